Context: an optimization exercise on an open-source flow, tuned for small area, a short achievable clock period and few clock cycles per item. The choices shown serve that exercise and are no tape-out recipe.
In this exercise RTL edits were held to simulation tests only and were not proved equivalent to the original.
Runs are listed by start time; runs that overlapped did not see each other's results, and the first one shown may already differ from the original design.
Not every run is shown, and edits may drop behaviour that the tests do not exercise.

<file path="flow/config.mk">
export PLATFORM = sky130hd
export DESIGN_NAME = philox_lane
export DESIGN_NICKNAME = philox_lane
export VERILOG_FILES = /design/flow/design.v
export SDC_FILE = /design/flow/constraint.sdc
export NUM_CORES = 4
export LEC_CHECK = 0
export CAP_MARGIN = 20
export CORE_MARGIN = 2
export CORE_UTILIZATION = 40
export SLEW_MARGIN = 20
</file>
<file path="flow/constraint.sdc">
create_clock -name core_clock -period 10.0 [get_ports {clk}]
set_input_delay 2.0000 -clock core_clock [delete_from_list [all_inputs] [get_ports {clk}]]
set_output_delay 2.0000 -clock core_clock [all_outputs]
set_load 0.01 [all_outputs]
</file>
<file path="flow/design.v">
module philox_lane (
    input  wire         clk,
    input  wire         rst,           
    input  wire         d_load,
    input  wire [63:0]  d_in,
    output wire [63:0]  d_out,
    input  wire         req_valid,
    output wire         req_ready,
    input  wire [255:0] req_seed,
    input  wire [14:0]  req_sigma,
    input  wire         req_spaced,
    input  wire         req_hold,
    output wire         out_valid,
    input  wire         out_ready,
    output wire [127:0] out_x
);
    localparam [31:0] M0 = 32'hD2511F53;
    localparam [31:0] M1 = 32'hCD9E8D57;
    localparam [31:0] W0 = 32'h9E3779B9;
    localparam [31:0] W1 = 32'hBB67AE85;
    reg  [63:0] d_q;
    wire [63:0] d_eff  = d_load ? d_in : d_q;
    wire        accept = req_valid && req_ready;
    always @(posedge clk) begin
        if (rst)
            d_q <= 64'd0;
        else if (accept && !req_hold)
            d_q <= d_eff + 64'd1;
        else
            d_q <= d_eff;
    end
    assign d_out = d_q;
    wire [63:0]  key_k   = req_seed[63:0] ^ req_seed[255:192];
    wire [127:0] base_b  = req_seed[191:64];
    wire [127:0] ctr_new = req_spaced ? base_b + {49'd0, req_sigma, 64'd0} + {64'd0, d_eff}
                                      : base_b + {64'd0, d_eff};
    wire [31:0]  k0_new  = key_k[31:0];
    wire [31:0]  k1_new  = req_spaced ? key_k[63:32] : key_k[63:32] ^ {17'd0, req_sigma};
    reg         busy;
    reg  [3:0]  rnd;
    reg  [31:0] c0, c1, c2, c3;
    reg  [31:0] k0, k1;
    reg         ovalid;
    reg [127:0] x_q;
    wire [63:0] p0 = M0 * c0;
    wire [63:0] p1 = M1 * c2;
    wire [31:0] n0 = p1[63:32] ^ c1 ^ k0;
    wire [31:0] n1 = p1[31:0];
    wire [31:0] n2 = p0[63:32] ^ c3 ^ k1;
    wire [31:0] n3 = p0[31:0];
    assign req_ready = !busy && !ovalid;
    always @(posedge clk) begin
        if (rst) begin
            busy   <= 1'b0;
            rnd    <= 4'd0;
            ovalid <= 1'b0;
        end else begin
            if (accept) begin
                busy <= 1'b1;
                rnd  <= 4'd0;
                c0   <= ctr_new[31:0];
                c1   <= ctr_new[63:32];
                c2   <= ctr_new[95:64];
                c3   <= ctr_new[127:96];
                k0   <= k0_new;
                k1   <= k1_new;
            end else if (busy) begin
                c0  <= n0;
                c1  <= n1;
                c2  <= n2;
                c3  <= n3;
                k0  <= k0 + W0;
                k1  <= k1 + W1;
                rnd <= rnd + 4'd1;
                if (rnd == 4'd9) begin
                    busy   <= 1'b0;
                    ovalid <= 1'b1;
                    x_q    <= {n3, n2, n1, n0};
                end
            end
            if (ovalid && out_ready)
                ovalid <= 1'b0;
        end
    end
    assign out_valid = ovalid;
    assign out_x     = x_q;
endmodule
</file>
<file path="flow/run.sh">
#!/bin/bash
# synth_recipe.tcl (not shown) runs the flow's synth.tcl, then flattens the netlist and writes it again
# the make line also repeats each setting of config.mk as NAME=value (left out here)
make -C /OpenROAD-flow-scripts/flow DESIGN_CONFIG=/design/flow/config.mk WORK_HOME=/design/flow/orfs CLKGATE_MAP_FILE= SYNTH_SCRIPT=/design/flow/synth_recipe.tcl finish
</file>
==> run summary, run 1 <==
Run status
The flow ran to the end and the layout has no timing, DRC or antenna violations.

Setup path
Along the worst path, the maximum fanout reaches 9. The worst register-to-register path begins at c0[21]. For the worst setup path, the data required time is 10,380 ps. The setup check on the worst reg-to-reg path leaves a slack of 780 ps. The critical register-to-register path endpoint is c2[21]. The type of the worst setup path is reg -> reg. Tracing the worst setup path back leads to its startpoint at c0[21]. The critical path startpoint category is a flip-flop. The endpoint arrival time on the critical path is 9600 ps. The length in cells of the worst reg-to-reg path is 25. The capturing element of the worst setup path is c2[21].

The nature of the critical path endpoint is a flip-flop.

Synth
The most frequently used cell type in the post-synthesis netlist is inv_1. Counting instances in the post-synthesis netlist gives the leading cell types as inv_1, ha_1, fa_1, xnor2_1, nand2_1. The number of synthesized flops with an enable pin is 320.

The synthesized netlist occupies a cell area of 61,500 um2. The cell count after synthesis came out at 6,341. Counting distinct cell types in the post-synthesis netlist gives 98. Sequential cells were found to cover 17.9% of the synthesized design area.

The synthesis warning total is 1. In the post-synthesis netlist, the biggest area contributors are fa_1, ha_1, edfxtp_1. When the netlist entered floorplanning its net count stood at 8,375.

The most frequently used flop master after synthesis is edfxtp_1. Averaged over all synthesized cells, the footprint is 9.71 um2. The largest area contributor in the netlist is fa_1. The flop and latch count out of synthesis is 390. The fraction of registers with async set/reset is 0%. Of the post-synthesis cell area, the dominant cell type holds 26.2%.

Timing
For the pin with the worst max-slew slack, the measured transition is 1270 ps. The final number of max-transition violations was 0. Setup violations remaining at the end of the flow were counted as 0.

The headroom to the max-slew limit is 14.7%. Static timing analysis puts the maximum clock frequency at 108 MHz. Of the available clock period, the critical path in the final layout requires 92.2%. Setup repair after global routing left no endpoint under its margin. The final-layout setup total negative slack is 0 ps. The time the worst path needs with I/O delays and setup is 9220 ps. The clock arrives with 26.4 ps of skew. The number of hold violations in the final report came to 0. The final critical-path setup slack is 776 ps.

CTS
In this run the number of H-tree levels came out at 2. Clock-pin slew was measured on the worst setup and hold paths at 60 ps. Clock tree synthesis found a total of 390 sinks. The post-CTS repair timing setup buffer count is 0. The number of hold buffers added after cts is 0.

The number of buffers between clock root and the deepest sink is 3. In this run, post-CTS repair resized a total of 0 instances. The later pin in the worst-skew pair is clocked with a latency of 680 ps. The buffer cell driving the clock tree root is clkbuf_16. In this run, CTS created clock tree buffers numbering 53. The clock tree from TritonCTS is built.

Place
The count of port buffers added during placement is 535. The standard cell area after detailed placement is 69,300 um2. Summed over all nets, the half-perimeter wirelength after detailed placement is 228,000 um. Timing analysis after detailed placement gives a worst setup slack of 916 ps.

Routability-driven placement finished with a final weighted congestion of 1.00.

Flow run
The tool flagged a number of max-cap violations equal to 0.

Global routing
The maximum number of pins on one net before global-route repair is 112. The sum of overflow across all layers after global routing is 0. Global routing used 32.7% of the available tracks. The number of global-route vias before repair came to 50,200. The global-route wire length before repair is 365,000 um. The number of antenna violations at the first check in global routing is 45.

Floorplanning
The area of the core is 152,000 um2. Measured along the x axis, the die boundary spans 396 um. From bottom edge to top edge, the die measures 396 um.

The number of core rows is 143. For this configuration, the core starts out at a cell density of 40.4%. Pin placement for this block handled 536 I/O pins. The floorplan step defined a die boundary enclosing 157,000 um2.

Routing
The routed layout has 48,500 vias. The mean routed wirelength per cell is 28.9 um. The final antenna-violating net count is 0. The wire length reported by the detailed router is 258,000 um. The DRC violations left is 0. The total iterations of the first detailed-routing run is 5. The ratio of routed vias to standard cells is 5.43. The first routing iteration left 4,368 violations.

Finish
The final net count is 8,870. After routing the design area is 71,200 um2. Cells with a size suffix above 1 make up 3.88% of the layout. The area overhead of the layout relative to synthesis is 15.6%.

Worst hold path
The tightest min-delay check is of the reg -> reg type.
[through the flow]
| stage | std cells | util, % | hold WS [ps] |
|---|---|---|---|
| floorplan | 6341 | - | 484 |
| global placement | 8811 | 45.5 | 504 |
| detailed placement | 8811 | 45.5 | 517 |
| CTS | 8909 | 46.6 | 525 |
| global route | 8912 | 46.7 | 559 |
| finish | 8924 | 46.7 | 526 |
[sequential cells by signal, summed over array words and instances, names as in the netlist]
register	cells
x_q	128
d_q	64
c0	32
c1	32
c2	32
c3	32
k0	32
k1	32
rnd	4
busy	1
ovalid	1
[per-layer routing]
layer / vias up / GRT usage (%) / share of wire [%]
met4: 34 / 11.5 / 4.2
li1: 21800 / - / -
met1: 24300 / 44.9 / 43
met5: - / 0 / 0.092
met3: 353 / 7.73 / 8.6
met2: 1987 / 50.5 / 44
[cells in the final DEF, fill, tap and decap left out, types with 48 or more instances in the layout]
| cell | count |
|---|---|
| xor2_1 | 214 |
| mux2_2 | 52 |
| ha_1 | 886 |
| xnor2_1 | 361 |
| fa_1 | 806 |
| a21oi_1 | 319 |
| clkdlybuf4s50_1 | 532 |
| o21ai_0 | 219 |
| a21o_1 | 129 |
| and3_1 | 48 |
| nor2b_1 | 61 |
| clkbuf_16 | 53 |
| edfxtp_1 | 320 |
| buf_4 | 61 |
| o21bai_1 | 51 |
| inv_1 | 1314 |
| nand2_1 | 348 |
| nor3_1 | 70 |
| nor2_1 | 270 |
| dfxtp_1 | 70 |
| nand4_1 | 87 |
| nand3_1 | 84 |
[cell families (layout without fill, tap and decap cells)]
kind of cell	count (synthesis)	in the layout	synth area share (%)
AOI/OAI and AO/OA	998	998	10.4
xor gates and xnor gates	581	581	8.27
adders and majority gates	1692	1692	44.2
buffers and inverters	1470	2008	9.01
DFF	390	390	17.9
muxes	78	78	1.37
other	0	15	0
and+or+nand+nor	1132	1132	8.83
[worst min path at each step]
stage / to / depth (start not counted) / startpoint
after detailed placement: rnd[1] / 2 / rnd[1]
after global routing: rnd[1] / 2 / rnd[1]
after global placement: rnd[1] / 2 / rnd[1]
after floorplan: rnd[1] / 2 / rnd[1]
after CTS: rnd[1] / 2 / rnd[1]
final: rnd[1] / 2 / rnd[1]
[critical path, stage by stage, from the launching register on]
cell	delay (ps)
edfxtp_1	600
fa_1	720
inv_1	80
fa_1	490
inv_1	60
fa_1	410
fa_1	540
inv_1	50
fa_1	490
fa_1	570
fa_1	560
inv_1	60
fa_1	550
inv_1	50
ha_1	450
nand4_1	200
nor4_1	310
o221ai_1	190
a211oi_1	440
a311oi_2	160
o2bb2ai_1	260
o41ai_2	570
a21oi_1	290
xnor2_1	290
nand2_1	80
o21ai_1	440
[cell type report]
cell class                 instances  area (um2)
clock buffer                      58        1350
tap                             2030        2540
clock inverter                    40         427
fill                           14600       81300
antenna                           15        37.5
inverter                        1314        4930
timing repair buffer             596        5810
multi-input combinational       4481       45100
sequential                       390       11000
Testbench counts, summed over its fixed seeds: cycles 24,576, items 2,048.
Power of run 1 is left out: the tool's default activity adds up to more than one toggle a clock period on the data nets, which glitch-free logic cannot reach.
==> inputs of run 2 (changes only) <==
==> flow/design.v (replaced) <==
module philox_lane (
    input  wire         clk,
    input  wire         rst,           
    input  wire         d_load,
    input  wire [63:0]  d_in,
    output wire [63:0]  d_out,
    input  wire         req_valid,
    output wire         req_ready,
    input  wire [255:0] req_seed,
    input  wire [14:0]  req_sigma,
    input  wire         req_spaced,
    input  wire         req_hold,
    output wire         out_valid,
    input  wire         out_ready,
    output wire [127:0] out_x
);
    localparam [31:0] W0 = 32'h9E3779B9;
    localparam [31:0] W1 = 32'hBB67AE85;
    localparam [63:0] K0 = 64'hBFFFFEFF40000101;
    localparam [63:0] K1 = 64'hBD7DFD57428202A9;
    localparam        NS = 5;         
    reg         adv;                  
    reg         rdy;                  
    wire        accept = req_valid && rdy && !rst;
    reg  [63:0] d_q;
    wire [63:0] d_eff = d_load ? d_in : d_q;
    always @(posedge clk) begin
        if (rst)
            d_q <= 64'd0;
        else if (accept && !req_hold)
            d_q <= d_eff + 64'd1;
        else
            d_q <= d_eff;
    end
    assign d_out = d_q;
    reg          rv;
    reg  [127:0] r_b;
    reg  [31:0]  r_k0, r_k1;
    reg  [14:0]  r_sig;               
    reg  [63:0]  r_d;
    wire [63:0]  key_k = req_seed[63:0] ^ req_seed[255:192];
    wire [NS-1:0] ev, ep;
    wire [31:0]   ec0 [0:NS-1];
    wire [31:0]   ec1 [0:NS-1];
    wire [31:0]   ec2 [0:NS-1];
    wire [31:0]   ec3 [0:NS-1];
    wire [31:0]   ek0 [0:NS-1];
    wire [31:0]   ek1 [0:NS-1];
    wire [NS-1:0] bv, bp;
    wire [31:0]   bn0 [0:NS-1];
    wire [31:0]   bn1 [0:NS-1];
    wire [31:0]   bn2 [0:NS-1];
    wire [31:0]   bn3 [0:NS-1];
    wire [31:0]   bk0 [0:NS-1];
    wire [31:0]   bk1 [0:NS-1];
    wire recirc  = bv[NS-1] && !bp[NS-1];
    wire finish  = bv[NS-1] &&  bp[NS-1];
    wire consume = adv && !recirc && rv;      
    wire [127:0] ctr_new = r_b + {49'd0, r_sig, 64'd0} + {64'd0, r_d};
    genvar i;
    generate
        for (i = 0; i < NS; i = i + 1) begin : g_rs
            reg        v_e, p_e;
            reg [31:0] c0, c1, c2, c3, k0, k1;
            reg        v_m, p_m;
            reg [63:0] s0, t0, s1, t1;
            reg [31:0] x1, x3, kn0, kn1;
            wire [63:0] cs0, cc0, cs1, cc1;
            philox_csa_m0 u_m0 (.x(c0), .s(cs0), .c(cc0));
            philox_csa_m1 u_m1 (.x(c2), .s(cs1), .c(cc1));
            wire [63:0] p0 = s0 + t0 + K0;
            wire [63:0] p1 = s1 + t1 + K1;
            assign bv[i]  = v_m;
            assign bp[i]  = p_m;
            assign bn0[i] = p1[63:32] ^ x1;
            assign bn1[i] = p1[31:0];
            assign bn2[i] = p0[63:32] ^ x3;
            assign bn3[i] = p0[31:0];
            assign bk0[i] = kn0;
            assign bk1[i] = kn1;
            assign ev[i]  = v_e;
            assign ep[i]  = p_e;
            always @(posedge clk) begin
                if (rst) begin
                    v_e <= 1'b0;
                    v_m <= 1'b0;
                end else if (adv) begin
                    v_m <= v_e;
                    if (i == 0)
                        v_e <= recirc || rv;
                    else
                        v_e <= bv[i-1];
                end
            end
            always @(posedge clk) begin
                if (adv) begin
                    p_m <= p_e;
                    s0  <= cs0;
                    t0  <= cc0;
                    s1  <= cs1;
                    t1  <= cc1;
                    x1  <= c1 ^ k0;
                    x3  <= c3 ^ k1;
                    kn0 <= k0 + W0;
                    kn1 <= k1 + W1;
                    if (i == 0) begin
                        if (recirc) begin
                            p_e <= 1'b1;
                            c0 <= bn0[NS-1]; c1 <= bn1[NS-1];
                            c2 <= bn2[NS-1]; c3 <= bn3[NS-1];
                            k0 <= bk0[NS-1]; k1 <= bk1[NS-1];
                        end else begin
                            p_e <= 1'b0;
                            c0 <= ctr_new[31:0];  c1 <= ctr_new[63:32];
                            c2 <= ctr_new[95:64]; c3 <= ctr_new[127:96];
                            k0 <= r_k0; k1 <= r_k1;
                        end
                    end else begin
                        p_e <= bp[i-1];
                        c0 <= bn0[i-1]; c1 <= bn1[i-1];
                        c2 <= bn2[i-1]; c3 <= bn3[i-1];
                        k0 <= bk0[i-1]; k1 <= bk1[i-1];
                    end
                end
            end
        end
    endgenerate
    wire [127:0] res = {bn3[NS-1], bn2[NS-1], bn1[NS-1], bn0[NS-1]};
    reg          ov, kv;
    reg  [127:0] ox, kx;
    wire         arr  = adv && finish;
    wire         take = ov && out_ready;
    wire         ov_n = ov ? (!take || kv || arr) : arr;
    wire         kv_n = take ? (kv && arr) : (kv || (ov && arr));
    always @(posedge clk) begin
        if (rst) begin
            ov <= 1'b0;
            kv <= 1'b0;
        end else begin
            ov <= ov_n;
            kv <= kv_n;
        end
        if (!(ov && !out_ready))
            ox <= kv ? kx : res;
        if (arr)
            kx <= res;
    end
    assign out_valid = ov;
    assign out_x     = ox;
    wire rv_n   = accept || (rv && !consume);
    wire adv_n  = !(ov_n && kv_n);
    wire bv_n   = adv ? ev[NS-1] : bv[NS-1];
    wire bp_n   = adv ? ep[NS-1] : bp[NS-1];
    always @(posedge clk) begin
        if (rst) begin
            rv  <= 1'b0;
            adv <= 1'b1;
            rdy <= 1'b1;
        end else begin
            rv  <= rv_n;
            adv <= adv_n;
            rdy <= !rv_n || (adv_n && !(bv_n && !bp_n));
        end
        if (rdy) begin
            r_b   <= req_seed[191:64];
            r_k0  <= key_k[31:0];
            r_k1  <= req_spaced ? key_k[63:32] : key_k[63:32] ^ {17'd0, req_sigma};
            r_sig <= req_spaced ? req_sigma : 15'd0;
            r_d   <= d_eff;
        end
    end
    assign req_ready = rdy;
endmodule
module philox_csa_m0 (input wire [31:0] x, output wire [63:0] s, output wire [63:0] c);
  wire t1 = ~x[25] ^ x[23];
  wire t2 = ~x[25] & x[23];
  wire t3 = ~x[26] ^ x[24] ^ x[22];
  wire t4 = (~x[26] & x[24]) | (~x[26] & x[22]) | (x[24] & x[22]);
  wire t5 = ~x[27] ^ x[25] ^ x[23];
  wire t6 = (~x[27] & x[25]) | (~x[27] & x[23]) | (x[25] & x[23]);
  wire t7 = ~x[28] ^ x[26] ^ x[24];
  wire t8 = (~x[28] & x[26]) | (~x[28] & x[24]) | (x[26] & x[24]);
  wire t9 = x[22] ^ ~x[20];
  wire t10 = x[22] & ~x[20];
  wire t11 = ~x[29] ^ x[27] ^ x[25];
  wire t12 = (~x[29] & x[27]) | (~x[29] & x[25]) | (x[27] & x[25]);
  wire t13 = x[23] ^ ~x[21] ^ x[16];
  wire t14 = (x[23] & ~x[21]) | (x[23] & x[16]) | (~x[21] & x[16]);
  wire t15 = ~x[30] ^ x[28] ^ x[26];
  wire t16 = (~x[30] & x[28]) | (~x[30] & x[26]) | (x[28] & x[26]);
  wire t17 = x[24] ^ ~x[22] ^ x[17];
  wire t18 = (x[24] & ~x[22]) | (x[24] & x[17]) | (~x[22] & x[17]);
  wire t19 = x[14] ^ x[10];
  wire t20 = x[14] & x[10];
  wire t21 = ~x[31] ^ x[29] ^ x[27];
  wire t22 = (~x[31] & x[29]) | (~x[31] & x[27]) | (x[29] & x[27]);
  wire t23 = x[25] ^ ~x[23] ^ x[18];
  wire t24 = (x[25] & ~x[23]) | (x[25] & x[18]) | (~x[23] & x[18]);
  wire t25 = x[15] ^ x[11] ^ x[9];
  wire t26 = (x[15] & x[11]) | (x[15] & x[9]) | (x[11] & x[9]);
  wire t27 = x[30] ^ x[28] ^ x[26];
  wire t28 = (x[30] & x[28]) | (x[30] & x[26]) | (x[28] & x[26]);
  wire t29 = ~x[24] ^ x[19] ^ x[16];
  wire t30 = (~x[24] & x[19]) | (~x[24] & x[16]) | (x[19] & x[16]);
  wire t31 = x[12] ^ x[10] ^ x[7];
  wire t32 = (x[12] & x[10]) | (x[12] & x[7]) | (x[10] & x[7]);
  wire t33 = x[31] ^ x[29] ^ x[27];
  wire t34 = (x[31] & x[29]) | (x[31] & x[27]) | (x[29] & x[27]);
  wire t35 = ~x[25] ^ x[20] ^ x[17];
  wire t36 = (~x[25] & x[20]) | (~x[25] & x[17]) | (x[20] & x[17]);
  wire t37 = x[13] ^ x[11] ^ x[8];
  wire t38 = (x[13] & x[11]) | (x[13] & x[8]) | (x[11] & x[8]);
  wire t39 = x[30] ^ x[28] ^ ~x[26];
  wire t40 = (x[30] & x[28]) | (x[30] & ~x[26]) | (x[28] & ~x[26]);
  wire t41 = x[21] ^ x[18] ^ x[14];
  wire t42 = (x[21] & x[18]) | (x[21] & x[14]) | (x[18] & x[14]);
  wire t43 = x[12] ^ x[9];
  wire t44 = x[12] & x[9];
  wire t45 = x[31] ^ x[29] ^ ~x[27];
  wire t46 = (x[31] & x[29]) | (x[31] & ~x[27]) | (x[29] & ~x[27]);
  wire t47 = x[22] ^ x[19] ^ x[15];
  wire t48 = (x[22] & x[19]) | (x[22] & x[15]) | (x[19] & x[15]);
  wire t49 = x[13] ^ x[10];
  wire t50 = x[13] & x[10];
  wire t51 = x[30] ^ ~x[28] ^ x[23];
  wire t52 = (x[30] & ~x[28]) | (x[30] & x[23]) | (~x[28] & x[23]);
  wire t53 = x[20] ^ x[16] ^ x[14];
  wire t54 = (x[20] & x[16]) | (x[20] & x[14]) | (x[16] & x[14]);
  wire t55 = x[31] ^ ~x[29] ^ x[24];
  wire t56 = (x[31] & ~x[29]) | (x[31] & x[24]) | (~x[29] & x[24]);
  wire t57 = x[21] ^ x[17];
  wire t58 = x[21] & x[17];
  wire t59 = ~x[30] ^ x[25] ^ x[22];
  wire t60 = (~x[30] & x[25]) | (~x[30] & x[22]) | (x[25] & x[22]);
  wire t61 = ~x[31] ^ x[26];
  wire t62 = ~x[31] & x[26];
  wire t63 = ~x[16] ^ x[14];
  wire t64 = ~x[16] & x[14];
  wire t65 = ~x[17] ^ x[15] ^ x[13];
  wire t66 = (~x[17] & x[15]) | (~x[17] & x[13]) | (x[15] & x[13]);
  wire t67 = ~x[18] ^ x[16] ^ x[14];
  wire t68 = (~x[18] & x[16]) | (~x[18] & x[14]) | (x[16] & x[14]);
  wire t69 = ~x[19] ^ x[17] ^ x[15];
  wire t70 = (~x[19] & x[17]) | (~x[19] & x[15]) | (x[17] & x[15]);
  wire t71 = ~x[20] ^ x[18] ^ x[16];
  wire t72 = (~x[20] & x[18]) | (~x[20] & x[16]) | (x[18] & x[16]);
  wire t73 = x[14] ^ ~x[12];
  wire t74 = x[14] & ~x[12];
  wire t75 = ~x[21] ^ x[19] ^ x[17];
  wire t76 = (~x[21] & x[19]) | (~x[21] & x[17]) | (x[19] & x[17]);
  wire t77 = x[15] ^ ~x[13] ^ x[8];
  wire t78 = (x[15] & ~x[13]) | (x[15] & x[8]) | (~x[13] & x[8]);
  wire t79 = ~x[22] ^ x[20] ^ x[18];
  wire t80 = (~x[22] & x[20]) | (~x[22] & x[18]) | (x[20] & x[18]);
  wire t81 = x[16] ^ ~x[14] ^ x[9];
  wire t82 = (x[16] & ~x[14]) | (x[16] & x[9]) | (~x[14] & x[9]);
  wire t83 = x[6] ^ x[2];
  wire t84 = x[6] & x[2];
  wire t85 = ~x[23] ^ x[21] ^ x[19];
  wire t86 = (~x[23] & x[21]) | (~x[23] & x[19]) | (x[21] & x[19]);
  wire t87 = x[17] ^ ~x[15] ^ x[10];
  wire t88 = (x[17] & ~x[15]) | (x[17] & x[10]) | (~x[15] & x[10]);
  wire t89 = x[7] ^ x[3] ^ x[1];
  wire t90 = (x[7] & x[3]) | (x[7] & x[1]) | (x[3] & x[1]);
  wire t91 = ~x[24] ^ x[22] ^ x[20];
  wire t92 = (~x[24] & x[22]) | (~x[24] & x[20]) | (x[22] & x[20]);
  wire t93 = x[18] ^ ~x[16] ^ x[11];
  wire t94 = (x[18] & ~x[16]) | (x[18] & x[11]) | (~x[16] & x[11]);
  wire t95 = x[8] ^ x[4] ^ x[2];
  wire t96 = (x[8] & x[4]) | (x[8] & x[2]) | (x[4] & x[2]);
  wire t97 = t1 ^ x[21] ^ x[19];
  wire t98 = (t1 & x[21]) | (t1 & x[19]) | (x[21] & x[19]);
  wire t99 = ~x[17] ^ x[12] ^ x[9];
  wire t100 = (~x[17] & x[12]) | (~x[17] & x[9]) | (x[12] & x[9]);
  wire t101 = x[5] ^ x[3] ^ x[0];
  wire t102 = (x[5] & x[3]) | (x[5] & x[0]) | (x[3] & x[0]);
  wire t103 = t3 ^ x[20] ^ ~x[18];
  wire t104 = (t3 & x[20]) | (t3 & ~x[18]) | (x[20] & ~x[18]);
  wire t105 = x[13] ^ x[10] ^ x[6];
  wire t106 = (x[13] & x[10]) | (x[13] & x[6]) | (x[10] & x[6]);
  wire t107 = x[4] ^ x[1] ^ t2;
  wire t108 = (x[4] & x[1]) | (x[4] & t2) | (x[1] & t2);
  wire t109 = t5 ^ x[21] ^ ~x[19];
  wire t110 = (t5 & x[21]) | (t5 & ~x[19]) | (x[21] & ~x[19]);
  wire t111 = x[14] ^ x[11] ^ x[7];
  wire t112 = (x[14] & x[11]) | (x[14] & x[7]) | (x[11] & x[7]);
  wire t113 = x[5] ^ x[2] ^ t4;
  wire t114 = (x[5] & x[2]) | (x[5] & t4) | (x[2] & t4);
  wire t115 = t7 ^ t9 ^ x[15];
  wire t116 = (t7 & t9) | (t7 & x[15]) | (t9 & x[15]);
  wire t117 = x[12] ^ x[8] ^ x[6];
  wire t118 = (x[12] & x[8]) | (x[12] & x[6]) | (x[8] & x[6]);
  wire t119 = x[3] ^ x[0] ^ t6;
  wire t120 = (x[3] & x[0]) | (x[3] & t6) | (x[0] & t6);
  wire t121 = t11 ^ t13 ^ x[13];
  wire t122 = (t11 & t13) | (t11 & x[13]) | (t13 & x[13]);
  wire t123 = x[9] ^ x[7] ^ x[4];
  wire t124 = (x[9] & x[7]) | (x[9] & x[4]) | (x[7] & x[4]);
  wire t125 = x[1] ^ t8 ^ t10;
  wire t126 = (x[1] & t8) | (x[1] & t10) | (t8 & t10);
  wire t127 = t15 ^ t17 ^ t19;
  wire t128 = (t15 & t17) | (t15 & t19) | (t17 & t19);
  wire t129 = x[8] ^ x[5] ^ x[2];
  wire t130 = (x[8] & x[5]) | (x[8] & x[2]) | (x[5] & x[2]);
  wire t131 = ~x[0] ^ t12 ^ t14;
  wire t132 = (~x[0] & t12) | (~x[0] & t14) | (t12 & t14);
  wire t133 = t21 ^ t23 ^ t25;
  wire t134 = (t21 & t23) | (t21 & t25) | (t23 & t25);
  wire t135 = x[6] ^ x[3] ^ ~x[1];
  wire t136 = (x[6] & x[3]) | (x[6] & ~x[1]) | (x[3] & ~x[1]);
  wire t137 = t16 ^ t18 ^ t20;
  wire t138 = (t16 & t18) | (t16 & t20) | (t18 & t20);
  wire t139 = t27 ^ t29 ^ t31;
  wire t140 = (t27 & t29) | (t27 & t31) | (t29 & t31);
  wire t141 = x[4] ^ ~x[2] ^ x[0];
  wire t142 = (x[4] & ~x[2]) | (x[4] & x[0]) | (~x[2] & x[0]);
  wire t143 = t22 ^ t24 ^ t26;
  wire t144 = (t22 & t24) | (t22 & t26) | (t24 & t26);
  wire t145 = t33 ^ t35 ^ t37;
  wire t146 = (t33 & t35) | (t33 & t37) | (t35 & t37);
  wire t147 = x[5] ^ ~x[3] ^ x[1];
  wire t148 = (x[5] & ~x[3]) | (x[5] & x[1]) | (~x[3] & x[1]);
  wire t149 = t28 ^ t30 ^ t32;
  wire t150 = (t28 & t30) | (t28 & t32) | (t30 & t32);
  wire t151 = t39 ^ t41 ^ t43;
  wire t152 = (t39 & t41) | (t39 & t43) | (t41 & t43);
  wire t153 = x[6] ^ ~x[4] ^ x[2];
  wire t154 = (x[6] & ~x[4]) | (x[6] & x[2]) | (~x[4] & x[2]);
  wire t155 = t34 ^ t36 ^ t38;
  wire t156 = (t34 & t36) | (t34 & t38) | (t36 & t38);
  wire t157 = t45 ^ t47 ^ t49;
  wire t158 = (t45 & t47) | (t45 & t49) | (t47 & t49);
  wire t159 = x[7] ^ ~x[5] ^ x[3];
  wire t160 = (x[7] & ~x[5]) | (x[7] & x[3]) | (~x[5] & x[3]);
  wire t161 = t40 ^ t42 ^ t44;
  wire t162 = (t40 & t42) | (t40 & t44) | (t42 & t44);
  wire t163 = t51 ^ t53 ^ x[11];
  wire t164 = (t51 & t53) | (t51 & x[11]) | (t53 & x[11]);
  wire t165 = x[8] ^ ~x[6] ^ x[4];
  wire t166 = (x[8] & ~x[6]) | (x[8] & x[4]) | (~x[6] & x[4]);
  wire t167 = t46 ^ t48 ^ t50;
  wire t168 = (t46 & t48) | (t46 & t50) | (t48 & t50);
  wire t169 = t55 ^ t57 ^ x[15];
  wire t170 = (t55 & t57) | (t55 & x[15]) | (t57 & x[15]);
  wire t171 = x[12] ^ x[9] ^ ~x[7];
  wire t172 = (x[12] & x[9]) | (x[12] & ~x[7]) | (x[9] & ~x[7]);
  wire t173 = x[5] ^ t52 ^ t54;
  wire t174 = (x[5] & t52) | (x[5] & t54) | (t52 & t54);
  wire t175 = t59 ^ x[18] ^ x[16];
  wire t176 = (t59 & x[18]) | (t59 & x[16]) | (x[18] & x[16]);
  wire t177 = x[13] ^ x[10] ^ ~x[8];
  wire t178 = (x[13] & x[10]) | (x[13] & ~x[8]) | (x[10] & ~x[8]);
  wire t179 = x[6] ^ t56 ^ t58;
  wire t180 = (x[6] & t56) | (x[6] & t58) | (t56 & t58);
  wire t181 = t61 ^ x[23] ^ x[19];
  wire t182 = (t61 & x[23]) | (t61 & x[19]) | (x[23] & x[19]);
  wire t183 = x[17] ^ x[14] ^ x[11];
  wire t184 = (x[17] & x[14]) | (x[17] & x[11]) | (x[14] & x[11]);
  wire t185 = ~x[9] ^ x[7] ^ t60;
  wire t186 = (~x[9] & x[7]) | (~x[9] & t60) | (x[7] & t60);
  wire t187 = x[27] ^ x[24] ^ x[20];
  wire t188 = (x[27] & x[24]) | (x[27] & x[20]) | (x[24] & x[20]);
  wire t189 = x[18] ^ x[15] ^ x[12];
  wire t190 = (x[18] & x[15]) | (x[18] & x[12]) | (x[15] & x[12]);
  wire t191 = ~x[10] ^ x[8] ^ t62;
  wire t192 = (~x[10] & x[8]) | (~x[10] & t62) | (x[8] & t62);
  wire t193 = x[28] ^ x[25] ^ x[21];
  wire t194 = (x[28] & x[25]) | (x[28] & x[21]) | (x[25] & x[21]);
  wire t195 = x[19] ^ x[16] ^ x[13];
  wire t196 = (x[19] & x[16]) | (x[19] & x[13]) | (x[16] & x[13]);
  wire t197 = ~x[11] ^ x[9];
  wire t198 = ~x[11] & x[9];
  wire t199 = x[29] ^ x[26] ^ x[22];
  wire t200 = (x[29] & x[26]) | (x[29] & x[22]) | (x[26] & x[22]);
  wire t201 = x[20] ^ x[17] ^ x[14];
  wire t202 = (x[20] & x[17]) | (x[20] & x[14]) | (x[17] & x[14]);
  wire t203 = ~x[12] ^ x[10];
  wire t204 = ~x[12] & x[10];
  wire t205 = x[30] ^ x[27] ^ x[23];
  wire t206 = (x[30] & x[27]) | (x[30] & x[23]) | (x[27] & x[23]);
  wire t207 = x[21] ^ x[18] ^ x[15];
  wire t208 = (x[21] & x[18]) | (x[21] & x[15]) | (x[18] & x[15]);
  wire t209 = ~x[13] ^ x[11];
  wire t210 = ~x[13] & x[11];
  wire t211 = x[31] ^ x[28] ^ x[24];
  wire t212 = (x[31] & x[28]) | (x[31] & x[24]) | (x[28] & x[24]);
  wire t213 = x[22] ^ x[19] ^ x[16];
  wire t214 = (x[22] & x[19]) | (x[22] & x[16]) | (x[19] & x[16]);
  wire t215 = ~x[14] ^ x[12];
  wire t216 = ~x[14] & x[12];
  wire t217 = x[29] ^ x[25] ^ x[23];
  wire t218 = (x[29] & x[25]) | (x[29] & x[23]) | (x[25] & x[23]);
  wire t219 = x[20] ^ x[17] ^ ~x[15];
  wire t220 = (x[20] & x[17]) | (x[20] & ~x[15]) | (x[17] & ~x[15]);
  wire t221 = x[30] ^ x[26] ^ x[24];
  wire t222 = (x[30] & x[26]) | (x[30] & x[24]) | (x[26] & x[24]);
  wire t223 = x[21] ^ x[18];
  wire t224 = x[21] & x[18];
  wire t225 = x[31] ^ x[27] ^ x[25];
  wire t226 = (x[31] & x[27]) | (x[31] & x[25]) | (x[27] & x[25]);
  wire t227 = x[22] ^ x[19];
  wire t228 = x[22] & x[19];
  wire t229 = x[28] ^ x[26] ^ x[23];
  wire t230 = (x[28] & x[26]) | (x[28] & x[23]) | (x[26] & x[23]);
  wire t231 = x[29] ^ x[27];
  wire t232 = x[29] & x[27];
  wire t233 = x[30] ^ x[28];
  wire t234 = x[30] & x[28];
  wire t235 = x[31] ^ x[29];
  wire t236 = x[31] & x[29];
  wire t237 = ~x[8] ^ x[6];
  wire t238 = ~x[8] & x[6];
  wire t239 = ~x[9] ^ x[7] ^ x[5];
  wire t240 = (~x[9] & x[7]) | (~x[9] & x[5]) | (x[7] & x[5]);
  wire t241 = ~x[10] ^ x[8] ^ x[6];
  wire t242 = (~x[10] & x[8]) | (~x[10] & x[6]) | (x[8] & x[6]);
  wire t243 = ~x[11] ^ x[9] ^ x[7];
  wire t244 = (~x[11] & x[9]) | (~x[11] & x[7]) | (x[9] & x[7]);
  wire t245 = ~x[12] ^ x[10] ^ x[8];
  wire t246 = (~x[12] & x[10]) | (~x[12] & x[8]) | (x[10] & x[8]);
  wire t247 = ~x[13] ^ x[11] ^ x[9];
  wire t248 = (~x[13] & x[11]) | (~x[13] & x[9]) | (x[11] & x[9]);
  wire t249 = x[7] ^ ~x[5];
  wire t250 = x[7] & ~x[5];
  wire t251 = ~x[14] ^ x[12] ^ x[10];
  wire t252 = (~x[14] & x[12]) | (~x[14] & x[10]) | (x[12] & x[10]);
  wire t253 = x[8] ^ ~x[6] ^ x[1];
  wire t254 = (x[8] & ~x[6]) | (x[8] & x[1]) | (~x[6] & x[1]);
  wire t255 = ~x[15] ^ x[13] ^ x[11];
  wire t256 = (~x[15] & x[13]) | (~x[15] & x[11]) | (x[13] & x[11]);
  wire t257 = x[9] ^ ~x[7] ^ x[2];
  wire t258 = (x[9] & ~x[7]) | (x[9] & x[2]) | (~x[7] & x[2]);
  wire t259 = t63 ^ x[12] ^ x[10];
  wire t260 = (t63 & x[12]) | (t63 & x[10]) | (x[12] & x[10]);
  wire t261 = ~x[8] ^ x[3] ^ x[0];
  wire t262 = (~x[8] & x[3]) | (~x[8] & x[0]) | (x[3] & x[0]);
  wire t263 = t65 ^ x[11] ^ ~x[9];
  wire t264 = (t65 & x[11]) | (t65 & ~x[9]) | (x[11] & ~x[9]);
  wire t265 = x[4] ^ x[1] ^ t64;
  wire t266 = (x[4] & x[1]) | (x[4] & t64) | (x[1] & t64);
  wire t267 = t67 ^ x[12] ^ ~x[10];
  wire t268 = (t67 & x[12]) | (t67 & ~x[10]) | (x[12] & ~x[10]);
  wire t269 = x[5] ^ x[2] ^ t66;
  wire t270 = (x[5] & x[2]) | (x[5] & t66) | (x[2] & t66);
  wire t271 = t69 ^ x[13] ^ ~x[11];
  wire t272 = (t69 & x[13]) | (t69 & ~x[11]) | (x[13] & ~x[11]);
  wire t273 = x[6] ^ x[3] ^ t68;
  wire t274 = (x[6] & x[3]) | (x[6] & t68) | (x[3] & t68);
  wire t275 = t71 ^ t73 ^ x[7];
  wire t276 = (t71 & t73) | (t71 & x[7]) | (t73 & x[7]);
  wire t277 = x[4] ^ x[0] ^ t70;
  wire t278 = (x[4] & x[0]) | (x[4] & t70) | (x[0] & t70);
  wire t279 = t75 ^ t77 ^ x[5];
  wire t280 = (t75 & t77) | (t75 & x[5]) | (t77 & x[5]);
  wire t281 = x[1] ^ t72 ^ t74;
  wire t282 = (x[1] & t72) | (x[1] & t74) | (t72 & t74);
  wire t283 = t79 ^ t81 ^ t83;
  wire t284 = (t79 & t81) | (t79 & t83) | (t81 & t83);
  wire t285 = x[0] ^ t76 ^ t78;
  wire t286 = (x[0] & t76) | (x[0] & t78) | (t76 & t78);
  wire t287 = t85 ^ t87 ^ t89;
  wire t288 = (t85 & t87) | (t85 & t89) | (t87 & t89);
  wire t289 = t80 ^ t82 ^ t84;
  wire t290 = (t80 & t82) | (t80 & t84) | (t82 & t84);
  wire t291 = t91 ^ t93 ^ t95;
  wire t292 = (t91 & t93) | (t91 & t95) | (t93 & t95);
  wire t293 = t86 ^ t88 ^ t90;
  wire t294 = (t86 & t88) | (t86 & t90) | (t88 & t90);
  wire t295 = t97 ^ t99 ^ t101;
  wire t296 = (t97 & t99) | (t97 & t101) | (t99 & t101);
  wire t297 = t92 ^ t94 ^ t96;
  wire t298 = (t92 & t94) | (t92 & t96) | (t94 & t96);
  wire t299 = t103 ^ t105 ^ t107;
  wire t300 = (t103 & t105) | (t103 & t107) | (t105 & t107);
  wire t301 = t98 ^ t100 ^ t102;
  wire t302 = (t98 & t100) | (t98 & t102) | (t100 & t102);
  wire t303 = t109 ^ t111 ^ t113;
  wire t304 = (t109 & t111) | (t109 & t113) | (t111 & t113);
  wire t305 = t104 ^ t106 ^ t108;
  wire t306 = (t104 & t106) | (t104 & t108) | (t106 & t108);
  wire t307 = t115 ^ t117 ^ t119;
  wire t308 = (t115 & t117) | (t115 & t119) | (t117 & t119);
  wire t309 = t110 ^ t112 ^ t114;
  wire t310 = (t110 & t112) | (t110 & t114) | (t112 & t114);
  wire t311 = t121 ^ t123 ^ t125;
  wire t312 = (t121 & t123) | (t121 & t125) | (t123 & t125);
  wire t313 = t116 ^ t118 ^ t120;
  wire t314 = (t116 & t118) | (t116 & t120) | (t118 & t120);
  wire t315 = t127 ^ t129 ^ t131;
  wire t316 = (t127 & t129) | (t127 & t131) | (t129 & t131);
  wire t317 = t122 ^ t124 ^ t126;
  wire t318 = (t122 & t124) | (t122 & t126) | (t124 & t126);
  wire t319 = t133 ^ t135 ^ t137;
  wire t320 = (t133 & t135) | (t133 & t137) | (t135 & t137);
  wire t321 = t128 ^ t130 ^ t132;
  wire t322 = (t128 & t130) | (t128 & t132) | (t130 & t132);
  wire t323 = t139 ^ t141 ^ t143;
  wire t324 = (t139 & t141) | (t139 & t143) | (t141 & t143);
  wire t325 = t134 ^ t136 ^ t138;
  wire t326 = (t134 & t136) | (t134 & t138) | (t136 & t138);
  wire t327 = t145 ^ t147 ^ t149;
  wire t328 = (t145 & t147) | (t145 & t149) | (t147 & t149);
  wire t329 = t140 ^ t142 ^ t144;
  wire t330 = (t140 & t142) | (t140 & t144) | (t142 & t144);
  wire t331 = t151 ^ t153 ^ t155;
  wire t332 = (t151 & t153) | (t151 & t155) | (t153 & t155);
  wire t333 = t146 ^ t148 ^ t150;
  wire t334 = (t146 & t148) | (t146 & t150) | (t148 & t150);
  wire t335 = t157 ^ t159 ^ t161;
  wire t336 = (t157 & t159) | (t157 & t161) | (t159 & t161);
  wire t337 = t152 ^ t154 ^ t156;
  wire t338 = (t152 & t154) | (t152 & t156) | (t154 & t156);
  wire t339 = t163 ^ t165 ^ t167;
  wire t340 = (t163 & t165) | (t163 & t167) | (t165 & t167);
  wire t341 = t158 ^ t160 ^ t162;
  wire t342 = (t158 & t160) | (t158 & t162) | (t160 & t162);
  wire t343 = t169 ^ t171 ^ t173;
  wire t344 = (t169 & t171) | (t169 & t173) | (t171 & t173);
  wire t345 = t164 ^ t166 ^ t168;
  wire t346 = (t164 & t166) | (t164 & t168) | (t166 & t168);
  wire t347 = t175 ^ t177 ^ t179;
  wire t348 = (t175 & t177) | (t175 & t179) | (t177 & t179);
  wire t349 = t170 ^ t172 ^ t174;
  wire t350 = (t170 & t172) | (t170 & t174) | (t172 & t174);
  wire t351 = t181 ^ t183 ^ t185;
  wire t352 = (t181 & t183) | (t181 & t185) | (t183 & t185);
  wire t353 = t176 ^ t178 ^ t180;
  wire t354 = (t176 & t178) | (t176 & t180) | (t178 & t180);
  wire t355 = t187 ^ t189 ^ t191;
  wire t356 = (t187 & t189) | (t187 & t191) | (t189 & t191);
  wire t357 = t182 ^ t184 ^ t186;
  wire t358 = (t182 & t184) | (t182 & t186) | (t184 & t186);
  wire t359 = t193 ^ t195 ^ t197;
  wire t360 = (t193 & t195) | (t193 & t197) | (t195 & t197);
  wire t361 = t188 ^ t190 ^ t192;
  wire t362 = (t188 & t190) | (t188 & t192) | (t190 & t192);
  wire t363 = t199 ^ t201 ^ t203;
  wire t364 = (t199 & t201) | (t199 & t203) | (t201 & t203);
  wire t365 = t194 ^ t196 ^ t198;
  wire t366 = (t194 & t196) | (t194 & t198) | (t196 & t198);
  wire t367 = t205 ^ t207 ^ t209;
  wire t368 = (t205 & t207) | (t205 & t209) | (t207 & t209);
  wire t369 = t200 ^ t202 ^ t204;
  wire t370 = (t200 & t202) | (t200 & t204) | (t202 & t204);
  wire t371 = t211 ^ t213 ^ t215;
  wire t372 = (t211 & t213) | (t211 & t215) | (t213 & t215);
  wire t373 = t206 ^ t208 ^ t210;
  wire t374 = (t206 & t208) | (t206 & t210) | (t208 & t210);
  wire t375 = t217 ^ t219 ^ x[13];
  wire t376 = (t217 & t219) | (t217 & x[13]) | (t219 & x[13]);
  wire t377 = t212 ^ t214 ^ t216;
  wire t378 = (t212 & t214) | (t212 & t216) | (t214 & t216);
  wire t379 = t221 ^ t223 ^ ~x[16];
  wire t380 = (t221 & t223) | (t221 & ~x[16]) | (t223 & ~x[16]);
  wire t381 = x[14] ^ t218 ^ t220;
  wire t382 = (x[14] & t218) | (x[14] & t220) | (t218 & t220);
  wire t383 = t225 ^ t227 ^ ~x[17];
  wire t384 = (t225 & t227) | (t225 & ~x[17]) | (t227 & ~x[17]);
  wire t385 = x[15] ^ t222 ^ t224;
  wire t386 = (x[15] & t222) | (x[15] & t224) | (t222 & t224);
  wire t387 = t229 ^ x[20] ^ ~x[18];
  wire t388 = (t229 & x[20]) | (t229 & ~x[18]) | (x[20] & ~x[18]);
  wire t389 = x[16] ^ t226 ^ t228;
  wire t390 = (x[16] & t226) | (x[16] & t228) | (t226 & t228);
  wire t391 = t231 ^ x[24] ^ x[21];
  wire t392 = (t231 & x[24]) | (t231 & x[21]) | (x[24] & x[21]);
  wire t393 = ~x[19] ^ x[17] ^ t230;
  wire t394 = (~x[19] & x[17]) | (~x[19] & t230) | (x[17] & t230);
  wire t395 = t233 ^ x[25] ^ x[22];
  wire t396 = (t233 & x[25]) | (t233 & x[22]) | (x[25] & x[22]);
  wire t397 = ~x[20] ^ x[18] ^ t232;
  wire t398 = (~x[20] & x[18]) | (~x[20] & t232) | (x[18] & t232);
  wire t399 = t235 ^ x[26] ^ x[23];
  wire t400 = (t235 & x[26]) | (t235 & x[23]) | (x[26] & x[23]);
  wire t401 = ~x[21] ^ x[19] ^ t234;
  wire t402 = (~x[21] & x[19]) | (~x[21] & t234) | (x[19] & t234);
  wire t403 = x[30] ^ x[27] ^ x[24];
  wire t404 = (x[30] & x[27]) | (x[30] & x[24]) | (x[27] & x[24]);
  wire t405 = ~x[22] ^ x[20] ^ t236;
  wire t406 = (~x[22] & x[20]) | (~x[22] & t236) | (x[20] & t236);
  wire t407 = x[31] ^ x[28] ^ x[25];
  wire t408 = (x[31] & x[28]) | (x[31] & x[25]) | (x[28] & x[25]);
  wire t409 = ~x[23] ^ x[21];
  wire t410 = ~x[23] & x[21];
  wire t411 = x[29] ^ x[26] ^ ~x[24];
  wire t412 = (x[29] & x[26]) | (x[29] & ~x[24]) | (x[26] & ~x[24]);
  wire t413 = x[30] ^ x[27];
  wire t414 = x[30] & x[27];
  wire t415 = x[31] ^ x[28];
  wire t416 = x[31] & x[28];
  wire t417 = ~x[6] ^ x[4];
  wire t418 = ~x[6] & x[4];
  wire t419 = ~x[7] ^ x[5] ^ x[3];
  wire t420 = (~x[7] & x[5]) | (~x[7] & x[3]) | (x[5] & x[3]);
  wire t421 = t237 ^ x[4] ^ x[2];
  wire t422 = (t237 & x[4]) | (t237 & x[2]) | (x[4] & x[2]);
  wire t423 = t239 ^ x[3] ^ ~x[1];
  wire t424 = (t239 & x[3]) | (t239 & ~x[1]) | (x[3] & ~x[1]);
  wire t425 = t241 ^ x[4] ^ ~x[2];
  wire t426 = (t241 & x[4]) | (t241 & ~x[2]) | (x[4] & ~x[2]);
  wire t427 = t243 ^ x[5] ^ ~x[3];
  wire t428 = (t243 & x[5]) | (t243 & ~x[3]) | (x[5] & ~x[3]);
  wire t429 = t245 ^ x[6] ^ ~x[4];
  wire t430 = (t245 & x[6]) | (t245 & ~x[4]) | (x[6] & ~x[4]);
  wire t431 = t247 ^ t249 ^ x[0];
  wire t432 = (t247 & t249) | (t247 & x[0]) | (t249 & x[0]);
  wire t433 = t251 ^ t253 ^ t248;
  wire t434 = (t251 & t253) | (t251 & t248) | (t253 & t248);
  wire t435 = t255 ^ t257 ^ t252;
  wire t436 = (t255 & t257) | (t255 & t252) | (t257 & t252);
  wire t437 = t259 ^ t261 ^ t256;
  wire t438 = (t259 & t261) | (t259 & t256) | (t261 & t256);
  wire t439 = t263 ^ t265 ^ t260;
  wire t440 = (t263 & t265) | (t263 & t260) | (t265 & t260);
  wire t441 = t267 ^ t269 ^ t264;
  wire t442 = (t267 & t269) | (t267 & t264) | (t269 & t264);
  wire t443 = t271 ^ t273 ^ t268;
  wire t444 = (t271 & t273) | (t271 & t268) | (t273 & t268);
  wire t445 = t275 ^ t277 ^ t272;
  wire t446 = (t275 & t277) | (t275 & t272) | (t277 & t272);
  wire t447 = t279 ^ t281 ^ t276;
  wire t448 = (t279 & t281) | (t279 & t276) | (t281 & t276);
  wire t449 = t283 ^ t285 ^ t280;
  wire t450 = (t283 & t285) | (t283 & t280) | (t285 & t280);
  wire t451 = t287 ^ t289 ^ t284;
  wire t452 = (t287 & t289) | (t287 & t284) | (t289 & t284);
  wire t453 = t291 ^ t293 ^ t288;
  wire t454 = (t291 & t293) | (t291 & t288) | (t293 & t288);
  wire t455 = t295 ^ t297 ^ t292;
  wire t456 = (t295 & t297) | (t295 & t292) | (t297 & t292);
  wire t457 = t299 ^ t301 ^ t296;
  wire t458 = (t299 & t301) | (t299 & t296) | (t301 & t296);
  wire t459 = t303 ^ t305 ^ t300;
  wire t460 = (t303 & t305) | (t303 & t300) | (t305 & t300);
  wire t461 = t307 ^ t309 ^ t304;
  wire t462 = (t307 & t309) | (t307 & t304) | (t309 & t304);
  wire t463 = t311 ^ t313 ^ t308;
  wire t464 = (t311 & t313) | (t311 & t308) | (t313 & t308);
  wire t465 = t315 ^ t317 ^ t312;
  wire t466 = (t315 & t317) | (t315 & t312) | (t317 & t312);
  wire t467 = t319 ^ t321 ^ t316;
  wire t468 = (t319 & t321) | (t319 & t316) | (t321 & t316);
  wire t469 = t323 ^ t325 ^ t320;
  wire t470 = (t323 & t325) | (t323 & t320) | (t325 & t320);
  wire t471 = t327 ^ t329 ^ t324;
  wire t472 = (t327 & t329) | (t327 & t324) | (t329 & t324);
  wire t473 = t331 ^ t333 ^ t328;
  wire t474 = (t331 & t333) | (t331 & t328) | (t333 & t328);
  wire t475 = t335 ^ t337 ^ t332;
  wire t476 = (t335 & t337) | (t335 & t332) | (t337 & t332);
  wire t477 = t339 ^ t341 ^ t336;
  wire t478 = (t339 & t341) | (t339 & t336) | (t341 & t336);
  wire t479 = t343 ^ t345 ^ t340;
  wire t480 = (t343 & t345) | (t343 & t340) | (t345 & t340);
  wire t481 = t347 ^ t349 ^ t344;
  wire t482 = (t347 & t349) | (t347 & t344) | (t349 & t344);
  wire t483 = t351 ^ t353 ^ t348;
  wire t484 = (t351 & t353) | (t351 & t348) | (t353 & t348);
  wire t485 = t355 ^ t357 ^ t352;
  wire t486 = (t355 & t357) | (t355 & t352) | (t357 & t352);
  wire t487 = t359 ^ t361 ^ t356;
  wire t488 = (t359 & t361) | (t359 & t356) | (t361 & t356);
  wire t489 = t363 ^ t365 ^ t360;
  wire t490 = (t363 & t365) | (t363 & t360) | (t365 & t360);
  wire t491 = t367 ^ t369 ^ t364;
  wire t492 = (t367 & t369) | (t367 & t364) | (t369 & t364);
  wire t493 = t371 ^ t373 ^ t368;
  wire t494 = (t371 & t373) | (t371 & t368) | (t373 & t368);
  wire t495 = t375 ^ t377 ^ t372;
  wire t496 = (t375 & t377) | (t375 & t372) | (t377 & t372);
  wire t497 = t379 ^ t381 ^ t376;
  wire t498 = (t379 & t381) | (t379 & t376) | (t381 & t376);
  wire t499 = t383 ^ t385 ^ t380;
  wire t500 = (t383 & t385) | (t383 & t380) | (t385 & t380);
  wire t501 = t387 ^ t389 ^ t384;
  wire t502 = (t387 & t389) | (t387 & t384) | (t389 & t384);
  wire t503 = t391 ^ t393 ^ t388;
  wire t504 = (t391 & t393) | (t391 & t388) | (t393 & t388);
  wire t505 = t395 ^ t397 ^ t392;
  wire t506 = (t395 & t397) | (t395 & t392) | (t397 & t392);
  wire t507 = t399 ^ t401 ^ t396;
  wire t508 = (t399 & t401) | (t399 & t396) | (t401 & t396);
  wire t509 = t403 ^ t405 ^ t400;
  wire t510 = (t403 & t405) | (t403 & t400) | (t405 & t400);
  wire t511 = t407 ^ t409 ^ t404;
  wire t512 = (t407 & t409) | (t407 & t404) | (t409 & t404);
  wire t513 = t411 ^ x[22] ^ t408;
  wire t514 = (t411 & x[22]) | (t411 & t408) | (x[22] & t408);
  wire t515 = t413 ^ ~x[25] ^ x[23];
  wire t516 = (t413 & ~x[25]) | (t413 & x[23]) | (~x[25] & x[23]);
  wire t517 = t415 ^ ~x[26] ^ x[24];
  wire t518 = (t415 & ~x[26]) | (t415 & x[24]) | (~x[26] & x[24]);
  wire t519 = x[29] ^ ~x[27] ^ x[25];
  wire t520 = (x[29] & ~x[27]) | (x[29] & x[25]) | (~x[27] & x[25]);
  wire t521 = x[30] ^ ~x[28];
  wire t522 = x[30] & ~x[28];
  wire t523 = x[31] ^ ~x[29];
  wire t524 = x[31] & ~x[29];
  wire t525 = ~x[4] ^ x[2];
  wire t526 = ~x[4] & x[2];
  wire t527 = ~x[5] ^ x[3] ^ x[1];
  wire t528 = (~x[5] & x[3]) | (~x[5] & x[1]) | (x[3] & x[1]);
  wire t529 = t417 ^ x[2] ^ x[0];
  wire t530 = (t417 & x[2]) | (t417 & x[0]) | (x[2] & x[0]);
  wire t531 = t419 ^ x[1] ^ t418;
  wire t532 = (t419 & x[1]) | (t419 & t418) | (x[1] & t418);
  wire t533 = t421 ^ ~x[0] ^ t420;
  wire t534 = (t421 & ~x[0]) | (t421 & t420) | (~x[0] & t420);
  wire t535 = t423 ^ t238 ^ t422;
  wire t536 = (t423 & t238) | (t423 & t422) | (t238 & t422);
  wire t537 = t425 ^ t240 ^ t424;
  wire t538 = (t425 & t240) | (t425 & t424) | (t240 & t424);
  wire t539 = t427 ^ t242 ^ t426;
  wire t540 = (t427 & t242) | (t427 & t426) | (t242 & t426);
  wire t541 = t429 ^ t244 ^ t428;
  wire t542 = (t429 & t244) | (t429 & t428) | (t244 & t428);
  wire t543 = t431 ^ t246 ^ t430;
  wire t544 = (t431 & t246) | (t431 & t430) | (t246 & t430);
  wire t545 = t433 ^ t250 ^ t432;
  wire t546 = (t433 & t250) | (t433 & t432) | (t250 & t432);
  wire t547 = t435 ^ t254 ^ t434;
  wire t548 = (t435 & t254) | (t435 & t434) | (t254 & t434);
  wire t549 = t437 ^ t258 ^ t436;
  wire t550 = (t437 & t258) | (t437 & t436) | (t258 & t436);
  wire t551 = t439 ^ t262 ^ t438;
  wire t552 = (t439 & t262) | (t439 & t438) | (t262 & t438);
  wire t553 = t441 ^ t266 ^ t440;
  wire t554 = (t441 & t266) | (t441 & t440) | (t266 & t440);
  wire t555 = t443 ^ t270 ^ t442;
  wire t556 = (t443 & t270) | (t443 & t442) | (t270 & t442);
  wire t557 = t445 ^ t274 ^ t444;
  wire t558 = (t445 & t274) | (t445 & t444) | (t274 & t444);
  wire t559 = t447 ^ t278 ^ t446;
  wire t560 = (t447 & t278) | (t447 & t446) | (t278 & t446);
  wire t561 = t449 ^ t282 ^ t448;
  wire t562 = (t449 & t282) | (t449 & t448) | (t282 & t448);
  wire t563 = t451 ^ t286 ^ t450;
  wire t564 = (t451 & t286) | (t451 & t450) | (t286 & t450);
  wire t565 = t453 ^ t290 ^ t452;
  wire t566 = (t453 & t290) | (t453 & t452) | (t290 & t452);
  wire t567 = t455 ^ t294 ^ t454;
  wire t568 = (t455 & t294) | (t455 & t454) | (t294 & t454);
  wire t569 = t457 ^ t298 ^ t456;
  wire t570 = (t457 & t298) | (t457 & t456) | (t298 & t456);
  wire t571 = t459 ^ t302 ^ t458;
  wire t572 = (t459 & t302) | (t459 & t458) | (t302 & t458);
  wire t573 = t461 ^ t306 ^ t460;
  wire t574 = (t461 & t306) | (t461 & t460) | (t306 & t460);
  wire t575 = t463 ^ t310 ^ t462;
  wire t576 = (t463 & t310) | (t463 & t462) | (t310 & t462);
  wire t577 = t465 ^ t314 ^ t464;
  wire t578 = (t465 & t314) | (t465 & t464) | (t314 & t464);
  wire t579 = t467 ^ t318 ^ t466;
  wire t580 = (t467 & t318) | (t467 & t466) | (t318 & t466);
  wire t581 = t469 ^ t322 ^ t468;
  wire t582 = (t469 & t322) | (t469 & t468) | (t322 & t468);
  wire t583 = t471 ^ t326 ^ t470;
  wire t584 = (t471 & t326) | (t471 & t470) | (t326 & t470);
  wire t585 = t473 ^ t330 ^ t472;
  wire t586 = (t473 & t330) | (t473 & t472) | (t330 & t472);
  wire t587 = t475 ^ t334 ^ t474;
  wire t588 = (t475 & t334) | (t475 & t474) | (t334 & t474);
  wire t589 = t477 ^ t338 ^ t476;
  wire t590 = (t477 & t338) | (t477 & t476) | (t338 & t476);
  wire t591 = t479 ^ t342 ^ t478;
  wire t592 = (t479 & t342) | (t479 & t478) | (t342 & t478);
  wire t593 = t481 ^ t346 ^ t480;
  wire t594 = (t481 & t346) | (t481 & t480) | (t346 & t480);
  wire t595 = t483 ^ t350 ^ t482;
  wire t596 = (t483 & t350) | (t483 & t482) | (t350 & t482);
  wire t597 = t485 ^ t354 ^ t484;
  wire t598 = (t485 & t354) | (t485 & t484) | (t354 & t484);
  wire t599 = t487 ^ t358 ^ t486;
  wire t600 = (t487 & t358) | (t487 & t486) | (t358 & t486);
  wire t601 = t489 ^ t362 ^ t488;
  wire t602 = (t489 & t362) | (t489 & t488) | (t362 & t488);
  wire t603 = t491 ^ t366 ^ t490;
  wire t604 = (t491 & t366) | (t491 & t490) | (t366 & t490);
  wire t605 = t493 ^ t370 ^ t492;
  wire t606 = (t493 & t370) | (t493 & t492) | (t370 & t492);
  wire t607 = t495 ^ t374 ^ t494;
  wire t608 = (t495 & t374) | (t495 & t494) | (t374 & t494);
  wire t609 = t497 ^ t378 ^ t496;
  wire t610 = (t497 & t378) | (t497 & t496) | (t378 & t496);
  wire t611 = t499 ^ t382 ^ t498;
  wire t612 = (t499 & t382) | (t499 & t498) | (t382 & t498);
  wire t613 = t501 ^ t386 ^ t500;
  wire t614 = (t501 & t386) | (t501 & t500) | (t386 & t500);
  wire t615 = t503 ^ t390 ^ t502;
  wire t616 = (t503 & t390) | (t503 & t502) | (t390 & t502);
  wire t617 = t505 ^ t394 ^ t504;
  wire t618 = (t505 & t394) | (t505 & t504) | (t394 & t504);
  wire t619 = t507 ^ t398 ^ t506;
  wire t620 = (t507 & t398) | (t507 & t506) | (t398 & t506);
  wire t621 = t509 ^ t402 ^ t508;
  wire t622 = (t509 & t402) | (t509 & t508) | (t402 & t508);
  wire t623 = t511 ^ t406 ^ t510;
  wire t624 = (t511 & t406) | (t511 & t510) | (t406 & t510);
  wire t625 = t513 ^ t410 ^ t512;
  wire t626 = (t513 & t410) | (t513 & t512) | (t410 & t512);
  wire t627 = t515 ^ t412 ^ t514;
  wire t628 = (t515 & t412) | (t515 & t514) | (t412 & t514);
  wire t629 = t517 ^ t414 ^ t516;
  wire t630 = (t517 & t414) | (t517 & t516) | (t414 & t516);
  wire t631 = t519 ^ t416 ^ t518;
  wire t632 = (t519 & t416) | (t519 & t518) | (t416 & t518);
  wire t633 = t521 ^ x[26] ^ t520;
  wire t634 = (t521 & x[26]) | (t521 & t520) | (x[26] & t520);
  wire t635 = t523 ^ x[27] ^ t522;
  wire t636 = (t523 & x[27]) | (t523 & t522) | (x[27] & t522);
  wire t637 = ~x[30] ^ x[28] ^ t524;
  wire t638 = (~x[30] & x[28]) | (~x[30] & t524) | (x[28] & t524);
  wire t639 = ~x[31] ^ x[29];
  wire t640 = ~x[31] & x[29];
  assign s = {x[31], x[30], t639, t637, t635, t633, t631, t629, t627, t625, t623, t621, t619, t617, t615, t613, t611, t609, t607, t605, t603, t601, t599, t597, t595, t593, t591, t589, t587, t585, t583, t581, t579, t577, t575, t573, t571, t569, t567, t565, t563, t561, t559, t557, t555, t553, t551, t549, t547, t545, t543, t541, t539, t537, t535, t533, t531, t529, t527, t525, ~x[3], ~x[2], ~x[1], ~x[0]};
  assign c = {1'b0, t640, t638, t636, t634, t632, t630, t628, t626, t624, t622, t620, t618, t616, t614, t612, t610, t608, t606, t604, t602, t600, t598, t596, t594, t592, t590, t588, t586, t584, t582, t580, t578, t576, t574, t572, t570, t568, t566, t564, t562, t560, t558, t556, t554, t552, t550, t548, t546, t544, t542, t540, t538, t536, t534, t532, t530, t528, t526, x[0], x[1], x[0], 1'b0, 1'b0};
endmodule
module philox_csa_m1 (input wire [31:0] x, output wire [63:0] s, output wire [63:0] c);
  wire t1 = ~x[23] ^ ~x[20];
  wire t2 = ~x[23] & ~x[20];
  wire t3 = ~x[24] ^ ~x[21] ^ ~x[19];
  wire t4 = (~x[24] & ~x[21]) | (~x[24] & ~x[19]) | (~x[21] & ~x[19]);
  wire t5 = ~x[25] ^ ~x[22] ^ ~x[20];
  wire t6 = (~x[25] & ~x[22]) | (~x[25] & ~x[20]) | (~x[22] & ~x[20]);
  wire t7 = ~x[18] ^ ~x[16];
  wire t8 = ~x[18] & ~x[16];
  wire t9 = ~x[26] ^ ~x[23] ^ ~x[21];
  wire t10 = (~x[26] & ~x[23]) | (~x[26] & ~x[21]) | (~x[23] & ~x[21]);
  wire t11 = ~x[19] ^ ~x[17] ^ x[14];
  wire t12 = (~x[19] & ~x[17]) | (~x[19] & x[14]) | (~x[17] & x[14]);
  wire t13 = ~x[27] ^ ~x[24] ^ ~x[22];
  wire t14 = (~x[27] & ~x[24]) | (~x[27] & ~x[22]) | (~x[24] & ~x[22]);
  wire t15 = ~x[20] ^ ~x[18] ^ x[15];
  wire t16 = (~x[20] & ~x[18]) | (~x[20] & x[15]) | (~x[18] & x[15]);
  wire t17 = ~x[28] ^ ~x[25] ^ ~x[23];
  wire t18 = (~x[28] & ~x[25]) | (~x[28] & ~x[23]) | (~x[25] & ~x[23]);
  wire t19 = ~x[21] ^ ~x[19] ^ x[16];
  wire t20 = (~x[21] & ~x[19]) | (~x[21] & x[16]) | (~x[19] & x[16]);
  wire t21 = x[13] ^ ~x[11];
  wire t22 = x[13] & ~x[11];
  wire t23 = ~x[29] ^ ~x[26] ^ ~x[24];
  wire t24 = (~x[29] & ~x[26]) | (~x[29] & ~x[24]) | (~x[26] & ~x[24]);
  wire t25 = ~x[22] ^ ~x[20] ^ x[17];
  wire t26 = (~x[22] & ~x[20]) | (~x[22] & x[17]) | (~x[20] & x[17]);
  wire t27 = x[14] ^ ~x[12] ^ x[8];
  wire t28 = (x[14] & ~x[12]) | (x[14] & x[8]) | (~x[12] & x[8]);
  wire t29 = ~x[30] ^ ~x[27] ^ ~x[25];
  wire t30 = (~x[30] & ~x[27]) | (~x[30] & ~x[25]) | (~x[27] & ~x[25]);
  wire t31 = ~x[23] ^ ~x[21] ^ x[18];
  wire t32 = (~x[23] & ~x[21]) | (~x[23] & x[18]) | (~x[21] & x[18]);
  wire t33 = x[15] ^ ~x[13] ^ x[9];
  wire t34 = (x[15] & ~x[13]) | (x[15] & x[9]) | (~x[13] & x[9]);
  wire t35 = ~x[7] ^ ~x[5];
  wire t36 = ~x[7] & ~x[5];
  wire t37 = ~x[31] ^ ~x[28] ^ ~x[26];
  wire t38 = (~x[31] & ~x[28]) | (~x[31] & ~x[26]) | (~x[28] & ~x[26]);
  wire t39 = ~x[24] ^ ~x[22] ^ x[19];
  wire t40 = (~x[24] & ~x[22]) | (~x[24] & x[19]) | (~x[22] & x[19]);
  wire t41 = x[16] ^ ~x[14] ^ x[10];
  wire t42 = (x[16] & ~x[14]) | (x[16] & x[10]) | (~x[14] & x[10]);
  wire t43 = ~x[8] ^ ~x[6] ^ x[3];
  wire t44 = (~x[8] & ~x[6]) | (~x[8] & x[3]) | (~x[6] & x[3]);
  wire t45 = ~x[29] ^ ~x[27] ^ ~x[25];
  wire t46 = (~x[29] & ~x[27]) | (~x[29] & ~x[25]) | (~x[27] & ~x[25]);
  wire t47 = ~x[23] ^ x[20] ^ x[17];
  wire t48 = (~x[23] & x[20]) | (~x[23] & x[17]) | (x[20] & x[17]);
  wire t49 = ~x[15] ^ x[11] ^ ~x[9];
  wire t50 = (~x[15] & x[11]) | (~x[15] & ~x[9]) | (x[11] & ~x[9]);
  wire t51 = ~x[7] ^ x[4] ^ ~x[2];
  wire t52 = (~x[7] & x[4]) | (~x[7] & ~x[2]) | (x[4] & ~x[2]);
  wire t53 = ~x[30] ^ ~x[28] ^ ~x[26];
  wire t54 = (~x[30] & ~x[28]) | (~x[30] & ~x[26]) | (~x[28] & ~x[26]);
  wire t55 = ~x[24] ^ x[21] ^ x[18];
  wire t56 = (~x[24] & x[21]) | (~x[24] & x[18]) | (x[21] & x[18]);
  wire t57 = ~x[16] ^ x[12] ^ ~x[10];
  wire t58 = (~x[16] & x[12]) | (~x[16] & ~x[10]) | (x[12] & ~x[10]);
  wire t59 = ~x[8] ^ x[5] ^ ~x[3];
  wire t60 = (~x[8] & x[5]) | (~x[8] & ~x[3]) | (x[5] & ~x[3]);
  wire t61 = ~x[31] ^ ~x[29] ^ ~x[27];
  wire t62 = (~x[31] & ~x[29]) | (~x[31] & ~x[27]) | (~x[29] & ~x[27]);
  wire t63 = ~x[25] ^ x[22] ^ x[19];
  wire t64 = (~x[25] & x[22]) | (~x[25] & x[19]) | (x[22] & x[19]);
  wire t65 = ~x[17] ^ x[13] ^ ~x[11];
  wire t66 = (~x[17] & x[13]) | (~x[17] & ~x[11]) | (x[13] & ~x[11]);
  wire t67 = ~x[9] ^ x[6] ^ ~x[4];
  wire t68 = (~x[9] & x[6]) | (~x[9] & ~x[4]) | (x[6] & ~x[4]);
  wire t69 = ~x[30] ^ ~x[28] ^ ~x[26];
  wire t70 = (~x[30] & ~x[28]) | (~x[30] & ~x[26]) | (~x[28] & ~x[26]);
  wire t71 = x[23] ^ x[20] ^ ~x[18];
  wire t72 = (x[23] & x[20]) | (x[23] & ~x[18]) | (x[20] & ~x[18]);
  wire t73 = x[14] ^ ~x[12] ^ ~x[10];
  wire t74 = (x[14] & ~x[12]) | (x[14] & ~x[10]) | (~x[12] & ~x[10]);
  wire t75 = x[7] ^ ~x[5];
  wire t76 = x[7] & ~x[5];
  wire t77 = ~x[31] ^ ~x[29] ^ ~x[27];
  wire t78 = (~x[31] & ~x[29]) | (~x[31] & ~x[27]) | (~x[29] & ~x[27]);
  wire t79 = x[24] ^ x[21] ^ ~x[19];
  wire t80 = (x[24] & x[21]) | (x[24] & ~x[19]) | (x[21] & ~x[19]);
  wire t81 = x[15] ^ ~x[13] ^ ~x[11];
  wire t82 = (x[15] & ~x[13]) | (x[15] & ~x[11]) | (~x[13] & ~x[11]);
  wire t83 = x[8] ^ ~x[6];
  wire t84 = x[8] & ~x[6];
  wire t85 = ~x[30] ^ ~x[28] ^ x[25];
  wire t86 = (~x[30] & ~x[28]) | (~x[30] & x[25]) | (~x[28] & x[25]);
  wire t87 = x[22] ^ ~x[20] ^ x[16];
  wire t88 = (x[22] & ~x[20]) | (x[22] & x[16]) | (~x[20] & x[16]);
  wire t89 = ~x[14] ^ ~x[12] ^ x[9];
  wire t90 = (~x[14] & ~x[12]) | (~x[14] & x[9]) | (~x[12] & x[9]);
  wire t91 = ~x[31] ^ ~x[29] ^ x[26];
  wire t92 = (~x[31] & ~x[29]) | (~x[31] & x[26]) | (~x[29] & x[26]);
  wire t93 = x[23] ^ ~x[21] ^ x[17];
  wire t94 = (x[23] & ~x[21]) | (x[23] & x[17]) | (~x[21] & x[17]);
  wire t95 = ~x[15] ^ ~x[13];
  wire t96 = ~x[15] & ~x[13];
  wire t97 = ~x[30] ^ x[27] ^ x[24];
  wire t98 = (~x[30] & x[27]) | (~x[30] & x[24]) | (x[27] & x[24]);
  wire t99 = ~x[22] ^ x[18] ^ ~x[16];
  wire t100 = (~x[22] & x[18]) | (~x[22] & ~x[16]) | (x[18] & ~x[16]);
  wire t101 = ~x[31] ^ x[28] ^ x[25];
  wire t102 = (~x[31] & x[28]) | (~x[31] & x[25]) | (x[28] & x[25]);
  wire t103 = ~x[23] ^ x[19];
  wire t104 = ~x[23] & x[19];
  wire t105 = x[29] ^ x[26] ^ ~x[24];
  wire t106 = (x[29] & x[26]) | (x[29] & ~x[24]) | (x[26] & ~x[24]);
  wire t107 = x[30] ^ x[27];
  wire t108 = x[30] & x[27];
  wire t109 = x[31] ^ x[28];
  wire t110 = x[31] & x[28];
  wire t111 = ~x[15] ^ ~x[12];
  wire t112 = ~x[15] & ~x[12];
  wire t113 = ~x[16] ^ ~x[13] ^ ~x[11];
  wire t114 = (~x[16] & ~x[13]) | (~x[16] & ~x[11]) | (~x[13] & ~x[11]);
  wire t115 = ~x[17] ^ ~x[14] ^ ~x[12];
  wire t116 = (~x[17] & ~x[14]) | (~x[17] & ~x[12]) | (~x[14] & ~x[12]);
  wire t117 = ~x[10] ^ ~x[8];
  wire t118 = ~x[10] & ~x[8];
  wire t119 = ~x[18] ^ ~x[15] ^ ~x[13];
  wire t120 = (~x[18] & ~x[15]) | (~x[18] & ~x[13]) | (~x[15] & ~x[13]);
  wire t121 = ~x[11] ^ ~x[9] ^ x[6];
  wire t122 = (~x[11] & ~x[9]) | (~x[11] & x[6]) | (~x[9] & x[6]);
  wire t123 = ~x[19] ^ ~x[16] ^ ~x[14];
  wire t124 = (~x[19] & ~x[16]) | (~x[19] & ~x[14]) | (~x[16] & ~x[14]);
  wire t125 = ~x[12] ^ ~x[10] ^ x[7];
  wire t126 = (~x[12] & ~x[10]) | (~x[12] & x[7]) | (~x[10] & x[7]);
  wire t127 = ~x[20] ^ ~x[17] ^ ~x[15];
  wire t128 = (~x[20] & ~x[17]) | (~x[20] & ~x[15]) | (~x[17] & ~x[15]);
  wire t129 = ~x[13] ^ ~x[11] ^ x[8];
  wire t130 = (~x[13] & ~x[11]) | (~x[13] & x[8]) | (~x[11] & x[8]);
  wire t131 = ~x[21] ^ ~x[18] ^ ~x[16];
  wire t132 = (~x[21] & ~x[18]) | (~x[21] & ~x[16]) | (~x[18] & ~x[16]);
  wire t133 = ~x[14] ^ ~x[12] ^ x[9];
  wire t134 = (~x[14] & ~x[12]) | (~x[14] & x[9]) | (~x[12] & x[9]);
  wire t135 = x[6] ^ ~x[4];
  wire t136 = x[6] & ~x[4];
  wire t137 = ~x[22] ^ ~x[19] ^ ~x[17];
  wire t138 = (~x[22] & ~x[19]) | (~x[22] & ~x[17]) | (~x[19] & ~x[17]);
  wire t139 = ~x[15] ^ ~x[13] ^ x[10];
  wire t140 = (~x[15] & ~x[13]) | (~x[15] & x[10]) | (~x[13] & x[10]);
  wire t141 = x[7] ^ ~x[5] ^ x[1];
  wire t142 = (x[7] & ~x[5]) | (x[7] & x[1]) | (~x[5] & x[1]);
  wire t143 = t1 ^ ~x[18] ^ ~x[16];
  wire t144 = (t1 & ~x[18]) | (t1 & ~x[16]) | (~x[18] & ~x[16]);
  wire t145 = ~x[14] ^ x[11] ^ x[8];
  wire t146 = (~x[14] & x[11]) | (~x[14] & x[8]) | (x[11] & x[8]);
  wire t147 = ~x[6] ^ x[2] ^ ~x[0];
  wire t148 = (~x[6] & x[2]) | (~x[6] & ~x[0]) | (x[2] & ~x[0]);
  wire t149 = t3 ^ ~x[17] ^ ~x[15];
  wire t150 = (t3 & ~x[17]) | (t3 & ~x[15]) | (~x[17] & ~x[15]);
  wire t151 = x[12] ^ x[9] ^ ~x[7];
  wire t152 = (x[12] & x[9]) | (x[12] & ~x[7]) | (x[9] & ~x[7]);
  wire t153 = x[3] ^ ~x[1] ^ t2;
  wire t154 = (x[3] & ~x[1]) | (x[3] & t2) | (~x[1] & t2);
  wire t155 = t5 ^ t7 ^ x[13];
  wire t156 = (t5 & t7) | (t5 & x[13]) | (t7 & x[13]);
  wire t157 = x[10] ^ ~x[8] ^ x[4];
  wire t158 = (x[10] & ~x[8]) | (x[10] & x[4]) | (~x[8] & x[4]);
  wire t159 = ~x[2] ^ ~x[0] ^ t4;
  wire t160 = (~x[2] & ~x[0]) | (~x[2] & t4) | (~x[0] & t4);
  wire t161 = t9 ^ t11 ^ x[11];
  wire t162 = (t9 & t11) | (t9 & x[11]) | (t11 & x[11]);
  wire t163 = ~x[9] ^ x[5] ^ ~x[3];
  wire t164 = (~x[9] & x[5]) | (~x[9] & ~x[3]) | (x[5] & ~x[3]);
  wire t165 = ~x[1] ^ t6 ^ t8;
  wire t166 = (~x[1] & t6) | (~x[1] & t8) | (t6 & t8);
  wire t167 = t13 ^ t15 ^ x[12];
  wire t168 = (t13 & t15) | (t13 & x[12]) | (t15 & x[12]);
  wire t169 = ~x[10] ^ x[6] ^ ~x[4];
  wire t170 = (~x[10] & x[6]) | (~x[10] & ~x[4]) | (x[6] & ~x[4]);
  wire t171 = ~x[2] ^ t10 ^ t12;
  wire t172 = (~x[2] & t10) | (~x[2] & t12) | (t10 & t12);
  wire t173 = t17 ^ t19 ^ t21;
  wire t174 = (t17 & t19) | (t17 & t21) | (t19 & t21);
  wire t175 = x[7] ^ ~x[5] ^ ~x[3];
  wire t176 = (x[7] & ~x[5]) | (x[7] & ~x[3]) | (~x[5] & ~x[3]);
  wire t177 = x[0] ^ t14 ^ t16;
  wire t178 = (x[0] & t14) | (x[0] & t16) | (t14 & t16);
  wire t179 = t23 ^ t25 ^ t27;
  wire t180 = (t23 & t25) | (t23 & t27) | (t25 & t27);
  wire t181 = ~x[6] ^ ~x[4] ^ x[1];
  wire t182 = (~x[6] & ~x[4]) | (~x[6] & x[1]) | (~x[4] & x[1]);
  wire t183 = t18 ^ t20 ^ t22;
  wire t184 = (t18 & t20) | (t18 & t22) | (t20 & t22);
  wire t185 = t29 ^ t31 ^ t33;
  wire t186 = (t29 & t31) | (t29 & t33) | (t31 & t33);
  wire t187 = t35 ^ x[2] ^ ~x[0];
  wire t188 = (t35 & x[2]) | (t35 & ~x[0]) | (x[2] & ~x[0]);
  wire t189 = t24 ^ t26 ^ t28;
  wire t190 = (t24 & t26) | (t24 & t28) | (t26 & t28);
  wire t191 = t37 ^ t39 ^ t41;
  wire t192 = (t37 & t39) | (t37 & t41) | (t39 & t41);
  wire t193 = t43 ^ ~x[1] ^ t30;
  wire t194 = (t43 & ~x[1]) | (t43 & t30) | (~x[1] & t30);
  wire t195 = t32 ^ t34 ^ t36;
  wire t196 = (t32 & t34) | (t32 & t36) | (t34 & t36);
  wire t197 = t45 ^ t47 ^ t49;
  wire t198 = (t45 & t47) | (t45 & t49) | (t47 & t49);
  wire t199 = t51 ^ x[0] ^ t38;
  wire t200 = (t51 & x[0]) | (t51 & t38) | (x[0] & t38);
  wire t201 = t40 ^ t42 ^ t44;
  wire t202 = (t40 & t42) | (t40 & t44) | (t42 & t44);
  wire t203 = t53 ^ t55 ^ t57;
  wire t204 = (t53 & t55) | (t53 & t57) | (t55 & t57);
  wire t205 = t59 ^ x[1] ^ t46;
  wire t206 = (t59 & x[1]) | (t59 & t46) | (x[1] & t46);
  wire t207 = t48 ^ t50 ^ t52;
  wire t208 = (t48 & t50) | (t48 & t52) | (t50 & t52);
  wire t209 = t61 ^ t63 ^ t65;
  wire t210 = (t61 & t63) | (t61 & t65) | (t63 & t65);
  wire t211 = t67 ^ x[2] ^ t54;
  wire t212 = (t67 & x[2]) | (t67 & t54) | (x[2] & t54);
  wire t213 = t56 ^ t58 ^ t60;
  wire t214 = (t56 & t58) | (t56 & t60) | (t58 & t60);
  wire t215 = t69 ^ t71 ^ t73;
  wire t216 = (t69 & t71) | (t69 & t73) | (t71 & t73);
  wire t217 = t75 ^ x[3] ^ t62;
  wire t218 = (t75 & x[3]) | (t75 & t62) | (x[3] & t62);
  wire t219 = t64 ^ t66 ^ t68;
  wire t220 = (t64 & t66) | (t64 & t68) | (t66 & t68);
  wire t221 = t77 ^ t79 ^ t81;
  wire t222 = (t77 & t79) | (t77 & t81) | (t79 & t81);
  wire t223 = t83 ^ x[4] ^ t70;
  wire t224 = (t83 & x[4]) | (t83 & t70) | (x[4] & t70);
  wire t225 = t72 ^ t74 ^ t76;
  wire t226 = (t72 & t74) | (t72 & t76) | (t74 & t76);
  wire t227 = t85 ^ t87 ^ t89;
  wire t228 = (t85 & t87) | (t85 & t89) | (t87 & t89);
  wire t229 = ~x[7] ^ x[5] ^ t78;
  wire t230 = (~x[7] & x[5]) | (~x[7] & t78) | (x[5] & t78);
  wire t231 = t80 ^ t82 ^ t84;
  wire t232 = (t80 & t82) | (t80 & t84) | (t82 & t84);
  wire t233 = t91 ^ t93 ^ t95;
  wire t234 = (t91 & t93) | (t91 & t95) | (t93 & t95);
  wire t235 = x[10] ^ ~x[8] ^ x[6];
  wire t236 = (x[10] & ~x[8]) | (x[10] & x[6]) | (~x[8] & x[6]);
  wire t237 = t86 ^ t88 ^ t90;
  wire t238 = (t86 & t88) | (t86 & t90) | (t88 & t90);
  wire t239 = t97 ^ t99 ^ ~x[14];
  wire t240 = (t97 & t99) | (t97 & ~x[14]) | (t99 & ~x[14]);
  wire t241 = x[11] ^ ~x[9] ^ x[7];
  wire t242 = (x[11] & ~x[9]) | (x[11] & x[7]) | (~x[9] & x[7]);
  wire t243 = t92 ^ t94 ^ t96;
  wire t244 = (t92 & t94) | (t92 & t96) | (t94 & t96);
  wire t245 = t101 ^ t103 ^ ~x[17];
  wire t246 = (t101 & t103) | (t101 & ~x[17]) | (t103 & ~x[17]);
  wire t247 = ~x[15] ^ x[12] ^ ~x[10];
  wire t248 = (~x[15] & x[12]) | (~x[15] & ~x[10]) | (x[12] & ~x[10]);
  wire t249 = x[8] ^ t98 ^ t100;
  wire t250 = (x[8] & t98) | (x[8] & t100) | (t98 & t100);
  wire t251 = t105 ^ x[20] ^ ~x[18];
  wire t252 = (t105 & x[20]) | (t105 & ~x[18]) | (x[20] & ~x[18]);
  wire t253 = ~x[16] ^ x[13] ^ ~x[11];
  wire t254 = (~x[16] & x[13]) | (~x[16] & ~x[11]) | (x[13] & ~x[11]);
  wire t255 = x[9] ^ t102 ^ t104;
  wire t256 = (x[9] & t102) | (x[9] & t104) | (t102 & t104);
  wire t257 = t107 ^ ~x[25] ^ x[21];
  wire t258 = (t107 & ~x[25]) | (t107 & x[21]) | (~x[25] & x[21]);
  wire t259 = ~x[19] ^ ~x[17] ^ x[14];
  wire t260 = (~x[19] & ~x[17]) | (~x[19] & x[14]) | (~x[17] & x[14]);
  wire t261 = ~x[12] ^ x[10] ^ t106;
  wire t262 = (~x[12] & x[10]) | (~x[12] & t106) | (x[10] & t106);
  wire t263 = t109 ^ ~x[26] ^ x[22];
  wire t264 = (t109 & ~x[26]) | (t109 & x[22]) | (~x[26] & x[22]);
  wire t265 = ~x[20] ^ ~x[18] ^ x[15];
  wire t266 = (~x[20] & ~x[18]) | (~x[20] & x[15]) | (~x[18] & x[15]);
  wire t267 = ~x[13] ^ x[11] ^ t108;
  wire t268 = (~x[13] & x[11]) | (~x[13] & t108) | (x[11] & t108);
  wire t269 = x[29] ^ ~x[27] ^ x[23];
  wire t270 = (x[29] & ~x[27]) | (x[29] & x[23]) | (~x[27] & x[23]);
  wire t271 = ~x[21] ^ ~x[19] ^ x[16];
  wire t272 = (~x[21] & ~x[19]) | (~x[21] & x[16]) | (~x[19] & x[16]);
  wire t273 = ~x[14] ^ x[12] ^ t110;
  wire t274 = (~x[14] & x[12]) | (~x[14] & t110) | (x[12] & t110);
  wire t275 = x[30] ^ ~x[28] ^ x[24];
  wire t276 = (x[30] & ~x[28]) | (x[30] & x[24]) | (~x[28] & x[24]);
  wire t277 = ~x[22] ^ ~x[20] ^ x[17];
  wire t278 = (~x[22] & ~x[20]) | (~x[22] & x[17]) | (~x[20] & x[17]);
  wire t279 = ~x[15] ^ x[13];
  wire t280 = ~x[15] & x[13];
  wire t281 = x[31] ^ ~x[29] ^ x[25];
  wire t282 = (x[31] & ~x[29]) | (x[31] & x[25]) | (~x[29] & x[25]);
  wire t283 = ~x[23] ^ ~x[21] ^ x[18];
  wire t284 = (~x[23] & ~x[21]) | (~x[23] & x[18]) | (~x[21] & x[18]);
  wire t285 = ~x[16] ^ x[14];
  wire t286 = ~x[16] & x[14];
  wire t287 = ~x[30] ^ x[26] ^ ~x[24];
  wire t288 = (~x[30] & x[26]) | (~x[30] & ~x[24]) | (x[26] & ~x[24]);
  wire t289 = ~x[22] ^ x[19] ^ ~x[17];
  wire t290 = (~x[22] & x[19]) | (~x[22] & ~x[17]) | (x[19] & ~x[17]);
  wire t291 = ~x[31] ^ x[27] ^ ~x[25];
  wire t292 = (~x[31] & x[27]) | (~x[31] & ~x[25]) | (x[27] & ~x[25]);
  wire t293 = ~x[23] ^ x[20];
  wire t294 = ~x[23] & x[20];
  wire t295 = x[28] ^ ~x[26] ^ ~x[24];
  wire t296 = (x[28] & ~x[26]) | (x[28] & ~x[24]) | (~x[26] & ~x[24]);
  wire t297 = x[29] ^ ~x[27];
  wire t298 = x[29] & ~x[27];
  wire t299 = x[30] ^ ~x[28];
  wire t300 = x[30] & ~x[28];
  wire t301 = x[31] ^ ~x[29];
  wire t302 = x[31] & ~x[29];
  wire t303 = ~x[9] ^ ~x[6];
  wire t304 = ~x[9] & ~x[6];
  wire t305 = ~x[10] ^ ~x[7] ^ ~x[5];
  wire t306 = (~x[10] & ~x[7]) | (~x[10] & ~x[5]) | (~x[7] & ~x[5]);
  wire t307 = ~x[11] ^ ~x[8] ^ ~x[6];
  wire t308 = (~x[11] & ~x[8]) | (~x[11] & ~x[6]) | (~x[8] & ~x[6]);
  wire t309 = ~x[12] ^ ~x[9] ^ ~x[7];
  wire t310 = (~x[12] & ~x[9]) | (~x[12] & ~x[7]) | (~x[9] & ~x[7]);
  wire t311 = ~x[5] ^ ~x[3];
  wire t312 = ~x[5] & ~x[3];
  wire t313 = ~x[13] ^ ~x[10] ^ ~x[8];
  wire t314 = (~x[13] & ~x[10]) | (~x[13] & ~x[8]) | (~x[10] & ~x[8]);
  wire t315 = ~x[6] ^ ~x[4] ^ x[1];
  wire t316 = (~x[6] & ~x[4]) | (~x[6] & x[1]) | (~x[4] & x[1]);
  wire t317 = ~x[14] ^ ~x[11] ^ ~x[9];
  wire t318 = (~x[14] & ~x[11]) | (~x[14] & ~x[9]) | (~x[11] & ~x[9]);
  wire t319 = ~x[7] ^ ~x[5] ^ x[2];
  wire t320 = (~x[7] & ~x[5]) | (~x[7] & x[2]) | (~x[5] & x[2]);
  wire t321 = t111 ^ ~x[10] ^ ~x[8];
  wire t322 = (t111 & ~x[10]) | (t111 & ~x[8]) | (~x[10] & ~x[8]);
  wire t323 = ~x[6] ^ x[3] ^ x[0];
  wire t324 = (~x[6] & x[3]) | (~x[6] & x[0]) | (x[3] & x[0]);
  wire t325 = t113 ^ ~x[9] ^ ~x[7];
  wire t326 = (t113 & ~x[9]) | (t113 & ~x[7]) | (~x[9] & ~x[7]);
  wire t327 = x[4] ^ x[1] ^ t112;
  wire t328 = (x[4] & x[1]) | (x[4] & t112) | (x[1] & t112);
  wire t329 = t115 ^ t117 ^ x[5];
  wire t330 = (t115 & t117) | (t115 & x[5]) | (t117 & x[5]);
  wire t331 = x[2] ^ ~x[0] ^ t114;
  wire t332 = (x[2] & ~x[0]) | (x[2] & t114) | (~x[0] & t114);
  wire t333 = t119 ^ t121 ^ x[3];
  wire t334 = (t119 & t121) | (t119 & x[3]) | (t121 & x[3]);
  wire t335 = ~x[1] ^ t116 ^ t118;
  wire t336 = (~x[1] & t116) | (~x[1] & t118) | (t116 & t118);
  wire t337 = t123 ^ t125 ^ x[4];
  wire t338 = (t123 & t125) | (t123 & x[4]) | (t125 & x[4]);
  wire t339 = ~x[2] ^ t120 ^ t122;
  wire t340 = (~x[2] & t120) | (~x[2] & t122) | (t120 & t122);
  wire t341 = t127 ^ t129 ^ x[5];
  wire t342 = (t127 & t129) | (t127 & x[5]) | (t129 & x[5]);
  wire t343 = ~x[3] ^ t124 ^ t126;
  wire t344 = (~x[3] & t124) | (~x[3] & t126) | (t124 & t126);
  wire t345 = t131 ^ t133 ^ t135;
  wire t346 = (t131 & t133) | (t131 & t135) | (t133 & t135);
  wire t347 = x[0] ^ t128 ^ t130;
  wire t348 = (x[0] & t128) | (x[0] & t130) | (t128 & t130);
  wire t349 = t137 ^ t139 ^ t141;
  wire t350 = (t137 & t139) | (t137 & t141) | (t139 & t141);
  wire t351 = t132 ^ t134 ^ t136;
  wire t352 = (t132 & t134) | (t132 & t136) | (t134 & t136);
  wire t353 = t143 ^ t145 ^ t147;
  wire t354 = (t143 & t145) | (t143 & t147) | (t145 & t147);
  wire t355 = t138 ^ t140 ^ t142;
  wire t356 = (t138 & t140) | (t138 & t142) | (t140 & t142);
  wire t357 = t149 ^ t151 ^ t153;
  wire t358 = (t149 & t151) | (t149 & t153) | (t151 & t153);
  wire t359 = t144 ^ t146 ^ t148;
  wire t360 = (t144 & t146) | (t144 & t148) | (t146 & t148);
  wire t361 = t155 ^ t157 ^ t159;
  wire t362 = (t155 & t157) | (t155 & t159) | (t157 & t159);
  wire t363 = t150 ^ t152 ^ t154;
  wire t364 = (t150 & t152) | (t150 & t154) | (t152 & t154);
  wire t365 = t161 ^ t163 ^ t165;
  wire t366 = (t161 & t163) | (t161 & t165) | (t163 & t165);
  wire t367 = t156 ^ t158 ^ t160;
  wire t368 = (t156 & t158) | (t156 & t160) | (t158 & t160);
  wire t369 = t167 ^ t169 ^ t171;
  wire t370 = (t167 & t169) | (t167 & t171) | (t169 & t171);
  wire t371 = t162 ^ t164 ^ t166;
  wire t372 = (t162 & t164) | (t162 & t166) | (t164 & t166);
  wire t373 = t173 ^ t175 ^ t177;
  wire t374 = (t173 & t175) | (t173 & t177) | (t175 & t177);
  wire t375 = t168 ^ t170 ^ t172;
  wire t376 = (t168 & t170) | (t168 & t172) | (t170 & t172);
  wire t377 = t179 ^ t181 ^ t183;
  wire t378 = (t179 & t181) | (t179 & t183) | (t181 & t183);
  wire t379 = t174 ^ t176 ^ t178;
  wire t380 = (t174 & t176) | (t174 & t178) | (t176 & t178);
  wire t381 = t185 ^ t187 ^ t189;
  wire t382 = (t185 & t187) | (t185 & t189) | (t187 & t189);
  wire t383 = t180 ^ t182 ^ t184;
  wire t384 = (t180 & t182) | (t180 & t184) | (t182 & t184);
  wire t385 = t191 ^ t193 ^ t195;
  wire t386 = (t191 & t193) | (t191 & t195) | (t193 & t195);
  wire t387 = t186 ^ t188 ^ t190;
  wire t388 = (t186 & t188) | (t186 & t190) | (t188 & t190);
  wire t389 = t197 ^ t199 ^ t201;
  wire t390 = (t197 & t199) | (t197 & t201) | (t199 & t201);
  wire t391 = t192 ^ t194 ^ t196;
  wire t392 = (t192 & t194) | (t192 & t196) | (t194 & t196);
  wire t393 = t203 ^ t205 ^ t207;
  wire t394 = (t203 & t205) | (t203 & t207) | (t205 & t207);
  wire t395 = t198 ^ t200 ^ t202;
  wire t396 = (t198 & t200) | (t198 & t202) | (t200 & t202);
  wire t397 = t209 ^ t211 ^ t213;
  wire t398 = (t209 & t211) | (t209 & t213) | (t211 & t213);
  wire t399 = t204 ^ t206 ^ t208;
  wire t400 = (t204 & t206) | (t204 & t208) | (t206 & t208);
  wire t401 = t215 ^ t217 ^ t219;
  wire t402 = (t215 & t217) | (t215 & t219) | (t217 & t219);
  wire t403 = t210 ^ t212 ^ t214;
  wire t404 = (t210 & t212) | (t210 & t214) | (t212 & t214);
  wire t405 = t221 ^ t223 ^ t225;
  wire t406 = (t221 & t223) | (t221 & t225) | (t223 & t225);
  wire t407 = t216 ^ t218 ^ t220;
  wire t408 = (t216 & t218) | (t216 & t220) | (t218 & t220);
  wire t409 = t227 ^ t229 ^ t231;
  wire t410 = (t227 & t229) | (t227 & t231) | (t229 & t231);
  wire t411 = t222 ^ t224 ^ t226;
  wire t412 = (t222 & t224) | (t222 & t226) | (t224 & t226);
  wire t413 = t233 ^ t235 ^ t237;
  wire t414 = (t233 & t235) | (t233 & t237) | (t235 & t237);
  wire t415 = t228 ^ t230 ^ t232;
  wire t416 = (t228 & t230) | (t228 & t232) | (t230 & t232);
  wire t417 = t239 ^ t241 ^ t243;
  wire t418 = (t239 & t241) | (t239 & t243) | (t241 & t243);
  wire t419 = t234 ^ t236 ^ t238;
  wire t420 = (t234 & t236) | (t234 & t238) | (t236 & t238);
  wire t421 = t245 ^ t247 ^ t249;
  wire t422 = (t245 & t247) | (t245 & t249) | (t247 & t249);
  wire t423 = t240 ^ t242 ^ t244;
  wire t424 = (t240 & t242) | (t240 & t244) | (t242 & t244);
  wire t425 = t251 ^ t253 ^ t255;
  wire t426 = (t251 & t253) | (t251 & t255) | (t253 & t255);
  wire t427 = t246 ^ t248 ^ t250;
  wire t428 = (t246 & t248) | (t246 & t250) | (t248 & t250);
  wire t429 = t257 ^ t259 ^ t261;
  wire t430 = (t257 & t259) | (t257 & t261) | (t259 & t261);
  wire t431 = t252 ^ t254 ^ t256;
  wire t432 = (t252 & t254) | (t252 & t256) | (t254 & t256);
  wire t433 = t263 ^ t265 ^ t267;
  wire t434 = (t263 & t265) | (t263 & t267) | (t265 & t267);
  wire t435 = t258 ^ t260 ^ t262;
  wire t436 = (t258 & t260) | (t258 & t262) | (t260 & t262);
  wire t437 = t269 ^ t271 ^ t273;
  wire t438 = (t269 & t271) | (t269 & t273) | (t271 & t273);
  wire t439 = t264 ^ t266 ^ t268;
  wire t440 = (t264 & t266) | (t264 & t268) | (t266 & t268);
  wire t441 = t275 ^ t277 ^ t279;
  wire t442 = (t275 & t277) | (t275 & t279) | (t277 & t279);
  wire t443 = t270 ^ t272 ^ t274;
  wire t444 = (t270 & t272) | (t270 & t274) | (t272 & t274);
  wire t445 = t281 ^ t283 ^ t285;
  wire t446 = (t281 & t283) | (t281 & t285) | (t283 & t285);
  wire t447 = t276 ^ t278 ^ t280;
  wire t448 = (t276 & t278) | (t276 & t280) | (t278 & t280);
  wire t449 = t287 ^ t289 ^ x[15];
  wire t450 = (t287 & t289) | (t287 & x[15]) | (t289 & x[15]);
  wire t451 = t282 ^ t284 ^ t286;
  wire t452 = (t282 & t284) | (t282 & t286) | (t284 & t286);
  wire t453 = t291 ^ t293 ^ ~x[18];
  wire t454 = (t291 & t293) | (t291 & ~x[18]) | (t293 & ~x[18]);
  wire t455 = x[16] ^ t288 ^ t290;
  wire t456 = (x[16] & t288) | (x[16] & t290) | (t288 & t290);
  wire t457 = t295 ^ x[21] ^ ~x[19];
  wire t458 = (t295 & x[21]) | (t295 & ~x[19]) | (x[21] & ~x[19]);
  wire t459 = x[17] ^ t292 ^ t294;
  wire t460 = (x[17] & t292) | (x[17] & t294) | (t292 & t294);
  wire t461 = t297 ^ ~x[25] ^ x[22];
  wire t462 = (t297 & ~x[25]) | (t297 & x[22]) | (~x[25] & x[22]);
  wire t463 = ~x[20] ^ x[18] ^ t296;
  wire t464 = (~x[20] & x[18]) | (~x[20] & t296) | (x[18] & t296);
  wire t465 = t299 ^ ~x[26] ^ x[23];
  wire t466 = (t299 & ~x[26]) | (t299 & x[23]) | (~x[26] & x[23]);
  wire t467 = ~x[21] ^ x[19] ^ t298;
  wire t468 = (~x[21] & x[19]) | (~x[21] & t298) | (x[19] & t298);
  wire t469 = t301 ^ ~x[27] ^ x[24];
  wire t470 = (t301 & ~x[27]) | (t301 & x[24]) | (~x[27] & x[24]);
  wire t471 = ~x[22] ^ x[20] ^ t300;
  wire t472 = (~x[22] & x[20]) | (~x[22] & t300) | (x[20] & t300);
  wire t473 = ~x[30] ^ ~x[28] ^ x[25];
  wire t474 = (~x[30] & ~x[28]) | (~x[30] & x[25]) | (~x[28] & x[25]);
  wire t475 = ~x[23] ^ x[21] ^ t302;
  wire t476 = (~x[23] & x[21]) | (~x[23] & t302) | (x[21] & t302);
  wire t477 = ~x[31] ^ ~x[29] ^ x[26];
  wire t478 = (~x[31] & ~x[29]) | (~x[31] & x[26]) | (~x[29] & x[26]);
  wire t479 = ~x[24] ^ x[22];
  wire t480 = ~x[24] & x[22];
  wire t481 = ~x[30] ^ x[27] ^ ~x[25];
  wire t482 = (~x[30] & x[27]) | (~x[30] & ~x[25]) | (x[27] & ~x[25]);
  wire t483 = ~x[31] ^ x[28];
  wire t484 = ~x[31] & x[28];
  wire t485 = ~x[7] ^ ~x[4];
  wire t486 = ~x[7] & ~x[4];
  wire t487 = ~x[8] ^ ~x[5] ^ ~x[3];
  wire t488 = (~x[8] & ~x[5]) | (~x[8] & ~x[3]) | (~x[5] & ~x[3]);
  wire t489 = t303 ^ ~x[4] ^ ~x[2];
  wire t490 = (t303 & ~x[4]) | (t303 & ~x[2]) | (~x[4] & ~x[2]);
  wire t491 = t305 ^ ~x[3] ^ ~x[1];
  wire t492 = (t305 & ~x[3]) | (t305 & ~x[1]) | (~x[3] & ~x[1]);
  wire t493 = t307 ^ ~x[4] ^ ~x[2];
  wire t494 = (t307 & ~x[4]) | (t307 & ~x[2]) | (~x[4] & ~x[2]);
  wire t495 = t309 ^ t311 ^ x[0];
  wire t496 = (t309 & t311) | (t309 & x[0]) | (t311 & x[0]);
  wire t497 = t313 ^ t315 ^ t310;
  wire t498 = (t313 & t315) | (t313 & t310) | (t315 & t310);
  wire t499 = t317 ^ t319 ^ t314;
  wire t500 = (t317 & t319) | (t317 & t314) | (t319 & t314);
  wire t501 = t321 ^ t323 ^ t318;
  wire t502 = (t321 & t323) | (t321 & t318) | (t323 & t318);
  wire t503 = t325 ^ t327 ^ t322;
  wire t504 = (t325 & t327) | (t325 & t322) | (t327 & t322);
  wire t505 = t329 ^ t331 ^ t326;
  wire t506 = (t329 & t331) | (t329 & t326) | (t331 & t326);
  wire t507 = t333 ^ t335 ^ t330;
  wire t508 = (t333 & t335) | (t333 & t330) | (t335 & t330);
  wire t509 = t337 ^ t339 ^ t334;
  wire t510 = (t337 & t339) | (t337 & t334) | (t339 & t334);
  wire t511 = t341 ^ t343 ^ t338;
  wire t512 = (t341 & t343) | (t341 & t338) | (t343 & t338);
  wire t513 = t345 ^ t347 ^ t342;
  wire t514 = (t345 & t347) | (t345 & t342) | (t347 & t342);
  wire t515 = t349 ^ t351 ^ t346;
  wire t516 = (t349 & t351) | (t349 & t346) | (t351 & t346);
  wire t517 = t353 ^ t355 ^ t350;
  wire t518 = (t353 & t355) | (t353 & t350) | (t355 & t350);
  wire t519 = t357 ^ t359 ^ t354;
  wire t520 = (t357 & t359) | (t357 & t354) | (t359 & t354);
  wire t521 = t361 ^ t363 ^ t358;
  wire t522 = (t361 & t363) | (t361 & t358) | (t363 & t358);
  wire t523 = t365 ^ t367 ^ t362;
  wire t524 = (t365 & t367) | (t365 & t362) | (t367 & t362);
  wire t525 = t369 ^ t371 ^ t366;
  wire t526 = (t369 & t371) | (t369 & t366) | (t371 & t366);
  wire t527 = t373 ^ t375 ^ t370;
  wire t528 = (t373 & t375) | (t373 & t370) | (t375 & t370);
  wire t529 = t377 ^ t379 ^ t374;
  wire t530 = (t377 & t379) | (t377 & t374) | (t379 & t374);
  wire t531 = t381 ^ t383 ^ t378;
  wire t532 = (t381 & t383) | (t381 & t378) | (t383 & t378);
  wire t533 = t385 ^ t387 ^ t382;
  wire t534 = (t385 & t387) | (t385 & t382) | (t387 & t382);
  wire t535 = t389 ^ t391 ^ t386;
  wire t536 = (t389 & t391) | (t389 & t386) | (t391 & t386);
  wire t537 = t393 ^ t395 ^ t390;
  wire t538 = (t393 & t395) | (t393 & t390) | (t395 & t390);
  wire t539 = t397 ^ t399 ^ t394;
  wire t540 = (t397 & t399) | (t397 & t394) | (t399 & t394);
  wire t541 = t401 ^ t403 ^ t398;
  wire t542 = (t401 & t403) | (t401 & t398) | (t403 & t398);
  wire t543 = t405 ^ t407 ^ t402;
  wire t544 = (t405 & t407) | (t405 & t402) | (t407 & t402);
  wire t545 = t409 ^ t411 ^ t406;
  wire t546 = (t409 & t411) | (t409 & t406) | (t411 & t406);
  wire t547 = t413 ^ t415 ^ t410;
  wire t548 = (t413 & t415) | (t413 & t410) | (t415 & t410);
  wire t549 = t417 ^ t419 ^ t414;
  wire t550 = (t417 & t419) | (t417 & t414) | (t419 & t414);
  wire t551 = t421 ^ t423 ^ t418;
  wire t552 = (t421 & t423) | (t421 & t418) | (t423 & t418);
  wire t553 = t425 ^ t427 ^ t422;
  wire t554 = (t425 & t427) | (t425 & t422) | (t427 & t422);
  wire t555 = t429 ^ t431 ^ t426;
  wire t556 = (t429 & t431) | (t429 & t426) | (t431 & t426);
  wire t557 = t433 ^ t435 ^ t430;
  wire t558 = (t433 & t435) | (t433 & t430) | (t435 & t430);
  wire t559 = t437 ^ t439 ^ t434;
  wire t560 = (t437 & t439) | (t437 & t434) | (t439 & t434);
  wire t561 = t441 ^ t443 ^ t438;
  wire t562 = (t441 & t443) | (t441 & t438) | (t443 & t438);
  wire t563 = t445 ^ t447 ^ t442;
  wire t564 = (t445 & t447) | (t445 & t442) | (t447 & t442);
  wire t565 = t449 ^ t451 ^ t446;
  wire t566 = (t449 & t451) | (t449 & t446) | (t451 & t446);
  wire t567 = t453 ^ t455 ^ t450;
  wire t568 = (t453 & t455) | (t453 & t450) | (t455 & t450);
  wire t569 = t457 ^ t459 ^ t454;
  wire t570 = (t457 & t459) | (t457 & t454) | (t459 & t454);
  wire t571 = t461 ^ t463 ^ t458;
  wire t572 = (t461 & t463) | (t461 & t458) | (t463 & t458);
  wire t573 = t465 ^ t467 ^ t462;
  wire t574 = (t465 & t467) | (t465 & t462) | (t467 & t462);
  wire t575 = t469 ^ t471 ^ t466;
  wire t576 = (t469 & t471) | (t469 & t466) | (t471 & t466);
  wire t577 = t473 ^ t475 ^ t470;
  wire t578 = (t473 & t475) | (t473 & t470) | (t475 & t470);
  wire t579 = t477 ^ t479 ^ t474;
  wire t580 = (t477 & t479) | (t477 & t474) | (t479 & t474);
  wire t581 = t481 ^ x[23] ^ t478;
  wire t582 = (t481 & x[23]) | (t481 & t478) | (x[23] & t478);
  wire t583 = t483 ^ ~x[26] ^ x[24];
  wire t584 = (t483 & ~x[26]) | (t483 & x[24]) | (~x[26] & x[24]);
  wire t585 = x[29] ^ ~x[27] ^ x[25];
  wire t586 = (x[29] & ~x[27]) | (x[29] & x[25]) | (~x[27] & x[25]);
  wire t587 = x[30] ^ ~x[28];
  wire t588 = x[30] & ~x[28];
  wire t589 = x[31] ^ ~x[29];
  wire t590 = x[31] & ~x[29];
  wire t591 = ~x[5] ^ ~x[2];
  wire t592 = ~x[5] & ~x[2];
  wire t593 = ~x[6] ^ ~x[3] ^ ~x[1];
  wire t594 = (~x[6] & ~x[3]) | (~x[6] & ~x[1]) | (~x[3] & ~x[1]);
  wire t595 = t485 ^ ~x[2] ^ ~x[0];
  wire t596 = (t485 & ~x[2]) | (t485 & ~x[0]) | (~x[2] & ~x[0]);
  wire t597 = t487 ^ ~x[1] ^ t486;
  wire t598 = (t487 & ~x[1]) | (t487 & t486) | (~x[1] & t486);
  wire t599 = t489 ^ ~x[0] ^ t488;
  wire t600 = (t489 & ~x[0]) | (t489 & t488) | (~x[0] & t488);
  wire t601 = t491 ^ t304 ^ t490;
  wire t602 = (t491 & t304) | (t491 & t490) | (t304 & t490);
  wire t603 = t493 ^ t306 ^ t492;
  wire t604 = (t493 & t306) | (t493 & t492) | (t306 & t492);
  wire t605 = t495 ^ t308 ^ t494;
  wire t606 = (t495 & t308) | (t495 & t494) | (t308 & t494);
  wire t607 = t497 ^ t312 ^ t496;
  wire t608 = (t497 & t312) | (t497 & t496) | (t312 & t496);
  wire t609 = t499 ^ t316 ^ t498;
  wire t610 = (t499 & t316) | (t499 & t498) | (t316 & t498);
  wire t611 = t501 ^ t320 ^ t500;
  wire t612 = (t501 & t320) | (t501 & t500) | (t320 & t500);
  wire t613 = t503 ^ t324 ^ t502;
  wire t614 = (t503 & t324) | (t503 & t502) | (t324 & t502);
  wire t615 = t505 ^ t328 ^ t504;
  wire t616 = (t505 & t328) | (t505 & t504) | (t328 & t504);
  wire t617 = t507 ^ t332 ^ t506;
  wire t618 = (t507 & t332) | (t507 & t506) | (t332 & t506);
  wire t619 = t509 ^ t336 ^ t508;
  wire t620 = (t509 & t336) | (t509 & t508) | (t336 & t508);
  wire t621 = t511 ^ t340 ^ t510;
  wire t622 = (t511 & t340) | (t511 & t510) | (t340 & t510);
  wire t623 = t513 ^ t344 ^ t512;
  wire t624 = (t513 & t344) | (t513 & t512) | (t344 & t512);
  wire t625 = t515 ^ t348 ^ t514;
  wire t626 = (t515 & t348) | (t515 & t514) | (t348 & t514);
  wire t627 = t517 ^ t352 ^ t516;
  wire t628 = (t517 & t352) | (t517 & t516) | (t352 & t516);
  wire t629 = t519 ^ t356 ^ t518;
  wire t630 = (t519 & t356) | (t519 & t518) | (t356 & t518);
  wire t631 = t521 ^ t360 ^ t520;
  wire t632 = (t521 & t360) | (t521 & t520) | (t360 & t520);
  wire t633 = t523 ^ t364 ^ t522;
  wire t634 = (t523 & t364) | (t523 & t522) | (t364 & t522);
  wire t635 = t525 ^ t368 ^ t524;
  wire t636 = (t525 & t368) | (t525 & t524) | (t368 & t524);
  wire t637 = t527 ^ t372 ^ t526;
  wire t638 = (t527 & t372) | (t527 & t526) | (t372 & t526);
  wire t639 = t529 ^ t376 ^ t528;
  wire t640 = (t529 & t376) | (t529 & t528) | (t376 & t528);
  wire t641 = t531 ^ t380 ^ t530;
  wire t642 = (t531 & t380) | (t531 & t530) | (t380 & t530);
  wire t643 = t533 ^ t384 ^ t532;
  wire t644 = (t533 & t384) | (t533 & t532) | (t384 & t532);
  wire t645 = t535 ^ t388 ^ t534;
  wire t646 = (t535 & t388) | (t535 & t534) | (t388 & t534);
  wire t647 = t537 ^ t392 ^ t536;
  wire t648 = (t537 & t392) | (t537 & t536) | (t392 & t536);
  wire t649 = t539 ^ t396 ^ t538;
  wire t650 = (t539 & t396) | (t539 & t538) | (t396 & t538);
  wire t651 = t541 ^ t400 ^ t540;
  wire t652 = (t541 & t400) | (t541 & t540) | (t400 & t540);
  wire t653 = t543 ^ t404 ^ t542;
  wire t654 = (t543 & t404) | (t543 & t542) | (t404 & t542);
  wire t655 = t545 ^ t408 ^ t544;
  wire t656 = (t545 & t408) | (t545 & t544) | (t408 & t544);
  wire t657 = t547 ^ t412 ^ t546;
  wire t658 = (t547 & t412) | (t547 & t546) | (t412 & t546);
  wire t659 = t549 ^ t416 ^ t548;
  wire t660 = (t549 & t416) | (t549 & t548) | (t416 & t548);
  wire t661 = t551 ^ t420 ^ t550;
  wire t662 = (t551 & t420) | (t551 & t550) | (t420 & t550);
  wire t663 = t553 ^ t424 ^ t552;
  wire t664 = (t553 & t424) | (t553 & t552) | (t424 & t552);
  wire t665 = t555 ^ t428 ^ t554;
  wire t666 = (t555 & t428) | (t555 & t554) | (t428 & t554);
  wire t667 = t557 ^ t432 ^ t556;
  wire t668 = (t557 & t432) | (t557 & t556) | (t432 & t556);
  wire t669 = t559 ^ t436 ^ t558;
  wire t670 = (t559 & t436) | (t559 & t558) | (t436 & t558);
  wire t671 = t561 ^ t440 ^ t560;
  wire t672 = (t561 & t440) | (t561 & t560) | (t440 & t560);
  wire t673 = t563 ^ t444 ^ t562;
  wire t674 = (t563 & t444) | (t563 & t562) | (t444 & t562);
  wire t675 = t565 ^ t448 ^ t564;
  wire t676 = (t565 & t448) | (t565 & t564) | (t448 & t564);
  wire t677 = t567 ^ t452 ^ t566;
  wire t678 = (t567 & t452) | (t567 & t566) | (t452 & t566);
  wire t679 = t569 ^ t456 ^ t568;
  wire t680 = (t569 & t456) | (t569 & t568) | (t456 & t568);
  wire t681 = t571 ^ t460 ^ t570;
  wire t682 = (t571 & t460) | (t571 & t570) | (t460 & t570);
  wire t683 = t573 ^ t464 ^ t572;
  wire t684 = (t573 & t464) | (t573 & t572) | (t464 & t572);
  wire t685 = t575 ^ t468 ^ t574;
  wire t686 = (t575 & t468) | (t575 & t574) | (t468 & t574);
  wire t687 = t577 ^ t472 ^ t576;
  wire t688 = (t577 & t472) | (t577 & t576) | (t472 & t576);
  wire t689 = t579 ^ t476 ^ t578;
  wire t690 = (t579 & t476) | (t579 & t578) | (t476 & t578);
  wire t691 = t581 ^ t480 ^ t580;
  wire t692 = (t581 & t480) | (t581 & t580) | (t480 & t580);
  wire t693 = t583 ^ t482 ^ t582;
  wire t694 = (t583 & t482) | (t583 & t582) | (t482 & t582);
  wire t695 = t585 ^ t484 ^ t584;
  wire t696 = (t585 & t484) | (t585 & t584) | (t484 & t584);
  wire t697 = t587 ^ x[26] ^ t586;
  wire t698 = (t587 & x[26]) | (t587 & t586) | (x[26] & t586);
  wire t699 = t589 ^ x[27] ^ t588;
  wire t700 = (t589 & x[27]) | (t589 & t588) | (x[27] & t588);
  wire t701 = ~x[30] ^ x[28] ^ t590;
  wire t702 = (~x[30] & x[28]) | (~x[30] & t590) | (x[28] & t590);
  wire t703 = ~x[31] ^ x[29];
  wire t704 = ~x[31] & x[29];
  assign s = {x[31], x[30], t703, t701, t699, t697, t695, t693, t691, t689, t687, t685, t683, t681, t679, t677, t675, t673, t671, t669, t667, t665, t663, t661, t659, t657, t655, t653, t651, t649, t647, t645, t643, t641, t639, t637, t635, t633, t631, t629, t627, t625, t623, t621, t619, t617, t615, t613, t611, t609, t607, t605, t603, t601, t599, t597, t595, t593, t591, ~x[4], ~x[3], ~x[2], ~x[1], ~x[0]};
  assign c = {1'b0, t704, t702, t700, t698, t696, t694, t692, t690, t688, t686, t684, t682, t680, t678, t676, t674, t672, t670, t668, t666, t664, t662, t660, t658, t656, t654, t652, t650, t648, t646, t644, t642, t640, t638, t636, t634, t632, t630, t628, t626, t624, t622, t620, t618, t616, t614, t612, t610, t608, t606, t604, t602, t600, t598, t596, t594, t592, ~x[0], ~x[1], ~x[0], 1'b0, 1'b0, 1'b0};
endmodule
==> run summary, run 2 <==
Run status
The flow ran to the end and the layout has no timing, DRC or antenna violations.

Setup path
The highest cell delay on the worst timing path is 680 ps (-40 ps). Walking the worst path, the cells encountered are inv_1 -> ha_1 -> inv_1 -> ha_1 -> a21o_1 -> a221o_1 -> a21oi_2 -> o221ai_1 -> a221o_1 -> a211oi_1 -> nor2_1 -> a31oi_1 -> o21ai_0 -> xnor2_1 -> mux2_2. The critical path startpoint category is a flip-flop. The endpoint arrival time on the critical path was 6220 ps (-3380 ps). The type of the worst setup path is reg -> reg. The worst setup path is captured at a flip-flop. The maximum net fanout on the critical path was 4 (-5). The standard cell with the maximum stage delay on the critical path is xnor2_1. The data required time of the critical path was 10,880 ps (+500 ps).

Global routing
The sum of overflow across all layers after global routing is 0 (unchanged). The maximum number of pins on one net before global-route repair is 178 (+59%). The total routing usage reported by global routing is 27.1% (-5.6 points). The number of antenna violations at the first check in global routing is 114 (+150%). The global-route wire length before repair is 1,210,000 um (+230%). The number of global-route vias before repair came to 160,000 (+220%).

Synth
The gate count of the mapped netlist was 20,400 (+220%). The simple logic cell fraction of the synthesized area is 5.19% (-3.6 points). The post-synthesis share of cell area spent on full adders, half adders and majority gates is 32.7% (-12 points). The net count after synthesis came to 25,500 (+200%). After synthesis, the most frequently instantiated cells are inv_1, edfxtp_1, fa_1, ha_1, nand2_1. The share of the synthesized area in the top cell type came to 40.4% (+14 points).

The fraction of registers with async set/reset is 0% (unchanged). The largest total area in the synthesized netlist belongs to edfxtp_1. The fraction of synthesized cell area in xor and xnor cells is 6.13% (-2.1 points). By instance count, the leading cell after synthesis is inv_1. The synthesized area per cell is 12.3 um2 (+26%). The most frequently used flop master after synthesis is edfxtp_1.

The cell area after synthesis is 250,000 um2 (+310%). The synthesized-area fraction occupied by ao, oa, aoi and oai cells is 6.74% (-3.6 points). The combinational family with the most area after synthesis is adder cells. By area the synthesized netlist is led by edfxtp_1, fa_1, ha_1. The unique cell type count in the Yosys netlist is 100 (+2.0%). The number of synthesized flops with an enable pin is 3,361 (+950%). The flop and latch count out of synthesis is 3,441 (+780%). The sequential area share after synthesis was 41.0% (+23 points). The proportion of synthesized area in mux cells is 0.830% (-0.54 points). The synthesis warning total was 1 (unchanged).

Finish
The final net count came to 26,300 (+200%). The area overhead of the layout relative to synthesis is 12.1%. The share of cells above drive strength 1 is 5.28% (+1.4 points). The library cell used most frequently in the layout, excluding fill and tap cells, is inv_1. Leaving out fill and tap cells, the most frequent cells in the layout are inv_1, edfxtp_1, fa_1. In the final layout, the registers with the most flip-flops are g_rs.s0 x320, g_rs.s1 x320, g_rs.t0 x300.

The total of fill cells in the finished design is 57,200 (+290%).

Routing
The violation count after the first detailed-route iteration is 17,800 (+310%). The DRC violations left came to 0 (unchanged). The mean routed wirelength per cell was 28.9 um (-0.17%). The ratio of routed vias to standard cells is 5.33 (-1.9%). The final antenna-violating net count is 0 (unchanged). The via count was 160,000 (+230%). The wire length reported by the detailed router is 865,000 um (+240%).

The total iterations of the first detailed-routing run came to 7 (+2).

Timing
The transition time of the tightest slew-check pin is 1280 ps (+6.06 ps). The number of failing setup endpoints in the final timing report came to 0 (unchanged). The largest clock skew in the final design was 121 ps (+94.3 ps). The final number of max-transition violations is 0 (unchanged). Setup repair after global routing left no endpoint under its margin.

The headroom to the max-slew limit came to 14.3% (-0.41 points). The final-layout setup total negative slack is 0 ps (unchanged). The fmax is 187 MHz (+73%).

The time the worst path needs with I/O delays and setup came to 5340 ps (-3890 ps). The share of the clock period used by the worst path after layout came to 53.4% (-39 points). The number of hold violations in the final report is 0 (unchanged).

Floorplanning
The starting density of the core is 40.1% (-0.25 points). The height of the die is 795 um (+100%). The area of the core came to 623,000 um2 (+310%). The number of ports placed on the die boundary was 536 (unchanged).

The die area is 631,000 um2 (+300%). The overall die width came to 795 um (+100%). The number of core rows is 290 (+100%).

CTS
The number of clock sinks seen by CTS is 3,441 (+780%). The post-CTS repair timing setup buffer count is 0 (unchanged). The clock latency on the worst-skew pair is 1070 ps (+390 ps). The number of buffers between clock root and the deepest sink came to 4 (+1). The number of gates resized after CTS is 0 (unchanged). The CTS buffer count came to 393 (+640%). The clock-pin slew of the registers on the worst-case setup and hold paths was 70 ps (about the same). The number of hold buffers added after cts is 0 (unchanged).

TritonCTS built the clock tree. The root buffer cell chosen for the clock tree is clkbuf_16. The level count of the clock H-tree was 5 (+3).

Place
The count of port buffers added during placement was 535 (unchanged). The post-DP HPWL is 708,000 um (+210%). The final RePlAce weighted congestion is 0.980 (-2.4%).

Flow run
The max-capacitance violation count is 0 (unchanged).

Worst hold path
The path class of the tightest hold or removal check is reg -> reg.
run 2: path summary, 6_finish.rpt:
path / startpoint / endpoint / slack, ps / cells after the start
min: g_rs[0].kn0[14] / g_rs[1].k0[14] / 400 / 0
max reg2reg: g_rs[4].s1[0] / g_rs[0].c0[16] / 4660 / 15
max: g_rs[4].s1[0] / g_rs[0].c0[16] / 4660 / 15
min reg2reg: g_rs[0].kn0[14] / g_rs[1].k0[14] / 400 / 0
run 2: final cells by class:
type | count | area, um2 | area share (%)
Antenna cell | 73 | 183 | 0.0652
Clock buffer | 451 | 10100 | 3.62
Clock inverter | 270 | 2950 | 1.05
Inverter | 4588 | 17200 | 6.15
Multi-Input combinational cell | 12000 | 129000 | 46.1
Sequential cell | 3441 | 103000 | 36.6
Tap cell | 8322 | 10400 | 3.72
Timing Repair Buffer | 807 | 7590 | 2.71
run 2: logic make-up after synthesis:
| kind of cell | count (synthesis) |
|---|---|
| buffers and inverters | 4941 |
| adder cells (fa/ha/maj) | 4717 |
| flip-flops | 3441 |
| AND/OR/NAND/NOR | 2716 |
| AO/OA/AOI/OAI | 2646 |
| XOR/XNOR | 1748 |
| multiplexers | 190 |
run 2: layer usage:
metal  global-route usage (%)  routed length, um  part of all wire, %  vias to the layer above
met3                     5.11              76900                  8.9                     1457
met1                     37.7             356000                   41                    82500
met5                        0                240                0.028                        -
met2                     41.2             382000                   44                     7323
li1                         -                  -                    -                    68300
met4                     12.9              50000                  5.8                       36
run 2: through the flow:
stage | std cells | utilization [%] | hold WS [ps] | area, um2 | setup slack [ps]
finish | 30000 | 45.0 | 398 | 280000 | 4660
CTS | 29900 | 44.9 | 395 | 280000 | 4820
detailed placement | 29200 | 42.8 | 405 | 267000 | 3770
global placement | 29200 | 42.8 | 401 | 267000 | 3730
global route | 29900 | 45.0 | 399 | 280000 | 4450
floorplan | 20400 | - | 400 | 250000 | -11220
run 2: worst max-delay path: cells and delay by family, from the launching register on:
kind	cells	cell delay, ps
xor+xnor	1	680
fa+ha+maj	2	650
simple gates	1	170
flops	1	570
mux	1	290
compound gates	8	2630
buf+inv	2	260
Testbench counts for the RTL of run 2, summed over its fixed seeds: cycles 4,224, items 2,048.
Power of run 2 is left out for the same reason.
--- run 3: outline of the changes from run 2 ---
flow/design.v: 1525 -> 2689 lines; modules unchanged: 0
  philox_lane: edited, 173 -> 179 lines
  philox_csa_m0: edited, 644 -> 644 lines, not shown
  philox_csa_m1: edited, 708 -> 708 lines, shown in part
  philox_cpa_k0: new, 579 lines
  philox_cpa_k1: new, 579 lines, not shown
==> module philox_lane, changes in run 3 <==
@@ -18,4 +18,2 @@
     localparam [31:0] W1 = 32'hBB67AE85;
-    localparam [63:0] K0 = 64'hBFFFFEFF40000101;
-    localparam [63:0] K1 = 64'hBD7DFD57428202A9;
     localparam        NS = 5;         
@@ -26,2 +24,5 @@
     wire [63:0] d_eff = d_load ? d_in : d_q;
+    wire        d_inc = accept && !req_hold;
+    wire [63:0] d_q1  = d_q + 64'd1;
+    wire [63:0] d_in1 = d_in + 64'd1;
     always @(posedge clk) begin
@@ -29,6 +30,6 @@
             d_q <= 64'd0;
-        else if (accept && !req_hold)
-            d_q <= d_eff + 64'd1;
+        else if (d_load)
+            d_q <= d_inc ? d_in1 : d_in;
         else
-            d_q <= d_eff;
+            d_q <= d_inc ? d_q1 : d_q;
     end
@@ -64,2 +65,3 @@
             reg [31:0] c0, c1, c2, c3, k0, k1;
+            reg [31:0] c0n, c2n;      
             reg        v_m, p_m;
@@ -68,6 +70,7 @@
             wire [63:0] cs0, cc0, cs1, cc1;
-            philox_csa_m0 u_m0 (.x(c0), .s(cs0), .c(cc0));
-            philox_csa_m1 u_m1 (.x(c2), .s(cs1), .c(cc1));
-            wire [63:0] p0 = s0 + t0 + K0;
-            wire [63:0] p1 = s1 + t1 + K1;
+            philox_csa_m0 u_m0 (.x(c0), .xn(c0n), .s(cs0), .c(cc0));
+            philox_csa_m1 u_m1 (.x(c2), .xn(c2n), .s(cs1), .c(cc1));
+            wire [63:0] p0, p1;
+            philox_cpa_k0 u_a0 (.a(s0), .b(t0), .y(p0));
+            philox_cpa_k1 u_a1 (.a(s1), .b(t1), .y(p1));
             assign bv[i]  = v_m;
@@ -110,2 +113,3 @@
                             c2 <= bn2[NS-1]; c3 <= bn3[NS-1];
+                            c0n <= ~bn0[NS-1]; c2n <= ~bn2[NS-1];
                             k0 <= bk0[NS-1]; k1 <= bk1[NS-1];
@@ -115,2 +119,3 @@
                             c2 <= ctr_new[95:64]; c3 <= ctr_new[127:96];
+                            c0n <= ~ctr_new[31:0]; c2n <= ~ctr_new[95:64];
                             k0 <= r_k0; k1 <= r_k1;
@@ -121,2 +126,3 @@
                         c2 <= bn2[i-1]; c3 <= bn3[i-1];
+                        c0n <= ~bn0[i-1]; c2n <= ~bn2[i-1];
                         k0 <= bk0[i-1]; k1 <= bk1[i-1];
==> module philox_csa_m1 as of run 3, first 34 of 708 lines <==
module philox_csa_m1 (input wire [31:0] x, input wire [31:0] xn, output wire [63:0] s, output wire [63:0] c);
  wire t1 = xn[23] ^ xn[20];
  wire t2 = xn[23] & xn[20];
  wire t3 = xn[24] ^ xn[21] ^ xn[19];
  wire t4 = (xn[24] & xn[21]) | (xn[24] & xn[19]) | (xn[21] & xn[19]);
  wire t5 = xn[25] ^ xn[22] ^ xn[20];
  wire t6 = (xn[25] & xn[22]) | (xn[25] & xn[20]) | (xn[22] & xn[20]);
  wire t7 = xn[18] ^ xn[16];
  wire t8 = xn[18] & xn[16];
  wire t9 = xn[26] ^ xn[23] ^ xn[21];
  wire t10 = (xn[26] & xn[23]) | (xn[26] & xn[21]) | (xn[23] & xn[21]);
  wire t11 = xn[19] ^ xn[17] ^ x[14];
  wire t12 = (xn[19] & xn[17]) | (xn[19] & x[14]) | (xn[17] & x[14]);
  wire t13 = xn[27] ^ xn[24] ^ xn[22];
  wire t14 = (xn[27] & xn[24]) | (xn[27] & xn[22]) | (xn[24] & xn[22]);
  wire t15 = xn[20] ^ xn[18] ^ x[15];
  wire t16 = (xn[20] & xn[18]) | (xn[20] & x[15]) | (xn[18] & x[15]);
  wire t17 = xn[28] ^ xn[25] ^ xn[23];
  wire t18 = (xn[28] & xn[25]) | (xn[28] & xn[23]) | (xn[25] & xn[23]);
  wire t19 = xn[21] ^ xn[19] ^ x[16];
  wire t20 = (xn[21] & xn[19]) | (xn[21] & x[16]) | (xn[19] & x[16]);
  wire t21 = x[13] ^ xn[11];
  wire t22 = x[13] & xn[11];
  wire t23 = xn[29] ^ xn[26] ^ xn[24];
  wire t24 = (xn[29] & xn[26]) | (xn[29] & xn[24]) | (xn[26] & xn[24]);
  wire t25 = xn[22] ^ xn[20] ^ x[17];
  wire t26 = (xn[22] & xn[20]) | (xn[22] & x[17]) | (xn[20] & x[17]);
  wire t27 = x[14] ^ xn[12] ^ x[8];
  wire t28 = (x[14] & xn[12]) | (x[14] & x[8]) | (xn[12] & x[8]);
  wire t29 = xn[30] ^ xn[27] ^ xn[25];
  wire t30 = (xn[30] & xn[27]) | (xn[30] & xn[25]) | (xn[27] & xn[25]);
  wire t31 = xn[23] ^ xn[21] ^ x[18];
  wire t32 = (xn[23] & xn[21]) | (xn[23] & x[18]) | (xn[21] & x[18]);
  wire t33 = x[15] ^ xn[13] ^ x[9];
==> module philox_cpa_k0 as of run 3 <==
module philox_cpa_k0 (input wire [63:0] a, input wire [63:0] b, output wire [63:0] y);
  wire u0 = ~(a[0] ^ b[0]);
  wire w0 = a[0] | b[0];
  wire u1 = a[1] ^ b[1];
  wire w1 = a[1] & b[1];
  wire u2 = a[2] ^ b[2];
  wire w2 = a[2] & b[2];
  wire u3 = a[3] ^ b[3];
  wire w3 = a[3] & b[3];
  wire u4 = a[4] ^ b[4];
  wire w4 = a[4] & b[4];
  wire u5 = a[5] ^ b[5];
  wire w5 = a[5] & b[5];
  wire u6 = a[6] ^ b[6];
  wire w6 = a[6] & b[6];
  wire u7 = a[7] ^ b[7];
  wire w7 = a[7] & b[7];
  wire u8 = ~(a[8] ^ b[8]);
  wire w8 = a[8] | b[8];
  wire u9 = a[9] ^ b[9];
  wire w9 = a[9] & b[9];
  wire u10 = a[10] ^ b[10];
  wire w10 = a[10] & b[10];
  wire u11 = a[11] ^ b[11];
  wire w11 = a[11] & b[11];
  wire u12 = a[12] ^ b[12];
  wire w12 = a[12] & b[12];
  wire u13 = a[13] ^ b[13];
  wire w13 = a[13] & b[13];
  wire u14 = a[14] ^ b[14];
  wire w14 = a[14] & b[14];
  wire u15 = a[15] ^ b[15];
  wire w15 = a[15] & b[15];
  wire u16 = a[16] ^ b[16];
  wire w16 = a[16] & b[16];
  wire u17 = a[17] ^ b[17];
  wire w17 = a[17] & b[17];
  wire u18 = a[18] ^ b[18];
  wire w18 = a[18] & b[18];
  wire u19 = a[19] ^ b[19];
  wire w19 = a[19] & b[19];
  wire u20 = a[20] ^ b[20];
  wire w20 = a[20] & b[20];
  wire u21 = a[21] ^ b[21];
  wire w21 = a[21] & b[21];
  wire u22 = a[22] ^ b[22];
  wire w22 = a[22] & b[22];
  wire u23 = a[23] ^ b[23];
  wire w23 = a[23] & b[23];
  wire u24 = a[24] ^ b[24];
  wire w24 = a[24] & b[24];
  wire u25 = a[25] ^ b[25];
  wire w25 = a[25] & b[25];
  wire u26 = a[26] ^ b[26];
  wire w26 = a[26] & b[26];
  wire u27 = a[27] ^ b[27];
  wire w27 = a[27] & b[27];
  wire u28 = a[28] ^ b[28];
  wire w28 = a[28] & b[28];
  wire u29 = a[29] ^ b[29];
  wire w29 = a[29] & b[29];
  wire u30 = ~(a[30] ^ b[30]);
  wire w30 = a[30] | b[30];
  wire u31 = a[31] ^ b[31];
  wire w31 = a[31] & b[31];
  wire u32 = ~(a[32] ^ b[32]);
  wire w32 = a[32] | b[32];
  wire u33 = ~(a[33] ^ b[33]);
  wire w33 = a[33] | b[33];
  wire u34 = ~(a[34] ^ b[34]);
  wire w34 = a[34] | b[34];
  wire u35 = ~(a[35] ^ b[35]);
  wire w35 = a[35] | b[35];
  wire u36 = ~(a[36] ^ b[36]);
  wire w36 = a[36] | b[36];
  wire u37 = ~(a[37] ^ b[37]);
  wire w37 = a[37] | b[37];
  wire u38 = ~(a[38] ^ b[38]);
  wire w38 = a[38] | b[38];
  wire u39 = ~(a[39] ^ b[39]);
  wire w39 = a[39] | b[39];
  wire u40 = a[40] ^ b[40];
  wire w40 = a[40] & b[40];
  wire u41 = ~(a[41] ^ b[41]);
  wire w41 = a[41] | b[41];
  wire u42 = ~(a[42] ^ b[42]);
  wire w42 = a[42] | b[42];
  wire u43 = ~(a[43] ^ b[43]);
  wire w43 = a[43] | b[43];
  wire u44 = ~(a[44] ^ b[44]);
  wire w44 = a[44] | b[44];
  wire u45 = ~(a[45] ^ b[45]);
  wire w45 = a[45] | b[45];
  wire u46 = ~(a[46] ^ b[46]);
  wire w46 = a[46] | b[46];
  wire u47 = ~(a[47] ^ b[47]);
  wire w47 = a[47] | b[47];
  wire u48 = ~(a[48] ^ b[48]);
  wire w48 = a[48] | b[48];
  wire u49 = ~(a[49] ^ b[49]);
  wire w49 = a[49] | b[49];
  wire u50 = ~(a[50] ^ b[50]);
  wire w50 = a[50] | b[50];
  wire u51 = ~(a[51] ^ b[51]);
  wire w51 = a[51] | b[51];
  wire u52 = ~(a[52] ^ b[52]);
  wire w52 = a[52] | b[52];
  wire u53 = ~(a[53] ^ b[53]);
  wire w53 = a[53] | b[53];
  wire u54 = ~(a[54] ^ b[54]);
  wire w54 = a[54] | b[54];
  wire u55 = ~(a[55] ^ b[55]);
  wire w55 = a[55] | b[55];
  wire u56 = ~(a[56] ^ b[56]);
  wire w56 = a[56] | b[56];
  wire u57 = ~(a[57] ^ b[57]);
  wire w57 = a[57] | b[57];
  wire u58 = ~(a[58] ^ b[58]);
  wire w58 = a[58] | b[58];
  wire u59 = ~(a[59] ^ b[59]);
  wire w59 = a[59] | b[59];
  wire u60 = ~(a[60] ^ b[60]);
  wire w60 = a[60] | b[60];
  wire u61 = ~(a[61] ^ b[61]);
  wire w61 = a[61] | b[61];
  wire u62 = a[62] ^ b[62];
  wire w62 = a[62] & b[62];
  wire u63 = ~(a[63] ^ b[63]);
  wire w63 = a[63] | b[63];
  wire p0_0 = u0; wire g0_0 = 1'b0;
  wire p0_1 = u1 ^ w0; wire g0_1 = u1 & w0;
  wire p0_2 = u2 ^ w1; wire g0_2 = u2 & w1;
  wire p0_3 = u3 ^ w2; wire g0_3 = u3 & w2;
  wire p0_4 = u4 ^ w3; wire g0_4 = u4 & w3;
  wire p0_5 = u5 ^ w4; wire g0_5 = u5 & w4;
  wire p0_6 = u6 ^ w5; wire g0_6 = u6 & w5;
  wire p0_7 = u7 ^ w6; wire g0_7 = u7 & w6;
  wire p0_8 = u8 ^ w7; wire g0_8 = u8 & w7;
  wire p0_9 = u9 ^ w8; wire g0_9 = u9 & w8;
  wire p0_10 = u10 ^ w9; wire g0_10 = u10 & w9;
  wire p0_11 = u11 ^ w10; wire g0_11 = u11 & w10;
  wire p0_12 = u12 ^ w11; wire g0_12 = u12 & w11;
  wire p0_13 = u13 ^ w12; wire g0_13 = u13 & w12;
  wire p0_14 = u14 ^ w13; wire g0_14 = u14 & w13;
  wire p0_15 = u15 ^ w14; wire g0_15 = u15 & w14;
  wire p0_16 = u16 ^ w15; wire g0_16 = u16 & w15;
  wire p0_17 = u17 ^ w16; wire g0_17 = u17 & w16;
  wire p0_18 = u18 ^ w17; wire g0_18 = u18 & w17;
  wire p0_19 = u19 ^ w18; wire g0_19 = u19 & w18;
  wire p0_20 = u20 ^ w19; wire g0_20 = u20 & w19;
  wire p0_21 = u21 ^ w20; wire g0_21 = u21 & w20;
  wire p0_22 = u22 ^ w21; wire g0_22 = u22 & w21;
  wire p0_23 = u23 ^ w22; wire g0_23 = u23 & w22;
  wire p0_24 = u24 ^ w23; wire g0_24 = u24 & w23;
  wire p0_25 = u25 ^ w24; wire g0_25 = u25 & w24;
  wire p0_26 = u26 ^ w25; wire g0_26 = u26 & w25;
  wire p0_27 = u27 ^ w26; wire g0_27 = u27 & w26;
  wire p0_28 = u28 ^ w27; wire g0_28 = u28 & w27;
  wire p0_29 = u29 ^ w28; wire g0_29 = u29 & w28;
  wire p0_30 = u30 ^ w29; wire g0_30 = u30 & w29;
  wire p0_31 = u31 ^ w30; wire g0_31 = u31 & w30;
  wire p0_32 = u32 ^ w31; wire g0_32 = u32 & w31;
  wire p0_33 = u33 ^ w32; wire g0_33 = u33 & w32;
  wire p0_34 = u34 ^ w33; wire g0_34 = u34 & w33;
  wire p0_35 = u35 ^ w34; wire g0_35 = u35 & w34;
  wire p0_36 = u36 ^ w35; wire g0_36 = u36 & w35;
  wire p0_37 = u37 ^ w36; wire g0_37 = u37 & w36;
  wire p0_38 = u38 ^ w37; wire g0_38 = u38 & w37;
  wire p0_39 = u39 ^ w38; wire g0_39 = u39 & w38;
  wire p0_40 = u40 ^ w39; wire g0_40 = u40 & w39;
  wire p0_41 = u41 ^ w40; wire g0_41 = u41 & w40;
  wire p0_42 = u42 ^ w41; wire g0_42 = u42 & w41;
  wire p0_43 = u43 ^ w42; wire g0_43 = u43 & w42;
  wire p0_44 = u44 ^ w43; wire g0_44 = u44 & w43;
  wire p0_45 = u45 ^ w44; wire g0_45 = u45 & w44;
  wire p0_46 = u46 ^ w45; wire g0_46 = u46 & w45;
  wire p0_47 = u47 ^ w46; wire g0_47 = u47 & w46;
  wire p0_48 = u48 ^ w47; wire g0_48 = u48 & w47;
  wire p0_49 = u49 ^ w48; wire g0_49 = u49 & w48;
  wire p0_50 = u50 ^ w49; wire g0_50 = u50 & w49;
  wire p0_51 = u51 ^ w50; wire g0_51 = u51 & w50;
  wire p0_52 = u52 ^ w51; wire g0_52 = u52 & w51;
  wire p0_53 = u53 ^ w52; wire g0_53 = u53 & w52;
  wire p0_54 = u54 ^ w53; wire g0_54 = u54 & w53;
  wire p0_55 = u55 ^ w54; wire g0_55 = u55 & w54;
  wire p0_56 = u56 ^ w55; wire g0_56 = u56 & w55;
  wire p0_57 = u57 ^ w56; wire g0_57 = u57 & w56;
  wire p0_58 = u58 ^ w57; wire g0_58 = u58 & w57;
  wire p0_59 = u59 ^ w58; wire g0_59 = u59 & w58;
  wire p0_60 = u60 ^ w59; wire g0_60 = u60 & w59;
  wire p0_61 = u61 ^ w60; wire g0_61 = u61 & w60;
  wire p0_62 = u62 ^ w61; wire g0_62 = u62 & w61;
  wire p0_63 = u63 ^ w62; wire g0_63 = u63 & w62;
  wire G1 = g0_1 | (p0_1 & g0_0);
  wire G2 = g0_3 | (p0_3 & g0_2);
  wire P2 = p0_3 & p0_2;
  wire G3 = g0_5 | (p0_5 & g0_4);
  wire P3 = p0_5 & p0_4;
  wire G4 = g0_7 | (p0_7 & g0_6);
  wire P4 = p0_7 & p0_6;
  wire G5 = g0_9 | (p0_9 & g0_8);
  wire P5 = p0_9 & p0_8;
  wire G6 = g0_11 | (p0_11 & g0_10);
  wire P6 = p0_11 & p0_10;
  wire G7 = g0_13 | (p0_13 & g0_12);
  wire P7 = p0_13 & p0_12;
  wire G8 = g0_15 | (p0_15 & g0_14);
  wire P8 = p0_15 & p0_14;
  wire G9 = g0_17 | (p0_17 & g0_16);
  wire P9 = p0_17 & p0_16;
  wire G10 = g0_19 | (p0_19 & g0_18);
  wire P10 = p0_19 & p0_18;
  wire G11 = g0_21 | (p0_21 & g0_20);
  wire P11 = p0_21 & p0_20;
  wire G12 = g0_23 | (p0_23 & g0_22);
  wire P12 = p0_23 & p0_22;
  wire G13 = g0_25 | (p0_25 & g0_24);
  wire P13 = p0_25 & p0_24;
  wire G14 = g0_27 | (p0_27 & g0_26);
  wire P14 = p0_27 & p0_26;
  wire G15 = g0_29 | (p0_29 & g0_28);
  wire P15 = p0_29 & p0_28;
  wire G16 = g0_31 | (p0_31 & g0_30);
  wire P16 = p0_31 & p0_30;
  wire G17 = g0_33 | (p0_33 & g0_32);
  wire P17 = p0_33 & p0_32;
  wire G18 = g0_35 | (p0_35 & g0_34);
  wire P18 = p0_35 & p0_34;
  wire G19 = g0_37 | (p0_37 & g0_36);
  wire P19 = p0_37 & p0_36;
  wire G20 = g0_39 | (p0_39 & g0_38);
  wire P20 = p0_39 & p0_38;
  wire G21 = g0_41 | (p0_41 & g0_40);
  wire P21 = p0_41 & p0_40;
  wire G22 = g0_43 | (p0_43 & g0_42);
  wire P22 = p0_43 & p0_42;
  wire G23 = g0_45 | (p0_45 & g0_44);
  wire P23 = p0_45 & p0_44;
  wire G24 = g0_47 | (p0_47 & g0_46);
  wire P24 = p0_47 & p0_46;
  wire G25 = g0_49 | (p0_49 & g0_48);
  wire P25 = p0_49 & p0_48;
  wire G26 = g0_51 | (p0_51 & g0_50);
  wire P26 = p0_51 & p0_50;
  wire G27 = g0_53 | (p0_53 & g0_52);
  wire P27 = p0_53 & p0_52;
  wire G28 = g0_55 | (p0_55 & g0_54);
  wire P28 = p0_55 & p0_54;
  wire G29 = g0_57 | (p0_57 & g0_56);
  wire P29 = p0_57 & p0_56;
  wire G30 = g0_59 | (p0_59 & g0_58);
  wire P30 = p0_59 & p0_58;
  wire G31 = g0_61 | (p0_61 & g0_60);
  wire P31 = p0_61 & p0_60;
  wire G32 = g0_63 | (p0_63 & g0_62);
  wire P32 = p0_63 & p0_62;
  wire G33 = g0_2 | (p0_2 & G1);
  wire G34 = G2 | (P2 & G1);
  wire G35 = g0_6 | (p0_6 & G3);
  wire P35 = p0_6 & P3;
  wire G36 = G4 | (P4 & G3);
  wire P36 = P4 & P3;
  wire G37 = g0_10 | (p0_10 & G5);
  wire P37 = p0_10 & P5;
  wire G38 = G6 | (P6 & G5);
  wire P38 = P6 & P5;
  wire G39 = g0_14 | (p0_14 & G7);
  wire P39 = p0_14 & P7;
  wire G40 = G8 | (P8 & G7);
  wire P40 = P8 & P7;
  wire G41 = g0_18 | (p0_18 & G9);
  wire P41 = p0_18 & P9;
  wire G42 = G10 | (P10 & G9);
  wire P42 = P10 & P9;
  wire G43 = g0_22 | (p0_22 & G11);
  wire P43 = p0_22 & P11;
  wire G44 = G12 | (P12 & G11);
  wire P44 = P12 & P11;
  wire G45 = g0_26 | (p0_26 & G13);
  wire P45 = p0_26 & P13;
  wire G46 = G14 | (P14 & G13);
  wire P46 = P14 & P13;
  wire G47 = g0_30 | (p0_30 & G15);
  wire P47 = p0_30 & P15;
  wire G48 = G16 | (P16 & G15);
  wire P48 = P16 & P15;
  wire G49 = g0_34 | (p0_34 & G17);
  wire P49 = p0_34 & P17;
  wire G50 = G18 | (P18 & G17);
  wire P50 = P18 & P17;
  wire G51 = g0_38 | (p0_38 & G19);
  wire P51 = p0_38 & P19;
  wire G52 = G20 | (P20 & G19);
  wire P52 = P20 & P19;
  wire G53 = g0_42 | (p0_42 & G21);
  wire P53 = p0_42 & P21;
  wire G54 = G22 | (P22 & G21);
  wire P54 = P22 & P21;
  wire G55 = g0_46 | (p0_46 & G23);
  wire P55 = p0_46 & P23;
  wire G56 = G24 | (P24 & G23);
  wire P56 = P24 & P23;
  wire G57 = g0_50 | (p0_50 & G25);
  wire P57 = p0_50 & P25;
  wire G58 = G26 | (P26 & G25);
  wire P58 = P26 & P25;
  wire G59 = g0_54 | (p0_54 & G27);
  wire P59 = p0_54 & P27;
  wire G60 = G28 | (P28 & G27);
  wire P60 = P28 & P27;
  wire G61 = g0_58 | (p0_58 & G29);
  wire P61 = p0_58 & P29;
  wire G62 = G30 | (P30 & G29);
  wire P62 = P30 & P29;
  wire G63 = g0_62 | (p0_62 & G31);
  wire P63 = p0_62 & P31;
  wire G64 = G32 | (P32 & G31);
  wire P64 = P32 & P31;
  wire G65 = g0_4 | (p0_4 & G34);
  wire G66 = G3 | (P3 & G34);
  wire G67 = G35 | (P35 & G34);
  wire G68 = G36 | (P36 & G34);
  wire G69 = g0_12 | (p0_12 & G38);
  wire P69 = p0_12 & P38;
  wire G70 = G7 | (P7 & G38);
  wire P70 = P7 & P38;
  wire G71 = G39 | (P39 & G38);
  wire P71 = P39 & P38;
  wire G72 = G40 | (P40 & G38);
  wire P72 = P40 & P38;
  wire G73 = g0_20 | (p0_20 & G42);
  wire P73 = p0_20 & P42;
  wire G74 = G11 | (P11 & G42);
  wire P74 = P11 & P42;
  wire G75 = G43 | (P43 & G42);
  wire P75 = P43 & P42;
  wire G76 = G44 | (P44 & G42);
  wire P76 = P44 & P42;
  wire G77 = g0_28 | (p0_28 & G46);
  wire P77 = p0_28 & P46;
  wire G78 = G15 | (P15 & G46);
  wire P78 = P15 & P46;
  wire G79 = G47 | (P47 & G46);
  wire P79 = P47 & P46;
  wire G80 = G48 | (P48 & G46);
  wire P80 = P48 & P46;
  wire G81 = g0_36 | (p0_36 & G50);
  wire P81 = p0_36 & P50;
  wire G82 = G19 | (P19 & G50);
  wire P82 = P19 & P50;
  wire G83 = G51 | (P51 & G50);
  wire P83 = P51 & P50;
  wire G84 = G52 | (P52 & G50);
  wire P84 = P52 & P50;
  wire G85 = g0_44 | (p0_44 & G54);
  wire P85 = p0_44 & P54;
  wire G86 = G23 | (P23 & G54);
  wire P86 = P23 & P54;
  wire G87 = G55 | (P55 & G54);
  wire P87 = P55 & P54;
  wire G88 = G56 | (P56 & G54);
  wire P88 = P56 & P54;
  wire G89 = g0_52 | (p0_52 & G58);
  wire P89 = p0_52 & P58;
  wire G90 = G27 | (P27 & G58);
  wire P90 = P27 & P58;
  wire G91 = G59 | (P59 & G58);
  wire P91 = P59 & P58;
  wire G92 = G60 | (P60 & G58);
  wire P92 = P60 & P58;
  wire G93 = g0_60 | (p0_60 & G62);
  wire P93 = p0_60 & P62;
  wire G94 = G31 | (P31 & G62);
  wire P94 = P31 & P62;
  wire G95 = G63 | (P63 & G62);
  wire P95 = P63 & P62;
  wire G96 = G64 | (P64 & G62);
  wire P96 = P64 & P62;
  wire G97 = g0_8 | (p0_8 & G68);
  wire G98 = G5 | (P5 & G68);
  wire G99 = G37 | (P37 & G68);
  wire G100 = G38 | (P38 & G68);
  wire G101 = G69 | (P69 & G68);
  wire G102 = G70 | (P70 & G68);
  wire G103 = G71 | (P71 & G68);
  wire G104 = G72 | (P72 & G68);
  wire G105 = g0_24 | (p0_24 & G76);
  wire P105 = p0_24 & P76;
  wire G106 = G13 | (P13 & G76);
  wire P106 = P13 & P76;
  wire G107 = G45 | (P45 & G76);
  wire P107 = P45 & P76;
  wire G108 = G46 | (P46 & G76);
  wire P108 = P46 & P76;
  wire G109 = G77 | (P77 & G76);
  wire P109 = P77 & P76;
  wire G110 = G78 | (P78 & G76);
  wire P110 = P78 & P76;
  wire G111 = G79 | (P79 & G76);
  wire P111 = P79 & P76;
  wire G112 = G80 | (P80 & G76);
  wire P112 = P80 & P76;
  wire G113 = g0_40 | (p0_40 & G84);
  wire P113 = p0_40 & P84;
  wire G114 = G21 | (P21 & G84);
  wire P114 = P21 & P84;
  wire G115 = G53 | (P53 & G84);
  wire P115 = P53 & P84;
  wire G116 = G54 | (P54 & G84);
  wire P116 = P54 & P84;
  wire G117 = G85 | (P85 & G84);
  wire P117 = P85 & P84;
  wire G118 = G86 | (P86 & G84);
  wire P118 = P86 & P84;
  wire G119 = G87 | (P87 & G84);
  wire P119 = P87 & P84;
  wire G120 = G88 | (P88 & G84);
  wire P120 = P88 & P84;
  wire G121 = g0_56 | (p0_56 & G92);
  wire P121 = p0_56 & P92;
  wire G122 = G29 | (P29 & G92);
  wire P122 = P29 & P92;
  wire G123 = G61 | (P61 & G92);
  wire P123 = P61 & P92;
  wire G124 = G62 | (P62 & G92);
  wire P124 = P62 & P92;
  wire G125 = G93 | (P93 & G92);
  wire P125 = P93 & P92;
  wire G126 = G94 | (P94 & G92);
  wire P126 = P94 & P92;
  wire G127 = G95 | (P95 & G92);
  wire P127 = P95 & P92;
  wire G128 = G96 | (P96 & G92);
  wire P128 = P96 & P92;
  wire G129 = g0_16 | (p0_16 & G104);
  wire G130 = G9 | (P9 & G104);
  wire G131 = G41 | (P41 & G104);
  wire G132 = G42 | (P42 & G104);
  wire G133 = G73 | (P73 & G104);
  wire G134 = G74 | (P74 & G104);
  wire G135 = G75 | (P75 & G104);
  wire G136 = G76 | (P76 & G104);
  wire G137 = G105 | (P105 & G104);
  wire G138 = G106 | (P106 & G104);
  wire G139 = G107 | (P107 & G104);
  wire G140 = G108 | (P108 & G104);
  wire G141 = G109 | (P109 & G104);
  wire G142 = G110 | (P110 & G104);
  wire G143 = G111 | (P111 & G104);
  wire G144 = G112 | (P112 & G104);
  wire G145 = g0_48 | (p0_48 & G120);
  wire P145 = p0_48 & P120;
  wire G146 = G25 | (P25 & G120);
  wire P146 = P25 & P120;
  wire G147 = G57 | (P57 & G120);
  wire P147 = P57 & P120;
  wire G148 = G58 | (P58 & G120);
  wire P148 = P58 & P120;
  wire G149 = G89 | (P89 & G120);
  wire P149 = P89 & P120;
  wire G150 = G90 | (P90 & G120);
  wire P150 = P90 & P120;
  wire G151 = G91 | (P91 & G120);
  wire P151 = P91 & P120;
  wire G152 = G92 | (P92 & G120);
  wire P152 = P92 & P120;
  wire G153 = G121 | (P121 & G120);
  wire P153 = P121 & P120;
  wire G154 = G122 | (P122 & G120);
  wire P154 = P122 & P120;
  wire G155 = G123 | (P123 & G120);
  wire P155 = P123 & P120;
  wire G156 = G124 | (P124 & G120);
  wire P156 = P124 & P120;
  wire G157 = G125 | (P125 & G120);
  wire P157 = P125 & P120;
  wire G158 = G126 | (P126 & G120);
  wire P158 = P126 & P120;
  wire G159 = G127 | (P127 & G120);
  wire P159 = P127 & P120;
  wire G160 = G128 | (P128 & G120);
  wire P160 = P128 & P120;
  wire G161 = g0_32 | (p0_32 & G144);
  wire G162 = G17 | (P17 & G144);
  wire G163 = G49 | (P49 & G144);
  wire G164 = G50 | (P50 & G144);
  wire G165 = G81 | (P81 & G144);
  wire G166 = G82 | (P82 & G144);
  wire G167 = G83 | (P83 & G144);
  wire G168 = G84 | (P84 & G144);
  wire G169 = G113 | (P113 & G144);
  wire G170 = G114 | (P114 & G144);
  wire G171 = G115 | (P115 & G144);
  wire G172 = G116 | (P116 & G144);
  wire G173 = G117 | (P117 & G144);
  wire G174 = G118 | (P118 & G144);
  wire G175 = G119 | (P119 & G144);
  wire G176 = G120 | (P120 & G144);
  wire G177 = G145 | (P145 & G144);
  wire G178 = G146 | (P146 & G144);
  wire G179 = G147 | (P147 & G144);
  wire G180 = G148 | (P148 & G144);
  wire G181 = G149 | (P149 & G144);
  wire G182 = G150 | (P150 & G144);
  wire G183 = G151 | (P151 & G144);
  wire G184 = G152 | (P152 & G144);
  wire G185 = G153 | (P153 & G144);
  wire G186 = G154 | (P154 & G144);
  wire G187 = G155 | (P155 & G144);
  wire G188 = G156 | (P156 & G144);
  wire G189 = G157 | (P157 & G144);
  wire G190 = G158 | (P158 & G144);
  wire G191 = G159 | (P159 & G144);
  wire G192 = G160 | (P160 & G144);
  assign y[0] = p0_0 ^ 1'b0;
  assign y[1] = p0_1 ^ g0_0;
  assign y[2] = p0_2 ^ G1;
  assign y[3] = p0_3 ^ G33;
  assign y[4] = p0_4 ^ G34;
  assign y[5] = p0_5 ^ G65;
  assign y[6] = p0_6 ^ G66;
  assign y[7] = p0_7 ^ G67;
  assign y[8] = p0_8 ^ G68;
  assign y[9] = p0_9 ^ G97;
  assign y[10] = p0_10 ^ G98;
  assign y[11] = p0_11 ^ G99;
  assign y[12] = p0_12 ^ G100;
  assign y[13] = p0_13 ^ G101;
  assign y[14] = p0_14 ^ G102;
  assign y[15] = p0_15 ^ G103;
  assign y[16] = p0_16 ^ G104;
  assign y[17] = p0_17 ^ G129;
  assign y[18] = p0_18 ^ G130;
  assign y[19] = p0_19 ^ G131;
  assign y[20] = p0_20 ^ G132;
  assign y[21] = p0_21 ^ G133;
  assign y[22] = p0_22 ^ G134;
  assign y[23] = p0_23 ^ G135;
  assign y[24] = p0_24 ^ G136;
  assign y[25] = p0_25 ^ G137;
  assign y[26] = p0_26 ^ G138;
  assign y[27] = p0_27 ^ G139;
  assign y[28] = p0_28 ^ G140;
  assign y[29] = p0_29 ^ G141;
  assign y[30] = p0_30 ^ G142;
  assign y[31] = p0_31 ^ G143;
  assign y[32] = p0_32 ^ G144;
  assign y[33] = p0_33 ^ G161;
  assign y[34] = p0_34 ^ G162;
  assign y[35] = p0_35 ^ G163;
  assign y[36] = p0_36 ^ G164;
  assign y[37] = p0_37 ^ G165;
  assign y[38] = p0_38 ^ G166;
  assign y[39] = p0_39 ^ G167;
  assign y[40] = p0_40 ^ G168;
  assign y[41] = p0_41 ^ G169;
  assign y[42] = p0_42 ^ G170;
  assign y[43] = p0_43 ^ G171;
  assign y[44] = p0_44 ^ G172;
  assign y[45] = p0_45 ^ G173;
  assign y[46] = p0_46 ^ G174;
  assign y[47] = p0_47 ^ G175;
  assign y[48] = p0_48 ^ G176;
  assign y[49] = p0_49 ^ G177;
  assign y[50] = p0_50 ^ G178;
  assign y[51] = p0_51 ^ G179;
  assign y[52] = p0_52 ^ G180;
  assign y[53] = p0_53 ^ G181;
  assign y[54] = p0_54 ^ G182;
  assign y[55] = p0_55 ^ G183;
  assign y[56] = p0_56 ^ G184;
  assign y[57] = p0_57 ^ G185;
  assign y[58] = p0_58 ^ G186;
  assign y[59] = p0_59 ^ G187;
  assign y[60] = p0_60 ^ G188;
  assign y[61] = p0_61 ^ G189;
  assign y[62] = p0_62 ^ G190;
  assign y[63] = p0_63 ^ G191;
endmodule
==> run summary, run 3 <==
Run status
The flow ran to the end and the layout has no timing, DRC or antenna violations.

Synth
The cell area after synthesis is 249,000 um2 (-0.21%). The synthesis warning total is 1 (unchanged). The number of synthesized flops with an enable pin is 3,681 (+9.5%). The fraction of registers with async set/reset was 0% (unchanged). For this run, the leading register cell type out of synthesis is edfxtp_1. The gate count of the mapped netlist is 18,800 (-7.8%).

The sequential area share after synthesis is 44.9% (+3.9 points). The share of the synthesized area in the top cell type was 44.3% (+3.9 points). The synthesized area per cell is 13.3 um2 (+8.2%). The most common cell in the synthesized netlist is inv_1. The flop and latch count out of synthesis is 3,761 (+9.3%). The unique cell type count in the Yosys netlist is 97 (-3.0%).

By count the netlist is led by inv_1, edfxtp_1, fa_1, ha_1, xnor2_1. The net count after synthesis is 23,800 (-6.5%). The biggest area contributor in the post-synthesis netlist is edfxtp_1. By area the synthesized netlist is led by edfxtp_1, fa_1, ha_1.

Routing
The violation count after the first detailed-route iteration came to 18,200 (+2.3%). The ratio of routed vias to standard cells was 5.14 (-3.5%). The via count is 147,000 (-7.9%).

The mean routed wirelength per cell is 29.7 um (+3.0%). The routed length on met1 is 342,000 um (-3.9%). The highest metal layer with signal wires is met5. The final antenna-violating net count is 0 (unchanged).

The sum of met3 wire segment lengths after detailed routing is 82,400 um (+7.2%). The met2 wire length is 367,000 um (-3.8%). The total iterations of the first detailed-routing run is 6 (-1).

The wire length reported by the detailed router is 850,000 um (-1.7%). The DRC violations left was 0 (unchanged).

Finish
The share of cells above drive strength 1 is 5.85% (+0.56 points). The largest registers in the layout are g_rs.s0 x320, g_rs.s1 x320, g_rs.t0 x300. The final net count is 24,800 (-5.6%). The top cell types in the final layout, fill and taps aside, are inv_1, edfxtp_1, fa_1.

The total of fill cells in the finished design is 56,500 (-1.2%). Leaving out fill and tap cells, the most frequent cell in the layout is inv_1. Relative to the synthesized area, the layout overhead comes to 12.7%.

Global routing
The number of global-route vias before repair is 149,000 (-7.1%). The maximum number of pins on one net before global-route repair came to 195 (+9.6%). The total routing usage reported by global routing was 26.8% (-0.30 points). The sum of overflow across all layers after global routing was 0 (unchanged).

The global-route wire length before repair was 1,170,000 um (-3.3%). The number of antenna violations at the first check in global routing is 99 (-13%).

Setup path
The endpoint arrival time on the critical path is 6260 ps (+40 ps). The worst setup path is captured at a flip-flop. The maximum net fanout on the critical path is 5 (+1). The type of the worst setup path is reg -> reg. The data required time of the critical path is 10,820 ps (-60 ps). The critical path startpoint category is a flip-flop.

CTS
The CTS buffer count was 414 (+5.3%). The number of clock sinks seen by CTS is 3,761 (+9.3%). The number of hold buffers added after cts is 0 (unchanged). The level count of the clock H-tree was 5 (unchanged). The number of buffers between clock root and the deepest sink is 4 (unchanged). The number of gates resized after CTS came to 0 (unchanged). The post-CTS repair timing setup buffer count is 0 (unchanged). The clock-pin slew of the registers on the worst-case setup and hold paths was 70 ps (about the same). The clock latency on the worst-skew pair is 1080 ps (about the same). The tree is rooted in a clkbuf_16.

The clock tree from TritonCTS is built.

Floorplanning
The number of core rows is 290 (unchanged). The number of ports placed on the die boundary is 536 (unchanged). The area of the core was 623,000 um2 (about the same). The overall die width came to 794 um (-0.10%). The height of the die was 794 um (-0.10%).

The starting density of the core is 40.1% (-0.059 points). The die area is 630,000 um2 (-0.21%).

Timing
The transition time of the tightest slew-check pin was 1330 ps (+51.6 ps). The post-route worst hold slack came to 356 ps (-42.2 ps). Setup repair after global routing left no endpoint under its margin. The headroom to the max-slew limit is 11.2% (-3.1 points).

The largest clock skew in the final design is 88.6 ps (-32.1 ps). The final number of max-transition violations is 0 (unchanged). The final critical-path setup slack is 4560 ps (-106 ps). The number of hold violations in the final report came to 0 (unchanged).

The fmax was 184 MHz (-1.9%). The final-layout setup total negative slack is 0 ps (unchanged). The share of the clock period used by the worst path after layout is 54.4% (+1.1 points). The number of failing setup endpoints in the final timing report was 0 (unchanged). The time the worst path needs with I/O delays and setup came to 5440 ps (+106 ps).

Place
The post-DP HPWL is 700,000 um (-1.1%). The count of port buffers added during placement is 535 (unchanged). The post-place setup slack is 4070 ps (+299 ps). The final RePlAce weighted congestion is 0.993 (+1.3%).

Flow run
The max-capacitance violation count is 0 (unchanged).

Worst hold path
The path class of the tightest hold or removal check is reg -> reg.
run 3: final cells by class:
type	count	area [um2]	area share [%]
Sequential cell	3761	112000	39.9
Inverter	4583	17200	6.12
Clock buffer	475	10700	3.80
Timing Repair Buffer	777	7320	2.61
Antenna cell	93	233	0.0828
Tap cell	8322	10400	3.70
Clock inverter	283	3320	1.18
Multi-Input combinational cell	10300	120000	42.6
run 3: kinds of logic after synthesis:
| kind of cell | share of synthesized area (%) |
|---|---|
| AO/OA/AOI/OAI | 4.22 |
| XOR/XNOR | 6.22 |
| adder cells (fa/ha/maj) | 32.5 |
| buffers and inverters | 7.15 |
| AND/OR/NAND/NOR | 3.97 |
| flip-flops | 44.9 |
| multiplexers | 0.977 |
run 3: critical path, stage by stage (launching register included):
cell,delay (ps)
edfxtp_1,330
inv_1,50
ha_1,270
inv_1,40
ha_1,330
a21oi_1,230
o21ai_0,220
a221o_1,390
a22o_1,230
a211oi_1,870
o221ai_1,450
a21oi_1,510
a211oi_1,170
or3_1,420
a21o_1,210
xnor2_1,410
inv_1,90
run 3: path summary, 6_finish.rpt:
kind / cells past startpoint / start / endpoint / slack [ps]
worst min-delay path: 0 / g_rs[3].kn0[0] / g_rs[4].k0[0] / 360
worst max-delay path: 16 / g_rs[0].t1[25] / g_rs[1].c0[29] / 4560
worst max register to register: 16 / g_rs[0].t1[25] / g_rs[1].c0[29] / 4560
worst min register to register: 0 / g_rs[3].kn0[0] / g_rs[4].k0[0] / 360
run 3: metal layers:
layer	global-route usage, %	vias to the layer above
met3	6.66	1347
met4	14.7	18
met5	0.121	-
li1	-	63100
met2	39.6	6485
met1	36.4	76100
run 3: per-stage QoR:
stage | area (um2) | utilization, % | std cells
3_3_place_gp | 267000 | 42.8 | 27800
3_5_place_dp | 267000 | 42.9 | 27800
5_1_grt | 281000 | 45.1 | 28600
4_1_cts | 281000 | 45.1 | 28500
6_report | 281000 | 45.2 | 28600
2_1_floorplan | 249000 | - | 18800
Testbench counts for the RTL of run 3, summed over its fixed seeds: cycles 4,224, items 2,048.
Power of run 3 is left out for the same reason.
==> inputs of run 4 (changes only) <==
--- a/flow/config.mk
+++ b/flow/config.mk
@@ -9,3 +9,5 @@
 export CORE_MARGIN = 2
-export CORE_UTILIZATION = 40
+export CORE_UTILIZATION = 60
+export PLACE_DENSITY = 0.68
+export SETUP_SLACK_MARGIN = 5
 export SLEW_MARGIN = 20
==> run summary, run 4 <==
Run status
The flow ran to the end and the layout has no timing, DRC or antenna violations.

Floorplanning
The overall die width is 649 um (-18%). The area of the core was 414,000 um2 (-34%). The starting density of the core is 60.3% (+20 points). The number of ports placed on the die boundary is 536 (unchanged). The height of the die came to 649 um (-18%).

The number of core rows was 236 (-19%). The die area is 421,000 um2 (-33%).

Synth
The gate count of the mapped netlist is 18,800 (unchanged). The largest area contributor in the netlist is edfxtp_1. The net count after synthesis is 23,800 (unchanged). The commonest cells after synthesis are inv_1, edfxtp_1, fa_1, ha_1, xnor2_1. The synthesized-area fraction occupied by ao, oa, aoi and oai cells came to 4.22% (unchanged). After synthesis, the largest family of logic cells by area is adder cells. The number of synthesized flops with an enable pin is 3,681 (unchanged). The synthesis warning total was 1 (unchanged). Yosys attributes the largest share of cell area to edfxtp_1, fa_1, ha_1.

The share of the synthesized area in the top cell type is 44.3% (unchanged). The unique cell type count in the Yosys netlist is 97 (unchanged). The proportion of synthesized area in mux cells is 0.977% (unchanged). The fraction of registers with async set/reset is 0% (unchanged). The post-synthesis share of cell area spent on full adders, half adders and majority gates is 32.5% (unchanged). The simple logic cell fraction of the synthesized area came to 3.97% (unchanged).

The fraction of synthesized cell area in xor and xnor cells is 6.22% (unchanged). The most used flip-flop cell after synthesis is edfxtp_1. The cell area after synthesis is 249,000 um2 (unchanged). The flop and latch count out of synthesis came to 3,761 (unchanged).

The most frequently used cell type in the post-synthesis netlist is inv_1. The synthesized area per cell came to 13.3 um2 (unchanged). The sequential area share after synthesis is 44.9% (unchanged).

CTS
The number of hold buffers added after cts is 0 (unchanged). The clock latency on the worst-skew pair is 1030 ps (-50 ps). The number of buffers between clock root and the deepest sink is 4 (unchanged). TritonCTS built the clock tree.

The number of clock sinks seen by CTS was 3,761 (unchanged). The clock-pin slew of the registers on the worst-case setup and hold paths was 60 ps (about the same). The level count of the clock H-tree was 5 (unchanged). The CTS buffer count is 402 (-2.9%). The root buffer cell chosen for the clock tree is clkbuf_16.

Routing
The ratio of routed vias to standard cells came to 5.82 (+13%). The mean routed wirelength per cell was 32.3 um (+8.6%). The wire length reported by the detailed router is 828,000 um (-2.6%). The via count is 149,000 (+1.5%). The DRC violations left is 0 (unchanged). The violation count after the first detailed-route iteration is 19,700 (+8.1%). The final antenna-violating net count is 0 (unchanged).

The total iterations of the first detailed-routing run is 6 (unchanged).

Place
The count of port buffers added during placement was 535 (unchanged). The final RePlAce weighted congestion was 1.06 (+7.2%). The standard cell area after detailed placement was 263,000 um2 (-1.4%).

The post-DP HPWL is 684,000 um (-2.2%). The total instance count after detailed placement is 24,900 (-10%).

Finish
The largest registers in the layout are g_rs.s0 x320, g_rs.s1 x320, g_rs.t0 x300. The share of cells above drive strength 1 is 5.94% (+0.088 points). The count of placed standard cells in the final layout, fillers left out is 25,700 (-10%). The commonest non-fill, non-tap cell in the layout is inv_1.

Compared with the post-synthesis result, the final layout area differs by 11.2%. The final net count is 24,800 (-0.26%). The final core utilization is 67.1% (+22 points). The top cell types in the final layout, fill and taps aside, are inv_1, edfxtp_1, fa_1. The post-layout instance area is 277,000 um2 (-1.3%).

Timing
Setup repair after global routing could not meet its margin everywhere. The number of hold violations in the final report is 0 (unchanged). The largest clock skew in the final design came to 55.5 ps (-33.1 ps). The transition time of the tightest slew-check pin was 1320 ps (-8.99 ps). The number of failing setup endpoints in the final timing report was 0 (unchanged).

The final-layout setup total negative slack is 0 ps (unchanged). The final number of max-transition violations is 0 (unchanged). The share of the clock period used by the worst path after layout is 48.9% (-5.5 points). The time the worst path needs with I/O delays and setup is 4890 ps (-551 ps).

The fmax is 204 MHz (+11%). The headroom to the max-slew limit is 11.8% (+0.60 points).

Setup path
The maximum net fanout on the critical path is 5 (unchanged). STA classifies the critical path startpoint as a flip-flop. The type of the worst setup path is reg -> reg.

The worst register-to-register path ends at g_rs[0].c1[27]. The endpoint arrival time on the critical path was 5570 ps (-690 ps). The data required time of the critical path is 10,680 ps (-140 ps).

The worst setup path is captured at a flip-flop. In this run the critical register-to-register path is launched from g_rs[4].s1[0]. The length in cells of the worst reg-to-reg path is 16 (unchanged). The reg2reg setup slack came to 5110 ps (+550 ps).

Global routing
The maximum number of pins on one net before global-route repair is 183 (-6.2%). The number of antenna violations at the first check in global routing is 115 (+16%). The total routing usage reported by global routing is 39.8% (+13 points). The global-route wire length before repair is 1,150,000 um (-2.0%).

The number of global-route vias before repair is 151,000 (+1.2%). The sum of overflow across all layers after global routing is 0 (unchanged).

Worst hold path
The end point of the most critical hold path is g_rs[2].k0[16]. The worst hold-check path type is reg -> reg. The start point of the worst hold path is g_rs[1].kn0[16]. The instance count along the most critical hold path is 0 (unchanged).

Flow run
The max-capacitance violation count is 0 (unchanged).
[run 4: cell counts after synthesis]
No cell type changed its count.
[run 4: timing repair]
action	CTS	global route
setup endpoints to repair	31	136
setup buffers	0	4
gates resized for setup	15	40
pin swaps	1	5
[run 4: metrics by stage]
step           setup WS (ps)  hold WS, ps
6_report                5110          390
5_1_grt                 4980          415
3_5_place_dp            4300          405
4_1_cts                 4930          390
3_3_place_gp            4290          400
2_1_floorplan         -13370          400
[run 4: layout make-up]
cell class	count	area, um2
fillers	30600	136000
inverters	4583	17200
flip-flops and latches	3761	112000
multi-input cells	10300	120000
well taps	5474	6850
diodes	64	160
clock buffers	465	10400
repair buffers	725	6960
clock inverters	281	3300
[run 4: critical path: stages, from the launching register on]
cell and delay [ps]:
edfxtp_1 620, inv_1 220, ha_1 320, inv_1 40, ha_1 320, o21ai_0 210
a21oi_2 110, a31oi_1 310, a211oi_2 160, a21oi_1 280, o21bai_1 130, a21oi_1 290
inv_1 70, a21oi_1 230, xnor2_2 210, nor2_1 800, a21oi_1 210
[run 4: worst max-delay path by stage]
stage / from / end / cells past startpoint
after detailed placement: rst / d_q[63] / 12
after global routing: g_rs[4].s0[9] / g_rs[0].c3[22] / 14
after CTS: g_rs[4].s0[3] / g_rs[0].c2n[12] / 13
after global placement: rst / d_q[63] / 12
after floorplan: adv / rdy / 4
final: g_rs[4].s1[0] / g_rs[0].c1[27] / 16
[run 4: cell families after synthesis]
| kind of cell | Yosys count |
|---|---|
| xor gates and xnor gates | 1771 |
| adders and majority gates | 4648 |
| and+or+nand+nor | 2084 |
| buffers and inverters | 4740 |
| AOI/OAI and AO/OA | 1594 |
| muxes | 219 |
| DFF | 3761 |
[run 4: layer usage]
metal  part of all wire, %  wire length [um]  global-route usage [%]  up-vias
met1                    38            314000                    54.0    76700
met2                    42            350000                    56.5     8051
met3                    13            105000                    13.4     1587
met4                   7.1             58600                    22.9       34
li1                      -                 -                       -    62900
met5                 0.054               444                       0        -
Power of run 4 is left out for the same reason.
==> inputs of run 5 (changes only) <==
==> flow/design.v (replaced) <==
module philox_lane (
    input  wire         clk,
    input  wire         rst,           
    input  wire         d_load,
    input  wire [63:0]  d_in,
    output wire [63:0]  d_out,
    input  wire         req_valid,
    output wire         req_ready,
    input  wire [255:0] req_seed,
    input  wire [14:0]  req_sigma,
    input  wire         req_spaced,
    input  wire         req_hold,
    output wire         out_valid,
    input  wire         out_ready,
    output wire [127:0] out_x
);
    localparam [31:0] W0 = 32'h9E3779B9;
    localparam [31:0] W1 = 32'hBB67AE85;
    localparam [63:0] K0 = 64'hBFFFFEFF40000101;
    localparam [63:0] K1 = 64'hBD7DFD57428202A9;
    localparam        NS = 5;         
    reg         adv;                  
    reg         rdy;                  
    wire        accept = req_valid && rdy && !rst;
    reg  [63:0] d_q;
    wire [63:0] d_eff = d_load ? d_in : d_q;
    wire        d_inc = accept && !req_hold;
    wire [63:0] d_q1  = d_q + 64'd1;
    wire [63:0] d_in1 = d_in + 64'd1;
    always @(posedge clk) begin
        if (rst)
            d_q <= 64'd0;
        else if (d_load)
            d_q <= d_inc ? d_in1 : d_in;
        else
            d_q <= d_inc ? d_q1 : d_q;
    end
    assign d_out = d_q;
    reg          rv;
    reg  [127:0] r_b;
    reg  [31:0]  r_k0, r_k1;
    reg  [14:0]  r_sig;               
    reg  [63:0]  r_d;
    wire [63:0]  key_k = req_seed[63:0] ^ req_seed[255:192];
    wire [NS-1:0] ev, ep;
    wire [31:0]   ec0 [0:NS-1];
    wire [31:0]   ec1 [0:NS-1];
    wire [31:0]   ec2 [0:NS-1];
    wire [31:0]   ec3 [0:NS-1];
    wire [31:0]   ek0 [0:NS-1];
    wire [31:0]   ek1 [0:NS-1];
    wire [NS-1:0] bv, bp;
    wire [31:0]   bn0 [0:NS-1];
    wire [31:0]   bn1 [0:NS-1];
    wire [31:0]   bn2 [0:NS-1];
    wire [31:0]   bn3 [0:NS-1];
    wire [31:0]   bk0 [0:NS-1];
    wire [31:0]   bk1 [0:NS-1];
    wire recirc  = bv[NS-1] && !bp[NS-1];
    wire finish  = bv[NS-1] &&  bp[NS-1];
    wire consume = adv && !recirc && rv;      
    wire [127:0] ctr_new = r_b + {49'd0, r_sig, 64'd0} + {64'd0, r_d};
    genvar i;
    generate
        for (i = 0; i < NS; i = i + 1) begin : g_rs
            reg        v_e, p_e;
            reg [31:0] c0, c1, c2, c3, k0, k1;
            reg        v_m, p_m;
            reg [63:0] s0, t0, s1, t1;
            reg [31:0] x1, x3, kn0, kn1;
            wire [63:0] cs0, cc0, cs1, cc1;
            philox_csa_m0 u_m0 (.x(c0), .s(cs0), .c(cc0));
            philox_csa_m1 u_m1 (.x(c2), .s(cs1), .c(cc1));
            wire [63:0] p0 = s0 + t0 + K0;
            wire [63:0] p1 = s1 + t1 + K1;
            assign bv[i]  = v_m;
            assign bp[i]  = p_m;
            assign bn0[i] = p1[63:32] ^ x1;
            assign bn1[i] = p1[31:0];
            assign bn2[i] = p0[63:32] ^ x3;
            assign bn3[i] = p0[31:0];
            assign bk0[i] = kn0;
            assign bk1[i] = kn1;
            assign ev[i]  = v_e;
            assign ep[i]  = p_e;
            always @(posedge clk) begin
                if (rst) begin
                    v_e <= 1'b0;
                    v_m <= 1'b0;
                end else if (adv) begin
                    v_m <= v_e;
                    if (i == 0)
                        v_e <= recirc || rv;
                    else
                        v_e <= bv[i-1];
                end
            end
            always @(posedge clk) begin
                if (adv) begin
                    p_m <= p_e;
                    s0  <= cs0;
                    t0  <= cc0;
                    s1  <= cs1;
                    t1  <= cc1;
                    x1  <= c1 ^ k0;
                    x3  <= c3 ^ k1;
                    kn0 <= k0 + W0;
                    kn1 <= k1 + W1;
                    if (i == 0) begin
                        if (recirc) begin
                            p_e <= 1'b1;
                            c0 <= bn0[NS-1]; c1 <= bn1[NS-1];
                            c2 <= bn2[NS-1]; c3 <= bn3[NS-1];
                            k0 <= bk0[NS-1]; k1 <= bk1[NS-1];
                        end else begin
                            p_e <= 1'b0;
                            c0 <= ctr_new[31:0];  c1 <= ctr_new[63:32];
                            c2 <= ctr_new[95:64]; c3 <= ctr_new[127:96];
                            k0 <= r_k0; k1 <= r_k1;
                        end
                    end else begin
                        p_e <= bp[i-1];
                        c0 <= bn0[i-1]; c1 <= bn1[i-1];
                        c2 <= bn2[i-1]; c3 <= bn3[i-1];
                        k0 <= bk0[i-1]; k1 <= bk1[i-1];
                    end
                end
            end
        end
    endgenerate
    wire [127:0] res = {bn3[NS-1], bn2[NS-1], bn1[NS-1], bn0[NS-1]};
    reg          ov, kv;
    reg  [127:0] ox, kx;
    wire         arr  = adv && finish;
    wire         take = ov && out_ready;
    wire         ov_n = ov ? (!take || kv || arr) : arr;
    wire         kv_n = take ? (kv && arr) : (kv || (ov && arr));
    always @(posedge clk) begin
        if (rst) begin
            ov <= 1'b0;
            kv <= 1'b0;
        end else begin
            ov <= ov_n;
            kv <= kv_n;
        end
        if (!(ov && !out_ready))
            ox <= kv ? kx : res;
        if (arr)
            kx <= res;
    end
    assign out_valid = ov;
    assign out_x     = ox;
    wire rv_n   = accept || (rv && !consume);
    wire adv_n  = !(ov_n && kv_n);
    wire bv_n   = adv ? ev[NS-1] : bv[NS-1];
    wire bp_n   = adv ? ep[NS-1] : bp[NS-1];
    always @(posedge clk) begin
        if (rst) begin
            rv  <= 1'b0;
            adv <= 1'b1;
            rdy <= 1'b1;
        end else begin
            rv  <= rv_n;
            adv <= adv_n;
            rdy <= !rv_n || (adv_n && !(bv_n && !bp_n));
        end
        if (rdy) begin
            r_b   <= req_seed[191:64];
            r_k0  <= key_k[31:0];
            r_k1  <= req_spaced ? key_k[63:32] : key_k[63:32] ^ {17'd0, req_sigma};
            r_sig <= req_spaced ? req_sigma : 15'd0;
            r_d   <= d_eff;
        end
    end
    assign req_ready = rdy;
endmodule
module philox_csa_m0 (input wire [31:0] x, output wire [63:0] s, output wire [63:0] c);
  wire t1 = ~x[25] ^ x[23];
  wire t2 = ~x[25] & x[23];
  wire t3 = ~x[26] ^ x[24] ^ x[22];
  wire t4 = (~x[26] & x[24]) | (~x[26] & x[22]) | (x[24] & x[22]);
  wire t5 = ~x[27] ^ x[25] ^ x[23];
  wire t6 = (~x[27] & x[25]) | (~x[27] & x[23]) | (x[25] & x[23]);
  wire t7 = ~x[28] ^ x[26] ^ x[24];
  wire t8 = (~x[28] & x[26]) | (~x[28] & x[24]) | (x[26] & x[24]);
  wire t9 = x[22] ^ ~x[20];
  wire t10 = x[22] & ~x[20];
  wire t11 = ~x[29] ^ x[27] ^ x[25];
  wire t12 = (~x[29] & x[27]) | (~x[29] & x[25]) | (x[27] & x[25]);
  wire t13 = x[23] ^ ~x[21] ^ x[16];
  wire t14 = (x[23] & ~x[21]) | (x[23] & x[16]) | (~x[21] & x[16]);
  wire t15 = ~x[30] ^ x[28] ^ x[26];
  wire t16 = (~x[30] & x[28]) | (~x[30] & x[26]) | (x[28] & x[26]);
  wire t17 = x[24] ^ ~x[22] ^ x[17];
  wire t18 = (x[24] & ~x[22]) | (x[24] & x[17]) | (~x[22] & x[17]);
  wire t19 = x[14] ^ x[10];
  wire t20 = x[14] & x[10];
  wire t21 = ~x[31] ^ x[29] ^ x[27];
  wire t22 = (~x[31] & x[29]) | (~x[31] & x[27]) | (x[29] & x[27]);
  wire t23 = x[25] ^ ~x[23] ^ x[18];
  wire t24 = (x[25] & ~x[23]) | (x[25] & x[18]) | (~x[23] & x[18]);
  wire t25 = x[15] ^ x[11] ^ x[9];
  wire t26 = (x[15] & x[11]) | (x[15] & x[9]) | (x[11] & x[9]);
  wire t27 = x[30] ^ x[28] ^ x[26];
  wire t28 = (x[30] & x[28]) | (x[30] & x[26]) | (x[28] & x[26]);
  wire t29 = ~x[24] ^ x[19] ^ x[16];
  wire t30 = (~x[24] & x[19]) | (~x[24] & x[16]) | (x[19] & x[16]);
  wire t31 = x[12] ^ x[10] ^ x[7];
  wire t32 = (x[12] & x[10]) | (x[12] & x[7]) | (x[10] & x[7]);
  wire t33 = x[31] ^ x[29] ^ x[27];
  wire t34 = (x[31] & x[29]) | (x[31] & x[27]) | (x[29] & x[27]);
  wire t35 = ~x[25] ^ x[20] ^ x[17];
  wire t36 = (~x[25] & x[20]) | (~x[25] & x[17]) | (x[20] & x[17]);
  wire t37 = x[13] ^ x[11] ^ x[8];
  wire t38 = (x[13] & x[11]) | (x[13] & x[8]) | (x[11] & x[8]);
  wire t39 = x[30] ^ x[28] ^ ~x[26];
  wire t40 = (x[30] & x[28]) | (x[30] & ~x[26]) | (x[28] & ~x[26]);
  wire t41 = x[21] ^ x[18] ^ x[14];
  wire t42 = (x[21] & x[18]) | (x[21] & x[14]) | (x[18] & x[14]);
  wire t43 = x[12] ^ x[9];
  wire t44 = x[12] & x[9];
  wire t45 = x[31] ^ x[29] ^ ~x[27];
  wire t46 = (x[31] & x[29]) | (x[31] & ~x[27]) | (x[29] & ~x[27]);
  wire t47 = x[22] ^ x[19] ^ x[15];
  wire t48 = (x[22] & x[19]) | (x[22] & x[15]) | (x[19] & x[15]);
  wire t49 = x[13] ^ x[10];
  wire t50 = x[13] & x[10];
  wire t51 = x[30] ^ ~x[28] ^ x[23];
  wire t52 = (x[30] & ~x[28]) | (x[30] & x[23]) | (~x[28] & x[23]);
  wire t53 = x[20] ^ x[16] ^ x[14];
  wire t54 = (x[20] & x[16]) | (x[20] & x[14]) | (x[16] & x[14]);
  wire t55 = x[31] ^ ~x[29] ^ x[24];
  wire t56 = (x[31] & ~x[29]) | (x[31] & x[24]) | (~x[29] & x[24]);
  wire t57 = x[21] ^ x[17];
  wire t58 = x[21] & x[17];
  wire t59 = ~x[30] ^ x[25] ^ x[22];
  wire t60 = (~x[30] & x[25]) | (~x[30] & x[22]) | (x[25] & x[22]);
  wire t61 = ~x[31] ^ x[26];
  wire t62 = ~x[31] & x[26];
  wire t63 = ~x[16] ^ x[14];
  wire t64 = ~x[16] & x[14];
  wire t65 = ~x[17] ^ x[15] ^ x[13];
  wire t66 = (~x[17] & x[15]) | (~x[17] & x[13]) | (x[15] & x[13]);
  wire t67 = ~x[18] ^ x[16] ^ x[14];
  wire t68 = (~x[18] & x[16]) | (~x[18] & x[14]) | (x[16] & x[14]);
  wire t69 = ~x[19] ^ x[17] ^ x[15];
  wire t70 = (~x[19] & x[17]) | (~x[19] & x[15]) | (x[17] & x[15]);
  wire t71 = ~x[20] ^ x[18] ^ x[16];
  wire t72 = (~x[20] & x[18]) | (~x[20] & x[16]) | (x[18] & x[16]);
  wire t73 = x[14] ^ ~x[12];
  wire t74 = x[14] & ~x[12];
  wire t75 = ~x[21] ^ x[19] ^ x[17];
  wire t76 = (~x[21] & x[19]) | (~x[21] & x[17]) | (x[19] & x[17]);
  wire t77 = x[15] ^ ~x[13] ^ x[8];
  wire t78 = (x[15] & ~x[13]) | (x[15] & x[8]) | (~x[13] & x[8]);
  wire t79 = ~x[22] ^ x[20] ^ x[18];
  wire t80 = (~x[22] & x[20]) | (~x[22] & x[18]) | (x[20] & x[18]);
  wire t81 = x[16] ^ ~x[14] ^ x[9];
  wire t82 = (x[16] & ~x[14]) | (x[16] & x[9]) | (~x[14] & x[9]);
  wire t83 = x[6] ^ x[2];
  wire t84 = x[6] & x[2];
  wire t85 = ~x[23] ^ x[21] ^ x[19];
  wire t86 = (~x[23] & x[21]) | (~x[23] & x[19]) | (x[21] & x[19]);
  wire t87 = x[17] ^ ~x[15] ^ x[10];
  wire t88 = (x[17] & ~x[15]) | (x[17] & x[10]) | (~x[15] & x[10]);
  wire t89 = x[7] ^ x[3] ^ x[1];
  wire t90 = (x[7] & x[3]) | (x[7] & x[1]) | (x[3] & x[1]);
  wire t91 = ~x[24] ^ x[22] ^ x[20];
  wire t92 = (~x[24] & x[22]) | (~x[24] & x[20]) | (x[22] & x[20]);
  wire t93 = x[18] ^ ~x[16] ^ x[11];
  wire t94 = (x[18] & ~x[16]) | (x[18] & x[11]) | (~x[16] & x[11]);
  wire t95 = x[8] ^ x[4] ^ x[2];
  wire t96 = (x[8] & x[4]) | (x[8] & x[2]) | (x[4] & x[2]);
  wire t97 = t1 ^ x[21] ^ x[19];
  wire t98 = (t1 & x[21]) | (t1 & x[19]) | (x[21] & x[19]);
  wire t99 = ~x[17] ^ x[12] ^ x[9];
  wire t100 = (~x[17] & x[12]) | (~x[17] & x[9]) | (x[12] & x[9]);
  wire t101 = x[5] ^ x[3] ^ x[0];
  wire t102 = (x[5] & x[3]) | (x[5] & x[0]) | (x[3] & x[0]);
  wire t103 = t3 ^ x[20] ^ ~x[18];
  wire t104 = (t3 & x[20]) | (t3 & ~x[18]) | (x[20] & ~x[18]);
  wire t105 = x[13] ^ x[10] ^ x[6];
  wire t106 = (x[13] & x[10]) | (x[13] & x[6]) | (x[10] & x[6]);
  wire t107 = x[4] ^ x[1] ^ t2;
  wire t108 = (x[4] & x[1]) | (x[4] & t2) | (x[1] & t2);
  wire t109 = t5 ^ x[21] ^ ~x[19];
  wire t110 = (t5 & x[21]) | (t5 & ~x[19]) | (x[21] & ~x[19]);
  wire t111 = x[14] ^ x[11] ^ x[7];
  wire t112 = (x[14] & x[11]) | (x[14] & x[7]) | (x[11] & x[7]);
  wire t113 = x[5] ^ x[2] ^ t4;
  wire t114 = (x[5] & x[2]) | (x[5] & t4) | (x[2] & t4);
  wire t115 = t7 ^ t9 ^ x[15];
  wire t116 = (t7 & t9) | (t7 & x[15]) | (t9 & x[15]);
  wire t117 = x[12] ^ x[8] ^ x[6];
  wire t118 = (x[12] & x[8]) | (x[12] & x[6]) | (x[8] & x[6]);
  wire t119 = x[3] ^ x[0] ^ t6;
  wire t120 = (x[3] & x[0]) | (x[3] & t6) | (x[0] & t6);
  wire t121 = t11 ^ t13 ^ x[13];
  wire t122 = (t11 & t13) | (t11 & x[13]) | (t13 & x[13]);
  wire t123 = x[9] ^ x[7] ^ x[4];
  wire t124 = (x[9] & x[7]) | (x[9] & x[4]) | (x[7] & x[4]);
  wire t125 = x[1] ^ t8 ^ t10;
  wire t126 = (x[1] & t8) | (x[1] & t10) | (t8 & t10);
  wire t127 = t15 ^ t17 ^ t19;
  wire t128 = (t15 & t17) | (t15 & t19) | (t17 & t19);
  wire t129 = x[8] ^ x[5] ^ x[2];
  wire t130 = (x[8] & x[5]) | (x[8] & x[2]) | (x[5] & x[2]);
  wire t131 = ~x[0] ^ t12 ^ t14;
  wire t132 = (~x[0] & t12) | (~x[0] & t14) | (t12 & t14);
  wire t133 = t21 ^ t23 ^ t25;
  wire t134 = (t21 & t23) | (t21 & t25) | (t23 & t25);
  wire t135 = x[6] ^ x[3] ^ ~x[1];
  wire t136 = (x[6] & x[3]) | (x[6] & ~x[1]) | (x[3] & ~x[1]);
  wire t137 = t16 ^ t18 ^ t20;
  wire t138 = (t16 & t18) | (t16 & t20) | (t18 & t20);
  wire t139 = t27 ^ t29 ^ t31;
  wire t140 = (t27 & t29) | (t27 & t31) | (t29 & t31);
  wire t141 = x[4] ^ ~x[2] ^ x[0];
  wire t142 = (x[4] & ~x[2]) | (x[4] & x[0]) | (~x[2] & x[0]);
  wire t143 = t22 ^ t24 ^ t26;
  wire t144 = (t22 & t24) | (t22 & t26) | (t24 & t26);
  wire t145 = t33 ^ t35 ^ t37;
  wire t146 = (t33 & t35) | (t33 & t37) | (t35 & t37);
  wire t147 = x[5] ^ ~x[3] ^ x[1];
  wire t148 = (x[5] & ~x[3]) | (x[5] & x[1]) | (~x[3] & x[1]);
  wire t149 = t28 ^ t30 ^ t32;
  wire t150 = (t28 & t30) | (t28 & t32) | (t30 & t32);
  wire t151 = t39 ^ t41 ^ t43;
  wire t152 = (t39 & t41) | (t39 & t43) | (t41 & t43);
  wire t153 = x[6] ^ ~x[4] ^ x[2];
  wire t154 = (x[6] & ~x[4]) | (x[6] & x[2]) | (~x[4] & x[2]);
  wire t155 = t34 ^ t36 ^ t38;
  wire t156 = (t34 & t36) | (t34 & t38) | (t36 & t38);
  wire t157 = t45 ^ t47 ^ t49;
  wire t158 = (t45 & t47) | (t45 & t49) | (t47 & t49);
  wire t159 = x[7] ^ ~x[5] ^ x[3];
  wire t160 = (x[7] & ~x[5]) | (x[7] & x[3]) | (~x[5] & x[3]);
  wire t161 = t40 ^ t42 ^ t44;
  wire t162 = (t40 & t42) | (t40 & t44) | (t42 & t44);
  wire t163 = t51 ^ t53 ^ x[11];
  wire t164 = (t51 & t53) | (t51 & x[11]) | (t53 & x[11]);
  wire t165 = x[8] ^ ~x[6] ^ x[4];
  wire t166 = (x[8] & ~x[6]) | (x[8] & x[4]) | (~x[6] & x[4]);
  wire t167 = t46 ^ t48 ^ t50;
  wire t168 = (t46 & t48) | (t46 & t50) | (t48 & t50);
  wire t169 = t55 ^ t57 ^ x[15];
  wire t170 = (t55 & t57) | (t55 & x[15]) | (t57 & x[15]);
  wire t171 = x[12] ^ x[9] ^ ~x[7];
  wire t172 = (x[12] & x[9]) | (x[12] & ~x[7]) | (x[9] & ~x[7]);
  wire t173 = x[5] ^ t52 ^ t54;
  wire t174 = (x[5] & t52) | (x[5] & t54) | (t52 & t54);
  wire t175 = t59 ^ x[18] ^ x[16];
  wire t176 = (t59 & x[18]) | (t59 & x[16]) | (x[18] & x[16]);
  wire t177 = x[13] ^ x[10] ^ ~x[8];
  wire t178 = (x[13] & x[10]) | (x[13] & ~x[8]) | (x[10] & ~x[8]);
  wire t179 = x[6] ^ t56 ^ t58;
  wire t180 = (x[6] & t56) | (x[6] & t58) | (t56 & t58);
  wire t181 = t61 ^ x[23] ^ x[19];
  wire t182 = (t61 & x[23]) | (t61 & x[19]) | (x[23] & x[19]);
  wire t183 = x[17] ^ x[14] ^ x[11];
  wire t184 = (x[17] & x[14]) | (x[17] & x[11]) | (x[14] & x[11]);
  wire t185 = ~x[9] ^ x[7] ^ t60;
  wire t186 = (~x[9] & x[7]) | (~x[9] & t60) | (x[7] & t60);
  wire t187 = x[27] ^ x[24] ^ x[20];
  wire t188 = (x[27] & x[24]) | (x[27] & x[20]) | (x[24] & x[20]);
  wire t189 = x[18] ^ x[15] ^ x[12];
  wire t190 = (x[18] & x[15]) | (x[18] & x[12]) | (x[15] & x[12]);
  wire t191 = ~x[10] ^ x[8] ^ t62;
  wire t192 = (~x[10] & x[8]) | (~x[10] & t62) | (x[8] & t62);
  wire t193 = x[28] ^ x[25] ^ x[21];
  wire t194 = (x[28] & x[25]) | (x[28] & x[21]) | (x[25] & x[21]);
  wire t195 = x[19] ^ x[16] ^ x[13];
  wire t196 = (x[19] & x[16]) | (x[19] & x[13]) | (x[16] & x[13]);
  wire t197 = ~x[11] ^ x[9];
  wire t198 = ~x[11] & x[9];
  wire t199 = x[29] ^ x[26] ^ x[22];
  wire t200 = (x[29] & x[26]) | (x[29] & x[22]) | (x[26] & x[22]);
  wire t201 = x[20] ^ x[17] ^ x[14];
  wire t202 = (x[20] & x[17]) | (x[20] & x[14]) | (x[17] & x[14]);
  wire t203 = ~x[12] ^ x[10];
  wire t204 = ~x[12] & x[10];
  wire t205 = x[30] ^ x[27] ^ x[23];
  wire t206 = (x[30] & x[27]) | (x[30] & x[23]) | (x[27] & x[23]);
  wire t207 = x[21] ^ x[18] ^ x[15];
  wire t208 = (x[21] & x[18]) | (x[21] & x[15]) | (x[18] & x[15]);
  wire t209 = ~x[13] ^ x[11];
  wire t210 = ~x[13] & x[11];
  wire t211 = x[31] ^ x[28] ^ x[24];
  wire t212 = (x[31] & x[28]) | (x[31] & x[24]) | (x[28] & x[24]);
  wire t213 = x[22] ^ x[19] ^ x[16];
  wire t214 = (x[22] & x[19]) | (x[22] & x[16]) | (x[19] & x[16]);
  wire t215 = ~x[14] ^ x[12];
  wire t216 = ~x[14] & x[12];
  wire t217 = x[29] ^ x[25] ^ x[23];
  wire t218 = (x[29] & x[25]) | (x[29] & x[23]) | (x[25] & x[23]);
  wire t219 = x[20] ^ x[17] ^ ~x[15];
  wire t220 = (x[20] & x[17]) | (x[20] & ~x[15]) | (x[17] & ~x[15]);
  wire t221 = x[30] ^ x[26] ^ x[24];
  wire t222 = (x[30] & x[26]) | (x[30] & x[24]) | (x[26] & x[24]);
  wire t223 = x[21] ^ x[18];
  wire t224 = x[21] & x[18];
  wire t225 = x[31] ^ x[27] ^ x[25];
  wire t226 = (x[31] & x[27]) | (x[31] & x[25]) | (x[27] & x[25]);
  wire t227 = x[22] ^ x[19];
  wire t228 = x[22] & x[19];
  wire t229 = x[28] ^ x[26] ^ x[23];
  wire t230 = (x[28] & x[26]) | (x[28] & x[23]) | (x[26] & x[23]);
  wire t231 = x[29] ^ x[27];
  wire t232 = x[29] & x[27];
  wire t233 = x[30] ^ x[28];
  wire t234 = x[30] & x[28];
  wire t235 = x[31] ^ x[29];
  wire t236 = x[31] & x[29];
  wire t237 = ~x[8] ^ x[6];
  wire t238 = ~x[8] & x[6];
  wire t239 = ~x[9] ^ x[7] ^ x[5];
  wire t240 = (~x[9] & x[7]) | (~x[9] & x[5]) | (x[7] & x[5]);
  wire t241 = ~x[10] ^ x[8] ^ x[6];
  wire t242 = (~x[10] & x[8]) | (~x[10] & x[6]) | (x[8] & x[6]);
  wire t243 = ~x[11] ^ x[9] ^ x[7];
  wire t244 = (~x[11] & x[9]) | (~x[11] & x[7]) | (x[9] & x[7]);
  wire t245 = ~x[12] ^ x[10] ^ x[8];
  wire t246 = (~x[12] & x[10]) | (~x[12] & x[8]) | (x[10] & x[8]);
  wire t247 = ~x[13] ^ x[11] ^ x[9];
  wire t248 = (~x[13] & x[11]) | (~x[13] & x[9]) | (x[11] & x[9]);
  wire t249 = x[7] ^ ~x[5];
  wire t250 = x[7] & ~x[5];
  wire t251 = ~x[14] ^ x[12] ^ x[10];
  wire t252 = (~x[14] & x[12]) | (~x[14] & x[10]) | (x[12] & x[10]);
  wire t253 = x[8] ^ ~x[6] ^ x[1];
  wire t254 = (x[8] & ~x[6]) | (x[8] & x[1]) | (~x[6] & x[1]);
  wire t255 = ~x[15] ^ x[13] ^ x[11];
  wire t256 = (~x[15] & x[13]) | (~x[15] & x[11]) | (x[13] & x[11]);
  wire t257 = x[9] ^ ~x[7] ^ x[2];
  wire t258 = (x[9] & ~x[7]) | (x[9] & x[2]) | (~x[7] & x[2]);
  wire t259 = t63 ^ x[12] ^ x[10];
  wire t260 = (t63 & x[12]) | (t63 & x[10]) | (x[12] & x[10]);
  wire t261 = ~x[8] ^ x[3] ^ x[0];
  wire t262 = (~x[8] & x[3]) | (~x[8] & x[0]) | (x[3] & x[0]);
  wire t263 = t65 ^ x[11] ^ ~x[9];
  wire t264 = (t65 & x[11]) | (t65 & ~x[9]) | (x[11] & ~x[9]);
  wire t265 = x[4] ^ x[1] ^ t64;
  wire t266 = (x[4] & x[1]) | (x[4] & t64) | (x[1] & t64);
  wire t267 = t67 ^ x[12] ^ ~x[10];
  wire t268 = (t67 & x[12]) | (t67 & ~x[10]) | (x[12] & ~x[10]);
  wire t269 = x[5] ^ x[2] ^ t66;
  wire t270 = (x[5] & x[2]) | (x[5] & t66) | (x[2] & t66);
  wire t271 = t69 ^ x[13] ^ ~x[11];
  wire t272 = (t69 & x[13]) | (t69 & ~x[11]) | (x[13] & ~x[11]);
  wire t273 = x[6] ^ x[3] ^ t68;
  wire t274 = (x[6] & x[3]) | (x[6] & t68) | (x[3] & t68);
  wire t275 = t71 ^ t73 ^ x[7];
  wire t276 = (t71 & t73) | (t71 & x[7]) | (t73 & x[7]);
  wire t277 = x[4] ^ x[0] ^ t70;
  wire t278 = (x[4] & x[0]) | (x[4] & t70) | (x[0] & t70);
  wire t279 = t75 ^ t77 ^ x[5];
  wire t280 = (t75 & t77) | (t75 & x[5]) | (t77 & x[5]);
  wire t281 = x[1] ^ t72 ^ t74;
  wire t282 = (x[1] & t72) | (x[1] & t74) | (t72 & t74);
  wire t283 = t79 ^ t81 ^ t83;
  wire t284 = (t79 & t81) | (t79 & t83) | (t81 & t83);
  wire t285 = x[0] ^ t76 ^ t78;
  wire t286 = (x[0] & t76) | (x[0] & t78) | (t76 & t78);
  wire t287 = t85 ^ t87 ^ t89;
  wire t288 = (t85 & t87) | (t85 & t89) | (t87 & t89);
  wire t289 = t80 ^ t82 ^ t84;
  wire t290 = (t80 & t82) | (t80 & t84) | (t82 & t84);
  wire t291 = t91 ^ t93 ^ t95;
  wire t292 = (t91 & t93) | (t91 & t95) | (t93 & t95);
  wire t293 = t86 ^ t88 ^ t90;
  wire t294 = (t86 & t88) | (t86 & t90) | (t88 & t90);
  wire t295 = t97 ^ t99 ^ t101;
  wire t296 = (t97 & t99) | (t97 & t101) | (t99 & t101);
  wire t297 = t92 ^ t94 ^ t96;
  wire t298 = (t92 & t94) | (t92 & t96) | (t94 & t96);
  wire t299 = t103 ^ t105 ^ t107;
  wire t300 = (t103 & t105) | (t103 & t107) | (t105 & t107);
  wire t301 = t98 ^ t100 ^ t102;
  wire t302 = (t98 & t100) | (t98 & t102) | (t100 & t102);
  wire t303 = t109 ^ t111 ^ t113;
  wire t304 = (t109 & t111) | (t109 & t113) | (t111 & t113);
  wire t305 = t104 ^ t106 ^ t108;
  wire t306 = (t104 & t106) | (t104 & t108) | (t106 & t108);
  wire t307 = t115 ^ t117 ^ t119;
  wire t308 = (t115 & t117) | (t115 & t119) | (t117 & t119);
  wire t309 = t110 ^ t112 ^ t114;
  wire t310 = (t110 & t112) | (t110 & t114) | (t112 & t114);
  wire t311 = t121 ^ t123 ^ t125;
  wire t312 = (t121 & t123) | (t121 & t125) | (t123 & t125);
  wire t313 = t116 ^ t118 ^ t120;
  wire t314 = (t116 & t118) | (t116 & t120) | (t118 & t120);
  wire t315 = t127 ^ t129 ^ t131;
  wire t316 = (t127 & t129) | (t127 & t131) | (t129 & t131);
  wire t317 = t122 ^ t124 ^ t126;
  wire t318 = (t122 & t124) | (t122 & t126) | (t124 & t126);
  wire t319 = t133 ^ t135 ^ t137;
  wire t320 = (t133 & t135) | (t133 & t137) | (t135 & t137);
  wire t321 = t128 ^ t130 ^ t132;
  wire t322 = (t128 & t130) | (t128 & t132) | (t130 & t132);
  wire t323 = t139 ^ t141 ^ t143;
  wire t324 = (t139 & t141) | (t139 & t143) | (t141 & t143);
  wire t325 = t134 ^ t136 ^ t138;
  wire t326 = (t134 & t136) | (t134 & t138) | (t136 & t138);
  wire t327 = t145 ^ t147 ^ t149;
  wire t328 = (t145 & t147) | (t145 & t149) | (t147 & t149);
  wire t329 = t140 ^ t142 ^ t144;
  wire t330 = (t140 & t142) | (t140 & t144) | (t142 & t144);
  wire t331 = t151 ^ t153 ^ t155;
  wire t332 = (t151 & t153) | (t151 & t155) | (t153 & t155);
  wire t333 = t146 ^ t148 ^ t150;
  wire t334 = (t146 & t148) | (t146 & t150) | (t148 & t150);
  wire t335 = t157 ^ t159 ^ t161;
  wire t336 = (t157 & t159) | (t157 & t161) | (t159 & t161);
  wire t337 = t152 ^ t154 ^ t156;
  wire t338 = (t152 & t154) | (t152 & t156) | (t154 & t156);
  wire t339 = t163 ^ t165 ^ t167;
  wire t340 = (t163 & t165) | (t163 & t167) | (t165 & t167);
  wire t341 = t158 ^ t160 ^ t162;
  wire t342 = (t158 & t160) | (t158 & t162) | (t160 & t162);
  wire t343 = t169 ^ t171 ^ t173;
  wire t344 = (t169 & t171) | (t169 & t173) | (t171 & t173);
  wire t345 = t164 ^ t166 ^ t168;
  wire t346 = (t164 & t166) | (t164 & t168) | (t166 & t168);
  wire t347 = t175 ^ t177 ^ t179;
  wire t348 = (t175 & t177) | (t175 & t179) | (t177 & t179);
  wire t349 = t170 ^ t172 ^ t174;
  wire t350 = (t170 & t172) | (t170 & t174) | (t172 & t174);
  wire t351 = t181 ^ t183 ^ t185;
  wire t352 = (t181 & t183) | (t181 & t185) | (t183 & t185);
  wire t353 = t176 ^ t178 ^ t180;
  wire t354 = (t176 & t178) | (t176 & t180) | (t178 & t180);
  wire t355 = t187 ^ t189 ^ t191;
  wire t356 = (t187 & t189) | (t187 & t191) | (t189 & t191);
  wire t357 = t182 ^ t184 ^ t186;
  wire t358 = (t182 & t184) | (t182 & t186) | (t184 & t186);
  wire t359 = t193 ^ t195 ^ t197;
  wire t360 = (t193 & t195) | (t193 & t197) | (t195 & t197);
  wire t361 = t188 ^ t190 ^ t192;
  wire t362 = (t188 & t190) | (t188 & t192) | (t190 & t192);
  wire t363 = t199 ^ t201 ^ t203;
  wire t364 = (t199 & t201) | (t199 & t203) | (t201 & t203);
  wire t365 = t194 ^ t196 ^ t198;
  wire t366 = (t194 & t196) | (t194 & t198) | (t196 & t198);
  wire t367 = t205 ^ t207 ^ t209;
  wire t368 = (t205 & t207) | (t205 & t209) | (t207 & t209);
  wire t369 = t200 ^ t202 ^ t204;
  wire t370 = (t200 & t202) | (t200 & t204) | (t202 & t204);
  wire t371 = t211 ^ t213 ^ t215;
  wire t372 = (t211 & t213) | (t211 & t215) | (t213 & t215);
  wire t373 = t206 ^ t208 ^ t210;
  wire t374 = (t206 & t208) | (t206 & t210) | (t208 & t210);
  wire t375 = t217 ^ t219 ^ x[13];
  wire t376 = (t217 & t219) | (t217 & x[13]) | (t219 & x[13]);
  wire t377 = t212 ^ t214 ^ t216;
  wire t378 = (t212 & t214) | (t212 & t216) | (t214 & t216);
  wire t379 = t221 ^ t223 ^ ~x[16];
  wire t380 = (t221 & t223) | (t221 & ~x[16]) | (t223 & ~x[16]);
  wire t381 = x[14] ^ t218 ^ t220;
  wire t382 = (x[14] & t218) | (x[14] & t220) | (t218 & t220);
  wire t383 = t225 ^ t227 ^ ~x[17];
  wire t384 = (t225 & t227) | (t225 & ~x[17]) | (t227 & ~x[17]);
  wire t385 = x[15] ^ t222 ^ t224;
  wire t386 = (x[15] & t222) | (x[15] & t224) | (t222 & t224);
  wire t387 = t229 ^ x[20] ^ ~x[18];
  wire t388 = (t229 & x[20]) | (t229 & ~x[18]) | (x[20] & ~x[18]);
  wire t389 = x[16] ^ t226 ^ t228;
  wire t390 = (x[16] & t226) | (x[16] & t228) | (t226 & t228);
  wire t391 = t231 ^ x[24] ^ x[21];
  wire t392 = (t231 & x[24]) | (t231 & x[21]) | (x[24] & x[21]);
  wire t393 = ~x[19] ^ x[17] ^ t230;
  wire t394 = (~x[19] & x[17]) | (~x[19] & t230) | (x[17] & t230);
  wire t395 = t233 ^ x[25] ^ x[22];
  wire t396 = (t233 & x[25]) | (t233 & x[22]) | (x[25] & x[22]);
  wire t397 = ~x[20] ^ x[18] ^ t232;
  wire t398 = (~x[20] & x[18]) | (~x[20] & t232) | (x[18] & t232);
  wire t399 = t235 ^ x[26] ^ x[23];
  wire t400 = (t235 & x[26]) | (t235 & x[23]) | (x[26] & x[23]);
  wire t401 = ~x[21] ^ x[19] ^ t234;
  wire t402 = (~x[21] & x[19]) | (~x[21] & t234) | (x[19] & t234);
  wire t403 = x[30] ^ x[27] ^ x[24];
  wire t404 = (x[30] & x[27]) | (x[30] & x[24]) | (x[27] & x[24]);
  wire t405 = ~x[22] ^ x[20] ^ t236;
  wire t406 = (~x[22] & x[20]) | (~x[22] & t236) | (x[20] & t236);
  wire t407 = x[31] ^ x[28] ^ x[25];
  wire t408 = (x[31] & x[28]) | (x[31] & x[25]) | (x[28] & x[25]);
  wire t409 = ~x[23] ^ x[21];
  wire t410 = ~x[23] & x[21];
  wire t411 = x[29] ^ x[26] ^ ~x[24];
  wire t412 = (x[29] & x[26]) | (x[29] & ~x[24]) | (x[26] & ~x[24]);
  wire t413 = x[30] ^ x[27];
  wire t414 = x[30] & x[27];
  wire t415 = x[31] ^ x[28];
  wire t416 = x[31] & x[28];
  wire t417 = ~x[6] ^ x[4];
  wire t418 = ~x[6] & x[4];
  wire t419 = ~x[7] ^ x[5] ^ x[3];
  wire t420 = (~x[7] & x[5]) | (~x[7] & x[3]) | (x[5] & x[3]);
  wire t421 = t237 ^ x[4] ^ x[2];
  wire t422 = (t237 & x[4]) | (t237 & x[2]) | (x[4] & x[2]);
  wire t423 = t239 ^ x[3] ^ ~x[1];
  wire t424 = (t239 & x[3]) | (t239 & ~x[1]) | (x[3] & ~x[1]);
  wire t425 = t241 ^ x[4] ^ ~x[2];
  wire t426 = (t241 & x[4]) | (t241 & ~x[2]) | (x[4] & ~x[2]);
  wire t427 = t243 ^ x[5] ^ ~x[3];
  wire t428 = (t243 & x[5]) | (t243 & ~x[3]) | (x[5] & ~x[3]);
  wire t429 = t245 ^ x[6] ^ ~x[4];
  wire t430 = (t245 & x[6]) | (t245 & ~x[4]) | (x[6] & ~x[4]);
  wire t431 = t247 ^ t249 ^ x[0];
  wire t432 = (t247 & t249) | (t247 & x[0]) | (t249 & x[0]);
  wire t433 = t251 ^ t253 ^ t248;
  wire t434 = (t251 & t253) | (t251 & t248) | (t253 & t248);
  wire t435 = t255 ^ t257 ^ t252;
  wire t436 = (t255 & t257) | (t255 & t252) | (t257 & t252);
  wire t437 = t259 ^ t261 ^ t256;
  wire t438 = (t259 & t261) | (t259 & t256) | (t261 & t256);
  wire t439 = t263 ^ t265 ^ t260;
  wire t440 = (t263 & t265) | (t263 & t260) | (t265 & t260);
  wire t441 = t267 ^ t269 ^ t264;
  wire t442 = (t267 & t269) | (t267 & t264) | (t269 & t264);
  wire t443 = t271 ^ t273 ^ t268;
  wire t444 = (t271 & t273) | (t271 & t268) | (t273 & t268);
  wire t445 = t275 ^ t277 ^ t272;
  wire t446 = (t275 & t277) | (t275 & t272) | (t277 & t272);
  wire t447 = t279 ^ t281 ^ t276;
  wire t448 = (t279 & t281) | (t279 & t276) | (t281 & t276);
  wire t449 = t283 ^ t285 ^ t280;
  wire t450 = (t283 & t285) | (t283 & t280) | (t285 & t280);
  wire t451 = t287 ^ t289 ^ t284;
  wire t452 = (t287 & t289) | (t287 & t284) | (t289 & t284);
  wire t453 = t291 ^ t293 ^ t288;
  wire t454 = (t291 & t293) | (t291 & t288) | (t293 & t288);
  wire t455 = t295 ^ t297 ^ t292;
  wire t456 = (t295 & t297) | (t295 & t292) | (t297 & t292);
  wire t457 = t299 ^ t301 ^ t296;
  wire t458 = (t299 & t301) | (t299 & t296) | (t301 & t296);
  wire t459 = t303 ^ t305 ^ t300;
  wire t460 = (t303 & t305) | (t303 & t300) | (t305 & t300);
  wire t461 = t307 ^ t309 ^ t304;
  wire t462 = (t307 & t309) | (t307 & t304) | (t309 & t304);
  wire t463 = t311 ^ t313 ^ t308;
  wire t464 = (t311 & t313) | (t311 & t308) | (t313 & t308);
  wire t465 = t315 ^ t317 ^ t312;
  wire t466 = (t315 & t317) | (t315 & t312) | (t317 & t312);
  wire t467 = t319 ^ t321 ^ t316;
  wire t468 = (t319 & t321) | (t319 & t316) | (t321 & t316);
  wire t469 = t323 ^ t325 ^ t320;
  wire t470 = (t323 & t325) | (t323 & t320) | (t325 & t320);
  wire t471 = t327 ^ t329 ^ t324;
  wire t472 = (t327 & t329) | (t327 & t324) | (t329 & t324);
  wire t473 = t331 ^ t333 ^ t328;
  wire t474 = (t331 & t333) | (t331 & t328) | (t333 & t328);
  wire t475 = t335 ^ t337 ^ t332;
  wire t476 = (t335 & t337) | (t335 & t332) | (t337 & t332);
  wire t477 = t339 ^ t341 ^ t336;
  wire t478 = (t339 & t341) | (t339 & t336) | (t341 & t336);
  wire t479 = t343 ^ t345 ^ t340;
  wire t480 = (t343 & t345) | (t343 & t340) | (t345 & t340);
  wire t481 = t347 ^ t349 ^ t344;
  wire t482 = (t347 & t349) | (t347 & t344) | (t349 & t344);
  wire t483 = t351 ^ t353 ^ t348;
  wire t484 = (t351 & t353) | (t351 & t348) | (t353 & t348);
  wire t485 = t355 ^ t357 ^ t352;
  wire t486 = (t355 & t357) | (t355 & t352) | (t357 & t352);
  wire t487 = t359 ^ t361 ^ t356;
  wire t488 = (t359 & t361) | (t359 & t356) | (t361 & t356);
  wire t489 = t363 ^ t365 ^ t360;
  wire t490 = (t363 & t365) | (t363 & t360) | (t365 & t360);
  wire t491 = t367 ^ t369 ^ t364;
  wire t492 = (t367 & t369) | (t367 & t364) | (t369 & t364);
  wire t493 = t371 ^ t373 ^ t368;
  wire t494 = (t371 & t373) | (t371 & t368) | (t373 & t368);
  wire t495 = t375 ^ t377 ^ t372;
  wire t496 = (t375 & t377) | (t375 & t372) | (t377 & t372);
  wire t497 = t379 ^ t381 ^ t376;
  wire t498 = (t379 & t381) | (t379 & t376) | (t381 & t376);
  wire t499 = t383 ^ t385 ^ t380;
  wire t500 = (t383 & t385) | (t383 & t380) | (t385 & t380);
  wire t501 = t387 ^ t389 ^ t384;
  wire t502 = (t387 & t389) | (t387 & t384) | (t389 & t384);
  wire t503 = t391 ^ t393 ^ t388;
  wire t504 = (t391 & t393) | (t391 & t388) | (t393 & t388);
  wire t505 = t395 ^ t397 ^ t392;
  wire t506 = (t395 & t397) | (t395 & t392) | (t397 & t392);
  wire t507 = t399 ^ t401 ^ t396;
  wire t508 = (t399 & t401) | (t399 & t396) | (t401 & t396);
  wire t509 = t403 ^ t405 ^ t400;
  wire t510 = (t403 & t405) | (t403 & t400) | (t405 & t400);
  wire t511 = t407 ^ t409 ^ t404;
  wire t512 = (t407 & t409) | (t407 & t404) | (t409 & t404);
  wire t513 = t411 ^ x[22] ^ t408;
  wire t514 = (t411 & x[22]) | (t411 & t408) | (x[22] & t408);
  wire t515 = t413 ^ ~x[25] ^ x[23];
  wire t516 = (t413 & ~x[25]) | (t413 & x[23]) | (~x[25] & x[23]);
  wire t517 = t415 ^ ~x[26] ^ x[24];
  wire t518 = (t415 & ~x[26]) | (t415 & x[24]) | (~x[26] & x[24]);
  wire t519 = x[29] ^ ~x[27] ^ x[25];
  wire t520 = (x[29] & ~x[27]) | (x[29] & x[25]) | (~x[27] & x[25]);
  wire t521 = x[30] ^ ~x[28];
  wire t522 = x[30] & ~x[28];
  wire t523 = x[31] ^ ~x[29];
  wire t524 = x[31] & ~x[29];
  wire t525 = ~x[4] ^ x[2];
  wire t526 = ~x[4] & x[2];
  wire t527 = ~x[5] ^ x[3] ^ x[1];
  wire t528 = (~x[5] & x[3]) | (~x[5] & x[1]) | (x[3] & x[1]);
  wire t529 = t417 ^ x[2] ^ x[0];
  wire t530 = (t417 & x[2]) | (t417 & x[0]) | (x[2] & x[0]);
  wire t531 = t419 ^ x[1] ^ t418;
  wire t532 = (t419 & x[1]) | (t419 & t418) | (x[1] & t418);
  wire t533 = t421 ^ ~x[0] ^ t420;
  wire t534 = (t421 & ~x[0]) | (t421 & t420) | (~x[0] & t420);
  wire t535 = t423 ^ t238 ^ t422;
  wire t536 = (t423 & t238) | (t423 & t422) | (t238 & t422);
  wire t537 = t425 ^ t240 ^ t424;
  wire t538 = (t425 & t240) | (t425 & t424) | (t240 & t424);
  wire t539 = t427 ^ t242 ^ t426;
  wire t540 = (t427 & t242) | (t427 & t426) | (t242 & t426);
  wire t541 = t429 ^ t244 ^ t428;
  wire t542 = (t429 & t244) | (t429 & t428) | (t244 & t428);
  wire t543 = t431 ^ t246 ^ t430;
  wire t544 = (t431 & t246) | (t431 & t430) | (t246 & t430);
  wire t545 = t433 ^ t250 ^ t432;
  wire t546 = (t433 & t250) | (t433 & t432) | (t250 & t432);
  wire t547 = t435 ^ t254 ^ t434;
  wire t548 = (t435 & t254) | (t435 & t434) | (t254 & t434);
  wire t549 = t437 ^ t258 ^ t436;
  wire t550 = (t437 & t258) | (t437 & t436) | (t258 & t436);
  wire t551 = t439 ^ t262 ^ t438;
  wire t552 = (t439 & t262) | (t439 & t438) | (t262 & t438);
  wire t553 = t441 ^ t266 ^ t440;
  wire t554 = (t441 & t266) | (t441 & t440) | (t266 & t440);
  wire t555 = t443 ^ t270 ^ t442;
  wire t556 = (t443 & t270) | (t443 & t442) | (t270 & t442);
  wire t557 = t445 ^ t274 ^ t444;
  wire t558 = (t445 & t274) | (t445 & t444) | (t274 & t444);
  wire t559 = t447 ^ t278 ^ t446;
  wire t560 = (t447 & t278) | (t447 & t446) | (t278 & t446);
  wire t561 = t449 ^ t282 ^ t448;
  wire t562 = (t449 & t282) | (t449 & t448) | (t282 & t448);
  wire t563 = t451 ^ t286 ^ t450;
  wire t564 = (t451 & t286) | (t451 & t450) | (t286 & t450);
  wire t565 = t453 ^ t290 ^ t452;
  wire t566 = (t453 & t290) | (t453 & t452) | (t290 & t452);
  wire t567 = t455 ^ t294 ^ t454;
  wire t568 = (t455 & t294) | (t455 & t454) | (t294 & t454);
  wire t569 = t457 ^ t298 ^ t456;
  wire t570 = (t457 & t298) | (t457 & t456) | (t298 & t456);
  wire t571 = t459 ^ t302 ^ t458;
  wire t572 = (t459 & t302) | (t459 & t458) | (t302 & t458);
  wire t573 = t461 ^ t306 ^ t460;
  wire t574 = (t461 & t306) | (t461 & t460) | (t306 & t460);
  wire t575 = t463 ^ t310 ^ t462;
  wire t576 = (t463 & t310) | (t463 & t462) | (t310 & t462);
  wire t577 = t465 ^ t314 ^ t464;
  wire t578 = (t465 & t314) | (t465 & t464) | (t314 & t464);
  wire t579 = t467 ^ t318 ^ t466;
  wire t580 = (t467 & t318) | (t467 & t466) | (t318 & t466);
  wire t581 = t469 ^ t322 ^ t468;
  wire t582 = (t469 & t322) | (t469 & t468) | (t322 & t468);
  wire t583 = t471 ^ t326 ^ t470;
  wire t584 = (t471 & t326) | (t471 & t470) | (t326 & t470);
  wire t585 = t473 ^ t330 ^ t472;
  wire t586 = (t473 & t330) | (t473 & t472) | (t330 & t472);
  wire t587 = t475 ^ t334 ^ t474;
  wire t588 = (t475 & t334) | (t475 & t474) | (t334 & t474);
  wire t589 = t477 ^ t338 ^ t476;
  wire t590 = (t477 & t338) | (t477 & t476) | (t338 & t476);
  wire t591 = t479 ^ t342 ^ t478;
  wire t592 = (t479 & t342) | (t479 & t478) | (t342 & t478);
  wire t593 = t481 ^ t346 ^ t480;
  wire t594 = (t481 & t346) | (t481 & t480) | (t346 & t480);
  wire t595 = t483 ^ t350 ^ t482;
  wire t596 = (t483 & t350) | (t483 & t482) | (t350 & t482);
  wire t597 = t485 ^ t354 ^ t484;
  wire t598 = (t485 & t354) | (t485 & t484) | (t354 & t484);
  wire t599 = t487 ^ t358 ^ t486;
  wire t600 = (t487 & t358) | (t487 & t486) | (t358 & t486);
  wire t601 = t489 ^ t362 ^ t488;
  wire t602 = (t489 & t362) | (t489 & t488) | (t362 & t488);
  wire t603 = t491 ^ t366 ^ t490;
  wire t604 = (t491 & t366) | (t491 & t490) | (t366 & t490);
  wire t605 = t493 ^ t370 ^ t492;
  wire t606 = (t493 & t370) | (t493 & t492) | (t370 & t492);
  wire t607 = t495 ^ t374 ^ t494;
  wire t608 = (t495 & t374) | (t495 & t494) | (t374 & t494);
  wire t609 = t497 ^ t378 ^ t496;
  wire t610 = (t497 & t378) | (t497 & t496) | (t378 & t496);
  wire t611 = t499 ^ t382 ^ t498;
  wire t612 = (t499 & t382) | (t499 & t498) | (t382 & t498);
  wire t613 = t501 ^ t386 ^ t500;
  wire t614 = (t501 & t386) | (t501 & t500) | (t386 & t500);
  wire t615 = t503 ^ t390 ^ t502;
  wire t616 = (t503 & t390) | (t503 & t502) | (t390 & t502);
  wire t617 = t505 ^ t394 ^ t504;
  wire t618 = (t505 & t394) | (t505 & t504) | (t394 & t504);
  wire t619 = t507 ^ t398 ^ t506;
  wire t620 = (t507 & t398) | (t507 & t506) | (t398 & t506);
  wire t621 = t509 ^ t402 ^ t508;
  wire t622 = (t509 & t402) | (t509 & t508) | (t402 & t508);
  wire t623 = t511 ^ t406 ^ t510;
  wire t624 = (t511 & t406) | (t511 & t510) | (t406 & t510);
  wire t625 = t513 ^ t410 ^ t512;
  wire t626 = (t513 & t410) | (t513 & t512) | (t410 & t512);
  wire t627 = t515 ^ t412 ^ t514;
  wire t628 = (t515 & t412) | (t515 & t514) | (t412 & t514);
  wire t629 = t517 ^ t414 ^ t516;
  wire t630 = (t517 & t414) | (t517 & t516) | (t414 & t516);
  wire t631 = t519 ^ t416 ^ t518;
  wire t632 = (t519 & t416) | (t519 & t518) | (t416 & t518);
  wire t633 = t521 ^ x[26] ^ t520;
  wire t634 = (t521 & x[26]) | (t521 & t520) | (x[26] & t520);
  wire t635 = t523 ^ x[27] ^ t522;
  wire t636 = (t523 & x[27]) | (t523 & t522) | (x[27] & t522);
  wire t637 = ~x[30] ^ x[28] ^ t524;
  wire t638 = (~x[30] & x[28]) | (~x[30] & t524) | (x[28] & t524);
  wire t639 = ~x[31] ^ x[29];
  wire t640 = ~x[31] & x[29];
  assign s = {x[31], x[30], t639, t637, t635, t633, t631, t629, t627, t625, t623, t621, t619, t617, t615, t613, t611, t609, t607, t605, t603, t601, t599, t597, t595, t593, t591, t589, t587, t585, t583, t581, t579, t577, t575, t573, t571, t569, t567, t565, t563, t561, t559, t557, t555, t553, t551, t549, t547, t545, t543, t541, t539, t537, t535, t533, t531, t529, t527, t525, ~x[3], ~x[2], ~x[1], ~x[0]};
  assign c = {1'b0, t640, t638, t636, t634, t632, t630, t628, t626, t624, t622, t620, t618, t616, t614, t612, t610, t608, t606, t604, t602, t600, t598, t596, t594, t592, t590, t588, t586, t584, t582, t580, t578, t576, t574, t572, t570, t568, t566, t564, t562, t560, t558, t556, t554, t552, t550, t548, t546, t544, t542, t540, t538, t536, t534, t532, t530, t528, t526, x[0], x[1], x[0], 1'b0, 1'b0};
endmodule
module philox_csa_m1 (input wire [31:0] x, output wire [63:0] s, output wire [63:0] c);
  wire t1 = ~x[23] ^ ~x[20];
  wire t2 = ~x[23] & ~x[20];
  wire t3 = ~x[24] ^ ~x[21] ^ ~x[19];
  wire t4 = (~x[24] & ~x[21]) | (~x[24] & ~x[19]) | (~x[21] & ~x[19]);
  wire t5 = ~x[25] ^ ~x[22] ^ ~x[20];
  wire t6 = (~x[25] & ~x[22]) | (~x[25] & ~x[20]) | (~x[22] & ~x[20]);
  wire t7 = ~x[18] ^ ~x[16];
  wire t8 = ~x[18] & ~x[16];
  wire t9 = ~x[26] ^ ~x[23] ^ ~x[21];
  wire t10 = (~x[26] & ~x[23]) | (~x[26] & ~x[21]) | (~x[23] & ~x[21]);
  wire t11 = ~x[19] ^ ~x[17] ^ x[14];
  wire t12 = (~x[19] & ~x[17]) | (~x[19] & x[14]) | (~x[17] & x[14]);
  wire t13 = ~x[27] ^ ~x[24] ^ ~x[22];
  wire t14 = (~x[27] & ~x[24]) | (~x[27] & ~x[22]) | (~x[24] & ~x[22]);
  wire t15 = ~x[20] ^ ~x[18] ^ x[15];
  wire t16 = (~x[20] & ~x[18]) | (~x[20] & x[15]) | (~x[18] & x[15]);
  wire t17 = ~x[28] ^ ~x[25] ^ ~x[23];
  wire t18 = (~x[28] & ~x[25]) | (~x[28] & ~x[23]) | (~x[25] & ~x[23]);
  wire t19 = ~x[21] ^ ~x[19] ^ x[16];
  wire t20 = (~x[21] & ~x[19]) | (~x[21] & x[16]) | (~x[19] & x[16]);
  wire t21 = x[13] ^ ~x[11];
  wire t22 = x[13] & ~x[11];
  wire t23 = ~x[29] ^ ~x[26] ^ ~x[24];
  wire t24 = (~x[29] & ~x[26]) | (~x[29] & ~x[24]) | (~x[26] & ~x[24]);
  wire t25 = ~x[22] ^ ~x[20] ^ x[17];
  wire t26 = (~x[22] & ~x[20]) | (~x[22] & x[17]) | (~x[20] & x[17]);
  wire t27 = x[14] ^ ~x[12] ^ x[8];
  wire t28 = (x[14] & ~x[12]) | (x[14] & x[8]) | (~x[12] & x[8]);
  wire t29 = ~x[30] ^ ~x[27] ^ ~x[25];
  wire t30 = (~x[30] & ~x[27]) | (~x[30] & ~x[25]) | (~x[27] & ~x[25]);
  wire t31 = ~x[23] ^ ~x[21] ^ x[18];
  wire t32 = (~x[23] & ~x[21]) | (~x[23] & x[18]) | (~x[21] & x[18]);
  wire t33 = x[15] ^ ~x[13] ^ x[9];
  wire t34 = (x[15] & ~x[13]) | (x[15] & x[9]) | (~x[13] & x[9]);
  wire t35 = ~x[7] ^ ~x[5];
  wire t36 = ~x[7] & ~x[5];
  wire t37 = ~x[31] ^ ~x[28] ^ ~x[26];
  wire t38 = (~x[31] & ~x[28]) | (~x[31] & ~x[26]) | (~x[28] & ~x[26]);
  wire t39 = ~x[24] ^ ~x[22] ^ x[19];
  wire t40 = (~x[24] & ~x[22]) | (~x[24] & x[19]) | (~x[22] & x[19]);
  wire t41 = x[16] ^ ~x[14] ^ x[10];
  wire t42 = (x[16] & ~x[14]) | (x[16] & x[10]) | (~x[14] & x[10]);
  wire t43 = ~x[8] ^ ~x[6] ^ x[3];
  wire t44 = (~x[8] & ~x[6]) | (~x[8] & x[3]) | (~x[6] & x[3]);
  wire t45 = ~x[29] ^ ~x[27] ^ ~x[25];
  wire t46 = (~x[29] & ~x[27]) | (~x[29] & ~x[25]) | (~x[27] & ~x[25]);
  wire t47 = ~x[23] ^ x[20] ^ x[17];
  wire t48 = (~x[23] & x[20]) | (~x[23] & x[17]) | (x[20] & x[17]);
  wire t49 = ~x[15] ^ x[11] ^ ~x[9];
  wire t50 = (~x[15] & x[11]) | (~x[15] & ~x[9]) | (x[11] & ~x[9]);
  wire t51 = ~x[7] ^ x[4] ^ ~x[2];
  wire t52 = (~x[7] & x[4]) | (~x[7] & ~x[2]) | (x[4] & ~x[2]);
  wire t53 = ~x[30] ^ ~x[28] ^ ~x[26];
  wire t54 = (~x[30] & ~x[28]) | (~x[30] & ~x[26]) | (~x[28] & ~x[26]);
  wire t55 = ~x[24] ^ x[21] ^ x[18];
  wire t56 = (~x[24] & x[21]) | (~x[24] & x[18]) | (x[21] & x[18]);
  wire t57 = ~x[16] ^ x[12] ^ ~x[10];
  wire t58 = (~x[16] & x[12]) | (~x[16] & ~x[10]) | (x[12] & ~x[10]);
  wire t59 = ~x[8] ^ x[5] ^ ~x[3];
  wire t60 = (~x[8] & x[5]) | (~x[8] & ~x[3]) | (x[5] & ~x[3]);
  wire t61 = ~x[31] ^ ~x[29] ^ ~x[27];
  wire t62 = (~x[31] & ~x[29]) | (~x[31] & ~x[27]) | (~x[29] & ~x[27]);
  wire t63 = ~x[25] ^ x[22] ^ x[19];
  wire t64 = (~x[25] & x[22]) | (~x[25] & x[19]) | (x[22] & x[19]);
  wire t65 = ~x[17] ^ x[13] ^ ~x[11];
  wire t66 = (~x[17] & x[13]) | (~x[17] & ~x[11]) | (x[13] & ~x[11]);
  wire t67 = ~x[9] ^ x[6] ^ ~x[4];
  wire t68 = (~x[9] & x[6]) | (~x[9] & ~x[4]) | (x[6] & ~x[4]);
  wire t69 = ~x[30] ^ ~x[28] ^ ~x[26];
  wire t70 = (~x[30] & ~x[28]) | (~x[30] & ~x[26]) | (~x[28] & ~x[26]);
  wire t71 = x[23] ^ x[20] ^ ~x[18];
  wire t72 = (x[23] & x[20]) | (x[23] & ~x[18]) | (x[20] & ~x[18]);
  wire t73 = x[14] ^ ~x[12] ^ ~x[10];
  wire t74 = (x[14] & ~x[12]) | (x[14] & ~x[10]) | (~x[12] & ~x[10]);
  wire t75 = x[7] ^ ~x[5];
  wire t76 = x[7] & ~x[5];
  wire t77 = ~x[31] ^ ~x[29] ^ ~x[27];
  wire t78 = (~x[31] & ~x[29]) | (~x[31] & ~x[27]) | (~x[29] & ~x[27]);
  wire t79 = x[24] ^ x[21] ^ ~x[19];
  wire t80 = (x[24] & x[21]) | (x[24] & ~x[19]) | (x[21] & ~x[19]);
  wire t81 = x[15] ^ ~x[13] ^ ~x[11];
  wire t82 = (x[15] & ~x[13]) | (x[15] & ~x[11]) | (~x[13] & ~x[11]);
  wire t83 = x[8] ^ ~x[6];
  wire t84 = x[8] & ~x[6];
  wire t85 = ~x[30] ^ ~x[28] ^ x[25];
  wire t86 = (~x[30] & ~x[28]) | (~x[30] & x[25]) | (~x[28] & x[25]);
  wire t87 = x[22] ^ ~x[20] ^ x[16];
  wire t88 = (x[22] & ~x[20]) | (x[22] & x[16]) | (~x[20] & x[16]);
  wire t89 = ~x[14] ^ ~x[12] ^ x[9];
  wire t90 = (~x[14] & ~x[12]) | (~x[14] & x[9]) | (~x[12] & x[9]);
  wire t91 = ~x[31] ^ ~x[29] ^ x[26];
  wire t92 = (~x[31] & ~x[29]) | (~x[31] & x[26]) | (~x[29] & x[26]);
  wire t93 = x[23] ^ ~x[21] ^ x[17];
  wire t94 = (x[23] & ~x[21]) | (x[23] & x[17]) | (~x[21] & x[17]);
  wire t95 = ~x[15] ^ ~x[13];
  wire t96 = ~x[15] & ~x[13];
  wire t97 = ~x[30] ^ x[27] ^ x[24];
  wire t98 = (~x[30] & x[27]) | (~x[30] & x[24]) | (x[27] & x[24]);
  wire t99 = ~x[22] ^ x[18] ^ ~x[16];
  wire t100 = (~x[22] & x[18]) | (~x[22] & ~x[16]) | (x[18] & ~x[16]);
  wire t101 = ~x[31] ^ x[28] ^ x[25];
  wire t102 = (~x[31] & x[28]) | (~x[31] & x[25]) | (x[28] & x[25]);
  wire t103 = ~x[23] ^ x[19];
  wire t104 = ~x[23] & x[19];
  wire t105 = x[29] ^ x[26] ^ ~x[24];
  wire t106 = (x[29] & x[26]) | (x[29] & ~x[24]) | (x[26] & ~x[24]);
  wire t107 = x[30] ^ x[27];
  wire t108 = x[30] & x[27];
  wire t109 = x[31] ^ x[28];
  wire t110 = x[31] & x[28];
  wire t111 = ~x[15] ^ ~x[12];
  wire t112 = ~x[15] & ~x[12];
  wire t113 = ~x[16] ^ ~x[13] ^ ~x[11];
  wire t114 = (~x[16] & ~x[13]) | (~x[16] & ~x[11]) | (~x[13] & ~x[11]);
  wire t115 = ~x[17] ^ ~x[14] ^ ~x[12];
  wire t116 = (~x[17] & ~x[14]) | (~x[17] & ~x[12]) | (~x[14] & ~x[12]);
  wire t117 = ~x[10] ^ ~x[8];
  wire t118 = ~x[10] & ~x[8];
  wire t119 = ~x[18] ^ ~x[15] ^ ~x[13];
  wire t120 = (~x[18] & ~x[15]) | (~x[18] & ~x[13]) | (~x[15] & ~x[13]);
  wire t121 = ~x[11] ^ ~x[9] ^ x[6];
  wire t122 = (~x[11] & ~x[9]) | (~x[11] & x[6]) | (~x[9] & x[6]);
  wire t123 = ~x[19] ^ ~x[16] ^ ~x[14];
  wire t124 = (~x[19] & ~x[16]) | (~x[19] & ~x[14]) | (~x[16] & ~x[14]);
  wire t125 = ~x[12] ^ ~x[10] ^ x[7];
  wire t126 = (~x[12] & ~x[10]) | (~x[12] & x[7]) | (~x[10] & x[7]);
  wire t127 = ~x[20] ^ ~x[17] ^ ~x[15];
  wire t128 = (~x[20] & ~x[17]) | (~x[20] & ~x[15]) | (~x[17] & ~x[15]);
  wire t129 = ~x[13] ^ ~x[11] ^ x[8];
  wire t130 = (~x[13] & ~x[11]) | (~x[13] & x[8]) | (~x[11] & x[8]);
  wire t131 = ~x[21] ^ ~x[18] ^ ~x[16];
  wire t132 = (~x[21] & ~x[18]) | (~x[21] & ~x[16]) | (~x[18] & ~x[16]);
  wire t133 = ~x[14] ^ ~x[12] ^ x[9];
  wire t134 = (~x[14] & ~x[12]) | (~x[14] & x[9]) | (~x[12] & x[9]);
  wire t135 = x[6] ^ ~x[4];
  wire t136 = x[6] & ~x[4];
  wire t137 = ~x[22] ^ ~x[19] ^ ~x[17];
  wire t138 = (~x[22] & ~x[19]) | (~x[22] & ~x[17]) | (~x[19] & ~x[17]);
  wire t139 = ~x[15] ^ ~x[13] ^ x[10];
  wire t140 = (~x[15] & ~x[13]) | (~x[15] & x[10]) | (~x[13] & x[10]);
  wire t141 = x[7] ^ ~x[5] ^ x[1];
  wire t142 = (x[7] & ~x[5]) | (x[7] & x[1]) | (~x[5] & x[1]);
  wire t143 = t1 ^ ~x[18] ^ ~x[16];
  wire t144 = (t1 & ~x[18]) | (t1 & ~x[16]) | (~x[18] & ~x[16]);
  wire t145 = ~x[14] ^ x[11] ^ x[8];
  wire t146 = (~x[14] & x[11]) | (~x[14] & x[8]) | (x[11] & x[8]);
  wire t147 = ~x[6] ^ x[2] ^ ~x[0];
  wire t148 = (~x[6] & x[2]) | (~x[6] & ~x[0]) | (x[2] & ~x[0]);
  wire t149 = t3 ^ ~x[17] ^ ~x[15];
  wire t150 = (t3 & ~x[17]) | (t3 & ~x[15]) | (~x[17] & ~x[15]);
  wire t151 = x[12] ^ x[9] ^ ~x[7];
  wire t152 = (x[12] & x[9]) | (x[12] & ~x[7]) | (x[9] & ~x[7]);
  wire t153 = x[3] ^ ~x[1] ^ t2;
  wire t154 = (x[3] & ~x[1]) | (x[3] & t2) | (~x[1] & t2);
  wire t155 = t5 ^ t7 ^ x[13];
  wire t156 = (t5 & t7) | (t5 & x[13]) | (t7 & x[13]);
  wire t157 = x[10] ^ ~x[8] ^ x[4];
  wire t158 = (x[10] & ~x[8]) | (x[10] & x[4]) | (~x[8] & x[4]);
  wire t159 = ~x[2] ^ ~x[0] ^ t4;
  wire t160 = (~x[2] & ~x[0]) | (~x[2] & t4) | (~x[0] & t4);
  wire t161 = t9 ^ t11 ^ x[11];
  wire t162 = (t9 & t11) | (t9 & x[11]) | (t11 & x[11]);
  wire t163 = ~x[9] ^ x[5] ^ ~x[3];
  wire t164 = (~x[9] & x[5]) | (~x[9] & ~x[3]) | (x[5] & ~x[3]);
  wire t165 = ~x[1] ^ t6 ^ t8;
  wire t166 = (~x[1] & t6) | (~x[1] & t8) | (t6 & t8);
  wire t167 = t13 ^ t15 ^ x[12];
  wire t168 = (t13 & t15) | (t13 & x[12]) | (t15 & x[12]);
  wire t169 = ~x[10] ^ x[6] ^ ~x[4];
  wire t170 = (~x[10] & x[6]) | (~x[10] & ~x[4]) | (x[6] & ~x[4]);
  wire t171 = ~x[2] ^ t10 ^ t12;
  wire t172 = (~x[2] & t10) | (~x[2] & t12) | (t10 & t12);
  wire t173 = t17 ^ t19 ^ t21;
  wire t174 = (t17 & t19) | (t17 & t21) | (t19 & t21);
  wire t175 = x[7] ^ ~x[5] ^ ~x[3];
  wire t176 = (x[7] & ~x[5]) | (x[7] & ~x[3]) | (~x[5] & ~x[3]);
  wire t177 = x[0] ^ t14 ^ t16;
  wire t178 = (x[0] & t14) | (x[0] & t16) | (t14 & t16);
  wire t179 = t23 ^ t25 ^ t27;
  wire t180 = (t23 & t25) | (t23 & t27) | (t25 & t27);
  wire t181 = ~x[6] ^ ~x[4] ^ x[1];
  wire t182 = (~x[6] & ~x[4]) | (~x[6] & x[1]) | (~x[4] & x[1]);
  wire t183 = t18 ^ t20 ^ t22;
  wire t184 = (t18 & t20) | (t18 & t22) | (t20 & t22);
  wire t185 = t29 ^ t31 ^ t33;
  wire t186 = (t29 & t31) | (t29 & t33) | (t31 & t33);
  wire t187 = t35 ^ x[2] ^ ~x[0];
  wire t188 = (t35 & x[2]) | (t35 & ~x[0]) | (x[2] & ~x[0]);
  wire t189 = t24 ^ t26 ^ t28;
  wire t190 = (t24 & t26) | (t24 & t28) | (t26 & t28);
  wire t191 = t37 ^ t39 ^ t41;
  wire t192 = (t37 & t39) | (t37 & t41) | (t39 & t41);
  wire t193 = t43 ^ ~x[1] ^ t30;
  wire t194 = (t43 & ~x[1]) | (t43 & t30) | (~x[1] & t30);
  wire t195 = t32 ^ t34 ^ t36;
  wire t196 = (t32 & t34) | (t32 & t36) | (t34 & t36);
  wire t197 = t45 ^ t47 ^ t49;
  wire t198 = (t45 & t47) | (t45 & t49) | (t47 & t49);
  wire t199 = t51 ^ x[0] ^ t38;
  wire t200 = (t51 & x[0]) | (t51 & t38) | (x[0] & t38);
  wire t201 = t40 ^ t42 ^ t44;
  wire t202 = (t40 & t42) | (t40 & t44) | (t42 & t44);
  wire t203 = t53 ^ t55 ^ t57;
  wire t204 = (t53 & t55) | (t53 & t57) | (t55 & t57);
  wire t205 = t59 ^ x[1] ^ t46;
  wire t206 = (t59 & x[1]) | (t59 & t46) | (x[1] & t46);
  wire t207 = t48 ^ t50 ^ t52;
  wire t208 = (t48 & t50) | (t48 & t52) | (t50 & t52);
  wire t209 = t61 ^ t63 ^ t65;
  wire t210 = (t61 & t63) | (t61 & t65) | (t63 & t65);
  wire t211 = t67 ^ x[2] ^ t54;
  wire t212 = (t67 & x[2]) | (t67 & t54) | (x[2] & t54);
  wire t213 = t56 ^ t58 ^ t60;
  wire t214 = (t56 & t58) | (t56 & t60) | (t58 & t60);
  wire t215 = t69 ^ t71 ^ t73;
  wire t216 = (t69 & t71) | (t69 & t73) | (t71 & t73);
  wire t217 = t75 ^ x[3] ^ t62;
  wire t218 = (t75 & x[3]) | (t75 & t62) | (x[3] & t62);
  wire t219 = t64 ^ t66 ^ t68;
  wire t220 = (t64 & t66) | (t64 & t68) | (t66 & t68);
  wire t221 = t77 ^ t79 ^ t81;
  wire t222 = (t77 & t79) | (t77 & t81) | (t79 & t81);
  wire t223 = t83 ^ x[4] ^ t70;
  wire t224 = (t83 & x[4]) | (t83 & t70) | (x[4] & t70);
  wire t225 = t72 ^ t74 ^ t76;
  wire t226 = (t72 & t74) | (t72 & t76) | (t74 & t76);
  wire t227 = t85 ^ t87 ^ t89;
  wire t228 = (t85 & t87) | (t85 & t89) | (t87 & t89);
  wire t229 = ~x[7] ^ x[5] ^ t78;
  wire t230 = (~x[7] & x[5]) | (~x[7] & t78) | (x[5] & t78);
  wire t231 = t80 ^ t82 ^ t84;
  wire t232 = (t80 & t82) | (t80 & t84) | (t82 & t84);
  wire t233 = t91 ^ t93 ^ t95;
  wire t234 = (t91 & t93) | (t91 & t95) | (t93 & t95);
  wire t235 = x[10] ^ ~x[8] ^ x[6];
  wire t236 = (x[10] & ~x[8]) | (x[10] & x[6]) | (~x[8] & x[6]);
  wire t237 = t86 ^ t88 ^ t90;
  wire t238 = (t86 & t88) | (t86 & t90) | (t88 & t90);
  wire t239 = t97 ^ t99 ^ ~x[14];
  wire t240 = (t97 & t99) | (t97 & ~x[14]) | (t99 & ~x[14]);
  wire t241 = x[11] ^ ~x[9] ^ x[7];
  wire t242 = (x[11] & ~x[9]) | (x[11] & x[7]) | (~x[9] & x[7]);
  wire t243 = t92 ^ t94 ^ t96;
  wire t244 = (t92 & t94) | (t92 & t96) | (t94 & t96);
  wire t245 = t101 ^ t103 ^ ~x[17];
  wire t246 = (t101 & t103) | (t101 & ~x[17]) | (t103 & ~x[17]);
  wire t247 = ~x[15] ^ x[12] ^ ~x[10];
  wire t248 = (~x[15] & x[12]) | (~x[15] & ~x[10]) | (x[12] & ~x[10]);
  wire t249 = x[8] ^ t98 ^ t100;
  wire t250 = (x[8] & t98) | (x[8] & t100) | (t98 & t100);
  wire t251 = t105 ^ x[20] ^ ~x[18];
  wire t252 = (t105 & x[20]) | (t105 & ~x[18]) | (x[20] & ~x[18]);
  wire t253 = ~x[16] ^ x[13] ^ ~x[11];
  wire t254 = (~x[16] & x[13]) | (~x[16] & ~x[11]) | (x[13] & ~x[11]);
  wire t255 = x[9] ^ t102 ^ t104;
  wire t256 = (x[9] & t102) | (x[9] & t104) | (t102 & t104);
  wire t257 = t107 ^ ~x[25] ^ x[21];
  wire t258 = (t107 & ~x[25]) | (t107 & x[21]) | (~x[25] & x[21]);
  wire t259 = ~x[19] ^ ~x[17] ^ x[14];
  wire t260 = (~x[19] & ~x[17]) | (~x[19] & x[14]) | (~x[17] & x[14]);
  wire t261 = ~x[12] ^ x[10] ^ t106;
  wire t262 = (~x[12] & x[10]) | (~x[12] & t106) | (x[10] & t106);
  wire t263 = t109 ^ ~x[26] ^ x[22];
  wire t264 = (t109 & ~x[26]) | (t109 & x[22]) | (~x[26] & x[22]);
  wire t265 = ~x[20] ^ ~x[18] ^ x[15];
  wire t266 = (~x[20] & ~x[18]) | (~x[20] & x[15]) | (~x[18] & x[15]);
  wire t267 = ~x[13] ^ x[11] ^ t108;
  wire t268 = (~x[13] & x[11]) | (~x[13] & t108) | (x[11] & t108);
  wire t269 = x[29] ^ ~x[27] ^ x[23];
  wire t270 = (x[29] & ~x[27]) | (x[29] & x[23]) | (~x[27] & x[23]);
  wire t271 = ~x[21] ^ ~x[19] ^ x[16];
  wire t272 = (~x[21] & ~x[19]) | (~x[21] & x[16]) | (~x[19] & x[16]);
  wire t273 = ~x[14] ^ x[12] ^ t110;
  wire t274 = (~x[14] & x[12]) | (~x[14] & t110) | (x[12] & t110);
  wire t275 = x[30] ^ ~x[28] ^ x[24];
  wire t276 = (x[30] & ~x[28]) | (x[30] & x[24]) | (~x[28] & x[24]);
  wire t277 = ~x[22] ^ ~x[20] ^ x[17];
  wire t278 = (~x[22] & ~x[20]) | (~x[22] & x[17]) | (~x[20] & x[17]);
  wire t279 = ~x[15] ^ x[13];
  wire t280 = ~x[15] & x[13];
  wire t281 = x[31] ^ ~x[29] ^ x[25];
  wire t282 = (x[31] & ~x[29]) | (x[31] & x[25]) | (~x[29] & x[25]);
  wire t283 = ~x[23] ^ ~x[21] ^ x[18];
  wire t284 = (~x[23] & ~x[21]) | (~x[23] & x[18]) | (~x[21] & x[18]);
  wire t285 = ~x[16] ^ x[14];
  wire t286 = ~x[16] & x[14];
  wire t287 = ~x[30] ^ x[26] ^ ~x[24];
  wire t288 = (~x[30] & x[26]) | (~x[30] & ~x[24]) | (x[26] & ~x[24]);
  wire t289 = ~x[22] ^ x[19] ^ ~x[17];
  wire t290 = (~x[22] & x[19]) | (~x[22] & ~x[17]) | (x[19] & ~x[17]);
  wire t291 = ~x[31] ^ x[27] ^ ~x[25];
  wire t292 = (~x[31] & x[27]) | (~x[31] & ~x[25]) | (x[27] & ~x[25]);
  wire t293 = ~x[23] ^ x[20];
  wire t294 = ~x[23] & x[20];
  wire t295 = x[28] ^ ~x[26] ^ ~x[24];
  wire t296 = (x[28] & ~x[26]) | (x[28] & ~x[24]) | (~x[26] & ~x[24]);
  wire t297 = x[29] ^ ~x[27];
  wire t298 = x[29] & ~x[27];
  wire t299 = x[30] ^ ~x[28];
  wire t300 = x[30] & ~x[28];
  wire t301 = x[31] ^ ~x[29];
  wire t302 = x[31] & ~x[29];
  wire t303 = ~x[9] ^ ~x[6];
  wire t304 = ~x[9] & ~x[6];
  wire t305 = ~x[10] ^ ~x[7] ^ ~x[5];
  wire t306 = (~x[10] & ~x[7]) | (~x[10] & ~x[5]) | (~x[7] & ~x[5]);
  wire t307 = ~x[11] ^ ~x[8] ^ ~x[6];
  wire t308 = (~x[11] & ~x[8]) | (~x[11] & ~x[6]) | (~x[8] & ~x[6]);
  wire t309 = ~x[12] ^ ~x[9] ^ ~x[7];
  wire t310 = (~x[12] & ~x[9]) | (~x[12] & ~x[7]) | (~x[9] & ~x[7]);
  wire t311 = ~x[5] ^ ~x[3];
  wire t312 = ~x[5] & ~x[3];
  wire t313 = ~x[13] ^ ~x[10] ^ ~x[8];
  wire t314 = (~x[13] & ~x[10]) | (~x[13] & ~x[8]) | (~x[10] & ~x[8]);
  wire t315 = ~x[6] ^ ~x[4] ^ x[1];
  wire t316 = (~x[6] & ~x[4]) | (~x[6] & x[1]) | (~x[4] & x[1]);
  wire t317 = ~x[14] ^ ~x[11] ^ ~x[9];
  wire t318 = (~x[14] & ~x[11]) | (~x[14] & ~x[9]) | (~x[11] & ~x[9]);
  wire t319 = ~x[7] ^ ~x[5] ^ x[2];
  wire t320 = (~x[7] & ~x[5]) | (~x[7] & x[2]) | (~x[5] & x[2]);
  wire t321 = t111 ^ ~x[10] ^ ~x[8];
  wire t322 = (t111 & ~x[10]) | (t111 & ~x[8]) | (~x[10] & ~x[8]);
  wire t323 = ~x[6] ^ x[3] ^ x[0];
  wire t324 = (~x[6] & x[3]) | (~x[6] & x[0]) | (x[3] & x[0]);
  wire t325 = t113 ^ ~x[9] ^ ~x[7];
  wire t326 = (t113 & ~x[9]) | (t113 & ~x[7]) | (~x[9] & ~x[7]);
  wire t327 = x[4] ^ x[1] ^ t112;
  wire t328 = (x[4] & x[1]) | (x[4] & t112) | (x[1] & t112);
  wire t329 = t115 ^ t117 ^ x[5];
  wire t330 = (t115 & t117) | (t115 & x[5]) | (t117 & x[5]);
  wire t331 = x[2] ^ ~x[0] ^ t114;
  wire t332 = (x[2] & ~x[0]) | (x[2] & t114) | (~x[0] & t114);
  wire t333 = t119 ^ t121 ^ x[3];
  wire t334 = (t119 & t121) | (t119 & x[3]) | (t121 & x[3]);
  wire t335 = ~x[1] ^ t116 ^ t118;
  wire t336 = (~x[1] & t116) | (~x[1] & t118) | (t116 & t118);
  wire t337 = t123 ^ t125 ^ x[4];
  wire t338 = (t123 & t125) | (t123 & x[4]) | (t125 & x[4]);
  wire t339 = ~x[2] ^ t120 ^ t122;
  wire t340 = (~x[2] & t120) | (~x[2] & t122) | (t120 & t122);
  wire t341 = t127 ^ t129 ^ x[5];
  wire t342 = (t127 & t129) | (t127 & x[5]) | (t129 & x[5]);
  wire t343 = ~x[3] ^ t124 ^ t126;
  wire t344 = (~x[3] & t124) | (~x[3] & t126) | (t124 & t126);
  wire t345 = t131 ^ t133 ^ t135;
  wire t346 = (t131 & t133) | (t131 & t135) | (t133 & t135);
  wire t347 = x[0] ^ t128 ^ t130;
  wire t348 = (x[0] & t128) | (x[0] & t130) | (t128 & t130);
  wire t349 = t137 ^ t139 ^ t141;
  wire t350 = (t137 & t139) | (t137 & t141) | (t139 & t141);
  wire t351 = t132 ^ t134 ^ t136;
  wire t352 = (t132 & t134) | (t132 & t136) | (t134 & t136);
  wire t353 = t143 ^ t145 ^ t147;
  wire t354 = (t143 & t145) | (t143 & t147) | (t145 & t147);
  wire t355 = t138 ^ t140 ^ t142;
  wire t356 = (t138 & t140) | (t138 & t142) | (t140 & t142);
  wire t357 = t149 ^ t151 ^ t153;
  wire t358 = (t149 & t151) | (t149 & t153) | (t151 & t153);
  wire t359 = t144 ^ t146 ^ t148;
  wire t360 = (t144 & t146) | (t144 & t148) | (t146 & t148);
  wire t361 = t155 ^ t157 ^ t159;
  wire t362 = (t155 & t157) | (t155 & t159) | (t157 & t159);
  wire t363 = t150 ^ t152 ^ t154;
  wire t364 = (t150 & t152) | (t150 & t154) | (t152 & t154);
  wire t365 = t161 ^ t163 ^ t165;
  wire t366 = (t161 & t163) | (t161 & t165) | (t163 & t165);
  wire t367 = t156 ^ t158 ^ t160;
  wire t368 = (t156 & t158) | (t156 & t160) | (t158 & t160);
  wire t369 = t167 ^ t169 ^ t171;
  wire t370 = (t167 & t169) | (t167 & t171) | (t169 & t171);
  wire t371 = t162 ^ t164 ^ t166;
  wire t372 = (t162 & t164) | (t162 & t166) | (t164 & t166);
  wire t373 = t173 ^ t175 ^ t177;
  wire t374 = (t173 & t175) | (t173 & t177) | (t175 & t177);
  wire t375 = t168 ^ t170 ^ t172;
  wire t376 = (t168 & t170) | (t168 & t172) | (t170 & t172);
  wire t377 = t179 ^ t181 ^ t183;
  wire t378 = (t179 & t181) | (t179 & t183) | (t181 & t183);
  wire t379 = t174 ^ t176 ^ t178;
  wire t380 = (t174 & t176) | (t174 & t178) | (t176 & t178);
  wire t381 = t185 ^ t187 ^ t189;
  wire t382 = (t185 & t187) | (t185 & t189) | (t187 & t189);
  wire t383 = t180 ^ t182 ^ t184;
  wire t384 = (t180 & t182) | (t180 & t184) | (t182 & t184);
  wire t385 = t191 ^ t193 ^ t195;
  wire t386 = (t191 & t193) | (t191 & t195) | (t193 & t195);
  wire t387 = t186 ^ t188 ^ t190;
  wire t388 = (t186 & t188) | (t186 & t190) | (t188 & t190);
  wire t389 = t197 ^ t199 ^ t201;
  wire t390 = (t197 & t199) | (t197 & t201) | (t199 & t201);
  wire t391 = t192 ^ t194 ^ t196;
  wire t392 = (t192 & t194) | (t192 & t196) | (t194 & t196);
  wire t393 = t203 ^ t205 ^ t207;
  wire t394 = (t203 & t205) | (t203 & t207) | (t205 & t207);
  wire t395 = t198 ^ t200 ^ t202;
  wire t396 = (t198 & t200) | (t198 & t202) | (t200 & t202);
  wire t397 = t209 ^ t211 ^ t213;
  wire t398 = (t209 & t211) | (t209 & t213) | (t211 & t213);
  wire t399 = t204 ^ t206 ^ t208;
  wire t400 = (t204 & t206) | (t204 & t208) | (t206 & t208);
  wire t401 = t215 ^ t217 ^ t219;
  wire t402 = (t215 & t217) | (t215 & t219) | (t217 & t219);
  wire t403 = t210 ^ t212 ^ t214;
  wire t404 = (t210 & t212) | (t210 & t214) | (t212 & t214);
  wire t405 = t221 ^ t223 ^ t225;
  wire t406 = (t221 & t223) | (t221 & t225) | (t223 & t225);
  wire t407 = t216 ^ t218 ^ t220;
  wire t408 = (t216 & t218) | (t216 & t220) | (t218 & t220);
  wire t409 = t227 ^ t229 ^ t231;
  wire t410 = (t227 & t229) | (t227 & t231) | (t229 & t231);
  wire t411 = t222 ^ t224 ^ t226;
  wire t412 = (t222 & t224) | (t222 & t226) | (t224 & t226);
  wire t413 = t233 ^ t235 ^ t237;
  wire t414 = (t233 & t235) | (t233 & t237) | (t235 & t237);
  wire t415 = t228 ^ t230 ^ t232;
  wire t416 = (t228 & t230) | (t228 & t232) | (t230 & t232);
  wire t417 = t239 ^ t241 ^ t243;
  wire t418 = (t239 & t241) | (t239 & t243) | (t241 & t243);
  wire t419 = t234 ^ t236 ^ t238;
  wire t420 = (t234 & t236) | (t234 & t238) | (t236 & t238);
  wire t421 = t245 ^ t247 ^ t249;
  wire t422 = (t245 & t247) | (t245 & t249) | (t247 & t249);
  wire t423 = t240 ^ t242 ^ t244;
  wire t424 = (t240 & t242) | (t240 & t244) | (t242 & t244);
  wire t425 = t251 ^ t253 ^ t255;
  wire t426 = (t251 & t253) | (t251 & t255) | (t253 & t255);
  wire t427 = t246 ^ t248 ^ t250;
  wire t428 = (t246 & t248) | (t246 & t250) | (t248 & t250);
  wire t429 = t257 ^ t259 ^ t261;
  wire t430 = (t257 & t259) | (t257 & t261) | (t259 & t261);
  wire t431 = t252 ^ t254 ^ t256;
  wire t432 = (t252 & t254) | (t252 & t256) | (t254 & t256);
  wire t433 = t263 ^ t265 ^ t267;
  wire t434 = (t263 & t265) | (t263 & t267) | (t265 & t267);
  wire t435 = t258 ^ t260 ^ t262;
  wire t436 = (t258 & t260) | (t258 & t262) | (t260 & t262);
  wire t437 = t269 ^ t271 ^ t273;
  wire t438 = (t269 & t271) | (t269 & t273) | (t271 & t273);
  wire t439 = t264 ^ t266 ^ t268;
  wire t440 = (t264 & t266) | (t264 & t268) | (t266 & t268);
  wire t441 = t275 ^ t277 ^ t279;
  wire t442 = (t275 & t277) | (t275 & t279) | (t277 & t279);
  wire t443 = t270 ^ t272 ^ t274;
  wire t444 = (t270 & t272) | (t270 & t274) | (t272 & t274);
  wire t445 = t281 ^ t283 ^ t285;
  wire t446 = (t281 & t283) | (t281 & t285) | (t283 & t285);
  wire t447 = t276 ^ t278 ^ t280;
  wire t448 = (t276 & t278) | (t276 & t280) | (t278 & t280);
  wire t449 = t287 ^ t289 ^ x[15];
  wire t450 = (t287 & t289) | (t287 & x[15]) | (t289 & x[15]);
  wire t451 = t282 ^ t284 ^ t286;
  wire t452 = (t282 & t284) | (t282 & t286) | (t284 & t286);
  wire t453 = t291 ^ t293 ^ ~x[18];
  wire t454 = (t291 & t293) | (t291 & ~x[18]) | (t293 & ~x[18]);
  wire t455 = x[16] ^ t288 ^ t290;
  wire t456 = (x[16] & t288) | (x[16] & t290) | (t288 & t290);
  wire t457 = t295 ^ x[21] ^ ~x[19];
  wire t458 = (t295 & x[21]) | (t295 & ~x[19]) | (x[21] & ~x[19]);
  wire t459 = x[17] ^ t292 ^ t294;
  wire t460 = (x[17] & t292) | (x[17] & t294) | (t292 & t294);
  wire t461 = t297 ^ ~x[25] ^ x[22];
  wire t462 = (t297 & ~x[25]) | (t297 & x[22]) | (~x[25] & x[22]);
  wire t463 = ~x[20] ^ x[18] ^ t296;
  wire t464 = (~x[20] & x[18]) | (~x[20] & t296) | (x[18] & t296);
  wire t465 = t299 ^ ~x[26] ^ x[23];
  wire t466 = (t299 & ~x[26]) | (t299 & x[23]) | (~x[26] & x[23]);
  wire t467 = ~x[21] ^ x[19] ^ t298;
  wire t468 = (~x[21] & x[19]) | (~x[21] & t298) | (x[19] & t298);
  wire t469 = t301 ^ ~x[27] ^ x[24];
  wire t470 = (t301 & ~x[27]) | (t301 & x[24]) | (~x[27] & x[24]);
  wire t471 = ~x[22] ^ x[20] ^ t300;
  wire t472 = (~x[22] & x[20]) | (~x[22] & t300) | (x[20] & t300);
  wire t473 = ~x[30] ^ ~x[28] ^ x[25];
  wire t474 = (~x[30] & ~x[28]) | (~x[30] & x[25]) | (~x[28] & x[25]);
  wire t475 = ~x[23] ^ x[21] ^ t302;
  wire t476 = (~x[23] & x[21]) | (~x[23] & t302) | (x[21] & t302);
  wire t477 = ~x[31] ^ ~x[29] ^ x[26];
  wire t478 = (~x[31] & ~x[29]) | (~x[31] & x[26]) | (~x[29] & x[26]);
  wire t479 = ~x[24] ^ x[22];
  wire t480 = ~x[24] & x[22];
  wire t481 = ~x[30] ^ x[27] ^ ~x[25];
  wire t482 = (~x[30] & x[27]) | (~x[30] & ~x[25]) | (x[27] & ~x[25]);
  wire t483 = ~x[31] ^ x[28];
  wire t484 = ~x[31] & x[28];
  wire t485 = ~x[7] ^ ~x[4];
  wire t486 = ~x[7] & ~x[4];
  wire t487 = ~x[8] ^ ~x[5] ^ ~x[3];
  wire t488 = (~x[8] & ~x[5]) | (~x[8] & ~x[3]) | (~x[5] & ~x[3]);
  wire t489 = t303 ^ ~x[4] ^ ~x[2];
  wire t490 = (t303 & ~x[4]) | (t303 & ~x[2]) | (~x[4] & ~x[2]);
  wire t491 = t305 ^ ~x[3] ^ ~x[1];
  wire t492 = (t305 & ~x[3]) | (t305 & ~x[1]) | (~x[3] & ~x[1]);
  wire t493 = t307 ^ ~x[4] ^ ~x[2];
  wire t494 = (t307 & ~x[4]) | (t307 & ~x[2]) | (~x[4] & ~x[2]);
  wire t495 = t309 ^ t311 ^ x[0];
  wire t496 = (t309 & t311) | (t309 & x[0]) | (t311 & x[0]);
  wire t497 = t313 ^ t315 ^ t310;
  wire t498 = (t313 & t315) | (t313 & t310) | (t315 & t310);
  wire t499 = t317 ^ t319 ^ t314;
  wire t500 = (t317 & t319) | (t317 & t314) | (t319 & t314);
  wire t501 = t321 ^ t323 ^ t318;
  wire t502 = (t321 & t323) | (t321 & t318) | (t323 & t318);
  wire t503 = t325 ^ t327 ^ t322;
  wire t504 = (t325 & t327) | (t325 & t322) | (t327 & t322);
  wire t505 = t329 ^ t331 ^ t326;
  wire t506 = (t329 & t331) | (t329 & t326) | (t331 & t326);
  wire t507 = t333 ^ t335 ^ t330;
  wire t508 = (t333 & t335) | (t333 & t330) | (t335 & t330);
  wire t509 = t337 ^ t339 ^ t334;
  wire t510 = (t337 & t339) | (t337 & t334) | (t339 & t334);
  wire t511 = t341 ^ t343 ^ t338;
  wire t512 = (t341 & t343) | (t341 & t338) | (t343 & t338);
  wire t513 = t345 ^ t347 ^ t342;
  wire t514 = (t345 & t347) | (t345 & t342) | (t347 & t342);
  wire t515 = t349 ^ t351 ^ t346;
  wire t516 = (t349 & t351) | (t349 & t346) | (t351 & t346);
  wire t517 = t353 ^ t355 ^ t350;
  wire t518 = (t353 & t355) | (t353 & t350) | (t355 & t350);
  wire t519 = t357 ^ t359 ^ t354;
  wire t520 = (t357 & t359) | (t357 & t354) | (t359 & t354);
  wire t521 = t361 ^ t363 ^ t358;
  wire t522 = (t361 & t363) | (t361 & t358) | (t363 & t358);
  wire t523 = t365 ^ t367 ^ t362;
  wire t524 = (t365 & t367) | (t365 & t362) | (t367 & t362);
  wire t525 = t369 ^ t371 ^ t366;
  wire t526 = (t369 & t371) | (t369 & t366) | (t371 & t366);
  wire t527 = t373 ^ t375 ^ t370;
  wire t528 = (t373 & t375) | (t373 & t370) | (t375 & t370);
  wire t529 = t377 ^ t379 ^ t374;
  wire t530 = (t377 & t379) | (t377 & t374) | (t379 & t374);
  wire t531 = t381 ^ t383 ^ t378;
  wire t532 = (t381 & t383) | (t381 & t378) | (t383 & t378);
  wire t533 = t385 ^ t387 ^ t382;
  wire t534 = (t385 & t387) | (t385 & t382) | (t387 & t382);
  wire t535 = t389 ^ t391 ^ t386;
  wire t536 = (t389 & t391) | (t389 & t386) | (t391 & t386);
  wire t537 = t393 ^ t395 ^ t390;
  wire t538 = (t393 & t395) | (t393 & t390) | (t395 & t390);
  wire t539 = t397 ^ t399 ^ t394;
  wire t540 = (t397 & t399) | (t397 & t394) | (t399 & t394);
  wire t541 = t401 ^ t403 ^ t398;
  wire t542 = (t401 & t403) | (t401 & t398) | (t403 & t398);
  wire t543 = t405 ^ t407 ^ t402;
  wire t544 = (t405 & t407) | (t405 & t402) | (t407 & t402);
  wire t545 = t409 ^ t411 ^ t406;
  wire t546 = (t409 & t411) | (t409 & t406) | (t411 & t406);
  wire t547 = t413 ^ t415 ^ t410;
  wire t548 = (t413 & t415) | (t413 & t410) | (t415 & t410);
  wire t549 = t417 ^ t419 ^ t414;
  wire t550 = (t417 & t419) | (t417 & t414) | (t419 & t414);
  wire t551 = t421 ^ t423 ^ t418;
  wire t552 = (t421 & t423) | (t421 & t418) | (t423 & t418);
  wire t553 = t425 ^ t427 ^ t422;
  wire t554 = (t425 & t427) | (t425 & t422) | (t427 & t422);
  wire t555 = t429 ^ t431 ^ t426;
  wire t556 = (t429 & t431) | (t429 & t426) | (t431 & t426);
  wire t557 = t433 ^ t435 ^ t430;
  wire t558 = (t433 & t435) | (t433 & t430) | (t435 & t430);
  wire t559 = t437 ^ t439 ^ t434;
  wire t560 = (t437 & t439) | (t437 & t434) | (t439 & t434);
  wire t561 = t441 ^ t443 ^ t438;
  wire t562 = (t441 & t443) | (t441 & t438) | (t443 & t438);
  wire t563 = t445 ^ t447 ^ t442;
  wire t564 = (t445 & t447) | (t445 & t442) | (t447 & t442);
  wire t565 = t449 ^ t451 ^ t446;
  wire t566 = (t449 & t451) | (t449 & t446) | (t451 & t446);
  wire t567 = t453 ^ t455 ^ t450;
  wire t568 = (t453 & t455) | (t453 & t450) | (t455 & t450);
  wire t569 = t457 ^ t459 ^ t454;
  wire t570 = (t457 & t459) | (t457 & t454) | (t459 & t454);
  wire t571 = t461 ^ t463 ^ t458;
  wire t572 = (t461 & t463) | (t461 & t458) | (t463 & t458);
  wire t573 = t465 ^ t467 ^ t462;
  wire t574 = (t465 & t467) | (t465 & t462) | (t467 & t462);
  wire t575 = t469 ^ t471 ^ t466;
  wire t576 = (t469 & t471) | (t469 & t466) | (t471 & t466);
  wire t577 = t473 ^ t475 ^ t470;
  wire t578 = (t473 & t475) | (t473 & t470) | (t475 & t470);
  wire t579 = t477 ^ t479 ^ t474;
  wire t580 = (t477 & t479) | (t477 & t474) | (t479 & t474);
  wire t581 = t481 ^ x[23] ^ t478;
  wire t582 = (t481 & x[23]) | (t481 & t478) | (x[23] & t478);
  wire t583 = t483 ^ ~x[26] ^ x[24];
  wire t584 = (t483 & ~x[26]) | (t483 & x[24]) | (~x[26] & x[24]);
  wire t585 = x[29] ^ ~x[27] ^ x[25];
  wire t586 = (x[29] & ~x[27]) | (x[29] & x[25]) | (~x[27] & x[25]);
  wire t587 = x[30] ^ ~x[28];
  wire t588 = x[30] & ~x[28];
  wire t589 = x[31] ^ ~x[29];
  wire t590 = x[31] & ~x[29];
  wire t591 = ~x[5] ^ ~x[2];
  wire t592 = ~x[5] & ~x[2];
  wire t593 = ~x[6] ^ ~x[3] ^ ~x[1];
  wire t594 = (~x[6] & ~x[3]) | (~x[6] & ~x[1]) | (~x[3] & ~x[1]);
  wire t595 = t485 ^ ~x[2] ^ ~x[0];
  wire t596 = (t485 & ~x[2]) | (t485 & ~x[0]) | (~x[2] & ~x[0]);
  wire t597 = t487 ^ ~x[1] ^ t486;
  wire t598 = (t487 & ~x[1]) | (t487 & t486) | (~x[1] & t486);
  wire t599 = t489 ^ ~x[0] ^ t488;
  wire t600 = (t489 & ~x[0]) | (t489 & t488) | (~x[0] & t488);
  wire t601 = t491 ^ t304 ^ t490;
  wire t602 = (t491 & t304) | (t491 & t490) | (t304 & t490);
  wire t603 = t493 ^ t306 ^ t492;
  wire t604 = (t493 & t306) | (t493 & t492) | (t306 & t492);
  wire t605 = t495 ^ t308 ^ t494;
  wire t606 = (t495 & t308) | (t495 & t494) | (t308 & t494);
  wire t607 = t497 ^ t312 ^ t496;
  wire t608 = (t497 & t312) | (t497 & t496) | (t312 & t496);
  wire t609 = t499 ^ t316 ^ t498;
  wire t610 = (t499 & t316) | (t499 & t498) | (t316 & t498);
  wire t611 = t501 ^ t320 ^ t500;
  wire t612 = (t501 & t320) | (t501 & t500) | (t320 & t500);
  wire t613 = t503 ^ t324 ^ t502;
  wire t614 = (t503 & t324) | (t503 & t502) | (t324 & t502);
  wire t615 = t505 ^ t328 ^ t504;
  wire t616 = (t505 & t328) | (t505 & t504) | (t328 & t504);
  wire t617 = t507 ^ t332 ^ t506;
  wire t618 = (t507 & t332) | (t507 & t506) | (t332 & t506);
  wire t619 = t509 ^ t336 ^ t508;
  wire t620 = (t509 & t336) | (t509 & t508) | (t336 & t508);
  wire t621 = t511 ^ t340 ^ t510;
  wire t622 = (t511 & t340) | (t511 & t510) | (t340 & t510);
  wire t623 = t513 ^ t344 ^ t512;
  wire t624 = (t513 & t344) | (t513 & t512) | (t344 & t512);
  wire t625 = t515 ^ t348 ^ t514;
  wire t626 = (t515 & t348) | (t515 & t514) | (t348 & t514);
  wire t627 = t517 ^ t352 ^ t516;
  wire t628 = (t517 & t352) | (t517 & t516) | (t352 & t516);
  wire t629 = t519 ^ t356 ^ t518;
  wire t630 = (t519 & t356) | (t519 & t518) | (t356 & t518);
  wire t631 = t521 ^ t360 ^ t520;
  wire t632 = (t521 & t360) | (t521 & t520) | (t360 & t520);
  wire t633 = t523 ^ t364 ^ t522;
  wire t634 = (t523 & t364) | (t523 & t522) | (t364 & t522);
  wire t635 = t525 ^ t368 ^ t524;
  wire t636 = (t525 & t368) | (t525 & t524) | (t368 & t524);
  wire t637 = t527 ^ t372 ^ t526;
  wire t638 = (t527 & t372) | (t527 & t526) | (t372 & t526);
  wire t639 = t529 ^ t376 ^ t528;
  wire t640 = (t529 & t376) | (t529 & t528) | (t376 & t528);
  wire t641 = t531 ^ t380 ^ t530;
  wire t642 = (t531 & t380) | (t531 & t530) | (t380 & t530);
  wire t643 = t533 ^ t384 ^ t532;
  wire t644 = (t533 & t384) | (t533 & t532) | (t384 & t532);
  wire t645 = t535 ^ t388 ^ t534;
  wire t646 = (t535 & t388) | (t535 & t534) | (t388 & t534);
  wire t647 = t537 ^ t392 ^ t536;
  wire t648 = (t537 & t392) | (t537 & t536) | (t392 & t536);
  wire t649 = t539 ^ t396 ^ t538;
  wire t650 = (t539 & t396) | (t539 & t538) | (t396 & t538);
  wire t651 = t541 ^ t400 ^ t540;
  wire t652 = (t541 & t400) | (t541 & t540) | (t400 & t540);
  wire t653 = t543 ^ t404 ^ t542;
  wire t654 = (t543 & t404) | (t543 & t542) | (t404 & t542);
  wire t655 = t545 ^ t408 ^ t544;
  wire t656 = (t545 & t408) | (t545 & t544) | (t408 & t544);
  wire t657 = t547 ^ t412 ^ t546;
  wire t658 = (t547 & t412) | (t547 & t546) | (t412 & t546);
  wire t659 = t549 ^ t416 ^ t548;
  wire t660 = (t549 & t416) | (t549 & t548) | (t416 & t548);
  wire t661 = t551 ^ t420 ^ t550;
  wire t662 = (t551 & t420) | (t551 & t550) | (t420 & t550);
  wire t663 = t553 ^ t424 ^ t552;
  wire t664 = (t553 & t424) | (t553 & t552) | (t424 & t552);
  wire t665 = t555 ^ t428 ^ t554;
  wire t666 = (t555 & t428) | (t555 & t554) | (t428 & t554);
  wire t667 = t557 ^ t432 ^ t556;
  wire t668 = (t557 & t432) | (t557 & t556) | (t432 & t556);
  wire t669 = t559 ^ t436 ^ t558;
  wire t670 = (t559 & t436) | (t559 & t558) | (t436 & t558);
  wire t671 = t561 ^ t440 ^ t560;
  wire t672 = (t561 & t440) | (t561 & t560) | (t440 & t560);
  wire t673 = t563 ^ t444 ^ t562;
  wire t674 = (t563 & t444) | (t563 & t562) | (t444 & t562);
  wire t675 = t565 ^ t448 ^ t564;
  wire t676 = (t565 & t448) | (t565 & t564) | (t448 & t564);
  wire t677 = t567 ^ t452 ^ t566;
  wire t678 = (t567 & t452) | (t567 & t566) | (t452 & t566);
  wire t679 = t569 ^ t456 ^ t568;
  wire t680 = (t569 & t456) | (t569 & t568) | (t456 & t568);
  wire t681 = t571 ^ t460 ^ t570;
  wire t682 = (t571 & t460) | (t571 & t570) | (t460 & t570);
  wire t683 = t573 ^ t464 ^ t572;
  wire t684 = (t573 & t464) | (t573 & t572) | (t464 & t572);
  wire t685 = t575 ^ t468 ^ t574;
  wire t686 = (t575 & t468) | (t575 & t574) | (t468 & t574);
  wire t687 = t577 ^ t472 ^ t576;
  wire t688 = (t577 & t472) | (t577 & t576) | (t472 & t576);
  wire t689 = t579 ^ t476 ^ t578;
  wire t690 = (t579 & t476) | (t579 & t578) | (t476 & t578);
  wire t691 = t581 ^ t480 ^ t580;
  wire t692 = (t581 & t480) | (t581 & t580) | (t480 & t580);
  wire t693 = t583 ^ t482 ^ t582;
  wire t694 = (t583 & t482) | (t583 & t582) | (t482 & t582);
  wire t695 = t585 ^ t484 ^ t584;
  wire t696 = (t585 & t484) | (t585 & t584) | (t484 & t584);
  wire t697 = t587 ^ x[26] ^ t586;
  wire t698 = (t587 & x[26]) | (t587 & t586) | (x[26] & t586);
  wire t699 = t589 ^ x[27] ^ t588;
  wire t700 = (t589 & x[27]) | (t589 & t588) | (x[27] & t588);
  wire t701 = ~x[30] ^ x[28] ^ t590;
  wire t702 = (~x[30] & x[28]) | (~x[30] & t590) | (x[28] & t590);
  wire t703 = ~x[31] ^ x[29];
  wire t704 = ~x[31] & x[29];
  assign s = {x[31], x[30], t703, t701, t699, t697, t695, t693, t691, t689, t687, t685, t683, t681, t679, t677, t675, t673, t671, t669, t667, t665, t663, t661, t659, t657, t655, t653, t651, t649, t647, t645, t643, t641, t639, t637, t635, t633, t631, t629, t627, t625, t623, t621, t619, t617, t615, t613, t611, t609, t607, t605, t603, t601, t599, t597, t595, t593, t591, ~x[4], ~x[3], ~x[2], ~x[1], ~x[0]};
  assign c = {1'b0, t704, t702, t700, t698, t696, t694, t692, t690, t688, t686, t684, t682, t680, t678, t676, t674, t672, t670, t668, t666, t664, t662, t660, t658, t656, t654, t652, t650, t648, t646, t644, t642, t640, t638, t636, t634, t632, t630, t628, t626, t624, t622, t620, t618, t616, t614, t612, t610, t608, t606, t604, t602, t600, t598, t596, t594, t592, ~x[0], ~x[1], ~x[0], 1'b0, 1'b0, 1'b0};
endmodule
==> flow/flow/run.sh (new file) <==
#!/bin/bash
set -euo pipefail
export SETUP_SLACK_MARGIN=6.2
bash standard.sh > standard.log 2>&1
==> flow/standard.sh (new file) <==
#!/bin/bash
# synth_recipe.tcl (not shown) runs the flow's synth.tcl, then flattens the netlist and writes it again
# the make line also repeats each setting of config.mk as NAME=value (left out here)
make -C /OpenROAD-flow-scripts/flow DESIGN_CONFIG=/design/flow/config.mk WORK_HOME=/design/flow/orfs CLKGATE_MAP_FILE= SYNTH_SCRIPT=/design/flow/synth_recipe.tcl "${@:-finish}"
--- a/flow/config.mk
+++ b/flow/config.mk
@@ -11,3 +11,2 @@
 export PLACE_DENSITY = 0.68
-export SETUP_SLACK_MARGIN = 5
 export SLEW_MARGIN = 20
removed: flow/run.sh
==> run summary, run 5 <==
CTS
The number of buffers between clock root and the deepest sink is 4 (unchanged). The level count of the clock H-tree came to 5 (unchanged). The clock tree from TritonCTS is built. The number of clock sinks seen by CTS is 3,441 (-8.5%). The clock latency on the worst-skew pair came to 1030 ps (about the same). The CTS buffer count is 383 (-4.7%). The clock-pin slew of the registers on the worst-case setup and hold paths is 60 ps (about the same). The buffer cell driving the clock tree root is clkbuf_16.

Synth
The cell area after synthesis is 251,000 um2 (+0.70%). After synthesis, the cell types taking the most area are edfxtp_1, fa_1, ha_1. The share of the synthesized area in the top cell type is 40.2% (-4.1 points). The most frequently used cell type in the post-synthesis netlist is inv_1. The synthesis warning total was 1 (unchanged). The flop and latch count out of synthesis is 3,441 (-8.5%). The fraction of registers with async set/reset was 0% (unchanged). The synthesized area per cell is 12.2 um2 (-7.7%). Of all cell types, the one taking the most synthesized area is edfxtp_1. The most frequently used flop master after synthesis is edfxtp_1. The unique cell type count in the Yosys netlist is 111 (+14%). The net count after synthesis came to 25,600 (+7.5%). By count the netlist is led by inv_1, edfxtp_1, fa_1, ha_1, xnor2_1. The gate count of the mapped netlist was 20,500 (+9.1%). The number of synthesized flops with an enable pin is 3,361 (-8.7%).

The sequential area share after synthesis is 40.8% (-4.1 points).

Setup path
The data required time of the critical path was 10,740 ps (+60 ps). The cell seen most often among critical-path stages is ha_4. Walking the worst path, the cells encountered are ha_4 -> ha_4 -> a211o_1 -> a2111oi_4 -> buf_4 -> nor4b_4 -> o21ai_2 -> a41o_1 -> a21oi_2 -> a221o_1 -> a31oi_4 -> buf_6 -> xnor2_4 -> buf_12 -> mux2_4. The maximum net fanout on the critical path is 4 (-1). In this run the critical register-to-register path is captured at ox[71]. The highest cell delay on the worst timing path was 430 ps (-370 ps).

The worst register-to-register path begins at g_rs[4].t0[3]. The critical path is of the reg -> reg type. The reg2reg setup slack is 5990 ps (+880 ps). The endpoint arrival time on the critical path was 4740 ps (-830 ps). The nature of the critical path endpoint is a flip-flop. The critical path startpoint category is a flip-flop. The standard cell with the maximum stage delay on the critical path is a2111oi_4. The length in cells of the worst reg-to-reg path came to 15 (-1).

Finish
The count of placed standard cells in the final layout, fillers left out was 28,500 (+11%). The total of fill cells in the finished design came to 29,100 (-4.8%). The largest registers in the layout are g_rs.s0 x320, g_rs.s1 x320, g_rs.t0 x300. The final net count is 27,700 (+12%).

The library cells used most frequently in the layout, excluding fill and tap cells, are inv_1, edfxtp_1, fa_1. The commonest non-fill, non-tap cell in the layout is inv_1. The area growth from synthesis to layout is 18.8%.

The share of cells above drive strength 1 was 17.3% (+11 points). The final core utilization is 71.6% (+4.5 points).

Floorplanning
The number of ports placed on the die boundary is 536 (unchanged). The area of the core came to 417,000 um2 (+0.78%). The die area is 424,000 um2 (+0.69%). The starting density of the core is 60.3% (about the same). The height of the die is 651 um (+0.35%). The number of core rows is 237 (+0.42%). The overall die width was 651 um (+0.35%).

Global routing
The number of global-route vias before repair came to 167,000 (+10%). The met1 capacity usage during global routing was 54.1% (+0.16 points). The total routing usage reported by global routing is 40.5% (+0.69 points).

The global-route wire length before repair came to 1,200,000 um (+4.8%). The global routing met3 resource utilization is 14.2% (+0.84 points). The met2 usage is 56.8% (+0.21 points). The maximum number of pins on one net before global-route repair is 178 (-2.7%). The number of antenna violations at the first check in global routing is 88 (-23%). met2 is the most crowded layer.

The sum of overflow across all layers after global routing was 0 (unchanged).

Routing
The DRC violations left came to 0 (unchanged). The wire length reported by the detailed router is 863,000 um (+4.2%). The final antenna-violating net count came to 0 (unchanged).

The ratio of routed vias to standard cells is 5.90 (+1.5%). The violation count after the first detailed-route iteration is 20,300 (+3.5%). The via count was 168,000 (+13%). The total iterations of the first detailed-routing run is 6 (unchanged).

The mean routed wirelength per cell is 30.2 um (-6.3%).

Timing
The final number of max-transition violations is 0 (unchanged). The final-layout setup total negative slack is 0 ps (unchanged). The transition time of the tightest slew-check pin came to 1340 ps (+18.2 ps). The final critical-path setup slack came to 5990 ps (+884 ps). The share of the clock period used by the worst path after layout came to 40.1% (-8.8 points). The number of failing setup endpoints in the final timing report is 0 (unchanged). The time the worst path needs with I/O delays and setup is 4010 ps (-884 ps). The headroom to the max-slew limit was 10.5% (-1.2 points). Setup repair after global routing could not meet its margin everywhere. The fmax is 250 MHz (+22%). The largest clock skew in the final design is 63.7 ps (+8.19 ps). The number of hold violations in the final report is 0 (unchanged).

Place
The count of port buffers added during placement is 535 (unchanged). The post-DP HPWL is 668,000 um (-2.5%). The post-place setup slack is 3900 ps (-400 ps). The final RePlAce weighted congestion is 1.06 (-0.56%). The total instance count after detailed placement is 26,400 (+6.4%).

Worst hold path
The min-delay analysis places its worst path in the category reg -> reg. The worst hold path begins at g_rs[0].kn0[14]. The end point of the most critical hold path is g_rs[1].k0[14]. The instance count along the most critical hold path is 0 (unchanged).

Flow run
The max-capacitance violation count is 0 (unchanged).

Run status
The run finished with no timing, DRC or antenna violations.
run 5: cell types whose count changed in the layout (fill, tap and decap cells not counted), moves of 169 or more:
cell / previous run / this run
edfxtp_1: 3681 / 3361
ha_1: 1586 / 1417
a21oi_1: 459 / 761
fa_1: 3061 / 2878
a21o_1: 279 / 465
clkinvlp_4: 33 / 229
inv_1: 4580 / 4219
clkdlybuf4s50_1: 533 / 331
ha_4: 0 / 215
buf_4: 175 / 1292
nand2_1: 628 / 927
run 5: repair_timing:
| action | in CTS | in global routing |
|---|---|---|
| setup buffers | 809 | 539 |
| setup endpoints to repair | 1514 | 1401 |
| pin swaps | 382 | 600 |
| cloned | 1 | 3 |
| hold buffers | 0 | 0 |
| resized for setup | 1688 | 1034 |
run 5: cell type report:
| cell class | count | area, um2 | area share (%) |
|---|---|---|---|
| Multi-Input combinational cell | 12200 | 139000 | 46.6 |
| Sequential cell | 3441 | 103000 | 34.4 |
| Timing Repair Buffer | 2118 | 19300 | 6.48 |
| Inverter | 4560 | 17900 | 6.00 |
| Clock buffer | 444 | 9910 | 3.32 |
| Tap cell | 5497 | 6880 | 2.30 |
| Clock inverter | 253 | 2720 | 0.912 |
| Antenna cell | 46 | 115 | 0.0386 |
run 5: through the flow:
stage	cell area [um2]	hold WS, ps
final	298000	405
after global routing	298000	414
after CTS	289000	403
after detailed placement	264000	405
after global placement	264000	400
after floorplan	251000	400
run 5: logic make-up (layout without fill, tap and decap cells):
group / after synthesis / count (layout) / share of synthesized area (%)
buf+inv: 4920 / 7375 / 7.37
fa+ha+maj: 4718 / 4718 / 32.5
flops: 3441 / 3441 / 40.8
simple gates: 2764 / 2764 / 5.28
compound gates: 2674 / 2675 / 6.82
xor+xnor: 1836 / 1836 / 6.40
mux: 179 / 179 / 0.796
other cells: 0 / 46 / 0
run 5: worst max-delay path by stage:
stage             startpoint              to  slack (ps)  cells past startpoint
4_1_cts        g_rs[2].t0[9]  g_rs[3].c2[29]        6030                     13
3_3_place_gp             rst         d_q[58]        3900                     12
5_1_grt        g_rs[1].s0[3]  g_rs[2].c2[29]        5940                     14
3_5_place_dp             rst         d_q[60]        3900                     11
6_report       g_rs[4].t0[3]          ox[71]        5990                     15
2_1_floorplan            adv             rdy      -11210                      4
run 5: layer usage:
| metal | vias to the layer above | routed length [um] |
|---|---|---|
| met1 | 84700 | 319000 |
| li1 | 71500 | - |
| met5 | - | 211 |
| met4 | 34 | 68600 |
| met3 | 2215 | 115000 |
| met2 | 9908 | 360000 |
run 5: worst max-delay path: cells and delay by family (launching register included):
| family | cells | cell delay [ps] |
|---|---|---|
| AO/OA/AOI/OAI | 7 | 1920 |
| XOR/XNOR | 1 | 60 |
| adder cells (fa/ha/maj) | 2 | 510 |
| buffers and inverters | 3 | 510 |
| flip-flops | 1 | 410 |
| multiplexers | 1 | 270 |
| AND/OR/NAND/NOR | 1 | 40 |
Testbench counts for the RTL of run 5, summed over its fixed seeds: cycles 4,224, items 2,048.
Power of run 5 is left out for the same reason.
==> run 6: too many edits to list; what changed since run 5 <==
flow/design.v: 1528 -> 1658 lines; modules unchanged: 0
  philox_lane: edited, 176 -> 174 lines
  philox_csa_m0: edited, 644 -> 708 lines, not shown
  philox_csa_m1: edited, 708 -> 776 lines, shown in part
==> module philox_lane, changes in run 6 <==
@@ -18,4 +18,2 @@
     localparam [31:0] W1 = 32'hBB67AE85;
-    localparam [63:0] K0 = 64'hBFFFFEFF40000101;
-    localparam [63:0] K1 = 64'hBD7DFD57428202A9;
     localparam        NS = 5;         
@@ -73,4 +71,4 @@
             philox_csa_m1 u_m1 (.x(c2), .s(cs1), .c(cc1));
-            wire [63:0] p0 = s0 + t0 + K0;
-            wire [63:0] p1 = s1 + t1 + K1;
+            wire [63:0] p0 = s0 + t0;
+            wire [63:0] p1 = s1 + t1;
             assign bv[i]  = v_m;
==> module philox_csa_m1 as of run 6, first 35 of 776 lines <==
module philox_csa_m1 (input wire [31:0] x, output wire [63:0] s, output wire [63:0] c);
  wire t1 = 1'b1 ^ ~x[30];
  wire t2 = 1'b1 & ~x[30];
  wire t3 = ~x[31] ^ ~x[28];
  wire t4 = ~x[31] & ~x[28];
  wire t5 = 1'b1 ^ ~x[29] ^ ~x[27];
  wire t6 = (1'b1 & ~x[29]) | (1'b1 & ~x[27]) | (~x[29] & ~x[27]);
  wire t7 = 1'b1 ^ ~x[30] ^ ~x[28];
  wire t8 = (1'b1 & ~x[30]) | (1'b1 & ~x[28]) | (~x[30] & ~x[28]);
  wire t9 = 1'b1 ^ ~x[31] ^ ~x[29];
  wire t10 = (1'b1 & ~x[31]) | (1'b1 & ~x[29]) | (~x[31] & ~x[29]);
  wire t11 = 1'b1 ^ ~x[23] ^ ~x[20];
  wire t12 = (1'b1 & ~x[23]) | (1'b1 & ~x[20]) | (~x[23] & ~x[20]);
  wire t13 = ~x[24] ^ ~x[21] ^ ~x[19];
  wire t14 = (~x[24] & ~x[21]) | (~x[24] & ~x[19]) | (~x[21] & ~x[19]);
  wire t15 = 1'b1 ^ ~x[25] ^ ~x[22];
  wire t16 = (1'b1 & ~x[25]) | (1'b1 & ~x[22]) | (~x[25] & ~x[22]);
  wire t17 = ~x[20] ^ ~x[18] ^ ~x[16];
  wire t18 = (~x[20] & ~x[18]) | (~x[20] & ~x[16]) | (~x[18] & ~x[16]);
  wire t19 = ~x[26] ^ ~x[23] ^ ~x[21];
  wire t20 = (~x[26] & ~x[23]) | (~x[26] & ~x[21]) | (~x[23] & ~x[21]);
  wire t21 = ~x[19] ^ ~x[17] ^ x[14];
  wire t22 = (~x[19] & ~x[17]) | (~x[19] & x[14]) | (~x[17] & x[14]);
  wire t23 = ~x[27] ^ ~x[24] ^ ~x[22];
  wire t24 = (~x[27] & ~x[24]) | (~x[27] & ~x[22]) | (~x[24] & ~x[22]);
  wire t25 = ~x[20] ^ ~x[18] ^ x[15];
  wire t26 = (~x[20] & ~x[18]) | (~x[20] & x[15]) | (~x[18] & x[15]);
  wire t27 = ~x[28] ^ ~x[25] ^ ~x[23];
  wire t28 = (~x[28] & ~x[25]) | (~x[28] & ~x[23]) | (~x[25] & ~x[23]);
  wire t29 = ~x[21] ^ ~x[19] ^ x[16];
  wire t30 = (~x[21] & ~x[19]) | (~x[21] & x[16]) | (~x[19] & x[16]);
  wire t31 = x[13] ^ ~x[11];
  wire t32 = x[13] & ~x[11];
  wire t33 = ~x[29] ^ ~x[26] ^ ~x[24];
  wire t34 = (~x[29] & ~x[26]) | (~x[29] & ~x[24]) | (~x[26] & ~x[24]);
--- a/flow/config.mk
+++ b/flow/config.mk
@@ -9,4 +9,5 @@
 export CORE_MARGIN = 2
-export CORE_UTILIZATION = 60
-export PLACE_DENSITY = 0.68
+export CORE_UTILIZATION = 50
+export CTS_CLUSTER_DIAMETER = 110
+export CTS_CLUSTER_SIZE = 22
 export SLEW_MARGIN = 20
==> run summary, run 6 <==
Synth
The synthesis warning total is 1 (unchanged). Ranked by instance count, the synthesized netlist is headed by inv_1, edfxtp_1, fa_1, ha_1, xnor2_1. The fraction of registers with async set/reset came to 0% (unchanged). The synthesized area per cell came to 12.8 um2 (+4.4%).

The share of the synthesized area in the top cell type is 41.8% (+1.6 points). The number of synthesized flops with an enable pin is 3,381 (+0.60%). The net count after synthesis is 23,600 (-7.6%). The gate count of the mapped netlist is 19,000 (-7.4%).

Among all flip-flop cells after synthesis, the most frequent one is edfxtp_1. The sequential area share after synthesis is 42.5% (+1.7 points). The cell area after synthesis is 243,000 um2 (-3.4%). The unique cell type count in the Yosys netlist was 95 (-14%). The flop and latch count out of synthesis is 3,461 (+0.58%). The most frequently used cell type in the post-synthesis netlist is inv_1. The largest total area in the synthesized netlist belongs to edfxtp_1. By area the synthesized netlist is led by edfxtp_1, fa_1, ha_1.

CTS
The clock-pin slew of the registers on the worst-case setup and hold paths is 100 ps (+40 ps). The level count of the clock H-tree is 4 (-1). The number of clock sinks seen by CTS is 3,461 (+0.58%). The buffer cell driving the clock tree root is clkbuf_16. The CTS buffer count came to 193 (-50%). The number of buffers between clock root and the deepest sink was 4 (unchanged). The clock latency on the worst-skew pair was 990 ps (-40 ps). The clock tree from TritonCTS is built.

Place
The final RePlAce weighted congestion is 1.00 (-5.1%). The post-DP HPWL is 699,000 um (+4.7%). The count of port buffers added during placement is 535 (unchanged). The post-place setup slack was 4000 ps (+98.7 ps).

Floorplanning
The number of core rows is 255 (+7.6%). The area of the core was 483,000 um2 (+16%). The die area is 491,000 um2 (+16%). The height of the die is 701 um (+7.6%). The number of ports placed on the die boundary is 536 (unchanged).

The overall die width is 701 um (+7.6%). The starting density of the core came to 50.3% (-10 points).

Finish
The share of cells above drive strength 1 was 16.2% (-1.1 points). The multi-input combinational cell area is 131,000 um2 (-5.7%). The total of fill cells in the finished design was 39,900 (+37%). The sequential cell area came to 103,000 um2 (+0.63%). Leaving out fill and tap cells, the most frequent cell in the layout is edfxtp_1. Relative to the synthesized area, the layout overhead comes to 16.1%. The final net count is 25,600 (-7.8%). The largest registers in the layout are g_rs.s0 x315, g_rs.s1 x315, g_rs.t0 x310. In the layout the commonest cells are edfxtp_1, inv_1, fa_1.

Timing
The fmax is 246 MHz (-1.6%). The headroom to the max-slew limit is 14.7% (+4.2 points). The final critical-path setup slack came to 5930 ps (-67.1 ps). The number of failing setup endpoints in the final timing report came to 0 (unchanged).

The final number of max-transition violations is 0 (unchanged). The number of hold violations in the final report came to 0 (unchanged). The share of the clock period used by the worst path after layout came to 40.7% (+0.67 points).

The time the worst path needs with I/O delays and setup is 4070 ps (+67.1 ps). Setup repair after global routing could not meet its margin everywhere. The final-layout setup total negative slack is 0 ps (unchanged). The transition time of the tightest slew-check pin is 1270 ps (-62.3 ps). The largest clock skew in the final design is 69.1 ps (+5.38 ps).

Global routing
The sum of overflow across all layers after global routing came to 0 (unchanged). The maximum number of pins on one net before global-route repair is 191 (+7.3%). The number of antenna violations at the first check in global routing is 101 (+15%). The number of global-route vias before repair came to 157,000 (-5.7%). The global-route wire length before repair is 1,210,000 um (+1.1%).

The total routing usage reported by global routing is 35.9% (-4.6 points).

Setup path
STA classifies the critical path endpoint as a flip-flop. The type of the worst setup path is reg -> reg. The data required time of the critical path is 10,670 ps (-70 ps). The maximum net fanout on the critical path is 4 (unchanged). The endpoint arrival time on the critical path was 4750 ps (about the same). The worst setup path is launched from a flip-flop.

Routing
The via count is 158,000 (-6.1%). The DRC violations left is 0 (unchanged). The wire length reported by the detailed router is 884,000 um (+2.4%). The ratio of routed vias to standard cells is 5.74 (-2.7%). The total iterations of the first detailed-routing run was 8 (+2). The final antenna-violating net count came to 0 (unchanged).

The violation count after the first detailed-route iteration is 19,100 (-6.0%). The mean routed wirelength per cell came to 32.1 um (+6.1%).

Flow run
The max-capacitance violation count was 0 (unchanged).

Run status
The flow ran to the end and the layout has no timing, DRC or antenna violations.

Worst hold path
The worst hold-check path type is reg -> reg.
## run 6: cell type report
cell class	count	area share (%)
Timing Repair Buffer	2088	6.81
Multi-Input combinational cell	11600	46.5
Tap cell	6425	2.85
Inverter	3633	5.15
Sequential cell	3461	36.6
Clock buffer	228	1.79
Antenna cell	84	0.0746
Clock inverter	49	0.216
## run 6: repair_timing
action | in CTS | in global routing
hold buffers | 0 | 0
setup endpoints to repair | 1194 | 661
gates resized for setup | 1493 | 853
setup buffers | 870 | 417
pin swaps | 307 | 484
cloned | 3 | 0
## run 6: stage by stage
stage               cells  hold WS, ps  util, %  area, um2
floorplan           19000          400        -     243000
global placement    25900          401     53.2     257000
detailed placement  25900          405     53.2     257000
CTS                 27000          399     56.9     275000
global route        27500          385     58.3     282000
finish              27500          396     58.4     282000
## run 6: per-layer routing
metal / wire length, um / up-vias / track usage [%]
met5: 141 / - / 0
met4: 56300 / 22 / 18.1
met3: 89400 / 1651 / 8.48
met2: 388000 / 7509 / 53.2
met1: 350000 / 82400 / 49.7
li1: - / 66500 / -
## run 6: final timing paths
path | to | slack (ps) | depth (start not counted) | start
setup / recovery | g_rs[2].s1[31] | 5930 | 10 | g_rs[2].c2[28]
hold / removal | g_rs[1].p_m | 400 | 0 | g_rs[1].p_e
setup reg to reg | g_rs[2].s1[31] | 5930 | 10 | g_rs[2].c2[28]
hold reg to reg | g_rs[1].p_m | 400 | 0 | g_rs[1].p_e
## run 6: critical path, stage by stage (launching register included)
cell	delay [ps]
edfxtp_1	530
clkinvlp_4	260
buf_6	190
ha_4	240
fa_1	560
fa_2	470
fa_1	480
inv_1	50
fa_1	430
inv_1	90
fa_2	460
## run 6: kinds of logic after synthesis
group | share of synthesized area, %
adders and majority gates | 31.7
buffers and inverters | 6.17
DFF | 42.5
AOI/OAI and AO/OA | 6.89
and+or+nand+nor | 5.11
xor gates and xnor gates | 6.66
muxes | 0.947
Testbench counts for the RTL of run 6, summed over its fixed seeds: cycles 4,224, items 2,048.
Power of run 6 is left out for the same reason.
==> inputs of run 7 (changes only) <==
==> flow/flow/run.sh (replaced) <==
#!/bin/bash
set -euo pipefail
export SETUP_SLACK_MARGIN=6.0
bash standard.sh > standard.log 2>&1
==> run summary, run 7 <==
Global routing
The global-route wire length before repair is 1,200,000 um (-1.4%). The total routing usage reported by global routing is 35.4% (-0.49 points). The maximum number of pins on one net before global-route repair is 191 (unchanged). The sum of overflow across all layers after global routing came to 0 (unchanged). The number of antenna violations at the first check in global routing was 105 (+4.0%). The number of global-route vias before repair is 155,000 (-1.5%).

Setup path
The maximum net fanout on the critical path came to 5 (+1). The critical path startpoint category is a flip-flop. The reg2reg setup slack is 5870 ps (-60 ps). The endpoint arrival time on the critical path is 4900 ps (+150 ps). The data required time of the critical path is 10,760 ps (+90 ps). The type of the worst setup path is reg -> reg. The nature of the critical path endpoint is a flip-flop.

Synth
The cell area after synthesis came to 243,000 um2 (unchanged). Yosys attributes the largest share of cell area to edfxtp_1, fa_1, ha_1. The most frequently used flop master after synthesis is edfxtp_1. The fraction of registers with async set/reset was 0% (unchanged). The unique cell type count in the Yosys netlist is 95 (unchanged). In the post-synthesis netlist, the cell with the most instances is inv_1. The sequential area share after synthesis is 42.5% (unchanged). The synthesis warning total came to 1 (unchanged). Of all cell types, the one taking the most synthesized area is edfxtp_1. The share of the synthesized area in the top cell type is 41.8% (unchanged). The gate count of the mapped netlist came to 19,000 (unchanged). The number of synthesized flops with an enable pin is 3,381 (unchanged). The net count after synthesis is 23,600 (unchanged).

The commonest cells after synthesis are inv_1, edfxtp_1, fa_1, ha_1, xnor2_1. The flop and latch count out of synthesis is 3,461 (unchanged). The synthesized area per cell came to 12.8 um2 (unchanged).

Finish
The sequential cell area is 103,000 um2 (about the same). The count of placed standard cells in the final layout, fillers left out came to 27,000 (-1.8%). The library cell used most frequently in the layout, excluding fill and tap cells, is inv_1. The post-layout instance area is 274,000 um2 (-2.8%).

The largest registers in the layout are g_rs.s0 x315, g_rs.s1 x315, g_rs.t0 x310. The final net count is 25,100 (-1.9%). The final core utilization came to 56.7% (-1.6 points). The total of fill cells in the finished design is 40,500 (+1.7%). The area growth from synthesis to layout is 12.9%. The multi-input combinational cell area is 128,000 um2 (-2.0%). In the layout the commonest cells are inv_1, edfxtp_1, fa_1. The share of cells above drive strength 1 is 11.1% (-5.1 points).

Worst hold path
The worst hold-check path type is reg -> reg.

Timing
The final number of max-transition violations came to 0 (unchanged). The fmax is 242 MHz (-1.5%). The largest clock skew in the final design is 64.3 ps (-4.72 ps).

The transition time of the tightest slew-check pin is 1280 ps (+2.04 ps). The headroom to the max-slew limit was 14.3% (-0.46 points). The time the worst path needs with I/O delays and setup is 4130 ps (+61.9 ps). The final-layout setup total negative slack was 0 ps (unchanged). Setup repair after global routing could not meet its margin everywhere. The share of the clock period used by the worst path after layout came to 41.3% (+0.62 points). The number of failing setup endpoints in the final timing report is 0 (unchanged). The number of hold violations in the final report was 0 (unchanged).

Routing
The final antenna-violating net count is 0 (unchanged). The wire length reported by the detailed router is 869,000 um (-1.6%). The DRC violations left is 0 (unchanged). The mean routed wirelength per cell is 32.1 um (+0.17%). Routed signal wires occupy layers up through met5. The ratio of routed vias to standard cells is 5.76 (+0.29%). The met2 wire length was 382,000 um (-1.4%).

The violation count after the first detailed-route iteration came to 18,900 (-1.1%). The routed length on met1 is 348,000 um (-0.50%). The sum of met3 wire segment lengths after detailed routing is 85,600 um (-4.2%). The via count is 156,000 (-1.5%). The total iterations of the first detailed-routing run is 8 (unchanged).

Floorplanning
The overall die width is 701 um (unchanged). The starting density of the core is 50.3% (unchanged). The height of the die is 701 um (unchanged). The number of core rows was 255 (unchanged). The area of the core is 483,000 um2 (unchanged). The number of ports placed on the die boundary is 536 (unchanged). The die area is 491,000 um2 (unchanged).

CTS
The CTS buffer count is 193 (unchanged). TritonCTS built the clock tree. Clock tree synthesis selected as its root buffer the cell clkbuf_16. The number of clock sinks seen by CTS is 3,461 (unchanged).

The clock-pin slew of the registers on the worst-case setup and hold paths was 100 ps (about the same). The level count of the clock H-tree is 4 (unchanged). The clock latency on the worst-skew pair is 990 ps (about the same). The number of buffers between clock root and the deepest sink is 4 (unchanged).

Flow run
The max-capacitance violation count is 0 (unchanged).

Place
The count of port buffers added during placement is 535 (unchanged). The post-DP HPWL is 699,000 um (unchanged). The final RePlAce weighted congestion was 1.00 (unchanged). The total instance count after detailed placement is 25,900 (unchanged).

The standard cell area after detailed placement came to 257,000 um2 (unchanged).

Run status
The flow ran to the end and the layout has no timing, DRC or antenna violations.
==> run 7: cells by family after synthesis <==
logic type	after synthesis	share of synthesized area [%]
adders and majority gates	4283	31.7
buffers and inverters	3990	6.17
DFF	3461	42.5
AOI/OAI and AO/OA	2627	6.89
and+or+nand+nor	2600	5.11
xor gates and xnor gates	1845	6.66
muxes	205	0.947
==> run 7: path summary, 6_finish.rpt <==
| check | start | end | cells past startpoint |
|---|---|---|---|
| setup / recovery | r_b[0] | g_rs[0].c2[26] | 16 |
| hold / removal | g_rs[1].p_e | g_rs[1].p_m | 0 |
| setup reg to reg | r_b[0] | g_rs[0].c2[26] | 16 |
| hold reg to reg | g_rs[1].p_e | g_rs[1].p_m | 0 |
==> run 7: final cells by class <==
class                           count  share of cell area, %
Tap cell                         6425                   2.93
Clock buffer                      228                   1.84
Antenna cell                       86                 0.0785
Inverter                         3633                   5.21
Clock inverter                     49                  0.222
Sequential cell                  3461                   37.7
Timing Repair Buffer             1598                   5.20
Multi-Input combinational cell  11600                   46.9
==> run 7: repair_timing <==
item                                    in CTS  in global routing
setup buffers                              499                300
pin swaps                                   82                173
endpoints found under the setup margin     871                462
hold buffers                                 0                  0
gates cloned                                 2                  0
resized for setup                          643                452
==> run 7: critical path, cell delays in order, from the launching register on <==
cell      delay (ps)
edfxtp_1         390
ha_4             160
fa_2             220
a21o_1           140
a21oi_2           70
o21ai_2          190
a221o_2          290
buf_6            120
nand4_1          170
a2111o_1         530
a21oi_4          340
a31oi_4          210
buf_6            170
o31a_4           340
nor3b_2          210
xor2_1            90
mux2_4           260
==> run 7: metal layers <==
metal	vias to the layer above	GRT usage, %
met2	7301	52.4
met5	-	0
li1	65600	-
met4	28	17.5
met3	1483	8.12
met1	81400	49.4
==> run 7: metrics by stage <==
| step | hold WS (ps) | worst slack, ps |
|---|---|---|
| finish | 408 | 5870 |
| CTS | 399 | 5900 |
| floorplan | 400 | -11350 |
| global placement | 401 | 3920 |
| detailed placement | 405 | 4000 |
| global route | 389 | 5790 |
Power of run 7 is left out for the same reason.
==> inputs of run 8 (changes only) <==
==> flow/flow/run.sh (replaced) <==
#!/bin/bash
set -euo pipefail
export SETUP_SLACK_MARGIN=5.7
bash standard.sh > standard.log 2>&1
==> run summary, run 8 <==
CTS
The number of hold buffers added after cts was 0 (unchanged). The clock tree from TritonCTS is built. The number of buffers between clock root and the deepest sink came to 4 (unchanged). The level count of the clock H-tree came to 4 (unchanged). The clock latency on the worst-skew pair is 990 ps (about the same). The number of clock sinks seen by CTS is 3,461 (unchanged). The buffer cell driving the clock tree root is clkbuf_16. The CTS buffer count came to 193 (unchanged).

The clock-pin slew of the registers on the worst-case setup and hold paths is 100 ps (about the same).

Synth
The cell area after synthesis is 243,000 um2 (unchanged). After synthesis, the largest family of logic cells by area is adder cells. After synthesis, the cell types taking the most area are edfxtp_1, fa_1, ha_1. The most common cell in the synthesized netlist is inv_1. The simple logic cell fraction of the synthesized area is 5.11% (unchanged). The synthesized area per cell is 12.8 um2 (unchanged).

The synthesized-area fraction occupied by ao, oa, aoi and oai cells is 6.89% (unchanged). The gate count of the mapped netlist is 19,000 (unchanged). The commonest cells after synthesis are inv_1, edfxtp_1, fa_1, ha_1, xnor2_1. The share of the synthesized area in the top cell type came to 41.8% (unchanged). The number of synthesized flops with an enable pin was 3,381 (unchanged). The fraction of registers with async set/reset is 0% (unchanged). The fraction of synthesized cell area in xor and xnor cells was 6.66% (unchanged). The proportion of synthesized area in mux cells is 0.947% (unchanged). The sequential area share after synthesis is 42.5% (unchanged). The flop and latch count out of synthesis is 3,461 (unchanged). The synthesis warning total came to 1 (unchanged). In the synthesized netlist the dominant register cell turns out to be edfxtp_1. The post-synthesis share of cell area spent on full adders, half adders and majority gates is 31.7% (unchanged). The unique cell type count in the Yosys netlist is 95 (unchanged). Of all cell types, the one taking the most synthesized area is edfxtp_1. The net count after synthesis is 23,600 (unchanged).

Setup path
The signal on the critical path passes through ha_1 -> a31oi_1 -> a221oi_2 -> o211ai_1 -> a21oi_2 -> a21oi_2 -> o21ai_0 -> buf_4 -> a21oi_1 -> and2_1 -> nor3_1 -> nor2b_1 -> xnor2_1. The highest cell delay on the worst timing path was 940 ps (+410 ps). The cell seen most often among critical-path stages is a21oi_2.

The type of the worst setup path is reg -> reg. The critical path startpoint category is a flip-flop. The endpoint arrival time on the critical path is 4920 ps (+20 ps). The worst setup path is captured at a flip-flop. The family with the most delay on the worst path is compound AO/OA/AOI/OAI gates. The standard cell with the maximum stage delay on the critical path is xnor2_1. The worst path buffer plus inverter count is 1 (-1). The maximum net fanout on the critical path came to 4 (-1). The data required time of the critical path came to 10,600 ps (-160 ps).

Global routing
The number of global-route vias before repair is 153,000 (-1.5%). The sum of overflow across all layers after global routing came to 0 (unchanged). The global-route wire length before repair is 1,190,000 um (-1.0%). The number of antenna violations at the first check in global routing was 114 (+8.6%).

The maximum number of pins on one net before global-route repair is 191 (unchanged). The total routing usage reported by global routing is 35.0% (-0.35 points).

Finish
The library cell used most frequently in the layout, excluding fill and tap cells, is inv_1. The count of placed standard cells in the final layout, fillers left out is 26,600 (-1.8%). The final net count is 24,600 (-2.0%). Leaving out fill and tap cells, the most frequent cells in the layout are inv_1, edfxtp_1, fa_1. The area overhead of the layout relative to synthesis is 10.1%.

In the final layout, the registers with the most flip-flops are g_rs.s0 x315, g_rs.s1 x315, g_rs.t0 x310. The share of cells above drive strength 1 was 6.83% (-4.3 points).

Timing
The number of hold violations in the final report is 0 (unchanged). The headroom to the max-slew limit is 12.0% (-2.3 points). The final-layout setup total negative slack is 0 ps (unchanged). The largest clock skew in the final design is 71.8 ps (+7.49 ps). The transition time of the tightest slew-check pin was 1310 ps (+34.3 ps).

The fmax is 232 MHz (-4.3%). The share of the clock period used by the worst path after layout is 43.2% (+1.8 points). Setup repair after global routing could not meet its margin everywhere. The number of failing setup endpoints in the final timing report came to 0 (unchanged). The final number of max-transition violations is 0 (unchanged). The time the worst path needs with I/O delays and setup is 4320 ps (+184 ps).

Routing
The mean routed wirelength per cell was 32.3 um (+0.62%). The DRC violations left is 0 (unchanged). The total iterations of the first detailed-routing run is 6 (-2). The wire length reported by the detailed router is 859,000 um (-1.2%).

The via count is 153,000 (-1.7%). The violation count after the first detailed-route iteration is 19,100 (+0.91%). The final antenna-violating net count came to 0 (unchanged). The ratio of routed vias to standard cells is 5.76 (about the same).

Floorplanning
The number of ports placed on the die boundary was 536 (unchanged). The area of the core is 483,000 um2 (unchanged). The die area is 491,000 um2 (unchanged). The starting density of the core is 50.3% (unchanged). The overall die width is 701 um (unchanged). The height of the die is 701 um (unchanged). The number of core rows is 255 (unchanged).

Place
The total instance count after detailed placement is 25,900 (unchanged). The post-DP HPWL is 699,000 um (unchanged). The final RePlAce weighted congestion is 1.00 (unchanged). The count of port buffers added during placement is 535 (unchanged).

Run status
The run finished with no timing, DRC or antenna violations.

Worst hold path
The min-delay analysis places its worst path in the category reg -> reg.

Flow run
The max-capacitance violation count is 0 (unchanged).
## run 8: cell counts after synthesis
No cell type changed its count.
## run 8: cell families (layout without fill, tap and decap cells)
| logic type | after synthesis | count (layout) |
|---|---|---|
| and+or+nand+nor | 2600 | 2600 |
| xor gates and xnor gates | 1845 | 1845 |
| AOI/OAI and AO/OA | 2627 | 2627 |
| DFF | 3461 | 3461 |
| buffers and inverters | 3990 | 5019 |
| adders and majority gates | 4283 | 4283 |
| other | 0 | 85 |
| muxes | 205 | 205 |
## run 8: metal layers
| metal | up-vias | track usage, % | routed length (um) |
|---|---|---|---|
| met5 | - | 0 | 196 |
| met4 | 30 | 16.3 | 48600 |
| met3 | 1349 | 8.15 | 86000 |
| met2 | 7117 | 52.3 | 380000 |
| met1 | 80000 | 48.9 | 344000 |
| li1 | 64500 | - | - |
## run 8: cell type report
type	instances	area, um2
timing repair buffer	1109	9990
clock buffer	228	5030
clock inverter	49	609
fill	41000	216000
inverter	3633	13800
antenna	85	213
multi-input combinational	11600	126000
sequential	3461	103000
tap	6425	8040
## run 8: path summary, 6_finish.rpt
path                      start        endpoint  slack [ps]  cells after the start
setup reg to reg  g_rs[1].t0[4]  g_rs[2].c2[11]        5680                     13
setup / recovery  g_rs[1].t0[4]  g_rs[2].c2[11]        5680                     13
hold reg to reg     g_rs[1].p_e     g_rs[1].p_m         390                      0
hold / removal      g_rs[1].p_e     g_rs[1].p_m         390                      0
## run 8: through the flow
stage / utilization (%) / hold WS [ps] / worst slack [ps] / instance area (um2)
final: 55.3 / 395 / 5680 / 267000
after detailed placement: 53.2 / 405 / 4000 / 257000
after global placement: 53.2 / 401 / 3920 / 257000
after CTS: 54.9 / 399 / 5610 / 265000
after global routing: 55.3 / 386 / 5650 / 267000
after floorplan: - / 400 / -11350 / 243000
## run 8: timing repair
item                       in CTS  in global routing
pin swaps                      13                 23
gates resized for setup       158                170
setup buffers                 211                 98
setup endpoints to repair     463                276
Power of run 8 is left out for the same reason.
==> inputs of run 9 (changes only) <==
==> flow/flow/run.sh (replaced) <==
#!/bin/bash
set -euo pipefail
export SETUP_SLACK_MARGIN=6.0
bash standard.sh > standard.log 2>&1
--- a/flow/config.mk
+++ b/flow/config.mk
@@ -9,5 +9,6 @@
 export CORE_MARGIN = 2
-export CORE_UTILIZATION = 50
+export CORE_UTILIZATION = 58
 export CTS_CLUSTER_DIAMETER = 110
 export CTS_CLUSTER_SIZE = 22
+export PLACE_DENSITY = 0.66
 export SLEW_MARGIN = 20
==> run summary, run 9 <==
Run status
The flow ran to the end and the layout has no timing, DRC or antenna violations.

Timing
The fmax is 245 MHz (+5.7%). The share of the clock period used by the worst path after layout is 40.9% (-2.3 points). The number of hold violations in the final report is 0 (unchanged). The number of failing setup endpoints in the final timing report is 0 (unchanged). The final number of max-transition violations was 0 (unchanged).

Setup repair after global routing could not meet its margin everywhere. The final critical-path setup slack was 5910 ps (+232 ps). The headroom to the max-slew limit is 20.8% (+8.9 points). The time the worst path needs with I/O delays and setup was 4090 ps (-232 ps).

The transition time of the tightest slew-check pin was 1180 ps (-130 ps). The largest clock skew in the final design is 53.7 ps (-18.1 ps). The final-layout setup total negative slack is 0 ps (unchanged).

Synth
The sequential area share after synthesis came to 42.5% (unchanged). The largest total area in the synthesized netlist belongs to edfxtp_1. The fraction of registers with async set/reset came to 0% (unchanged). The number of synthesized flops with an enable pin was 3,381 (unchanged). The cell area after synthesis is 243,000 um2 (unchanged). The synthesized area per cell was 12.8 um2 (unchanged).

By instance count, the leading cell after synthesis is inv_1. In the synthesized netlist the dominant register cell turns out to be edfxtp_1. The share of the synthesized area in the top cell type is 41.8% (unchanged).

Sorting the synthesized cells by area gives the leading types as edfxtp_1, fa_1, ha_1. By count the netlist is led by inv_1, edfxtp_1, fa_1, ha_1, xnor2_1. The net count after synthesis is 23,600 (unchanged).

The gate count of the mapped netlist is 19,000 (unchanged). The unique cell type count in the Yosys netlist is 95 (unchanged). The flop and latch count out of synthesis is 3,461 (unchanged). The synthesis warning total is 1 (unchanged).

Routing
The via count is 157,000 (+2.7%). The total iterations of the first detailed-routing run is 7 (+1). The ratio of routed vias to standard cells was 6.04 (+4.8%). The wire length reported by the detailed router was 836,000 um (-2.7%). The mean routed wirelength per cell is 32.1 um (-0.71%). The DRC violations left is 0 (unchanged).

The violation count after the first detailed-route iteration is 21,400 (+12%). The final antenna-violating net count is 0 (unchanged).

Floorplanning
The number of core rows is 237 (-7.1%). The number of ports placed on the die boundary was 536 (unchanged). The overall die width came to 651 um (-7.1%). The area of the core came to 417,000 um2 (-14%).

The die area is 424,000 um2 (-14%). The height of the die is 651 um (-7.1%). The starting density of the core came to 58.3% (+8.0 points).

Worst hold path
The worst hold-check path type is reg -> reg.

CTS
The number of hold buffers added after cts was 0 (unchanged). The CTS buffer count came to 187 (-3.1%). The level count of the clock H-tree is 4 (unchanged). The number of buffers between clock root and the deepest sink was 4 (unchanged). The clock latency on the worst-skew pair is 1030 ps (+40 ps). TritonCTS built the clock tree. The clock-pin slew of the registers on the worst-case setup and hold paths is 100 ps (about the same). CTS placed an instance of clkbuf_16 at the clock tree root.

The number of clock sinks seen by CTS came to 3,461 (unchanged).

Setup path
The highest cell delay on the worst timing path was 650 ps (-290 ps). The maximum net fanout on the critical path was 5 (+1). STA classifies the critical path endpoint as a flip-flop.

The critical path startpoint category is a flip-flop. The most numerous cell type found on the critical path is fa_1. The slowest stage of the critical path belongs to the cell edfxtp_1.

By startpoint and endpoint, the worst setup path is classified as reg -> reg. The data required time of the critical path is 10,730 ps (+130 ps). The endpoint arrival time on the critical path is 4820 ps (-100 ps).

The critical path goes through buf_12 -> clkinvlp_4 -> buf_6 -> fa_1 -> fa_1 -> fa_1 -> fa_2 -> fa_1.

Flow run
The max-capacitance violation count is 0 (unchanged).

Finish
In the layout the commonest cells are inv_1, edfxtp_1, fa_1. The largest registers in the layout are g_rs.s0 x315, g_rs.s1 x315, g_rs.t0 x310. The commonest non-fill, non-tap cell in the layout is inv_1. Relative to the synthesized area, the layout overhead comes to 11.8%. The final net count is 25,000 (+1.8%). The share of cells above drive strength 1 is 10.5% (+3.7 points).

Global routing
The number of global-route vias before repair came to 155,000 (+1.6%). The global-route wire length before repair is 1,160,000 um (-2.4%). The number of antenna violations at the first check in global routing is 95 (-17%). The total routing usage reported by global routing came to 39.5% (+4.5 points). The sum of overflow across all layers after global routing is 0 (unchanged). The maximum number of pins on one net before global-route repair came to 178 (-6.8%).

Place
The post-place setup slack came to 3850 ps (-146 ps). The post-DP HPWL is 670,000 um (-4.1%). The final RePlAce weighted congestion is 1.03 (+2.7%). The count of port buffers added during placement is 535 (unchanged).
## run 9: changes by cell type in the layout (fill, tap and decap cells not counted), moves of 32 or more
cell / delta
buf_4: +383
inv_1: -116
clkinvlp_4: +111
clkdlybuf4s50_1: -78
dlygate4sd2_1: +76
dfxtp_1: -52
dfxtp_2: +45
ha_1: -42
buf_12: +39
o21ai_0: -33
diode_2: -32
## run 9: through the flow
step                      util, %  hold WS [ps]  area (um2)  instances
final                        65.1           417      271000      26000
after global routing         65.1           423      271000      26000
after CTS                    64.0           403      267000      25600
after detailed placement     61.4           405      256000      24900
after global placement       61.3           401      256000      24900
after floorplan                 -           400      243000      19000
## run 9: layout make-up
cell class / count / area [um2]
fillers: 31800 / 145000
well taps: 5497 / 6880
diodes: 53 / 133
clock buffers: 211 / 4770
clock inverters: 43 / 523
repair buffers: 1565 / 14000
multi-input cells: 11600 / 128000
flip-flops and latches: 3461 / 103000
inverters: 3633 / 14200
## run 9: final timing paths
kind / start / end / slack, ps / depth (start not counted)
max: g_rs[2].c2[17] / g_rs[2].s1[34] / 5910 / 8
min: g_rs[3].kn0[14] / g_rs[4].k0[14] / 420 / 0
max reg2reg: g_rs[2].c2[17] / g_rs[2].s1[34] / 5910 / 8
min reg2reg: g_rs[3].kn0[14] / g_rs[4].k0[14] / 420 / 0
## run 9: critical path: cells and delay by family, from the launching register on
family	cells	cell delay [ps]
buffers and inverters	3	630
adders and majority gates	5	2530
DFF	1	650
## run 9: cells by family after synthesis
kind of cell,synth area share [%]
compound gates,6.89
flops,42.5
fa+ha+maj,31.7
simple gates,5.11
mux,0.947
xor+xnor,6.66
buf+inv,6.17
## run 9: what timing repair did
action,CTS,global route
setup buffers,473,323
pin swaps,55,121
gates resized for setup,513,413
setup endpoints to repair,852,635
gates cloned,1,3
## run 9: routing by layer
| metal | vias up | GRT usage [%] | share of wire [%] |
|---|---|---|---|
| met5 | - | 0.249 | 0.048 |
| met4 | 38 | 23.3 | 7.5 |
| met3 | 1700 | 11.6 | 13 |
| met2 | 9182 | 55.6 | 42 |
| met1 | 80800 | 54.8 | 38 |
| li1 | 65400 | - | - |
Power of run 9 is left out for the same reason.
==> inputs of run 10 (changes only) <==
--- a/flow/config.mk
+++ b/flow/config.mk
@@ -9,6 +9,5 @@
 export CORE_MARGIN = 2
-export CORE_UTILIZATION = 58
+export CORE_UTILIZATION = 45
 export CTS_CLUSTER_DIAMETER = 110
 export CTS_CLUSTER_SIZE = 22
-export PLACE_DENSITY = 0.66
 export SLEW_MARGIN = 20
==> run summary, run 10 <==
Floorplanning
The starting density of the core is 45.2% (-13 points). The number of core rows is 269 (+14%). The die area came to 545,000 um2 (+29%). The number of ports placed on the die boundary is 536 (unchanged). The area of the core is 537,000 um2 (+29%). The height of the die was 738 um (+13%). The overall die width was 738 um (+13%).

Synth
The unique cell type count in the Yosys netlist is 95 (unchanged). The synthesis warning total came to 1 (unchanged). The net count after synthesis is 23,600 (unchanged).

The number of synthesized flops with an enable pin is 3,381 (unchanged). The flop and latch count out of synthesis is 3,461 (unchanged). The cell area after synthesis is 243,000 um2 (unchanged). The share of the synthesized area in the top cell type is 41.8% (unchanged). In the post-synthesis netlist, the cell with the most instances is inv_1.

The synthesized area per cell is 12.8 um2 (unchanged). The fraction of registers with async set/reset came to 0% (unchanged). Yosys attributes the largest share of cell area to edfxtp_1, fa_1, ha_1. The sequential area share after synthesis was 42.5% (unchanged).

The largest area contributor in the netlist is edfxtp_1. The gate count of the mapped netlist is 19,000 (unchanged). By count the netlist is led by inv_1, edfxtp_1, fa_1, ha_1, xnor2_1.

Among all flip-flop cells after synthesis, the most frequent one is edfxtp_1.

Routing
The wire length reported by the detailed router is 857,000 um (+2.5%). The via count is 155,000 (-1.4%). The violation count after the first detailed-route iteration is 18,600 (-13%). The final antenna-violating net count came to 0 (unchanged).

The ratio of routed vias to standard cells is 5.57 (-7.8%). The total iterations of the first detailed-routing run came to 6 (-1). The mean routed wirelength per cell is 30.8 um (-4.1%).

The DRC violations left is 0 (unchanged).

Global routing
The number of global-route vias before repair is 154,000 (-0.56%). The met2 usage was 46.6% (-9.0 points). The total routing usage reported by global routing is 31.0% (-8.5 points). The global-route wire length before repair is 1,180,000 um (+2.2%). The sum of overflow across all layers after global routing is 0 (unchanged). The maximum number of pins on one net before global-route repair is 176 (-1.1%). The most heavily used metal layer in global routing is met2. The number of antenna violations at the first check in global routing is 99 (+4.2%). The met1 capacity usage during global routing is 42.6% (-12 points).

The global routing met3 resource utilization is 7.39% (-4.3 points).

CTS
The number of hold buffers added after cts came to 0 (unchanged). The clock tree from TritonCTS is built. The number of clock sinks seen by CTS is 3,461 (unchanged).

The number of buffers between clock root and the deepest sink is 4 (unchanged). The level count of the clock H-tree is 4 (unchanged). The clock latency on the worst-skew pair came to 1030 ps (about the same).

The CTS buffer count is 195 (+4.3%). CTS placed an instance of clkbuf_16 at the clock tree root. The clock-pin slew of the registers on the worst-case setup and hold paths is 100 ps (about the same).

Place
The count of port buffers added during placement is 535 (unchanged). The final RePlAce weighted congestion is 1.03 (about the same). The post-DP HPWL is 688,000 um (+2.7%).

Finish
In the layout the commonest cells are inv_1, edfxtp_1, fa_1. The area growth from synthesis to layout is 13.7%. The final net count was 25,200 (+0.52%). The share of cells above drive strength 1 came to 11.6% (+1.1 points). The largest registers in the layout are g_rs.s0 x315, g_rs.s1 x315, g_rs.t0 x310. The commonest non-fill, non-tap cell in the layout is inv_1.

Timing
The final number of max-transition violations came to 0 (unchanged). The fmax is 237 MHz (-3.3%). The number of failing setup endpoints in the final timing report is 0 (unchanged). The transition time of the tightest slew-check pin is 1270 ps (+89.1 ps). The time the worst path needs with I/O delays and setup is 4220 ps (+138 ps). The number of hold violations in the final report is 0 (unchanged). Setup repair after global routing could not meet its margin everywhere. The headroom to the max-slew limit is 15.0% (-5.8 points). The final-layout setup total negative slack came to 0 ps (unchanged). The share of the clock period used by the worst path after layout is 42.2% (+1.4 points).

The largest clock skew in the final design is 86.4 ps (+32.7 ps).

Setup path
The maximum net fanout on the critical path is 12 (+7). The nature of the critical path endpoint is a flip-flop. The data required time of the critical path is 10,740 ps (about the same). The critical path startpoint category is a flip-flop. By startpoint and endpoint, the worst setup path is classified as reg -> reg. The endpoint arrival time on the critical path is 4970 ps (+150 ps).

Flow run
The max-capacitance violation count was 0 (unchanged).

Worst hold path
The worst hold path belongs to the class reg -> reg.

Run status
The run finished with no timing, DRC or antenna violations.
==> run 10: cell counts after synthesis <==
Identical to the previous run, type by type.
==> run 10: cell families (layout without fill, tap and decap cells) <==
| logic type | Yosys count | count (layout) | synth area share, % |
|---|---|---|---|
| fa+ha+maj | 4283 | 4283 | 31.7 |
| buf+inv | 3990 | 5589 | 6.17 |
| flops | 3461 | 3461 | 42.5 |
| compound gates | 2627 | 2628 | 6.89 |
| simple gates | 2600 | 2601 | 5.11 |
| xor+xnor | 1845 | 1845 | 6.66 |
| mux | 205 | 205 | 0.947 |
| other cells | 0 | 44 | 0 |
==> run 10: metal layers <==
metal	part of all wire, %	vias to the layer above
li1	-	65700
met2	44	7360
met3	10	1395
met5	0.042	-
met1	40	80500
met4	6.0	20
==> run 10: final cells by class <==
class,instances,area (um2)
multi-input combinational,11600,128000
clock buffer,216,4980
antenna,44,110
fill,46900,261000
timing repair buffer,1687,15300
inverter,3633,14300
clock inverter,53,712
tap,7181,8980
sequential,3461,103000
==> run 10: worst max-delay path, stage by stage (launching register included) <==
cell and delay (ps):
edfxtp_1 460, ha_4 310, and4_4 260, nand4bb_4 140, o21bai_4 240, nand4b_1 290
a2111oi_4 570, o211ai_1 290, a21oi_2 280, nor2_4 70, buf_12 160, or3_4 350
o31a_1 250, o31a_1 280
==> run 10: path summary, 6_finish.rpt <==
check,endpoint,depth (start not counted),slack [ps],start
hold reg to reg,g_rs[4].k1[18],0,390,g_rs[3].kn1[18]
setup / recovery,g_rs[0].c3[5],13,5780,r_b[9]
setup reg to reg,g_rs[0].c3[5],13,5780,r_b[9]
hold / removal,g_rs[4].k1[18],0,390,g_rs[3].kn1[18]
==> run 10: through the flow <==
step / util, % / cell area, um2 / instances / hold WS [ps] / setup WS, ps
2_1_floorplan: - / 243000 / 19000 / 400 / -11350
3_3_place_gp: 48.0 / 258000 / 26600 / 400 / 3860
3_5_place_dp: 48.0 / 258000 / 26600 / 405 / 3920
4_1_cts: 50.4 / 271000 / 27400 / 379 / 5730
5_1_grt: 51.4 / 276000 / 27800 / 395 / 5770
6_report: 51.4 / 276000 / 27800 / 394 / 5780
==> run 10: what timing repair did <==
| item | 4_1_cts | 5_1_grt |
|---|---|---|
| setup buffers | 521 | 379 |
| pin swaps | 77 | 205 |
| hold endpoints to repair | 0 | 0 |
| gates resized for setup | 663 | 492 |
| setup endpoints to repair | 1022 | 888 |
| gates cloned | 2 | 3 |
Power of run 10 is left out for the same reason.

-- re-timing with driven ports --
The results above use ideal ports. As a check the final layouts listed here were re-extracted and re-timed, cells and wires unchanged. Step 1 (the two cells are an assumption about what drives the block):
set clk [get_ports {clk}]
set_driving_cell -lib_cell sky130_fd_sc_hd__clkbuf_16 $clk
set_driving_cell -lib_cell sky130_fd_sc_hd__buf_2 [delete_from_list [all_inputs] $clk]
Step 2, shift: input delay + t, output delay - t, t = (earliest + latest rising clock arrival at the registers) / 2. This alone moves slack from input paths to output paths. a / b / c = ideal ports / drivers / drivers and shift; a / b = the first two.
| run | shift t [ns] | setup slack, ns | worst setup path at the end | clock arrival spread, ns |
|---|---|---|---|---|
| run 1 | 0.744 | 0.776 / 0.776 / 0.776 | register to register | 0.027 / 0.027 |
| run 2 | 1.151 | 4.664 / 4.664 / 3.741 | input to register | 0.132 / 0.132 |
| run 3 | 1.163 | 4.558 / 4.558 / 4.003 | input to register | 0.096 / 0.096 |
| run 4 | 1.126 | 5.110 / 5.110 / 4.416 | input to register | 0.063 / 0.062 |
| run 5 | 1.133 | 5.994 / 5.994 / 5.241 | input to register | 0.073 / 0.072 |
| run 6 | 1.085 | 5.927 / 5.927 / 5.254 | input to register | 0.072 / 0.072 |
| run 7 | 1.088 | 5.865 / 5.865 / 5.084 | input to register | 0.069 / 0.068 |
| run 8 | 1.085 | 5.681 / 5.681 / 4.897 | input to register | 0.075 / 0.075 |
| run 9 | 1.127 | 5.914 / 5.892 / 5.080 | input to register | 0.060 / 0.060 |
| run 10 | 1.107 | 5.776 / 5.776 / 5.029 | input to register | 0.109 / 0.109 |
After both steps setup and hold are still met in every run listed. For run 2, which loses most, drivers alone change the setup slack by 0.000 ns; drivers and shift together by -0.923 ns.
